This is an optimization exercise on Yosys and OpenROAD, whose aim is small area, a short achievable clock period and few clock cycles, not a production implementation. Only simulation tests tie the RTL to the original design; equivalence was not proved. Runs are listed by start time; runs that overlapped did not see each other's results, and the first one shown may already differ from the original design. Some runs may be left out. An edit can pass the tests and still lose a function that they never use. The flow treats the clock pin as an ideal source, which a real chip does not have.

==> flow/config.mk <==
export PLATFORM = sky130hd
export DESIGN_NAME = be_rank
export DESIGN_NICKNAME = be_rank
export VERILOG_FILES = /design/flow/design.v
export SDC_FILE = /design/flow/constraint.sdc
export NUM_CORES = 4
export LEC_CHECK = 0
export CAP_MARGIN = 20
export CORE_MARGIN = 2
export CORE_UTILIZATION = 40
export SLEW_MARGIN = 20
==> flow/constraint.sdc <==
create_clock -name core_clock -period 27.0 [get_ports {clk}]
set_input_delay 5.4000 -clock core_clock [delete_from_list [all_inputs] [get_ports {clk}]]
set_output_delay 5.4000 -clock core_clock [all_outputs]
set_load 0.01 [all_outputs]
==> flow/design.v <==
module be_rank #(
    parameter N  = 32,
    parameter IW = 5                  
) (
    input  wire          clk,
    input  wire          rst,         
    input  wire [1:0]    cfg_mode,
    input  wire          cfg_sigma_neg,    
    input  wire [7:0]    cfg_wv,
    input  wire [7:0]    cfg_wh,
    input  wire [7:0]    cfg_wt,
    input  wire [7:0]    cfg_wl,
    input  wire [3:0]    cfg_shift,
    input  wire [15:0]   cfg_vrefc,
    input  wire [7:0]    cfg_tavgp,        
    input  wire          in_valid,
    output wire          in_ready,
    input  wire          in_last,
    input  wire [15:0]   in_vcap,
    input  wire [7:0]    in_temp,          
    input  wire [9:0]    in_life,
    input  wire          in_ins,           
    input  wire          in_obs,           
    output wire          out_valid,
    input  wire          out_ready,
    output wire          out_last,
    output wire          out_unranked,
    output wire [IW-1:0] out_rank,
    output wire [15:0]   out_score
);
    localparam S_LOAD = 2'd0;
    localparam S_RANK = 2'd1;
    localparam S_OUT  = 2'd2;
    reg [1:0]    state;
    reg [IW:0]   cnt;         
    reg [IW-1:0] ptr;         
    reg [1:0]    mode_q;
    reg          sneg_q;
    reg [7:0]    wv_q, wh_q, wt_q, wl_q;
    reg [3:0]    shift_q;
    reg [15:0]   vrefc_q;
    reg [7:0]    tavgp_q;
    reg [31:0]   key  [0:N-1];
    reg          obs  [0:N-1];
    reg [IW-1:0] rank [0:N-1];
    wire         first = (cnt == 0);
    wire [1:0]   mode  = first ? cfg_mode      : mode_q;
    wire         sneg  = first ? cfg_sigma_neg : sneg_q;
    wire [7:0]   wv    = first ? cfg_wv        : wv_q;
    wire [7:0]   wh    = first ? cfg_wh        : wh_q;
    wire [7:0]   wt    = first ? cfg_wt        : wt_q;
    wire [7:0]   wl    = first ? cfg_wl        : wl_q;
    wire [23:0]        v_prod = wv * in_vcap;
    wire [17:0]        l_prod = wl * in_life;
    wire signed [31:0] v_term = $signed({8'd0, v_prod});
    wire signed [31:0] h_term = in_ins ? -$signed({16'd0, wh, 8'd0}) : 32'sd0;
    wire signed [31:0] t_term = $signed({1'b0, wt}) * $signed(in_temp);
    wire signed [31:0] l_term = $signed({14'd0, l_prod});
    reg  signed [31:0] in_key;
    always @(*) begin
        case (mode)
            2'd1:    in_key = (sneg ? -v_term : v_term) + h_term;
            2'd2:    in_key = {{(32-IW-1){1'b0}}, cnt};
            default: in_key = (sneg ? -v_term : v_term) + h_term + t_term + l_term;
        endcase
    end
    wire in_fire  = in_valid && in_ready;
    wire out_fire = out_valid && out_ready;
    reg [IW:0] n_before;
    integer j;
    always @(*) begin
        n_before = 0;
        for (j = 0; j < N; j = j + 1) begin
            if (j < cnt && obs[j] &&
                (($signed(key[j]) < $signed(key[ptr])) ||
                 (key[j] == key[ptr] && j < ptr)))
                n_before = n_before + 1'b1;
        end
    end
    always @(posedge clk) begin
        if (rst) begin
            state <= S_LOAD;
            cnt   <= 0;
            ptr   <= 0;
        end else begin
            case (state)
                S_LOAD: if (in_fire) begin
                    if (first) begin
                        mode_q  <= cfg_mode;
                        sneg_q  <= cfg_sigma_neg;
                        wv_q    <= cfg_wv;
                        wh_q    <= cfg_wh;
                        wt_q    <= cfg_wt;
                        wl_q    <= cfg_wl;
                        shift_q <= cfg_shift;
                        vrefc_q <= cfg_vrefc;
                        tavgp_q <= cfg_tavgp;
                    end
                    key[cnt[IW-1:0]] <= in_key;
                    obs[cnt[IW-1:0]] <= in_obs;
                    cnt <= cnt + 1'b1;
                    if (in_last || cnt == N - 1) begin
                        state <= S_RANK;
                        ptr   <= 0;
                    end
                end
                S_RANK: begin
                    rank[ptr] <= n_before[IW-1:0];
                    if ({1'b0, ptr} == cnt - 1'b1) begin
                        state <= S_OUT;
                        ptr   <= 0;
                    end else begin
                        ptr <= ptr + 1'b1;
                    end
                end
                S_OUT: if (out_fire) begin
                    if ({1'b0, ptr} == cnt - 1'b1) begin
                        state <= S_LOAD;
                        cnt   <= 0;
                        ptr   <= 0;
                    end else begin
                        ptr <= ptr + 1'b1;
                    end
                end
                default: state <= S_LOAD;
            endcase
        end
    end
    wire [1:0]         m_q   = mode_q;
    wire [7:0]         wv_o  = (m_q == 2'd2) ? 8'd0 : wv_q;
    wire [7:0]         wt_o  = (m_q == 2'd2 || m_q == 2'd1) ? 8'd0 : wt_q;
    wire [23:0]        ovp   = wv_o * vrefc_q;
    wire signed [31:0] ov    = $signed({8'd0, ovp});
    wire signed [31:0] ot    = $signed({1'b0, wt_o}) * $signed(tavgp_q);
    wire signed [31:0] off   = (sneg_q ? -ov : ov) + ot;
    wire signed [31:0] diff  = $signed(key[ptr]) - off;
    wire signed [31:0] shd   = diff >>> shift_q;
    wire [15:0]        sat   = (shd > 32'sd32767)  ? 16'h7fff :
                               (shd < -32'sd32768) ? 16'h8000 : shd[15:0];
    assign in_ready     = (state == S_LOAD);
    assign out_valid    = (state == S_OUT);
    assign out_last     = out_valid && ({1'b0, ptr} == cnt - 1'b1);
    assign out_unranked = out_valid && !obs[ptr];
    assign out_rank     = (out_valid && obs[ptr]) ? rank[ptr] : {IW{1'b0}};
    assign out_score    = (out_valid && obs[ptr]) ? sat : 16'd0;
endmodule
==> flow/run.sh <==
#!/bin/bash
# synth_recipe.tcl (not shown) runs the flow's synth.tcl, then flattens the netlist and writes it again
# the make line also repeats each setting of config.mk as NAME=value (left out here)
make -C /OpenROAD-flow-scripts/flow DESIGN_CONFIG=/design/flow/config.mk WORK_HOME=/design/flow/orfs CLKGATE_MAP_FILE= SYNTH_SCRIPT=/design/flow/synth_recipe.tcl finish
==> impl_metrics.csv, run 1 <==
group,metric,value,unit
run_status,outcome,"no timing/DRC/antenna violations",
synthesis,ys_seq_area_share,38.60,%
routing,totalWireLength,348.1,mm
global_routing,grt_overflow,0,
routing,dr_total_vias,72650,
place,place.gp.congestion,1.001,
synthesis,synthesis.area,0.1004,mm^2
clock_network,clock_latency,0.86,ns
sta,setup_viol,0,
clock_network,clockBufferDepth,3,
synthesis,yosys.area.top_type,"edfxtp_1",
global_routing,grt_pass1_vias,71070,
sta,worst_pin_slew,1.260,ns
worst_setup_path,crit_cells,102,
clock_network,root_buffer,"clkbuf_16",
floorplan,die_area,0.2551,mm^2
clock_network,path_clk_slew,0.06,ns
worst_setup_path,cpMaxStageDelayCell,"dfxtp_4",
place,dpl.hpwl,265.6,mm
routing,wl_per_cell,29.07,um
global_routing,grt_use_total,26.77,%
sta,hold_violations,0,
synthesis,ys.flop_type,"edfxtp_1",
clock_network,h-tree-depth,4,
sta,post-route-min-period,24.00,ns
worst_setup_path,worst_r2r_path_depth,102,
routing,drt_first_pass_iters,6,
floorplan,num_io_pins,129,
worst_setup_path,crit_end,"rank[12][4]$_DFFE_PP_",
place,io_buffers,128,
synthesis,syn_inst,8260,
layout,syn_to_final_growth,12.04,%
sta,clock_skew,0.07989,ns
worst_setup_path,worst-setup-path-type,"reg2reg",
routing,drt-vias-per-instance,6.067,
clock_network,post_cts_resized,0,
global_routing,grt_max_degree,85,
sta,slew_violations,0,
routing,drt_iter0_drc,8067,
synthesis,synth_edf_count,1279,
synthesis,synth_top_area_share,38.24,%
clock_network,postCtsSetupRepairBufs,0,
sta,finalSetupTns,0,ns
synthesis,ys_ff_latch,1297,
sta,grt_setup_unrepaired,"no",
clock_network,cts_tree,"built",
global_routing,antenna_found_initial,12,
floorplan,start_util,40.32,%
worst_setup_path,r2r-end,"rank[12][4]$_DFFE_PP_",
layout,final_cell_mix,"1461 x ha_1, 1279 x edfxtp_1, 639 x inv_1",
global_routing,grt_pass1_wl,502.1,mm
routing,drtAntennaViolNets,0,
worst_setup_path,cp_top_family,"adder cells",
synthesis,synth_cell_types,97,
synthesis,postSynthAreaPerCell,12.16,um^2
clock_network,clock_sinks,1297,
synthesis,async_flop_share,0,%
worst_setup_path,end_kind,"register",
global_routing,busiest_layer,"met2",
worst_setup_path,ff2ff_setup_slack,3.00,ns
global_routing,groute.layer.met3.usage,6.145,%
sta,slew_headroom,15.46,%
worst_setup_path,cp-start-kind,"register",
worst_setup_path,cpMostUsedCell,"ha_1",
min_path,hold_class,"reg2reg",
floorplan,dieWidth,505.1,um
run,cap_violations,0,
synthesis,ys_top_cells_by_area,"edfxtp_1 38%, ha_1 18%, mux4_2 8.6%, fa_1 7.3%, inv_1 2.4%",
layout,nNetsFinal,10440,
worst_setup_path,critical_path.max_fanout,60,
global_routing,grtUsageMet2,40.38,%
worst_setup_path,path_buf_inv,10,
worst_setup_path,critical_path_arrival,24.63,ns
sta,fmax,41.67,MHz
worst_setup_path,critPathMaxStageDelay,0.89,ns
layout,final_common_cell,"ha_1",
clock_network,cts_hold_buf,0,
layout,drive_gt1_share,11.91,%
global_routing,grtUsageMet1,37.44,%
synthesis,syn-num-nets,10190,
sta,fin_crit_sh,88.88,%
routing,drc,0,
worst_setup_path,worst_ep_required_time,27.63,ns
floorplan,rows,183,
floorplan,die_y,505.1,um
floorplan,core_area,0.2491,mm^2
synthesis,yosysWarnings,1,
clock_network,cts_made_buffers,152,
[cells by family after synthesis]
group | count (synthesis) | share of synthesized area [%]
XOR/XNOR | 324 | 3.181
adder cells (fa/ha/maj) | 1827 | 25.49
AO/OA/AOI/OAI | 1460 | 9.204
buffers and inverters | 848 | 3.184
AND/OR/NAND/NOR | 1964 | 10.12
multiplexers | 540 | 10.22
flip-flops | 1297 | 38.60
[state kept, by name, indices dropped and copies added (netlist names), named ones only]
register and flops:
wl_q 8, tavgp_q 8, key 1024, state 2
wh_q 8, wt_q 8, shift_q 4, sneg_q 1
rank 160, wv_q 8, vrefc_q 16, mode_q 2
ptr 5, cnt 6, obs 32
[per-layer routing]
layer  vias up  wire (um)
met4        12      14660
li1      31740          -
met1     36920     147300
met5         -         76
met2      3411     152700
met3       569      33300
[Yosys cell counts, types with 152 or more instances]
master	instances
xnor2_1	220
nand2_1	486
edfxtp_1	1279
a21o_1	172
o21ai_0	303
nor2_1	326
and2_1	235
mux4_2	384
ha_1	1461
nor2b_1	152
nand4_1	230
clkbuf_1	157
a21oi_1	458
inv_1	639
fa_1	366
[metrics by stage]
| step | std cells | setup slack (ns) | hold slack [ns] | area, um^2 | util, % |
|---|---|---|---|---|---|
| detailed placement | 11690 | 3.250 | 0.5542 | 107300 | 43.06 |
| global placement | 11690 | 3.614 | 0.5302 | 107200 | 43.05 |
| finish | 11980 | 3.004 | 0.5682 | 112500 | 45.17 |
| floorplan | 8260 | 3.054 | 0.5136 | 100400 | - |
| global route | 11970 | 1.033 | 0.5931 | 112500 | 45.17 |
| CTS | 11970 | 3.150 | 0.5623 | 112500 | 45.15 |
[how the worst min path moves through the flow]
stage / start / end / slack [ns] / cells after the start
2_1_floorplan: state[1]$_SDFFE_PP0P_ / state[1]$_SDFFE_PP0P_ / 0.51 / 2
3_3_place_gp: state[1]$_SDFFE_PP0P_ / state[1]$_SDFFE_PP0P_ / 0.53 / 2
3_5_place_dp: cnt[4]$_SDFFE_PP0P_ / cnt[4]$_SDFFE_PP0P_ / 0.55 / 2
4_1_cts: cnt[4]$_SDFFE_PP0P_ / cnt[4]$_SDFFE_PP0P_ / 0.56 / 2
5_1_grt: wh_q[7]$_DFFE_PP_ / wh_q[7]$_DFFE_PP_ / 0.59 / 1
6_report: cnt[4]$_SDFFE_PP0P_ / cnt[4]$_SDFFE_PP0P_ / 0.57 / 2
[area by class of cell]
| cell class | count | area [um^2] |
|---|---|---|
| well taps | 3330 | 4167 |
| clock buffers | 169 | 3867 |
| multi-input cells | 6115 | 59300 |
| fillers | 22600 | 136600 |
| inverters | 647 | 2434 |
| repair buffers | 298 | 2628 |
| flip-flops and latches | 1297 | 38790 |
| diodes | 7 | 17.52 |
| clock inverters | 112 | 1338 |
[worst reg2reg max path, delay by kind of cell, from the launching register on]
kind	cells	cell delay, ns
compound gates	26	5.50
xor+xnor	10	1.73
fa+ha+maj	20	6.30
buf+inv	10	1.97
flops	1	0.89
mux	9	3.27
simple gates	27	4.10
Testbench counts, summed over its fixed seeds: cycles 36,864.
Power of run 1 is left out: the tool's default activity adds up to more than one toggle a clock period on the data nets, which glitch-free logic cannot reach.
==> run 2, diff against run 1 <==
==> flow/design.v (replaced) <==
module be_rank #(
    parameter N  = 32,
    parameter IW = 5                  
) (
    input  wire          clk,
    input  wire          rst,         
    input  wire [1:0]    cfg_mode,
    input  wire          cfg_sigma_neg,    
    input  wire [7:0]    cfg_wv,
    input  wire [7:0]    cfg_wh,
    input  wire [7:0]    cfg_wt,
    input  wire [7:0]    cfg_wl,
    input  wire [3:0]    cfg_shift,
    input  wire [15:0]   cfg_vrefc,
    input  wire [7:0]    cfg_tavgp,        
    input  wire          in_valid,
    output wire          in_ready,
    input  wire          in_last,
    input  wire [15:0]   in_vcap,
    input  wire [7:0]    in_temp,          
    input  wire [9:0]    in_life,
    input  wire          in_ins,           
    input  wire          in_obs,           
    output wire          out_valid,
    input  wire          out_ready,
    output wire          out_last,
    output wire          out_unranked,
    output wire [IW-1:0] out_rank,
    output wire [15:0]   out_score
);
    localparam KW = 26;
    localparam [KW-1:0] KMAX = {1'b0, {(KW-1){1'b1}}};
    integer j;
    reg          rdy_q;
    reg          first_exp;    
    reg  [4:0]   idx_c;        
    reg          jbusy;        
    reg  [1:0]   j_mode;
    reg          j_sneg;
    reg  [7:0]   j_wv, j_wh, j_wt, j_wl;
    reg  [3:0]   j_shift;
    reg  [15:0]  j_vrefc;
    reg  [7:0]   j_tavgp;
    reg          l_v, l_last, l_ins, l_obs;
    reg  [15:0]  l_vcap;
    reg  [7:0]   l_temp;
    reg  [9:0]   l_life;
    reg  [4:0]   l_idx;
    wire acc = in_valid & rdy_q;
    assign in_ready = rdy_q;
    always @(posedge clk) begin
        if (rdy_q & first_exp) begin
            j_mode  <= cfg_mode;
            j_sneg  <= cfg_sigma_neg;
            j_wv    <= cfg_wv;
            j_wh    <= cfg_wh;
            j_wt    <= cfg_wt;
            j_wl    <= cfg_wl;
            j_shift <= cfg_shift;
            j_vrefc <= cfg_vrefc;
            j_tavgp <= cfg_tavgp;
        end
        l_last <= in_last;
        l_ins  <= in_ins;
        l_obs  <= in_obs;
        l_vcap <= in_vcap;
        l_temp <= in_temp;
        l_life <= in_life;
        l_idx  <= idx_c;
    end
    wire m1 = (j_mode == 2'd1);
    wire m2 = (j_mode == 2'd2);
    wire s  = j_sneg;
    wire [7:0] wv_e = (m2 | ~l_obs)      ? 8'd0 : j_wv;
    wire [7:0] wh_e = (m2 | ~l_obs)      ? 8'd0 : j_wh;
    wire [7:0] wt_e = (m1 | m2 | ~l_obs) ? 8'd0 : j_wt;
    wire [7:0] wl_e = (m1 | m2 | ~l_obs) ? 8'd0 : j_wl;
    wire signed [16:0] xv = $signed({s, l_vcap ^ {16{s}}});
    wire signed [8:0]  wv_s = $signed({1'b0, wv_e});
    wire signed [8:0]  sw_s = $signed({1'b0, s ? wv_e : 8'd0});
    wire signed [8:0]  wt_s = $signed({1'b0, wt_e});
    wire signed [8:0]  wl_s = $signed({1'b0, wl_e});
    wire signed [10:0] li_s = $signed({1'b0, l_life});
    wire signed [7:0]  te_s = $signed(l_temp);
    wire signed [16:0] wh_s = $signed({1'b0, l_ins ? wh_e : 8'd0, 8'd0});
    wire signed [5:0]  ix_s = $signed({1'b0, (m2 & l_obs) ? l_idx : 5'd0});
    wire signed [KW-1:0] ko_s = $signed(l_obs ? {KW{1'b0}} : KMAX);
    wire signed [KW-1:0] k_new = wv_s * xv + sw_s + wt_s * te_s + wl_s * li_s
                                 - wh_s + ix_s + ko_s;
    reg  [KW:0]  x0, x1, x2;   
    reg  [2:0]   xv_q;         
    wire [KW:0]  xin = {l_last, k_new};
    wire         ins;          
    always @(posedge clk) begin
        if (ins) begin
            x0 <= xv_q[1] ? x1 : xin;
            x1 <= xv_q[2] ? x2 : xin;
            x2 <= xin;
        end else begin
            if (!xv_q[0]) x0 <= xin;
            if (!xv_q[1]) x1 <= xin;
            if (!xv_q[2]) x2 <= xin;
        end
    end
    wire [1:0] xcnt = {1'b0, xv_q[0]} + {1'b0, xv_q[1]} + {1'b0, xv_q[2]};
    wire [2:0] xc1  = {1'b0, xcnt} + {2'b0, l_v} - {2'b0, ins};
    reg  [KW-1:0] rk [0:31];    
    reg  [4:0]    rr [0:31];    
    reg  [31:0]   rc;           
    reg  [31:0]   rl;           
    wire [KW-1:0] xk    = x0[KW-1:0];
    wire          xlast = x0[KW];
    reg  [31:0]   lt;           
    reg  [5:0]    le_cnt;       
    always @(*) begin
        le_cnt = 6'd0;
        for (j = 0; j < 32; j = j + 1) begin
            lt[j]  = $signed(xk) < $signed(rk[j]);
            le_cnt = le_cnt + {5'd0, rc[j] & ~lt[j]};
        end
    end
    wire [31:0] inc = {32{ins}} & rc & lt;
    reg  [4:0] e31;             
    reg  [4:0] hp, tp;          
    reg  [5:0] n;               
    reg        o_valid;         
    reg        sk_v;            
    wire       out_go  = (n != 6'd0) & (e31 == hp) & ~rc[31] & o_valid & ~sk_v;
    wire [5:0] n1      = n - {5'd0, out_go};
    assign     ins     = xv_q[0] & ~n1[5] & ((n1 == 6'd0) | (e31 == tp + 5'd1));
    wire       clr     = ins & xlast;
    always @(posedge clk) begin
        for (j = 0; j < 31; j = j + 1) begin
            rk[j+1] <= rk[j];
            rr[j+1] <= rr[j] + {4'd0, inc[j]};
            rl[j+1] <= rl[j];
        end
        if (ins) begin
            rk[0] <= xk;
            rr[0] <= le_cnt[4:0];
            rl[0] <= xlast;
        end else begin
            rk[0] <= rk[31];
            rr[0] <= rr[31] + {4'd0, inc[31]};
            rl[0] <= rl[31];
        end
        if (rst)
            rc <= 32'd0;
        else
            rc <= {rc[30:0] & ~{31{clr}}, ins ? ~xlast : rc[31]};
    end
    always @(posedge clk) begin
        e31 <= e31 + 5'd1;
        if (rst) begin
            n <= 6'd0;
        end else begin
            n  <= n1 + {5'd0, ins};
            tp <= ins ? e31 : tp;
            hp <= (ins & (n1 == 6'd0)) ? e31 : hp + {4'd0, out_go};
        end
    end
    reg  [KW-1:0] acc_off;
    reg  [3:0]    acc_shift;
    reg           acc_full;
    reg           run;
    reg  [2:0]    bitk;
    reg  [KW-1:0] o_off;
    reg  [3:0]    o_shift;
    wire [7:0] wv_o = m2 ? 8'd0 : j_wv;
    wire [7:0] wt_o = (m1 | m2) ? 8'd0 : j_wt;
    wire signed [KW-1:0] sv  = s ? -$signed({10'd0, j_vrefc}) : $signed({10'd0, j_vrefc});
    wire signed [KW-1:0] tav = $signed(j_tavgp);
    wire signed [KW-1:0] off_step = $signed({acc_off[KW-2:0], 1'b0})
                                    + (wv_o[bitk] ? sv : {KW{1'b0}})
                                    + (wt_o[bitk] ? tav : {KW{1'b0}});
    wire off_done = run & (bitk == 3'd0);
    wire last_out = out_go & rl[31];
    always @(posedge clk) begin
        if (rst) begin
            run      <= 1'b0;
            acc_full <= 1'b0;
            o_valid  <= 1'b0;
        end else begin
            if (run) begin
                acc_off <= off_step;
                bitk    <= bitk - 3'd1;
                if (bitk == 3'd0) begin
                    run      <= 1'b0;
                    acc_full <= 1'b1;
                end
            end else if (jbusy & ~acc_full) begin
                run       <= 1'b1;
                bitk      <= 3'd7;
                acc_off   <= {KW{1'b0}};
                acc_shift <= j_shift;
            end
            if (last_out | ~o_valid) begin
                o_valid <= acc_full;
                if (acc_full) begin
                    o_off    <= acc_off;
                    o_shift  <= acc_shift;
                    acc_full <= 1'b0;
                end
            end
        end
    end
    wire fe1 = acc ? in_last : first_exp;
    wire jb1 = (acc & first_exp) | (jbusy & ~off_done);
    always @(posedge clk) begin
        if (rst) begin
            rdy_q     <= 1'b1;
            first_exp <= 1'b1;
            idx_c     <= 5'd0;
            jbusy     <= 1'b0;
            l_v       <= 1'b0;
            xv_q      <= 3'd0;
        end else begin
            rdy_q     <= ((xc1 + {2'b0, acc}) <= 3'd2) & ~(fe1 & jb1);
            first_exp <= fe1;
            if (acc) idx_c <= in_last ? 5'd0 : idx_c + 5'd1;
            jbusy     <= jb1;
            l_v       <= acc;
            case (xc1)
                3'd0:    xv_q <= 3'b000;
                3'd1:    xv_q <= 3'b001;
                3'd2:    xv_q <= 3'b011;
                default: xv_q <= 3'b111;
            endcase
        end
    end
    wire [KW-1:0]        k31   = rk[31];
    wire                 unobs = (k31 == KMAX);
    wire signed [KW-1:0] diff  = $signed(k31) - $signed(o_off);
    wire signed [KW-1:0] shd   = diff >>> o_shift;
    wire [15:0]          sat   = (shd > 32767)  ? 16'h7fff :
                                 (shd < -32768) ? 16'h8000 : shd[15:0];
    wire [22:0]          res   = {rl[31], unobs, unobs ? 5'd0 : rr[31],
                                  unobs ? 16'd0 : sat};
    reg         ob_v;
    reg  [22:0] ob_d, sk_d;
    wire        deq = ob_v & out_ready;
    always @(posedge clk) begin
        if (rst) begin
            ob_v <= 1'b0;
            sk_v <= 1'b0;
        end else if (~ob_v | deq) begin
            ob_v <= sk_v | out_go;
            sk_v <= 1'b0;
        end else if (out_go) begin
            sk_v <= 1'b1;
        end
        if (~ob_v | deq)
            ob_d <= sk_v ? sk_d : res;
        else if (out_go)
            sk_d <= res;
    end
    assign out_valid    = ob_v;
    assign out_last     = ob_d[22];
    assign out_unranked = ob_d[21];
    assign out_rank     = ob_d[20:16];
    assign out_score    = ob_d[15:0];
endmodule
==> impl_metrics.csv, run 2 <==
group,metric,value,unit
run_status,outcome,"no timing/DRC/antenna violations",
synthesis,postSynthAreaPerCell,10.28,um^2
worst_setup_path,worst-setup-path-type,"reg2reg",
sta,post-route-min-period,12.32,ns
clock_network,root_buffer,"clkbuf_16",
worst_setup_path,worst_ep_required_time,27.51,ns
clock_network,post_cts_resized,0,
clock_network,postCtsSetupRepairBufs,0,
synthesis,yosys.area.top_type,"dfxtp_1",
synthesis,synth_cell_types,82,
synthesis,syn-num-nets,8758,
synthesis,yosysMostFrequentCell,"inv_1",
clock_network,cts_made_buffers,153,
clock_network,h-tree-depth,4,
routing,totalWireLength,173.7,mm
sta,hold_violations,0,
synthesis,async_flop_share,0,%
layout,final_common_cell,"inv_1",
floorplan,num_io_pins,129,
global_routing,grt_max_degree,66,
run,cap_violations,0,
worst_setup_path,critical_path_arrival,12.83,ns
routing,wl_per_cell,17.36,um
clock_network,clock_sinks,1389,
layout,drive_gt1_share,5.320,%
sta,fmax,81.17,MHz
clock_network,clock_latency,0.80,ns
floorplan,die_area,0.1886,mm^2
worst_setup_path,end_kind,"register",
sta,slew_headroom,33.89,%
layout,final_cell_mix,"1285 x inv_1, 1180 x dfxtp_1, 1108 x ha_1",
synthesis,synth_top_area_share,31.90,%
synthesis,ys.flop_type,"dfxtp_1",
routing,drt_first_pass_iters,5,
worst_setup_path,ff2ff_setup_slack,14.68,ns
global_routing,grt_overflow,0,
min_path,hold_class,"reg2reg",
sta,setup_ws,14.68,ns
place,place.gp.congestion,0.8485,
worst_setup_path,critical_path.max_fanout,62,
floorplan,dieWidth,434.3,um
layout,syn_to_final_growth,12.99,%
floorplan,die_y,434.3,um
sta,grt_setup_unrepaired,"no",
synthesis,ys_seq_area_share,40.38,%
synthesis,synthesis.area,0.07405,mm^2
clock_network,path_clk_slew,0.06,ns
floorplan,core_area,0.1835,mm^2
place,dpl.hpwl,130.8,mm
synthesis,syn_inst,7204,
worst_setup_path,critPathMaxStageDelay,0.78,ns
global_routing,antenna_found_initial,5,
sta,timing.hold.ws,0.3127,ns
worst_setup_path,cpMostUsedCell,"fa_1",
synthesis,synth_edf_count,209,
synthesis,synth_common_cells,"1285 x inv_1, 1180 x dfxtp_1, 1108 x ha_1",
clock_network,clockBufferDepth,3,
routing,drt_iter0_drc,2502,
synthesis,ys_ff_latch,1389,
clock_network,cts_tree,"built",
place,place_ws,14.75,ns
sta,finalSetupTns,0,ns
sta,setup_viol,0,
layout,largest_reg_flops,832,
sta,slew_violations,0,
floorplan,rows,157,
global_routing,grt_use_total,18.76,%
synthesis,ys_top_cells_by_area,"dfxtp_1 32%, ha_1 19%, fa_1 9.2%, edfxtp_1 8.5%, inv_1 6.5%",
routing,drc,0,
synthesis,yosysWarnings,3,
routing,dr_total_vias,48910,
routing,drt-vias-per-instance,4.888,
floorplan,start_util,40.36,%
clock_network,cts_hold_buf,0,
sta,clock_skew,0.05686,ns
sta,worst_pin_slew,0.9912,ns
worst_setup_path,cp-start-kind,"register",
worst_setup_path,cpMaxStageDelayCell,"and2_2",
global_routing,grt_pass1_wl,278.3,mm
layout,nNetsFinal,8966,
global_routing,grt_pass1_vias,50420,
place,io_buffers,128,
sta,fin_crit_sh,45.63,%
routing,drtAntennaViolNets,0,
==> run 2: worst max-delay path, delay by kind of cell (launching register included) <==
kind | cells | cell delay, ns
buf+inv | 8 | 0.97
xor+xnor | 2 | 0.28
flops | 1 | 0.73
compound gates | 13 | 2.52
mux | 1 | 0.29
simple gates | 6 | 1.50
fa+ha+maj | 13 | 5.71
==> run 2: logic make-up (layout without fill, tap and decap cells) <==
family                     Yosys count  in the layout  share of synthesized area (%)
AOI/OAI and AO/OA                 1103           1103                          9.508
xor gates and xnor gates           259            259                          3.074
adders and majority gates         1450           1450                          27.97
buffers and inverters             1419           1753                          7.205
DFF                               1389           1389                          40.38
muxes                               99             99                          1.590
other                                0              4                              0
and+or+nand+nor                   1485           1485                          10.28
==> run 2: worst paths after layout <==
path	start	endpoint	cells after the start
hold / removal	rk[6][17]$_DFF_P_	rk[7][17]$_DFF_P_	0
hold reg to reg	rk[6][17]$_DFF_P_	rk[7][17]$_DFF_P_	0
setup reg to reg	l_obs$_DFF_P_	x0[25]$_DFFE_PP_	43
setup / recovery	l_obs$_DFF_P_	x0[25]$_DFFE_PP_	43
==> run 2: area by class of cell <==
cell class	instances	area, um^2
multi-input combinational	4396	38850
timing repair buffer	181	1679
antenna	4	10.01
clock inverter	68	887.1
inverter	1291	4846
clock buffer	213	4409
fill	17290	99810
tap	2464	3083
sequential	1389	29900
==> run 2: through the flow <==
| step | utilization (%) | area [um^2] | cells |
|---|---|---|---|
| floorplan | - | 74050 | 7204 |
| CTS | 45.59 | 83650 | 10000 |
| global route | 45.60 | 83660 | 10000 |
| finish | 45.60 | 83670 | 10010 |
| detailed placement | 42.71 | 78360 | 9721 |
| global placement | 42.71 | 78360 | 9721 |
==> run 2: routing by layer <==
metal  track usage [%]  wire, um  vias to the layer above
met5                 0         0                        -
met4             6.017      5064                        0
li1                  -         -                    24390
met1             24.79     80460                    23430
met3             2.760      6500                      255
met2             31.45     81650                      838
Testbench counts for the RTL of run 2, summed over its fixed seeds: cycles 12,568.
Power of run 2 is left out for the same reason.
==> run 3, diff against run 2 <==
--- a/flow/design.v
+++ b/flow/design.v
@@ -33,2 +33,4 @@
     integer j;
+    reg rst_q;
+    always @(posedge clk) rst_q <= rst;
     reg          rdy_q;
@@ -39,3 +41,3 @@
     reg          j_sneg;
-    reg  [7:0]   j_wv, j_wh, j_wt, j_wl;
+    reg  [7:0]   j_wv, j_wh, j_wt, j_wl;    
     reg  [3:0]   j_shift;
@@ -54,6 +56,6 @@
             j_sneg  <= cfg_sigma_neg;
-            j_wv    <= cfg_wv;
-            j_wh    <= cfg_wh;
-            j_wt    <= cfg_wt;
-            j_wl    <= cfg_wl;
+            j_wv    <= (cfg_mode == 2'd2) ? 8'd0 : cfg_wv;
+            j_wh    <= (cfg_mode == 2'd2) ? 8'd0 : cfg_wh;
+            j_wt    <= cfg_mode[0] ^ cfg_mode[1] ? 8'd0 : cfg_wt;
+            j_wl    <= cfg_mode[0] ^ cfg_mode[1] ? 8'd0 : cfg_wl;
             j_shift <= cfg_shift;
@@ -70,25 +72,788 @@
     end
-    wire m1 = (j_mode == 2'd1);
     wire m2 = (j_mode == 2'd2);
     wire s  = j_sneg;
-    wire [7:0] wv_e = (m2 | ~l_obs)      ? 8'd0 : j_wv;
-    wire [7:0] wh_e = (m2 | ~l_obs)      ? 8'd0 : j_wh;
-    wire [7:0] wt_e = (m1 | m2 | ~l_obs) ? 8'd0 : j_wt;
-    wire [7:0] wl_e = (m1 | m2 | ~l_obs) ? 8'd0 : j_wl;
+    wire [7:0] wv_e = j_wv;
+    wire [7:0] wh_e = j_wh;
+    wire [7:0] wt_e = j_wt;
+    wire [7:0] wl_e = j_wl;
     wire signed [16:0] xv = $signed({s, l_vcap ^ {16{s}}});
-    wire signed [8:0]  wv_s = $signed({1'b0, wv_e});
-    wire signed [8:0]  sw_s = $signed({1'b0, s ? wv_e : 8'd0});
-    wire signed [8:0]  wt_s = $signed({1'b0, wt_e});
-    wire signed [8:0]  wl_s = $signed({1'b0, wl_e});
-    wire signed [10:0] li_s = $signed({1'b0, l_life});
-    wire signed [7:0]  te_s = $signed(l_temp);
-    wire signed [16:0] wh_s = $signed({1'b0, l_ins ? wh_e : 8'd0, 8'd0});
-    wire signed [5:0]  ix_s = $signed({1'b0, (m2 & l_obs) ? l_idx : 5'd0});
-    wire signed [KW-1:0] ko_s = $signed(l_obs ? {KW{1'b0}} : KMAX);
-    wire signed [KW-1:0] k_new = wv_s * xv + sw_s + wt_s * te_s + wl_s * li_s
-                                 - wh_s + ix_s + ko_s;
-    reg  [KW:0]  x0, x1, x2;   
-    reg  [2:0]   xv_q;         
-    wire [KW:0]  xin = {l_last, k_new};
-    wire         ins;          
+    wire [7:0] sw_e = s ? wv_e : 8'd0;
+    wire [4:0] ix_e = m2 ? l_idx : 5'd0;
+    wire [KW-1:0] ka_n, kb_n;
+    wire kt_0 = (wv_e[0] & xv[6]) ^ (wv_e[1] & xv[5]) ^ (wv_e[2] & xv[4]);
+    wire kt_1 = ((wv_e[0] & xv[6]) & (wv_e[1] & xv[5])) | ((wv_e[0] & xv[6]) & (wv_e[2] & xv[4])) | ((wv_e[1] & xv[5]) & (wv_e[2] & xv[4]));
+    wire kt_2 = (wv_e[3] & xv[3]) ^ (wv_e[4] & xv[2]);
+    wire kt_3 = (wv_e[3] & xv[3]) & (wv_e[4] & xv[2]);
+    wire kt_4 = (wv_e[0] & xv[7]) ^ (wv_e[1] & xv[6]) ^ (wv_e[2] & xv[5]);
+    wire kt_5 = ((wv_e[0] & xv[7]) & (wv_e[1] & xv[6])) | ((wv_e[0] & xv[7]) & (wv_e[2] & xv[5])) | ((wv_e[1] & xv[6]) & (wv_e[2] & xv[5]));
+    wire kt_6 = (wv_e[3] & xv[4]) ^ (wv_e[4] & xv[3]) ^ (wv_e[5] & xv[2]);
+    wire kt_7 = ((wv_e[3] & xv[4]) & (wv_e[4] & xv[3])) | ((wv_e[3] & xv[4]) & (wv_e[5] & xv[2])) | ((wv_e[4] & xv[3]) & (wv_e[5] & xv[2]));
+    wire kt_8 = (wv_e[6] & xv[1]) ^ (wv_e[7] & xv[0]) ^ ~(wt_e[0] & l_temp[7]);
+    wire kt_9 = ((wv_e[6] & xv[1]) & (wv_e[7] & xv[0])) | ((wv_e[6] & xv[1]) & ~(wt_e[0] & l_temp[7])) | ((wv_e[7] & xv[0]) & ~(wt_e[0] & l_temp[7]));
+    wire kt_10 = (wt_e[1] & l_temp[6]) ^ (wt_e[2] & l_temp[5]) ^ (wt_e[3] & l_temp[4]);
+    wire kt_11 = ((wt_e[1] & l_temp[6]) & (wt_e[2] & l_temp[5])) | ((wt_e[1] & l_temp[6]) & (wt_e[3] & l_temp[4])) | ((wt_e[2] & l_temp[5]) & (wt_e[3] & l_temp[4]));
+    wire kt_12 = (wt_e[4] & l_temp[3]) ^ (wt_e[5] & l_temp[2]);
+    wire kt_13 = (wt_e[4] & l_temp[3]) & (wt_e[5] & l_temp[2]);
+    wire kt_14 = (wv_e[0] & xv[8]) ^ (wv_e[1] & xv[7]) ^ (wv_e[2] & xv[6]);
+    wire kt_15 = ((wv_e[0] & xv[8]) & (wv_e[1] & xv[7])) | ((wv_e[0] & xv[8]) & (wv_e[2] & xv[6])) | ((wv_e[1] & xv[7]) & (wv_e[2] & xv[6]));
+    wire kt_16 = (wv_e[3] & xv[5]) ^ (wv_e[4] & xv[4]) ^ (wv_e[5] & xv[3]);
+    wire kt_17 = ((wv_e[3] & xv[5]) & (wv_e[4] & xv[4])) | ((wv_e[3] & xv[5]) & (wv_e[5] & xv[3])) | ((wv_e[4] & xv[4]) & (wv_e[5] & xv[3]));
+    wire kt_18 = (wv_e[6] & xv[2]) ^ (wv_e[7] & xv[1]) ^ ~(wt_e[1] & l_temp[7]);
+    wire kt_19 = ((wv_e[6] & xv[2]) & (wv_e[7] & xv[1])) | ((wv_e[6] & xv[2]) & ~(wt_e[1] & l_temp[7])) | ((wv_e[7] & xv[1]) & ~(wt_e[1] & l_temp[7]));
+    wire kt_20 = (wt_e[2] & l_temp[6]) ^ (wt_e[3] & l_temp[5]) ^ (wt_e[4] & l_temp[4]);
+    wire kt_21 = ((wt_e[2] & l_temp[6]) & (wt_e[3] & l_temp[5])) | ((wt_e[2] & l_temp[6]) & (wt_e[4] & l_temp[4])) | ((wt_e[3] & l_temp[5]) & (wt_e[4] & l_temp[4]));
+    wire kt_22 = (wt_e[5] & l_temp[3]) ^ (wt_e[6] & l_temp[2]) ^ (wt_e[7] & l_temp[1]);
+    wire kt_23 = ((wt_e[5] & l_temp[3]) & (wt_e[6] & l_temp[2])) | ((wt_e[5] & l_temp[3]) & (wt_e[7] & l_temp[1])) | ((wt_e[6] & l_temp[2]) & (wt_e[7] & l_temp[1]));
+    wire kt_24 = (wl_e[0] & l_life[8]) ^ (wl_e[1] & l_life[7]);
+    wire kt_25 = (wl_e[0] & l_life[8]) & (wl_e[1] & l_life[7]);
+    wire kt_26 = (wv_e[0] & xv[9]) ^ (wv_e[1] & xv[8]) ^ (wv_e[2] & xv[7]);
+    wire kt_27 = ((wv_e[0] & xv[9]) & (wv_e[1] & xv[8])) | ((wv_e[0] & xv[9]) & (wv_e[2] & xv[7])) | ((wv_e[1] & xv[8]) & (wv_e[2] & xv[7]));
+    wire kt_28 = (wv_e[3] & xv[6]) ^ (wv_e[4] & xv[5]) ^ (wv_e[5] & xv[4]);
+    wire kt_29 = ((wv_e[3] & xv[6]) & (wv_e[4] & xv[5])) | ((wv_e[3] & xv[6]) & (wv_e[5] & xv[4])) | ((wv_e[4] & xv[5]) & (wv_e[5] & xv[4]));
+    wire kt_30 = (wv_e[6] & xv[3]) ^ (wv_e[7] & xv[2]) ^ ~(wt_e[2] & l_temp[7]);
+    wire kt_31 = ((wv_e[6] & xv[3]) & (wv_e[7] & xv[2])) | ((wv_e[6] & xv[3]) & ~(wt_e[2] & l_temp[7])) | ((wv_e[7] & xv[2]) & ~(wt_e[2] & l_temp[7]));
+    wire kt_32 = (wt_e[3] & l_temp[6]) ^ (wt_e[4] & l_temp[5]) ^ (wt_e[5] & l_temp[4]);
+    wire kt_33 = ((wt_e[3] & l_temp[6]) & (wt_e[4] & l_temp[5])) | ((wt_e[3] & l_temp[6]) & (wt_e[5] & l_temp[4])) | ((wt_e[4] & l_temp[5]) & (wt_e[5] & l_temp[4]));
+    wire kt_34 = (wt_e[6] & l_temp[3]) ^ (wt_e[7] & l_temp[2]) ^ (wl_e[0] & l_life[9]);
+    wire kt_35 = ((wt_e[6] & l_temp[3]) & (wt_e[7] & l_temp[2])) | ((wt_e[6] & l_temp[3]) & (wl_e[0] & l_life[9])) | ((wt_e[7] & l_temp[2]) & (wl_e[0] & l_life[9]));
+    wire kt_36 = (wv_e[0] & xv[10]) ^ (wv_e[1] & xv[9]) ^ (wv_e[2] & xv[8]);
+    wire kt_37 = ((wv_e[0] & xv[10]) & (wv_e[1] & xv[9])) | ((wv_e[0] & xv[10]) & (wv_e[2] & xv[8])) | ((wv_e[1] & xv[9]) & (wv_e[2] & xv[8]));
+    wire kt_38 = (wv_e[3] & xv[7]) ^ (wv_e[4] & xv[6]) ^ (wv_e[5] & xv[5]);
+    wire kt_39 = ((wv_e[3] & xv[7]) & (wv_e[4] & xv[6])) | ((wv_e[3] & xv[7]) & (wv_e[5] & xv[5])) | ((wv_e[4] & xv[6]) & (wv_e[5] & xv[5]));
+    wire kt_40 = (wv_e[6] & xv[4]) ^ (wv_e[7] & xv[3]) ^ ~(wt_e[3] & l_temp[7]);
+    wire kt_41 = ((wv_e[6] & xv[4]) & (wv_e[7] & xv[3])) | ((wv_e[6] & xv[4]) & ~(wt_e[3] & l_temp[7])) | ((wv_e[7] & xv[3]) & ~(wt_e[3] & l_temp[7]));
+    wire kt_42 = (wt_e[4] & l_temp[6]) ^ (wt_e[5] & l_temp[5]);
+    wire kt_43 = (wt_e[4] & l_temp[6]) & (wt_e[5] & l_temp[5]);
+    wire kt_44 = (wv_e[0] & xv[11]) ^ (wv_e[1] & xv[10]) ^ (wv_e[2] & xv[9]);
+    wire kt_45 = ((wv_e[0] & xv[11]) & (wv_e[1] & xv[10])) | ((wv_e[0] & xv[11]) & (wv_e[2] & xv[9])) | ((wv_e[1] & xv[10]) & (wv_e[2] & xv[9]));
+    wire kt_46 = (wv_e[3] & xv[8]) ^ (wv_e[4] & xv[7]) ^ (wv_e[5] & xv[6]);
+    wire kt_47 = ((wv_e[3] & xv[8]) & (wv_e[4] & xv[7])) | ((wv_e[3] & xv[8]) & (wv_e[5] & xv[6])) | ((wv_e[4] & xv[7]) & (wv_e[5] & xv[6]));
+    wire kt_48 = (wv_e[0] & xv[3]) ^ (wv_e[1] & xv[2]);
+    wire kt_49 = (wv_e[0] & xv[3]) & (wv_e[1] & xv[2]);
+    wire kt_50 = (wv_e[0] & xv[4]) ^ (wv_e[1] & xv[3]) ^ (wv_e[2] & xv[2]);
+    wire kt_51 = ((wv_e[0] & xv[4]) & (wv_e[1] & xv[3])) | ((wv_e[0] & xv[4]) & (wv_e[2] & xv[2])) | ((wv_e[1] & xv[3]) & (wv_e[2] & xv[2]));
+    wire kt_52 = (wv_e[3] & xv[1]) ^ (wv_e[4] & xv[0]) ^ (wt_e[0] & l_temp[4]);
+    wire kt_53 = ((wv_e[3] & xv[1]) & (wv_e[4] & xv[0])) | ((wv_e[3] & xv[1]) & (wt_e[0] & l_temp[4])) | ((wv_e[4] & xv[0]) & (wt_e[0] & l_temp[4]));
+    wire kt_54 = (wt_e[1] & l_temp[3]) ^ (wt_e[2] & l_temp[2]);
+    wire kt_55 = (wt_e[1] & l_temp[3]) & (wt_e[2] & l_temp[2]);
+    wire kt_56 = (wv_e[0] & xv[5]) ^ (wv_e[1] & xv[4]) ^ (wv_e[2] & xv[3]);
+    wire kt_57 = ((wv_e[0] & xv[5]) & (wv_e[1] & xv[4])) | ((wv_e[0] & xv[5]) & (wv_e[2] & xv[3])) | ((wv_e[1] & xv[4]) & (wv_e[2] & xv[3]));
+    wire kt_58 = (wv_e[3] & xv[2]) ^ (wv_e[4] & xv[1]) ^ (wv_e[5] & xv[0]);
+    wire kt_59 = ((wv_e[3] & xv[2]) & (wv_e[4] & xv[1])) | ((wv_e[3] & xv[2]) & (wv_e[5] & xv[0])) | ((wv_e[4] & xv[1]) & (wv_e[5] & xv[0]));
+    wire kt_60 = (wt_e[0] & l_temp[5]) ^ (wt_e[1] & l_temp[4]) ^ (wt_e[2] & l_temp[3]);
+    wire kt_61 = ((wt_e[0] & l_temp[5]) & (wt_e[1] & l_temp[4])) | ((wt_e[0] & l_temp[5]) & (wt_e[2] & l_temp[3])) | ((wt_e[1] & l_temp[4]) & (wt_e[2] & l_temp[3]));
+    wire kt_62 = (wt_e[3] & l_temp[2]) ^ (wt_e[4] & l_temp[1]) ^ (wt_e[5] & l_temp[0]);
+    wire kt_63 = ((wt_e[3] & l_temp[2]) & (wt_e[4] & l_temp[1])) | ((wt_e[3] & l_temp[2]) & (wt_e[5] & l_temp[0])) | ((wt_e[4] & l_temp[1]) & (wt_e[5] & l_temp[0]));
+    wire kt_64 = (wl_e[0] & l_life[5]) ^ (wl_e[1] & l_life[4]);
+    wire kt_65 = (wl_e[0] & l_life[5]) & (wl_e[1] & l_life[4]);
+    wire kt_66 = (wv_e[5] & xv[1]) ^ (wv_e[6] & xv[0]) ^ (wt_e[0] & l_temp[6]);
+    wire kt_67 = ((wv_e[5] & xv[1]) & (wv_e[6] & xv[0])) | ((wv_e[5] & xv[1]) & (wt_e[0] & l_temp[6])) | ((wv_e[6] & xv[0]) & (wt_e[0] & l_temp[6]));
+    wire kt_68 = (wt_e[1] & l_temp[5]) ^ (wt_e[2] & l_temp[4]) ^ (wt_e[3] & l_temp[3]);
+    wire kt_69 = ((wt_e[1] & l_temp[5]) & (wt_e[2] & l_temp[4])) | ((wt_e[1] & l_temp[5]) & (wt_e[3] & l_temp[3])) | ((wt_e[2] & l_temp[4]) & (wt_e[3] & l_temp[3]));
+    wire kt_70 = (wt_e[4] & l_temp[2]) ^ (wt_e[5] & l_temp[1]) ^ (wt_e[6] & l_temp[0]);
+    wire kt_71 = ((wt_e[4] & l_temp[2]) & (wt_e[5] & l_temp[1])) | ((wt_e[4] & l_temp[2]) & (wt_e[6] & l_temp[0])) | ((wt_e[5] & l_temp[1]) & (wt_e[6] & l_temp[0]));
+    wire kt_72 = (wl_e[0] & l_life[6]) ^ (wl_e[1] & l_life[5]) ^ (wl_e[2] & l_life[4]);
+    wire kt_73 = ((wl_e[0] & l_life[6]) & (wl_e[1] & l_life[5])) | ((wl_e[0] & l_life[6]) & (wl_e[2] & l_life[4])) | ((wl_e[1] & l_life[5]) & (wl_e[2] & l_life[4]));
+    wire kt_74 = (wl_e[3] & l_life[3]) ^ (wl_e[4] & l_life[2]) ^ (wl_e[5] & l_life[1]);
+    wire kt_75 = ((wl_e[3] & l_life[3]) & (wl_e[4] & l_life[2])) | ((wl_e[3] & l_life[3]) & (wl_e[5] & l_life[1])) | ((wl_e[4] & l_life[2]) & (wl_e[5] & l_life[1]));
+    wire kt_76 = (wl_e[6] & l_life[0]) ^ sw_e[6];
+    wire kt_77 = (wl_e[6] & l_life[0]) & sw_e[6];
+    wire kt_78 = (wt_e[6] & l_temp[1]) ^ (wt_e[7] & l_temp[0]) ^ (wl_e[0] & l_life[7]);
+    wire kt_79 = ((wt_e[6] & l_temp[1]) & (wt_e[7] & l_temp[0])) | ((wt_e[6] & l_temp[1]) & (wl_e[0] & l_life[7])) | ((wt_e[7] & l_temp[0]) & (wl_e[0] & l_life[7]));
+    wire kt_80 = (wl_e[1] & l_life[6]) ^ (wl_e[2] & l_life[5]) ^ (wl_e[3] & l_life[4]);
+    wire kt_81 = ((wl_e[1] & l_life[6]) & (wl_e[2] & l_life[5])) | ((wl_e[1] & l_life[6]) & (wl_e[3] & l_life[4])) | ((wl_e[2] & l_life[5]) & (wl_e[3] & l_life[4]));
+    wire kt_82 = (wl_e[4] & l_life[3]) ^ (wl_e[5] & l_life[2]) ^ (wl_e[6] & l_life[1]);
+    wire kt_83 = ((wl_e[4] & l_life[3]) & (wl_e[5] & l_life[2])) | ((wl_e[4] & l_life[3]) & (wl_e[6] & l_life[1])) | ((wl_e[5] & l_life[2]) & (wl_e[6] & l_life[1]));
+    wire kt_84 = (wl_e[7] & l_life[0]) ^ sw_e[7] ^ 1'b1;
+    wire kt_85 = ((wl_e[7] & l_life[0]) & sw_e[7]) | ((wl_e[7] & l_life[0]) & 1'b1) | (sw_e[7] & 1'b1);
+    wire kt_86 = kt_4 ^ kt_6 ^ kt_8;
+    wire kt_87 = (kt_4 & kt_6) | (kt_4 & kt_8) | (kt_6 & kt_8);
+    wire kt_88 = kt_10 ^ kt_12 ^ kt_1;
+    wire kt_89 = (kt_10 & kt_12) | (kt_10 & kt_1) | (kt_12 & kt_1);
+    wire kt_90 = (wl_e[2] & l_life[6]) ^ (wl_e[3] & l_life[5]) ^ (wl_e[4] & l_life[4]);
+    wire kt_91 = ((wl_e[2] & l_life[6]) & (wl_e[3] & l_life[5])) | ((wl_e[2] & l_life[6]) & (wl_e[4] & l_life[4])) | ((wl_e[3] & l_life[5]) & (wl_e[4] & l_life[4]));
+    wire kt_92 = (wl_e[5] & l_life[3]) ^ (wl_e[6] & l_life[2]) ^ (wl_e[7] & l_life[1]);
+    wire kt_93 = ((wl_e[5] & l_life[3]) & (wl_e[6] & l_life[2])) | ((wl_e[5] & l_life[3]) & (wl_e[7] & l_life[1])) | ((wl_e[6] & l_life[2]) & (wl_e[7] & l_life[1]));
+    wire kt_94 = ~(l_ins & wh_e[0]) ^ 1'b1 ^ kt_14;
+    wire kt_95 = (~(l_ins & wh_e[0]) & 1'b1) | (~(l_ins & wh_e[0]) & kt_14) | (1'b1 & kt_14);
+    wire kt_96 = kt_16 ^ kt_18 ^ kt_20;
+    wire kt_97 = (kt_16 & kt_18) | (kt_16 & kt_20) | (kt_18 & kt_20);
+    wire kt_98 = kt_22 ^ kt_24 ^ kt_5;
+    wire kt_99 = (kt_22 & kt_24) | (kt_22 & kt_5) | (kt_24 & kt_5);
+    wire kt_100 = kt_7 ^ kt_9 ^ kt_11;
+    wire kt_101 = (kt_7 & kt_9) | (kt_7 & kt_11) | (kt_9 & kt_11);
+    wire kt_102 = (wl_e[1] & l_life[8]) ^ (wl_e[2] & l_life[7]) ^ (wl_e[3] & l_life[6]);
+    wire kt_103 = ((wl_e[1] & l_life[8]) & (wl_e[2] & l_life[7])) | ((wl_e[1] & l_life[8]) & (wl_e[3] & l_life[6])) | ((wl_e[2] & l_life[7]) & (wl_e[3] & l_life[6]));
+    wire kt_104 = (wl_e[4] & l_life[5]) ^ (wl_e[5] & l_life[4]) ^ (wl_e[6] & l_life[3]);
+    wire kt_105 = ((wl_e[4] & l_life[5]) & (wl_e[5] & l_life[4])) | ((wl_e[4] & l_life[5]) & (wl_e[6] & l_life[3])) | ((wl_e[5] & l_life[4]) & (wl_e[6] & l_life[3]));
+    wire kt_106 = (wl_e[7] & l_life[2]) ^ ~(l_ins & wh_e[1]) ^ kt_26;
+    wire kt_107 = ((wl_e[7] & l_life[2]) & ~(l_ins & wh_e[1])) | ((wl_e[7] & l_life[2]) & kt_26) | (~(l_ins & wh_e[1]) & kt_26);
+    wire kt_108 = kt_28 ^ kt_30 ^ kt_32;
+    wire kt_109 = (kt_28 & kt_30) | (kt_28 & kt_32) | (kt_30 & kt_32);
+    wire kt_110 = kt_34 ^ kt_15 ^ kt_17;
+    wire kt_111 = (kt_34 & kt_15) | (kt_34 & kt_17) | (kt_15 & kt_17);
+    wire kt_112 = kt_19 ^ kt_21 ^ kt_23;
+    wire kt_113 = (kt_19 & kt_21) | (kt_19 & kt_23) | (kt_21 & kt_23);
+    wire kt_114 = (wt_e[6] & l_temp[4]) ^ (wt_e[7] & l_temp[3]) ^ (wl_e[1] & l_life[9]);
+    wire kt_115 = ((wt_e[6] & l_temp[4]) & (wt_e[7] & l_temp[3])) | ((wt_e[6] & l_temp[4]) & (wl_e[1] & l_life[9])) | ((wt_e[7] & l_temp[3]) & (wl_e[1] & l_life[9]));
+    wire kt_116 = (wl_e[2] & l_life[8]) ^ (wl_e[3] & l_life[7]) ^ (wl_e[4] & l_life[6]);
+    wire kt_117 = ((wl_e[2] & l_life[8]) & (wl_e[3] & l_life[7])) | ((wl_e[2] & l_life[8]) & (wl_e[4] & l_life[6])) | ((wl_e[3] & l_life[7]) & (wl_e[4] & l_life[6]));
+    wire kt_118 = (wl_e[5] & l_life[5]) ^ (wl_e[6] & l_life[4]) ^ (wl_e[7] & l_life[3]);
+    wire kt_119 = ((wl_e[5] & l_life[5]) & (wl_e[6] & l_life[4])) | ((wl_e[5] & l_life[5]) & (wl_e[7] & l_life[3])) | ((wl_e[6] & l_life[4]) & (wl_e[7] & l_life[3]));
+    wire kt_120 = ~(l_ins & wh_e[2]) ^ kt_36 ^ kt_38;
+    wire kt_121 = (~(l_ins & wh_e[2]) & kt_36) | (~(l_ins & wh_e[2]) & kt_38) | (kt_36 & kt_38);
+    wire kt_122 = kt_40 ^ kt_42 ^ kt_27;
+    wire kt_123 = (kt_40 & kt_42) | (kt_40 & kt_27) | (kt_42 & kt_27);
+    wire kt_124 = kt_29 ^ kt_31 ^ kt_33;
+    wire kt_125 = (kt_29 & kt_31) | (kt_29 & kt_33) | (kt_31 & kt_33);
+    wire kt_126 = (wv_e[6] & xv[5]) ^ (wv_e[7] & xv[4]) ^ ~(wt_e[4] & l_temp[7]);
+    wire kt_127 = ((wv_e[6] & xv[5]) & (wv_e[7] & xv[4])) | ((wv_e[6] & xv[5]) & ~(wt_e[4] & l_temp[7])) | ((wv_e[7] & xv[4]) & ~(wt_e[4] & l_temp[7]));
+    wire kt_128 = (wt_e[5] & l_temp[6]) ^ (wt_e[6] & l_temp[5]) ^ (wt_e[7] & l_temp[4]);
+    wire kt_129 = ((wt_e[5] & l_temp[6]) & (wt_e[6] & l_temp[5])) | ((wt_e[5] & l_temp[6]) & (wt_e[7] & l_temp[4])) | ((wt_e[6] & l_temp[5]) & (wt_e[7] & l_temp[4]));
+    wire kt_130 = (wl_e[2] & l_life[9]) ^ (wl_e[3] & l_life[8]) ^ (wl_e[4] & l_life[7]);
+    wire kt_131 = ((wl_e[2] & l_life[9]) & (wl_e[3] & l_life[8])) | ((wl_e[2] & l_life[9]) & (wl_e[4] & l_life[7])) | ((wl_e[3] & l_life[8]) & (wl_e[4] & l_life[7]));
+    wire kt_132 = (wl_e[5] & l_life[6]) ^ (wl_e[6] & l_life[5]) ^ (wl_e[7] & l_life[4]);
+    wire kt_133 = ((wl_e[5] & l_life[6]) & (wl_e[6] & l_life[5])) | ((wl_e[5] & l_life[6]) & (wl_e[7] & l_life[4])) | ((wl_e[6] & l_life[5]) & (wl_e[7] & l_life[4]));
+    wire kt_134 = ~(l_ins & wh_e[3]) ^ kt_44 ^ kt_46;
+    wire kt_135 = (~(l_ins & wh_e[3]) & kt_44) | (~(l_ins & wh_e[3]) & kt_46) | (kt_44 & kt_46);
+    wire kt_136 = kt_37 ^ kt_39 ^ kt_41;
+    wire kt_137 = (kt_37 & kt_39) | (kt_37 & kt_41) | (kt_39 & kt_41);
+    wire kt_138 = (wv_e[0] & xv[12]) ^ (wv_e[1] & xv[11]) ^ (wv_e[2] & xv[10]);
+    wire kt_139 = ((wv_e[0] & xv[12]) & (wv_e[1] & xv[11])) | ((wv_e[0] & xv[12]) & (wv_e[2] & xv[10])) | ((wv_e[1] & xv[11]) & (wv_e[2] & xv[10]));
+    wire kt_140 = (wv_e[3] & xv[9]) ^ (wv_e[4] & xv[8]) ^ (wv_e[5] & xv[7]);
+    wire kt_141 = ((wv_e[3] & xv[9]) & (wv_e[4] & xv[8])) | ((wv_e[3] & xv[9]) & (wv_e[5] & xv[7])) | ((wv_e[4] & xv[8]) & (wv_e[5] & xv[7]));
+    wire kt_142 = (wv_e[6] & xv[6]) ^ (wv_e[7] & xv[5]) ^ ~(wt_e[5] & l_temp[7]);
+    wire kt_143 = ((wv_e[6] & xv[6]) & (wv_e[7] & xv[5])) | ((wv_e[6] & xv[6]) & ~(wt_e[5] & l_temp[7])) | ((wv_e[7] & xv[5]) & ~(wt_e[5] & l_temp[7]));
+    wire kt_144 = (wt_e[6] & l_temp[6]) ^ (wt_e[7] & l_temp[5]) ^ (wl_e[3] & l_life[9]);
+    wire kt_145 = ((wt_e[6] & l_temp[6]) & (wt_e[7] & l_temp[5])) | ((wt_e[6] & l_temp[6]) & (wl_e[3] & l_life[9])) | ((wt_e[7] & l_temp[5]) & (wl_e[3] & l_life[9]));
+    wire kt_146 = (wl_e[4] & l_life[8]) ^ (wl_e[5] & l_life[7]) ^ (wl_e[6] & l_life[6]);
+    wire kt_147 = ((wl_e[4] & l_life[8]) & (wl_e[5] & l_life[7])) | ((wl_e[4] & l_life[8]) & (wl_e[6] & l_life[6])) | ((wl_e[5] & l_life[7]) & (wl_e[6] & l_life[6]));
+    wire kt_148 = (wl_e[7] & l_life[5]) ^ ~(l_ins & wh_e[4]) ^ kt_45;
+    wire kt_149 = ((wl_e[7] & l_life[5]) & ~(l_ins & wh_e[4])) | ((wl_e[7] & l_life[5]) & kt_45) | (~(l_ins & wh_e[4]) & kt_45);
+    wire kt_150 = (wv_e[0] & xv[13]) ^ (wv_e[1] & xv[12]) ^ (wv_e[2] & xv[11]);
+    wire kt_151 = ((wv_e[0] & xv[13]) & (wv_e[1] & xv[12])) | ((wv_e[0] & xv[13]) & (wv_e[2] & xv[11])) | ((wv_e[1] & xv[12]) & (wv_e[2] & xv[11]));
+    wire kt_152 = (wv_e[3] & xv[10]) ^ (wv_e[4] & xv[9]) ^ (wv_e[5] & xv[8]);
+    wire kt_153 = ((wv_e[3] & xv[10]) & (wv_e[4] & xv[9])) | ((wv_e[3] & xv[10]) & (wv_e[5] & xv[8])) | ((wv_e[4] & xv[9]) & (wv_e[5] & xv[8]));
+    wire kt_154 = (wv_e[6] & xv[7]) ^ (wv_e[7] & xv[6]) ^ ~(wt_e[6] & l_temp[7]);
+    wire kt_155 = ((wv_e[6] & xv[7]) & (wv_e[7] & xv[6])) | ((wv_e[6] & xv[7]) & ~(wt_e[6] & l_temp[7])) | ((wv_e[7] & xv[6]) & ~(wt_e[6] & l_temp[7]));
+    wire kt_156 = (wt_e[7] & l_temp[6]) ^ (wl_e[4] & l_life[9]) ^ (wl_e[5] & l_life[8]);
+    wire kt_157 = ((wt_e[7] & l_temp[6]) & (wl_e[4] & l_life[9])) | ((wt_e[7] & l_temp[6]) & (wl_e[5] & l_life[8])) | ((wl_e[4] & l_life[9]) & (wl_e[5] & l_life[8]));
+    wire kt_158 = (wv_e[0] & xv[14]) ^ (wv_e[1] & xv[13]) ^ (wv_e[2] & xv[12]);
+    wire kt_159 = ((wv_e[0] & xv[14]) & (wv_e[1] & xv[13])) | ((wv_e[0] & xv[14]) & (wv_e[2] & xv[12])) | ((wv_e[1] & xv[13]) & (wv_e[2] & xv[12]));
+    wire kt_160 = (wv_e[3] & xv[11]) ^ (wv_e[4] & xv[10]) ^ (wv_e[5] & xv[9]);
+    wire kt_161 = ((wv_e[3] & xv[11]) & (wv_e[4] & xv[10])) | ((wv_e[3] & xv[11]) & (wv_e[5] & xv[9])) | ((wv_e[4] & xv[10]) & (wv_e[5] & xv[9]));
+    wire kt_162 = (wv_e[0] & xv[15]) ^ (wv_e[1] & xv[14]);
+    wire kt_163 = (wv_e[0] & xv[15]) & (wv_e[1] & xv[14]);
+    wire kt_164 = (wv_e[0] & xv[2]) ^ (wv_e[1] & xv[1]) ^ (wv_e[2] & xv[0]);
+    wire kt_165 = ((wv_e[0] & xv[2]) & (wv_e[1] & xv[1])) | ((wv_e[0] & xv[2]) & (wv_e[2] & xv[0])) | ((wv_e[1] & xv[1]) & (wv_e[2] & xv[0]));
+    wire kt_166 = (wv_e[2] & xv[1]) ^ (wv_e[3] & xv[0]) ^ (wt_e[0] & l_temp[3]);
+    wire kt_167 = ((wv_e[2] & xv[1]) & (wv_e[3] & xv[0])) | ((wv_e[2] & xv[1]) & (wt_e[0] & l_temp[3])) | ((wv_e[3] & xv[0]) & (wt_e[0] & l_temp[3]));
+    wire kt_168 = (wt_e[1] & l_temp[2]) ^ (wt_e[2] & l_temp[1]) ^ (wt_e[3] & l_temp[0]);
+    wire kt_169 = ((wt_e[1] & l_temp[2]) & (wt_e[2] & l_temp[1])) | ((wt_e[1] & l_temp[2]) & (wt_e[3] & l_temp[0])) | ((wt_e[2] & l_temp[1]) & (wt_e[3] & l_temp[0]));
+    wire kt_170 = (wl_e[0] & l_life[3]) ^ (wl_e[1] & l_life[2]);
+    wire kt_171 = (wl_e[0] & l_life[3]) & (wl_e[1] & l_life[2]);
+    wire kt_172 = (wt_e[3] & l_temp[1]) ^ (wt_e[4] & l_temp[0]) ^ (wl_e[0] & l_life[4]);
+    wire kt_173 = ((wt_e[3] & l_temp[1]) & (wt_e[4] & l_temp[0])) | ((wt_e[3] & l_temp[1]) & (wl_e[0] & l_life[4])) | ((wt_e[4] & l_temp[0]) & (wl_e[0] & l_life[4]));
+    wire kt_174 = (wl_e[1] & l_life[3]) ^ (wl_e[2] & l_life[2]) ^ (wl_e[3] & l_life[1]);
+    wire kt_175 = ((wl_e[1] & l_life[3]) & (wl_e[2] & l_life[2])) | ((wl_e[1] & l_life[3]) & (wl_e[3] & l_life[1])) | ((wl_e[2] & l_life[2]) & (wl_e[3] & l_life[1]));
+    wire kt_176 = (wl_e[4] & l_life[0]) ^ sw_e[4] ^ ix_e[4];
+    wire kt_177 = ((wl_e[4] & l_life[0]) & sw_e[4]) | ((wl_e[4] & l_life[0]) & ix_e[4]) | (sw_e[4] & ix_e[4]);
+    wire kt_178 = kt_50 ^ kt_52;
+    wire kt_179 = kt_50 & kt_52;
+    wire kt_180 = (wl_e[2] & l_life[3]) ^ (wl_e[3] & l_life[2]) ^ (wl_e[4] & l_life[1]);
+    wire kt_181 = ((wl_e[2] & l_life[3]) & (wl_e[3] & l_life[2])) | ((wl_e[2] & l_life[3]) & (wl_e[4] & l_life[1])) | ((wl_e[3] & l_life[2]) & (wl_e[4] & l_life[1]));
+    wire kt_182 = (wl_e[5] & l_life[0]) ^ sw_e[5] ^ kt_56;
+    wire kt_183 = ((wl_e[5] & l_life[0]) & sw_e[5]) | ((wl_e[5] & l_life[0]) & kt_56) | (sw_e[5] & kt_56);
+    wire kt_184 = kt_58 ^ kt_60 ^ kt_62;
+    wire kt_185 = (kt_58 & kt_60) | (kt_58 & kt_62) | (kt_60 & kt_62);
+    wire kt_186 = kt_64 ^ kt_51 ^ kt_53;
+    wire kt_187 = (kt_64 & kt_51) | (kt_64 & kt_53) | (kt_51 & kt_53);
+    wire kt_188 = kt_0 ^ kt_2 ^ kt_66;
+    wire kt_189 = (kt_0 & kt_2) | (kt_0 & kt_66) | (kt_2 & kt_66);
+    wire kt_190 = kt_68 ^ kt_70 ^ kt_72;
+    wire kt_191 = (kt_68 & kt_70) | (kt_68 & kt_72) | (kt_70 & kt_72);
+    wire kt_192 = kt_74 ^ kt_76 ^ kt_57;
+    wire kt_193 = (kt_74 & kt_76) | (kt_74 & kt_57) | (kt_76 & kt_57);
+    wire kt_194 = kt_59 ^ kt_61 ^ kt_63;
+    wire kt_195 = (kt_59 & kt_61) | (kt_59 & kt_63) | (kt_61 & kt_63);
+    wire kt_196 = kt_3 ^ kt_78 ^ kt_80;
+    wire kt_197 = (kt_3 & kt_78) | (kt_3 & kt_80) | (kt_78 & kt_80);
+    wire kt_198 = kt_82 ^ kt_84 ^ kt_86;
+    wire kt_199 = (kt_82 & kt_84) | (kt_82 & kt_86) | (kt_84 & kt_86);
+    wire kt_200 = kt_88 ^ kt_67 ^ kt_69;
+    wire kt_201 = (kt_88 & kt_67) | (kt_88 & kt_69) | (kt_67 & kt_69);
+    wire kt_202 = kt_71 ^ kt_73 ^ kt_75;
+    wire kt_203 = (kt_71 & kt_73) | (kt_71 & kt_75) | (kt_73 & kt_75);
+    wire kt_204 = kt_13 ^ kt_90 ^ kt_92;
+    wire kt_205 = (kt_13 & kt_90) | (kt_13 & kt_92) | (kt_90 & kt_92);
+    wire kt_206 = kt_94 ^ kt_96 ^ kt_98;
+    wire kt_207 = (kt_94 & kt_96) | (kt_94 & kt_98) | (kt_96 & kt_98);
+    wire kt_208 = kt_100 ^ kt_79 ^ kt_81;
+    wire kt_209 = (kt_100 & kt_79) | (kt_100 & kt_81) | (kt_79 & kt_81);
+    wire kt_210 = kt_83 ^ kt_85 ^ kt_87;
+    wire kt_211 = (kt_83 & kt_85) | (kt_83 & kt_87) | (kt_85 & kt_87);
+    wire kt_212 = kt_25 ^ kt_102 ^ kt_104;
+    wire kt_213 = (kt_25 & kt_102) | (kt_25 & kt_104) | (kt_102 & kt_104);
+    wire kt_214 = kt_106 ^ kt_108 ^ kt_110;
+    wire kt_215 = (kt_106 & kt_108) | (kt_106 & kt_110) | (kt_108 & kt_110);
+    wire kt_216 = kt_112 ^ kt_91 ^ kt_93;
+    wire kt_217 = (kt_112 & kt_91) | (kt_112 & kt_93) | (kt_91 & kt_93);
+    wire kt_218 = kt_95 ^ kt_97 ^ kt_99;
+    wire kt_219 = (kt_95 & kt_97) | (kt_95 & kt_99) | (kt_97 & kt_99);
+    wire kt_220 = kt_35 ^ kt_114 ^ kt_116;
+    wire kt_221 = (kt_35 & kt_114) | (kt_35 & kt_116) | (kt_114 & kt_116);
+    wire kt_222 = kt_118 ^ kt_120 ^ kt_122;
+    wire kt_223 = (kt_118 & kt_120) | (kt_118 & kt_122) | (kt_120 & kt_122);
+    wire kt_224 = kt_124 ^ kt_103 ^ kt_105;
+    wire kt_225 = (kt_124 & kt_103) | (kt_124 & kt_105) | (kt_103 & kt_105);
+    wire kt_226 = kt_107 ^ kt_109 ^ kt_111;
+    wire kt_227 = (kt_107 & kt_109) | (kt_107 & kt_111) | (kt_109 & kt_111);
+    wire kt_228 = kt_43 ^ kt_126 ^ kt_128;
+    wire kt_229 = (kt_43 & kt_126) | (kt_43 & kt_128) | (kt_126 & kt_128);
+    wire kt_230 = kt_130 ^ kt_132 ^ kt_134;
+    wire kt_231 = (kt_130 & kt_132) | (kt_130 & kt_134) | (kt_132 & kt_134);
+    wire kt_232 = kt_136 ^ kt_115 ^ kt_117;
+    wire kt_233 = (kt_136 & kt_115) | (kt_136 & kt_117) | (kt_115 & kt_117);
+    wire kt_234 = kt_119 ^ kt_121 ^ kt_123;
+    wire kt_235 = (kt_119 & kt_121) | (kt_119 & kt_123) | (kt_121 & kt_123);
+    wire kt_236 = kt_47 ^ kt_138 ^ kt_140;
+    wire kt_237 = (kt_47 & kt_138) | (kt_47 & kt_140) | (kt_138 & kt_140);
+    wire kt_238 = kt_142 ^ kt_144 ^ kt_146;
+    wire kt_239 = (kt_142 & kt_144) | (kt_142 & kt_146) | (kt_144 & kt_146);
+    wire kt_240 = kt_148 ^ kt_127 ^ kt_129;
+    wire kt_241 = (kt_148 & kt_127) | (kt_148 & kt_129) | (kt_127 & kt_129);
+    wire kt_242 = kt_131 ^ kt_133 ^ kt_135;
+    wire kt_243 = (kt_131 & kt_133) | (kt_131 & kt_135) | (kt_133 & kt_135);
+    wire kt_244 = (wl_e[6] & l_life[7]) ^ (wl_e[7] & l_life[6]) ^ ~(l_ins & wh_e[5]);
+    wire kt_245 = ((wl_e[6] & l_life[7]) & (wl_e[7] & l_life[6])) | ((wl_e[6] & l_life[7]) & ~(l_ins & wh_e[5])) | ((wl_e[7] & l_life[6]) & ~(l_ins & wh_e[5]));
+    wire kt_246 = kt_150 ^ kt_152 ^ kt_154;
+    wire kt_247 = (kt_150 & kt_152) | (kt_150 & kt_154) | (kt_152 & kt_154);
+    wire kt_248 = kt_156 ^ kt_139 ^ kt_141;
+    wire kt_249 = (kt_156 & kt_139) | (kt_156 & kt_141) | (kt_139 & kt_141);
+    wire kt_250 = kt_143 ^ kt_145 ^ kt_147;
+    wire kt_251 = (kt_143 & kt_145) | (kt_143 & kt_147) | (kt_145 & kt_147);
+    wire kt_252 = (wv_e[6] & xv[8]) ^ (wv_e[7] & xv[7]) ^ ~(wt_e[7] & l_temp[7]);
+    wire kt_253 = ((wv_e[6] & xv[8]) & (wv_e[7] & xv[7])) | ((wv_e[6] & xv[8]) & ~(wt_e[7] & l_temp[7])) | ((wv_e[7] & xv[7]) & ~(wt_e[7] & l_temp[7]));
+    wire kt_254 = (wl_e[5] & l_life[9]) ^ (wl_e[6] & l_life[8]) ^ (wl_e[7] & l_life[7]);
+    wire kt_255 = ((wl_e[5] & l_life[9]) & (wl_e[6] & l_life[8])) | ((wl_e[5] & l_life[9]) & (wl_e[7] & l_life[7])) | ((wl_e[6] & l_life[8]) & (wl_e[7] & l_life[7]));
+    wire kt_256 = ~(l_ins & wh_e[6]) ^ kt_158 ^ kt_160;
+    wire kt_257 = (~(l_ins & wh_e[6]) & kt_158) | (~(l_ins & wh_e[6]) & kt_160) | (kt_158 & kt_160);
+    wire kt_258 = kt_151 ^ kt_153 ^ kt_155;
+    wire kt_259 = (kt_151 & kt_153) | (kt_151 & kt_155) | (kt_153 & kt_155);
+    wire kt_260 = (wv_e[2] & xv[13]) ^ (wv_e[3] & xv[12]) ^ (wv_e[4] & xv[11]);
+    wire kt_261 = ((wv_e[2] & xv[13]) & (wv_e[3] & xv[12])) | ((wv_e[2] & xv[13]) & (wv_e[4] & xv[11])) | ((wv_e[3] & xv[12]) & (wv_e[4] & xv[11]));
+    wire kt_262 = (wv_e[5] & xv[10]) ^ (wv_e[6] & xv[9]) ^ (wv_e[7] & xv[8]);
+    wire kt_263 = ((wv_e[5] & xv[10]) & (wv_e[6] & xv[9])) | ((wv_e[5] & xv[10]) & (wv_e[7] & xv[8])) | ((wv_e[6] & xv[9]) & (wv_e[7] & xv[8]));
+    wire kt_264 = (wl_e[6] & l_life[9]) ^ (wl_e[7] & l_life[8]) ^ ~(l_ins & wh_e[7]);
+    wire kt_265 = ((wl_e[6] & l_life[9]) & (wl_e[7] & l_life[8])) | ((wl_e[6] & l_life[9]) & ~(l_ins & wh_e[7])) | ((wl_e[7] & l_life[8]) & ~(l_ins & wh_e[7]));
+    wire kt_266 = 1'b1 ^ kt_162 ^ kt_159;
+    wire kt_267 = (1'b1 & kt_162) | (1'b1 & kt_159) | (kt_162 & kt_159);
+    wire kt_268 = ~(wv_e[0] & xv[16]) ^ (wv_e[1] & xv[15]) ^ (wv_e[2] & xv[14]);
+    wire kt_269 = (~(wv_e[0] & xv[16]) & (wv_e[1] & xv[15])) | (~(wv_e[0] & xv[16]) & (wv_e[2] & xv[14])) | ((wv_e[1] & xv[15]) & (wv_e[2] & xv[14]));
+    wire kt_270 = (wv_e[3] & xv[13]) ^ (wv_e[4] & xv[12]) ^ (wv_e[5] & xv[11]);
+    wire kt_271 = ((wv_e[3] & xv[13]) & (wv_e[4] & xv[12])) | ((wv_e[3] & xv[13]) & (wv_e[5] & xv[11])) | ((wv_e[4] & xv[12]) & (wv_e[5] & xv[11]));
+    wire kt_272 = (wv_e[6] & xv[10]) ^ (wv_e[7] & xv[9]) ^ (wl_e[7] & l_life[9]);
+    wire kt_273 = ((wv_e[6] & xv[10]) & (wv_e[7] & xv[9])) | ((wv_e[6] & xv[10]) & (wl_e[7] & l_life[9])) | ((wv_e[7] & xv[9]) & (wl_e[7] & l_life[9]));
+    wire kt_274 = ~(wv_e[1] & xv[16]) ^ (wv_e[2] & xv[15]) ^ (wv_e[3] & xv[14]);
+    wire kt_275 = (~(wv_e[1] & xv[16]) & (wv_e[2] & xv[15])) | (~(wv_e[1] & xv[16]) & (wv_e[3] & xv[14])) | ((wv_e[2] & xv[15]) & (wv_e[3] & xv[14]));
+    wire kt_276 = (wv_e[0] & xv[1]) ^ (wv_e[1] & xv[0]) ^ (wt_e[0] & l_temp[1]);
+    wire kt_277 = ((wv_e[0] & xv[1]) & (wv_e[1] & xv[0])) | ((wv_e[0] & xv[1]) & (wt_e[0] & l_temp[1])) | ((wv_e[1] & xv[0]) & (wt_e[0] & l_temp[1]));
+    wire kt_278 = (wt_e[0] & l_temp[2]) ^ (wt_e[1] & l_temp[1]) ^ (wt_e[2] & l_temp[0]);
+    wire kt_279 = ((wt_e[0] & l_temp[2]) & (wt_e[1] & l_temp[1])) | ((wt_e[0] & l_temp[2]) & (wt_e[2] & l_temp[0])) | ((wt_e[1] & l_temp[1]) & (wt_e[2] & l_temp[0]));
+    wire kt_280 = (wl_e[0] & l_life[2]) ^ (wl_e[1] & l_life[1]) ^ (wl_e[2] & l_life[0]);
+    wire kt_281 = ((wl_e[0] & l_life[2]) & (wl_e[1] & l_life[1])) | ((wl_e[0] & l_life[2]) & (wl_e[2] & l_life[0])) | ((wl_e[1] & l_life[1]) & (wl_e[2] & l_life[0]));
+    wire kt_282 = (wl_e[2] & l_life[1]) ^ (wl_e[3] & l_life[0]) ^ sw_e[3];
+    wire kt_283 = ((wl_e[2] & l_life[1]) & (wl_e[3] & l_life[0])) | ((wl_e[2] & l_life[1]) & sw_e[3]) | ((wl_e[3] & l_life[0]) & sw_e[3]);
+    wire kt_284 = ix_e[3] ^ kt_48 ^ kt_166;
+    wire kt_285 = (ix_e[3] & kt_48) | (ix_e[3] & kt_166) | (kt_48 & kt_166);
+    wire kt_286 = kt_168 ^ kt_170;
+    wire kt_287 = kt_168 & kt_170;
+    wire kt_288 = kt_54 ^ kt_49 ^ kt_172;
+    wire kt_289 = (kt_54 & kt_49) | (kt_54 & kt_172) | (kt_49 & kt_172);
+    wire kt_290 = kt_174 ^ kt_176 ^ kt_178;
+    wire kt_291 = (kt_174 & kt_176) | (kt_174 & kt_178) | (kt_176 & kt_178);
+    wire kt_292 = kt_167 ^ kt_169 ^ kt_171;
+    wire kt_293 = (kt_167 & kt_169) | (kt_167 & kt_171) | (kt_169 & kt_171);
+    wire kt_294 = kt_55 ^ kt_180 ^ kt_182;
+    wire kt_295 = (kt_55 & kt_180) | (kt_55 & kt_182) | (kt_180 & kt_182);
+    wire kt_296 = kt_184 ^ kt_186 ^ kt_173;
+    wire kt_297 = (kt_184 & kt_186) | (kt_184 & kt_173) | (kt_186 & kt_173);
+    wire kt_298 = kt_175 ^ kt_177 ^ kt_179;
+    wire kt_299 = (kt_175 & kt_177) | (kt_175 & kt_179) | (kt_177 & kt_179);
+    wire kt_300 = kt_65 ^ kt_188 ^ kt_190;
+    wire kt_301 = (kt_65 & kt_188) | (kt_65 & kt_190) | (kt_188 & kt_190);
+    wire kt_302 = kt_192 ^ kt_194 ^ kt_181;
+    wire kt_303 = (kt_192 & kt_194) | (kt_192 & kt_181) | (kt_194 & kt_181);
+    wire kt_304 = kt_183 ^ kt_185 ^ kt_187;
+    wire kt_305 = (kt_183 & kt_185) | (kt_183 & kt_187) | (kt_185 & kt_187);
+    wire kt_306 = kt_77 ^ kt_196 ^ kt_198;
+    wire kt_307 = (kt_77 & kt_196) | (kt_77 & kt_198) | (kt_196 & kt_198);
+    wire kt_308 = kt_200 ^ kt_202 ^ kt_189;
+    wire kt_309 = (kt_200 & kt_202) | (kt_200 & kt_189) | (kt_202 & kt_189);
+    wire kt_310 = kt_191 ^ kt_193 ^ kt_195;
+    wire kt_311 = (kt_191 & kt_193) | (kt_191 & kt_195) | (kt_193 & kt_195);
+    wire kt_312 = kt_89 ^ kt_204 ^ kt_206;
+    wire kt_313 = (kt_89 & kt_204) | (kt_89 & kt_206) | (kt_204 & kt_206);
+    wire kt_314 = kt_208 ^ kt_210 ^ kt_197;
+    wire kt_315 = (kt_208 & kt_210) | (kt_208 & kt_197) | (kt_210 & kt_197);
+    wire kt_316 = kt_199 ^ kt_201 ^ kt_203;
+    wire kt_317 = (kt_199 & kt_201) | (kt_199 & kt_203) | (kt_201 & kt_203);
+    wire kt_318 = kt_101 ^ kt_212 ^ kt_214;
+    wire kt_319 = (kt_101 & kt_212) | (kt_101 & kt_214) | (kt_212 & kt_214);
+    wire kt_320 = kt_216 ^ kt_218 ^ kt_205;
+    wire kt_321 = (kt_216 & kt_218) | (kt_216 & kt_205) | (kt_218 & kt_205);
+    wire kt_322 = kt_207 ^ kt_209 ^ kt_211;
+    wire kt_323 = (kt_207 & kt_209) | (kt_207 & kt_211) | (kt_209 & kt_211);
+    wire kt_324 = kt_113 ^ kt_220 ^ kt_222;
+    wire kt_325 = (kt_113 & kt_220) | (kt_113 & kt_222) | (kt_220 & kt_222);
+    wire kt_326 = kt_224 ^ kt_226 ^ kt_213;
+    wire kt_327 = (kt_224 & kt_226) | (kt_224 & kt_213) | (kt_226 & kt_213);
+    wire kt_328 = kt_215 ^ kt_217 ^ kt_219;
+    wire kt_329 = (kt_215 & kt_217) | (kt_215 & kt_219) | (kt_217 & kt_219);
+    wire kt_330 = kt_125 ^ kt_228 ^ kt_230;
+    wire kt_331 = (kt_125 & kt_228) | (kt_125 & kt_230) | (kt_228 & kt_230);
+    wire kt_332 = kt_232 ^ kt_234 ^ kt_221;
+    wire kt_333 = (kt_232 & kt_234) | (kt_232 & kt_221) | (kt_234 & kt_221);
+    wire kt_334 = kt_223 ^ kt_225 ^ kt_227;
+    wire kt_335 = (kt_223 & kt_225) | (kt_223 & kt_227) | (kt_225 & kt_227);
+    wire kt_336 = kt_137 ^ kt_236 ^ kt_238;
+    wire kt_337 = (kt_137 & kt_236) | (kt_137 & kt_238) | (kt_236 & kt_238);
+    wire kt_338 = kt_240 ^ kt_242 ^ kt_229;
+    wire kt_339 = (kt_240 & kt_242) | (kt_240 & kt_229) | (kt_242 & kt_229);
+    wire kt_340 = kt_231 ^ kt_233 ^ kt_235;
+    wire kt_341 = (kt_231 & kt_233) | (kt_231 & kt_235) | (kt_233 & kt_235);
+    wire kt_342 = kt_149 ^ kt_244 ^ kt_246;
+    wire kt_343 = (kt_149 & kt_244) | (kt_149 & kt_246) | (kt_244 & kt_246);
+    wire kt_344 = kt_248 ^ kt_250 ^ kt_237;
+    wire kt_345 = (kt_248 & kt_250) | (kt_248 & kt_237) | (kt_250 & kt_237);
+    wire kt_346 = kt_239 ^ kt_241 ^ kt_243;
+    wire kt_347 = (kt_239 & kt_241) | (kt_239 & kt_243) | (kt_241 & kt_243);
+    wire kt_348 = kt_157 ^ kt_252 ^ kt_254;
+    wire kt_349 = (kt_157 & kt_252) | (kt_157 & kt_254) | (kt_252 & kt_254);
+    wire kt_350 = kt_256 ^ kt_258 ^ kt_245;
+    wire kt_351 = (kt_256 & kt_258) | (kt_256 & kt_245) | (kt_258 & kt_245);
+    wire kt_352 = kt_247 ^ kt_249 ^ kt_251;
+    wire kt_353 = (kt_247 & kt_249) | (kt_247 & kt_251) | (kt_249 & kt_251);
+    wire kt_354 = kt_161 ^ kt_260 ^ kt_262;
+    wire kt_355 = (kt_161 & kt_260) | (kt_161 & kt_262) | (kt_260 & kt_262);
+    wire kt_356 = kt_264 ^ kt_266 ^ kt_253;
+    wire kt_357 = (kt_264 & kt_266) | (kt_264 & kt_253) | (kt_266 & kt_253);
+    wire kt_358 = kt_255 ^ kt_257 ^ kt_259;
+    wire kt_359 = (kt_255 & kt_257) | (kt_255 & kt_259) | (kt_257 & kt_259);
+    wire kt_360 = 1'b1 ^ kt_163 ^ kt_268;
+    wire kt_361 = (1'b1 & kt_163) | (1'b1 & kt_268) | (kt_163 & kt_268);
+    wire kt_362 = kt_270 ^ kt_272 ^ kt_261;
+    wire kt_363 = (kt_270 & kt_272) | (kt_270 & kt_261) | (kt_272 & kt_261);
+    wire kt_364 = kt_263 ^ kt_265 ^ kt_267;
+    wire kt_365 = (kt_263 & kt_265) | (kt_263 & kt_267) | (kt_265 & kt_267);
+    wire kt_366 = (wv_e[4] & xv[13]) ^ (wv_e[5] & xv[12]) ^ (wv_e[6] & xv[11]);
+    wire kt_367 = ((wv_e[4] & xv[13]) & (wv_e[5] & xv[12])) | ((wv_e[4] & xv[13]) & (wv_e[6] & xv[11])) | ((wv_e[5] & xv[12]) & (wv_e[6] & xv[11]));
+    wire kt_368 = (wv_e[7] & xv[10]) ^ 1'b1 ^ kt_274;
+    wire kt_369 = ((wv_e[7] & xv[10]) & 1'b1) | ((wv_e[7] & xv[10]) & kt_274) | (1'b1 & kt_274);
+    wire kt_370 = kt_269 ^ kt_271 ^ kt_273;
+    wire kt_371 = (kt_269 & kt_271) | (kt_269 & kt_273) | (kt_271 & kt_273);
+    wire kt_372 = ~(wv_e[2] & xv[16]) ^ (wv_e[3] & xv[15]) ^ (wv_e[4] & xv[14]);
+    wire kt_373 = (~(wv_e[2] & xv[16]) & (wv_e[3] & xv[15])) | (~(wv_e[2] & xv[16]) & (wv_e[4] & xv[14])) | ((wv_e[3] & xv[15]) & (wv_e[4] & xv[14]));
+    wire kt_374 = (wv_e[5] & xv[13]) ^ (wv_e[6] & xv[12]) ^ (wv_e[7] & xv[11]);
+    wire kt_375 = ((wv_e[5] & xv[13]) & (wv_e[6] & xv[12])) | ((wv_e[5] & xv[13]) & (wv_e[7] & xv[11])) | ((wv_e[6] & xv[12]) & (wv_e[7] & xv[11]));
+    wire kt_376 = 1'b1 ^ kt_275;
+    wire kt_377 = 1'b1 & kt_275;
+    wire kt_378 = ~(wv_e[3] & xv[16]) ^ (wv_e[4] & xv[15]) ^ (wv_e[5] & xv[14]);
+    wire kt_379 = (~(wv_e[3] & xv[16]) & (wv_e[4] & xv[15])) | (~(wv_e[3] & xv[16]) & (wv_e[5] & xv[14])) | ((wv_e[4] & xv[15]) & (wv_e[5] & xv[14]));
+    wire kt_380 = (wv_e[6] & xv[13]) ^ (wv_e[7] & xv[12]);
+    wire kt_381 = (wv_e[6] & xv[13]) & (wv_e[7] & xv[12]);
+    wire kt_382 = ~(wv_e[4] & xv[16]) ^ (wv_e[5] & xv[15]);
+    wire kt_383 = ~(wv_e[4] & xv[16]) & (wv_e[5] & xv[15]);
+    wire kt_384 = (wv_e[0] & xv[0]) ^ (wt_e[0] & l_temp[0]);
+    wire kt_385 = (wv_e[0] & xv[0]) & (wt_e[0] & l_temp[0]);
+    wire kt_386 = (wt_e[1] & l_temp[0]) ^ (wl_e[0] & l_life[1]) ^ (wl_e[1] & l_life[0]);
+    wire kt_387 = ((wt_e[1] & l_temp[0]) & (wl_e[0] & l_life[1])) | ((wt_e[1] & l_temp[0]) & (wl_e[1] & l_life[0])) | ((wl_e[0] & l_life[1]) & (wl_e[1] & l_life[0]));
+    wire kt_388 = sw_e[1] ^ ix_e[1];
+    wire kt_389 = sw_e[1] & ix_e[1];
+    wire kt_390 = sw_e[2] ^ ix_e[2] ^ kt_164;
+    wire kt_391 = (sw_e[2] & ix_e[2]) | (sw_e[2] & kt_164) | (ix_e[2] & kt_164);
+    wire kt_392 = kt_278 ^ kt_280 ^ kt_277;
+    wire kt_393 = (kt_278 & kt_280) | (kt_278 & kt_277) | (kt_280 & kt_277);
+    wire kt_394 = kt_165 ^ kt_282 ^ kt_284;
+    wire kt_395 = (kt_165 & kt_282) | (kt_165 & kt_284) | (kt_282 & kt_284);
+    wire kt_396 = kt_286 ^ kt_279 ^ kt_281;
+    wire kt_397 = (kt_286 & kt_279) | (kt_286 & kt_281) | (kt_279 & kt_281);
+    wire kt_398 = kt_288 ^ kt_290 ^ kt_292;
+    wire kt_399 = (kt_288 & kt_290) | (kt_288 & kt_292) | (kt_290 & kt_292);
+    wire kt_400 = kt_283 ^ kt_285 ^ kt_287;
+    wire kt_401 = (kt_283 & kt_285) | (kt_283 & kt_287) | (kt_285 & kt_287);
+    wire kt_402 = kt_294 ^ kt_296 ^ kt_298;
+    wire kt_403 = (kt_294 & kt_296) | (kt_294 & kt_298) | (kt_296 & kt_298);
+    wire kt_404 = kt_289 ^ kt_291 ^ kt_293;
+    wire kt_405 = (kt_289 & kt_291) | (kt_289 & kt_293) | (kt_291 & kt_293);
+    wire kt_406 = kt_300 ^ kt_302 ^ kt_304;
+    wire kt_407 = (kt_300 & kt_302) | (kt_300 & kt_304) | (kt_302 & kt_304);
+    wire kt_408 = kt_295 ^ kt_297 ^ kt_299;
+    wire kt_409 = (kt_295 & kt_297) | (kt_295 & kt_299) | (kt_297 & kt_299);
+    wire kt_410 = kt_306 ^ kt_308 ^ kt_310;
+    wire kt_411 = (kt_306 & kt_308) | (kt_306 & kt_310) | (kt_308 & kt_310);
+    wire kt_412 = kt_301 ^ kt_303 ^ kt_305;
+    wire kt_413 = (kt_301 & kt_303) | (kt_301 & kt_305) | (kt_303 & kt_305);
+    wire kt_414 = kt_312 ^ kt_314 ^ kt_316;
+    wire kt_415 = (kt_312 & kt_314) | (kt_312 & kt_316) | (kt_314 & kt_316);
+    wire kt_416 = kt_307 ^ kt_309 ^ kt_311;
+    wire kt_417 = (kt_307 & kt_309) | (kt_307 & kt_311) | (kt_309 & kt_311);
+    wire kt_418 = kt_318 ^ kt_320 ^ kt_322;
+    wire kt_419 = (kt_318 & kt_320) | (kt_318 & kt_322) | (kt_320 & kt_322);
+    wire kt_420 = kt_313 ^ kt_315 ^ kt_317;
+    wire kt_421 = (kt_313 & kt_315) | (kt_313 & kt_317) | (kt_315 & kt_317);
+    wire kt_422 = kt_324 ^ kt_326 ^ kt_328;
+    wire kt_423 = (kt_324 & kt_326) | (kt_324 & kt_328) | (kt_326 & kt_328);
+    wire kt_424 = kt_319 ^ kt_321 ^ kt_323;
+    wire kt_425 = (kt_319 & kt_321) | (kt_319 & kt_323) | (kt_321 & kt_323);
+    wire kt_426 = kt_330 ^ kt_332 ^ kt_334;
+    wire kt_427 = (kt_330 & kt_332) | (kt_330 & kt_334) | (kt_332 & kt_334);
+    wire kt_428 = kt_325 ^ kt_327 ^ kt_329;
+    wire kt_429 = (kt_325 & kt_327) | (kt_325 & kt_329) | (kt_327 & kt_329);
+    wire kt_430 = kt_336 ^ kt_338 ^ kt_340;
+    wire kt_431 = (kt_336 & kt_338) | (kt_336 & kt_340) | (kt_338 & kt_340);
+    wire kt_432 = kt_331 ^ kt_333 ^ kt_335;
+    wire kt_433 = (kt_331 & kt_333) | (kt_331 & kt_335) | (kt_333 & kt_335);
+    wire kt_434 = kt_342 ^ kt_344 ^ kt_346;
+    wire kt_435 = (kt_342 & kt_344) | (kt_342 & kt_346) | (kt_344 & kt_346);
+    wire kt_436 = kt_337 ^ kt_339 ^ kt_341;
+    wire kt_437 = (kt_337 & kt_339) | (kt_337 & kt_341) | (kt_339 & kt_341);
+    wire kt_438 = kt_348 ^ kt_350 ^ kt_352;
+    wire kt_439 = (kt_348 & kt_350) | (kt_348 & kt_352) | (kt_350 & kt_352);
+    wire kt_440 = kt_343 ^ kt_345 ^ kt_347;
+    wire kt_441 = (kt_343 & kt_345) | (kt_343 & kt_347) | (kt_345 & kt_347);
+    wire kt_442 = kt_354 ^ kt_356 ^ kt_358;
+    wire kt_443 = (kt_354 & kt_356) | (kt_354 & kt_358) | (kt_356 & kt_358);
+    wire kt_444 = kt_349 ^ kt_351 ^ kt_353;
+    wire kt_445 = (kt_349 & kt_351) | (kt_349 & kt_353) | (kt_351 & kt_353);
+    wire kt_446 = kt_360 ^ kt_362 ^ kt_364;
+    wire kt_447 = (kt_360 & kt_362) | (kt_360 & kt_364) | (kt_362 & kt_364);
+    wire kt_448 = kt_355 ^ kt_357 ^ kt_359;
+    wire kt_449 = (kt_355 & kt_357) | (kt_355 & kt_359) | (kt_357 & kt_359);
+    wire kt_450 = kt_366 ^ kt_368 ^ kt_370;
+    wire kt_451 = (kt_366 & kt_368) | (kt_366 & kt_370) | (kt_368 & kt_370);
+    wire kt_452 = kt_361 ^ kt_363 ^ kt_365;
+    wire kt_453 = (kt_361 & kt_363) | (kt_361 & kt_365) | (kt_363 & kt_365);
+    wire kt_454 = kt_372 ^ kt_374 ^ kt_376;
+    wire kt_455 = (kt_372 & kt_374) | (kt_372 & kt_376) | (kt_374 & kt_376);
+    wire kt_456 = kt_367 ^ kt_369 ^ kt_371;
+    wire kt_457 = (kt_367 & kt_369) | (kt_367 & kt_371) | (kt_369 & kt_371);
+    wire kt_458 = 1'b1 ^ kt_378 ^ kt_380;
+    wire kt_459 = (1'b1 & kt_378) | (1'b1 & kt_380) | (kt_378 & kt_380);
+    wire kt_460 = kt_373 ^ kt_375 ^ kt_377;
+    wire kt_461 = (kt_373 & kt_375) | (kt_373 & kt_377) | (kt_375 & kt_377);
+    wire kt_462 = (wv_e[6] & xv[14]) ^ (wv_e[7] & xv[13]) ^ 1'b1;
+    wire kt_463 = ((wv_e[6] & xv[14]) & (wv_e[7] & xv[13])) | ((wv_e[6] & xv[14]) & 1'b1) | ((wv_e[7] & xv[13]) & 1'b1);
+    wire kt_464 = kt_382 ^ kt_379 ^ kt_381;
+    wire kt_465 = (kt_382 & kt_379) | (kt_382 & kt_381) | (kt_379 & kt_381);
+    wire kt_466 = ~(wv_e[5] & xv[16]) ^ (wv_e[6] & xv[15]) ^ (wv_e[7] & xv[14]);
+    wire kt_467 = (~(wv_e[5] & xv[16]) & (wv_e[6] & xv[15])) | (~(wv_e[5] & xv[16]) & (wv_e[7] & xv[14])) | ((wv_e[6] & xv[15]) & (wv_e[7] & xv[14]));
+    wire kt_468 = 1'b1 ^ kt_383;
+    wire kt_469 = 1'b1 & kt_383;
+    wire kt_470 = ~(wv_e[6] & xv[16]) ^ (wv_e[7] & xv[15]);
+    wire kt_471 = ~(wv_e[6] & xv[16]) & (wv_e[7] & xv[15]);
+    wire kt_472 = (wl_e[0] & l_life[0]) ^ sw_e[0];
+    wire kt_473 = (wl_e[0] & l_life[0]) & sw_e[0];
+    wire kt_474 = kt_276 ^ kt_386 ^ kt_388;
+    wire kt_475 = (kt_276 & kt_386) | (kt_276 & kt_388) | (kt_386 & kt_388);
+    wire kt_476 = kt_390 ^ kt_392 ^ kt_387;
+    wire kt_477 = (kt_390 & kt_392) | (kt_390 & kt_387) | (kt_392 & kt_387);
+    wire kt_478 = kt_394 ^ kt_396 ^ kt_391;
+    wire kt_479 = (kt_394 & kt_396) | (kt_394 & kt_391) | (kt_396 & kt_391);
+    wire kt_480 = kt_398 ^ kt_400 ^ kt_395;
+    wire kt_481 = (kt_398 & kt_400) | (kt_398 & kt_395) | (kt_400 & kt_395);
+    wire kt_482 = kt_402 ^ kt_404 ^ kt_399;
+    wire kt_483 = (kt_402 & kt_404) | (kt_402 & kt_399) | (kt_404 & kt_399);
+    wire kt_484 = kt_406 ^ kt_408 ^ kt_403;
+    wire kt_485 = (kt_406 & kt_408) | (kt_406 & kt_403) | (kt_408 & kt_403);
+    wire kt_486 = kt_410 ^ kt_412 ^ kt_407;
+    wire kt_487 = (kt_410 & kt_412) | (kt_410 & kt_407) | (kt_412 & kt_407);
+    wire kt_488 = kt_414 ^ kt_416 ^ kt_411;
+    wire kt_489 = (kt_414 & kt_416) | (kt_414 & kt_411) | (kt_416 & kt_411);
+    wire kt_490 = kt_418 ^ kt_420 ^ kt_415;
+    wire kt_491 = (kt_418 & kt_420) | (kt_418 & kt_415) | (kt_420 & kt_415);
+    wire kt_492 = kt_422 ^ kt_424 ^ kt_419;
+    wire kt_493 = (kt_422 & kt_424) | (kt_422 & kt_419) | (kt_424 & kt_419);
+    wire kt_494 = kt_426 ^ kt_428 ^ kt_423;
+    wire kt_495 = (kt_426 & kt_428) | (kt_426 & kt_423) | (kt_428 & kt_423);
+    wire kt_496 = kt_430 ^ kt_432 ^ kt_427;
+    wire kt_497 = (kt_430 & kt_432) | (kt_430 & kt_427) | (kt_432 & kt_427);
+    wire kt_498 = kt_434 ^ kt_436 ^ kt_431;
+    wire kt_499 = (kt_434 & kt_436) | (kt_434 & kt_431) | (kt_436 & kt_431);
+    wire kt_500 = kt_438 ^ kt_440 ^ kt_435;
+    wire kt_501 = (kt_438 & kt_440) | (kt_438 & kt_435) | (kt_440 & kt_435);
+    wire kt_502 = kt_442 ^ kt_444 ^ kt_439;
+    wire kt_503 = (kt_442 & kt_444) | (kt_442 & kt_439) | (kt_444 & kt_439);
+    wire kt_504 = kt_446 ^ kt_448 ^ kt_443;
+    wire kt_505 = (kt_446 & kt_448) | (kt_446 & kt_443) | (kt_448 & kt_443);
+    wire kt_506 = kt_450 ^ kt_452 ^ kt_447;
+    wire kt_507 = (kt_450 & kt_452) | (kt_450 & kt_447) | (kt_452 & kt_447);
+    wire kt_508 = kt_454 ^ kt_456 ^ kt_451;
+    wire kt_509 = (kt_454 & kt_456) | (kt_454 & kt_451) | (kt_456 & kt_451);
+    wire kt_510 = kt_458 ^ kt_460 ^ kt_455;
+    wire kt_511 = (kt_458 & kt_460) | (kt_458 & kt_455) | (kt_460 & kt_455);
+    wire kt_512 = kt_462 ^ kt_464 ^ kt_459;
+    wire kt_513 = (kt_462 & kt_464) | (kt_462 & kt_459) | (kt_464 & kt_459);
+    wire kt_514 = kt_466 ^ kt_468 ^ kt_463;
+    wire kt_515 = (kt_466 & kt_468) | (kt_466 & kt_463) | (kt_468 & kt_463);
+    wire kt_516 = 1'b1 ^ kt_470 ^ kt_467;
+    wire kt_517 = (1'b1 & kt_470) | (1'b1 & kt_467) | (kt_470 & kt_467);
+    wire kt_518 = ~(wv_e[7] & xv[16]) ^ 1'b1;
+    wire kt_519 = ~(wv_e[7] & xv[16]) & 1'b1;
+    wire kt_520 = ix_e[0] ^ kt_384;
+    wire kt_521 = ix_e[0] & kt_384;
+    wire kt_522 = kt_385 ^ kt_474 ^ kt_473;
+    wire kt_523 = (kt_385 & kt_474) | (kt_385 & kt_473) | (kt_474 & kt_473);
+    wire kt_524 = kt_389 ^ kt_476 ^ kt_475;
+    wire kt_525 = (kt_389 & kt_476) | (kt_389 & kt_475) | (kt_476 & kt_475);
+    wire kt_526 = kt_393 ^ kt_478 ^ kt_477;
+    wire kt_527 = (kt_393 & kt_478) | (kt_393 & kt_477) | (kt_478 & kt_477);
+    wire kt_528 = kt_397 ^ kt_480 ^ kt_479;
+    wire kt_529 = (kt_397 & kt_480) | (kt_397 & kt_479) | (kt_480 & kt_479);
+    wire kt_530 = kt_401 ^ kt_482 ^ kt_481;
+    wire kt_531 = (kt_401 & kt_482) | (kt_401 & kt_481) | (kt_482 & kt_481);
+    wire kt_532 = kt_405 ^ kt_484 ^ kt_483;
+    wire kt_533 = (kt_405 & kt_484) | (kt_405 & kt_483) | (kt_484 & kt_483);
+    wire kt_534 = kt_409 ^ kt_486 ^ kt_485;
+    wire kt_535 = (kt_409 & kt_486) | (kt_409 & kt_485) | (kt_486 & kt_485);
+    wire kt_536 = kt_413 ^ kt_488 ^ kt_487;
+    wire kt_537 = (kt_413 & kt_488) | (kt_413 & kt_487) | (kt_488 & kt_487);
+    wire kt_538 = kt_417 ^ kt_490 ^ kt_489;
+    wire kt_539 = (kt_417 & kt_490) | (kt_417 & kt_489) | (kt_490 & kt_489);
+    wire kt_540 = kt_421 ^ kt_492 ^ kt_491;
+    wire kt_541 = (kt_421 & kt_492) | (kt_421 & kt_491) | (kt_492 & kt_491);
+    wire kt_542 = kt_425 ^ kt_494 ^ kt_493;
+    wire kt_543 = (kt_425 & kt_494) | (kt_425 & kt_493) | (kt_494 & kt_493);
+    wire kt_544 = kt_429 ^ kt_496 ^ kt_495;
+    wire kt_545 = (kt_429 & kt_496) | (kt_429 & kt_495) | (kt_496 & kt_495);
+    wire kt_546 = kt_433 ^ kt_498 ^ kt_497;
+    wire kt_547 = (kt_433 & kt_498) | (kt_433 & kt_497) | (kt_498 & kt_497);
+    wire kt_548 = kt_437 ^ kt_500 ^ kt_499;
+    wire kt_549 = (kt_437 & kt_500) | (kt_437 & kt_499) | (kt_500 & kt_499);
+    wire kt_550 = kt_441 ^ kt_502 ^ kt_501;
+    wire kt_551 = (kt_441 & kt_502) | (kt_441 & kt_501) | (kt_502 & kt_501);
+    wire kt_552 = kt_445 ^ kt_504 ^ kt_503;
+    wire kt_553 = (kt_445 & kt_504) | (kt_445 & kt_503) | (kt_504 & kt_503);
+    wire kt_554 = kt_449 ^ kt_506 ^ kt_505;
+    wire kt_555 = (kt_449 & kt_506) | (kt_449 & kt_505) | (kt_506 & kt_505);
+    wire kt_556 = kt_453 ^ kt_508 ^ kt_507;
+    wire kt_557 = (kt_453 & kt_508) | (kt_453 & kt_507) | (kt_508 & kt_507);
+    wire kt_558 = kt_457 ^ kt_510 ^ kt_509;
+    wire kt_559 = (kt_457 & kt_510) | (kt_457 & kt_509) | (kt_510 & kt_509);
+    wire kt_560 = kt_461 ^ kt_512 ^ kt_511;
+    wire kt_561 = (kt_461 & kt_512) | (kt_461 & kt_511) | (kt_512 & kt_511);
+    wire kt_562 = kt_465 ^ kt_514 ^ kt_513;
+    wire kt_563 = (kt_465 & kt_514) | (kt_465 & kt_513) | (kt_514 & kt_513);
+    wire kt_564 = kt_469 ^ kt_516 ^ kt_515;
+    wire kt_565 = (kt_469 & kt_516) | (kt_469 & kt_515) | (kt_516 & kt_515);
+    wire kt_566 = kt_471 ^ kt_518 ^ kt_517;
+    wire kt_567 = (kt_471 & kt_518) | (kt_471 & kt_517) | (kt_518 & kt_517);
+    assign ka_n = {1'b1, kt_519, kt_566, kt_564, kt_562, kt_560, kt_558, kt_556, kt_554, kt_552, kt_550, kt_548, kt_546, kt_544, kt_542, kt_540, kt_538, kt_536, kt_534, kt_532, kt_530, kt_528, kt_526, kt_524, kt_522, kt_472};
+    assign kb_n = {1'b0, kt_567, kt_565, kt_563, kt_561, kt_559, kt_557, kt_555, kt_553, kt_551, kt_549, kt_547, kt_545, kt_543, kt_541, kt_539, kt_537, kt_535, kt_533, kt_531, kt_529, kt_527, kt_525, kt_523, kt_521, kt_520};
+    reg  [KW-1:0] ka, kb;
+    reg           k_v, k_last, k_obs;
+    always @(posedge clk) begin
+        ka     <= ka_n;
+        kb     <= kb_n;
+        k_last <= l_last;
+        k_obs  <= l_obs;
+    end
+    wire [KW-1:0] k_sum;
+    wire ka_0 = ka[0] & kb[0];
+    wire ka_1 = ka[1] & kb[1];
+    wire ka_2 = ka[2] & kb[2];
+    wire ka_3 = ka[3] & kb[3];
+    wire ka_4 = ka[4] & kb[4];
+    wire ka_5 = ka[5] & kb[5];
+    wire ka_6 = ka[6] & kb[6];
+    wire ka_7 = ka[7] & kb[7];
+    wire ka_8 = ka[8] & kb[8];
+    wire ka_9 = ka[9] & kb[9];
+    wire ka_10 = ka[10] & kb[10];
+    wire ka_11 = ka[11] & kb[11];
+    wire ka_12 = ka[12] & kb[12];
+    wire ka_13 = ka[13] & kb[13];
+    wire ka_14 = ka[14] & kb[14];
+    wire ka_15 = ka[15] & kb[15];
+    wire ka_16 = ka[16] & kb[16];
+    wire ka_17 = ka[17] & kb[17];
+    wire ka_18 = ka[18] & kb[18];
+    wire ka_19 = ka[19] & kb[19];
+    wire ka_20 = ka[20] & kb[20];
+    wire ka_21 = ka[21] & kb[21];
+    wire ka_22 = ka[22] & kb[22];
+    wire ka_23 = ka[23] & kb[23];
+    wire ka_24 = ka[24] & kb[24];
+    wire ka_25 = ka[25] & kb[25];
+    wire ka_26 = ka[0] ^ kb[0];
+    wire ka_27 = ka[1] ^ kb[1];
+    wire ka_28 = ka[2] ^ kb[2];
+    wire ka_29 = ka[3] ^ kb[3];
+    wire ka_30 = ka[4] ^ kb[4];
+    wire ka_31 = ka[5] ^ kb[5];
+    wire ka_32 = ka[6] ^ kb[6];
+    wire ka_33 = ka[7] ^ kb[7];
+    wire ka_34 = ka[8] ^ kb[8];
+    wire ka_35 = ka[9] ^ kb[9];
+    wire ka_36 = ka[10] ^ kb[10];
+    wire ka_37 = ka[11] ^ kb[11];
+    wire ka_38 = ka[12] ^ kb[12];
+    wire ka_39 = ka[13] ^ kb[13];
+    wire ka_40 = ka[14] ^ kb[14];
+    wire ka_41 = ka[15] ^ kb[15];
+    wire ka_42 = ka[16] ^ kb[16];
+    wire ka_43 = ka[17] ^ kb[17];
+    wire ka_44 = ka[18] ^ kb[18];
+    wire ka_45 = ka[19] ^ kb[19];
+    wire ka_46 = ka[20] ^ kb[20];
+    wire ka_47 = ka[21] ^ kb[21];
+    wire ka_48 = ka[22] ^ kb[22];
+    wire ka_49 = ka[23] ^ kb[23];
+    wire ka_50 = ka[24] ^ kb[24];
+    wire ka_51 = ka[25] ^ kb[25];
+    wire ka_52 = ka_1 | (ka_27 & ka_0);
+    wire ka_53 = ka_27 & ka_26;
+    wire ka_54 = ka_3 | (ka_29 & ka_2);
+    wire ka_55 = ka_29 & ka_28;
+    wire ka_56 = ka_5 | (ka_31 & ka_4);
+    wire ka_57 = ka_31 & ka_30;
+    wire ka_58 = ka_7 | (ka_33 & ka_6);
+    wire ka_59 = ka_33 & ka_32;
+    wire ka_60 = ka_9 | (ka_35 & ka_8);
+    wire ka_61 = ka_35 & ka_34;
+    wire ka_62 = ka_11 | (ka_37 & ka_10);
+    wire ka_63 = ka_37 & ka_36;
+    wire ka_64 = ka_13 | (ka_39 & ka_12);
+    wire ka_65 = ka_39 & ka_38;
+    wire ka_66 = ka_15 | (ka_41 & ka_14);
+    wire ka_67 = ka_41 & ka_40;
+    wire ka_68 = ka_17 | (ka_43 & ka_16);
+    wire ka_69 = ka_43 & ka_42;
+    wire ka_70 = ka_19 | (ka_45 & ka_18);
+    wire ka_71 = ka_45 & ka_44;
+    wire ka_72 = ka_21 | (ka_47 & ka_20);
+    wire ka_73 = ka_47 & ka_46;
+    wire ka_74 = ka_23 | (ka_49 & ka_22);
+    wire ka_75 = ka_49 & ka_48;
+    wire ka_76 = ka_25 | (ka_51 & ka_24);
+    wire ka_77 = ka_51 & ka_50;
+    wire ka_78 = ka_2 | (ka_28 & ka_52);
+    wire ka_79 = ka_28 & ka_53;
+    wire ka_80 = ka_54 | (ka_55 & ka_52);
+    wire ka_81 = ka_55 & ka_53;
+    wire ka_82 = ka_6 | (ka_32 & ka_56);
+    wire ka_83 = ka_32 & ka_57;
+    wire ka_84 = ka_58 | (ka_59 & ka_56);
+    wire ka_85 = ka_59 & ka_57;
+    wire ka_86 = ka_10 | (ka_36 & ka_60);
+    wire ka_87 = ka_36 & ka_61;
+    wire ka_88 = ka_62 | (ka_63 & ka_60);
+    wire ka_89 = ka_63 & ka_61;
+    wire ka_90 = ka_14 | (ka_40 & ka_64);
+    wire ka_91 = ka_40 & ka_65;
+    wire ka_92 = ka_66 | (ka_67 & ka_64);
+    wire ka_93 = ka_67 & ka_65;
+    wire ka_94 = ka_18 | (ka_44 & ka_68);
+    wire ka_95 = ka_44 & ka_69;
+    wire ka_96 = ka_70 | (ka_71 & ka_68);
+    wire ka_97 = ka_71 & ka_69;
+    wire ka_98 = ka_22 | (ka_48 & ka_72);
+    wire ka_99 = ka_48 & ka_73;
+    wire ka_100 = ka_74 | (ka_75 & ka_72);
+    wire ka_101 = ka_75 & ka_73;
+    wire ka_102 = ka_4 | (ka_30 & ka_80);
+    wire ka_103 = ka_30 & ka_81;
+    wire ka_104 = ka_56 | (ka_57 & ka_80);
+    wire ka_105 = ka_57 & ka_81;
+    wire ka_106 = ka_82 | (ka_83 & ka_80);
+    wire ka_107 = ka_83 & ka_81;
+    wire ka_108 = ka_84 | (ka_85 & ka_80);
+    wire ka_109 = ka_85 & ka_81;
+    wire ka_110 = ka_12 | (ka_38 & ka_88);
+    wire ka_111 = ka_38 & ka_89;
+    wire ka_112 = ka_64 | (ka_65 & ka_88);
+    wire ka_113 = ka_65 & ka_89;
+    wire ka_114 = ka_90 | (ka_91 & ka_88);
+    wire ka_115 = ka_91 & ka_89;
+    wire ka_116 = ka_92 | (ka_93 & ka_88);
+    wire ka_117 = ka_93 & ka_89;
+    wire ka_118 = ka_20 | (ka_46 & ka_96);
+    wire ka_119 = ka_46 & ka_97;
+    wire ka_120 = ka_72 | (ka_73 & ka_96);
+    wire ka_121 = ka_73 & ka_97;
+    wire ka_122 = ka_98 | (ka_99 & ka_96);
+    wire ka_123 = ka_99 & ka_97;
+    wire ka_124 = ka_100 | (ka_101 & ka_96);
+    wire ka_125 = ka_101 & ka_97;
+    wire ka_126 = ka_8 | (ka_34 & ka_108);
+    wire ka_127 = ka_34 & ka_109;
+    wire ka_128 = ka_60 | (ka_61 & ka_108);
+    wire ka_129 = ka_61 & ka_109;
+    wire ka_130 = ka_86 | (ka_87 & ka_108);
+    wire ka_131 = ka_87 & ka_109;
+    wire ka_132 = ka_88 | (ka_89 & ka_108);
+    wire ka_133 = ka_89 & ka_109;
+    wire ka_134 = ka_110 | (ka_111 & ka_108);
+    wire ka_135 = ka_111 & ka_109;
+    wire ka_136 = ka_112 | (ka_113 & ka_108);
+    wire ka_137 = ka_113 & ka_109;
+    wire ka_138 = ka_114 | (ka_115 & ka_108);
+    wire ka_139 = ka_115 & ka_109;
+    wire ka_140 = ka_116 | (ka_117 & ka_108);
+    wire ka_141 = ka_117 & ka_109;
+    wire ka_142 = ka_24 | (ka_50 & ka_124);
+    wire ka_143 = ka_50 & ka_125;
+    wire ka_144 = ka_76 | (ka_77 & ka_124);
+    wire ka_145 = ka_77 & ka_125;
+    wire ka_146 = ka_16 | (ka_42 & ka_140);
+    wire ka_147 = ka_42 & ka_141;
+    wire ka_148 = ka_68 | (ka_69 & ka_140);
+    wire ka_149 = ka_69 & ka_141;
+    wire ka_150 = ka_94 | (ka_95 & ka_140);
+    wire ka_151 = ka_95 & ka_141;
+    wire ka_152 = ka_96 | (ka_97 & ka_140);
+    wire ka_153 = ka_97 & ka_141;
+    wire ka_154 = ka_118 | (ka_119 & ka_140);
+    wire ka_155 = ka_119 & ka_141;
+    wire ka_156 = ka_120 | (ka_121 & ka_140);
+    wire ka_157 = ka_121 & ka_141;
+    wire ka_158 = ka_122 | (ka_123 & ka_140);
+    wire ka_159 = ka_123 & ka_141;
+    wire ka_160 = ka_124 | (ka_125 & ka_140);
+    wire ka_161 = ka_125 & ka_141;
+    wire ka_162 = ka_142 | (ka_143 & ka_140);
+    wire ka_163 = ka_143 & ka_141;
+    wire ka_164 = ka_144 | (ka_145 & ka_140);
+    wire ka_165 = ka_145 & ka_141;
+    wire ka_166 = ka_27 ^ ka_0;
+    wire ka_167 = ka_28 ^ ka_52;
+    wire ka_168 = ka_29 ^ ka_78;
+    wire ka_169 = ka_30 ^ ka_80;
+    wire ka_170 = ka_31 ^ ka_102;
+    wire ka_171 = ka_32 ^ ka_104;
+    wire ka_172 = ka_33 ^ ka_106;
+    wire ka_173 = ka_34 ^ ka_108;
+    wire ka_174 = ka_35 ^ ka_126;
+    wire ka_175 = ka_36 ^ ka_128;
+    wire ka_176 = ka_37 ^ ka_130;
+    wire ka_177 = ka_38 ^ ka_132;
+    wire ka_178 = ka_39 ^ ka_134;
+    wire ka_179 = ka_40 ^ ka_136;
+    wire ka_180 = ka_41 ^ ka_138;
+    wire ka_181 = ka_42 ^ ka_140;
+    wire ka_182 = ka_43 ^ ka_146;
+    wire ka_183 = ka_44 ^ ka_148;
+    wire ka_184 = ka_45 ^ ka_150;
+    wire ka_185 = ka_46 ^ ka_152;
+    wire ka_186 = ka_47 ^ ka_154;
+    wire ka_187 = ka_48 ^ ka_156;
+    wire ka_188 = ka_49 ^ ka_158;
+    wire ka_189 = ka_50 ^ ka_160;
+    wire ka_190 = ka_51 ^ ka_162;
+    assign k_sum = {ka_190, ka_189, ka_188, ka_187, ka_186, ka_185, ka_184, ka_183, ka_182, ka_181, ka_180, ka_179, ka_178, ka_177, ka_176, ka_175, ka_174, ka_173, ka_172, ka_171, ka_170, ka_169, ka_168, ka_167, ka_166, ka_26};
+    wire [KW-1:0] k_new = k_obs ? k_sum : KMAX;
+    reg  [KW:0]  x0, x1, x2, x3;   
+    reg  [3:0]   xv_q;             
+    wire [KW:0]  xin = {k_last, k_new};
+    wire         ins;              
     always @(posedge clk) begin
@@ -97,3 +862,4 @@
             x1 <= xv_q[2] ? x2 : xin;
-            x2 <= xin;
+            x2 <= xv_q[3] ? x3 : xin;
+            x3 <= xin;
         end else begin
@@ -102,6 +868,9 @@
             if (!xv_q[2]) x2 <= xin;
+            if (!xv_q[3]) x3 <= xin;
         end
     end
-    wire [1:0] xcnt = {1'b0, xv_q[0]} + {1'b0, xv_q[1]} + {1'b0, xv_q[2]};
-    wire [2:0] xc1  = {1'b0, xcnt} + {2'b0, l_v} - {2'b0, ins};
+    wire [2:0] xcnt = {2'b0, xv_q[0]} + {2'b0, xv_q[1]} + {2'b0, xv_q[2]}
+                      + {2'b0, xv_q[3]};
+    wire [2:0] xc1  = xcnt + {2'b0, k_v} - {2'b0, ins};    
+    wire [2:0] xk1  = xc1 + {2'b0, l_v};                    
     reg  [KW-1:0] rk [0:31];    
@@ -112,12 +881,160 @@
     wire          xlast = x0[KW];
-    reg  [31:0]   lt;           
-    reg  [5:0]    le_cnt;       
-    always @(*) begin
-        le_cnt = 6'd0;
-        for (j = 0; j < 32; j = j + 1) begin
-            lt[j]  = $signed(xk) < $signed(rk[j]);
-            le_cnt = le_cnt + {5'd0, rc[j] & ~lt[j]};
-        end
-    end
-    wire [31:0] inc = {32{ins}} & rc & lt;
+    wire [31:0]   lt;           
+    wire [KW-1:0] xs_n = ~{~xk[KW-1], xk[KW-2:0]};
+    genvar g;
+    generate for (g = 0; g < 32; g = g + 1) begin : cmp
+        wire [KW-1:0] ks = {~rk[g][KW-1], rk[g][KW-2:0]};
+        wire [KW-1:0] gg = ks & xs_n;
+        wire [KW-1:0] pp = ks | xs_n;
+        wire G0 = gg[1] | (pp[1] & gg[0]);
+        wire P0 = pp[1] & pp[0];
+        wire G1 = gg[3] | (pp[3] & gg[2]);
+        wire P1 = pp[3] & pp[2];
+        wire G2 = gg[5] | (pp[5] & gg[4]);
+        wire P2 = pp[5] & pp[4];
+        wire G3 = gg[7] | (pp[7] & gg[6]);
+        wire P3 = pp[7] & pp[6];
+        wire G4 = gg[9] | (pp[9] & gg[8]);
+        wire P4 = pp[9] & pp[8];
+        wire G5 = gg[11] | (pp[11] & gg[10]);
+        wire P5 = pp[11] & pp[10];
+        wire G6 = gg[13] | (pp[13] & gg[12]);
+        wire P6 = pp[13] & pp[12];
+        wire G7 = gg[15] | (pp[15] & gg[14]);
+        wire P7 = pp[15] & pp[14];
+        wire G8 = gg[17] | (pp[17] & gg[16]);
+        wire P8 = pp[17] & pp[16];
+        wire G9 = gg[19] | (pp[19] & gg[18]);
+        wire P9 = pp[19] & pp[18];
+        wire G10 = gg[21] | (pp[21] & gg[20]);
+        wire P10 = pp[21] & pp[20];
+        wire G11 = gg[23] | (pp[23] & gg[22]);
+        wire P11 = pp[23] & pp[22];
+        wire G12 = gg[25] | (pp[25] & gg[24]);
+        wire P12 = pp[25] & pp[24];
+        wire G13 = G1 | (P1 & G0);
+        wire P13 = P1 & P0;
+        wire G14 = G3 | (P3 & G2);
+        wire P14 = P3 & P2;
+        wire G15 = G5 | (P5 & G4);
+        wire P15 = P5 & P4;
+        wire G16 = G7 | (P7 & G6);
+        wire P16 = P7 & P6;
+        wire G17 = G9 | (P9 & G8);
+        wire P17 = P9 & P8;
+        wire G18 = G11 | (P11 & G10);
+        wire P18 = P11 & P10;
+        wire G19 = G14 | (P14 & G13);
+        wire P19 = P14 & P13;
+        wire G20 = G16 | (P16 & G15);
+        wire P20 = P16 & P15;
+        wire G21 = G18 | (P18 & G17);
+        wire P21 = P18 & P17;
+        wire G22 = G20 | (P20 & G19);
+        wire P22 = P20 & P19;
+        wire G23 = G12 | (P12 & G21);
+        wire P23 = P12 & P21;
+        wire G24 = G23 | (P23 & G22);
+        wire P24 = P23 & P22;
+        assign lt[g] = G24;
+    end endgenerate
+    reg  [31:0]   le_d;         
+    reg  [31:0]   inc_d;        
+    reg           ins_d;
+    wire [5:0]    le_cnt;
+    wire [31:0]   le_v = le_d;
+    wire pc_0 = le_v[0] ^ le_v[1] ^ le_v[2];
+    wire pc_1 = (le_v[0] & le_v[1]) | (le_v[0] & le_v[2]) | (le_v[1] & le_v[2]);
+    wire pc_2 = le_v[3] ^ le_v[4] ^ le_v[5];
+    wire pc_3 = (le_v[3] & le_v[4]) | (le_v[3] & le_v[5]) | (le_v[4] & le_v[5]);
+    wire pc_4 = le_v[6] ^ le_v[7] ^ le_v[8];
+    wire pc_5 = (le_v[6] & le_v[7]) | (le_v[6] & le_v[8]) | (le_v[7] & le_v[8]);
+    wire pc_6 = le_v[9] ^ le_v[10] ^ le_v[11];
+    wire pc_7 = (le_v[9] & le_v[10]) | (le_v[9] & le_v[11]) | (le_v[10] & le_v[11]);
+    wire pc_8 = le_v[12] ^ le_v[13] ^ le_v[14];
+    wire pc_9 = (le_v[12] & le_v[13]) | (le_v[12] & le_v[14]) | (le_v[13] & le_v[14]);
+    wire pc_10 = le_v[15] ^ le_v[16] ^ le_v[17];
+    wire pc_11 = (le_v[15] & le_v[16]) | (le_v[15] & le_v[17]) | (le_v[16] & le_v[17]);
+    wire pc_12 = le_v[18] ^ le_v[19];
+    wire pc_13 = le_v[18] & le_v[19];
+    wire pc_14 = le_v[20] ^ le_v[21] ^ le_v[22];
+    wire pc_15 = (le_v[20] & le_v[21]) | (le_v[20] & le_v[22]) | (le_v[21] & le_v[22]);
+    wire pc_16 = le_v[23] ^ le_v[24] ^ le_v[25];
+    wire pc_17 = (le_v[23] & le_v[24]) | (le_v[23] & le_v[25]) | (le_v[24] & le_v[25]);
+    wire pc_18 = le_v[26] ^ le_v[27] ^ le_v[28];
+    wire pc_19 = (le_v[26] & le_v[27]) | (le_v[26] & le_v[28]) | (le_v[27] & le_v[28]);
+    wire pc_20 = le_v[29] ^ le_v[30] ^ le_v[31];
+    wire pc_21 = (le_v[29] & le_v[30]) | (le_v[29] & le_v[31]) | (le_v[30] & le_v[31]);
+    wire pc_22 = pc_0 ^ pc_2 ^ pc_4;
+    wire pc_23 = (pc_0 & pc_2) | (pc_0 & pc_4) | (pc_2 & pc_4);
+    wire pc_24 = pc_1 ^ pc_3 ^ pc_5;
+    wire pc_25 = (pc_1 & pc_3) | (pc_1 & pc_5) | (pc_3 & pc_5);
+    wire pc_26 = pc_7 ^ pc_9;
+    wire pc_27 = pc_7 & pc_9;
+    wire pc_28 = pc_6 ^ pc_8 ^ pc_10;
+    wire pc_29 = (pc_6 & pc_8) | (pc_6 & pc_10) | (pc_8 & pc_10);
+    wire pc_30 = pc_12 ^ pc_14;
+    wire pc_31 = pc_12 & pc_14;
+    wire pc_32 = pc_11 ^ pc_13 ^ pc_15;
+    wire pc_33 = (pc_11 & pc_13) | (pc_11 & pc_15) | (pc_13 & pc_15);
+    wire pc_34 = pc_17 ^ pc_19 ^ pc_24;
+    wire pc_35 = (pc_17 & pc_19) | (pc_17 & pc_24) | (pc_19 & pc_24);
+    wire pc_36 = pc_26 ^ pc_21;
+    wire pc_37 = pc_26 & pc_21;
+    wire pc_38 = pc_16 ^ pc_18 ^ pc_20;
+    wire pc_39 = (pc_16 & pc_18) | (pc_16 & pc_20) | (pc_18 & pc_20);
+    wire pc_40 = pc_23 ^ pc_32 ^ pc_34;
+    wire pc_41 = (pc_23 & pc_32) | (pc_23 & pc_34) | (pc_32 & pc_34);
+    wire pc_42 = pc_36 ^ pc_29;
+    wire pc_43 = pc_36 & pc_29;
+    wire pc_44 = pc_25 ^ pc_27 ^ pc_33;
+    wire pc_45 = (pc_25 & pc_27) | (pc_25 & pc_33) | (pc_27 & pc_33);
+    wire pc_46 = pc_35 ^ pc_37;
+    wire pc_47 = pc_35 & pc_37;
+    wire pc_48 = pc_22 ^ pc_28;
+    wire pc_49 = pc_22 & pc_28;
+    wire pc_50 = pc_31 ^ pc_40 ^ pc_42;
+    wire pc_51 = (pc_31 & pc_40) | (pc_31 & pc_42) | (pc_40 & pc_42);
+    wire pc_52 = pc_44 ^ pc_46 ^ pc_41;
+    wire pc_53 = (pc_44 & pc_46) | (pc_44 & pc_41) | (pc_46 & pc_41);
+    wire pc_54 = pc_30 ^ pc_38;
+    wire pc_55 = pc_30 & pc_38;
+    wire pc_56 = pc_39 ^ pc_50 ^ pc_49;
+    wire pc_57 = (pc_39 & pc_50) | (pc_39 & pc_49) | (pc_50 & pc_49);
+    wire pc_58 = pc_43 ^ pc_52 ^ pc_51;
+    wire pc_59 = (pc_43 & pc_52) | (pc_43 & pc_51) | (pc_52 & pc_51);
+    wire pc_60 = pc_45 ^ pc_47 ^ pc_53;
+    wire pc_61 = (pc_45 & pc_47) | (pc_45 & pc_53) | (pc_47 & pc_53);
+    wire pc_62 = pc_48 & pc_54;
+    wire pc_63 = pc_56 & pc_55;
+    wire pc_64 = pc_58 & pc_57;
+    wire pc_65 = pc_60 & pc_59;
+    wire pc_66 = pc_61 & 1'b0;
+    wire pc_67 = 1'b0 & 1'b0;
+    wire pc_68 = pc_48 ^ pc_54;
+    wire pc_69 = pc_56 ^ pc_55;
+    wire pc_70 = pc_58 ^ pc_57;
+    wire pc_71 = pc_60 ^ pc_59;
+    wire pc_72 = pc_61 ^ 1'b0;
+    wire pc_73 = 1'b0 ^ 1'b0;
+    wire pc_74 = pc_63 | (pc_69 & pc_62);
+    wire pc_75 = pc_69 & pc_68;
+    wire pc_76 = pc_65 | (pc_71 & pc_64);
+    wire pc_77 = pc_71 & pc_70;
+    wire pc_78 = pc_67 | (pc_73 & pc_66);
+    wire pc_79 = pc_73 & pc_72;
+    wire pc_80 = pc_64 | (pc_70 & pc_74);
+    wire pc_81 = pc_70 & pc_75;
+    wire pc_82 = pc_76 | (pc_77 & pc_74);
+    wire pc_83 = pc_77 & pc_75;
+    wire pc_84 = pc_66 | (pc_72 & pc_82);
+    wire pc_85 = pc_72 & pc_83;
+    wire pc_86 = pc_78 | (pc_79 & pc_82);
+    wire pc_87 = pc_79 & pc_83;
+    wire pc_88 = pc_69 ^ pc_62;
+    wire pc_89 = pc_70 ^ pc_74;
+    wire pc_90 = pc_71 ^ pc_80;
+    wire pc_91 = pc_72 ^ pc_82;
+    wire pc_92 = pc_73 ^ pc_84;
+    assign le_cnt = {pc_92, pc_91, pc_90, pc_89, pc_88, pc_68};
     reg  [4:0] e31;             
@@ -131,11 +1048,17 @@
     wire       clr     = ins & xlast;
+    wire [4:0] rank31  = rr[31] + {4'd0, inc_d[30]};
     always @(posedge clk) begin
+        le_d  <= rc & ~lt;
+        inc_d <= {32{ins}} & rc & lt;
+        ins_d <= ins;
         for (j = 0; j < 31; j = j + 1) begin
             rk[j+1] <= rk[j];
-            rr[j+1] <= rr[j] + {4'd0, inc[j]};
             rl[j+1] <= rl[j];
         end
+        for (j = 1; j < 31; j = j + 1)
+            rr[j+1] <= rr[j] + {4'd0, inc_d[j-1]};
+        rr[1] <= ins_d ? le_cnt[4:0] : rr[0] + {4'd0, inc_d[31]};
+        rr[0] <= rank31;
         if (ins) begin
             rk[0] <= xk;
-            rr[0] <= le_cnt[4:0];
             rl[0] <= xlast;
@@ -143,6 +1066,5 @@
             rk[0] <= rk[31];
-            rr[0] <= rr[31] + {4'd0, inc[31]};
             rl[0] <= rl[31];
         end
-        if (rst)
+        if (rst_q)
             rc <= 32'd0;
@@ -153,3 +1075,3 @@
         e31 <= e31 + 5'd1;
-        if (rst) begin
+        if (rst_q) begin
             n <= 6'd0;
@@ -168,4 +1090,4 @@
     reg  [3:0]    o_shift;
-    wire [7:0] wv_o = m2 ? 8'd0 : j_wv;
-    wire [7:0] wt_o = (m1 | m2) ? 8'd0 : j_wt;
+    wire [7:0] wv_o = j_wv;
+    wire [7:0] wt_o = j_wt;
     wire signed [KW-1:0] sv  = s ? -$signed({10'd0, j_vrefc}) : $signed({10'd0, j_vrefc});
@@ -178,3 +1100,3 @@
     always @(posedge clk) begin
-        if (rst) begin
+        if (rst_q) begin
             run      <= 1'b0;
@@ -207,3 +1129,8 @@
     wire fe1 = acc ? in_last : first_exp;
-    wire jb1 = (acc & first_exp) | (jbusy & ~off_done);
+    wire jb0 = jbusy & ~off_done;
+    wire jb1 = (acc & first_exp) | jb0;
+    wire rdy_a0 = (xk1 <= 3'd3) & ~(first_exp & jb0);
+    wire rdy_a1 = (xk1 <= 3'd2);
+    wire rdy_b1 = first_exp | jb0;
+    wire rdy_n  = (in_valid & rdy_q) ? (rdy_a1 & ~(in_last & rdy_b1)) : rdy_a0;
     always @(posedge clk) begin
@@ -215,5 +1142,5 @@
             l_v       <= 1'b0;
-            xv_q      <= 3'd0;
+            k_v       <= 1'b0;
         end else begin
-            rdy_q     <= ((xc1 + {2'b0, acc}) <= 3'd2) & ~(fe1 & jb1);
+            rdy_q     <= rdy_n;
             first_exp <= fe1;
@@ -222,7 +1149,13 @@
             l_v       <= acc;
+            k_v       <= l_v;
+        end
+        if (rst_q) begin
+            xv_q      <= 4'd0;
+        end else begin
             case (xc1)
-                3'd0:    xv_q <= 3'b000;
-                3'd1:    xv_q <= 3'b001;
-                3'd2:    xv_q <= 3'b011;
-                default: xv_q <= 3'b111;
+                3'd0:    xv_q <= 4'b0000;
+                3'd1:    xv_q <= 4'b0001;
+                3'd2:    xv_q <= 4'b0011;
+                3'd3:    xv_q <= 4'b0111;
+                default: xv_q <= 4'b1111;
             endcase
@@ -236,3 +1169,3 @@
                                  (shd < -32768) ? 16'h8000 : shd[15:0];
-    wire [22:0]          res   = {rl[31], unobs, unobs ? 5'd0 : rr[31],
+    wire [22:0]          res   = {rl[31], unobs, unobs ? 5'd0 : rank31,
                                   unobs ? 16'd0 : sat};
@@ -242,3 +1175,3 @@
     always @(posedge clk) begin
-        if (rst) begin
+        if (rst | rst_q) begin
             ob_v <= 1'b0;
@@ -253,3 +1186,3 @@
             ob_d <= sk_v ? sk_d : res;
-        else if (out_go)
+        if (out_go)
             sk_d <= res;
==> impl_metrics.csv, run 3 <==
group,metric,value,unit
worst_setup_path,worst_ep_required_time,21.60,ns
synthesis,syn-num-nets,7031,
layout,drive_gt1_share,6.569,%
floorplan,core_area,0.1691,mm^2
clock_network,root_buffer,"clkbuf_16",
synthesis,ys_seq_area_share,48.35,%
worst_setup_path,cp_top_family,"buffers and inverters",
sta,clock_skew,0.07466,ns
place,dp.cells,8565,
global_routing,groute.layer.met3.usage,2.819,%
global_routing,grtUsageMet1,25.02,%
place,io_buffers,128,
layout,stdcell_area,0.07708,mm^2
floorplan,die_y,416.1,um
sta,grt_setup_unrepaired,"no",
global_routing,grt_pass1_wl,265.6,mm
synthesis,synth_top_area_share,39.11,%
worst_setup_path,cp-start-kind,"register",
sta,worst_pin_slew,1.089,ns
layout,syn_to_final_growth,13.48,%
clock_network,clock_latency,0.83,ns
clock_network,cts_tree,"built",
sta,fmax,140.5,MHz
routing,drtAntennaViolNets,0,
global_routing,grt_overflow,0,
synthesis,synth_common_cells,"1327 x dfxtp_1, 506 x inv_1, 377 x nand2_1",
sta,slew_violations,0,
global_routing,antenna_found_initial,2,
min_path,hold_class,"reg2reg",
place,place.gp.congestion,0.9059,
global_routing,grt_use_total,19.23,%
sta,post-route-min-period,7.119,ns
synthesis,ys_top_cells_by_area,"dfxtp_1 39%, edfxtp_1 9.2%, fa_1 9.2%, maj3_1 4.2%, ha_1 3.6%",
clock_network,path_clk_slew,0.06,ns
run_status,outcome,"no timing/DRC/antenna violations",
clock_network,cts_hold_buf,0,
floorplan,num_io_pins,129,
sta,slew_headroom,27.27,%
sta,fin_crit_sh,26.37,%
routing,drt-vias-per-instance,5.180,
layout,final_cell_count_no_fill,8856,
routing,totalWireLength,167.1,mm
worst_setup_path,worst-setup-path-type,"reg2out",
floorplan,die_area,0.1731,mm^2
floorplan,rows,151,
synthesis,synth_cell_types,93,
global_routing,grt_max_degree,67,
worst_setup_path,cpMaxStageDelayCell,"clkdlybuf4s50_1",
worst_setup_path,path_buf_inv,1,
worst_setup_path,critPathMaxStageDelay,0.56,ns
synthesis,yosysMostFrequentCell,"dfxtp_1",
global_routing,busiest_layer,"met2",
routing,dr_total_vias,45880,
synthesis,synthesis.area,0.06792,mm^2
layout,final_common_cell,"dfxtp_1",
layout,fillCellCount,15650,
floorplan,dieWidth,416.1,um
place,placed_area,0.07152,mm^2
clock_network,post_cts_resized,0,
clock_network,h-tree-depth,4,
synthesis,ys_ff_latch,1536,
worst_setup_path,end_kind,"output port",
sta,hold_violations,0,
synthesis,yosysWarnings,3,
layout,nNetsFinal,7117,
worst_setup_path,crit_chain,"clkdlybuf4s50_1",
layout,largest_reg_flops,832,
routing,wl_per_cell,18.87,um
clock_network,cts_made_buffers,158,
synthesis,yosys.area.top_type,"dfxtp_1",
routing,drc,0,
floorplan,start_util,40.17,%
sta,finalSetupTns,0,ns
worst_setup_path,ff2ff_setup_slack,20.76,ns
synthesis,async_flop_share,0,%
clock_network,clockBufferDepth,3,
layout,utilization,45.58,%
layout,final_cell_mix,"1326 x dfxtp_1, 502 x inv_1, 376 x nand2_1",
synthesis,postSynthAreaPerCell,10.58,um^2
sta,setup_viol,0,
global_routing,grt_pass1_vias,46600,
clock_network,clock_sinks,1536,
run,cap_violations,0,
synthesis,syn_inst,6421,
synthesis,ys.flop_type,"dfxtp_1",
worst_setup_path,critical_path_arrival,1.72,ns
worst_setup_path,critical_path.max_fanout,4,
clock_network,postCtsSetupRepairBufs,0,
place,dpl.hpwl,122.1,mm
routing,drt_iter0_drc,2747,
synthesis,synth_edf_count,209,
routing,drt_first_pass_iters,5,
global_routing,grtUsageMet2,33.22,%
## run 3: changes by cell type after synthesis, sizes merged, moves of 114 or more
cell    change
a21o      -256
and2      +226
clkbuf    +118
dfxtp     +147
ha        -915
inv       -780
maj3      +294
nand4     -114
## run 3: cell families (layout without fill, tap and decap cells)
group | Yosys count | after routing | share of synthesized area (%)
and+or+nand+nor | 1682 | 1682 | 12.79
DFF | 1536 | 1536 | 48.35
AOI/OAI and AO/OA | 1312 | 1312 | 13.14
adders and majority gates | 800 | 800 | 17.12
buffers and inverters | 800 | 1016 | 4.484
xor gates and xnor gates | 216 | 216 | 2.785
muxes | 75 | 75 | 1.325
other | 0 | 1 | 0
## run 3: path summary, 6_finish.rpt
check | depth (start not counted) | start | endpoint
hold reg to reg | 0 | rk[25][0]$_DFF_P_ | rk[26][0]$_DFF_P_
hold / removal | 0 | rk[25][0]$_DFF_P_ | rk[26][0]$_DFF_P_
setup reg to reg | 20 | j_wv[5]$_SDFFCE_PN0P_ | acc_off[23]$_SDFFCE_PN0P_
setup / recovery | 1 | rdy_q$_SDFF_PP1_ | in_ready
## run 3: final cells by class
class | count | area [um^2] | area share (%)
Clock buffer | 220 | 4563 | 5.920
Clock inverter | 70 | 984.7 | 1.278
Inverter | 518 | 1946 | 2.524
Multi-Input combinational cell | 4085 | 32080 | 41.62
Antenna cell | 1 | 2.502 | 0.003247
Timing Repair Buffer | 208 | 1882 | 2.441
Tap cell | 2218 | 2775 | 3.600
Sequential cell | 1536 | 32840 | 42.61
## run 3: layer usage
| metal | vias to the layer above | wire length, um |
|---|---|---|
| met5 | - | 0 |
| met4 | 0 | 3640 |
| met3 | 235 | 6407 |
| met2 | 823 | 81770 |
| met1 | 22410 | 75290 |
| li1 | 22410 | - |
## run 3: metrics by stage
| step | setup WS [ns] | hold slack, ns |
|---|---|---|
| 5_1_grt | 19.81 | 0.3091 |
| 4_1_cts | 19.81 | 0.2977 |
| 2_1_floorplan | 18.37 | 0.3096 |
| 3_3_place_gp | 20.08 | 0.3134 |
| 6_report | 19.88 | 0.3044 |
| 3_5_place_dp | 20.10 | 0.3121 |
Testbench counts for the RTL of run 3, summed over its fixed seeds: cycles 12,576.
Power of run 3 is not shown: the default activity estimate is doubtful for this run.
==> run 4, diff against run 3 <==
==> flow/flow/run.sh (new file) <==
#!/bin/bash
# Standard layout, with the port buffers made from buf_2 cells and timing
# repair aiming at 20.5 ns of setup slack.
set -euo pipefail
export BUFFER_PORTS_ARGS="-buffer_cell sky130_fd_sc_hd__buf_2"
export SETUP_SLACK_MARGIN=20.5
bash standard.sh > standard.log 2>&1
==> flow/standard.sh (new file) <==
#!/bin/bash
# synth_recipe.tcl (not shown) runs the flow's synth.tcl, then flattens the netlist and writes it again
# the make line also repeats each setting of config.mk as NAME=value (left out here)
make -C /OpenROAD-flow-scripts/flow DESIGN_CONFIG=/design/flow/config.mk WORK_HOME=/design/flow/orfs CLKGATE_MAP_FILE= SYNTH_SCRIPT=/design/flow/synth_recipe.tcl "${@:-finish}"
removed: flow/run.sh
==> impl_metrics.csv, run 4 <==
group,metric,value,unit
worst_setup_path,crit_chain,"buf_2",
worst_setup_path,critPathMaxStageDelay,0.38,ns
global_routing,antenna_found_initial,6,
worst_setup_path,reg2reg_from,"j_wv[0]$_SDFFCE_PN0P_",
sta,worst_pin_slew,1.168,ns
sta,slew_headroom,21.43,%
place,placed_area,0.07093,mm^2
synthesis,ys_seq_area_share,48.35,%
floorplan,core_area,0.1691,mm^2
routing,drt-vias-per-instance,5.182,
clock_network,cts_hold_buf,0,
synthesis,ys_top_cells_by_area,"dfxtp_1 39%, edfxtp_1 9.2%, fa_1 9.2%, maj3_1 4.2%, ha_1 3.6%",
layout,drive_gt1_share,8.673,%
run,cap_violations,0,
worst_setup_path,critical_path_arrival,1.33,ns
floorplan,die_area,0.1731,mm^2
floorplan,rows,151,
global_routing,grt_use_total,19.19,%
synthesis,synth_common_cells,"1327 x dfxtp_1, 506 x inv_1, 377 x nand2_1",
clock_network,path_clk_slew,0.06,ns
routing,drt_iter0_drc,3023,
synthesis,ys.flop_type,"dfxtp_1",
clock_network,cts_made_buffers,160,
place,dp.cells,8568,
layout,syn_to_final_growth,12.73,%
worst_setup_path,cp-start-kind,"register",
synthesis,synth_cell_types,93,
worst_setup_path,worstSetupStartpoint,"ob_d[8]$_DFFE_PP_",
worst_setup_path,cp_top_family,"flip-flops",
layout,stdcell_area,0.07657,mm^2
sta,setup_viol,0,
sta,grt_setup_unrepaired,"yes",
synthesis,yosys.area.top_type,"dfxtp_1",
clock_network,root_buffer,"clkbuf_16",
layout,final_cell_mix,"1324 x dfxtp_1, 503 x inv_1, 377 x nand2_1",
synthesis,yosysMostFrequentCell,"dfxtp_1",
floorplan,start_util,40.17,%
synthesis,syn_inst,6421,
synthesis,synth_edf_count,209,
sta,timing.hold.ws,0.3216,ns
clock_network,clock_sinks,1536,
synthesis,synthesis.area,0.06792,mm^2
synthesis,ys_ff_latch,1536,
routing,drc,0,
layout,largest_reg_flops,832,
synthesis,yosysWarnings,3,
place,place.gp.congestion,0.9018,
floorplan,num_io_pins,129,
sta,post-route-min-period,6.728,ns
global_routing,grt_pass1_wl,264.4,mm
layout,final_cell_count_no_fill,8873,
worst_setup_path,worst-setup-path-type,"reg2out",
floorplan,die_y,416.1,um
sta,slew_violations,0,
worst_setup_path,critical_path.max_fanout,1,
sta,finalSetupTns,0,ns
clock_network,cts_tree,"built",
synthesis,postSynthAreaPerCell,10.58,um^2
global_routing,grt_max_degree,67,
routing,drtAntennaViolNets,0,
global_routing,grt_pass1_vias,46260,
global_routing,grt_overflow,0,
synthesis,synth_top_area_share,39.11,%
sta,hold_violations,0,
floorplan,dieWidth,416.1,um
synthesis,syn-num-nets,7031,
clock_network,clock_latency,0.79,ns
routing,drt_first_pass_iters,6,
min_path,hold_class,"reg2reg",
place,dpl.hpwl,122.3,mm
worst_setup_path,path_buf_inv,1,
worst_setup_path,worst_ep_required_time,21.60,ns
sta,clock_skew,0.04443,ns
sta,fin_crit_sh,24.92,%
routing,dr_total_vias,45980,
min_path,hold_path_startpoint,"rl[16]$_DFF_P_",
routing,totalWireLength,167.3,mm
place,io_buffers,128,
layout,nNetsFinal,7129,
synthesis,async_flop_share,0,%
clock_network,clockBufferDepth,3,
routing,wl_per_cell,18.86,um
run_status,outcome,"no timing/DRC/antenna violations",
layout,final_common_cell,"dfxtp_1",
clock_network,h-tree-depth,4,
worst_setup_path,cpMaxStageDelayCell,"edfxtp_1",
worst_setup_path,end_kind,"output port",
sta,fmax,148.6,MHz
[run 4: changes by cell type in the layout (fill, tap and decap cells not counted), moves of 5 or more]
cell	previous run	this run
clkdlybuf4s50_1	128	0
clkbuf_1	30	39
buf_4	80	88
clkbuf_8	27	32
buf_2	0	126
[run 4: routing by layer]
metal,up-vias,part of all wire (%),global-route usage [%]
li1,22440,-,-
met5,-,0.0078,0
met2,1018,48,32.47
met3,271,4.8,3.108
met4,2,2.8,6.213
met1,22260,44,24.99
[run 4: final cells by class]
| cell class | instances | area [um^2] |
|---|---|---|
| Antenna cell | 2 | 5.005 |
| Clock buffer | 240 | 4763 |
| Fill cell | 15630 | 92520 |
| Clock inverter | 56 | 799.5 |
| Inverter | 518 | 1949 |
| Tap cell | 2218 | 2775 |
| Timing Repair Buffer | 217 | 1325 |
| Multi-Input combinational cell | 4086 | 32110 |
| Sequential cell | 1536 | 32850 |
[run 4: worst paths after layout]
check | end | slack, ns | depth (start not counted)
max | out_score[8] | 20.27 | 1
max reg2reg | acc_off[23]$_SDFFCE_PN0P_ | 20.91 | 21
min reg2reg | rl[17]$_DFF_P_ | 0.32 | 0
min | rl[17]$_DFF_P_ | 0.32 | 0
[run 4: logic make-up after synthesis]
family,after synthesis,synth area share [%]
XOR/XNOR,216,2.785
multiplexers,75,1.325
AND/OR/NAND/NOR,1682,12.79
buffers and inverters,800,4.484
adder cells (fa/ha/maj),800,17.12
flip-flops,1536,48.35
AO/OA/AOI/OAI,1312,13.14
[run 4: timing repair]
item / in CTS / in global routing
pin swaps: 0 / 1
endpoints found under the hold margin: 0 / 0
gates resized for setup: 7 / 0
setup endpoints to repair: 53 / 58
cloned: 0 / 1
setup buffers: 1 / 5
[run 4: per-stage QoR]
step           util [%]  worst slack [ns]
6_report          45.28             20.27
4_1_cts           45.25             20.17
3_3_place_gp      41.94             20.47
2_1_floorplan         -             20.56
5_1_grt           45.28             20.20
3_5_place_dp      41.94             20.43
Power of run 4 is not shown: the default activity estimate is doubtful for this run.
==> run 5, diff against run 4 <==
==> flow/flow/run.sh (replaced) <==
#!/bin/bash
# Standard layout, with the port buffers made from buf_2 cells.
set -euo pipefail
export BUFFER_PORTS_ARGS="-buffer_cell sky130_fd_sc_hd__buf_2"
bash standard.sh > standard.log 2>&1
==> impl_metrics.csv, run 5 <==
group,metric,value,unit
clock_network,clockBufferDepth,3,
sta,grt_setup_unrepaired,"no",
worst_setup_path,worstSetupStartpoint,"ob_d[1]$_DFFE_PP_",
worst_setup_path,crit_end,"out_score[1]",
clock_network,h-tree-depth,4,
worst_setup_path,path_buf_inv,1,
clock_network,postCtsSetupRepairBufs,0,
clock_network,cts_made_buffers,159,
synthesis,yosys.area.top_type,"dfxtp_1",
worst_setup_path,end_kind,"output port",
routing,drt-vias-per-instance,5.183,
floorplan,die_y,416.1,um
floorplan,start_util,40.17,%
global_routing,antenna_found_initial,5,
layout,nNetsFinal,7116,
global_routing,grt_pass1_vias,46120,
clock_network,clock_sinks,1536,
floorplan,die_area,0.1731,mm^2
worst_setup_path,cpMaxStageDelayCell,"edfxtp_1",
min_path,hold_class,"reg2reg",
worst_setup_path,cp-start-kind,"register",
global_routing,grt_use_total,19.37,%
synthesis,yosysMostFrequentCell,"dfxtp_1",
layout,syn_to_final_growth,12.40,%
worst_setup_path,ff2ff_setup_slack,20.71,ns
place,dpl.hpwl,123.1,mm
synthesis,synth_common_cells,"1327 x dfxtp_1, 506 x inv_1, 377 x nand2_1",
clock_network,root_buffer,"clkbuf_16",
worst_setup_path,critical_path_arrival,1.35,ns
sta,slew_violations,0,
sta,clock_skew,0.05147,ns
global_routing,grt_pass1_wl,266.9,mm
worst_setup_path,crit_cells,1,
routing,dr_total_vias,45910,
place,io_buffers,128,
synthesis,syn-num-nets,7031,
clock_network,path_clk_slew,0.06,ns
synthesis,ys_ff_latch,1536,
routing,drtAntennaViolNets,0,
sta,setup_viol,0,
synthesis,synth_edf_count,209,
clock_network,post_cts_resized,0,
layout,drive_gt1_share,8.468,%
routing,totalWireLength,168.1,mm
worst_setup_path,r2r-end,"acc_off[23]$_SDFFCE_PN0P_",
synthesis,ys.flop_type,"dfxtp_1",
layout,largest_reg_flops,832,
sta,finalSetupTns,0,ns
routing,drc,0,
clock_network,cts_hold_buf,0,
worst_setup_path,worst_r2r_path_depth,20,
synthesis,synth_cell_types,93,
worst_setup_path,worst_ep_required_time,21.60,ns
global_routing,grt_overflow,0,
worst_setup_path,critical_path.max_fanout,1,
layout,final_cell_mix,"1326 x dfxtp_1, 502 x inv_1, 377 x nand2_1",
worst_setup_path,reg2reg_from,"j_wv[5]$_SDFFCE_PN0P_",
global_routing,grt_max_degree,85,
synthesis,ys_top_cells_by_area,"dfxtp_1 39%, edfxtp_1 9.2%, fa_1 9.2%, maj3_1 4.2%, ha_1 3.6%",
synthesis,yosysWarnings,3,
run,cap_violations,0,
floorplan,num_io_pins,129,
worst_setup_path,crit_chain,"buf_2",
synthesis,synth_top_area_share,39.11,%
synthesis,syn_inst,6421,
routing,wl_per_cell,18.98,um
floorplan,dieWidth,416.1,um
floorplan,core_area,0.1691,mm^2
synthesis,ys_seq_area_share,48.35,%
worst_setup_path,cp_top_family,"flip-flops",
run_status,outcome,"no timing/DRC/antenna violations",
floorplan,rows,151,
synthesis,synthesis.area,0.06792,mm^2
synthesis,postSynthAreaPerCell,10.58,um^2
sta,hold_violations,0,
sta,worst_pin_slew,1.011,ns
synthesis,async_flop_share,0,%
layout,final_common_cell,"dfxtp_1",
sta,post-route-min-period,6.752,ns
sta,fin_crit_sh,25.01,%
routing,drt_iter0_drc,2948,
worst_setup_path,critPathMaxStageDelay,0.39,ns
sta,slew_headroom,32.16,%
worst_setup_path,worst-setup-path-type,"reg2out",
place,place.gp.congestion,0.8809,
sta,fmax,148.1,MHz
clock_network,clock_latency,0.81,ns
clock_network,cts_tree,"built",
routing,drt_first_pass_iters,5,
-- run 5: how the worst min path moves through the flow --
stage               cells past startpoint                end               from  slack [ns]
global placement                        0     rl[10]$_DFF_P_      rl[9]$_DFF_P_        0.31
floorplan                               0     k_last$_DFF_P_     l_last$_DFF_P_        0.31
detailed placement                      0      rl[7]$_DFF_P_      rl[6]$_DFF_P_        0.31
CTS                                     0  rk[17][7]$_DFF_P_  rk[16][7]$_DFF_P_        0.30
finish                                  0      rl[5]$_DFF_P_      rl[4]$_DFF_P_        0.31
global route                            0      rl[5]$_DFF_P_      rl[4]$_DFF_P_        0.32
-- run 5: cells by family after synthesis --
kind of cell | Yosys count | share of synthesized area, %
simple gates | 1682 | 12.79
flops | 1536 | 48.35
compound gates | 1312 | 13.14
buf+inv | 800 | 4.484
fa+ha+maj | 800 | 17.12
xor+xnor | 216 | 2.785
mux | 75 | 1.325
-- run 5: routing by layer --
metal | global-route usage [%] | vias to the layer above | routed length (um) | part of all wire (%)
met3 | 2.849 | 261 | 7029 | 4.2
met1 | 25.66 | 22340 | 75650 | 45
li1 | - | 22410 | - | -
met4 | 6.182 | 0 | 4696 | 2.8
met2 | 32.49 | 901 | 80710 | 48
met5 | 0 | - | 0 | 0
-- run 5: area by class of cell --
| cell class | count | area, um^2 |
|---|---|---|
| well taps | 2218 | 2775 |
| fillers | 15810 | 92750 |
| multi-input cells | 4085 | 32090 |
| repair buffers | 206 | 1226 |
| clock inverters | 69 | 888.4 |
| flip-flops and latches | 1536 | 32840 |
| inverters | 518 | 1946 |
| diodes | 3 | 7.507 |
| clock buffers | 223 | 4571 |
-- run 5: through the flow --
step | hold slack [ns] | std cells | utilization, % | area (um^2) | setup slack [ns]
global placement | 0.3111 | 8563 | 41.91 | 70860 | 20.48
finish | 0.3067 | 8858 | 45.15 | 76340 | 20.25
CTS | 0.3029 | 8855 | 45.14 | 76330 | 20.17
global route | 0.3181 | 8856 | 45.15 | 76340 | 20.10
detailed placement | 0.3121 | 8563 | 41.91 | 70870 | 20.42
floorplan | 0.3096 | 6421 | - | 67920 | 18.37
Power of run 5 is not shown: the default activity estimate is doubtful for this run.
==> run 6, diff against run 5 <==
--- a/flow/config.mk
+++ b/flow/config.mk
@@ -10,2 +10,4 @@
 export CORE_UTILIZATION = 40
+export CTS_CLUSTER_DIAMETER = 60
+export CTS_CLUSTER_SIZE = 30
 export SLEW_MARGIN = 20
==> impl_metrics.csv, run 6 <==
group,metric,value,unit
run_status,outcome,"no timing/DRC/antenna violations",
floorplan,dieWidth,416.1,um
worst_setup_path,path_buf_inv,1,
clock_network,h-tree-depth,3,
layout,final_common_cell,"dfxtp_1",
routing,totalWireLength,166.1,mm
global_routing,grt_pass1_vias,45440,
sta,post-route-min-period,6.734,ns
synthesis,async_flop_share,0,%
run,cap_violations,0,
synthesis,syn_inst,6421,
clock_network,postCtsSetupRepairBufs,0,
synthesis,ys_seq_area_share,48.35,%
sta,finalSetupTns,0,ns
min_path,hold_path_depth,0,
synthesis,ys.flop_type,"dfxtp_1",
floorplan,die_y,416.1,um
place,dpl.hpwl,123.1,mm
synthesis,syn-num-nets,7031,
clock_network,cts_hold_buf,0,
sta,setup_viol,0,
global_routing,antenna_found_initial,6,
layout,ff_latch_area,0.03284,mm^2
layout,syn_to_final_growth,10.47,%
sta,hold_violations,0,
sta,fmax,148.5,MHz
place,place.gp.congestion,0.8809,
layout,drive_gt1_share,7.797,%
worst_setup_path,worst_r2r_path_depth,20,
floorplan,num_io_pins,129,
layout,final_cell_mix,"1326 x dfxtp_1, 502 x inv_1, 377 x nand2_1",
worst_setup_path,ff2ff_setup_slack,20.73,ns
routing,drt-vias-per-instance,5.198,
floorplan,start_util,40.17,%
sta,slew_headroom,31.16,%
routing,drt_first_pass_iters,5,
worst_setup_path,cp_top_family,"flip-flops",
synthesis,yosysWarnings,3,
layout,multi_input_area,0.03209,mm^2
worst_setup_path,worstSetupStartpoint,"ob_d[1]$_DFFE_PP_",
global_routing,grt_overflow,0,
min_path,hold_path_startpoint,"rl[4]$_DFF_P_",
routing,drt_iter0_drc,2991,
routing,drtAntennaViolNets,0,
synthesis,yosysMostFrequentCell,"dfxtp_1",
routing,wl_per_cell,18.93,um
worst_setup_path,worst_ep_required_time,21.60,ns
routing,drc,0,
routing,dr_total_vias,45610,
sta,worst_pin_slew,1.026,ns
sta,grt_setup_unrepaired,"no",
synthesis,synth_edf_count,209,
clock_network,cts_tree,"built",
floorplan,rows,151,
clock_network,root_buffer,"clkbuf_16",
global_routing,grt_max_degree,85,
synthesis,ys_ff_latch,1536,
clock_network,clockBufferDepth,3,
min_path,holdPathEnd,"rl[5]$_DFF_P_",
sta,timing.hold.ws,0.2864,ns
worst_setup_path,cp-start-kind,"register",
worst_setup_path,r2r-end,"acc_off[23]$_SDFFCE_PN0P_",
worst_setup_path,critPathMaxStageDelay,0.40,ns
floorplan,die_area,0.1731,mm^2
synthesis,postSynthAreaPerCell,10.58,um^2
layout,nNetsFinal,7067,
synthesis,synth_cell_types,93,
sta,slew_violations,0,
layout,final_cell_count_no_fill,8774,
worst_setup_path,critical_path_arrival,1.33,ns
layout,largest_reg_flops,832,
global_routing,grt_use_total,19.06,%
global_routing,grt_pass1_wl,263.6,mm
clock_network,cts_made_buffers,110,
worst_setup_path,cpMaxStageDelayCell,"edfxtp_1",
worst_setup_path,worst-setup-path-type,"reg2out",
place,dp.cells,8563,
worst_setup_path,reg2reg_from,"j_wv[5]$_SDFFCE_PN0P_",
layout,fillCellCount,15920,
place,io_buffers,128,
synthesis,ys_top_cells_by_area,"dfxtp_1 39%, edfxtp_1 9.2%, fa_1 9.2%, maj3_1 4.2%, ha_1 3.6%",
synthesis,yosys.area.top_type,"dfxtp_1",
synthesis,synth_common_cells,"1327 x dfxtp_1, 506 x inv_1, 377 x nand2_1",
floorplan,core_area,0.1691,mm^2
worst_setup_path,critical_path.max_fanout,1,
sta,fin_crit_sh,24.94,%
clock_network,clock_sinks,1536,
synthesis,synthesis.area,0.06792,mm^2
worst_setup_path,end_kind,"output port",
synthesis,synth_top_area_share,39.11,%
worst_setup_path,crit_chain,"buf_2",
clock_network,post_cts_resized,0,
min_path,hold_class,"reg2reg",
clock_network,clock_latency,0.79,ns
sta,clock_skew,0.08183,ns
clock_network,path_clk_slew,0.10,ns
-- run 6: cell type report --
| type | count | area share (%) |
|---|---|---|
| Clock buffer | 121 | 3.862 |
| Clock inverter | 88 | 1.671 |
| Timing Repair Buffer | 206 | 1.634 |
| Antenna cell | 2 | 0.006670 |
| Tap cell | 2218 | 3.699 |
| Multi-Input combinational cell | 4085 | 42.76 |
| Sequential cell | 1536 | 43.77 |
| Inverter | 518 | 2.593 |
-- run 6: worst max-delay path by stage --
stage | endpoint | slack (ns) | cells after the start
after floorplan | rdy_q$_SDFF_PP1_ | 18.37 | 22
after global placement | j_wl[6]$_SDFFCE_PP0P_ | 20.48 | 4
after detailed placement | acc_off[23]$_SDFFCE_PN0P_ | 20.42 | 20
after CTS | out_score[1] | 20.18 | 1
after global routing | acc_off[23]$_SDFFCE_PN0P_ | 20.12 | 20
final | out_score[1] | 20.27 | 1
-- run 6: kinds of logic (layout without fill, tap and decap cells) --
| group | count (synthesis) | after routing | synth area share, % |
|---|---|---|---|
| DFF | 1536 | 1536 | 48.35 |
| adders and majority gates | 800 | 800 | 17.12 |
| other | 0 | 2 | 0 |
| xor gates and xnor gates | 216 | 216 | 2.785 |
| muxes | 75 | 75 | 1.325 |
| and+or+nand+nor | 1682 | 1682 | 12.79 |
| AOI/OAI and AO/OA | 1312 | 1312 | 13.14 |
| buffers and inverters | 800 | 933 | 4.484 |
-- run 6: layer usage --
metal / vias up / GRT usage, % / share of wire, %
met5: - / 0 / 0
met4: 0 / 5.485 / 2.8
met3: 255 / 2.266 / 4.0
met2: 908 / 32.29 / 48
met1: 22150 / 25.57 / 45
li1: 22290 / - / -
-- run 6: per-stage QoR --
stage               utilization [%]  setup WS (ns)  cell area (um^2)
global placement              41.91          20.48             70860
floorplan                         -          18.37             67920
global route                  44.37          20.12             75030
CTS                           44.37          20.18             75020
detailed placement            41.91          20.42             70870
finish                        44.37          20.27             75030
Power of run 6 is not shown: the default activity estimate is doubtful for this run.
==> run 7, diff against run 6 <==
--- a/flow/design.v
+++ b/flow/design.v
@@ -940,7 +940,7 @@
     end endgenerate
-    reg  [31:0]   le_d;         
     reg  [31:0]   inc_d;        
     reg           ins_d;
-    wire [5:0]    le_cnt;
-    wire [31:0]   le_v = le_d;
+    reg  [4:0]    jc, jc_d;     
+    wire [5:0]    pc_cnt;
+    wire [31:0]   le_v = inc_d;
     wire pc_0 = le_v[0] ^ le_v[1] ^ le_v[2];
@@ -1038,3 +1038,4 @@
     wire pc_92 = pc_73 ^ pc_84;
-    assign le_cnt = {pc_92, pc_91, pc_90, pc_89, pc_88, pc_68};
+    assign pc_cnt = {pc_92, pc_91, pc_90, pc_89, pc_88, pc_68};
+    wire [4:0]    le_cnt = jc_d - pc_cnt[4:0];
     reg  [4:0] e31;             
@@ -1050,3 +1051,7 @@
     always @(posedge clk) begin
-        le_d  <= rc & ~lt;
+        jc_d  <= jc;
+        if (rst_q)
+            jc <= 5'd0;
+        else if (ins)
+            jc <= xlast ? 5'd0 : jc + 5'd1;
         inc_d <= {32{ins}} & rc & lt;
--- a/flow/config.mk
+++ b/flow/config.mk
@@ -10,4 +10,4 @@
 export CORE_UTILIZATION = 40
-export CTS_CLUSTER_DIAMETER = 60
-export CTS_CLUSTER_SIZE = 30
+export CTS_CLUSTER_DIAMETER = 70
+export CTS_CLUSTER_SIZE = 35
 export SLEW_MARGIN = 20
==> impl_metrics.csv, run 7 <==
group,metric,value,unit
run_status,outcome,"no timing/DRC/antenna violations",
layout,syn_to_final_growth,9.831,%
layout,stdcell_area,0.07304,mm^2
routing,drt_first_pass_iters,5,
routing,drt-vias-per-instance,5.220,
clock_network,cts_hold_buf,0,
floorplan,die_y,411.7,um
run,cap_violations,0,
layout,final_common_cell,"dfxtp_1",
synthesis,yosysWarnings,3,
min_path,hold_class,"reg2reg",
worst_setup_path,critical_path.max_fanout,2,
sta,fmax,147.9,MHz
floorplan,num_io_pins,129,
routing,totalWireLength,167.7,mm
clock_network,cts_made_buffers,87,
layout,largest_reg_flops,832,
synthesis,syn_inst,6201,
worst_setup_path,cp-start-kind,"register",
routing,drc,0,
floorplan,die_area,0.1695,mm^2
synthesis,async_flop_share,0,%
sta,slew_violations,0,
floorplan,dieWidth,411.7,um
routing,drtAntennaViolNets,0,
sta,clock_skew,0.06729,ns
synthesis,ys_ff_latch,1514,
synthesis,synth_top_area_share,39.28,%
layout,drive_gt1_share,7.787,%
layout,fillCellCount,15480,
synthesis,postSynthAreaPerCell,10.72,um^2
clock_network,post_cts_resized,0,
sta,grt_setup_unrepaired,"no",
global_routing,grt_max_degree,67,
global_routing,grt_pass1_vias,45090,
synthesis,ys_top_cells_by_area,"dfxtp_1 39%, fa_1 9.5%, edfxtp_1 9.4%, maj3_1 4.3%, ha_1 3.7%",
sta,setup_viol,0,
worst_setup_path,worstSetupStartpoint,"ob_v$_SDFFE_PP0P_",
synthesis,ys_seq_area_share,48.72,%
sta,worst_pin_slew,1.090,ns
global_routing,grt_overflow,0,
synthesis,ys.flop_type,"dfxtp_1",
global_routing,antenna_found_initial,6,
floorplan,core_area,0.1650,mm^2
sta,fin_crit_sh,25.04,%
clock_network,root_buffer,"clkbuf_16",
worst_setup_path,critPathMaxStageDelay,0.44,ns
worst_setup_path,worst_ep_required_time,21.60,ns
layout,nNetsFinal,6848,
sta,finalSetupTns,0,ns
layout,final_cell_mix,"1304 x dfxtp_1, 565 x inv_1, 339 x nand2_1",
place,dpl.hpwl,122.9,mm
synthesis,syn-num-nets,6817,
worst_setup_path,worst-setup-path-type,"reg2out",
worst_setup_path,reg2reg_from,"j_wv[6]$_SDFFCE_PN0P_",
clock_network,clock_sinks,1514,
floorplan,start_util,40.31,%
worst_setup_path,cpMaxStageDelayCell,"dfxtp_1",
place,io_buffers,128,
clock_network,clock_latency,0.76,ns
worst_setup_path,end_kind,"output port",
clock_network,postCtsSetupRepairBufs,0,
clock_network,clockBufferDepth,3,
min_path,hold_path_startpoint,"rl[17]$_DFF_P_",
global_routing,grt_pass1_wl,263.1,mm
clock_network,h-tree-depth,3,
synthesis,synth_edf_count,209,
worst_setup_path,path_buf_inv,1,
place,placed_area,0.06944,mm^2
worst_setup_path,cp_top_family,"flip-flops",
synthesis,synth_cell_types,87,
place,place.gp.congestion,0.8841,
synthesis,yosysMostFrequentCell,"dfxtp_1",
routing,drt_iter0_drc,2918,
synthesis,synthesis.area,0.06650,mm^2
clock_network,cts_tree,"built",
sta,hold_violations,0,
worst_setup_path,crit_chain,"buf_2",
routing,dr_total_vias,44350,
synthesis,yosys.area.top_type,"dfxtp_1",
routing,wl_per_cell,19.74,um
synthesis,synth_common_cells,"1305 x dfxtp_1, 565 x inv_1, 339 x nand2_1",
sta,post-route-min-period,6.759,ns
floorplan,rows,149,
sta,slew_headroom,25.43,%
worst_setup_path,critical_path_arrival,1.36,ns
global_routing,grt_use_total,19.74,%
clock_network,path_clk_slew,0.12,ns
-- run 7: cell count changes in the layout (fill, tap and decap cells not counted), moves of 18 or more --
| cell | before | now |
|---|---|---|
| a21oi_1 | 215 | 249 |
| a22o_1 | 23 | 44 |
| nor2_1 | 300 | 270 |
| o22ai_1 | 93 | 132 |
| nor2b_1 | 184 | 144 |
| clkbuf_16 | 113 | 90 |
| nand2b_1 | 159 | 90 |
| and3_1 | 33 | 15 |
| o21ai_0 | 282 | 235 |
| nand2_1 | 377 | 339 |
| maj3_2 | 6 | 56 |
| inv_1 | 502 | 565 |
| a31oi_1 | 84 | 54 |
| dfxtp_1 | 1326 | 1304 |
-- run 7: through the flow --
step                hold WS (ns)  std cells  util [%]  worst slack, ns
floorplan                 0.3096       6201         -            18.91
global placement          0.3102       8332     42.09            20.43
detailed placement        0.3121       8332     42.09            20.42
CTS                       0.3207       8494     44.27            20.10
global route              0.3358       8495     44.27            20.11
finish                    0.3195       8496     44.27            20.24
-- run 7: layout make-up --
class,instances,area [um^2],share of cell area (%)
clock inverter,68,1309,1.792
inverter,583,2190,2.998
multi-input combinational,3842,30900,42.30
antenna,2,5.005,0.006852
tap,2189,2739,3.750
clock buffer,94,2287,3.131
timing repair buffer,204,1211,1.658
sequential,1514,32400,44.36
-- run 7: kinds of logic after synthesis --
| group | count (synthesis) | share of synthesized area [%] |
|---|---|---|
| AO/OA/AOI/OAI | 1239 | 12.51 |
| XOR/XNOR | 215 | 2.832 |
| adder cells (fa/ha/maj) | 853 | 18.42 |
| buffers and inverters | 845 | 4.880 |
| flip-flops | 1514 | 48.72 |
| multiplexers | 85 | 1.501 |
| AND/OR/NAND/NOR | 1450 | 11.14 |
-- run 7: metal layers --
metal,wire (um),global-route usage [%],vias to the layer above
met2,81900,34.26,960
met1,74740,25.94,21800
met3,6736,2.295,215
li1,-,-,21380
met4,4351,5.330,0
met5,0,0,-
-- run 7: path summary, 6_finish.rpt --
check             cells past startpoint  slack, ns                   endpoint
setup reg to reg                     20      20.89  acc_off[25]$_SDFFCE_PN0P_
hold / removal                        0       0.32             rl[18]$_DFF_P_
setup / recovery                      1      20.24                  out_valid
hold reg to reg                       0       0.32             rl[18]$_DFF_P_
Testbench counts for the RTL of run 7, summed over its fixed seeds: cycles 12,576.
Power of run 7 is not shown: the default activity estimate is doubtful for this run.
==> run 8, diff against run 7 <==
--- a/flow/config.mk
+++ b/flow/config.mk
@@ -7,2 +7,3 @@
 export LEC_CHECK = 0
+export ABC_AREA = 1
 export CAP_MARGIN = 20
==> impl_metrics.csv, run 8 <==
group,metric,value,unit
synthesis,synth_top_area_share,38.79,%
clock_network,clockBufferDepth,3,
synthesis,synth_common_cells,"1535 x nand2_1, 1305 x dfxtp_1, 1048 x inv_1",
worst_setup_path,cp-start-kind,"register",
clock_network,cts_hold_buf,0,
global_routing,grt_pass1_vias,48700,
layout,syn_to_final_growth,9.526,%
sta,finalSetupTns,0,ns
synthesis,yosysWarnings,3,
global_routing,grt_pass1_wl,261.1,mm
sta,grt_setup_unrepaired,"no",
floorplan,num_io_pins,129,
worst_setup_path,worst_ep_required_time,21.60,ns
sta,worst_pin_slew,1.095,ns
run_status,outcome,"no timing/DRC/antenna violations",
layout,largest_reg_flops,832,
sta,clock_skew,0.04527,ns
global_routing,grt_overflow,0,
floorplan,core_area,0.1672,mm^2
min_path,hold_path_depth,0,
worst_setup_path,reg2reg_from,"j_wv[6]$_SDFFCE_PN0P_",
layout,antennaDiodeCount,0,
clock_network,cts_made_buffers,97,
routing,drt_iter0_drc,3072,
worst_setup_path,critical_path.max_fanout,1,
min_path,hold_class,"reg2reg",
routing,drc,0,
worst_setup_path,end_kind,"output port",
clock_network,clock_latency,0.76,ns
sta,setup_viol,0,
synthesis,postSynthAreaPerCell,8.791,um^2
routing,drt_first_pass_iters,5,
min_path,holdPathEnd,"rl[11]$_DFF_P_",
worst_setup_path,r2r-end,"acc_off[25]$_SDFFCE_PN0P_",
synthesis,ys_ff_latch,1514,
worst_setup_path,cpMaxStageDelayCell,"edfxtp_1",
place,dpl.hpwl,121.0,mm
synthesis,yosys.area.top_type,"dfxtp_1",
sta,slew_headroom,26.24,%
clock_network,postCtsSetupRepairBufs,0,
global_routing,grt_use_total,18.93,%
worst_setup_path,path_buf_inv,1,
global_routing,grt_max_degree,103,
synthesis,synth_edf_count,209,
routing,drtAntennaViolNets,0,
floorplan,die_area,0.1717,mm^2
clock_network,root_buffer,"clkbuf_16",
synthesis,ys.flop_type,"dfxtp_1",
routing,wl_per_cell,16.54,um
layout,fillCellCount,16000,
routing,totalWireLength,164.0,mm
worst_setup_path,worst-setup-path-type,"reg2out",
synthesis,synthesis.area,0.06734,mm^2
worst_setup_path,worst_r2r_path_depth,25,
layout,final_cell_mix,"1534 x nand2_1, 1305 x dfxtp_1, 1043 x inv_1",
synthesis,ys_top_cells_by_area,"dfxtp_1 39%, fa_1 9.3%, edfxtp_1 9.3%, nand2_1 8.6%, inv_1 5.8%",
clock_network,clock_sinks,1514,
min_path,hold_path_startpoint,"rl[10]$_DFF_P_",
routing,drt-vias-per-instance,4.964,
worst_setup_path,critPathMaxStageDelay,0.39,ns
sta,slew_violations,0,
synthesis,synth_cell_types,63,
sta,post-route-min-period,6.685,ns
floorplan,die_y,414.3,um
layout,ff_latch_area,0.03240,mm^2
clock_network,path_clk_slew,0.10,ns
floorplan,dieWidth,414.3,um
worst_setup_path,cp_top_family,"flip-flops",
routing,dr_total_vias,49220,
clock_network,h-tree-depth,3,
clock_network,cts_tree,"built",
floorplan,start_util,40.27,%
place,io_buffers,128,
clock_network,post_cts_resized,0,
layout,nNetsFinal,8243,
synthesis,ys_seq_area_share,48.11,%
global_routing,antenna_found_initial,1,
synthesis,syn_inst,7660,
layout,drive_gt1_share,7.275,%
layout,multi_input_area,0.02977,mm^2
place,place.gp.congestion,0.9087,
synthesis,yosysMostFrequentCell,"nand2_1",
worst_setup_path,ff2ff_setup_slack,21.28,ns
run,cap_violations,0,
sta,fin_crit_sh,24.76,%
layout,final_common_cell,"nand2_1",
synthesis,async_flop_share,0,%
sta,hold_violations,0,
sta,fmax,149.6,MHz
floorplan,rows,150,
synthesis,syn-num-nets,8276,
worst_setup_path,crit_chain,"buf_2",
worst_setup_path,critical_path_arrival,1.28,ns
-- run 8: cell types whose count changed in the layout (fill, tap and decap cells not counted), sizes merged, moves of 90 or more --
cell    change
nand2    +1220
inv       +489
maj3      -341
o21ai     +309
and2      -307
nand3     +279
nor2      +268
nor2b     -146
or2       +115
nand2b     -90
-- run 8: kinds of logic after synthesis --
| kind of cell | after synthesis | share of synthesized area [%] |
|---|---|---|
| flip-flops | 1514 | 48.11 |
| AO/OA/AOI/OAI | 1343 | 11.88 |
| AND/OR/NAND/NOR | 2748 | 17.11 |
| XOR/XNOR | 144 | 1.873 |
| adder cells (fa/ha/maj) | 512 | 13.01 |
| multiplexers | 18 | 0.2694 |
| buffers and inverters | 1381 | 7.735 |
-- run 8: area by class of cell --
type	count	area share (%)
tap	2204	3.739
inverter	1069	5.444
sequential	1514	43.93
multi-input combinational	4765	40.36
clock buffer	103	3.406
timing repair buffer	180	1.425
clock inverter	80	1.693
-- run 8: metal layers --
layer | share of wire, % | global-route usage [%] | up-vias
met5 | 0.0085 | 0 | -
met4 | 4.3 | 8.226 | 2
met3 | 3.4 | 2.012 | 303
met2 | 49 | 33.06 | 901
met1 | 44 | 23.64 | 23260
li1 | - | - | 24760
-- run 8: worst max path at each step --
stage                            start                     to  slack (ns)  depth (start not counted)
global route        ob_d[12]$_DFFE_PP_          out_score[12]       20.27                          1
detailed placement         cfg_mode[0]  j_wh[1]$_SDFFCE_PN0P_       20.27                          4
finish              ob_d[12]$_DFFE_PP_          out_score[12]       20.32                          1
global placement           cfg_mode[0]  j_wv[2]$_SDFFCE_PN0P_       20.32                          4
CTS                 ob_d[12]$_DFFE_PP_          out_score[12]       20.25                          1
floorplan               e31[2]$_DFF_P_       rdy_q$_SDFF_PP1_       19.87                         25
-- run 8: per-stage QoR --
stage | instances | hold slack, ns | setup WS, ns | util [%] | cell area (um^2)
after floorplan | 7660 | 0.3096 | 19.87 | - | 67340
after detailed placement | 9731 | 0.3121 | 20.27 | 41.84 | 69970
after CTS | 9914 | 0.3300 | 20.25 | 44.09 | 73730
after global placement | 9731 | 0.3111 | 20.32 | 41.84 | 69970
after global routing | 9915 | 0.3444 | 20.27 | 44.11 | 73760
final | 9915 | 0.3363 | 20.32 | 44.11 | 73760
Power of run 8 is not shown: the default activity estimate is doubtful for this run.
==> run 9, diff against run 8 <==
--- a/flow/config.mk
+++ b/flow/config.mk
@@ -7,3 +7,2 @@
 export LEC_CHECK = 0
-export ABC_AREA = 1
 export CAP_MARGIN = 20
@@ -11,4 +10,4 @@
 export CORE_UTILIZATION = 40
-export CTS_CLUSTER_DIAMETER = 70
-export CTS_CLUSTER_SIZE = 35
+export CTS_CLUSTER_DIAMETER = 60
+export CTS_CLUSTER_SIZE = 30
 export SLEW_MARGIN = 20
==> impl_metrics.csv, run 9 <==
group,metric,value,unit
run_status,outcome,"no timing/DRC/antenna violations",
routing,drt-vias-per-instance,5.227,
floorplan,rows,149,
routing,totalWireLength,168.3,mm
global_routing,grt_pass1_wl,263.7,mm
sta,worst_pin_slew,1.106,ns
sta,fin_crit_sh,25.09,%
layout,syn_to_final_growth,10.32,%
worst_setup_path,cpMaxStageDelayCell,"dfxtp_1",
routing,drt_first_pass_iters,5,
routing,drt_iter0_drc,2907,
sta,hold_violations,0,
synthesis,syn_inst,6201,
sta,finalSetupTns,0,ns
worst_setup_path,end_kind,"output port",
sta,slew_violations,0,
synthesis,synth_edf_count,209,
place,io_buffers,128,
clock_network,clock_latency,0.78,ns
clock_network,post_cts_resized,0,
routing,dr_total_vias,44620,
sta,setup_viol,0,
synthesis,synth_cell_types,87,
synthesis,synthesis.area,0.06650,mm^2
worst_setup_path,crit_chain,"buf_2",
worst_setup_path,reg2reg_from,"j_wv[6]$_SDFFCE_PN0P_",
layout,largest_reg_flops,832,
sta,slew_headroom,25.61,%
place,dpl.hpwl,122.9,mm
min_path,holdPathEnd,"rl[9]$_DFF_P_",
clock_network,root_buffer,"clkbuf_16",
layout,final_common_cell,"dfxtp_1",
synthesis,ys_top_cells_by_area,"dfxtp_1 39%, fa_1 9.5%, edfxtp_1 9.4%, maj3_1 4.3%, ha_1 3.7%",
floorplan,num_io_pins,129,
worst_setup_path,r2r-end,"acc_off[25]$_SDFFCE_PN0P_",
floorplan,dieWidth,411.7,um
worst_setup_path,crit_cells,1,
routing,drtAntennaViolNets,0,
floorplan,core_area,0.1650,mm^2
min_path,hold_path_startpoint,"rl[8]$_DFF_P_",
clock_network,cts_hold_buf,0,
sta,fmax,147.6,MHz
sta,post-route-min-period,6.775,ns
layout,drive_gt1_share,8.308,%
layout,nNetsFinal,6867,
global_routing,grt_max_degree,67,
global_routing,antenna_found_initial,8,
synthesis,synth_common_cells,"1305 x dfxtp_1, 565 x inv_1, 339 x nand2_1",
clock_network,cts_tree,"built",
routing,wl_per_cell,19.72,um
sta,grt_setup_unrepaired,"no",
floorplan,start_util,40.31,%
synthesis,ys_seq_area_share,48.72,%
run,cap_violations,0,
min_path,hold_path_depth,0,
synthesis,ys.flop_type,"dfxtp_1",
global_routing,grt_pass1_vias,45240,
worst_setup_path,worst_r2r_path_depth,20,
place,place.gp.congestion,0.8841,
worst_setup_path,critical_path_arrival,1.38,ns
worst_setup_path,cp-start-kind,"register",
clock_network,h-tree-depth,3,
routing,drc,0,
worst_setup_path,critical_path.max_fanout,2,
clock_network,path_clk_slew,0.09,ns
synthesis,ys_ff_latch,1514,
global_routing,grt_overflow,0,
worst_setup_path,critPathMaxStageDelay,0.43,ns
synthesis,async_flop_share,0,%
worst_setup_path,cp_top_family,"flip-flops",
synthesis,synth_top_area_share,39.28,%
clock_network,cts_made_buffers,106,
synthesis,postSynthAreaPerCell,10.72,um^2
floorplan,die_y,411.7,um
layout,final_cell_mix,"1304 x dfxtp_1, 565 x inv_1, 339 x nand2_1",
sta,clock_skew,0.05164,ns
worst_setup_path,path_buf_inv,1,
worst_setup_path,ff2ff_setup_slack,20.82,ns
min_path,hold_class,"reg2reg",
clock_network,clock_sinks,1514,
synthesis,syn-num-nets,6817,
clock_network,clockBufferDepth,3,
global_routing,grt_use_total,19.80,%
synthesis,yosysWarnings,3,
clock_network,postCtsSetupRepairBufs,0,
worst_setup_path,worst_ep_required_time,21.60,ns
floorplan,die_area,0.1695,mm^2
synthesis,yosys.area.top_type,"dfxtp_1",
synthesis,yosysMostFrequentCell,"dfxtp_1",
worst_setup_path,worst-setup-path-type,"reg2out",
## run 9: changes by cell type in the layout (fill, tap and decap cells not counted), sizes merged, moves of 115 or more
cell   delta
and2    +307
inv     -485
maj3    +341
nand2  -1220
nand3   -279
nor2    -268
nor2b   +146
o21ai   -309
or2     -115
## run 9: layout make-up
| class | count | area, um^2 |
|---|---|---|
| Multi-Input combinational cell | 3842 | 30900 |
| Tap cell | 2189 | 2739 |
| Timing Repair Buffer | 204 | 1211 |
| Clock buffer | 118 | 2823 |
| Clock inverter | 82 | 1094 |
| Sequential cell | 1514 | 32400 |
| Antenna cell | 3 | 7.507 |
| Fill cell | 15500 | 91630 |
| Inverter | 583 | 2190 |
## run 9: worst max path at each step
stage	start	slack, ns	endpoint
floorplan	e31[2]$_DFF_P_	18.91	rdy_q$_SDFF_PP1_
global placement	cfg_mode[0]	20.43	j_wl[7]$_SDFFCE_PP0P_
detailed placement	cfg_mode[0]	20.42	j_wl[7]$_SDFFCE_PP0P_
CTS	ob_v$_SDFFE_PP0P_	20.10	out_valid
global route	ob_v$_SDFFE_PP0P_	20.11	out_valid
finish	ob_v$_SDFFE_PP0P_	20.22	out_valid
## run 9: stage by stage
step	worst slack (ns)	util [%]	std cells	hold WS, ns	instance area, um^2
floorplan	18.91	-	6201	0.3096	66500
global placement	20.43	42.09	8332	0.3102	69440
detailed placement	20.42	42.09	8332	0.3121	69440
CTS	20.10	44.46	8532	0.2939	73360
global route	20.11	44.46	8533	0.3021	73360
finish	20.22	44.47	8535	0.3058	73360
## run 9: kinds of logic after synthesis
group           count (synthesis)  synth area share [%]
flops                        1514                 48.72
mux                            85                 1.501
simple gates                 1450                 11.14
xor+xnor                      215                 2.832
compound gates               1239                 12.51
buf+inv                       845                 4.880
fa+ha+maj                     853                 18.42
## run 9: routing by layer
layer | global-route usage (%) | part of all wire (%) | vias up
met5 | 0 | 0 | -
met4 | 5.343 | 2.7 | 0
met3 | 2.329 | 4.0 | 229
met2 | 34.38 | 49 | 1000
met1 | 25.97 | 44 | 21910
li1 | - | - | 21470
Power of run 9 is not shown: the default activity estimate is doubtful for this run.
==> run 10, diff against run 9 <==
--- a/flow/design.v
+++ b/flow/design.v
@@ -877,3 +877,2 @@
     reg  [4:0]    rr [0:31];    
-    reg  [31:0]   rc;           
     reg  [31:0]   rl;           
@@ -881,6 +880,6 @@
     wire          xlast = x0[KW];
-    wire [31:0]   lt;           
+    wire [30:0]   lt;           
     wire [KW-1:0] xs_n = ~{~xk[KW-1], xk[KW-2:0]};
     genvar g;
-    generate for (g = 0; g < 32; g = g + 1) begin : cmp
+    generate for (g = 0; g < 31; g = g + 1) begin : cmp
         wire [KW-1:0] ks = {~rk[g][KW-1], rk[g][KW-2:0]};
@@ -940,29 +939,33 @@
     end endgenerate
-    reg  [31:0]   inc_d;        
+    reg  [30:0]   inc_d;        
     reg           ins_d;
     reg  [4:0]    jc, jc_d;     
+    reg  [30:0]   jm;           
+    always @(*)
+        for (j = 0; j < 31; j = j + 1)
+            jm[j] = (j < jc);
     wire [5:0]    pc_cnt;
-    wire [31:0]   le_v = inc_d;
+    wire [30:0]   le_v = inc_d;
     wire pc_0 = le_v[0] ^ le_v[1] ^ le_v[2];
     wire pc_1 = (le_v[0] & le_v[1]) | (le_v[0] & le_v[2]) | (le_v[1] & le_v[2]);
-    wire pc_2 = le_v[3] ^ le_v[4] ^ le_v[5];
-    wire pc_3 = (le_v[3] & le_v[4]) | (le_v[3] & le_v[5]) | (le_v[4] & le_v[5]);
-    wire pc_4 = le_v[6] ^ le_v[7] ^ le_v[8];
-    wire pc_5 = (le_v[6] & le_v[7]) | (le_v[6] & le_v[8]) | (le_v[7] & le_v[8]);
-    wire pc_6 = le_v[9] ^ le_v[10] ^ le_v[11];
-    wire pc_7 = (le_v[9] & le_v[10]) | (le_v[9] & le_v[11]) | (le_v[10] & le_v[11]);
-    wire pc_8 = le_v[12] ^ le_v[13] ^ le_v[14];
-    wire pc_9 = (le_v[12] & le_v[13]) | (le_v[12] & le_v[14]) | (le_v[13] & le_v[14]);
-    wire pc_10 = le_v[15] ^ le_v[16] ^ le_v[17];
-    wire pc_11 = (le_v[15] & le_v[16]) | (le_v[15] & le_v[17]) | (le_v[16] & le_v[17]);
-    wire pc_12 = le_v[18] ^ le_v[19];
-    wire pc_13 = le_v[18] & le_v[19];
-    wire pc_14 = le_v[20] ^ le_v[21] ^ le_v[22];
-    wire pc_15 = (le_v[20] & le_v[21]) | (le_v[20] & le_v[22]) | (le_v[21] & le_v[22]);
-    wire pc_16 = le_v[23] ^ le_v[24] ^ le_v[25];
-    wire pc_17 = (le_v[23] & le_v[24]) | (le_v[23] & le_v[25]) | (le_v[24] & le_v[25]);
-    wire pc_18 = le_v[26] ^ le_v[27] ^ le_v[28];
-    wire pc_19 = (le_v[26] & le_v[27]) | (le_v[26] & le_v[28]) | (le_v[27] & le_v[28]);
-    wire pc_20 = le_v[29] ^ le_v[30] ^ le_v[31];
-    wire pc_21 = (le_v[29] & le_v[30]) | (le_v[29] & le_v[31]) | (le_v[30] & le_v[31]);
+    wire pc_2 = le_v[3] ^ le_v[4];
+    wire pc_3 = le_v[3] & le_v[4];
+    wire pc_4 = le_v[5] ^ le_v[6] ^ le_v[7];
+    wire pc_5 = (le_v[5] & le_v[6]) | (le_v[5] & le_v[7]) | (le_v[6] & le_v[7]);
+    wire pc_6 = le_v[8] ^ le_v[9] ^ le_v[10];
+    wire pc_7 = (le_v[8] & le_v[9]) | (le_v[8] & le_v[10]) | (le_v[9] & le_v[10]);
+    wire pc_8 = le_v[11] ^ le_v[12] ^ le_v[13];
+    wire pc_9 = (le_v[11] & le_v[12]) | (le_v[11] & le_v[13]) | (le_v[12] & le_v[13]);
+    wire pc_10 = le_v[14] ^ le_v[15] ^ le_v[16];
+    wire pc_11 = (le_v[14] & le_v[15]) | (le_v[14] & le_v[16]) | (le_v[15] & le_v[16]);
+    wire pc_12 = le_v[17] ^ le_v[18];
+    wire pc_13 = le_v[17] & le_v[18];
+    wire pc_14 = le_v[19] ^ le_v[20] ^ le_v[21];
+    wire pc_15 = (le_v[19] & le_v[20]) | (le_v[19] & le_v[21]) | (le_v[20] & le_v[21]);
+    wire pc_16 = le_v[22] ^ le_v[23] ^ le_v[24];
+    wire pc_17 = (le_v[22] & le_v[23]) | (le_v[22] & le_v[24]) | (le_v[23] & le_v[24]);
+    wire pc_18 = le_v[25] ^ le_v[26] ^ le_v[27];
+    wire pc_19 = (le_v[25] & le_v[26]) | (le_v[25] & le_v[27]) | (le_v[26] & le_v[27]);
+    wire pc_20 = le_v[28] ^ le_v[29] ^ le_v[30];
+    wire pc_21 = (le_v[28] & le_v[29]) | (le_v[28] & le_v[30]) | (le_v[29] & le_v[30]);
     wire pc_22 = pc_0 ^ pc_2 ^ pc_4;
@@ -1045,6 +1048,5 @@
     reg        sk_v;            
-    wire       out_go  = (n != 6'd0) & (e31 == hp) & ~rc[31] & o_valid & ~sk_v;
+    wire       out_go  = (n != 6'd0) & (e31 == hp) & (n != {1'b0, jc}) & o_valid & ~sk_v;
     wire [5:0] n1      = n - {5'd0, out_go};
     assign     ins     = xv_q[0] & ~n1[5] & ((n1 == 6'd0) | (e31 == tp + 5'd1));
-    wire       clr     = ins & xlast;
     wire [4:0] rank31  = rr[31] + {4'd0, inc_d[30]};
@@ -1056,3 +1058,3 @@
             jc <= xlast ? 5'd0 : jc + 5'd1;
-        inc_d <= {32{ins}} & rc & lt;
+        inc_d <= {31{ins}} & jm & lt;
         ins_d <= ins;
@@ -1064,3 +1066,3 @@
             rr[j+1] <= rr[j] + {4'd0, inc_d[j-1]};
-        rr[1] <= ins_d ? le_cnt[4:0] : rr[0] + {4'd0, inc_d[31]};
+        rr[1] <= ins_d ? le_cnt[4:0] : rr[0];
         rr[0] <= rank31;
@@ -1073,6 +1075,2 @@
         end
-        if (rst_q)
-            rc <= 32'd0;
-        else
-            rc <= {rc[30:0] & ~{31{clr}}, ins ? ~xlast : rc[31]};
     end
==> impl_metrics.csv, run 10 <==
group,metric,value,unit
global_routing,grt_pass1_vias,44360,
synthesis,ys_ff_latch,1481,
layout,final_cell_count_no_fill,8400,
sta,slew_violations,0,
clock_network,root_buffer,"clkbuf_16",
synthesis,postSynthAreaPerCell,10.79,um^2
sta,post-route-min-period,6.719,ns
clock_network,clock_sinks,1481,
clock_network,clockBufferDepth,3,
synthesis,synthesis.area,0.06570,mm^2
layout,fillCellCount,15390,
routing,drt_iter0_drc,2963,
routing,totalWireLength,165.2,mm
layout,nNetsFinal,6754,
worst_setup_path,cpMaxStageDelayCell,"dfxtp_1",
routing,drt-vias-per-instance,5.207,
synthesis,ys_seq_area_share,48.31,%
worst_setup_path,crit_end,"in_ready",
worst_setup_path,worst-setup-path-type,"reg2out",
synthesis,synth_common_cells,"1272 x dfxtp_1, 508 x inv_1, 323 x maj3_1",
sta,hold_violations,0,
layout,syn_to_final_growth,10.19,%
clock_network,cts_made_buffers,101,
worst_setup_path,reg2reg_from,"j_wv[3]$_SDFFCE_PN0P_",
routing,drt_first_pass_iters,6,
layout,drive_gt1_share,8.258,%
clock_network,post_cts_resized,0,
place,dp.cells,8212,
worst_setup_path,crit_cells,1,
sta,clock_skew,0.03356,ns
layout,final_cell_mix,"1271 x dfxtp_1, 506 x inv_1, 323 x maj3_1",
synthesis,ys_top_cells_by_area,"dfxtp_1 39%, edfxtp_1 9.6%, fa_1 9.5%, maj3_1 4.9%, ha_1 3.8%",
worst_setup_path,ff2ff_setup_slack,20.59,ns
synthesis,synth_edf_count,209,
clock_network,postCtsSetupRepairBufs,0,
global_routing,grt_max_degree,91,
worst_setup_path,worstSetupStartpoint,"rdy_q$_SDFF_PP1_",
synthesis,syn-num-nets,6704,
global_routing,grt_pass1_wl,260.2,mm
global_routing,antenna_found_initial,8,
floorplan,num_io_pins,129,
worst_setup_path,crit_chain,"buf_2",
synthesis,syn_inst,6090,
worst_setup_path,cp_top_family,"flip-flops",
floorplan,core_area,0.1630,mm^2
clock_network,clock_latency,0.75,ns
synthesis,ys.flop_type,"dfxtp_1",
floorplan,die_area,0.1675,mm^2
clock_network,cts_tree,"built",
floorplan,die_y,409.3,um
global_routing,grt_use_total,19.69,%
sta,finalSetupTns,0,ns
worst_setup_path,critPathMaxStageDelay,0.37,ns
floorplan,rows,148,
worst_setup_path,critical_path_arrival,1.32,ns
routing,drc,0,
worst_setup_path,worst_ep_required_time,21.60,ns
worst_setup_path,critical_path.max_fanout,4,
worst_setup_path,worst_r2r_path_depth,21,
floorplan,start_util,40.32,%
place,io_buffers,128,
clock_network,path_clk_slew,0.09,ns
clock_network,h-tree-depth,3,
sta,fin_crit_sh,24.89,%
sta,fmax,148.8,MHz
worst_setup_path,end_kind,"output port",
worst_setup_path,cp-start-kind,"register",
layout,largest_reg_flops,832,
min_path,hold_class,"reg2reg",
synthesis,yosysMostFrequentCell,"dfxtp_1",
synthesis,synth_cell_types,85,
run,cap_violations,0,
worst_setup_path,path_buf_inv,1,
synthesis,yosysWarnings,3,
sta,grt_setup_unrepaired,"no",
synthesis,synth_top_area_share,38.76,%
synthesis,yosys.area.top_type,"dfxtp_1",
clock_network,cts_hold_buf,0,
place,dpl.hpwl,123.7,mm
routing,dr_total_vias,43740,
worst_setup_path,r2r-end,"acc_off[25]$_SDFFCE_PN0P_",
place,place.gp.congestion,0.8751,
routing,drtAntennaViolNets,0,
sta,slew_headroom,21.13,%
routing,wl_per_cell,19.67,um
sta,setup_viol,0,
floorplan,dieWidth,409.3,um
sta,timing.hold.ws,0.3238,ns
synthesis,async_flop_share,0,%
sta,worst_pin_slew,1.153,ns
global_routing,grt_overflow,0,
layout,final_common_cell,"dfxtp_1",
run_status,outcome,"no timing/DRC/antenna violations",
[run 10: cell types whose count changed after synthesis, sizes merged, moves of 22 or more]
cell | before | now
a21oi | 250 | 212
a22oi | 38 | 16
and2 | 312 | 271
dfxtp | 1305 | 1272
inv | 572 | 513
nand2 | 339 | 293
nand2b | 90 | 135
nor2 | 271 | 293
nor3 | 40 | 68
o21ai | 255 | 225
o22ai | 132 | 107
o311ai | 26 | 1
[run 10: metal layers]
| layer | global-route usage, % | share of wire (%) | up-vias |
|---|---|---|---|
| met2 | 33.93 | 48 | 887 |
| met4 | 6.485 | 3.3 | 0 |
| met3 | 2.534 | 3.9 | 291 |
| met1 | 25.45 | 44 | 21410 |
| met5 | 0 | 0 | - |
| li1 | - | - | 21150 |
[run 10: kinds of logic (layout without fill, tap and decap cells)]
group	Yosys count	in the layout	share of synthesized area, %
AND/OR/NAND/NOR	1495	1495	11.77
flip-flops	1481	1481	48.31
AO/OA/AOI/OAI	1140	1140	11.78
adder cells (fa/ha/maj)	860	860	18.67
buffers and inverters	779	913	4.464
XOR/XNOR	213	213	2.839
multiplexers	122	122	2.169
other	0	1	0
[run 10: worst min path at each step]
stage,startpoint,end,slack (ns),cells after the start
2_1_floorplan,l_last$_DFF_P_,k_last$_DFF_P_,0.31,0
4_1_cts,rk[20][6]$_DFF_P_,rk[21][6]$_DFF_P_,0.32,0
3_5_place_dp,rl[9]$_DFF_P_,rl[10]$_DFF_P_,0.31,0
3_3_place_gp,rl[14]$_DFF_P_,rl[15]$_DFF_P_,0.31,0
5_1_grt,rk[20][6]$_DFF_P_,rk[21][6]$_DFF_P_,0.34,0
6_report,rk[20][6]$_DFF_P_,rk[21][6]$_DFF_P_,0.32,0
[run 10: layout make-up]
type	instances	area (um^2)	area share [%]
Timing Repair Buffer	203	1204	1.663
Inverter	523	1963	2.712
Clock inverter	70	991.0	1.369
Tap cell	2175	2721	3.759
Sequential cell	1481	31740	43.85
Multi-Input combinational cell	3830	31060	42.91
Antenna cell	1	2.502	0.003457
Clock buffer	117	2710	3.744
[run 10: metrics by stage]
step,util (%),setup WS [ns],cell area (um^2)
global placement,42.15,20.34,68690
floorplan,-,20.19,65700
finish,44.43,20.28,72390
detailed placement,42.15,20.30,68690
global route,44.42,20.11,72390
CTS,44.42,20.19,72390
Testbench counts for the RTL of run 10, summed over its fixed seeds: cycles 12,576.
Power of run 10 is not shown: the default activity estimate is doubtful for this run.
==> run 11, diff against run 10 <==
--- a/flow/config.mk
+++ b/flow/config.mk
@@ -7,5 +7,6 @@
 export LEC_CHECK = 0
+export ABC_AREA = 1
 export CAP_MARGIN = 20
 export CORE_MARGIN = 2
-export CORE_UTILIZATION = 40
+export CORE_UTILIZATION = 65
 export CTS_CLUSTER_DIAMETER = 60
==> impl_metrics.csv, run 11 <==
group,metric,value,unit
floorplan,dieWidth,323.3,um
synthesis,ys_top_cells_by_area,"dfxtp_1 38%, edfxtp_1 9.5%, fa_1 9.5%, nand2_1 8.7%, inv_1 5.9%",
worst_setup_path,cp-start-kind,"register",
clock_network,path_clk_slew,0.08,ns
clock_network,cts_tree,"built",
worst_setup_path,end_kind,"output port",
synthesis,yosysWarnings,3,
run_status,outcome,"no timing/DRC/antenna violations",
worst_setup_path,cpMaxStageDelayCell,"edfxtp_1",
sta,slew_violations,0,
place,io_buffers,128,
synthesis,syn-num-nets,8131,
clock_network,h-tree-depth,3,
clock_network,clockBufferDepth,3,
synthesis,synthesis.area,0.06628,mm^2
synthesis,synth_top_area_share,38.42,%
layout,antennaDiodeCount,0,
clock_network,post_cts_resized,0,
synthesis,ys.flop_type,"dfxtp_1",
floorplan,num_io_pins,129,
routing,drc,0,
sta,fmax,148.0,MHz
worst_setup_path,critical_path.max_fanout,1,
routing,drtAntennaViolNets,0,
worst_setup_path,crit_chain,"buf_2",
routing,drt_iter0_drc,3729,
floorplan,rows,117,
global_routing,grt_pass1_wl,260.3,mm
clock_network,clock_sinks,1481,
layout,syn_to_final_growth,8.627,%
global_routing,antenna_found_initial,1,
layout,largest_reg_flops,832,
layout,ff_latch_area,0.03174,mm^2
clock_network,cts_made_buffers,107,
floorplan,die_y,323.3,um
synthesis,syn_inst,7517,
global_routing,grt_max_degree,71,
sta,finalSetupTns,0,ns
floorplan,die_area,0.1045,mm^2
synthesis,ys_ff_latch,1481,
sta,fin_crit_sh,25.02,%
sta,slew_headroom,28.83,%
synthesis,synth_common_cells,"1538 x nand2_1, 1272 x dfxtp_1, 1042 x inv_1",
sta,hold_violations,0,
worst_setup_path,path_buf_inv,1,
layout,fillCellCount,7833,
clock_network,cts_hold_buf,0,
clock_network,postCtsSetupRepairBufs,0,
worst_setup_path,worst_ep_required_time,21.60,ns
synthesis,ys_seq_area_share,47.89,%
routing,drt-vias-per-instance,5.534,
synthesis,synth_edf_count,209,
min_path,hold_class,"reg2reg",
sta,setup_viol,0,
sta,post-route-min-period,6.755,ns
layout,drive_gt1_share,7.484,%
worst_setup_path,worst-setup-path-type,"reg2out",
synthesis,async_flop_share,0,%
synthesis,yosys.area.top_type,"dfxtp_1",
layout,final_cell_mix,"1537 x nand2_1, 1272 x dfxtp_1, 1038 x inv_1",
floorplan,start_util,65.33,%
sta,clock_skew,0.03834,ns
routing,wl_per_cell,18.46,um
global_routing,grt_use_total,31.90,%
place,place.gp.congestion,0.9326,
layout,multi_input_area,0.02943,mm^2
place,dpl.hpwl,124.2,mm
worst_setup_path,critical_path_arrival,1.36,ns
sta,grt_setup_unrepaired,"no",
run,cap_violations,0,
layout,final_common_cell,"nand2_1",
floorplan,core_area,0.1014,mm^2
clock_network,root_buffer,"clkbuf_16",
routing,totalWireLength,165.6,mm
sta,worst_pin_slew,1.056,ns
clock_network,clock_latency,0.74,ns
synthesis,postSynthAreaPerCell,8.817,um^2
layout,nNetsFinal,8123,
worst_setup_path,cp_top_family,"flip-flops",
routing,dr_total_vias,49650,
routing,drt_first_pass_iters,6,
global_routing,grt_overflow,0,
synthesis,synth_cell_types,58,
global_routing,grt_pass1_vias,48120,
worst_setup_path,critPathMaxStageDelay,0.47,ns
synthesis,yosysMostFrequentCell,"nand2_1",
-- run 11: final timing paths --
kind                 startpoint               end  slack (ns)  cells past startpoint
max          ob_d[20]$_DFFE_PP_       out_rank[4]       20.24                      1
min              rl[22]$_DFF_P_    rl[23]$_DFF_P_        0.33                      0
max reg2reg  jc[2]$_SDFFE_PP0N_  rdy_q$_SDFF_PP1_       20.45                     22
min reg2reg      rl[22]$_DFF_P_    rl[23]$_DFF_P_        0.33                      0
-- run 11: per-layer routing --
| layer | track usage, % | wire (um) |
|---|---|---|
| met1 | 39.11 | 67490 |
| met2 | 55.72 | 81380 |
| met3 | 4.070 | 8197 |
| met4 | 15.22 | 8546 |
| met5 | 0 | 0 |
-- run 11: stage by stage --
stage | hold WS (ns) | utilization [%] | cell area (um^2) | setup slack [ns] | instances
finish | 0.3307 | 70.97 | 71990 | 20.24 | 8971
floorplan | 0.3096 | - | 66280 | 19.27 | 7517
global route | 0.3376 | 70.97 | 71990 | 19.80 | 8971
detailed placement | 0.3121 | 66.93 | 67900 | 20.36 | 8767
global placement | 0.3098 | 66.93 | 67900 | 20.38 | 8767
CTS | 0.3311 | 70.95 | 71980 | 20.21 | 8970
-- run 11: layout make-up --
| class | instances | area share [%] |
|---|---|---|
| Clock buffer | 110 | 3.792 |
| Clock inverter | 93 | 1.877 |
| Inverter | 1057 | 5.514 |
| Multi-Input combinational cell | 4679 | 40.88 |
| Sequential cell | 1481 | 44.09 |
| Tap cell | 1368 | 2.377 |
| Timing Repair Buffer | 183 | 1.474 |
-- run 11: cell families after synthesis --
kind of cell	synth area share (%)
fa+ha+maj	13.17
buf+inv	7.753
simple gates	17.37
mux	0.5890
flops	47.89
compound gates	11.30
xor+xnor	1.929
Power of run 11 is not shown: the default activity estimate is doubtful for this run.
==> run 12, diff against run 11 <==
--- a/flow/config.mk
+++ b/flow/config.mk
@@ -7,3 +7,2 @@
 export LEC_CHECK = 0
-export ABC_AREA = 1
 export CAP_MARGIN = 20
@@ -11,2 +10,3 @@
 export CORE_UTILIZATION = 65
+export CTS_BUF_LIST = sky130_fd_sc_hd__clkbuf_8 sky130_fd_sc_hd__clkbuf_16
 export CTS_CLUSTER_DIAMETER = 60
==> impl_metrics.csv, run 12 <==
group,metric,value,unit
worst_setup_path,worst_ep_required_time,21.60,ns
layout,ff_latch_area,0.03174,mm^2
synthesis,synth_cell_types,85,
global_routing,grt_overflow,0,
floorplan,start_util,65.61,%
floorplan,core_area,0.1001,mm^2
place,dpl.hpwl,117.7,mm
worst_setup_path,worst_r2r_path_depth,22,
synthesis,synth_common_cells,"1272 x dfxtp_1, 508 x inv_1, 323 x maj3_1",
sta,finalSetupTns,0,ns
layout,largest_reg_flops,832,
worst_setup_path,end_kind,"output port",
synthesis,synth_comb_area_leader,"adder cells",
synthesis,yosysMostFrequentCell,"dfxtp_1",
clock_network,clock_sinks,1481,
worst_setup_path,reg2reg_from,"jc[2]$_SDFFE_PP0N_",
sta,slew_violations,0,
worst_setup_path,crit_chain,"buf_2",
sta,timing.hold.ws,0.3109,ns
synthesis,muxShareOfSynthArea,2.169,%
synthesis,synth-simple-area-share,11.77,%
worst_setup_path,cp-start-kind,"register",
synthesis,synthAdderAreaFrac,18.67,%
synthesis,syn-num-nets,6704,
floorplan,dieWidth,321.9,um
sta,slew_headroom,20.92,%
global_routing,grt_max_degree,75,
clock_network,cts_tree,"built",
min_path,hold_class,"reg2reg",
floorplan,rows,116,
routing,drt_first_pass_iters,5,
worst_setup_path,crit_cells,1,
worst_setup_path,critical_path.max_fanout,2,
clock_network,clockBufferDepth,3,
sta,fin_crit_sh,24.61,%
global_routing,antenna_found_initial,1,
layout,multi_input_area,0.03105,mm^2
clock_network,postCtsSetupRepairBufs,0,
worst_setup_path,path_buf_inv,1,
layout,fillCellCount,7392,
synthesis,ys_top_cells_by_area,"dfxtp_1 39%, edfxtp_1 9.6%, fa_1 9.5%, maj3_1 4.9%, ha_1 3.8%",
global_routing,grt_use_total,30.73,%
routing,drc,0,
synthesis,synthesis.area,0.06570,mm^2
layout,final_cell_count_no_fill,7526,
synthesis,synth_top_area_share,38.76,%
worst_setup_path,cp_top_family,"flip-flops",
clock_network,cts_made_buffers,101,
layout,final_common_cell,"dfxtp_1",
worst_setup_path,crit_end,"out_valid",
routing,dr_total_vias,44220,
clock_network,post_cts_resized,0,
place,io_buffers,128,
worst_setup_path,critPathMaxStageDelay,0.38,ns
sta,fmax,150.5,MHz
routing,drtAntennaViolNets,0,
synthesis,yosys.area.top_type,"dfxtp_1",
floorplan,num_io_pins,129,
routing,drt-vias-per-instance,5.876,
worst_setup_path,cpMaxStageDelayCell,"dfxtp_1",
clock_network,clock_latency,0.73,ns
clock_network,path_clk_slew,0.09,ns
synthesis,postSynthAreaPerCell,10.79,um^2
sta,worst_pin_slew,1.174,ns
worst_setup_path,worstSetupStartpoint,"ob_v$_SDFFE_PP0P_",
synthesis,async_flop_share,0,%
layout,antennaDiodeCount,0,
layout,syn_to_final_growth,8.636,%
synthesis,ys_ff_latch,1481,
worst_setup_path,worst-setup-path-type,"reg2out",
routing,totalWireLength,158.2,mm
synthesis,ys.flop_type,"dfxtp_1",
clock_network,h-tree-depth,3,
sta,clock_skew,0.05693,ns
worst_setup_path,r2r-end,"rdy_q$_SDFF_PP1_",
min_path,hold_path_depth,0,
layout,nNetsFinal,6754,
sta,post-route-min-period,6.645,ns
synthesis,ys_seq_area_share,48.31,%
layout,final_cell_mix,"1271 x dfxtp_1, 511 x inv_1, 323 x maj3_1",
routing,wl_per_cell,21.02,um
worst_setup_path,critical_path_arrival,1.24,ns
clock_network,cts_hold_buf,0,
synthesis,syn_inst,6090,
sta,hold_violations,0,
place,dp.cells,7335,
routing,drt_iter0_drc,3018,
global_routing,grt_pass1_vias,43890,
synthesis,synth_edf_count,209,
floorplan,die_area,0.1036,mm^2
place,place.gp.congestion,0.8989,
clock_network,root_buffer,"clkbuf_16",
run,cap_violations,0,
run_status,outcome,"no timing/DRC/antenna violations",
synthesis,synthXorXnorAreaFrac,2.839,%
sta,setup_viol,0,
layout,drive_gt1_share,8.285,%
global_routing,grt_pass1_wl,249.7,mm
synthesis,synth-compound-area-share,11.78,%
synthesis,yosysWarnings,3,
sta,grt_setup_unrepaired,"no",
floorplan,die_y,321.9,um
worst_setup_path,ff2ff_setup_slack,20.99,ns
## run 12: changes by cell type after synthesis, sizes merged, moves of 269 or more
cell / change
inv: -534
and2: +269
nand2: -1262
maj3: +350
o21ai: -289
nand3: -304
## run 12: cells by family (layout without fill, tap and decap cells)
| kind of cell | after synthesis | in the layout |
|---|---|---|
| simple gates | 1495 | 1495 |
| flops | 1481 | 1481 |
| compound gates | 1140 | 1140 |
| fa+ha+maj | 860 | 860 |
| buf+inv | 779 | 917 |
| xor+xnor | 213 | 213 |
| mux | 122 | 122 |
## run 12: routing by layer
metal	up-vias	track usage (%)	share of wire [%]	routed length, um
li1	21170	-	-	-
met1	21600	41.81	44	70150
met2	1148	51.02	47	74940
met3	299	3.974	4.9	7692
met4	2	10.19	3.4	5383
met5	-	0	0.0082	13
## run 12: layout make-up
class                      instances  share of cell area, %
tap                             1298                  2.275
inverter                         523                  2.750
sequential                      1481                  44.47
timing repair buffer             203                  1.686
clock inverter                    83                  1.588
clock buffer                     108                  3.723
multi-input combinational       3830                  43.51
## run 12: through the flow
| step | setup slack [ns] | utilization, % | area, um^2 |
|---|---|---|---|
| floorplan | 20.19 | - | 65700 |
| global placement | 20.31 | 67.48 | 67580 |
| detailed placement | 20.25 | 67.48 | 67580 |
| CTS | 20.32 | 71.27 | 71370 |
| global route | 20.29 | 71.27 | 71380 |
| finish | 20.36 | 71.27 | 71380 |
## run 12: worst min-delay path by stage
| stage | from | end | slack, ns |
|---|---|---|---|
| after CTS | rk[22][7]$_DFF_P_ | rk[23][7]$_DFF_P_ | 0.32 |
| after detailed placement | l_obs$_DFF_P_ | k_obs$_DFF_P_ | 0.31 |
| after global routing | rk[22][7]$_DFF_P_ | rk[23][7]$_DFF_P_ | 0.32 |
| after global placement | l_obs$_DFF_P_ | k_obs$_DFF_P_ | 0.31 |
| final | rk[12][8]$_DFF_P_ | rk[13][8]$_DFF_P_ | 0.31 |
| after floorplan | l_last$_DFF_P_ | k_last$_DFF_P_ | 0.31 |
Power of run 12 is not shown: the default activity estimate is doubtful for this run.
==> run 13, diff against run 12 <==
--- a/flow/config.mk
+++ b/flow/config.mk
@@ -10,5 +10,5 @@
 export CORE_UTILIZATION = 65
-export CTS_BUF_LIST = sky130_fd_sc_hd__clkbuf_8 sky130_fd_sc_hd__clkbuf_16
-export CTS_CLUSTER_DIAMETER = 60
-export CTS_CLUSTER_SIZE = 30
+export CTS_BUF_LIST = sky130_fd_sc_hd__clkbuf_8
+export CTS_CLUSTER_DIAMETER = 40
+export CTS_CLUSTER_SIZE = 16
 export SLEW_MARGIN = 20
==> impl_metrics.csv, run 13 <==
group,metric,value,unit
sta,worst_pin_slew,1.111,ns
worst_setup_path,cp-start-kind,"register",
layout,ff_latch_area,0.03174,mm^2
clock_network,post_cts_resized,0,
layout,nNetsFinal,6810,
run,cap_violations,0,
sta,grt_setup_unrepaired,"no",
synthesis,yosysWarnings,3,
synthesis,synth_common_cells,"1272 x dfxtp_1, 508 x inv_1, 323 x maj3_1",
place,io_buffers,128,
place,placed_area,0.06758,mm^2
synthesis,ys_top_cells_by_area,"dfxtp_1 39%, edfxtp_1 9.6%, fa_1 9.5%, maj3_1 4.9%, ha_1 3.8%",
routing,drt-vias-per-instance,5.827,
floorplan,core_area,0.1001,mm^2
min_path,hold_class,"reg2reg",
clock_network,cts_made_buffers,157,
synthesis,postSynthAreaPerCell,10.79,um^2
clock_network,cts_hold_buf,0,
synthesis,yosys.area.top_type,"dfxtp_1",
worst_setup_path,worst-setup-path-type,"reg2out",
worst_setup_path,critical_path.max_fanout,2,
min_path,hold_path_startpoint,"rk[28][20]$_DFF_P_",
floorplan,rows,116,
layout,final_cell_mix,"1271 x dfxtp_1, 526 x inv_1, 323 x maj3_1",
worst_setup_path,critical_path_arrival,1.44,ns
layout,multi_input_area,0.03105,mm^2
synthesis,synth_top_area_share,38.76,%
sta,clock_skew,0.05951,ns
synthesis,ys_seq_area_share,48.31,%
clock_network,root_buffer,"clkbuf_8",
run_status,outcome,"no timing/DRC/antenna violations",
clock_network,postCtsSetupRepairBufs,0,
worst_setup_path,crit_cells,1,
worst_setup_path,critPathMaxStageDelay,0.39,ns
synthesis,ys.flop_type,"dfxtp_1",
global_routing,grt_overflow,0,
routing,totalWireLength,158.2,mm
floorplan,num_io_pins,129,
worst_setup_path,r2r-end,"acc_off[25]$_SDFFCE_PN0P_",
routing,drtAntennaViolNets,0,
synthesis,syn_inst,6090,
layout,final_common_cell,"dfxtp_1",
sta,fin_crit_sh,25.33,%
floorplan,die_y,321.9,um
worst_setup_path,end_kind,"output port",
worst_setup_path,worst_r2r_path_depth,22,
clock_network,clock_latency,0.89,ns
routing,drt_first_pass_iters,5,
worst_setup_path,reg2reg_from,"j_wv[7]$_SDFFCE_PN0P_",
layout,drive_gt1_share,9.437,%
sta,slew_headroom,24.00,%
sta,fmax,146.2,MHz
worst_setup_path,crit_end,"out_valid",
synthesis,synth_edf_count,209,
global_routing,antenna_found_initial,2,
sta,finalSetupTns,0,ns
global_routing,grt_pass1_wl,250.1,mm
place,place.gp.congestion,0.8989,
layout,syn_to_final_growth,8.379,%
clock_network,cts_tree,"built",
routing,wl_met3,8.229,mm
clock_network,h-tree-depth,4,
worst_setup_path,path_buf_inv,1,
routing,dr_total_vias,44450,
global_routing,grt_pass1_vias,44280,
synthesis,ys_ff_latch,1481,
floorplan,dieWidth,321.9,um
layout,stdcell_area,0.07121,mm^2
worst_setup_path,cpMaxStageDelayCell,"dfxtp_1",
sta,setup_viol,0,
worst_setup_path,crit_chain,"buf_2",
min_path,hold_path_depth,0,
clock_network,clockBufferDepth,3,
worst_setup_path,ff2ff_setup_slack,20.93,ns
routing,highest_layer,"met5",
routing,drt_iter0_drc,2876,
layout,fillCellCount,7510,
clock_network,path_clk_slew,0.09,ns
sta,hold_violations,0,
worst_setup_path,worst_ep_required_time,21.60,ns
routing,wl_per_cell,20.73,um
floorplan,die_area,0.1036,mm^2
layout,largest_reg_flops,832,
place,dpl.hpwl,117.7,mm
global_routing,grt_max_degree,75,
sta,post-route-min-period,6.840,ns
synthesis,syn-num-nets,6704,
global_routing,grt_use_total,30.85,%
synthesis,async_flop_share,0,%
sta,slew_violations,0,
worst_setup_path,worstSetupStartpoint,"ob_v$_SDFFE_PP0P_",
clock_network,clock_sinks,1481,
synthesis,synthesis.area,0.06570,mm^2
floorplan,start_util,65.61,%
routing,drc,0,
worst_setup_path,cp_top_family,"flip-flops",
synthesis,yosysMostFrequentCell,"dfxtp_1",
routing,wl_met1,70.27,mm
synthesis,synth_cell_types,85,
routing,wl_met2,74.31,mm
-- run 13: changes by cell type in the layout (fill, tap and decap cells not counted), moves of 5 or more --
cell and change:
clkbuf_16 -104, diode_2 +5, clkinvlp_4 +5, inv_6 +12
inv_1 +15, inv_16 -6, clkinv_4 +14, clkbuf_8 +159
inv_8 +7, inv_12 -17, bufinv_16 +10
-- run 13: worst reg2reg max path, stage by stage, from the launching register on --
cell and delay [ns]:
edfxtp_1 0.72, mux4_2 0.58, mux2i_1 0.19, buf_4 0.27, nor2_1 0.14, fa_1 0.49, ha_1 0.16, inv_1 0.07
fa_1 0.43, nor2b_1 0.16, o21ai_0 0.11, a21oi_1 0.23, o21ai_0 0.12, a21boi_0 0.27, o21ai_0 0.14, a21boi_0 0.35
o31a_1 0.26, o211a_1 0.22, nor2_1 0.08, a2111o_1 0.40, a31oi_1 0.23, or3_1 0.14, a21oi_1 0.06
-- run 13: layout make-up --
cell class | count | share of cell area, %
timing repair buffer | 203 | 1.690
clock buffer | 163 | 3.151
clock inverter | 126 | 1.919
antenna | 5 | 0.01757
tap | 1298 | 2.281
inverter | 523 | 2.757
multi-input combinational | 3830 | 43.61
sequential | 1481 | 44.58
-- run 13: per-layer routing --
| metal | GRT usage [%] | vias to the layer above |
|---|---|---|
| li1 | - | 21310 |
| met1 | 41.60 | 21680 |
| met2 | 50.72 | 1144 |
| met3 | 4.552 | 316 |
| met4 | 11.26 | 2 |
| met5 | 0 | - |
-- run 13: logic make-up (layout without fill, tap and decap cells) --
group | after synthesis | in the layout | synth area share (%)
flops | 1481 | 1481 | 48.31
xor+xnor | 213 | 213 | 2.839
compound gates | 1140 | 1140 | 11.78
simple gates | 1495 | 1495 | 11.77
fa+ha+maj | 860 | 860 | 18.67
buf+inv | 779 | 1015 | 4.464
other cells | 0 | 5 | 0
mux | 122 | 122 | 2.169
-- run 13: worst min path at each step --
stage,endpoint,slack (ns)
floorplan,k_last$_DFF_P_,0.31
finish,rk[29][20]$_DFF_P_,0.31
CTS,rk[29][20]$_DFF_P_,0.31
detailed placement,k_obs$_DFF_P_,0.31
global placement,k_obs$_DFF_P_,0.31
global route,rk[20][8]$_DFF_P_,0.32
-- run 13: stage by stage --
| step | setup slack (ns) | util (%) | cells | hold slack (ns) |
|---|---|---|---|---|
| after floorplan | 20.19 | - | 6090 | 0.3096 |
| final | 20.16 | 71.10 | 7629 | 0.3140 |
| after detailed placement | 20.25 | 67.48 | 7335 | 0.3127 |
| after global routing | 20.11 | 71.10 | 7629 | 0.3212 |
| after CTS | 20.09 | 71.09 | 7624 | 0.3103 |
| after global placement | 20.31 | 67.48 | 7335 | 0.3109 |
Power of run 13 is not shown: the default activity estimate is doubtful for this run.
==> run 14, diff against run 13 <==
--- a/flow/config.mk
+++ b/flow/config.mk
@@ -10,5 +10,4 @@
 export CORE_UTILIZATION = 65
-export CTS_BUF_LIST = sky130_fd_sc_hd__clkbuf_8
-export CTS_CLUSTER_DIAMETER = 40
-export CTS_CLUSTER_SIZE = 16
+export CTS_CLUSTER_DIAMETER = 60
+export CTS_CLUSTER_SIZE = 30
 export SLEW_MARGIN = 20
==> impl_metrics.csv, run 14 <==
group,metric,value,unit
run_status,outcome,"no timing/DRC/antenna violations",
synthesis,synthesis.area,0.06570,mm^2
worst_setup_path,critPathMaxStageDelay,0.38,ns
routing,wl_per_cell,21.02,um
worst_setup_path,critical_path.max_fanout,2,
clock_network,cts_tree,"built",
synthesis,ys.flop_type,"dfxtp_1",
worst_setup_path,worst_ep_required_time,21.60,ns
min_path,holdPathEnd,"rk[13][8]$_DFF_P_",
worst_setup_path,reg2reg_from,"jc[2]$_SDFFE_PP0N_",
layout,fillCellCount,7392,
worst_setup_path,cpMaxStageDelayCell,"dfxtp_1",
min_path,hold_class,"reg2reg",
synthesis,ys_ff_latch,1481,
layout,antennaDiodeCount,0,
layout,utilization,71.27,%
worst_setup_path,worst-setup-path-type,"reg2out",
synthesis,ys_top_cells_by_area,"dfxtp_1 39%, edfxtp_1 9.6%, fa_1 9.5%, maj3_1 4.9%, ha_1 3.8%",
worst_setup_path,cp-start-kind,"register",
sta,fmax,150.5,MHz
clock_network,clock_latency,0.73,ns
floorplan,core_area,0.1001,mm^2
synthesis,synth_common_cells,"1272 x dfxtp_1, 508 x inv_1, 323 x maj3_1",
sta,setup_viol,0,
layout,multi_input_area,0.03105,mm^2
sta,fin_crit_sh,24.61,%
synthesis,syn_inst,6090,
worst_setup_path,critical_path_arrival,1.24,ns
sta,worst_pin_slew,1.174,ns
routing,dr_total_vias,44230,
synthesis,postSynthAreaPerCell,10.79,um^2
clock_network,cts_hold_buf,0,
run,cap_violations,0,
clock_network,clock_sinks,1481,
routing,drt_iter0_drc,3019,
synthesis,synth_cell_types,85,
floorplan,rows,116,
min_path,hold_path_depth,0,
sta,finalSetupTns,0,ns
layout,nNetsFinal,6754,
layout,largest_reg_flops,832,
place,place.gp.congestion,0.8989,
min_path,hold_path_startpoint,"rk[12][8]$_DFF_P_",
clock_network,postCtsSetupRepairBufs,0,
clock_network,path_clk_slew,0.09,ns
clock_network,post_cts_resized,0,
layout,final_cell_mix,"1271 x dfxtp_1, 507 x inv_1, 323 x maj3_1",
synthesis,syn-num-nets,6704,
synthesis,ys_seq_area_share,48.31,%
clock_network,root_buffer,"clkbuf_16",
worst_setup_path,cp_top_family,"flip-flops",
worst_setup_path,ff2ff_setup_slack,20.99,ns
sta,hold_violations,0,
sta,post-route-min-period,6.645,ns
clock_network,clockBufferDepth,3,
routing,drt_first_pass_iters,5,
worst_setup_path,crit_chain,"buf_2",
sta,grt_setup_unrepaired,"no",
global_routing,grt_max_degree,75,
synthesis,yosysWarnings,3,
worst_setup_path,end_kind,"output port",
worst_setup_path,r2r-end,"rdy_q$_SDFF_PP1_",
synthesis,yosys.area.top_type,"dfxtp_1",
sta,slew_violations,0,
floorplan,dieWidth,321.9,um
place,dpl.hpwl,117.7,mm
floorplan,start_util,65.61,%
worst_setup_path,worst_r2r_path_depth,22,
global_routing,grt_pass1_wl,249.7,mm
synthesis,yosysMostFrequentCell,"dfxtp_1",
routing,drt-vias-per-instance,5.877,
global_routing,grt_pass1_vias,43890,
layout,syn_to_final_growth,8.636,%
layout,drive_gt1_share,8.285,%
sta,slew_headroom,20.93,%
synthesis,synth_edf_count,209,
synthesis,async_flop_share,0,%
clock_network,h-tree-depth,3,
layout,final_common_cell,"dfxtp_1",
routing,drc,0,
global_routing,grt_use_total,30.73,%
floorplan,die_area,0.1036,mm^2
clock_network,cts_made_buffers,101,
floorplan,num_io_pins,129,
layout,ff_latch_area,0.03174,mm^2
routing,drtAntennaViolNets,0,
place,io_buffers,128,
worst_setup_path,crit_cells,1,
global_routing,grt_overflow,0,
global_routing,antenna_found_initial,1,
worst_setup_path,path_buf_inv,1,
routing,totalWireLength,158.2,mm
floorplan,die_y,321.9,um
sta,clock_skew,0.05680,ns
synthesis,synth_top_area_share,38.76,%
sta,timing.hold.ws,0.3103,ns
## run 14: cells by family (layout without fill, tap and decap cells)
family | after synthesis | count (layout) | synth area share [%]
compound gates | 1140 | 1140 | 11.78
fa+ha+maj | 860 | 860 | 18.67
xor+xnor | 213 | 213 | 2.839
simple gates | 1495 | 1495 | 11.77
flops | 1481 | 1481 | 48.31
buf+inv | 779 | 917 | 4.464
mux | 122 | 122 | 2.169
## run 14: worst max-delay path by stage
stage,endpoint,slack (ns),start
floorplan,rdy_q$_SDFF_PP1_,20.19,jc[0]$_SDFFE_PP0N_
global placement,ob_d[16]$_DFFE_PP_,20.31,out_ready
detailed placement,sk_v$_SDFFE_PP0N_,20.25,out_ready
CTS,out_valid,20.32,ob_v$_SDFFE_PP0P_
global route,in_ready,20.29,rdy_q$_SDFF_PP1_
finish,out_valid,20.36,ob_v$_SDFFE_PP0P_
## run 14: final cells by class
type                       instances  share of cell area [%]
clock buffer                     112                   3.744
clock inverter                    79                   1.567
inverter                         523                   2.750
multi-input combinational       3830                   43.51
sequential                      1481                   44.47
tap                             1298                   2.275
timing repair buffer             203                   1.686
## run 14: through the flow
step	cell area, um^2	setup WS (ns)	instances
final	71380	20.36	7526
after global routing	71380	20.29	7526
after CTS	71370	20.32	7526
after detailed placement	67580	20.25	7335
after global placement	67580	20.31	7335
after floorplan	65700	20.19	6090
## run 14: routing by layer
metal | vias to the layer above | part of all wire (%) | track usage [%]
li1 | 21170 | - | -
met1 | 21610 | 44 | 41.81
met2 | 1150 | 47 | 51.02
met3 | 296 | 4.9 | 3.974
met4 | 2 | 3.4 | 10.19
met5 | - | 0.0082 | 0
Power of run 14 is not shown: the default activity estimate is doubtful for this run.
==> run 15, diff against run 14 <==
==> flow/flow/run.sh (replaced) <==
#!/bin/bash
# Standard layout, with the port buffers made from buf_2 cells and clock
# tree synthesis without dummy loads.
set -euo pipefail
export BUFFER_PORTS_ARGS="-buffer_cell sky130_fd_sc_hd__buf_2"
export CTS_ARGS="-sink_clustering_enable -repair_clock_nets -sink_clustering_size 30 -sink_clustering_max_diameter 60 -dont_use_dummy_load"
bash standard.sh > standard.log 2>&1
==> impl_metrics.csv, run 15 <==
group,metric,value,unit
worst_setup_path,worst_ep_required_time,21.60,ns
worst_setup_path,worst_r2r_path_depth,22,
floorplan,dieWidth,321.9,um
worst_setup_path,cp-start-kind,"register",
run,cap_violations,0,
sta,setup_viol,0,
clock_network,clockBufferDepth,3,
synthesis,synth_edf_count,209,
worst_setup_path,cpMaxStageDelayCell,"edfxtp_1",
routing,drtAntennaViolNets,0,
min_path,hold_class,"reg2reg",
floorplan,rows,116,
clock_network,clock_latency,0.71,ns
floorplan,num_io_pins,129,
synthesis,ys_ff_latch,1481,
synthesis,ys_top_cells_by_area,"dfxtp_1 39%, edfxtp_1 9.6%, fa_1 9.5%, maj3_1 4.9%, ha_1 3.8%",
clock_network,cts_hold_buf,0,
worst_setup_path,path_buf_inv,1,
worst_setup_path,worstSetupStartpoint,"ob_d[13]$_DFFE_PP_",
synthesis,yosysWarnings,3,
floorplan,core_area,0.1001,mm^2
synthesis,ys_seq_area_share,48.31,%
worst_setup_path,worst-setup-path-type,"reg2out",
worst_setup_path,end_kind,"output port",
place,dpl.hpwl,117.7,mm
synthesis,synth_common_cells,"1272 x dfxtp_1, 508 x inv_1, 323 x maj3_1",
clock_network,path_clk_slew,0.11,ns
place,io_buffers,128,
synthesis,syn_inst,6090,
routing,drt_first_pass_iters,6,
sta,grt_setup_unrepaired,"no",
synthesis,postSynthAreaPerCell,10.79,um^2
clock_network,cts_made_buffers,101,
worst_setup_path,critPathMaxStageDelay,0.38,ns
global_routing,grt_overflow,0,
layout,largest_reg_flops,832,
floorplan,start_util,65.61,%
global_routing,grt_max_degree,75,
floorplan,die_area,0.1036,mm^2
worst_setup_path,crit_chain,"buf_2",
sta,hold_violations,0,
worst_setup_path,crit_end,"out_score[13]",
synthesis,async_flop_share,0,%
worst_setup_path,crit_cells,1,
layout,final_cell_mix,"1271 x dfxtp_1, 507 x inv_1, 323 x maj3_1",
synthesis,yosys.area.top_type,"dfxtp_1",
layout,syn_to_final_growth,6.713,%
worst_setup_path,critical_path_arrival,1.23,ns
synthesis,ys.flop_type,"dfxtp_1",
synthesis,syn-num-nets,6704,
floorplan,die_y,321.9,um
clock_network,clock_sinks,1481,
worst_setup_path,reg2reg_from,"j_wv[7]$_SDFFCE_PN0P_",
sta,post-route-min-period,6.631,ns
clock_network,postCtsSetupRepairBufs,0,
routing,drt-vias-per-instance,5.919,
worst_setup_path,ff2ff_setup_slack,21.00,ns
layout,drive_gt1_share,7.022,%
layout,nNetsFinal,6754,
layout,antennaDiodeCount,0,
sta,clock_skew,0.08970,ns
run_status,outcome,"no timing/DRC/antenna violations",
global_routing,grt_pass1_vias,43570,
routing,drt_iter0_drc,2964,
synthesis,synth_cell_types,85,
place,place.gp.congestion,0.8989,
worst_setup_path,cp_top_family,"flip-flops",
worst_setup_path,r2r-end,"acc_off[25]$_SDFFCE_PN0P_",
synthesis,synthesis.area,0.06570,mm^2
global_routing,grt_use_total,30.53,%
routing,wl_per_cell,21.14,um
min_path,hold_path_depth,0,
sta,timing.hold.ws,0.2702,ns
global_routing,antenna_found_initial,0,
routing,drc,0,
clock_network,cts_tree,"built",
sta,finalSetupTns,0,ns
synthesis,yosysMostFrequentCell,"dfxtp_1",
sta,slew_violations,0,
clock_network,h-tree-depth,3,
routing,dr_total_vias,44020,
clock_network,post_cts_resized,0,
routing,totalWireLength,157.2,mm
global_routing,grt_pass1_wl,248.1,mm
sta,slew_headroom,21.37,%
clock_network,root_buffer,"clkbuf_16",
sta,fin_crit_sh,24.56,%
worst_setup_path,critical_path.max_fanout,1,
sta,fmax,150.8,MHz
synthesis,synth_top_area_share,38.76,%
layout,final_common_cell,"dfxtp_1",
sta,worst_pin_slew,1.150,ns
[run 15: cell types whose count changed in the layout (fill, tap and decap cells not counted), sizes merged]
cell      previous run  this run
bufinv               3         0
clkbuf             112       101
clkinv              38        10
clkinvlp             6         0
inv                555       513
[run 15: cells by family (layout without fill, tap and decap cells)]
logic type               after synthesis  count (layout)  share of synthesized area [%]
buffers and inverters                779             827                          4.464
AND/OR/NAND/NOR                     1495            1495                          11.77
flip-flops                          1481            1481                          48.31
adder cells (fa/ha/maj)              860             860                          18.67
AO/OA/AOI/OAI                       1140            1140                          11.78
multiplexers                         122             122                          2.169
XOR/XNOR                             213             213                          2.839
[run 15: worst register-to-register path: stages (launching register included)]
cell	delay [ns]
edfxtp_1	0.72
mux4_2	0.58
mux2i_1	0.19
buf_4	0.27
nor2_1	0.14
fa_1	0.49
ha_1	0.16
inv_1	0.07
fa_1	0.43
nor2b_1	0.15
o21ai_0	0.11
a21oi_1	0.22
o21ai_0	0.12
a21boi_0	0.27
o21ai_0	0.14
a21boi_0	0.33
o31a_1	0.27
o211a_1	0.22
nor2_1	0.08
a2111o_1	0.39
a31oi_1	0.22
or3_1	0.14
a21oi_1	0.06
[run 15: how the worst min path moves through the flow]
stage / from / end / slack (ns)
finish: rk[5][8]$_DFF_P_ / rk[6][8]$_DFF_P_ / 0.27
global route: rk[5][8]$_DFF_P_ / rk[6][8]$_DFF_P_ / 0.27
CTS: rk[5][8]$_DFF_P_ / rk[6][8]$_DFF_P_ / 0.27
detailed placement: l_obs$_DFF_P_ / k_obs$_DFF_P_ / 0.31
global placement: l_obs$_DFF_P_ / k_obs$_DFF_P_ / 0.31
floorplan: l_last$_DFF_P_ / k_last$_DFF_P_ / 0.31
[run 15: through the flow]
stage | utilization (%) | instance area, um^2 | worst slack [ns] | instances
floorplan | - | 65700 | 20.19 | 6090
global placement | 67.48 | 67580 | 20.31 | 7335
detailed placement | 67.48 | 67580 | 20.25 | 7335
CTS | 70.01 | 70110 | 20.32 | 7436
global route | 70.01 | 70110 | 20.29 | 7436
finish | 70.01 | 70110 | 20.37 | 7436
[run 15: routing by layer]
| metal | track usage [%] | wire length [um] | vias up |
|---|---|---|---|
| met5 | 0 | 0 | - |
| met4 | 9.678 | 5172 | 0 |
| met3 | 3.565 | 7729 | 287 |
| met2 | 50.81 | 74420 | 1134 |
| met1 | 41.84 | 69860 | 21530 |
| li1 | - | - | 21060 |
[run 15: area by class of cell]
class                   instances  area (um^2)
fillers                      7550        30030
multi-input cells            3830        31050
clock buffers                 101         2527
flip-flops and latches       1481        31740
well taps                    1298         1624
repair buffers                203         1204
inverters                     523         1963
Power of run 15 is not shown: the default activity estimate is doubtful for this run.
==> run 16, diff against run 15 <==
==> flow/flow/run.sh (replaced) <==
#!/bin/bash
# Standard layout, with the port buffers made from buf_2 cells and clock
# tree synthesis without dummy loads.
set -euo pipefail
export BUFFER_PORTS_ARGS="-buffer_cell sky130_fd_sc_hd__buf_2"
export CTS_ARGS="-sink_clustering_enable -repair_clock_nets -sink_clustering_size 30 -sink_clustering_max_diameter 300 -dont_use_dummy_load"
bash standard.sh > standard.log 2>&1
==> impl_metrics.csv, run 16 <==
group,metric,value,unit
run_status,outcome,"no timing/DRC/antenna violations",
synthesis,yosysWarnings,3,
clock_network,post_cts_resized,0,
clock_network,root_buffer,"clkbuf_16",
sta,fin_crit_sh,24.62,%
routing,drtAntennaViolNets,0,
place,io_buffers,128,
synthesis,postSynthAreaPerCell,10.79,um^2
synthesis,synthesis.area,0.06570,mm^2
floorplan,num_io_pins,129,
synthesis,ys.flop_type,"dfxtp_1",
place,place.gp.congestion,0.8989,
synthesis,muxShareOfSynthArea,2.169,%
clock_network,cts_made_buffers,55,
floorplan,dieWidth,321.9,um
synthesis,synth_comb_area_leader,"adder cells",
synthesis,ys_top_cells_by_area,"dfxtp_1 39%, edfxtp_1 9.6%, fa_1 9.5%, maj3_1 4.9%, ha_1 3.8%",
synthesis,ys_seq_area_share,48.31,%
routing,drt_first_pass_iters,6,
place,dpl.hpwl,117.7,mm
sta,slew_headroom,24.23,%
synthesis,synth-simple-area-share,11.77,%
floorplan,core_area,0.1001,mm^2
clock_network,h-tree-depth,2,
synthesis,async_flop_share,0,%
clock_network,cts_hold_buf,0,
layout,syn_to_final_growth,4.961,%
synthesis,synthAdderAreaFrac,18.67,%
worst_setup_path,worst_ep_required_time,21.60,ns
synthesis,synth-compound-area-share,11.78,%
clock_network,cts_tree,"built",
synthesis,syn-num-nets,6704,
worst_setup_path,end_kind,"output port",
synthesis,synth_cell_types,85,
synthesis,yosysMostFrequentCell,"dfxtp_1",
synthesis,synth_common_cells,"1272 x dfxtp_1, 508 x inv_1, 323 x maj3_1",
clock_network,path_clk_slew,0.11,ns
worst_setup_path,cpMaxStageDelayCell,"dfxtp_1",
global_routing,antenna_found_initial,0,
sta,worst_pin_slew,1.125,ns
routing,wl_per_cell,21.02,um
clock_network,clockBufferDepth,3,
sta,slew_violations,0,
global_routing,grt_pass1_wl,245.2,mm
synthesis,syn_inst,6090,
clock_network,postCtsSetupRepairBufs,0,
synthesis,ys_ff_latch,1481,
layout,final_cell_mix,"1271 x dfxtp_1, 507 x inv_1, 323 x maj3_1",
run,cap_violations,0,
routing,drc,0,
layout,antennaDiodeCount,0,
layout,largest_reg_flops,832,
global_routing,grt_max_degree,75,
synthesis,synthXorXnorAreaFrac,2.839,%
floorplan,die_area,0.1036,mm^2
floorplan,start_util,65.61,%
floorplan,rows,116,
sta,grt_setup_unrepaired,"no",
worst_setup_path,cp_top_family,"flip-flops",
sta,clock_skew,0.05917,ns
worst_setup_path,crit_chain,"buf_2",
routing,drt_iter0_drc,3126,
worst_setup_path,worst-setup-path-type,"reg2out",
layout,final_common_cell,"dfxtp_1",
clock_network,clock_sinks,1481,
global_routing,grt_pass1_vias,43010,
synthesis,synth_edf_count,209,
synthesis,yosys.area.top_type,"dfxtp_1",
routing,totalWireLength,155.4,mm
worst_setup_path,critPathMaxStageDelay,0.39,ns
synthesis,synth_top_area_share,38.76,%
routing,dr_total_vias,43790,
clock_network,clock_latency,0.71,ns
worst_setup_path,cp-start-kind,"register",
layout,drive_gt1_share,6.320,%
floorplan,die_y,321.9,um
routing,drt-vias-per-instance,5.925,
global_routing,grt_use_total,30.12,%
sta,finalSetupTns,0,ns
global_routing,grt_overflow,0,
sta,hold_violations,0,
sta,fmax,150.4,MHz
min_path,hold_class,"reg2reg",
worst_setup_path,path_buf_inv,1,
layout,nNetsFinal,6708,
worst_setup_path,critical_path.max_fanout,2,
sta,post-route-min-period,6.647,ns
worst_setup_path,critical_path_arrival,1.25,ns
sta,setup_viol,0,
==> run 16: cell counts after synthesis <==
Identical to the previous run, type by type.
==> run 16: final timing paths <==
| check | cells after the start | slack [ns] | end | start |
|---|---|---|---|---|
| worst max-delay path | 1 | 20.35 | out_valid | ob_v$_SDFFE_PP0P_ |
| worst max register to register | 22 | 20.98 | acc_off[25]$_SDFFCE_PN0P_ | j_wv[4]$_SDFFCE_PN0P_ |
| worst min register to register | 0 | 0.33 | rl[13]$_DFF_P_ | rl[12]$_DFF_P_ |
| worst min-delay path | 0 | 0.33 | rl[13]$_DFF_P_ | rl[12]$_DFF_P_ |
==> run 16: stage by stage <==
stage	worst slack (ns)	cells	hold WS, ns	utilization, %	instance area, um^2
floorplan	20.19	6090	0.3096	-	65700
global placement	20.31	7335	0.3109	67.48	67580
detailed placement	20.25	7335	0.3127	67.48	67580
CTS	20.31	7390	0.3307	68.86	68960
global route	20.31	7390	0.3327	68.86	68960
finish	20.35	7390	0.3297	68.86	68960
==> run 16: logic make-up after synthesis <==
| family | count (synthesis) |
|---|---|
| fa+ha+maj | 860 |
| simple gates | 1495 |
| compound gates | 1140 |
| flops | 1481 |
| buf+inv | 779 |
| mux | 122 |
| xor+xnor | 213 |
==> run 16: area by class of cell <==
type	instances	area, um^2
tap	1298	1624
timing repair buffer	203	1204
multi-input combinational	3830	31050
fill	7716	31180
inverter	523	1963
clock buffer	55	1376
sequential	1481	31740
==> run 16: metal layers <==
metal  track usage (%)  share of wire [%]  routed length (um)  vias to the layer above
li1                  -                  -                   -                    20980
met1             41.72                 45               69840                    21470
met2             50.05                 47               73310                     1088
met3             3.219                4.8                7382                      243
met4             9.097                3.1                4826                        0
met5                 0                  0                   0                        -
Power of run 16 is not shown: the default activity estimate is doubtful for this run.
==> run 17, diff against run 16 <==
==> flow/flow/run.sh (replaced) <==
#!/bin/bash
# Standard layout, with the port buffers made from buf_2 cells and clock
# tree synthesis without dummy loads.
set -euo pipefail
export BUFFER_PORTS_ARGS="-buffer_cell sky130_fd_sc_hd__buf_2"
export CTS_ARGS="-sink_clustering_enable -repair_clock_nets -sink_clustering_size 30 -sink_clustering_max_diameter 150 -dont_use_dummy_load"
bash standard.sh > standard.log 2>&1
==> impl_metrics.csv, run 17 <==
group,metric,value,unit
run_status,outcome,"no timing/DRC/antenna violations",
layout,final_cell_count_no_fill,7390,
synthesis,postSynthAreaPerCell,10.79,um^2
synthesis,syn_inst,6090,
global_routing,grt_overflow,0,
place,placed_area,0.06758,mm^2
worst_setup_path,crit_chain,"buf_2",
synthesis,syn-num-nets,6704,
synthesis,yosys.area.top_type,"dfxtp_1",
synthesis,synth_edf_count,209,
worst_setup_path,critical_path_arrival,1.25,ns
worst_setup_path,cp_top_family,"flip-flops",
place,dpl.hpwl,117.7,mm
floorplan,dieWidth,321.9,um
worst_setup_path,critical_path.max_fanout,2,
layout,largest_reg_flops,832,
routing,drt_iter0_drc,3126,
routing,drc,0,
floorplan,core_area,0.1001,mm^2
clock_network,cts_hold_buf,0,
min_path,hold_class,"reg2reg",
floorplan,start_util,65.61,%
sta,clock_skew,0.05917,ns
routing,wl_per_cell,21.02,um
clock_network,root_buffer,"clkbuf_16",
synthesis,yosysMostFrequentCell,"dfxtp_1",
sta,post-route-min-period,6.647,ns
synthesis,async_flop_share,0,%
sta,fin_crit_sh,24.62,%
layout,nNetsFinal,6708,
worst_setup_path,cpMaxStageDelayCell,"dfxtp_1",
floorplan,die_y,321.9,um
clock_network,clock_latency,0.71,ns
synthesis,ys_seq_area_share,48.31,%
layout,utilization,68.86,%
routing,drt_first_pass_iters,6,
synthesis,synth_common_cells,"1272 x dfxtp_1, 508 x inv_1, 323 x maj3_1",
layout,stdcell_area,0.06896,mm^2
worst_setup_path,worst-setup-path-type,"reg2out",
place,place.gp.congestion,0.8989,
floorplan,die_area,0.1036,mm^2
clock_network,cts_made_buffers,55,
layout,final_cell_mix,"1271 x dfxtp_1, 507 x inv_1, 323 x maj3_1",
place,dp.cells,7335,
global_routing,grt_use_total,30.12,%
clock_network,post_cts_resized,0,
sta,setup_viol,0,
sta,fmax,150.4,MHz
worst_setup_path,worstSetupStartpoint,"ob_v$_SDFFE_PP0P_",
global_routing,antenna_found_initial,0,
clock_network,clock_sinks,1481,
synthesis,ys_top_cells_by_area,"dfxtp_1 39%, edfxtp_1 9.6%, fa_1 9.5%, maj3_1 4.9%, ha_1 3.8%",
routing,drt-vias-per-instance,5.925,
worst_setup_path,worst_ep_required_time,21.60,ns
sta,slew_violations,0,
sta,worst_pin_slew,1.125,ns
worst_setup_path,reg2reg_from,"j_wv[4]$_SDFFCE_PN0P_",
layout,syn_to_final_growth,4.961,%
worst_setup_path,end_kind,"output port",
synthesis,ys.flop_type,"dfxtp_1",
routing,dr_total_vias,43790,
clock_network,postCtsSetupRepairBufs,0,
global_routing,grt_pass1_wl,245.2,mm
global_routing,grt_pass1_vias,43010,
place,io_buffers,128,
layout,final_common_cell,"dfxtp_1",
sta,grt_setup_unrepaired,"no",
synthesis,yosysWarnings,3,
synthesis,ys_ff_latch,1481,
sta,finalSetupTns,0,ns
global_routing,groute.layer.met3.usage,3.219,%
routing,totalWireLength,155.4,mm
sta,slew_headroom,24.23,%
clock_network,path_clk_slew,0.11,ns
layout,drive_gt1_share,6.320,%
clock_network,clockBufferDepth,3,
min_path,hold_path_startpoint,"rl[12]$_DFF_P_",
clock_network,h-tree-depth,2,
sta,hold_violations,0,
worst_setup_path,cp-start-kind,"register",
synthesis,synth_cell_types,85,
global_routing,busiest_layer,"met2",
floorplan,num_io_pins,129,
clock_network,cts_tree,"built",
worst_setup_path,critPathMaxStageDelay,0.39,ns
global_routing,grtUsageMet2,50.05,%
global_routing,grtUsageMet1,41.72,%
global_routing,grt_max_degree,75,
floorplan,rows,116,
layout,fillCellCount,7716,
layout,antennaDiodeCount,0,
synthesis,synth_top_area_share,38.76,%
worst_setup_path,path_buf_inv,1,
routing,drtAntennaViolNets,0,
synthesis,synthesis.area,0.06570,mm^2
run,cap_violations,0,
## run 17: path summary, 6_finish.rpt
| path | end | slack, ns | cells past startpoint |
|---|---|---|---|
| hold / removal | rl[13]$_DFF_P_ | 0.33 | 0 |
| hold reg to reg | rl[13]$_DFF_P_ | 0.33 | 0 |
| setup / recovery | out_valid | 20.35 | 1 |
| setup reg to reg | acc_off[25]$_SDFFCE_PN0P_ | 20.98 | 22 |
## run 17: routing by layer
layer,routed length [um],up-vias
met4,4826,0
li1,-,20980
met5,0,-
met2,73310,1088
met3,7382,243
met1,69840,21470
## run 17: kinds of logic (layout without fill, tap and decap cells)
kind of cell | after synthesis | in the layout | synth area share (%)
compound gates | 1140 | 1140 | 11.78
xor+xnor | 213 | 213 | 2.839
mux | 122 | 122 | 2.169
flops | 1481 | 1481 | 48.31
simple gates | 1495 | 1495 | 11.77
buf+inv | 779 | 781 | 4.464
fa+ha+maj | 860 | 860 | 18.67
## run 17: final cells by class
type / instances / area (um^2) / share of cell area (%)
Clock buffer: 55 / 1376 / 1.996
Inverter: 523 / 1963 / 2.847
Multi-Input combinational cell: 3830 / 31050 / 45.03
Sequential cell: 1481 / 31740 / 46.03
Tap cell: 1298 / 1624 / 2.355
Timing Repair Buffer: 203 / 1204 / 1.745
## run 17: stage by stage
stage / hold slack [ns] / worst slack (ns)
global placement: 0.3109 / 20.31
global route: 0.3327 / 20.31
floorplan: 0.3096 / 20.19
finish: 0.3297 / 20.35
CTS: 0.3307 / 20.31
detailed placement: 0.3127 / 20.25
Power of run 17 is not shown: the default activity estimate is doubtful for this run.
==> run 18, diff against run 17 <==
--- a/flow/config.mk
+++ b/flow/config.mk
@@ -7,3 +7,3 @@
 export LEC_CHECK = 0
-export CAP_MARGIN = 20
+export CAP_MARGIN = 5
 export CORE_MARGIN = 2
@@ -12,2 +12,2 @@
 export CTS_CLUSTER_SIZE = 30
-export SLEW_MARGIN = 20
+export SLEW_MARGIN = 5
==> impl_metrics.csv, run 18 <==
group,metric,value,unit
clock_network,clockBufferDepth,3,
place,io_buffers,128,
worst_setup_path,worst_ep_required_time,21.60,ns
worst_setup_path,crit_cells,1,
routing,dr_total_vias,43650,
routing,drtAntennaViolNets,0,
synthesis,ys_seq_area_share,48.31,%
global_routing,grt_pass1_vias,43010,
layout,drive_gt1_share,6.303,%
floorplan,die_y,321.9,um
synthesis,yosysMostFrequentCell,"dfxtp_1",
layout,largest_reg_flops,832,
clock_network,cts_tree,"built",
synthesis,synth_top_area_share,38.76,%
worst_setup_path,critical_path_arrival,1.24,ns
sta,slew_headroom,21.87,%
synthesis,ys.flop_type,"dfxtp_1",
worst_setup_path,crit_chain,"buf_2",
synthesis,syn_inst,6090,
floorplan,dieWidth,321.9,um
synthesis,syn-num-nets,6704,
sta,fin_crit_sh,24.60,%
global_routing,grt_pass1_wl,245.2,mm
worst_setup_path,worst-setup-path-type,"reg2out",
worst_setup_path,end_kind,"output port",
worst_setup_path,path_buf_inv,1,
clock_network,clock_latency,0.71,ns
sta,worst_pin_slew,1.142,ns
synthesis,yosys.area.top_type,"dfxtp_1",
layout,final_cell_mix,"1271 x dfxtp_1, 507 x inv_1, 323 x maj3_1",
worst_setup_path,cpMaxStageDelayCell,"edfxtp_1",
place,dpl.hpwl,117.7,mm
synthesis,yosysWarnings,3,
place,place.gp.congestion,0.8989,
layout,syn_to_final_growth,4.957,%
routing,drc,0,
layout,stdcell_area,0.06896,mm^2
synthesis,async_flop_share,0,%
clock_network,root_buffer,"clkbuf_16",
routing,drt_iter0_drc,2946,
routing,drt-vias-per-instance,5.906,
clock_network,clock_sinks,1481,
clock_network,postCtsSetupRepairBufs,0,
clock_network,post_cts_resized,0,
min_path,hold_class,"reg2reg",
sta,fmax,150.6,MHz
synthesis,ys_top_cells_by_area,"dfxtp_1 39%, edfxtp_1 9.6%, fa_1 9.5%, maj3_1 4.9%, ha_1 3.8%",
synthesis,synth_cell_types,85,
min_path,hold_path_depth,0,
sta,hold_violations,0,
global_routing,grt_use_total,30.12,%
layout,antennaDiodeCount,0,
sta,clock_skew,0.05841,ns
place,placed_area,0.06758,mm^2
sta,grt_setup_unrepaired,"no",
sta,setup_viol,0,
layout,final_common_cell,"dfxtp_1",
global_routing,grt_max_degree,75,
floorplan,num_io_pins,129,
synthesis,ys_ff_latch,1481,
sta,slew_violations,0,
clock_network,h-tree-depth,2,
synthesis,postSynthAreaPerCell,10.79,um^2
clock_network,cts_made_buffers,55,
layout,final_cell_count_no_fill,7390,
floorplan,rows,116,
worst_setup_path,cp_top_family,"flip-flops",
synthesis,synth_common_cells,"1272 x dfxtp_1, 508 x inv_1, 323 x maj3_1",
global_routing,grt_overflow,0,
routing,totalWireLength,155.4,mm
floorplan,start_util,65.61,%
place,dp.cells,7335,
synthesis,synth_edf_count,209,
place,place_ws,20.25,ns
routing,wl_per_cell,21.03,um
global_routing,antenna_found_initial,0,
floorplan,die_area,0.1036,mm^2
sta,finalSetupTns,0,ns
floorplan,core_area,0.1001,mm^2
worst_setup_path,critPathMaxStageDelay,0.39,ns
run_status,outcome,"no timing/DRC/antenna violations",
sta,post-route-min-period,6.641,ns
routing,drt_first_pass_iters,6,
worst_setup_path,cp-start-kind,"register",
worst_setup_path,critical_path.max_fanout,1,
layout,nNetsFinal,6708,
worst_setup_path,worst_r2r_path_depth,22,
clock_network,cts_hold_buf,0,
synthesis,synthesis.area,0.06570,mm^2
sta,setup_ws,20.36,ns
clock_network,path_clk_slew,0.11,ns
run,cap_violations,0,
-- run 18: cell counts after synthesis --
Identical to the previous run, type by type.
-- run 18: through the flow --
stage	utilization, %	hold WS, ns
after global placement	67.48	0.3109
final	68.86	0.3309
after global routing	68.86	0.3327
after floorplan	-	0.3096
after CTS	68.86	0.3307
after detailed placement	67.48	0.3127
-- run 18: final timing paths --
kind	startpoint	to	slack [ns]
worst max-delay path	ob_d[13]$_DFFE_PP_	out_score[13]	20.36
worst min-delay path	rl[12]$_DFF_P_	rl[13]$_DFF_P_	0.33
worst max register to register	j_wv[4]$_SDFFCE_PN0P_	acc_off[25]$_SDFFCE_PN0P_	20.99
worst min register to register	rl[12]$_DFF_P_	rl[13]$_DFF_P_	0.33
-- run 18: kinds of logic after synthesis --
kind of cell               after synthesis  synth area share, %
and+or+nand+nor                       1495                11.77
buffers and inverters                  779                4.464
muxes                                  122                2.169
DFF                                   1481                48.31
adders and majority gates              860                18.67
AOI/OAI and AO/OA                     1140                11.78
xor gates and xnor gates               213                2.839
-- run 18: cell type report --
class,count,area (um^2)
Sequential cell,1481,31740
Timing Repair Buffer,203,1204
Fill cell,7712,31190
Clock buffer,55,1376
Tap cell,1298,1624
Inverter,523,1963
Multi-Input combinational cell,3830,31050
-- run 18: routing by layer --
layer | share of wire (%) | vias up | routed length (um) | global-route usage [%]
met5 | 0 | - | 0 | 0
met4 | 3.1 | 0 | 4829 | 9.097
met3 | 4.8 | 246 | 7480 | 3.219
met2 | 47 | 1059 | 73240 | 50.05
met1 | 45 | 21360 | 69840 | 41.72
li1 | - | 20980 | - | -
Power of run 18 is not shown: the default activity estimate is doubtful for this run.
==> run 19, diff against run 18 <==
--- a/flow/design.v
+++ b/flow/design.v
@@ -51,2 +51,3 @@
     wire acc = in_valid & rdy_q;
+    wire l_en, k_en;
     assign in_ready = rdy_q;
@@ -64,9 +65,11 @@
         end
-        l_last <= in_last;
-        l_ins  <= in_ins;
-        l_obs  <= in_obs;
-        l_vcap <= in_vcap;
-        l_temp <= in_temp;
-        l_life <= in_life;
-        l_idx  <= idx_c;
+        if (l_en) begin
+            l_last <= in_last;
+            l_ins  <= in_ins;
+            l_obs  <= in_obs;
+            l_vcap <= in_vcap;
+            l_temp <= in_temp;
+            l_life <= in_life;
+            l_idx  <= idx_c;
+        end
     end
@@ -655,6 +658,8 @@
     always @(posedge clk) begin
-        ka     <= ka_n;
-        kb     <= kb_n;
-        k_last <= l_last;
-        k_obs  <= l_obs;
+        if (k_en) begin
+            ka     <= ka_n;
+            kb     <= kb_n;
+            k_last <= l_last;
+            k_obs  <= l_obs;
+        end
     end
@@ -854,4 +859,4 @@
     wire [KW-1:0] k_new = k_obs ? k_sum : KMAX;
-    reg  [KW:0]  x0, x1, x2, x3;   
-    reg  [3:0]   xv_q;             
+    reg  [KW:0]  x0, x1;           
+    reg  [1:0]   xv_q;             
     wire [KW:0]  xin = {k_last, k_new};
@@ -861,5 +866,3 @@
             x0 <= xv_q[1] ? x1 : xin;
-            x1 <= xv_q[2] ? x2 : xin;
-            x2 <= xv_q[3] ? x3 : xin;
-            x3 <= xin;
+            x1 <= xin;
         end else begin
@@ -867,10 +870,11 @@
             if (!xv_q[1]) x1 <= xin;
-            if (!xv_q[2]) x2 <= xin;
-            if (!xv_q[3]) x3 <= xin;
         end
     end
-    wire [2:0] xcnt = {2'b0, xv_q[0]} + {2'b0, xv_q[1]} + {2'b0, xv_q[2]}
-                      + {2'b0, xv_q[3]};
-    wire [2:0] xc1  = xcnt + {2'b0, k_v} - {2'b0, ins};    
-    wire [2:0] xk1  = xc1 + {2'b0, l_v};                    
+    wire       x_room = ~xv_q[1] | ins;
+    wire       k_mv   = k_v & x_room;               
+    assign     k_en   = ~k_v | x_room;
+    assign     l_en   = ~l_v | k_en;
+    wire [2:0] xcnt = {2'b0, xv_q[0]} + {2'b0, xv_q[1]};
+    wire [2:0] xc1  = xcnt + {2'b0, k_mv} - {2'b0, ins};   
+    wire [2:0] ncell = xcnt + {2'b0, k_v} + {2'b0, l_v} - {2'b0, ins};
     reg  [KW-1:0] rk [0:31];    
@@ -1134,4 +1138,4 @@
     wire jb1 = (acc & first_exp) | jb0;
-    wire rdy_a0 = (xk1 <= 3'd3) & ~(first_exp & jb0);
-    wire rdy_a1 = (xk1 <= 3'd2);
+    wire rdy_a0 = (ncell <= 3'd3) & ~(first_exp & jb0);
+    wire rdy_a1 = (ncell <= 3'd2);
     wire rdy_b1 = first_exp | jb0;
@@ -1151,14 +1155,12 @@
             jbusy     <= jb1;
-            l_v       <= acc;
-            k_v       <= l_v;
+            if (l_en) l_v <= acc;
+            if (k_en) k_v <= l_v;
         end
         if (rst_q) begin
-            xv_q      <= 4'd0;
+            xv_q      <= 2'd0;
         end else begin
             case (xc1)
-                3'd0:    xv_q <= 4'b0000;
-                3'd1:    xv_q <= 4'b0001;
-                3'd2:    xv_q <= 4'b0011;
-                3'd3:    xv_q <= 4'b0111;
-                default: xv_q <= 4'b1111;
+                3'd0:    xv_q <= 2'b00;
+                3'd1:    xv_q <= 2'b01;
+                default: xv_q <= 2'b11;
             endcase
--- a/flow/config.mk
+++ b/flow/config.mk
@@ -7,3 +7,3 @@
 export LEC_CHECK = 0
-export CAP_MARGIN = 5
+export CAP_MARGIN = 20
 export CORE_MARGIN = 2
@@ -12,2 +12,2 @@
 export CTS_CLUSTER_SIZE = 30
-export SLEW_MARGIN = 5
+export SLEW_MARGIN = 20
==> impl_metrics.csv, run 19 <==
group,metric,value,unit
global_routing,antenna_found_initial,5,
floorplan,die_y,316.9,um
layout,nNetsFinal,6406,
synthesis,syn-num-nets,6369,
layout,final_cell_mix,"1121 x dfxtp_1, 487 x inv_1, 316 x maj3_1",
worst_setup_path,critical_path_arrival,7.15,ns
sta,clock_skew,0.08085,ns
sta,fmax,149.3,MHz
sta,worst_pin_slew,1.070,ns
synthesis,muxShareOfSynthArea,1.349,%
synthesis,synth_comb_area_leader,"adder cells",
clock_network,clockBufferDepth,3,
synthesis,synth_common_cells,"1122 x dfxtp_1, 487 x inv_1, 316 x maj3_1",
synthesis,ys_seq_area_share,49.60,%
clock_network,cts_made_buffers,53,
worst_setup_path,critical_path.max_fanout,18,
clock_network,root_buffer,"clkbuf_16",
worst_setup_path,cpMaxStageDelayCell,"edfxtp_1",
sta,setup_viol,0,
worst_setup_path,cp-start-kind,"register",
sta,grt_setup_unrepaired,"no",
routing,drt_first_pass_iters,5,
place,io_buffers,128,
routing,dr_total_vias,41380,
synthesis,syn_inst,5756,
routing,drc,0,
synthesis,yosysWarnings,3,
worst_setup_path,ff2ff_setup_slack,20.30,ns
clock_network,post_cts_resized,0,
place,place.gp.congestion,0.8987,
synthesis,postSynthAreaPerCell,11.05,um^2
synthesis,synth_cell_types,83,
clock_network,cts_hold_buf,0,
worst_setup_path,crit_chain,"mux4_2 > mux2i_1 > buf_4 > nor2_1 > fa_1 > ha_1 > inv_1 > fa_1 > nor2b_1 > o21ai_0 > a21oi_1 > o21ai_0 > a21boi_0 > o21ai_0 > a21boi_0 > o21ai_0 > a211oi_1 > a311oi_1 > o311ai_0 > a21o_1 > a21oi_1 > xor2_1 > nor2_1",
synthesis,synthAdderAreaFrac,19.30,%
worst_setup_path,critPathMaxStageDelay,0.73,ns
clock_network,clock_sinks,1425,
global_routing,grt_overflow,0,
synthesis,yosys.area.top_type,"dfxtp_1",
place,dpl.hpwl,110.4,mm
layout,drive_gt1_share,6.579,%
global_routing,grt_pass1_vias,41080,
routing,drt-vias-per-instance,5.853,
run_status,outcome,"no timing/DRC/antenna violations",
sta,slew_headroom,28.46,%
clock_network,clock_latency,0.72,ns
synthesis,synthesis.area,0.06362,mm^2
sta,finalSetupTns,0,ns
floorplan,die_area,0.1004,mm^2
routing,wl_per_cell,20.55,um
synthesis,ys_top_cells_by_area,"dfxtp_1 35%, edfxtp_1 14%, fa_1 9.8%, maj3_1 5.0%, ha_1 3.9%",
synthesis,yosysMostFrequentCell,"dfxtp_1",
sta,post-route-min-period,6.698,ns
sta,hold_violations,0,
global_routing,grt_pass1_wl,230.7,mm
worst_setup_path,end_kind,"register",
synthesis,synth-simple-area-share,11.48,%
floorplan,core_area,0.09685,mm^2
floorplan,rows,114,
worst_setup_path,cpMostUsedCell,"o21ai_0",
global_routing,grt_max_degree,64,
layout,syn_to_final_growth,5.274,%
routing,drtAntennaViolNets,0,
worst_setup_path,worst-setup-path-type,"reg2reg",
global_routing,grt_use_total,29.35,%
worst_setup_path,worst_ep_required_time,27.45,ns
synthesis,ys_ff_latch,1425,
min_path,hold_class,"reg2reg",
synthesis,synthXorXnorAreaFrac,3.042,%
floorplan,start_util,65.69,%
sta,slew_violations,0,
routing,totalWireLength,145.3,mm
synthesis,synth_edf_count,303,
floorplan,num_io_pins,129,
floorplan,dieWidth,316.9,um
worst_setup_path,cp_top_family,"compound AO/OA/AOI/OAI gates",
synthesis,synth_top_area_share,35.30,%
synthesis,async_flop_share,0,%
layout,largest_reg_flops,832,
clock_network,postCtsSetupRepairBufs,0,
sta,fin_crit_sh,24.81,%
routing,drt_iter0_drc,3111,
synthesis,ys.flop_type,"dfxtp_1",
synthesis,synth-compound-area-share,10.96,%
run,cap_violations,0,
worst_setup_path,path_buf_inv,2,
layout,final_common_cell,"dfxtp_1",
clock_network,path_clk_slew,0.11,ns
clock_network,cts_tree,"built",
clock_network,h-tree-depth,2,
==> run 19: per-layer routing <==
| metal | vias to the layer above | wire length [um] | GRT usage, % |
|---|---|---|---|
| li1 | 19840 | - | - |
| met3 | 202 | 7369 | 3.554 |
| met1 | 20360 | 63300 | 39.53 |
| met5 | - | 0 | 0 |
| met4 | 0 | 3538 | 7.665 |
| met2 | 978 | 71110 | 50.47 |
==> run 19: final cells by class <==
class	instances	area (um^2)
Antenna cell	3	7.507
Clock buffer	53	1326
Fill cell	7387	29870
Inverter	500	1877
Multi-Input combinational cell	3610	29390
Sequential cell	1425	31560
Tap cell	1276	1597
Timing Repair Buffer	203	1216
==> run 19: per-stage QoR <==
| step | hold WS, ns | area (um^2) | cells | util [%] | setup slack [ns] |
|---|---|---|---|---|---|
| 6_report | 0.2778 | 66980 | 7070 | 69.16 | 20.30 |
| 3_5_place_dp | 0.3121 | 65640 | 7014 | 67.78 | 20.28 |
| 4_1_cts | 0.2690 | 66970 | 7067 | 69.15 | 20.29 |
| 5_1_grt | 0.2884 | 66970 | 7067 | 69.15 | 19.83 |
| 2_1_floorplan | 0.3096 | 63620 | 5756 | - | 20.58 |
| 3_3_place_gp | 0.3112 | 65620 | 7013 | 67.75 | 20.45 |
==> run 19: path summary, 6_finish.rpt <==
path | start | endpoint | cells after the start
max reg2reg | j_wv[7]$_SDFFCE_PN0P_ | acc_off[23]$_SDFFCE_PN0P_ | 23
min reg2reg | rk[26][14]$_DFF_P_ | rk[27][14]$_DFF_P_ | 0
min | rk[26][14]$_DFF_P_ | rk[27][14]$_DFF_P_ | 0
max | j_wv[7]$_SDFFCE_PN0P_ | acc_off[23]$_SDFFCE_PN0P_ | 23
==> run 19: worst register-to-register path, cell delays in order (launching register included) <==
cell,delay (ns)
edfxtp_1,0.73
mux4_2,0.58
mux2i_1,0.40
buf_4,0.30
nor2_1,0.09
fa_1,0.48
ha_1,0.16
inv_1,0.06
fa_1,0.43
nor2b_1,0.15
o21ai_0,0.11
a21oi_1,0.22
o21ai_0,0.13
a21boi_0,0.30
o21ai_0,0.15
a21boi_0,0.29
o21ai_0,0.18
a211oi_1,0.45
a311oi_1,0.22
o311ai_0,0.62
a21o_1,0.20
a21oi_1,0.07
xor2_1,0.13
nor2_1,0.05
==> run 19: cell families after synthesis <==
group,count (synthesis)
buffers and inverters,721
adders and majority gates,861
muxes,67
xor gates and xnor gates,221
AOI/OAI and AO/OA,1045
DFF,1425
and+or+nand+nor,1416
Testbench counts for the RTL of run 19, summed over its fixed seeds: cycles 12,576.
Power of run 19 is not shown: the default activity estimate is doubtful for this run.
==> run 20, diff against run 19 <==
--- a/flow/design.v
+++ b/flow/design.v
@@ -43,3 +43,3 @@
     reg  [3:0]   j_shift;
-    reg  [15:0]  j_vrefc;
+    reg  [15:0]  j_vrefc;      
     reg  [7:0]   j_tavgp;
@@ -62,3 +62,3 @@
             j_shift <= cfg_shift;
-            j_vrefc <= cfg_vrefc;
+            j_vrefc <= cfg_vrefc ^ {16{cfg_sigma_neg}};
             j_tavgp <= cfg_tavgp;
@@ -1094,13 +1094,309 @@
     reg           run;
-    reg  [2:0]    bitk;
+    reg  [7:0]    bsel;         
     reg  [KW-1:0] o_off;
     reg  [3:0]    o_shift;
-    wire [7:0] wv_o = j_wv;
-    wire [7:0] wt_o = j_wt;
-    wire signed [KW-1:0] sv  = s ? -$signed({10'd0, j_vrefc}) : $signed({10'd0, j_vrefc});
-    wire signed [KW-1:0] tav = $signed(j_tavgp);
-    wire signed [KW-1:0] off_step = $signed({acc_off[KW-2:0], 1'b0})
-                                    + (wv_o[bitk] ? sv : {KW{1'b0}})
-                                    + (wt_o[bitk] ? tav : {KW{1'b0}});
-    wire off_done = run & (bitk == 3'd0);
+    wire       selv = |(j_wv & bsel);
+    wire       selt = |(j_wt & bsel);
+    wire [KW-1:0] of_a = {acc_off[KW-2:0], 1'b0};
+    wire [KW-1:0] of_b = selv ? {{10{s}}, j_vrefc} : {KW{1'b0}};
+    wire [KW-1:0] of_c = selt ? {{(KW-8){j_tavgp[7]}}, j_tavgp} : {KW{1'b0}};
+    wire          of_i = selv & s;
+    wire [KW-1:0] off_step;
+    wire of_0 = of_a[0] ^ of_b[0];
+    wire of_1 = of_a[0] & of_b[0];
+    wire of_2 = of_a[1] ^ of_b[1];
+    wire of_3 = of_a[1] & of_b[1];
+    wire of_4 = of_a[2] ^ of_b[2];
+    wire of_5 = of_a[2] & of_b[2];
+    wire of_6 = of_a[3] ^ of_b[3];
+    wire of_7 = of_a[3] & of_b[3];
+    wire of_8 = of_a[4] ^ of_b[4];
+    wire of_9 = of_a[4] & of_b[4];
+    wire of_10 = of_a[5] ^ of_b[5];
+    wire of_11 = of_a[5] & of_b[5];
+    wire of_12 = of_a[6] ^ of_b[6];
+    wire of_13 = of_a[6] & of_b[6];
+    wire of_14 = of_a[7] ^ of_b[7];
+    wire of_15 = of_a[7] & of_b[7];
+    wire of_16 = of_a[8] ^ of_b[8];
+    wire of_17 = of_a[8] & of_b[8];
+    wire of_18 = of_a[9] ^ of_b[9];
+    wire of_19 = of_a[9] & of_b[9];
+    wire of_20 = of_a[10] ^ of_b[10];
+    wire of_21 = of_a[10] & of_b[10];
+    wire of_22 = of_a[11] ^ of_b[11];
+    wire of_23 = of_a[11] & of_b[11];
+    wire of_24 = of_a[12] ^ of_b[12];
+    wire of_25 = of_a[12] & of_b[12];
+    wire of_26 = of_a[13] ^ of_b[13];
+    wire of_27 = of_a[13] & of_b[13];
+    wire of_28 = of_a[14] ^ of_b[14];
+    wire of_29 = of_a[14] & of_b[14];
+    wire of_30 = of_a[15] ^ of_b[15];
+    wire of_31 = of_a[15] & of_b[15];
+    wire of_32 = of_a[16] ^ of_b[16];
+    wire of_33 = of_a[16] & of_b[16];
+    wire of_34 = of_a[17] ^ of_b[17];
+    wire of_35 = of_a[17] & of_b[17];
+    wire of_36 = of_a[18] ^ of_b[18];
+    wire of_37 = of_a[18] & of_b[18];
+    wire of_38 = of_a[19] ^ of_b[19];
+    wire of_39 = of_a[19] & of_b[19];
+    wire of_40 = of_a[20] ^ of_b[20];
+    wire of_41 = of_a[20] & of_b[20];
+    wire of_42 = of_a[21] ^ of_b[21];
+    wire of_43 = of_a[21] & of_b[21];
+    wire of_44 = of_a[22] ^ of_b[22];
+    wire of_45 = of_a[22] & of_b[22];
+    wire of_46 = of_a[23] ^ of_b[23];
+    wire of_47 = of_a[23] & of_b[23];
+    wire of_48 = of_a[24] ^ of_b[24];
+    wire of_49 = of_a[24] & of_b[24];
+    wire of_50 = of_a[25] ^ of_b[25];
+    wire of_51 = of_a[25] & of_b[25];
+    wire of_52 = of_c[0] ^ of_i;
+    wire of_53 = of_c[0] & of_i;
+    wire of_54 = of_c[1] ^ of_2 ^ of_1;
+    wire of_55 = (of_c[1] & of_2) | (of_c[1] & of_1) | (of_2 & of_1);
+    wire of_56 = of_c[2] ^ of_4 ^ of_3;
+    wire of_57 = (of_c[2] & of_4) | (of_c[2] & of_3) | (of_4 & of_3);
+    wire of_58 = of_c[3] ^ of_6 ^ of_5;
+    wire of_59 = (of_c[3] & of_6) | (of_c[3] & of_5) | (of_6 & of_5);
+    wire of_60 = of_c[4] ^ of_8 ^ of_7;
+    wire of_61 = (of_c[4] & of_8) | (of_c[4] & of_7) | (of_8 & of_7);
+    wire of_62 = of_c[5] ^ of_10 ^ of_9;
+    wire of_63 = (of_c[5] & of_10) | (of_c[5] & of_9) | (of_10 & of_9);
+    wire of_64 = of_c[6] ^ of_12 ^ of_11;
+    wire of_65 = (of_c[6] & of_12) | (of_c[6] & of_11) | (of_12 & of_11);
+    wire of_66 = of_c[7] ^ of_14 ^ of_13;
+    wire of_67 = (of_c[7] & of_14) | (of_c[7] & of_13) | (of_14 & of_13);
+    wire of_68 = of_c[8] ^ of_16 ^ of_15;
+    wire of_69 = (of_c[8] & of_16) | (of_c[8] & of_15) | (of_16 & of_15);
+    wire of_70 = of_c[9] ^ of_18 ^ of_17;
+    wire of_71 = (of_c[9] & of_18) | (of_c[9] & of_17) | (of_18 & of_17);
+    wire of_72 = of_c[10] ^ of_20 ^ of_19;
+    wire of_73 = (of_c[10] & of_20) | (of_c[10] & of_19) | (of_20 & of_19);
+    wire of_74 = of_c[11] ^ of_22 ^ of_21;
+    wire of_75 = (of_c[11] & of_22) | (of_c[11] & of_21) | (of_22 & of_21);
+    wire of_76 = of_c[12] ^ of_24 ^ of_23;
+    wire of_77 = (of_c[12] & of_24) | (of_c[12] & of_23) | (of_24 & of_23);
+    wire of_78 = of_c[13] ^ of_26 ^ of_25;
+    wire of_79 = (of_c[13] & of_26) | (of_c[13] & of_25) | (of_26 & of_25);
+    wire of_80 = of_c[14] ^ of_28 ^ of_27;
+    wire of_81 = (of_c[14] & of_28) | (of_c[14] & of_27) | (of_28 & of_27);
+    wire of_82 = of_c[15] ^ of_30 ^ of_29;
+    wire of_83 = (of_c[15] & of_30) | (of_c[15] & of_29) | (of_30 & of_29);
+    wire of_84 = of_c[16] ^ of_32 ^ of_31;
+    wire of_85 = (of_c[16] & of_32) | (of_c[16] & of_31) | (of_32 & of_31);
+    wire of_86 = of_c[17] ^ of_34 ^ of_33;
+    wire of_87 = (of_c[17] & of_34) | (of_c[17] & of_33) | (of_34 & of_33);
+    wire of_88 = of_c[18] ^ of_36 ^ of_35;
+    wire of_89 = (of_c[18] & of_36) | (of_c[18] & of_35) | (of_36 & of_35);
+    wire of_90 = of_c[19] ^ of_38 ^ of_37;
+    wire of_91 = (of_c[19] & of_38) | (of_c[19] & of_37) | (of_38 & of_37);
+    wire of_92 = of_c[20] ^ of_40 ^ of_39;
+    wire of_93 = (of_c[20] & of_40) | (of_c[20] & of_39) | (of_40 & of_39);
+    wire of_94 = of_c[21] ^ of_42 ^ of_41;
+    wire of_95 = (of_c[21] & of_42) | (of_c[21] & of_41) | (of_42 & of_41);
+    wire of_96 = of_c[22] ^ of_44 ^ of_43;
+    wire of_97 = (of_c[22] & of_44) | (of_c[22] & of_43) | (of_44 & of_43);
+    wire of_98 = of_c[23] ^ of_46 ^ of_45;
+    wire of_99 = (of_c[23] & of_46) | (of_c[23] & of_45) | (of_46 & of_45);
+    wire of_100 = of_c[24] ^ of_48 ^ of_47;
+    wire of_101 = (of_c[24] & of_48) | (of_c[24] & of_47) | (of_48 & of_47);
+    wire of_102 = of_c[25] ^ of_50 ^ of_49;
+    wire of_103 = (of_c[25] & of_50) | (of_c[25] & of_49) | (of_50 & of_49);
+    wire of_104 = of_0 & of_52;
+    wire of_105 = of_54 & of_53;
+    wire of_106 = of_56 & of_55;
+    wire of_107 = of_58 & of_57;
+    wire of_108 = of_60 & of_59;
+    wire of_109 = of_62 & of_61;
+    wire of_110 = of_64 & of_63;
+    wire of_111 = of_66 & of_65;
+    wire of_112 = of_68 & of_67;
+    wire of_113 = of_70 & of_69;
+    wire of_114 = of_72 & of_71;
+    wire of_115 = of_74 & of_73;
+    wire of_116 = of_76 & of_75;
+    wire of_117 = of_78 & of_77;
+    wire of_118 = of_80 & of_79;
+    wire of_119 = of_82 & of_81;
+    wire of_120 = of_84 & of_83;
+    wire of_121 = of_86 & of_85;
+    wire of_122 = of_88 & of_87;
+    wire of_123 = of_90 & of_89;
+    wire of_124 = of_92 & of_91;
+    wire of_125 = of_94 & of_93;
+    wire of_126 = of_96 & of_95;
+    wire of_127 = of_98 & of_97;
+    wire of_128 = of_100 & of_99;
+    wire of_129 = of_102 & of_101;
+    wire of_130 = of_0 ^ of_52;
+    wire of_131 = of_54 ^ of_53;
+    wire of_132 = of_56 ^ of_55;
+    wire of_133 = of_58 ^ of_57;
+    wire of_134 = of_60 ^ of_59;
+    wire of_135 = of_62 ^ of_61;
+    wire of_136 = of_64 ^ of_63;
+    wire of_137 = of_66 ^ of_65;
+    wire of_138 = of_68 ^ of_67;
+    wire of_139 = of_70 ^ of_69;
+    wire of_140 = of_72 ^ of_71;
+    wire of_141 = of_74 ^ of_73;
+    wire of_142 = of_76 ^ of_75;
+    wire of_143 = of_78 ^ of_77;
+    wire of_144 = of_80 ^ of_79;
+    wire of_145 = of_82 ^ of_81;
+    wire of_146 = of_84 ^ of_83;
+    wire of_147 = of_86 ^ of_85;
+    wire of_148 = of_88 ^ of_87;
+    wire of_149 = of_90 ^ of_89;
+    wire of_150 = of_92 ^ of_91;
+    wire of_151 = of_94 ^ of_93;
+    wire of_152 = of_96 ^ of_95;
+    wire of_153 = of_98 ^ of_97;
+    wire of_154 = of_100 ^ of_99;
+    wire of_155 = of_102 ^ of_101;
+    wire of_156 = of_105 | (of_131 & of_104);
+    wire of_157 = of_131 & of_130;
+    wire of_158 = of_107 | (of_133 & of_106);
+    wire of_159 = of_133 & of_132;
+    wire of_160 = of_109 | (of_135 & of_108);
+    wire of_161 = of_135 & of_134;
+    wire of_162 = of_111 | (of_137 & of_110);
+    wire of_163 = of_137 & of_136;
+    wire of_164 = of_113 | (of_139 & of_112);
+    wire of_165 = of_139 & of_138;
+    wire of_166 = of_115 | (of_141 & of_114);
+    wire of_167 = of_141 & of_140;
+    wire of_168 = of_117 | (of_143 & of_116);
+    wire of_169 = of_143 & of_142;
+    wire of_170 = of_119 | (of_145 & of_118);
+    wire of_171 = of_145 & of_144;
+    wire of_172 = of_121 | (of_147 & of_120);
+    wire of_173 = of_147 & of_146;
+    wire of_174 = of_123 | (of_149 & of_122);
+    wire of_175 = of_149 & of_148;
+    wire of_176 = of_125 | (of_151 & of_124);
+    wire of_177 = of_151 & of_150;
+    wire of_178 = of_127 | (of_153 & of_126);
+    wire of_179 = of_153 & of_152;
+    wire of_180 = of_129 | (of_155 & of_128);
+    wire of_181 = of_155 & of_154;
+    wire of_182 = of_106 | (of_132 & of_156);
+    wire of_183 = of_132 & of_157;
+    wire of_184 = of_158 | (of_159 & of_156);
+    wire of_185 = of_159 & of_157;
+    wire of_186 = of_110 | (of_136 & of_160);
+    wire of_187 = of_136 & of_161;
+    wire of_188 = of_162 | (of_163 & of_160);
+    wire of_189 = of_163 & of_161;
+    wire of_190 = of_114 | (of_140 & of_164);
+    wire of_191 = of_140 & of_165;
+    wire of_192 = of_166 | (of_167 & of_164);
+    wire of_193 = of_167 & of_165;
+    wire of_194 = of_118 | (of_144 & of_168);
+    wire of_195 = of_144 & of_169;
+    wire of_196 = of_170 | (of_171 & of_168);
+    wire of_197 = of_171 & of_169;
+    wire of_198 = of_122 | (of_148 & of_172);
+    wire of_199 = of_148 & of_173;
+    wire of_200 = of_174 | (of_175 & of_172);
+    wire of_201 = of_175 & of_173;
+    wire of_202 = of_126 | (of_152 & of_176);
+    wire of_203 = of_152 & of_177;
+    wire of_204 = of_178 | (of_179 & of_176);
+    wire of_205 = of_179 & of_177;
+    wire of_206 = of_108 | (of_134 & of_184);
+    wire of_207 = of_134 & of_185;
+    wire of_208 = of_160 | (of_161 & of_184);
+    wire of_209 = of_161 & of_185;
+    wire of_210 = of_186 | (of_187 & of_184);
+    wire of_211 = of_187 & of_185;
+    wire of_212 = of_188 | (of_189 & of_184);
+    wire of_213 = of_189 & of_185;
+    wire of_214 = of_116 | (of_142 & of_192);
+    wire of_215 = of_142 & of_193;
+    wire of_216 = of_168 | (of_169 & of_192);
+    wire of_217 = of_169 & of_193;
+    wire of_218 = of_194 | (of_195 & of_192);
+    wire of_219 = of_195 & of_193;
+    wire of_220 = of_196 | (of_197 & of_192);
+    wire of_221 = of_197 & of_193;
+    wire of_222 = of_124 | (of_150 & of_200);
+    wire of_223 = of_150 & of_201;
+    wire of_224 = of_176 | (of_177 & of_200);
+    wire of_225 = of_177 & of_201;
+    wire of_226 = of_202 | (of_203 & of_200);
+    wire of_227 = of_203 & of_201;
+    wire of_228 = of_204 | (of_205 & of_200);
+    wire of_229 = of_205 & of_201;
+    wire of_230 = of_112 | (of_138 & of_212);
+    wire of_231 = of_138 & of_213;
+    wire of_232 = of_164 | (of_165 & of_212);
+    wire of_233 = of_165 & of_213;
+    wire of_234 = of_190 | (of_191 & of_212);
+    wire of_235 = of_191 & of_213;
+    wire of_236 = of_192 | (of_193 & of_212);
+    wire of_237 = of_193 & of_213;
+    wire of_238 = of_214 | (of_215 & of_212);
+    wire of_239 = of_215 & of_213;
+    wire of_240 = of_216 | (of_217 & of_212);
+    wire of_241 = of_217 & of_213;
+    wire of_242 = of_218 | (of_219 & of_212);
+    wire of_243 = of_219 & of_213;
+    wire of_244 = of_220 | (of_221 & of_212);
+    wire of_245 = of_221 & of_213;
+    wire of_246 = of_128 | (of_154 & of_228);
+    wire of_247 = of_154 & of_229;
+    wire of_248 = of_180 | (of_181 & of_228);
+    wire of_249 = of_181 & of_229;
+    wire of_250 = of_120 | (of_146 & of_244);
+    wire of_251 = of_146 & of_245;
+    wire of_252 = of_172 | (of_173 & of_244);
+    wire of_253 = of_173 & of_245;
+    wire of_254 = of_198 | (of_199 & of_244);
+    wire of_255 = of_199 & of_245;
+    wire of_256 = of_200 | (of_201 & of_244);
+    wire of_257 = of_201 & of_245;
+    wire of_258 = of_222 | (of_223 & of_244);
+    wire of_259 = of_223 & of_245;
+    wire of_260 = of_224 | (of_225 & of_244);
+    wire of_261 = of_225 & of_245;
+    wire of_262 = of_226 | (of_227 & of_244);
+    wire of_263 = of_227 & of_245;
+    wire of_264 = of_228 | (of_229 & of_244);
+    wire of_265 = of_229 & of_245;
+    wire of_266 = of_246 | (of_247 & of_244);
+    wire of_267 = of_247 & of_245;
+    wire of_268 = of_248 | (of_249 & of_244);
+    wire of_269 = of_249 & of_245;
+    wire of_270 = of_131 ^ of_104;
+    wire of_271 = of_132 ^ of_156;
+    wire of_272 = of_133 ^ of_182;
+    wire of_273 = of_134 ^ of_184;
+    wire of_274 = of_135 ^ of_206;
+    wire of_275 = of_136 ^ of_208;
+    wire of_276 = of_137 ^ of_210;
+    wire of_277 = of_138 ^ of_212;
+    wire of_278 = of_139 ^ of_230;
+    wire of_279 = of_140 ^ of_232;
+    wire of_280 = of_141 ^ of_234;
+    wire of_281 = of_142 ^ of_236;
+    wire of_282 = of_143 ^ of_238;
+    wire of_283 = of_144 ^ of_240;
+    wire of_284 = of_145 ^ of_242;
+    wire of_285 = of_146 ^ of_244;
+    wire of_286 = of_147 ^ of_250;
+    wire of_287 = of_148 ^ of_252;
+    wire of_288 = of_149 ^ of_254;
+    wire of_289 = of_150 ^ of_256;
+    wire of_290 = of_151 ^ of_258;
+    wire of_291 = of_152 ^ of_260;
+    wire of_292 = of_153 ^ of_262;
+    wire of_293 = of_154 ^ of_264;
+    wire of_294 = of_155 ^ of_266;
+    assign off_step = {of_294, of_293, of_292, of_291, of_290, of_289, of_288, of_287, of_286, of_285, of_284, of_283, of_282, of_281, of_280, of_279, of_278, of_277, of_276, of_275, of_274, of_273, of_272, of_271, of_270, of_130};
+    wire off_done = run & bsel[0];
     wire last_out = out_go & rl[31];
@@ -1114,4 +1410,4 @@
                 acc_off <= off_step;
-                bitk    <= bitk - 3'd1;
-                if (bitk == 3'd0) begin
+                bsel    <= {1'b0, bsel[7:1]};
+                if (bsel[0]) begin
                     run      <= 1'b0;
@@ -1121,3 +1417,3 @@
                 run       <= 1'b1;
-                bitk      <= 3'd7;
+                bsel      <= 8'h80;
                 acc_off   <= {KW{1'b0}};
==> flow/flow/run.sh (replaced) <==
#!/bin/bash
# Standard layout, with the port buffers made from buf_2 cells and clock
# tree synthesis without dummy loads.
set -euo pipefail
export BUFFER_PORTS_ARGS="-buffer_cell sky130_fd_sc_hd__buf_2"
export CTS_ARGS="-sink_clustering_enable -repair_clock_nets -sink_clustering_size 25 -sink_clustering_max_diameter 150 -dont_use_dummy_load"
bash standard.sh > standard.log 2>&1
==> impl_metrics.csv, run 20 <==
group,metric,value,unit
run_status,outcome,"no timing/DRC/antenna violations",
worst_setup_path,cp-start-kind,"register",
layout,final_cell_mix,"1122 x dfxtp_1, 561 x inv_1, 315 x fa_1",
worst_setup_path,path_buf_inv,0,
routing,drt-vias-per-instance,5.852,
routing,dr_total_vias,40950,
synthesis,synth_common_cells,"1122 x dfxtp_1, 561 x inv_1, 315 x fa_1",
clock_network,post_cts_resized,0,
place,dpl.hpwl,110.9,mm
synthesis,postSynthAreaPerCell,11.25,um^2
floorplan,rows,114,
worst_setup_path,critical_path_arrival,7.01,ns
layout,final_cell_count_no_fill,6998,
routing,drt_first_pass_iters,7,
synthesis,ys.flop_type,"dfxtp_1",
floorplan,dieWidth,317.4,um
worst_setup_path,cpMaxStageDelayCell,"edfxtp_1",
layout,syn_to_final_growth,5.593,%
sta,hold_violations,0,
synthesis,synthAdderAreaFrac,19.92,%
synthesis,ys_ff_latch,1430,
clock_network,clockBufferDepth,3,
worst_setup_path,cp_top_family,"compound AO/OA/AOI/OAI gates",
global_routing,grt_use_total,29.78,%
synthesis,ys_top_cells_by_area,"dfxtp_1 35%, edfxtp_1 14%, fa_1 9.9%, maj3_1 4.7%, ha_1 4.3%",
routing,wl_per_cell,21.27,um
worst_setup_path,cpMostUsedCell,"a21oi_1",
layout,nNetsFinal,6362,
sta,worst_pin_slew,1.087,ns
clock_network,cts_hold_buf,0,
worst_setup_path,critPathMaxStageDelay,0.73,ns
layout,largest_reg_flops,832,
synthesis,syn_inst,5674,
clock_network,postCtsSetupRepairBufs,0,
routing,wl_met1,69.40,mm
synthesis,syn-num-nets,6312,
clock_network,clock_latency,0.67,ns
floorplan,start_util,65.81,%
place,io_buffers,128,
synthesis,synth-simple-area-share,10.57,%
sta,slew_violations,0,
clock_network,path_clk_slew,0.09,ns
layout,final_common_cell,"dfxtp_1",
synthesis,synth-compound-area-share,10.27,%
floorplan,die_y,317.4,um
synthesis,muxShareOfSynthArea,1.574,%
synthesis,async_flop_share,0,%
floorplan,core_area,0.09699,mm^2
global_routing,grt_pass1_vias,39970,
run,cap_violations,0,
global_routing,grt_overflow,0,
clock_network,root_buffer,"clkbuf_16",
layout,multi_input_area,0.02908,mm^2
min_path,hold_class,"reg2reg",
clock_network,h-tree-depth,3,
sta,setup_viol,0,
global_routing,grt_max_degree,58,
global_routing,antenna_found_initial,2,
routing,wl_met3,7.968,mm
worst_setup_path,end_kind,"register",
routing,wl_met2,66.48,mm
worst_setup_path,worst_ep_required_time,27.38,ns
place,dp.cells,6930,
synthesis,yosysWarnings,3,
routing,totalWireLength,148.8,mm
sta,finalSetupTns,0,ns
synthesis,synth_edf_count,308,
routing,drtAntennaViolNets,0,
synthesis,synthXorXnorAreaFrac,3.142,%
routing,highest_layer,"met4",
layout,utilization,69.49,%
place,place.gp.congestion,0.9218,
layout,drive_gt1_share,7.113,%
sta,fin_crit_sh,24.56,%
sta,clock_skew,0.07444,ns
clock_network,cts_made_buffers,67,
synthesis,synth_comb_area_leader,"adder cells",
synthesis,synth_top_area_share,35.19,%
synthesis,synthesis.area,0.06383,mm^2
synthesis,yosysMostFrequentCell,"dfxtp_1",
floorplan,die_area,0.1007,mm^2
floorplan,num_io_pins,129,
worst_setup_path,critical_path.max_fanout,18,
clock_network,clock_sinks,1430,
worst_setup_path,crit_chain,"a22oi_1 > nand4_1 > and2_1 > ha_1 > ha_1 > fa_1 > a21o_1 > a21o_1 > a21o_1 > a21oi_1 > o21bai_1 > a21oi_1 > o211ai_1 > o31ai_1 > a31oi_1 > o211ai_1 > a21oi_1 > a21oi_1 > xor2_1 > nor2_1",
synthesis,yosys.area.top_type,"dfxtp_1",
sta,fmax,150.8,MHz
global_routing,grt_pass1_wl,231.8,mm
worst_setup_path,worst-setup-path-type,"reg2reg",
routing,drc,0,
sta,timing.hold.ws,0.2933,ns
synthesis,ys_seq_area_share,49.68,%
synthesis,synth_cell_types,93,
routing,drt_iter0_drc,3398,
layout,fillCellCount,7305,
clock_network,cts_tree,"built",
sta,grt_setup_unrepaired,"no",
sta,post-route-min-period,6.632,ns
sta,slew_headroom,27.53,%
layout,antennaDiodeCount,0,
layout,ff_latch_area,0.03171,mm^2
[run 20: cell count changes in the layout (fill, tap and decap cells not counted), moves of 22 or more]
cell / delta
nor2b_1: -45
and2_1: +23
a21oi_1: -72
nand2_1: -25
or3_1: -23
maj3_2: +24
nor2_1: -35
inv_1: +74
o21ai_0: -37
ha_1: +22
[run 20: cells by family (layout without fill, tap and decap cells)]
logic type | count (synthesis) | after routing
flops | 1430 | 1430
xor+xnor | 229 | 229
simple gates | 1303 | 1303
compound gates | 949 | 949
fa+ha+maj | 893 | 893
mux | 81 | 81
buf+inv | 789 | 837
[run 20: cell type report]
cell class | instances | area share (%)
Clock buffer | 67 | 2.488
Inverter | 576 | 3.208
Multi-Input combinational cell | 3455 | 43.15
Sequential cell | 1430 | 47.05
Tap cell | 1276 | 2.369
Timing Repair Buffer | 194 | 1.734
[run 20: layer usage]
metal | GRT usage (%) | vias to the layer above
met2 | 46.03 | 1130
met1 | 43.71 | 20130
li1 | - | 19480
met3 | 3.991 | 213
met4 | 9.486 | 0
met5 | 0 | -
[run 20: worst paths after layout]
| check | start | endpoint | slack, ns | cells past startpoint |
|---|---|---|---|---|
| worst max-delay path | j_wv[4]$_SDFFCE_PN0P_ | acc_off[25]$_SDFFCE_PN0P_ | 20.37 | 20 |
| worst min-delay path | rl[5]$_DFF_P_ | rl[6]$_DFF_P_ | 0.29 | 0 |
| worst max register to register | j_wv[4]$_SDFFCE_PN0P_ | acc_off[25]$_SDFFCE_PN0P_ | 20.37 | 20 |
| worst min register to register | rl[5]$_DFF_P_ | rl[6]$_DFF_P_ | 0.29 | 0 |
[run 20: metrics by stage]
stage / cell area (um^2) / worst slack, ns
6_report: 67400 / 20.37
5_1_grt: 67400 / 20.04
4_1_cts: 67370 / 20.36
3_5_place_dp: 65690 / 20.38
3_3_place_gp: 65670 / 20.40
2_1_floorplan: 63830 / 20.46
Testbench counts for the RTL of run 20, summed over its fixed seeds: cycles 12,576.
Power of run 20 is not shown: the default activity estimate is doubtful for this run.
==> run 21, diff against run 20 <==
==> flow/flow/run.sh (replaced) <==
#!/bin/bash
# Standard layout, with the port buffers made from buf_2 cells and clock
# tree synthesis without dummy loads.
set -euo pipefail
export BUFFER_PORTS_ARGS="-buffer_cell sky130_fd_sc_hd__buf_2"
export CTS_ARGS="-sink_clustering_enable -repair_clock_nets -sink_clustering_size 30 -sink_clustering_max_diameter 60 -dont_use_dummy_load"
bash standard.sh > standard.log 2>&1
==> impl_metrics.csv, run 21 <==
group,metric,value,unit
run_status,outcome,"no timing/DRC/antenna violations",
floorplan,num_io_pins,129,
sta,worst_pin_slew,1.069,ns
global_routing,antenna_found_initial,2,
global_routing,grt_pass1_vias,40330,
worst_setup_path,crit_chain,"buf_2",
layout,final_cell_mix,"1122 x dfxtp_1, 561 x inv_1, 315 x fa_1",
floorplan,core_area,0.09699,mm^2
clock_network,post_cts_resized,0,
clock_network,clock_latency,0.71,ns
clock_network,postCtsSetupRepairBufs,0,
global_routing,grt_use_total,29.99,%
place,io_buffers,128,
worst_setup_path,critical_path_arrival,1.24,ns
routing,drt-vias-per-instance,5.860,
floorplan,start_util,65.81,%
synthesis,synth_edf_count,308,
sta,slew_violations,0,
layout,largest_reg_flops,832,
place,place_ws,20.38,ns
clock_network,cts_made_buffers,104,
sta,fmax,150.5,MHz
sta,grt_setup_unrepaired,"no",
synthesis,ys_seq_area_share,49.68,%
layout,syn_to_final_growth,7.051,%
sta,fin_crit_sh,24.61,%
synthesis,ys.flop_type,"dfxtp_1",
synthesis,syn_inst,5674,
synthesis,ys_ff_latch,1430,
run,cap_violations,0,
sta,hold_violations,0,
synthesis,yosysMostFrequentCell,"dfxtp_1",
clock_network,h-tree-depth,3,
synthesis,synth_cell_types,93,
routing,drt_iter0_drc,3278,
layout,fillCellCount,7165,
layout,final_common_cell,"dfxtp_1",
sta,post-route-min-period,6.644,ns
clock_network,clockBufferDepth,3,
sta,setup_viol,0,
synthesis,postSynthAreaPerCell,11.25,um^2
floorplan,die_y,317.4,um
synthesis,ys_top_cells_by_area,"dfxtp_1 35%, edfxtp_1 14%, fa_1 9.9%, maj3_1 4.7%, ha_1 4.3%",
worst_setup_path,cp-start-kind,"register",
sta,clock_skew,0.09311,ns
worst_setup_path,critPathMaxStageDelay,0.37,ns
place,dpl.hpwl,110.9,mm
routing,drt_first_pass_iters,8,
synthesis,yosys.area.top_type,"dfxtp_1",
worst_setup_path,worst-setup-path-type,"reg2out",
routing,wl_per_cell,21.30,um
synthesis,synthesis.area,0.06383,mm^2
clock_network,root_buffer,"clkbuf_16",
worst_setup_path,cp_top_family,"flip-flops",
floorplan,die_area,0.1007,mm^2
worst_setup_path,end_kind,"output port",
routing,drtAntennaViolNets,0,
worst_setup_path,path_buf_inv,1,
clock_network,cts_hold_buf,0,
synthesis,synth_top_area_share,35.19,%
global_routing,grt_pass1_wl,233.3,mm
routing,drc,0,
sta,setup_ws,20.36,ns
floorplan,rows,114,
global_routing,grt_overflow,0,
sta,slew_headroom,28.30,%
synthesis,async_flop_share,0,%
worst_setup_path,worst_ep_required_time,21.60,ns
layout,drive_gt1_share,7.710,%
clock_network,clock_sinks,1430,
synthesis,synth_common_cells,"1122 x dfxtp_1, 561 x inv_1, 315 x fa_1",
worst_setup_path,critical_path.max_fanout,1,
routing,dr_total_vias,41240,
min_path,hold_class,"reg2reg",
floorplan,dieWidth,317.4,um
layout,utilization,70.45,%
layout,nNetsFinal,6399,
worst_setup_path,ff2ff_setup_slack,20.39,ns
synthesis,yosysWarnings,3,
worst_setup_path,cpMaxStageDelayCell,"edfxtp_1",
sta,finalSetupTns,0,ns
clock_network,path_clk_slew,0.07,ns
global_routing,grt_max_degree,58,
synthesis,syn-num-nets,6312,
routing,totalWireLength,149.9,mm
clock_network,cts_tree,"built",
place,place.gp.congestion,0.9218,
[run 21: cell counts after synthesis]
No cell type changed its count.
[run 21: layout make-up]
class	count	area (um^2)	share of cell area, %
multi-input combinational	3455	29080	42.56
clock buffer	104	2603	3.809
timing repair buffer	194	1169	1.710
tap	1276	1597	2.337
inverter	576	2162	3.164
sequential	1430	31710	46.41
antenna	2	5.005	0.007325
[run 21: worst paths after layout]
check,start,endpoint,depth (start not counted)
worst max-delay path,ob_d[21]$_DFFE_PP_,out_unranked,1
worst min-delay path,rl[3]$_DFF_P_,rl[4]$_DFF_P_,0
worst max register to register,j_wv[5]$_SDFFCE_PN0P_,acc_off[25]$_SDFFCE_PN0P_,20
worst min register to register,rl[3]$_DFF_P_,rl[4]$_DFF_P_,0
[run 21: cells by family (layout without fill, tap and decap cells)]
| family | count (synthesis) | after routing | share of synthesized area, % |
|---|---|---|---|
| DFF | 1430 | 1430 | 49.68 |
| and+or+nand+nor | 1303 | 1303 | 10.57 |
| AOI/OAI and AO/OA | 949 | 949 | 10.27 |
| buffers and inverters | 789 | 874 | 4.842 |
| muxes | 81 | 81 | 1.574 |
| adders and majority gates | 893 | 893 | 19.92 |
| other | 0 | 2 | 0 |
| xor gates and xnor gates | 229 | 229 | 3.142 |
[run 21: through the flow]
step / std cells / area [um^2] / hold slack [ns]
after floorplan: 5674 / 63830 / 0.3096
after global placement: 6929 / 65670 / 0.3095
after detailed placement: 6930 / 65690 / 0.3121
after CTS: 7034 / 68300 / 0.2784
after global routing: 7035 / 68320 / 0.2797
final: 7037 / 68330 / 0.2854
[run 21: per-layer routing]
metal,global-route usage (%),share of wire [%],vias up
li1,-,-,19580
met1,43.49,46,20310
met2,46.42,45,1113
met3,4.435,5.5,241
met4,10.02,3.5,0
met5,0,0,-
Power of run 21 is not shown: the default activity estimate is doubtful for this run.
==> run 22, diff against run 21 <==
--- a/flow/design.v
+++ b/flow/design.v
@@ -1097,4 +1097,3 @@
     reg  [3:0]    o_shift;
-    wire       selv = |(j_wv & bsel);
-    wire       selt = |(j_wt & bsel);
+    reg        selv, selt;    
     wire [KW-1:0] of_a = {acc_off[KW-2:0], 1'b0};
@@ -1411,2 +1410,4 @@
                 bsel    <= {1'b0, bsel[7:1]};
+                selv    <= |(j_wv & {1'b0, bsel[7:1]});
+                selt    <= |(j_wt & {1'b0, bsel[7:1]});
                 if (bsel[0]) begin
@@ -1418,2 +1419,4 @@
                 bsel      <= 8'h80;
+                selv      <= j_wv[7];
+                selt      <= j_wt[7];
                 acc_off   <= {KW{1'b0}};
==> flow/flow/run.sh (replaced) <==
#!/bin/bash
# Standard layout, with the port buffers made from buf_2 cells and clock
# tree synthesis without dummy loads.
set -euo pipefail
export BUFFER_PORTS_ARGS="-buffer_cell sky130_fd_sc_hd__buf_2"
export CTS_ARGS="-sink_clustering_enable -repair_clock_nets -sink_clustering_size 25 -sink_clustering_max_diameter 150 -dont_use_dummy_load"
bash standard.sh > standard.log 2>&1
==> impl_metrics.csv, run 22 <==
group,metric,value,unit
global_routing,grt_use_total,29.91,%
worst_setup_path,cpMaxStageDelayCell,"dfxtp_1",
synthesis,ys_ff_latch,1432,
clock_network,path_clk_slew,0.10,ns
clock_network,cts_made_buffers,67,
layout,fillCellCount,7569,
run_status,outcome,"no timing/DRC/antenna violations",
clock_network,clock_latency,0.67,ns
floorplan,die_y,319,um
routing,drtAntennaViolNets,0,
routing,dr_total_vias,42310,
worst_setup_path,end_kind,"output port",
clock_network,cts_tree,"built",
worst_setup_path,critical_path_arrival,1.20,ns
worst_setup_path,path_buf_inv,1,
layout,final_common_cell,"dfxtp_1",
floorplan,dieWidth,319,um
floorplan,num_io_pins,129,
worst_setup_path,ff2ff_setup_slack,21.30,ns
routing,drt_first_pass_iters,6,
min_path,hold_path_startpoint,"rk[15][11]$_DFF_P_",
sta,slew_violations,0,
synthesis,yosys.area.top_type,"dfxtp_1",
worst_setup_path,crit_cells,1,
global_routing,grt_max_degree,63,
layout,drive_gt1_share,6.164,%
place,place.gp.congestion,0.9046,
routing,drt_iter0_drc,2882,
global_routing,grt_pass1_wl,240.1,mm
sta,hold_violations,0,
min_path,hold_class,"reg2reg",
synthesis,postSynthAreaPerCell,10.91,um^2
worst_setup_path,r2r-end,"ka[10]$_DFFE_PP_",
layout,largest_reg_flops,832,
sta,fmax,151.6,MHz
synthesis,synth_top_area_share,34.83,%
synthesis,yosysWarnings,3,
synthesis,ys_top_cells_by_area,"dfxtp_1 35%, edfxtp_1 14%, fa_1 9.8%, maj3_1 4.5%, ha_1 4.2%",
synthesis,synthesis.area,0.06450,mm^2
routing,drt-vias-per-instance,5.868,
clock_network,postCtsSetupRepairBufs,0,
place,io_buffers,128,
worst_setup_path,worst_r2r_path_depth,13,
run,cap_violations,0,
routing,totalWireLength,150.8,mm
worst_setup_path,worst_ep_required_time,21.60,ns
routing,drc,0,
synthesis,ys_seq_area_share,49.26,%
synthesis,ys.flop_type,"dfxtp_1",
sta,grt_setup_unrepaired,"no",
sta,setup_viol,0,
floorplan,die_area,0.1018,mm^2
global_routing,antenna_found_initial,1,
worst_setup_path,worst-setup-path-type,"reg2out",
clock_network,root_buffer,"clkbuf_16",
place,dpl.hpwl,112.3,mm
worst_setup_path,reg2reg_from,"j_sneg$_DFFE_PP_",
clock_network,clock_sinks,1432,
synthesis,async_flop_share,0,%
worst_setup_path,critical_path.max_fanout,4,
global_routing,grt_overflow,0,
synthesis,syn-num-nets,6547,
synthesis,synth_cell_types,83,
routing,wl_per_cell,20.92,um
clock_network,clockBufferDepth,3,
sta,finalSetupTns,0,ns
synthesis,synth_edf_count,310,
floorplan,rows,115,
synthesis,yosysMostFrequentCell,"dfxtp_1",
worst_setup_path,cp-start-kind,"register",
synthesis,syn_inst,5909,
sta,clock_skew,0.07552,ns
worst_setup_path,cp_top_family,"flip-flops",
sta,post-route-min-period,6.596,ns
global_routing,grt_pass1_vias,42350,
clock_network,post_cts_resized,0,
clock_network,h-tree-depth,3,
floorplan,start_util,65.53,%
sta,fin_crit_sh,24.43,%
sta,worst_pin_slew,1.119,ns
min_path,holdPathEnd,"rk[16][11]$_DFF_P_",
layout,syn_to_final_growth,5.473,%
synthesis,synth_common_cells,"1122 x dfxtp_1, 585 x inv_1, 315 x fa_1",
floorplan,core_area,0.09842,mm^2
layout,nNetsFinal,6561,
worst_setup_path,critPathMaxStageDelay,0.38,ns
clock_network,cts_hold_buf,0,
min_path,hold_path_depth,0,
layout,final_cell_mix,"1122 x dfxtp_1, 585 x inv_1, 315 x fa_1",
layout,utilization,69.12,%
worst_setup_path,crit_chain,"buf_2",
sta,slew_headroom,25.27,%
[run 22: metal layers]
metal | track usage [%] | share of wire, % | vias to the layer above
met5 | 0 | 0 | -
met4 | 9.088 | 2.9 | 0
met3 | 4.210 | 5.3 | 257
met2 | 48.98 | 47 | 1130
met1 | 41.51 | 45 | 20730
li1 | - | - | 20200
[run 22: kinds of logic (layout without fill, tap and decap cells)]
| family | Yosys count | count (layout) | synth area share (%) |
|---|---|---|---|
| compound gates | 1071 | 1071 | 11.29 |
| mux | 56 | 56 | 0.9894 |
| buf+inv | 838 | 850 | 4.893 |
| flops | 1432 | 1432 | 49.26 |
| other cells | 0 | 3 | 0 |
| xor+xnor | 222 | 222 | 3.015 |
| fa+ha+maj | 873 | 873 | 19.39 |
| simple gates | 1417 | 1417 | 11.17 |
[run 22: area by class of cell]
type	instances	area [um^2]	area share, %
repair buffers	189	1099	1.615
well taps	1287	1610	2.367
diodes	3	7.507	0.01104
inverters	594	2230	3.278
clock buffers	67	1677	2.465
multi-input cells	3639	29630	43.56
flip-flops and latches	1432	31770	46.70
[run 22: worst max-delay path by stage]
stage                                  endpoint              from
after floorplan           j_vrefc[10]$_DFFE_PP_     cfg_sigma_neg
after global placement    j_wh[6]$_SDFFCE_PN0P_       cfg_mode[0]
after detailed placement      sk_v$_SDFFE_PP0N_         out_ready
after CTS                              in_ready  rdy_q$_SDFF_PP1_
after global routing                   in_ready  rdy_q$_SDFF_PP1_
final                                  in_ready  rdy_q$_SDFF_PP1_
[run 22: per-stage QoR]
step	worst slack, ns	std cells	area [um^2]	hold slack (ns)
2_1_floorplan	20.46	5909	64500	0.3096
5_1_grt	20.35	7209	68020	0.3302
3_5_place_dp	20.38	7141	66330	0.3121
6_report	20.40	7211	68030	0.3199
3_3_place_gp	20.43	7141	66330	0.3124
4_1_cts	20.37	7208	68010	0.3187
Testbench counts for the RTL of run 22, summed over its fixed seeds: cycles 12,576.
Power of run 22 is not shown: the default activity estimate is doubtful for this run.
==> run 23, diff against run 22 <==
--- a/flow/config.mk
+++ b/flow/config.mk
@@ -9,5 +9,6 @@
 export CORE_MARGIN = 2
-export CORE_UTILIZATION = 65
+export CORE_UTILIZATION = 75
 export CTS_CLUSTER_DIAMETER = 60
 export CTS_CLUSTER_SIZE = 30
+export PLACE_DENSITY = 0.85
 export SLEW_MARGIN = 20
==> impl_metrics.csv, run 23 <==
group,metric,value,unit
worst_setup_path,worst-setup-path-type,"reg2out",
sta,setup_viol,0,
layout,fillCellCount,5356,
worst_setup_path,worst_ep_required_time,21.60,ns
synthesis,ys.flop_type,"dfxtp_1",
clock_network,cts_tree,"built",
sta,fin_crit_sh,24.31,%
synthesis,ys_ff_latch,1432,
sta,fmax,152.3,MHz
global_routing,grt_pass1_wl,242.2,mm
sta,worst_pin_slew,1.123,ns
clock_network,clockBufferDepth,3,
floorplan,num_io_pins,129,
routing,drc,0,
synthesis,ys_top_cells_by_area,"dfxtp_1 35%, edfxtp_1 14%, fa_1 9.8%, maj3_1 4.5%, ha_1 4.2%",
min_path,hold_class,"reg2reg",
synthesis,postSynthAreaPerCell,10.91,um^2
global_routing,grt_max_degree,73,
run,cap_violations,0,
clock_network,h-tree-depth,3,
place,place.gp.congestion,0.9473,
worst_setup_path,cp-start-kind,"register",
synthesis,ys_seq_area_share,49.26,%
layout,multi_input_area,0.02963,mm^2
routing,wl_per_cell,21.55,um
routing,drtAntennaViolNets,0,
clock_network,postCtsSetupRepairBufs,0,
place,io_buffers,128,
sta,slew_violations,0,
sta,slew_headroom,24.93,%
layout,syn_to_final_growth,5.170,%
sta,grt_setup_unrepaired,"no",
synthesis,synth_cell_types,83,
synthesis,syn_inst,5909,
layout,largest_reg_flops,832,
run_status,outcome,"no timing/DRC/antenna violations",
layout,final_cell_mix,"1122 x dfxtp_1, 585 x inv_1, 315 x fa_1",
global_routing,antenna_found_initial,4,
worst_setup_path,critPathMaxStageDelay,0.38,ns
clock_network,cts_hold_buf,0,
clock_network,clock_sinks,1432,
layout,final_common_cell,"dfxtp_1",
worst_setup_path,end_kind,"output port",
sta,clock_skew,0.06813,ns
clock_network,clock_latency,0.66,ns
worst_setup_path,cp_top_family,"flip-flops",
routing,dr_total_vias,43660,
routing,drt_first_pass_iters,8,
floorplan,rows,107,
worst_setup_path,critical_path.max_fanout,1,
floorplan,dieWidth,297.2,um
synthesis,yosys.area.top_type,"dfxtp_1",
synthesis,synth_edf_count,310,
floorplan,core_area,0.08515,mm^2
place,dpl.hpwl,112.9,mm
routing,totalWireLength,152.3,mm
global_routing,grt_pass1_vias,44080,
synthesis,async_flop_share,0,%
floorplan,die_y,297.2,um
synthesis,synthesis.area,0.06450,mm^2
clock_network,root_buffer,"clkbuf_16",
clock_network,path_clk_slew,0.09,ns
global_routing,grt_use_total,34.55,%
clock_network,post_cts_resized,0,
worst_setup_path,path_buf_inv,1,
worst_setup_path,crit_chain,"buf_2",
clock_network,cts_made_buffers,67,
synthesis,syn-num-nets,6547,
floorplan,die_area,0.08835,mm^2
routing,drt-vias-per-instance,6.178,
worst_setup_path,critical_path_arrival,1.16,ns
floorplan,start_util,75.75,%
layout,drive_gt1_share,6.133,%
synthesis,yosysWarnings,3,
synthesis,synth_top_area_share,34.83,%
routing,drt_iter0_drc,3932,
global_routing,grt_overflow,0,
worst_setup_path,cpMaxStageDelayCell,"edfxtp_1",
synthesis,synth_common_cells,"1122 x dfxtp_1, 585 x inv_1, 315 x fa_1",
sta,post-route-min-period,6.564,ns
sta,finalSetupTns,0,ns
synthesis,yosysMostFrequentCell,"dfxtp_1",
sta,hold_violations,0,
layout,ff_latch_area,0.03177,mm^2
layout,nNetsFinal,6559,
-- run 23: logic make-up after synthesis --
kind of cell	after synthesis	synth area share (%)
XOR/XNOR	222	3.015
AO/OA/AOI/OAI	1071	11.29
adder cells (fa/ha/maj)	873	19.39
AND/OR/NAND/NOR	1417	11.17
flip-flops	1432	49.26
multiplexers	56	0.9894
buffers and inverters	838	4.893
-- run 23: per-stage QoR --
step	utilization [%]	worst slack (ns)	instance area, um^2	hold WS [ns]	instances
6_report	79.66	20.44	67830	0.2919	7067
2_1_floorplan	-	20.46	64500	0.3096	5909
4_1_cts	79.64	20.39	67810	0.2936	7063
3_3_place_gp	77.67	20.50	66130	0.3105	6996
5_1_grt	79.65	20.37	67820	0.2906	7063
3_5_place_dp	77.67	20.44	66130	0.3128	6996
-- run 23: worst paths after layout --
check	start	cells after the start	slack, ns	end
max	ob_d[3]$_DFFE_PP_	1	20.44	out_score[3]
min	rk[26][0]$_DFF_P_	0	0.29	rk[27][0]$_DFF_P_
max reg2reg	jc[2]$_SDFFE_PP0P_	22	20.86	rdy_q$_SDFF_PP1_
min reg2reg	rk[26][0]$_DFF_P_	0	0.29	rk[27][0]$_DFF_P_
-- run 23: per-layer routing --
metal	vias up	GRT usage (%)	share of wire [%]
li1	20230	-	-
met1	21370	45.90	41
met2	1686	57.10	47
met3	377	5.492	7.1
met4	6	13.96	4.1
met5	-	0	0.028
-- run 23: layout make-up --
type / instances / share of cell area [%]
diodes: 4 / 0.01476
clock buffers: 67 / 2.472
inverters: 594 / 3.287
multi-input cells: 3639 / 43.68
flip-flops and latches: 1432 / 46.84
well taps: 1144 / 2.110
repair buffers: 187 / 1.597
Power of run 23 is not shown: the default activity estimate is doubtful for this run.
==> run 24, diff against run 23 <==
--- a/flow/config.mk
+++ b/flow/config.mk
@@ -9,6 +9,5 @@
 export CORE_MARGIN = 2
-export CORE_UTILIZATION = 75
+export CORE_UTILIZATION = 80
 export CTS_CLUSTER_DIAMETER = 60
 export CTS_CLUSTER_SIZE = 30
-export PLACE_DENSITY = 0.85
 export SLEW_MARGIN = 20
==> impl_metrics.csv, run 24 <==
group,metric,value,unit
floorplan,dieWidth,287.9,um
worst_setup_path,cp_top_family,"flip-flops",
synthesis,synth_common_cells,"1122 x dfxtp_1, 585 x inv_1, 315 x fa_1",
worst_setup_path,worst-setup-path-type,"reg2out",
synthesis,yosysWarnings,3,
worst_setup_path,path_buf_inv,1,
sta,timing.hold.ws,0.3003,ns
synthesis,yosysMostFrequentCell,"dfxtp_1",
layout,ff_latch_area,0.03177,mm^2
sta,setup_ws,20.40,ns
routing,drt_first_pass_iters,12,
sta,finalSetupTns,0,ns
worst_setup_path,critical_path_arrival,1.20,ns
layout,final_cell_mix,"1122 x dfxtp_1, 585 x inv_1, 315 x fa_1",
place,place_ws,20.39,ns
synthesis,syn-num-nets,6547,
global_routing,antenna_found_initial,2,
synthesis,yosys.area.top_type,"dfxtp_1",
place,dpl.hpwl,115.6,mm
synthesis,postSynthAreaPerCell,10.91,um^2
sta,slew_violations,0,
worst_setup_path,worst_ep_required_time,21.60,ns
layout,antennaDiodeCount,0,
sta,fmax,151.5,MHz
sta,fin_crit_sh,24.44,%
floorplan,die_y,287.9,um
clock_network,clockBufferDepth,3,
routing,drt_iter0_drc,4236,
global_routing,grt_pass1_vias,44710,
clock_network,root_buffer,"clkbuf_16",
place,io_buffers,128,
routing,drc,0,
worst_setup_path,cp-start-kind,"register",
routing,totalWireLength,157.8,mm
layout,syn_to_final_growth,4.980,%
layout,drive_gt1_share,6.117,%
clock_network,clock_sinks,1432,
sta,setup_viol,0,
layout,nNetsFinal,6558,
worst_setup_path,critPathMaxStageDelay,0.39,ns
run,cap_violations,0,
layout,final_common_cell,"dfxtp_1",
synthesis,ys_top_cells_by_area,"dfxtp_1 35%, edfxtp_1 14%, fa_1 9.8%, maj3_1 4.5%, ha_1 4.2%",
synthesis,ys_ff_latch,1432,
place,place.gp.congestion,0.9440,
clock_network,postCtsSetupRepairBufs,0,
global_routing,grt_use_total,38.16,%
synthesis,ys.flop_type,"dfxtp_1",
worst_setup_path,cpMaxStageDelayCell,"edfxtp_1",
floorplan,rows,104,
clock_network,post_cts_resized,0,
floorplan,core_area,0.08016,mm^2
sta,slew_headroom,24.14,%
routing,drt-vias-per-instance,6.372,
global_routing,grt_overflow,0,
synthesis,async_flop_share,0,%
clock_network,h-tree-depth,3,
layout,largest_reg_flops,832,
worst_setup_path,end_kind,"output port",
worst_setup_path,critical_path.max_fanout,1,
routing,drtAntennaViolNets,0,
synthesis,ys_seq_area_share,49.26,%
layout,fillCellCount,4485,
routing,dr_total_vias,44460,
layout,final_cell_count_no_fill,6978,
synthesis,synth_edf_count,310,
min_path,hold_class,"reg2reg",
layout,multi_input_area,0.02963,mm^2
floorplan,start_util,80.46,%
worst_setup_path,crit_chain,"buf_2",
sta,hold_violations,0,
synthesis,syn_inst,5909,
synthesis,synth_top_area_share,34.83,%
sta,post-route-min-period,6.599,ns
floorplan,die_area,0.08291,mm^2
sta,clock_skew,0.06898,ns
clock_network,clock_latency,0.67,ns
sta,worst_pin_slew,1.109,ns
global_routing,grt_max_degree,73,
clock_network,cts_hold_buf,0,
place,dp.cells,6911,
clock_network,path_clk_slew,0.10,ns
routing,wl_per_cell,22.61,um
floorplan,num_io_pins,129,
clock_network,cts_tree,"built",
synthesis,synthesis.area,0.06450,mm^2
synthesis,synth_cell_types,83,
global_routing,grt_pass1_wl,247.2,mm
clock_network,cts_made_buffers,67,
run_status,outcome,"no timing/DRC/antenna violations",
sta,grt_setup_unrepaired,"no",
run 24: kinds of logic after synthesis:
group	count (synthesis)	synth area share, %
buffers and inverters	838	4.893
AND/OR/NAND/NOR	1417	11.17
multiplexers	56	0.9894
XOR/XNOR	222	3.015
flip-flops	1432	49.26
adder cells (fa/ha/maj)	873	19.39
AO/OA/AOI/OAI	1071	11.29
run 24: path summary, 6_finish.rpt:
kind                 startpoint                to  slack (ns)  cells past startpoint
max           ob_d[1]$_DFFE_PP_      out_score[1]       20.40                      1
min              rl[20]$_DFF_P_    rl[21]$_DFF_P_        0.30                      0
max reg2reg  jc[2]$_SDFFE_PP0P_  rdy_q$_SDFF_PP1_       20.72                     22
min reg2reg      rl[20]$_DFF_P_    rl[21]$_DFF_P_        0.30                      0
run 24: stage by stage:
| step | utilization [%] | cell area (um^2) |
|---|---|---|
| 5_1_grt | 84.47 | 67710 |
| 3_3_place_gp | 82.36 | 66020 |
| 6_report | 84.47 | 67710 |
| 4_1_cts | 84.45 | 67700 |
| 3_5_place_dp | 82.36 | 66020 |
| 2_1_floorplan | - | 64500 |
run 24: cell type report:
type / count / share of cell area (%)
clock buffers: 67 / 2.476
inverters: 594 / 3.293
multi-input cells: 3639 / 43.76
flip-flops and latches: 1432 / 46.92
well taps: 1060 / 1.959
repair buffers: 186 / 1.589
run 24: routing by layer:
metal | wire length, um | global-route usage (%)
met1 | 62630 | 50.17
met2 | 75330 | 63.27
met3 | 12570 | 6.585
met4 | 7223 | 15.47
met5 | 13 | 0
Power of run 24 is not shown: the default activity estimate is doubtful for this run.

[afterwards: timing with drivers on the ports]
How much do the figures lean on ideal ports? The routed layouts below were timed once more, with nothing changed but the port constraints.
Step 1 (the two cells are an assumption about what drives the block):
set clk [get_ports {clk}]
set_driving_cell -lib_cell sky130_fd_sc_hd__clkbuf_16 $clk
set_driving_cell -lib_cell sky130_fd_sc_hd__buf_2 [delete_from_list [all_inputs] $clk]
Step 2 moves the port delays by t, midway between the first and last clock arrival at a register: inputs arrive t later, outputs are due t later. That takes back most of the time a late clock gives input paths.
Three values: ideal ports, drivers, drivers and shift; two values: the first two.
run | t, ns | setup slack, ns | worst register clock-pin slew, ns
run 1 | 0.906 | 3.004 / 3.004 / 3.004 | 0.07 / 0.07
run 2 | 0.859 | 14.680 / 14.680 / 14.680 | 0.07 / 0.07
run 3 | 0.874 | 19.881 / 19.800 / 20.119 | 0.07 / 0.07
run 4 | 0.853 | 20.272 / 20.191 / 20.486 | 0.07 / 0.07
run 5 | 0.867 | 20.248 / 20.171 / 20.470 | 0.06 / 0.06
run 6 | 0.825 | 20.266 / 20.184 / 20.465 | 0.10 / 0.10
run 7 | 0.812 | 20.240 / 20.155 / 20.479 | 0.12 / 0.12
run 8 | 0.811 | 20.315 / 20.234 / 20.277 | 0.11 / 0.11
run 9 | 0.837 | 20.225 / 20.140 / 20.459 | 0.11 / 0.11
run 10 | 0.809 | 20.281 / 20.202 / 20.506 | 0.10 / 0.10
run 11 | 0.794 | 20.245 / 20.171 / 20.382 | 0.10 / 0.10
run 12 | 0.776 | 20.355 / 20.280 / 20.496 | 0.11 / 0.11
run 13 | 0.943 | 20.160 / 20.081 / 20.498 | 0.10 / 0.10
run 14 | 0.776 | 20.355 / 20.279 / 20.496 | 0.11 / 0.11
run 15 | 0.738 | 20.369 / 20.294 / 20.492 | 0.11 / 0.11
run 16 | 0.754 | 20.353 / 20.279 / 20.489 | 0.12 / 0.12
run 17 | 0.754 | 20.353 / 20.279 / 20.489 | 0.12 / 0.12
run 18 | 0.756 | 20.359 / 20.285 / 20.283 | 0.12 / 0.12
run 19 | 0.750 | 20.302 / 20.276 / 20.302 | 0.12 / 0.12
run 20 | 0.715 | 20.368 / 20.335 / 20.368 | 0.10 / 0.10
run 21 | 0.746 | 20.356 / 20.283 / 20.389 | 0.11 / 0.11
run 22 | 0.711 | 20.404 / 20.325 / 20.415 | 0.12 / 0.12
run 23 | 0.700 | 20.436 / 20.364 / 20.447 | 0.11 / 0.11
run 24 | 0.707 | 20.401 / 20.327 / 20.392 | 0.11 / 0.11
After both steps setup and hold are still met in every run listed. For run 18, which loses most, drivers alone change the setup slack by -0.074 ns; drivers and shift together by -0.076 ns.
